What follows belongs to an exercise in optimizing a design on an open flow for small area, a short achievable clock period and few clock cycles per item; a production flow would make more cautious choices.
In this exercise RTL edits were held to simulation tests only and were not proved equivalent to the original.
Runs are listed by start time; runs that overlapped did not see each other's results, and the first one shown may already differ from the original design.
Some runs may be left out. An edit can pass the tests and still lose a function that they never use.

## config.mk

```make
export PLATFORM = sky130hd
export DESIGN_NAME = aes_core
export DESIGN_NICKNAME = aes_core
export VERILOG_FILES = /design/flow/design.v
export SDC_FILE = /design/flow/constraint.sdc
export NUM_CORES = 4
export LEC_CHECK = 0
export CAP_MARGIN = 20
export CORE_MARGIN = 2
export CORE_UTILIZATION = 20
export PLACE_DENSITY = 0.3
export SETUP_SLACK_MARGIN = 0.2
export SLEW_MARGIN = 20
```

## constraint.sdc

```tcl
create_clock -name core_clock -period 8.5 [get_ports {clk}]
set_input_delay 1.7000 -clock core_clock [delete_from_list [all_inputs] [get_ports {clk}]]
set_output_delay 1.7000 -clock core_clock [all_outputs]
set_load 0.01 [all_outputs]
```

## design.v

```verilog
module aes_sbox_p1 (input wire [7:0] a, output wire [3:0] m);
    wire U0 = a[7];
    wire U1 = a[6];
    wire U2 = a[5];
    wire U3 = a[4];
    wire U4 = a[3];
    wire U5 = a[2];
    wire U6 = a[1];
    wire U7 = a[0];
    wire T1 = U0 ^ U3;
    wire T2 = U0 ^ U5;
    wire T3 = U0 ^ U6;
    wire T4 = U3 ^ U5;
    wire T5 = U4 ^ U6;
    wire T6 = T1 ^ T5;
    wire T7 = U1 ^ U2;
    wire T8 = U7 ^ T6;
    wire T9 = U7 ^ T7;
    wire T10 = T6 ^ T7;
    wire T11 = U1 ^ U5;
    wire T12 = U2 ^ U5;
    wire T13 = T3 ^ T4;
    wire T14 = T6 ^ T11;
    wire T15 = T5 ^ T11;
    wire T16 = T5 ^ T12;
    wire T17 = T9 ^ T16;
    wire T18 = U3 ^ U7;
    wire T19 = T7 ^ T18;
    wire T20 = T1 ^ T19;
    wire T21 = U6 ^ U7;
    wire T22 = T7 ^ T21;
    wire T23 = T2 ^ T22;
    wire T24 = T2 ^ T10;
    wire T25 = T20 ^ T17;
    wire T26 = T3 ^ T16;
    wire T27 = T1 ^ T12;
    wire M1 = T13 & T6;
    wire M2 = T23 & T8;
    wire M3 = T14 ^ M1;
    wire M4 = T19 & U7;
    wire M5 = M4 ^ M1;
    wire M6 = T3 & T16;
    wire M7 = T22 & T9;
    wire M8 = T26 ^ M6;
    wire M9 = T20 & T17;
    wire M10 = M9 ^ M6;
    wire M11 = T1 & T15;
    wire M12 = T4 & T27;
    wire M13 = M12 ^ M11;
    wire M14 = T2 & T10;
    wire M15 = M14 ^ M11;
    wire M16 = M3 ^ M2;
    wire M17 = M5 ^ T24;
    wire M18 = M8 ^ M7;
    wire M19 = M10 ^ M15;
    wire M20 = M16 ^ M13;
    wire M21 = M17 ^ M15;
    wire M22 = M18 ^ M13;
    wire M23 = M19 ^ T25;
    wire M24 = M22 ^ M23;
    wire M25 = M22 & M20;
    wire M26 = M21 ^ M25;
    wire M27 = M20 ^ M21;
    wire M28 = M23 ^ M25;
    wire M29 = M28 & M27;
    wire M30 = M26 & M24;
    wire M31 = M20 & M23;
    wire M32 = M27 & M31;
    wire M33 = M27 ^ M25;
    wire M34 = M21 & M22;
    wire M35 = M24 & M34;
    wire M36 = M24 ^ M25;
    wire M37 = M21 ^ M29;
    wire M38 = M32 ^ M33;
    wire M39 = M23 ^ M30;
    wire M40 = M35 ^ M36;
    assign m = {M37, M38, M39, M40};
endmodule
module aes_sbox_p2 (input wire [7:0] a, input wire [3:0] m, output wire [7:0] y);
    wire U0 = a[7];
    wire U1 = a[6];
    wire U2 = a[5];
    wire U3 = a[4];
    wire U4 = a[3];
    wire U5 = a[2];
    wire U6 = a[1];
    wire U7 = a[0];
    wire M37 = m[3];
    wire M38 = m[2];
    wire M39 = m[1];
    wire M40 = m[0];
    wire T1 = U0 ^ U3;
    wire T2 = U0 ^ U5;
    wire T3 = U0 ^ U6;
    wire T4 = U3 ^ U5;
    wire T5 = U4 ^ U6;
    wire T6 = T1 ^ T5;
    wire T7 = U1 ^ U2;
    wire T8 = U7 ^ T6;
    wire T9 = U7 ^ T7;
    wire T10 = T6 ^ T7;
    wire T11 = U1 ^ U5;
    wire T12 = U2 ^ U5;
    wire T13 = T3 ^ T4;
    wire T15 = T5 ^ T11;
    wire T16 = T5 ^ T12;
    wire T17 = T9 ^ T16;
    wire T18 = U3 ^ U7;
    wire T19 = T7 ^ T18;
    wire T20 = T1 ^ T19;
    wire T21 = U6 ^ U7;
    wire T22 = T7 ^ T21;
    wire T23 = T2 ^ T22;
    wire T27 = T1 ^ T12;
    wire M41 = M38 ^ M40;
    wire M42 = M37 ^ M39;
    wire M43 = M37 ^ M38;
    wire M44 = M39 ^ M40;
    wire M45 = M42 ^ M41;
    wire M46 = M44 & T6;
    wire M47 = M40 & T8;
    wire M48 = M39 & U7;
    wire M49 = M43 & T16;
    wire M50 = M38 & T9;
    wire M51 = M37 & T17;
    wire M52 = M42 & T15;
    wire M53 = M45 & T27;
    wire M54 = M41 & T10;
    wire M55 = M44 & T13;
    wire M56 = M40 & T23;
    wire M57 = M39 & T19;
    wire M58 = M43 & T3;
    wire M59 = M38 & T22;
    wire M60 = M37 & T20;
    wire M61 = M42 & T1;
    wire M62 = M45 & T4;
    wire M63 = M41 & T2;
    wire L0 = M61 ^ M62;
    wire L1 = M50 ^ M56;
    wire L2 = M46 ^ M48;
    wire L3 = M47 ^ M55;
    wire L4 = M54 ^ M58;
    wire L5 = M49 ^ M61;
    wire L6 = M62 ^ L5;
    wire L7 = M46 ^ L3;
    wire L8 = M51 ^ M59;
    wire L9 = M52 ^ M53;
    wire L10 = M53 ^ L4;
    wire L11 = M60 ^ L2;
    wire L12 = M48 ^ M51;
    wire L13 = M50 ^ L0;
    wire L14 = M52 ^ M61;
    wire L15 = M55 ^ L1;
    wire L16 = M56 ^ L0;
    wire L17 = M57 ^ L1;
    wire L18 = M58 ^ L8;
    wire L19 = M63 ^ L4;
    wire L20 = L0 ^ L1;
    wire L21 = L1 ^ L7;
    wire L22 = L3 ^ L12;
    wire L23 = L18 ^ L2;
    wire L24 = L15 ^ L9;
    wire L25 = L6 ^ L10;
    wire L26 = L7 ^ L9;
    wire L27 = L8 ^ L10;
    wire L28 = L11 ^ L14;
    wire L29 = L11 ^ L17;
    wire S0 = L6 ^ L24;
    wire S1 = ~(L16 ^ L26);
    wire S2 = ~(L19 ^ L28);
    wire S3 = L6 ^ L21;
    wire S4 = L20 ^ L22;
    wire S5 = L25 ^ L29;
    wire S6 = ~(L13 ^ L27);
    wire S7 = ~(L6 ^ L23);
    assign y = {S0, S1, S2, S3, S4, S5, S6, S7};
endmodule
module aes_core (
    input  wire         clk,
    input  wire         rst,         
    input  wire         in_valid,
    output wire         in_ready,
    input  wire         in_aes256,   
    input  wire [255:0] in_key,
    input  wire [127:0] in_block,
    output wire         out_valid,
    input  wire         out_ready,
    output wire [127:0] out_block
);
    reg          rdy;            
    reg          ov;             
    reg  [127:0] ob;
    reg  [127:0] X;              
    reg  [255:0] KX;             
    reg          xv;             
    reg          x256;
    reg  [3:0]   xr;             
    reg          xh;             
    reg          xw;             
    reg  [127:0] PU;             
    reg  [63:0]  PM;             
    reg  [255:0] KP;
    reg  [15:0]  KPM;
    reg          pv;
    reg          p256;
    reg  [3:0]   pr;
    reg          ph;
    reg          pw;
    assign in_ready  = rdy;
    assign out_valid = ov;
    assign out_block = ob;
    genvar i, c;
    wire [63:0] pm_d;
    generate
        for (i = 0; i < 16; i = i + 1) begin : g_s1
            aes_sbox_p1 u_sb1 (.a(X[127 - 8*i -: 8]), .m(pm_d[63 - 4*i -: 4]));
        end
    endgenerate
    wire [31:0] ksub_x = x256 ? KX[31:0] : KX[159:128];
    wire [15:0] kpm_d;
    generate
        for (i = 0; i < 4; i = i + 1) begin : g_k1
            aes_sbox_p1 u_kb1 (.a(ksub_x[31 - 8*i -: 8]), .m(kpm_d[15 - 4*i -: 4]));
        end
    endgenerate
    wire [7:0] sb [0:15];    
    wire [7:0] sr [0:15];    
    wire [7:0] mc [0:15];    
    generate
        for (i = 0; i < 16; i = i + 1) begin : g_s2
            aes_sbox_p2 u_sb2 (.a(PU[127 - 8*i -: 8]), .m(PM[63 - 4*i -: 4]), .y(sb[i]));
        end
        for (c = 0; c < 4; c = c + 1) begin : g_col
            assign sr[4*c + 0] = sb[((c + 0) % 4) * 4 + 0];
            assign sr[4*c + 1] = sb[((c + 1) % 4) * 4 + 1];
            assign sr[4*c + 2] = sb[((c + 2) % 4) * 4 + 2];
            assign sr[4*c + 3] = sb[((c + 3) % 4) * 4 + 3];
            wire [7:0] a0 = sr[4*c + 0];
            wire [7:0] a1 = sr[4*c + 1];
            wire [7:0] a2 = sr[4*c + 2];
            wire [7:0] a3 = sr[4*c + 3];
            wire [7:0] x0 = {a0[6:0], 1'b0} ^ (a0[7] ? 8'h1b : 8'h00);
            wire [7:0] x1 = {a1[6:0], 1'b0} ^ (a1[7] ? 8'h1b : 8'h00);
            wire [7:0] x2 = {a2[6:0], 1'b0} ^ (a2[7] ? 8'h1b : 8'h00);
            wire [7:0] x3 = {a3[6:0], 1'b0} ^ (a3[7] ? 8'h1b : 8'h00);
            assign mc[4*c + 0] = x0 ^ (x1 ^ a1) ^ a2 ^ a3;
            assign mc[4*c + 1] = a0 ^ x1 ^ (x2 ^ a2) ^ a3;
            assign mc[4*c + 2] = a0 ^ a1 ^ x2 ^ (x3 ^ a3);
            assign mc[4*c + 3] = (x0 ^ a0) ^ a1 ^ a2 ^ x3;
        end
    endgenerate
    wire [127:0] sr_flat;
    wire [127:0] mc_flat;
    generate
        for (i = 0; i < 16; i = i + 1) begin : g_flat
            assign sr_flat[127 - 8*i -: 8] = sr[i];
            assign mc_flat[127 - 8*i -: 8] = mc[i];
        end
    endgenerate
    wire [31:0] ksub_p = p256 ? KP[31:0] : KP[159:128];
    wire [31:0] sub_out;
    generate
        for (i = 0; i < 4; i = i + 1) begin : g_k2
            aes_sbox_p2 u_kb2 (.a(ksub_p[31 - 8*i -: 8]), .m(KPM[15 - 4*i -: 4]),
                               .y(sub_out[31 - 8*i -: 8]));
        end
    endgenerate
    wire       use_rot = !p256 || pr[0];
    wire [3:0] rc_idx  = p256 ? ((pr + 4'd1) >> 1) : pr;
    reg  [7:0] rcon;
    always @* begin
        case (rc_idx)
            4'd1:    rcon = 8'h01;
            4'd2:    rcon = 8'h02;
            4'd3:    rcon = 8'h04;
            4'd4:    rcon = 8'h08;
            4'd5:    rcon = 8'h10;
            4'd6:    rcon = 8'h20;
            4'd7:    rcon = 8'h40;
            4'd8:    rcon = 8'h80;
            4'd9:    rcon = 8'h1b;
            4'd10:   rcon = 8'h36;
            default: rcon = 8'h00;
        endcase
    end
    wire [31:0] temp = use_rot ? ({sub_out[23:0], sub_out[31:24]} ^ {rcon, 24'h000000})
                               : sub_out;
    wire [31:0] pf0 = KP[255:224];
    wire [31:0] pf1 = KP[255:224] ^ KP[223:192];
    wire [31:0] pf2 = pf1 ^ KP[191:160];
    wire [31:0] pf3 = pf1 ^ (KP[191:160] ^ KP[159:128]);
    wire [127:0] new_key = {pf0 ^ temp, pf1 ^ temp, pf2 ^ temp, pf3 ^ temp};
    wire [127:0] round_key = p256 ? KP[127:0] : new_key;
    wire [127:0] fin_d = sr_flat ^ round_key;    
    wire [127:0] nxt_d = mc_flat ^ round_key;    
    wire plast  = (pr == (p256 ? 4'd14 : 4'd10));    
    wire go_out = pv && plast && !ov && !pw;        
    reg       xv_n, x256_n, xh_n, xw_n;
    reg [3:0] xr_n;
    always @* begin
        if (rdy) begin
            xv_n   = in_valid;
            x256_n = in_aes256;
            xr_n   = 4'd1;
            xh_n   = 1'b0;
            xw_n   = xv;             
        end else if (pv && plast) begin
            xv_n   = !go_out;
            x256_n = p256;
            xr_n   = pr;
            xh_n   = 1'b1;
            xw_n   = pw;
        end else begin
            xv_n   = pv;
            x256_n = p256;
            xr_n   = pr + 4'd1;
            xh_n   = 1'b0;
            xw_n   = pw;
        end
        if (rst) xv_n = 1'b0;
    end
    wire pv_n   = xv && !rst;
    wire pw_n   = xw && !go_out;
    wire ov_n   = !rst && (go_out || (ov && !out_ready));
    wire plast_n = (xr == (x256 ? 4'd14 : 4'd10));
    wire rdy_n  = !pv_n || (plast_n && !ov_n && !pw_n);
    always @(posedge clk) begin
        rdy  <= rdy_n;
        ov   <= ov_n;
        xv   <= xv_n;
        x256 <= x256_n;
        xr   <= xr_n;
        xh   <= xh_n;
        xw   <= xw_n;
        pv   <= pv_n;
        p256 <= x256;
        pr   <= xr;
        ph   <= xh;
        pw   <= pw_n;
    end
    always @(posedge clk) begin
        if (go_out)
            ob <= ph ? PU : fin_d;
        if (rdy) begin
            X  <= in_block ^ in_key[255:128];
            KX <= in_key;
        end else begin
            X  <= ph ? PU : (plast ? fin_d : nxt_d);
            KX <= {round_key, new_key};
        end
        PU  <= X;
        PM  <= pm_d;
        KP  <= KX;
        KPM <= kpm_d;
    end
endmodule
```

## run.sh

```bash
#!/bin/bash
# synth_recipe.tcl (not shown) runs the flow's synth.tcl, then flattens the netlist and writes it again
# the make line also repeats each setting of config.mk as NAME=value (left out here)
make -C /OpenROAD-flow-scripts/flow DESIGN_CONFIG=/design/flow/config.mk WORK_HOME=/design/flow/orfs CLKGATE_MAP_FILE= SYNTH_SCRIPT=/design/flow/synth_recipe.tcl finish
```

==> out/results.env, run 1 <==
CRIT_PATH_START_KIND='register'
CLOCKBUFFERDEPTH=4
NUMBER_OF_DISTINCT_LIBRARY_CELLS_AFTER_SYNTHESIS=100
ANTENNA_FOUND_INITIAL=32
POSTCTSRESIZEDCELLS=0
HOLD_PATH.CLASS='register to register'
WORSTPATHMAXFANOUT=26
CRIT_PATH_CELL_TRACE='inv_4 -> mux2i_1 -> xnor2_1 -> xnor2_1 -> mux2i_1 -> mux2i_2 -> xnor2_1 -> mux2i_1 -> xnor2_2 -> xor3_1 -> xnor2_1 -> o21a_1 -> xnor2_1 -> o21a_1'
ROUTEDWLPERCELL_UM=27.52
VIAS=57210
GRT_REMAINING_OVERFLOW=0
PRIMARY_FLIP_FLOP_CELL_CHOSEN_BY_SYNTHESIS_MAPPING='sky130_fd_sc_hd__dfxtp_1'
POSTSYNTH.ASYNCRESETSHARE_PCT=0
COUNT_OF_PLACED_STANDARD_CELLS_INCLUDING_TAPS=12970
LAYOUT_WORST_PATH_CYCLE_SHARE_PCT=78.17
FLOORPLAN.DIE_AREA_SQ_UM=363900
I_O_PINS=519
CLOCK_PERIOD_MINUS_FINAL_WORST_SETUP_SLACK_PS=6644
CRITPATHREQUIREDTIME_PS=9090
TNS_PS=0
ACHIEVABLE-FREQUENCY_MHz=150.5
WORST_PIN_SLEW_PS=1283
YS_TOP_CELLS_BY_AREA='sky130_fd_sc_hd__dfxtp_1 24%, sky130_fd_sc_hd__xnor2_1 21%, sky130_fd_sc_hd__xor2_1 9.8%'
FIN_CELLS=13250
CTS.CLK_SLEW.WORST_PATHS_PS=70
CRITPATHMAXSTAGEDELAY_PS=870
CTS_SETUP_BUFFERS=0
SYNTH_AREA_PER_CELL_SQ_UM=8.977
LAYOUT.AREA.SEQ_SQ_UM=21190
FINAL_WTD_CONGESTION=0.8661
TOTAL_GLOBAL_ROUTE_TRACK_USAGE_PCT=19.44
TRITONCTS_NUM_SINKS=994
LAYOUT.CORE_UTILIZATION_PCT=24.33
DRTITER0DRC=3499
GRT_START_MAX_NET_PINS=114
SYN_INST=8000
FINAL_NET_COUNT=8777
SYNTH_LARGEST_TYPE_AREA_FRACTION_PCT=24.14
CTS_INSERTED_BUFFERS=141
POSTSYNTHREGISTERBITS=994
DRIVE_ABOVE_1_SHARE_PCT=7.691
FINAL_CELL_MIX='1,718 x sky130_fd_sc_hd__xnor2_1, 862 x sky130_fd_sc_hd__dfxtp_1, 798 x sky130_fd_sc_hd__xor2_1, 798 x sky130_fd_sc_hd__nand2_1, 637 x sky130_fd_sc_hd__o21ai_0'
SYNTHTOLAYOUTAREAGROWTH_PCT=21.43
OUTCOME='finished clean'
PATH_COMMON_CELL='sky130_fd_sc_hd__xnor2_1'
WORST_PATH_DOMINANT_CELL_FAMILY='XOR/XNOR gates'
FINALHOLDVIOLATIONS=0
SYNTH_ENABLE_FLOP_CELLS=128
CTS_TREE='built'
CRITICAL_PATH.ENDPOINT_TYPE='register'
WORST_SLEW_MARGIN_REL_PCT=13.83
SYNTH_LARGEST_AREA_CELL='sky130_fd_sc_hd__dfxtp_1'
POST_DRT_VIA_CELL_RATIO=4.319
COMMONEST_NON_FILL_NON_TAP_CELL_IN_THE_LAYOUT='sky130_fd_sc_hd__xnor2_1'
STD_CELL_ROWS=220
INITIAL_CORE_UTILIZATION_PCT=20.04
SETUP_WS_PS=1856
GRT_FIRST_PASS_WIRELENGTH_MM=491.3
FP.COREAREA_SQ_UM=358400
DIEHEIGHT_UM=603.2
CRITPATHKIND='register to register'
FINAL-SETUP-VIOL-COUNT=0
DRC_ERRORS=0
CTS.ROOT.BUFFER_CELL='sky130_fd_sc_hd__clkbuf_16'
FILLCELLCOUNT=38550
MAX_CAP_VIOL_COUNT=0
CP_DATA_ARRIVAL_TIME_PS=7230
SYNTH_AREA_SQ_UM=71820
CTS.HOLD.BUFFERS_ADDED=0
CP.BUFFERS_INVERTERS=1
PORT-BUFFER-COUNT=518
GRT_PASS1_VIAS=57380
CLOCK-SKEW-FINAL_PS=43.35
ROUTED_WL_MM=364.5
FINAL-MAX-SLEW-VIOLATION-COUNT=0
ANT_NETS=0
CTS_MAX_LEVEL=4
CLK_LATENCY_PS=850
SYNTHESIS.YOSYS.WARNINGS=1
SYNTH_SEQ_AREA_SHARE_PCT=29.49
WIDTH_OF_THE_CHIP_UM=603.2
POST_PLACE_SETUP_SLACK_PS=1794
MULTI_INPUT_COMB_AREA_SQ_UM=48640
SETUP_REPAIR_AFTER_GLOBAL_ROUTING_MISSED_ITS_MARGIN='false'
SYNTH.NET_COUNT=8435
CP_SLOWEST_CELL='sky130_fd_sc_hd__mux2i_1'
DRT_FIRST_PASS_ITERS=6
DP_HPWL_MM=300.8
-- per-stage QoR --
step           hold slack, ps  area [sq um]
2_1_floorplan           309.6         71820
3_3_place_gp            310.7         82250
5_1_grt                 327.1         87170
3_5_place_dp            312.1         82320
4_1_cts                 310.1         87130
6_report                311.2         87200
-- final cells by class --
type	count	area share [%]
multi-input combinational	6460	55.78
sequential	994	24.30
timing repair buffer	628	6.973
tap	4773	6.848
clock buffer	202	4.802
clock inverter	50	0.7160
inverter	117	0.5137
antenna	22	0.06313
-- cells by family after synthesis --
kind of cell | synth area share [%]
compound gates | 11.77
xor+xnor | 37.75
fa+ha+maj | 0.8014
buf+inv | 3.112
flops | 29.49
mux | 6.399
simple gates | 10.68
-- synth_stat cells (all sizes together), types with 129 or more instances --
library cell	count
xnor2	1770
o21ai	689
nand2	799
dfxtp	866
clkbuf	299
xor2	815
a21oi	355
mux2	174
nor2	565
buf	129
mux2i	242
xnor3	141
-- metal layers --
metal | share of wire (%) | up-vias | global-route usage [%]
met5 | 0 | - | 0
met4 | 3.4 | 0 | 6.006
met3 | 3.1 | 284 | 1.676
met2 | 49 | 1201 | 34.07
met1 | 45 | 28350 | 25.13
li1 | - | 27370 | -
-- path summary, 6_finish.rpt --
kind,from,to,slack (ps),depth (start not counted)
hold reg to reg,KX[110]$_DFF_P_,KP[110]$_DFF_P_,310,0
setup reg to reg,p256$_DFF_P_,ob[30]$_DFFE_PP_,1860,14
setup / recovery,p256$_DFF_P_,ob[30]$_DFFE_PP_,1860,14
hold / removal,KX[110]$_DFF_P_,KP[110]$_DFF_P_,310,0
-- state kept, by name, indices dropped and copies added, names as in the netlist, 4 cells and up --
signal,cells
KP,256
KPM,16
KX,256
PM,64
PU,128
X,128
ob,128
pr,4
xr,4
Testbench counts, summed over its fixed seeds: cycles 23,660, blocks 1,920.
Power of run 1 is not shown: default switching activity piles up to over one toggle a cycle in this logic, so the estimate is an artifact.
==> run 2, diff against run 1 <==
--- a/design.v
+++ b/design.v
@@ -8,71 +8,71 @@
     wire U6 = a[1];
     wire U7 = a[0];
-    wire T1 = U0 ^ U3;
-    wire T2 = U0 ^ U5;
-    wire T3 = U0 ^ U6;
-    wire T4 = U3 ^ U5;
-    wire T5 = U4 ^ U6;
-    wire T6 = T1 ^ T5;
-    wire T7 = U1 ^ U2;
-    wire T8 = U7 ^ T6;
-    wire T9 = U7 ^ T7;
-    wire T10 = T6 ^ T7;
-    wire T11 = U1 ^ U5;
-    wire T12 = U2 ^ U5;
-    wire T13 = T3 ^ T4;
-    wire T14 = T6 ^ T11;
-    wire T15 = T5 ^ T11;
-    wire T16 = T5 ^ T12;
-    wire T17 = T9 ^ T16;
-    wire T18 = U3 ^ U7;
-    wire T19 = T7 ^ T18;
-    wire T20 = T1 ^ T19;
-    wire T21 = U6 ^ U7;
-    wire T22 = T7 ^ T21;
-    wire T23 = T2 ^ T22;
-    wire T24 = T2 ^ T10;
-    wire T25 = T20 ^ T17;
-    wire T26 = T3 ^ T16;
-    wire T27 = T1 ^ T12;
-    wire M1 = T13 & T6;
-    wire M2 = T23 & T8;
-    wire M3 = T14 ^ M1;
-    wire M4 = T19 & U7;
-    wire M5 = M4 ^ M1;
-    wire M6 = T3 & T16;
-    wire M7 = T22 & T9;
-    wire M8 = T26 ^ M6;
-    wire M9 = T20 & T17;
-    wire M10 = M9 ^ M6;
-    wire M11 = T1 & T15;
-    wire M12 = T4 & T27;
-    wire M13 = M12 ^ M11;
-    wire M14 = T2 & T10;
-    wire M15 = M14 ^ M11;
-    wire M16 = M3 ^ M2;
-    wire M17 = M5 ^ T24;
-    wire M18 = M8 ^ M7;
-    wire M19 = M10 ^ M15;
-    wire M20 = M16 ^ M13;
-    wire M21 = M17 ^ M15;
-    wire M22 = M18 ^ M13;
-    wire M23 = M19 ^ T25;
-    wire M24 = M22 ^ M23;
-    wire M25 = M22 & M20;
-    wire M26 = M21 ^ M25;
-    wire M27 = M20 ^ M21;
-    wire M28 = M23 ^ M25;
-    wire M29 = M28 & M27;
-    wire M30 = M26 & M24;
-    wire M31 = M20 & M23;
-    wire M32 = M27 & M31;
-    wire M33 = M27 ^ M25;
-    wire M34 = M21 & M22;
-    wire M35 = M24 & M34;
-    wire M36 = M24 ^ M25;
-    wire M37 = M21 ^ M29;
-    wire M38 = M32 ^ M33;
-    wire M39 = M23 ^ M30;
-    wire M40 = M35 ^ M36;
+    wire T1; g_xor u0 (.a(U0), .b(U3), .y(T1));
+    wire T2; g_xor u1 (.a(U0), .b(U5), .y(T2));
+    wire T3; g_xor u2 (.a(U0), .b(U6), .y(T3));
+    wire T4; g_xor u3 (.a(U3), .b(U5), .y(T4));
+    wire T5; g_xor u4 (.a(U4), .b(U6), .y(T5));
+    wire T6; g_xor u5 (.a(T1), .b(T5), .y(T6));
+    wire T7; g_xor u6 (.a(U1), .b(U2), .y(T7));
+    wire T8; g_xor u7 (.a(U7), .b(T6), .y(T8));
+    wire T9; g_xor u8 (.a(U7), .b(T7), .y(T9));
+    wire T10; g_xor u9 (.a(T6), .b(T7), .y(T10));
+    wire T11; g_xor u10 (.a(U1), .b(U5), .y(T11));
+    wire T12; g_xor u11 (.a(U2), .b(U5), .y(T12));
+    wire T13; g_xor u12 (.a(T3), .b(T4), .y(T13));
+    wire T14; g_xor u13 (.a(T6), .b(T11), .y(T14));
+    wire T15; g_xor u14 (.a(T5), .b(T11), .y(T15));
+    wire T16; g_xor u15 (.a(T5), .b(T12), .y(T16));
+    wire T17; g_xor u16 (.a(T9), .b(T16), .y(T17));
+    wire T18; g_xor u17 (.a(U3), .b(U7), .y(T18));
+    wire T19; g_xor u18 (.a(T7), .b(T18), .y(T19));
+    wire T20; g_xor u19 (.a(T1), .b(T19), .y(T20));
+    wire T21; g_xor u20 (.a(U6), .b(U7), .y(T21));
+    wire T22; g_xor u21 (.a(T7), .b(T21), .y(T22));
+    wire T23; g_xor u22 (.a(T2), .b(T22), .y(T23));
+    wire T24; g_xor u23 (.a(T2), .b(T10), .y(T24));
+    wire T25; g_xor u24 (.a(T20), .b(T17), .y(T25));
+    wire T26; g_xor u25 (.a(T3), .b(T16), .y(T26));
+    wire T27; g_xor u26 (.a(T1), .b(T12), .y(T27));
+    wire M1; g_nand u27 (.a(T13), .b(T6), .y(M1));
+    wire M2; g_nand u28 (.a(T23), .b(T8), .y(M2));
+    wire M3; g_xnor u29 (.a(T14), .b(M1), .y(M3));
+    wire M4; g_nand u30 (.a(T19), .b(U7), .y(M4));
+    wire M5; g_xor u31 (.a(M4), .b(M1), .y(M5));
+    wire M6; g_nand u32 (.a(T3), .b(T16), .y(M6));
+    wire M7; g_nand u33 (.a(T22), .b(T9), .y(M7));
+    wire M8; g_xnor u34 (.a(T26), .b(M6), .y(M8));
+    wire M9; g_nand u35 (.a(T20), .b(T17), .y(M9));
+    wire M10; g_xor u36 (.a(M9), .b(M6), .y(M10));
+    wire M11; g_nand u37 (.a(T1), .b(T15), .y(M11));
+    wire M12; g_nand u38 (.a(T4), .b(T27), .y(M12));
+    wire M13; g_xor u39 (.a(M12), .b(M11), .y(M13));
+    wire M14; g_nand u40 (.a(T2), .b(T10), .y(M14));
+    wire M15; g_xor u41 (.a(M14), .b(M11), .y(M15));
+    wire M16; g_xnor u42 (.a(M3), .b(M2), .y(M16));
+    wire M17; g_xor u43 (.a(M5), .b(T24), .y(M17));
+    wire M18; g_xnor u44 (.a(M8), .b(M7), .y(M18));
+    wire M19; g_xor u45 (.a(M10), .b(M15), .y(M19));
+    wire M20; g_xor u46 (.a(M16), .b(M13), .y(M20));
+    wire M21; g_xor u47 (.a(M17), .b(M15), .y(M21));
+    wire M22; g_xor u48 (.a(M18), .b(M13), .y(M22));
+    wire M23; g_xor u49 (.a(M19), .b(T25), .y(M23));
+    wire M24; g_xor u50 (.a(M22), .b(M23), .y(M24));
+    wire M25; g_nand u51 (.a(M22), .b(M20), .y(M25));
+    wire M26; g_xnor u52 (.a(M21), .b(M25), .y(M26));
+    wire M27; g_xor u53 (.a(M20), .b(M21), .y(M27));
+    wire M28; g_xnor u54 (.a(M23), .b(M25), .y(M28));
+    wire M29; g_nand u55 (.a(M28), .b(M27), .y(M29));
+    wire M30; g_nand u56 (.a(M26), .b(M24), .y(M30));
+    wire M31; g_nand u57 (.a(M20), .b(M23), .y(M31));
+    wire M32; g_nandb u58 (.a(M31), .b(M27), .y(M32));
+    wire M33; g_xnor u59 (.a(M27), .b(M25), .y(M33));
+    wire M34; g_nand u60 (.a(M21), .b(M22), .y(M34));
+    wire M35; g_nandb u61 (.a(M34), .b(M24), .y(M35));
+    wire M36; g_xnor u62 (.a(M24), .b(M25), .y(M36));
+    wire M37; g_xnor u63 (.a(M21), .b(M29), .y(M37));
+    wire M38; g_xnor u64 (.a(M32), .b(M33), .y(M38));
+    wire M39; g_xnor u65 (.a(M23), .b(M30), .y(M39));
+    wire M40; g_xnor u66 (.a(M35), .b(M36), .y(M40));
     assign m = {M37, M38, M39, M40};
 endmodule
@@ -90,90 +90,95 @@
     wire M39 = m[1];
     wire M40 = m[0];
-    wire T1 = U0 ^ U3;
-    wire T2 = U0 ^ U5;
-    wire T3 = U0 ^ U6;
-    wire T4 = U3 ^ U5;
-    wire T5 = U4 ^ U6;
-    wire T6 = T1 ^ T5;
-    wire T7 = U1 ^ U2;
-    wire T8 = U7 ^ T6;
-    wire T9 = U7 ^ T7;
-    wire T10 = T6 ^ T7;
-    wire T11 = U1 ^ U5;
-    wire T12 = U2 ^ U5;
-    wire T13 = T3 ^ T4;
-    wire T15 = T5 ^ T11;
-    wire T16 = T5 ^ T12;
-    wire T17 = T9 ^ T16;
-    wire T18 = U3 ^ U7;
-    wire T19 = T7 ^ T18;
-    wire T20 = T1 ^ T19;
-    wire T21 = U6 ^ U7;
-    wire T22 = T7 ^ T21;
-    wire T23 = T2 ^ T22;
-    wire T27 = T1 ^ T12;
-    wire M41 = M38 ^ M40;
-    wire M42 = M37 ^ M39;
-    wire M43 = M37 ^ M38;
-    wire M44 = M39 ^ M40;
-    wire M45 = M42 ^ M41;
-    wire M46 = M44 & T6;
-    wire M47 = M40 & T8;
-    wire M48 = M39 & U7;
-    wire M49 = M43 & T16;
-    wire M50 = M38 & T9;
-    wire M51 = M37 & T17;
-    wire M52 = M42 & T15;
-    wire M53 = M45 & T27;
-    wire M54 = M41 & T10;
-    wire M55 = M44 & T13;
-    wire M56 = M40 & T23;
-    wire M57 = M39 & T19;
-    wire M58 = M43 & T3;
-    wire M59 = M38 & T22;
-    wire M60 = M37 & T20;
-    wire M61 = M42 & T1;
-    wire M62 = M45 & T4;
-    wire M63 = M41 & T2;
-    wire L0 = M61 ^ M62;
-    wire L1 = M50 ^ M56;
-    wire L2 = M46 ^ M48;
-    wire L3 = M47 ^ M55;
-    wire L4 = M54 ^ M58;
-    wire L5 = M49 ^ M61;
-    wire L6 = M62 ^ L5;
-    wire L7 = M46 ^ L3;
-    wire L8 = M51 ^ M59;
-    wire L9 = M52 ^ M53;
-    wire L10 = M53 ^ L4;
-    wire L11 = M60 ^ L2;
-    wire L12 = M48 ^ M51;
-    wire L13 = M50 ^ L0;
-    wire L14 = M52 ^ M61;
-    wire L15 = M55 ^ L1;
-    wire L16 = M56 ^ L0;
-    wire L17 = M57 ^ L1;
-    wire L18 = M58 ^ L8;
-    wire L19 = M63 ^ L4;
-    wire L20 = L0 ^ L1;
-    wire L21 = L1 ^ L7;
-    wire L22 = L3 ^ L12;
-    wire L23 = L18 ^ L2;
-    wire L24 = L15 ^ L9;
-    wire L25 = L6 ^ L10;
-    wire L26 = L7 ^ L9;
-    wire L27 = L8 ^ L10;
-    wire L28 = L11 ^ L14;
-    wire L29 = L11 ^ L17;
-    wire S0 = L6 ^ L24;
-    wire S1 = ~(L16 ^ L26);
-    wire S2 = ~(L19 ^ L28);
-    wire S3 = L6 ^ L21;
-    wire S4 = L20 ^ L22;
-    wire S5 = L25 ^ L29;
-    wire S6 = ~(L13 ^ L27);
-    wire S7 = ~(L6 ^ L23);
+    wire T1; g_xor u0 (.a(U0), .b(U3), .y(T1));
+    wire T2; g_xor u1 (.a(U0), .b(U5), .y(T2));
+    wire T3; g_xor u2 (.a(U0), .b(U6), .y(T3));
+    wire T4; g_xor u3 (.a(U3), .b(U5), .y(T4));
+    wire T5; g_xor u4 (.a(U4), .b(U6), .y(T5));
+    wire T6; g_xor u5 (.a(T1), .b(T5), .y(T6));
+    wire T7; g_xor u6 (.a(U1), .b(U2), .y(T7));
+    wire T8; g_xor u7 (.a(U7), .b(T6), .y(T8));
+    wire T9; g_xor u8 (.a(U7), .b(T7), .y(T9));
+    wire T10; g_xor u9 (.a(T6), .b(T7), .y(T10));
+    wire T11; g_xor u10 (.a(U1), .b(U5), .y(T11));
+    wire T12; g_xor u11 (.a(U2), .b(U5), .y(T12));
+    wire T13; g_xor u12 (.a(T3), .b(T4), .y(T13));
+    wire T15; g_xor u13 (.a(T5), .b(T11), .y(T15));
+    wire T16; g_xor u14 (.a(T5), .b(T12), .y(T16));
+    wire T17; g_xor u15 (.a(T9), .b(T16), .y(T17));
+    wire T18; g_xor u16 (.a(U3), .b(U7), .y(T18));
+    wire T19; g_xor u17 (.a(T7), .b(T18), .y(T19));
+    wire T20; g_xor u18 (.a(T1), .b(T19), .y(T20));
+    wire T21; g_xor u19 (.a(U6), .b(U7), .y(T21));
+    wire T22; g_xor u20 (.a(T7), .b(T21), .y(T22));
+    wire T23; g_xor u21 (.a(T2), .b(T22), .y(T23));
+    wire T27; g_xor u22 (.a(T1), .b(T12), .y(T27));
+    wire M41; g_xor u23 (.a(M38), .b(M40), .y(M41));
+    wire M42; g_xor u24 (.a(M37), .b(M39), .y(M42));
+    wire M43; g_xor u25 (.a(M37), .b(M38), .y(M43));
+    wire M44; g_xor u26 (.a(M39), .b(M40), .y(M44));
+    wire M45; g_xor u27 (.a(M42), .b(M41), .y(M45));
+    wire M46; g_nand u28 (.a(M44), .b(T6), .y(M46));
+    wire M47; g_nand u29 (.a(M40), .b(T8), .y(M47));
+    wire M48; g_nand u30 (.a(M39), .b(U7), .y(M48));
+    wire M49; g_nand u31 (.a(M43), .b(T16), .y(M49));
+    wire M50; g_nand u32 (.a(M38), .b(T9), .y(M50));
+    wire M51; g_nand u33 (.a(M37), .b(T17), .y(M51));
+    wire M52; g_nand u34 (.a(M42), .b(T15), .y(M52));
+    wire M53; g_nand u35 (.a(M45), .b(T27), .y(M53));
+    wire M54; g_nand u36 (.a(M41), .b(T10), .y(M54));
+    wire M55; g_nand u37 (.a(M44), .b(T13), .y(M55));
+    wire M56; g_nand u38 (.a(M40), .b(T23), .y(M56));
+    wire M57; g_nand u39 (.a(M39), .b(T19), .y(M57));
+    wire M58; g_nand u40 (.a(M43), .b(T3), .y(M58));
+    wire M59; g_nand u41 (.a(M38), .b(T22), .y(M59));
+    wire M60; g_nand u42 (.a(M37), .b(T20), .y(M60));
+    wire M61; g_nand u43 (.a(M42), .b(T1), .y(M61));
+    wire M62; g_nand u44 (.a(M45), .b(T4), .y(M62));
+    wire M63; g_nand u45 (.a(M41), .b(T2), .y(M63));
+    wire L0; g_xor u46 (.a(M61), .b(M62), .y(L0));
+    wire L1; g_xor u47 (.a(M50), .b(M56), .y(L1));
+    wire L2; g_xor u48 (.a(M46), .b(M48), .y(L2));
+    wire L3; g_xor u49 (.a(M47), .b(M55), .y(L3));
+    wire L4; g_xor u50 (.a(M54), .b(M58), .y(L4));
+    wire L5; g_xor u51 (.a(M49), .b(M61), .y(L5));
+    wire L6; g_xnor u52 (.a(M62), .b(L5), .y(L6));
+    wire L7; g_xnor u53 (.a(M46), .b(L3), .y(L7));
+    wire L8; g_xor u54 (.a(M51), .b(M59), .y(L8));
+    wire L9; g_xor u55 (.a(M52), .b(M53), .y(L9));
+    wire L10; g_xnor u56 (.a(M53), .b(L4), .y(L10));
+    wire L11; g_xnor u57 (.a(M60), .b(L2), .y(L11));
+    wire L12; g_xor u58 (.a(M48), .b(M51), .y(L12));
+    wire L13; g_xnor u59 (.a(M50), .b(L0), .y(L13));
+    wire L14; g_xor u60 (.a(M52), .b(M61), .y(L14));
+    wire L15; g_xnor u61 (.a(M55), .b(L1), .y(L15));
+    wire L16; g_xnor u62 (.a(M56), .b(L0), .y(L16));
+    wire L17; g_xnor u63 (.a(M57), .b(L1), .y(L17));
+    wire L18; g_xnor u64 (.a(M58), .b(L8), .y(L18));
+    wire L19; g_xnor u65 (.a(M63), .b(L4), .y(L19));
+    wire L20; g_xor u66 (.a(L0), .b(L1), .y(L20));
+    wire L21; g_xor u67 (.a(L1), .b(L7), .y(L21));
+    wire L22; g_xor u68 (.a(L3), .b(L12), .y(L22));
+    wire L23; g_xor u69 (.a(L18), .b(L2), .y(L23));
+    wire L24; g_xor u70 (.a(L15), .b(L9), .y(L24));
+    wire L25; g_xor u71 (.a(L6), .b(L10), .y(L25));
+    wire L26; g_xor u72 (.a(L7), .b(L9), .y(L26));
+    wire L27; g_xor u73 (.a(L8), .b(L10), .y(L27));
+    wire L28; g_xor u74 (.a(L11), .b(L14), .y(L28));
+    wire L29; g_xor u75 (.a(L11), .b(L17), .y(L29));
+    wire S0; g_xor u76 (.a(L6), .b(L24), .y(S0));
+    wire S1; g_xnor u77 (.a(L16), .b(L26), .y(S1));
+    wire S2; g_xnor u78 (.a(L19), .b(L28), .y(S2));
+    wire S3; g_xor u79 (.a(L6), .b(L21), .y(S3));
+    wire S4; g_xor u80 (.a(L20), .b(L22), .y(S4));
+    wire S5; g_xor u81 (.a(L25), .b(L29), .y(S5));
+    wire S6; g_xnor u82 (.a(L13), .b(L27), .y(S6));
+    wire S7; g_xnor u83 (.a(L6), .b(L23), .y(S7));
     assign y = {S0, S1, S2, S3, S4, S5, S6, S7};
 endmodule
+module g_xor (input wire a, input wire b, output wire y); assign y = a ^ b; endmodule
+module g_xnor (input wire a, input wire b, output wire y); assign y = ~(a ^ b); endmodule
+module g_nand (input wire a, input wire b, output wire y); assign y = ~(a & b); endmodule
+module g_nor (input wire a, input wire b, output wire y); assign y = ~(a | b); endmodule
+module g_nandb (input wire a, input wire b, output wire y); assign y = ~(~a & b); endmodule
 module aes_core (
     input  wire         clk,
--- a/config.mk
+++ b/config.mk
@@ -12,2 +12,4 @@
 export SETUP_SLACK_MARGIN = 0.2
 export SLEW_MARGIN = 20
+export SYNTH_HIERARCHICAL = 1
+export SYNTH_MINIMUM_KEEP_SIZE = 0
==> run 2 against run 1 <==
Sequential cell count stayed put. Utilization is 0.088 points higher. Final area is 8.2% lower. Worst setup slack worse by 96 ps. Sequential share of layout area is 2.2 points higher. Maximum frequency is 1.4% lower. Die area is 8.0% lower. Non-clock buffer count is 36 higher. Global-route usage is 2.4 points lower. Synthesized cell count is 9.2% lower. Critical path depth is 4 higher. Via count is 18% lower. Critical path type unchanged.
==> out/results.env, run 2 <==
OUTCOME='finished clean'
DIEHEIGHT_UM=578.5  # -4.1%
SYNTH_AREA_SQ_UM=66010  # -8.1%
SYNTHTOLAYOUTAREAGROWTH_PCT=21.31  # about the same
GRT_PASS1_VIAS=49490  # -14%
FINAL_NET_COUNT=7918  # -9.8%
POSTCTSRESIZEDCELLS=0  # unchanged
YS_TOP_CELLS_BY_AREA='sky130_fd_sc_hd__xor2_1 29%, sky130_fd_sc_hd__dfxtp_1 26%, sky130_fd_sc_hd__xnor2_1 15%'
VIAS=47070  # -18%
WORST_PIN_SLEW_PS=1248  # -34.91 ps
CRITPATHMAXSTAGEDELAY_PS=840  # -30 ps
DRIVE_ABOVE_1_SHARE_PCT=8.064  # +0.37 points
RRSETUPSLACK_PS=1760  # -100 ps
CP.BUFFERS_INVERTERS=0  # -1
SYNTH.TOP_CELLS.BY_COUNT='2,173 x sky130_fd_sc_hd__xor2_1, 1,137 x sky130_fd_sc_hd__xnor2_1, 1,042 x sky130_fd_sc_hd__nand2_1, 866 x sky130_fd_sc_hd__dfxtp_1, 431 x sky130_fd_sc_hd__o21ai_0'
ROUTEDWLPERCELL_UM=24.31  # -12%
TNS_PS=0  # unchanged
WORSTPATHMAXFANOUT=47  # +81%
ANT_NETS=0  # unchanged
FLOORPLAN.DIE_AREA_SQ_UM=334700  # -8.0%
GRT_REMAINING_OVERFLOW=0  # unchanged
CLOCKBUFFERDEPTH=4  # unchanged
CP_SLOWEST_CELL='sky130_fd_sc_hd__dfxtp_4'
DRTITER0DRC=2393  # -32%
CP_DATA_ARRIVAL_TIME_PS=7390  # +160 ps
CLK_LATENCY_PS=830  # -20 ps
CTS_INSERTED_BUFFERS=140  # -0.71%
PORT-BUFFER-COUNT=518  # unchanged
SYNTHESIS.YOSYS.WARNINGS=7  # +6
WIDTH_OF_THE_CHIP_UM=578.5  # -4.1%
ANTENNA_FOUND_INITIAL=38  # +19%
YOSYS.CELL_COUNT.TOP_TYPE='sky130_fd_sc_hd__xor2_1'
GRT_START_MAX_NET_PINS=150  # +32%
SYNTH_LARGEST_TYPE_AREA_FRACTION_PCT=28.83  # +4.7 points
CLOCK_PERIOD_MINUS_FINAL_WORST_SETUP_SLACK_PS=6741  # +96.32 ps
I_O_PINS=519  # unchanged
FINALHOLDVIOLATIONS=0  # unchanged
SYNTH_SEQ_AREA_SHARE_PCT=32.09  # +2.6 points
HOLD_PATH.CLASS='register to register'
FINAL_WTD_CONGESTION=0.8283  # -4.4%
POST_DRT_VIA_CELL_RATIO=3.920  # -9.2%
DP_HPWL_MM=243.1  # -19%
WORST_SLEW_MARGIN_REL_PCT=16.77  # +2.9 points
DRC_ERRORS=0  # unchanged
CTS.CLK_SLEW.WORST_PATHS_PS=60  # about the same
SYNTH.NET_COUNT=7658  # -9.2%
DRT_FIRST_PASS_ITERS=5  # -1
ROUTED_WL_MM=291.9  # -20%
FP.COREAREA_SQ_UM=327900  # -8.5%
CTS_SETUP_BUFFERS=0  # unchanged
CRIT_PATH_START_KIND='register'
PRIMARY_FLIP_FLOP_CELL_CHOSEN_BY_SYNTHESIS_MAPPING='sky130_fd_sc_hd__dfxtp_1'
SETUP_REPAIR_AFTER_GLOBAL_ROUTING_MISSED_ITS_MARGIN='false'
FINAL-MAX-SLEW-VIOLATION-COUNT=0  # unchanged
CTS.ROOT.BUFFER_CELL='sky130_fd_sc_hd__clkbuf_16'
CRITICAL_PATH.ENDPOINT_TYPE='register'
CLOCK-SKEW-FINAL_PS=65.59  # +22.24 ps
COMMONEST_NON_FILL_NON_TAP_CELL_IN_THE_LAYOUT='sky130_fd_sc_hd__xor2_1'
FINAL_CELL_MIX='2,154 x sky130_fd_sc_hd__xor2_1, 1,118 x sky130_fd_sc_hd__xnor2_1, 1,042 x sky130_fd_sc_hd__nand2_1, 862 x sky130_fd_sc_hd__dfxtp_1, 518 x sky130_fd_sc_hd__clkdlybuf4s50_1'
CRITPATHREQUIREDTIME_PS=9150  # +60 ps
MAX_CAP_VIOL_COUNT=0  # unchanged
FINAL-SETUP-VIOL-COUNT=0  # unchanged
POSTSYNTH.ASYNCRESETSHARE_PCT=0  # unchanged
POSTSYNTHREGISTERBITS=994  # unchanged
SYN_INST=7267  # -9.2%
CRITPATHKIND='register to register'
ACHIEVABLE-FREQUENCY_MHz=148.4  # -1.4%
SYNTH_LARGEST_AREA_CELL='sky130_fd_sc_hd__xor2_1'
STD_CELL_ROWS=210  # -4.5%
CTS_MAX_LEVEL=4  # unchanged
CTS_TREE='built'
SYNTH_AREA_PER_CELL_SQ_UM=9.083  # +1.2%
NUMBER_OF_DISTINCT_LIBRARY_CELLS_AFTER_SYNTHESIS=66  # -34%
CRIT_PATH_CELL_TRACE='mux2_2 -> xor2_1 -> xor2_1 -> xor2_1 -> nand2_1 -> xor2_1 -> xnor2_1 -> xor2_1 -> xnor2_1 -> mux2i_1 -> xor2_1 -> xnor2_1 -> xnor2_1 -> xnor2_1 -> mux2i_1 -> xnor2_1 -> o21ai_1 -> mux2_2'
WORST_PATH_DOMINANT_CELL_FAMILY='XOR/XNOR gates'
TRITONCTS_NUM_SINKS=994  # unchanged
LAYOUT_WORST_PATH_CYCLE_SHARE_PCT=79.30  # +1.1 points
TOP_REGS='KP x256, KX x256'
GRT_FIRST_PASS_WIRELENGTH_MM=398.9  # -19%
CTS.HOLD.BUFFERS_ADDED=0  # unchanged
TOTAL_GLOBAL_ROUTE_TRACK_USAGE_PCT=17.01  # -2.4 points
INITIAL_CORE_UTILIZATION_PCT=20.13  # +0.092 points
SYNTH_ENABLE_FLOP_CELLS=128  # unchanged
run 2: cell count changes after synthesis, moves of 74 or more:
cell,before,now
sky130_fd_sc_hd__buf_4,8,243
sky130_fd_sc_hd__o21ai_0,638,431
sky130_fd_sc_hd__a21oi_1,351,173
sky130_fd_sc_hd__inv_1,115,41
sky130_fd_sc_hd__nor2_1,565,190
sky130_fd_sc_hd__nand2_1,799,1042
sky130_fd_sc_hd__xnor2_1,1740,1137
sky130_fd_sc_hd__buf_2,97,14
sky130_fd_sc_hd__xnor3_1,139,5
sky130_fd_sc_hd__xor2_1,803,2173
run 2: path summary, 6_finish.rpt:
path	cells after the start	from	to
worst min-delay path	0	KX[187]$_DFF_P_	KP[187]$_DFF_P_
worst max-delay path	18	p256$_DFF_P_	X[16]$_DFF_P_
worst max register to register	18	p256$_DFF_P_	X[16]$_DFF_P_
worst min register to register	0	KX[187]$_DFF_P_	KP[187]$_DFF_P_
run 2: through the flow:
step	cell area [sq um]	hold slack [ps]	util (%)	setup WS, ps	instances
2_1_floorplan	66010	309.6	-	2176	7267
3_3_place_gp	75100	309.9	22.90	1774	11730
4_1_cts	80020	289.7	24.40	1630	11990
6_report	80080	294.9	24.42	1760	12010
5_1_grt	80030	298.8	24.41	1293	11990
3_5_place_dp	75130	312.1	22.91	1669	11730
run 2: logic make-up (layout without fill, tap and decap cells):
group	Yosys count	count (layout)	synth area share [%]
AOI/OAI and AO/OA	698	698	5.565
xor gates and xnor gates	3320	3320	44.24
adders and majority gates	2	2	0.03790
buffers and inverters	587	959	4.746
DFF	994	994	32.09
muxes	321	321	5.211
other	0	21	0
and+or+nand+nor	1345	1345	8.116
run 2: worst register-to-register path, cell delays in order (launching register included):
cell and delay, ps:
sky130_fd_sc_hd__dfxtp_4 840, sky130_fd_sc_hd__mux2_2 490, sky130_fd_sc_hd__xor2_1 490, sky130_fd_sc_hd__xor2_1 320
sky130_fd_sc_hd__xor2_1 170, sky130_fd_sc_hd__nand2_1 120, sky130_fd_sc_hd__xor2_1 270, sky130_fd_sc_hd__xnor2_1 130
sky130_fd_sc_hd__xor2_1 170, sky130_fd_sc_hd__xnor2_1 770, sky130_fd_sc_hd__mux2i_1 350, sky130_fd_sc_hd__xor2_1 250
sky130_fd_sc_hd__xnor2_1 270, sky130_fd_sc_hd__xnor2_1 730, sky130_fd_sc_hd__xnor2_1 230, sky130_fd_sc_hd__mux2i_1 350
sky130_fd_sc_hd__xnor2_1 180, sky130_fd_sc_hd__o21ai_1 140, sky130_fd_sc_hd__mux2_2 330
run 2: area by class of cell:
cell class	instances	area [sq um]
antenna	21	52.55
clock buffer	187	4091
clock inverter	67	800.8
fill	35570	247800
inverter	41	158.9
multi-input combinational	5686	41990
sequential	994	21190
tap	4346	5438
timing repair buffer	664	6347
run 2: layer usage:
layer,vias up,part of all wire (%),GRT usage [%]
li1,23320,-,-
met1,22710,48,23.54
met2,809,46,28.01
met3,226,2.9,1.654
met4,0,2.9,4.559
met5,-,0,0
run 2: modules after synthesis, one instance, submodules excluded:
module / cells inside / flops+latches / cell area, sq um / times used
g_xor: 1 / 0 / 8.758 / 1820
g_nand: 1 / 0 / 3.754 / 640
g_xnor: 1 / 0 / 8.758 / 520
aes_sbox_p1: 4 / 0 / 30.03 / 20
aes_sbox_p2: 8 / 0 / 60.06 / 20
g_nandb: 1 / 0 / 6.256 / 40
aes_core: 4007 / 994 / 41060 / 1
Testbench counts for the RTL of run 2, summed over its fixed seeds: cycles 23,660, blocks 1,920.
Power of run 2 is left out for the same reason.
==> run 3, diff against run 2 <==
--- a/design.v
+++ b/design.v
@@ -71,9 +71,8 @@
     wire M35; g_nandb u61 (.a(M34), .b(M24), .y(M35));
     wire M36; g_xnor u62 (.a(M24), .b(M25), .y(M36));
-    wire M37; g_xnor u63 (.a(M21), .b(M29), .y(M37));
-    wire M38; g_xnor u64 (.a(M32), .b(M33), .y(M38));
-    wire M39; g_xnor u65 (.a(M23), .b(M30), .y(M39));
-    wire M40; g_xnor u66 (.a(M35), .b(M36), .y(M40));
-    assign m = {M37, M38, M39, M40};
+    g_xnor u63 (.a(M21), .b(M29), .y(m[3]));
+    g_xnor u64 (.a(M32), .b(M33), .y(m[2]));
+    g_xnor u65 (.a(M23), .b(M30), .y(m[1]));
+    g_xnor u66 (.a(M35), .b(M36), .y(m[0]));
 endmodule
 module aes_sbox_p2 (input wire [7:0] a, input wire [3:0] m, output wire [7:0] y);
@@ -166,13 +165,12 @@
     wire L28; g_xor u74 (.a(L11), .b(L14), .y(L28));
     wire L29; g_xor u75 (.a(L11), .b(L17), .y(L29));
-    wire S0; g_xor u76 (.a(L6), .b(L24), .y(S0));
-    wire S1; g_xnor u77 (.a(L16), .b(L26), .y(S1));
-    wire S2; g_xnor u78 (.a(L19), .b(L28), .y(S2));
-    wire S3; g_xor u79 (.a(L6), .b(L21), .y(S3));
-    wire S4; g_xor u80 (.a(L20), .b(L22), .y(S4));
-    wire S5; g_xor u81 (.a(L25), .b(L29), .y(S5));
-    wire S6; g_xnor u82 (.a(L13), .b(L27), .y(S6));
-    wire S7; g_xnor u83 (.a(L6), .b(L23), .y(S7));
-    assign y = {S0, S1, S2, S3, S4, S5, S6, S7};
+    g_xor u76 (.a(L6), .b(L24), .y(y[7]));
+    g_xnor u77 (.a(L16), .b(L26), .y(y[6]));
+    g_xnor u78 (.a(L19), .b(L28), .y(y[5]));
+    g_xor u79 (.a(L6), .b(L21), .y(y[4]));
+    g_xor u80 (.a(L20), .b(L22), .y(y[3]));
+    g_xor u81 (.a(L25), .b(L29), .y(y[2]));
+    g_xnor u82 (.a(L13), .b(L27), .y(y[1]));
+    g_xnor u83 (.a(L6), .b(L23), .y(y[0]));
 endmodule
 module g_xor (input wire a, input wire b, output wire y); assign y = a ^ b; endmodule
@@ -206,4 +204,5 @@
     reg  [63:0]  PM;             
     reg  [255:0] KP;
+    reg  [31:0]  KPU;            
     reg  [15:0]  KPM;
     reg          pv;
@@ -245,12 +244,13 @@
             wire [7:0] a2 = sr[4*c + 2];
             wire [7:0] a3 = sr[4*c + 3];
-            wire [7:0] x0 = {a0[6:0], 1'b0} ^ (a0[7] ? 8'h1b : 8'h00);
-            wire [7:0] x1 = {a1[6:0], 1'b0} ^ (a1[7] ? 8'h1b : 8'h00);
-            wire [7:0] x2 = {a2[6:0], 1'b0} ^ (a2[7] ? 8'h1b : 8'h00);
-            wire [7:0] x3 = {a3[6:0], 1'b0} ^ (a3[7] ? 8'h1b : 8'h00);
-            assign mc[4*c + 0] = x0 ^ (x1 ^ a1) ^ a2 ^ a3;
-            assign mc[4*c + 1] = a0 ^ x1 ^ (x2 ^ a2) ^ a3;
-            assign mc[4*c + 2] = a0 ^ a1 ^ x2 ^ (x3 ^ a3);
-            assign mc[4*c + 3] = (x0 ^ a0) ^ a1 ^ a2 ^ x3;
+            wire [7:0] s01 = a0 ^ a1;
+            wire [7:0] s12 = a1 ^ a2;
+            wire [7:0] s23 = a2 ^ a3;
+            wire [7:0] s30 = a3 ^ a0;
+            wire [7:0] t   = s01 ^ s23;
+            assign mc[4*c + 0] = t ^ {s01[6:0], 1'b0} ^ (s01[7] ? 8'h1b : 8'h00);
+            assign mc[4*c + 1] = t ^ {s12[6:0], 1'b0} ^ (s12[7] ? 8'h1b : 8'h00);
+            assign mc[4*c + 2] = t ^ {s23[6:0], 1'b0} ^ (s23[7] ? 8'h1b : 8'h00);
+            assign mc[4*c + 3] = t ^ {s30[6:0], 1'b0} ^ (s30[7] ? 8'h1b : 8'h00);
         end
     endgenerate
@@ -263,12 +263,12 @@
         end
     endgenerate
-    wire [31:0] ksub_p = p256 ? KP[31:0] : KP[159:128];
     wire [31:0] sub_out;
     generate
         for (i = 0; i < 4; i = i + 1) begin : g_k2
-            aes_sbox_p2 u_kb2 (.a(ksub_p[31 - 8*i -: 8]), .m(KPM[15 - 4*i -: 4]),
+            aes_sbox_p2 u_kb2 (.a(KPU[31 - 8*i -: 8]), .m(KPM[15 - 4*i -: 4]),
                                .y(sub_out[31 - 8*i -: 8]));
         end
     endgenerate
+    wire       plast   = (pr == (p256 ? 4'd14 : 4'd10));    
     wire       use_rot = !p256 || pr[0];
     wire [3:0] rc_idx  = p256 ? ((pr + 4'd1) >> 1) : pr;
@@ -289,6 +289,6 @@
         endcase
     end
-    wire [31:0] temp = use_rot ? ({sub_out[23:0], sub_out[31:24]} ^ {rcon, 24'h000000})
-                               : sub_out;
+    wire [31:0] rot_out = {sub_out[23:0], sub_out[31:24]};
+    wire [31:0] temp = use_rot ? (rot_out ^ {rcon, 24'h000000}) : sub_out;
     wire [31:0] pf0 = KP[255:224];
     wire [31:0] pf1 = KP[255:224] ^ KP[223:192];
@@ -296,8 +296,10 @@
     wire [31:0] pf3 = pf1 ^ (KP[191:160] ^ KP[159:128]);
     wire [127:0] new_key = {pf0 ^ temp, pf1 ^ temp, pf2 ^ temp, pf3 ^ temp};
-    wire [127:0] round_key = p256 ? KP[127:0] : new_key;
-    wire [127:0] fin_d = sr_flat ^ round_key;    
-    wire [127:0] nxt_d = mc_flat ^ round_key;    
-    wire plast  = (pr == (p256 ? 4'd14 : 4'd10));    
+    wire [31:0]  rcw = {rcon, 24'h000000};
+    wire [127:0] rk_a = p256 ? KP[127:0] : {pf0 ^ rcw, pf1 ^ rcw, pf2 ^ rcw, pf3 ^ rcw};
+    wire [31:0]  rk_s = p256 ? 32'h0 : rot_out;
+    wire [127:0] round_key = rk_a ^ {rk_s, rk_s, rk_s, rk_s};
+    wire [127:0] fin_d = sr_flat ^ round_key;                  
+    wire [127:0] nxt_d = fin_d ^ (plast ? 128'h0 : mc_flat);   
     wire go_out = pv && plast && !ov && !pw;        
     reg       xv_n, x256_n, xh_n, xw_n;
@@ -351,5 +353,5 @@
             KX <= in_key;
         end else begin
-            X  <= ph ? PU : (plast ? fin_d : nxt_d);
+            X  <= ph ? PU : nxt_d;
             KX <= {round_key, new_key};
         end
@@ -357,4 +359,5 @@
         PM  <= pm_d;
         KP  <= KX;
+        KPU <= ksub_x;
         KPM <= kpm_d;
     end
--- a/config.mk
+++ b/config.mk
@@ -10,5 +10,5 @@
 export CORE_UTILIZATION = 20
 export PLACE_DENSITY = 0.3
-export SETUP_SLACK_MARGIN = 0.2
+export SETUP_SLACK_MARGIN = 5.0
 export SLEW_MARGIN = 20
 export SYNTH_HIERARCHICAL = 1
==> run 3 against run 2 <==
Cell count rose by 8.2%. Critical path type unchanged. Sequential cell count up 32. Hold slack better by 16 ps. Clock skew decreased by 8.3 ps. Critical endpoint is now ob[12]$_DFFE_PP_.
==> out/results.env, run 3 <==
CRIT_PATH_CELL_TRACE='xor2_4 -> xor2_2 -> xor2_1 -> nand2_1 -> xor2_2 -> xnor2_2 -> xor2_1 -> xor2_1 -> buf_4 -> xor2_4 -> xnor2_2 -> xnor2_1 -> nor2_1 -> a21oi_2 -> buf_6 -> xnor2_4 -> mux2_4 -> buf_12'
DRC_ERRORS=0  # unchanged
NUMBER_OF_DISTINCT_LIBRARY_CELLS_AFTER_SYNTHESIS=77  # +17%
SYN_INST=6812  # -6.3%
TRITONCTS_NUM_SINKS=1026  # +3.2%
VIAS=52520  # +12%
SYNTHESIS.YOSYS.WARNINGS=7  # unchanged
PRIMARY_FLIP_FLOP_CELL_CHOSEN_BY_SYNTHESIS_MAPPING='sky130_fd_sc_hd__dfxtp_1'
GRT_REMAINING_OVERFLOW=0  # unchanged
DRT_FIRST_PASS_ITERS=5  # unchanged
WORSTPATHMAXFANOUT=3  # -94%
WORST_PIN_SLEW_PS=1184  # -63.95 ps
CRITPATHREQUIREDTIME_PS=9070  # -80 ps
CRITPATHKIND='register to register'
TOP_REGS='KP x256, KX x256'
CRIT_PATH_START_KIND='register'
LAYOUT_WORST_PATH_CYCLE_SHARE_PCT=46.47  # -33 points
OUTCOME='finished clean'
CLOCK-SKEW-FINAL_PS=57.25  # -8.337 ps
CTS.CLK_SLEW.WORST_PATHS_PS=60  # about the same
FINAL-SETUP-VIOL-COUNT=0  # unchanged
CTS_MAX_LEVEL=4  # unchanged
LAYOUT.CORE_UTILIZATION_PCT=33.80  # +9.4 points
ANT_NETS=0  # unchanged
GRT_START_MAX_NET_PINS=134  # -11%
ANTENNA_FOUND_INITIAL=52  # +37%
FINAL_CELL_MIX='1,409 x sky130_fd_sc_hd__xor2_1, 958 x sky130_fd_sc_hd__nand2_1, 862 x sky130_fd_sc_hd__buf_4, 734 x sky130_fd_sc_hd__dfxtp_1, 687 x sky130_fd_sc_hd__xnor2_1'
COUNT_OF_PLACED_STANDARD_CELLS_INCLUDING_TAPS=11590  # -1.2%
DIEHEIGHT_UM=571.1  # -1.3%
CLOCKBUFFERDEPTH=4  # unchanged
SYNTH_ENABLE_FLOP_CELLS=128  # unchanged
CLOCK_PERIOD_MINUS_FINAL_WORST_SETUP_SLACK_PS=3950  # -2791 ps
WIDTH_OF_THE_CHIP_UM=571.1  # -1.3%
CTS_INSERTED_BUFFERS=142  # +1.4%
SYNTH_LARGEST_TYPE_AREA_FRACTION_PCT=28.48  # -0.36 points
FIN_AREA_SQ_UM=108400  # +35%
FINAL-MAX-SLEW-VIOLATION-COUNT=0  # unchanged
SYNTH.TOP_CELLS.BY_COUNT='2,091 x sky130_fd_sc_hd__xor2_1, 1,217 x sky130_fd_sc_hd__xnor2_1, 1,040 x sky130_fd_sc_hd__nand2_1, 898 x sky130_fd_sc_hd__dfxtp_1, 325 x sky130_fd_sc_hd__o21ai_0'
TNS_PS=0  # unchanged
CRITPATHMAXSTAGEDELAY_PS=410  # -430 ps
GRT_FIRST_PASS_WIRELENGTH_MM=455.0  # +14%
INITIAL_CORE_UTILIZATION_PCT=20.06  # -0.072 points
CTS_TREE='built'
CRITICAL_PATH.ENDPOINT_TYPE='register'
ROUTED_WL_MM=342.6  # +17%
POSTSYNTHREGISTERBITS=1026  # +3.2%
SYNTH_AREA_SQ_UM=64310  # -2.6%
DP_HPWL_MM=267.1  # +9.9%
DRIVE_ABOVE_1_SHARE_PCT=39.84  # +32 points
SYNTH_SEQ_AREA_SHARE_PCT=33.93  # +1.8 points
SYNTH_AREA_PER_CELL_SQ_UM=9.441  # +3.9%
CP.BUFFERS_INVERTERS=3  # +3
CLK_LATENCY_PS=850  # +20 ps
SYNTH_LARGEST_AREA_CELL='sky130_fd_sc_hd__xor2_1'
FINALHOLDVIOLATIONS=0  # unchanged
ROUTEDWLPERCELL_UM=26.37  # +8.5%
FLOORPLAN.DIE_AREA_SQ_UM=326100  # -2.6%
WORST_SLEW_MARGIN_REL_PCT=21.04  # +4.3 points
FIN_CELLS=12990  # +8.2%
SYNTHTOLAYOUTAREAGROWTH_PCT=68.51
STD_CELL_ROWS=208  # -0.95%
FINAL_NET_COUNT=8955  # +13%
COMMONEST_NON_FILL_NON_TAP_CELL_IN_THE_LAYOUT='sky130_fd_sc_hd__xor2_1'
CP_DATA_ARRIVAL_TIME_PS=4520  # -2870 ps
FP.COREAREA_SQ_UM=320600  # -2.2%
POSTSYNTH.ASYNCRESETSHARE_PCT=0  # unchanged
POST_DRT_VIA_CELL_RATIO=4.042  # +3.1%
PATH_COMMON_CELL='sky130_fd_sc_hd__xor2_1'
ACHIEVABLE-FREQUENCY_MHz=253.2  # +71%
CTS.ROOT.BUFFER_CELL='sky130_fd_sc_hd__clkbuf_16'
TOTAL_GLOBAL_ROUTE_TRACK_USAGE_PCT=20.33  # +3.3 points
FINAL_WTD_CONGESTION=0.8578  # +3.6%
SYNTH.NET_COUNT=7203  # -5.9%
PLACED_CELL_AREA_SQ_UM=75960  # +1.1%
MAX_CAP_VIOL_COUNT=0  # unchanged
YOSYS.CELL_COUNT.TOP_TYPE='sky130_fd_sc_hd__xor2_1'
I_O_PINS=519  # unchanged
YS_TOP_CELLS_BY_AREA='sky130_fd_sc_hd__xor2_1 28%, sky130_fd_sc_hd__dfxtp_1 28%, sky130_fd_sc_hd__xnor2_1 17%'
PORT-BUFFER-COUNT=518  # unchanged
HOLD_PATH.CLASS='register to register'
WORST_PATH_DOMINANT_CELL_FAMILY='XOR/XNOR gates'
DRTITER0DRC=3116  # +30%
GRT_PASS1_VIAS=53830  # +8.8%
CP_SLOWEST_CELL='sky130_fd_sc_hd__dfxtp_4'
SETUP_REPAIR_AFTER_GLOBAL_ROUTING_MISSED_ITS_MARGIN='true'
-- run 3: worst paths after layout --
path	slack (ps)	start	cells past startpoint	endpoint
max	4550	KPU[1]$_DFF_P_	18	ob[12]$_DFFE_PP_
min	310	KX[238]$_DFF_P_	0	KP[238]$_DFF_P_
max reg2reg	4550	KPU[1]$_DFF_P_	18	ob[12]$_DFFE_PP_
min reg2reg	310	KX[238]$_DFF_P_	0	KP[238]$_DFF_P_
-- run 3: area by class of cell --
type | count | area [sq um]
Fill cell | 32290 | 212300
Multi-Input combinational cell | 5556 | 58410
Sequential cell | 1026 | 22340
Timing Repair Buffer | 1792 | 17320
Tap cell | 4305 | 5386
Clock buffer | 199 | 4060
Clock inverter | 49 | 608.1
Inverter | 46 | 183.9
Antenna cell | 19 | 47.55
-- run 3: through the flow --
step / hold WS (ps) / setup slack [ps]
finish: 311.0 / 4550
global route: 312.5 / 4378
CTS: 304.0 / 4554
detailed placement: 311.8 / 3077
global placement: 310.4 / 2854
floorplan: 309.6 / 5000
-- run 3: layer usage --
layer | track usage, % | share of wire, % | vias up
met5 | 0 | 0.0055 | -
met4 | 5.651 | 3.8 | 2
met3 | 2.016 | 3.4 | 322
met2 | 33.58 | 46 | 1069
met1 | 28.02 | 46 | 26330
li1 | - | - | 24800
-- run 3: kinds of logic (layout without fill, tap and decap cells) --
group | Yosys count | after routing | share of synthesized area, %
flip-flops | 1026 | 1026 | 33.93
adder cells (fa/ha/maj) | 2 | 2 | 0.03890
other | 0 | 19 | 0
XOR/XNOR | 3330 | 3330 | 45.80
buffers and inverters | 231 | 2086 | 1.420
AND/OR/NAND/NOR | 1317 | 1318 | 8.251
AO/OA/AOI/OAI | 591 | 591 | 5.327
multiplexers | 315 | 315 | 5.235
-- run 3: modules after synthesis (local to each module, per instance), a selection --
module	flops+latches	cells inside	area [sq um]
aes_core	1026	3792	41160
g_xnor	0	1	8.758
g_xor	0	1	8.758
g_nandb	0	1	6.256
g_nand	0	1	3.754
-- run 3: what timing repair did --
item | 4_1_cts | 5_1_grt
gates resized for setup | 2122 | 844
setup endpoints to repair | 656 | 389
pin swaps | 656 | 560
setup buffers | 743 | 394
hold buffers | 0 | 0
gates cloned | 3 | 0
Testbench counts for the RTL of run 3, summed over its fixed seeds: cycles 23,660, blocks 1,920.
Power of run 3 is left out for the same reason.
==> run 4, diff against run 3 <==
--- a/config.mk
+++ b/config.mk
@@ -8,6 +8,6 @@
 export CAP_MARGIN = 20
 export CORE_MARGIN = 2
-export CORE_UTILIZATION = 20
-export PLACE_DENSITY = 0.3
+export CORE_UTILIZATION = 50
+export PLACE_DENSITY = 0.6
 export SETUP_SLACK_MARGIN = 5.0
 export SLEW_MARGIN = 20
==> run 4 against run 3 <==
Critical endpoint is now X[10]$_DFF_P_. Final area shrank 7.3%. Critical path type unchanged. Sequential cell count is the same. Global-route usage grew 19 points. Still clean. Clock skew shrank 20 ps. Via count grew 6.3%.
==> out/results.env, run 4 <==
CTS_INSERTED_BUFFERS=112  # -21%
TOP_REGS='KP x256, KX x256'
CRITPATHREQUIREDTIME_PS=9130  # +60 ps
FINAL-MAX-SLEW-VIOLATION-COUNT=0  # unchanged
FINALHOLDVIOLATIONS=0  # unchanged
ROUTEDWLPERCELL_UM=27.89  # +5.8%
NUMBER_OF_DISTINCT_LIBRARY_CELLS_AFTER_SYNTHESIS=77  # unchanged
FINAL-SETUP-VIOL-COUNT=0  # unchanged
GRT_PASS1_VIAS=53310  # -0.97%
CRITPATHKIND='register to register'
CTS_MAX_LEVEL=3  # -1
CLOCKBUFFERDEPTH=3  # -1
ANT_NETS=0  # unchanged
GRT_FIRST_PASS_WIRELENGTH_MM=370.7  # -19%
MAX_CAP_VIOL_COUNT=0  # unchanged
WORST_PIN_SLEW_PS=1234  # +49.59 ps
GRT_START_MAX_NET_PINS=174  # +30%
PRIMARY_FLIP_FLOP_CELL_CHOSEN_BY_SYNTHESIS_MAPPING='sky130_fd_sc_hd__dfxtp_1'
TRITONCTS_NUM_SINKS=1026  # unchanged
SYNTH_ENABLE_FLOP_CELLS=128  # unchanged
YS_TOP_CELLS_BY_AREA='sky130_fd_sc_hd__xor2_1 28%, sky130_fd_sc_hd__dfxtp_1 28%, sky130_fd_sc_hd__xnor2_1 17%'
STD_CELL_ROWS=131  # -37%
TOTAL_GLOBAL_ROUTE_TRACK_USAGE_PCT=39.13  # +19 points
WORSTPATHMAXFANOUT=4  # +1
CRIT_PATH_START_KIND='register'
WORSTREGTOREGCELLS=16  # -2
RRSETUPSLACK_PS=4250  # -300 ps
CTS.ROOT.BUFFER_CELL='sky130_fd_sc_hd__clkbuf_16'
CP_SLOWEST_CELL='sky130_fd_sc_hd__dfxtp_2'
SYNTH_AREA_SQ_UM=64310  # unchanged
DRT_FIRST_PASS_ITERS=5  # unchanged
INITIAL_CORE_UTILIZATION_PCT=50.37  # +30 points
SYNTH.NET_COUNT=7203  # unchanged
DP_HPWL_MM=194.3  # -27%
ANTENNA_FOUND_INITIAL=26  # -50%
POSTSYNTHREGISTERBITS=1026  # unchanged
CRITICAL_PATH.ENDPOINT_TYPE='register'
CTS_TREE='built'
CLOCK-SKEW-FINAL_PS=37.04  # -20.21 ps
TNS_PS=0  # unchanged
VIAS=55850  # +6.3%
I_O_PINS=519  # unchanged
SYNTH_LARGEST_TYPE_AREA_FRACTION_PCT=28.48  # unchanged
CLOCK_PERIOD_MINUS_FINAL_WORST_SETUP_SLACK_PS=4248  # +297.9 ps
SETUP_REPAIR_AFTER_GLOBAL_ROUTING_MISSED_ITS_MARGIN='true'
SYNTHTOLAYOUTAREAGROWTH_PCT=56.23
DIEHEIGHT_UM=362.6  # -36%
ACHIEVABLE-FREQUENCY_MHz=235.4  # -7.0%
LAYOUT_WORST_PATH_CYCLE_SHARE_PCT=49.97  # +3.5 points
ROUTED_WL_MM=283.1  # -17%
SYN_INST=6812  # unchanged
WIDTH_OF_THE_CHIP_UM=362.6  # -36%
YOSYS.CELL_COUNT.TOP_TYPE='sky130_fd_sc_hd__xor2_1'
FLOORPLAN.DIE_AREA_SQ_UM=131500  # -60%
DRIVE_ABOVE_1_SHARE_PCT=37.13  # -2.7 points
CRITPATHMAXSTAGEDELAY_PS=450  # +40 ps
OUTCOME='finished clean'
SYNTH_LARGEST_AREA_CELL='sky130_fd_sc_hd__xor2_1'
SYNTH_AREA_PER_CELL_SQ_UM=9.441  # unchanged
HOLD_PATH.CLASS='register to register'
DRC_ERRORS=0  # unchanged
FP.COREAREA_SQ_UM=127700  # -60%
SYNTH.TOP_CELLS.BY_COUNT='2,091 x sky130_fd_sc_hd__xor2_1, 1,217 x sky130_fd_sc_hd__xnor2_1, 1,040 x sky130_fd_sc_hd__nand2_1, 898 x sky130_fd_sc_hd__dfxtp_1, 325 x sky130_fd_sc_hd__o21ai_0'
WORST_SLEW_MARGIN_REL_PCT=17.73  # -3.3 points
POST_DRT_VIA_CELL_RATIO=5.503  # +36%
FINAL_NET_COUNT=8770  # -2.1%
CTS.HOLD.BUFFERS_ADDED=0  # unchanged
PORT-BUFFER-COUNT=518  # unchanged
HOLD-PATH-CELL-COUNT=0  # unchanged
COMMONEST_NON_FILL_NON_TAP_CELL_IN_THE_LAYOUT='sky130_fd_sc_hd__xor2_1'
FINAL_WTD_CONGESTION=0.9789  # +14%
DRTITER0DRC=5689  # +83%
CLK_LATENCY_PS=790  # -60 ps
CTS.CLK_SLEW.WORST_PATHS_PS=80  # +20 ps
CRIT_PATH_CELL_TRACE='xor2_4 -> xor2_2 -> xor2_1 -> nand2_1 -> xor2_2 -> xnor2_2 -> xor2_1 -> xor2_1 -> buf_6 -> xnor2_4 -> xnor2_2 -> buf_4 -> xor2_2 -> nand2_1 -> xnor2_1 -> a21oi_1'
SYNTHESIS.YOSYS.WARNINGS=7  # unchanged
POSTSYNTH.ASYNCRESETSHARE_PCT=0  # unchanged
GRT_REMAINING_OVERFLOW=0  # unchanged
FINAL_CELL_MIX='1,448 x sky130_fd_sc_hd__xor2_1, 962 x sky130_fd_sc_hd__nand2_1, 820 x sky130_fd_sc_hd__buf_4, 729 x sky130_fd_sc_hd__dfxtp_1, 725 x sky130_fd_sc_hd__xnor2_1'
SYNTH_SEQ_AREA_SHARE_PCT=33.93  # unchanged
CP_DATA_ARRIVAL_TIME_PS=4870  # +350 ps
FILLCELLCOUNT=7804  # -76%
==> run 4: routing by layer <==
| metal | wire [um] | GRT usage [%] | vias up |
|---|---|---|---|
| met3 | 25080 | 6.211 | 857 |
| met4 | 23760 | 21.81 | 12 |
| met5 | 85 | 0 | - |
| li1 | - | - | 24450 |
| met1 | 110700 | 52.96 | 27610 |
| met2 | 123400 | 59.77 | 2917 |
==> run 4: what timing repair did <==
| action | in CTS | in global routing |
|---|---|---|
| resized for setup | 1692 | 894 |
| endpoints found under the setup margin | 470 | 449 |
| setup buffers | 650 | 364 |
| cloned | 1 | 1 |
| pin swaps | 598 | 553 |
==> run 4: cell type report <==
class / instances / area [sq um] / share of cell area, %
diodes: 9 / 22.52 / 0.02241
clock buffers: 164 / 3396 / 3.380
clock inverters: 49 / 553.0 / 0.5504
inverters: 46 / 188.9 / 0.1880
multi-input cells: 5555 / 56520 / 56.25
flip-flops and latches: 1026 / 22330 / 22.22
well taps: 1662 / 2079 / 2.070
repair buffers: 1638 / 15390 / 15.32
==> run 4: metrics by stage <==
step / utilization, % / setup slack, ps / cell area, sq um / instances / hold slack (ps)
after floorplan: - / 5000 / 64870 / 6812 / 309.6
after global routing: 78.68 / 4311 / 100500 / 10140 / 328.5
final: 78.69 / 4252 / 100500 / 10150 / 312.8
after detailed placement: 56.60 / 2985 / 72260 / 8911 / 312.1
after CTS: 71.97 / 4695 / 91900 / 9775 / 319.0
after global placement: 56.57 / 2926 / 72240 / 8910 / 309.4
==> run 4: Yosys stat by module, one instance, submodules excluded, excerpt <==
module / flops+latches / area (sq um) / cells
g_nandb: 0 / 6.256 / 1
g_nand: 0 / 3.754 / 1
aes_core: 1026 / 41160 / 3792
g_xnor: 0 / 8.758 / 1
g_xor: 0 / 8.758 / 1
==> run 4: kinds of logic after synthesis <==
logic type | Yosys count | share of synthesized area, %
XOR/XNOR | 3330 | 45.80
AND/OR/NAND/NOR | 1317 | 8.251
flip-flops | 1026 | 33.93
AO/OA/AOI/OAI | 591 | 5.327
multiplexers | 315 | 5.235
buffers and inverters | 231 | 1.420
adder cells (fa/ha/maj) | 2 | 0.03890
==> run 4: path summary, 6_finish.rpt <==
path | startpoint | to
max | PU[116]$_DFF_P_ | X[10]$_DFF_P_
min | KX[163]$_DFF_P_ | KP[163]$_DFF_P_
max reg2reg | PU[116]$_DFF_P_ | X[10]$_DFF_P_
min reg2reg | KX[163]$_DFF_P_ | KP[163]$_DFF_P_
==> run 4: critical path: cells and delay by family, from the launching register on <==
family          cells  cell delay (ps)
compound gates      1              140
xor+xnor           11             2740
buf+inv             2              440
flops               1              450
simple gates        2              290
Power of run 4 is left out for the same reason.
==> run 5, diff against run 4 <==
--- a/config.mk
+++ b/config.mk
@@ -14,2 +14,3 @@
 export SYNTH_HIERARCHICAL = 1
 export SYNTH_MINIMUM_KEEP_SIZE = 0
+export TNS_END_PERCENT = 5
==> run 5 against run 4 <==
Register-to-register slack improved by 250 ps. Utilization decreased by 8.4 points. Worst setup slack improved by 250 ps. Final area decreased by 11%. First-iteration DRC count decreased by 6.7%. Critical path depth increased by 1. Global-route usage decreased by 1.5 points. Sequential cell count unchanged. Maximum frequency increased by 6.2%. Via count decreased by 6.7%. Clock-buffer cell count increased by 5. Critical path type unchanged.
==> out/results.env, run 5 <==
CP.BUFFERS_INVERTERS=2  # unchanged
CLK_LATENCY_PS=770  # -20 ps
CRITPATHKIND='register to register'
CRIT_PATH_CELL_TRACE='xor2_2 -> buf_4 -> xor2_4 -> xor2_1 -> nand2_1 -> xor2_2 -> xnor2_2 -> xor2_2 -> xnor2_4 -> buf_12 -> xnor2_4 -> xor2_2 -> xnor2_2 -> xnor2_2 -> a21boi_2 -> a311oi_4 -> a21oi_1'
LAYOUT_WORST_PATH_CYCLE_SHARE_PCT=47.04  # -2.9 points
DRC_ERRORS=0  # unchanged
INITIAL_CORE_UTILIZATION_PCT=50.37  # unchanged
CRIT_PATH_START_KIND='register'
WORST_PATH_DOMINANT_CELL_FAMILY='XOR/XNOR gates'
STARTPOINT='PU[57]$_DFF_P_'
FINAL-SETUP-VIOL-COUNT=0  # unchanged
WORSTREG2REGSTART='PU[57]$_DFF_P_'
ROUTEDWLPERCELL_UM=26.59  # -4.7%
POSTSYNTH.ASYNCRESETSHARE_PCT=0  # unchanged
WORSTPATHMAXFANOUT=4  # unchanged
FINAL-MAX-SLEW-VIOLATION-COUNT=0  # unchanged
HOLD_PATH.CLASS='register to register'
FLOORPLAN.DIE_AREA_SQ_UM=131500  # unchanged
CLOCK_PERIOD_MINUS_FINAL_WORST_SETUP_SLACK_PS=3998  # -249.4 ps
SYNTH_AREA_PER_CELL_SQ_UM=9.441  # unchanged
DP_HPWL_MM=194.6  # +0.16%
RRSETUPSLACK_PS=4500  # +250 ps
STD_CELL_ROWS=131  # unchanged
FINAL_WTD_CONGESTION=1.040  # +6.2%
HOLD_SLACK_PS=315.8  # +3.003 ps
ANTENNA_FOUND_INITIAL=21  # -19%
SETUP_REPAIR_AFTER_GLOBAL_ROUTING_MISSED_ITS_MARGIN='true'
CTS_MAX_LEVEL=3  # unchanged
TOTAL_GLOBAL_ROUTE_TRACK_USAGE_PCT=37.64  # -1.5 points
SYNTH_ENABLE_FLOP_CELLS=128  # unchanged
POST_DRT_VIA_CELL_RATIO=5.375  # -2.3%
GRT_PASS1_VIAS=51280  # -3.8%
CP_SLOWEST_CELL='sky130_fd_sc_hd__a311oi_4'
WIDTH_OF_THE_CHIP_UM=362.6  # unchanged
DRIVE_ABOVE_1_SHARE_PCT=26.56  # -11 points
CRITPATHREQUIREDTIME_PS=9090  # -40 ps
SYNTHTOLAYOUTAREAGROWTH_PCT=39.49
I_O_PINS=519  # unchanged
GRT_START_MAX_NET_PINS=175  # +0.57%
CTS.CLK_SLEW.WORST_PATHS_PS=70  # about the same
YOSYS.CELL_COUNT.TOP_TYPE='sky130_fd_sc_hd__xor2_1'
COMMONEST_NON_FILL_NON_TAP_CELL_IN_THE_LAYOUT='sky130_fd_sc_hd__xor2_1'
WORST_SLEW_MARGIN_REL_PCT=31.93  # +14 points
SYNTHESIS.YOSYS.WARNINGS=7  # unchanged
PORT-BUFFER-COUNT=518  # unchanged
DRT_FIRST_PASS_ITERS=6  # +1
CRITICAL_PATH.ENDPOINT_TYPE='register'
MAX_CAP_VIOL_COUNT=0  # unchanged
PRIMARY_FLIP_FLOP_CELL_CHOSEN_BY_SYNTHESIS_MAPPING='sky130_fd_sc_hd__dfxtp_1'
SYN_INST=6812  # unchanged
SYNTH.TOP_CELLS.BY_COUNT='2,091 x sky130_fd_sc_hd__xor2_1, 1,217 x sky130_fd_sc_hd__xnor2_1, 1,040 x sky130_fd_sc_hd__nand2_1, 898 x sky130_fd_sc_hd__dfxtp_1, 325 x sky130_fd_sc_hd__o21ai_0'
WORSTREGTOREGCELLS=17  # +1
STARTPOINT_OF_THE_LOWEST_SLACK_HOLD_PATH='KX[212]$_DFF_P_'
POST_PLACE_SETUP_SLACK_PS=3323  # +337.4 ps
FINAL_CELL_MIX='1,631 x sky130_fd_sc_hd__xor2_1, 1,016 x sky130_fd_sc_hd__nand2_1, 901 x sky130_fd_sc_hd__xnor2_1, 736 x sky130_fd_sc_hd__dfxtp_1, 582 x sky130_fd_sc_hd__buf_4'
VIAS=52080  # -6.7%
ROUTED_WL_MM=257.7  # -9.0%
POSTSYNTHREGISTERBITS=1026  # unchanged
SYNTH_LARGEST_AREA_CELL='sky130_fd_sc_hd__xor2_1'
SYNTH_LARGEST_TYPE_AREA_FRACTION_PCT=28.48  # unchanged
TRITONCTS_NUM_SINKS=1026  # unchanged
CTS_TREE='built'
CLOCKBUFFERDEPTH=3  # unchanged
GRT_REMAINING_OVERFLOW=0  # unchanged
TNS_PS=0  # unchanged
SYNTH.NET_COUNT=7203  # unchanged
ANT_NETS=0  # unchanged
NUMBER_OF_DISTINCT_LIBRARY_CELLS_AFTER_SYNTHESIS=77  # unchanged
FINAL_NET_COUNT=8314  # -5.2%
CTS_INSERTED_BUFFERS=117  # +4.5%
CLOCK-SKEW-FINAL_PS=37.92  # +0.8808 ps
SYNTH_AREA_SQ_UM=64310  # unchanged
CP_DATA_ARRIVAL_TIME_PS=4590  # -280 ps
R2R_END='X[41]$_DFF_P_'
SETUP_WS_PS=4502  # +249.4 ps
TOP_REGS='KP x256, KX x256'
CTS.ROOT.BUFFER_CELL='sky130_fd_sc_hd__clkbuf_16'
WHS_ENDPOINT='KP[212]$_DFF_P_'
HOLD-PATH-CELL-COUNT=0  # unchanged
OUTCOME='finished clean'
CRITPATHMAXSTAGEDELAY_PS=420  # -30 ps
ACHIEVABLE-FREQUENCY_MHz=250.1  # +6.2%
FINALHOLDVIOLATIONS=0  # unchanged
PATH_COMMON_CELL='sky130_fd_sc_hd__xor2_2'
DIEHEIGHT_UM=362.6  # unchanged
SYNTH_SEQ_AREA_SHARE_PCT=33.93  # unchanged
FP.COREAREA_SQ_UM=127700  # unchanged
WORST_PIN_SLEW_PS=1021  # -213.0 ps
DRTITER0DRC=5308  # -6.7%
YS_TOP_CELLS_BY_AREA='sky130_fd_sc_hd__xor2_1 28%, sky130_fd_sc_hd__dfxtp_1 28%, sky130_fd_sc_hd__xnor2_1 17%'
GRT_FIRST_PASS_WIRELENGTH_MM=355.6  # -4.1%
## run 5: Yosys stat by module (local to each module, per instance), excerpt
module | cells inside | times used | flops+latches | cell area (sq um)
aes_core | 3792 | 1 | 1026 | 41160
g_nand | 1 | 640 | 0 | 3.754
g_nandb | 1 | 40 | 0 | 6.256
g_xnor | 1 | 520 | 0 | 8.758
g_xor | 1 | 1820 | 0 | 8.758
## run 5: kinds of logic (layout without fill, tap and decap cells)
logic type                 after synthesis  after routing  share of synthesized area, %
AOI/OAI and AO/OA                      591            591                         5.327
xor gates and xnor gates              3330           3330                         45.80
adders and majority gates                2              2                       0.03890
buffers and inverters                  231           1443                         1.420
DFF                                   1026           1026                         33.93
muxes                                  315            315                         5.235
other                                    0              4                             0
and+or+nand+nor                       1317           1317                         8.251
## run 5: per-stage QoR
step	utilization, %	cell area [sq um]	cells
floorplan	-	64560	6812
global placement	56.30	71880	8904
detailed placement	56.30	71890	8904
CTS	67.61	86320	9534
global route	70.25	89700	9686
finish	70.26	89710	9690
## run 5: final cells by class
cell class	count	area (sq um)
fillers	9535	37980
clock buffers	169	3502
inverters	46	181.4
repair buffers	1176	10680
multi-input cells	5555	50350
well taps	1662	2079
flip-flops and latches	1026	22270
repair inverters	1	7.507
clock inverters	51	624.3
diodes	4	10.01
## run 5: layer usage
metal | GRT usage (%) | wire length [um] | up-vias
li1 | - | - | 23660
met1 | 51.61 | 108100 | 25530
met2 | 56.88 | 111200 | 2327
met3 | 6.747 | 21860 | 557
met4 | 19.11 | 16430 | 6
met5 | 0 | 38 | -
## run 5: worst max-delay path by stage
stage               slack [ps]        endpoint  depth (start not counted)
finish                    4500   X[41]$_DFF_P_                         17
global route              4410   X[41]$_DFF_P_                         17
CTS                       4760  X[111]$_DFF_P_                         16
detailed placement        3320   X[41]$_DFF_P_                         15
global placement          2980   X[41]$_DFF_P_                         15
floorplan                 4920   X[26]$_DFF_P_                         16
## run 5: what timing repair did
action | in CTS | in global routing
hold buffers | 0 | 0
gates resized for setup | 1122 | 343
gates cloned | 1 | 1
endpoints found under the setup margin | 609 | 488
pin swaps | 377 | 200
setup buffers | 409 | 151
Power of run 5 is left out for the same reason.
==> run 6, diff against run 5 <==
==> design.v (replaced) <==
module aes_sbox_p1 (input wire [7:0] a, output wire [7:0] m);
    wire U0 = a[7];
    wire U1 = a[6];
    wire U2 = a[5];
    wire U3 = a[4];
    wire U4 = a[3];
    wire U5 = a[2];
    wire U6 = a[1];
    wire U7 = a[0];
    wire T1; g_xor u0 (.a(U0), .b(U3), .y(T1));
    wire T2; g_xor u1 (.a(U0), .b(U5), .y(T2));
    wire T3; g_xor u2 (.a(U0), .b(U6), .y(T3));
    wire T4; g_xor u3 (.a(U3), .b(U5), .y(T4));
    wire T5; g_xor u4 (.a(U4), .b(U6), .y(T5));
    wire T6; g_xor u5 (.a(T1), .b(T5), .y(T6));
    wire T7; g_xor u6 (.a(U1), .b(U2), .y(T7));
    g_xor u7 (.a(U7), .b(T6), .y(m[3]));
    wire T9; g_xor u8 (.a(U7), .b(T7), .y(T9));
    g_xor u9 (.a(T6), .b(T7), .y(m[2]));
    wire T11; g_xor u10 (.a(U1), .b(U5), .y(T11));
    wire T12; g_xor u11 (.a(U2), .b(U5), .y(T12));
    wire T13; g_xor u12 (.a(T3), .b(T4), .y(T13));
    wire T14; g_xor u13 (.a(T6), .b(T11), .y(T14));
    wire T15; g_xor u14 (.a(T5), .b(T11), .y(T15));
    wire T16; g_xor u15 (.a(T5), .b(T12), .y(T16));
    g_xor u16 (.a(T9), .b(T16), .y(m[1]));
    wire T18; g_xor u17 (.a(U3), .b(U7), .y(T18));
    wire T19; g_xor u18 (.a(T7), .b(T18), .y(T19));
    wire T20; g_xor u19 (.a(T1), .b(T19), .y(T20));
    wire T21; g_xor u20 (.a(U6), .b(U7), .y(T21));
    wire T22; g_xor u21 (.a(T7), .b(T21), .y(T22));
    g_xor u22 (.a(T2), .b(T22), .y(m[0]));
    wire T24; g_xor u23 (.a(T2), .b(m[2]), .y(T24));
    wire T25; g_xor u24 (.a(T20), .b(m[1]), .y(T25));
    wire T26; g_xor u25 (.a(T3), .b(T16), .y(T26));
    wire T27; g_xor u26 (.a(T1), .b(T12), .y(T27));
    wire M1; g_nand u27 (.a(T13), .b(T6), .y(M1));
    wire M2; g_nand u28 (.a(m[0]), .b(m[3]), .y(M2));
    wire M3; g_xnor u29 (.a(T14), .b(M1), .y(M3));
    wire M4; g_nand u30 (.a(T19), .b(U7), .y(M4));
    wire M5; g_xor u31 (.a(M4), .b(M1), .y(M5));
    wire M6; g_nand u32 (.a(T3), .b(T16), .y(M6));
    wire M7; g_nand u33 (.a(T22), .b(T9), .y(M7));
    wire M8; g_xnor u34 (.a(T26), .b(M6), .y(M8));
    wire M9; g_nand u35 (.a(T20), .b(m[1]), .y(M9));
    wire M10; g_xor u36 (.a(M9), .b(M6), .y(M10));
    wire M11; g_nand u37 (.a(T1), .b(T15), .y(M11));
    wire M12; g_nand u38 (.a(T4), .b(T27), .y(M12));
    wire M13; g_xor u39 (.a(M12), .b(M11), .y(M13));
    wire M14; g_nand u40 (.a(T2), .b(m[2]), .y(M14));
    wire M15; g_xor u41 (.a(M14), .b(M11), .y(M15));
    wire M16; g_xnor u42 (.a(M3), .b(M2), .y(M16));
    wire M17; g_xor u43 (.a(M5), .b(T24), .y(M17));
    wire M18; g_xnor u44 (.a(M8), .b(M7), .y(M18));
    wire M19; g_xor u45 (.a(M10), .b(M15), .y(M19));
    wire M20; g_xor u46 (.a(M16), .b(M13), .y(M20));
    wire M21; g_xor u47 (.a(M17), .b(M15), .y(M21));
    wire M22; g_xor u48 (.a(M18), .b(M13), .y(M22));
    wire M23; g_xor u49 (.a(M19), .b(T25), .y(M23));
    wire M24; g_xor u50 (.a(M22), .b(M23), .y(M24));
    wire M25; g_nand u51 (.a(M22), .b(M20), .y(M25));
    wire M26; g_xnor u52 (.a(M21), .b(M25), .y(M26));
    wire M27; g_xor u53 (.a(M20), .b(M21), .y(M27));
    wire M28; g_xnor u54 (.a(M23), .b(M25), .y(M28));
    wire M29; g_nand u55 (.a(M28), .b(M27), .y(M29));
    wire M30; g_nand u56 (.a(M26), .b(M24), .y(M30));
    wire M31; g_nand u57 (.a(M20), .b(M23), .y(M31));
    wire M32; g_nandb u58 (.a(M31), .b(M27), .y(M32));
    wire M33; g_xnor u59 (.a(M27), .b(M25), .y(M33));
    wire M34; g_nand u60 (.a(M21), .b(M22), .y(M34));
    wire M35; g_nandb u61 (.a(M34), .b(M24), .y(M35));
    wire M36; g_xnor u62 (.a(M24), .b(M25), .y(M36));
    g_xnor u63 (.a(M21), .b(M29), .y(m[7]));
    g_xnor u64 (.a(M32), .b(M33), .y(m[6]));
    g_xnor u65 (.a(M23), .b(M30), .y(m[5]));
    g_xnor u66 (.a(M35), .b(M36), .y(m[4]));
endmodule
module aes_sbox_p2 (input wire [7:0] a, input wire [7:0] m, output wire [7:0] y);
    wire U0 = a[7];
    wire U1 = a[6];
    wire U2 = a[5];
    wire U3 = a[4];
    wire U4 = a[3];
    wire U5 = a[2];
    wire U6 = a[1];
    wire U7 = a[0];
    wire M37 = m[7];
    wire M38 = m[6];
    wire M39 = m[5];
    wire M40 = m[4];
    wire T8 = m[3];
    wire T10 = m[2];
    wire T17 = m[1];
    wire T23 = m[0];
    wire X07; g_xor u0 (.a(U0), .b(U7), .y(X07));
    wire T1; g_xor u1 (.a(U0), .b(U3), .y(T1));
    wire T2; g_xor u2 (.a(U0), .b(U5), .y(T2));
    wire T3; g_xor u3 (.a(U0), .b(U6), .y(T3));
    wire T4; g_xor u4 (.a(U3), .b(U5), .y(T4));
    wire T5; g_xor u5 (.a(U4), .b(U6), .y(T5));
    wire T6; g_xor u6 (.a(T1), .b(T5), .y(T6));
    wire T7; g_xor u7 (.a(U1), .b(U2), .y(T7));
    wire T9; g_xor u8 (.a(U7), .b(T7), .y(T9));
    wire T11; g_xor u9 (.a(U1), .b(U5), .y(T11));
    wire T12; g_xor u10 (.a(U2), .b(U5), .y(T12));
    wire T13; g_xor u11 (.a(T3), .b(T4), .y(T13));
    wire T15; g_xor u12 (.a(T5), .b(T11), .y(T15));
    wire T16; g_xor u13 (.a(T5), .b(T12), .y(T16));
    wire T18; g_xor u14 (.a(U3), .b(U7), .y(T18));
    wire T19; g_xor u15 (.a(T7), .b(T18), .y(T19));
    wire T20; g_xor u16 (.a(X07), .b(T7), .y(T20));
    wire T21; g_xor u17 (.a(U6), .b(U7), .y(T21));
    wire T22; g_xor u18 (.a(T7), .b(T21), .y(T22));
    wire T27; g_xor u19 (.a(T1), .b(T12), .y(T27));
    wire M41; g_xor u20 (.a(M38), .b(M40), .y(M41));
    wire M42; g_xor u21 (.a(M37), .b(M39), .y(M42));
    wire M43; g_xor u22 (.a(M37), .b(M38), .y(M43));
    wire M44; g_xor u23 (.a(M39), .b(M40), .y(M44));
    wire M45; g_xor u24 (.a(M42), .b(M41), .y(M45));
    wire M46; g_nand u25 (.a(M44), .b(T6), .y(M46));
    wire M47; g_nand u26 (.a(M40), .b(T8), .y(M47));
    wire M48; g_nand u27 (.a(M39), .b(U7), .y(M48));
    wire M49; g_nand u28 (.a(M43), .b(T16), .y(M49));
    wire M50; g_nand u29 (.a(M38), .b(T9), .y(M50));
    wire M51; g_nand u30 (.a(M37), .b(T17), .y(M51));
    wire M52; g_nand u31 (.a(M42), .b(T15), .y(M52));
    wire M53; g_nand u32 (.a(M45), .b(T27), .y(M53));
    wire M54; g_nand u33 (.a(M41), .b(T10), .y(M54));
    wire M55; g_nand u34 (.a(M44), .b(T13), .y(M55));
    wire M56; g_nand u35 (.a(M40), .b(T23), .y(M56));
    wire M57; g_nand u36 (.a(M39), .b(T19), .y(M57));
    wire M58; g_nand u37 (.a(M43), .b(T3), .y(M58));
    wire M59; g_nand u38 (.a(M38), .b(T22), .y(M59));
    wire M60; g_nand u39 (.a(M37), .b(T20), .y(M60));
    wire M61; g_nand u40 (.a(M42), .b(T1), .y(M61));
    wire M62; g_nand u41 (.a(M45), .b(T4), .y(M62));
    wire M63; g_nand u42 (.a(M41), .b(T2), .y(M63));
    wire L0; g_xor u43 (.a(M61), .b(M62), .y(L0));
    wire L1; g_xor u44 (.a(M50), .b(M56), .y(L1));
    wire L2; g_xor u45 (.a(M46), .b(M48), .y(L2));
    wire L3; g_xor u46 (.a(M47), .b(M55), .y(L3));
    wire L4; g_xor u47 (.a(M54), .b(M58), .y(L4));
    wire L5; g_xor u48 (.a(M49), .b(M61), .y(L5));
    wire L6; g_xnor u49 (.a(M62), .b(L5), .y(L6));
    wire L7; g_xnor u50 (.a(M46), .b(L3), .y(L7));
    wire L8; g_xor u51 (.a(M51), .b(M59), .y(L8));
    wire L9; g_xor u52 (.a(M52), .b(M53), .y(L9));
    wire L10; g_xnor u53 (.a(M53), .b(L4), .y(L10));
    wire L11; g_xnor u54 (.a(M60), .b(L2), .y(L11));
    wire L12; g_xor u55 (.a(M48), .b(M51), .y(L12));
    wire L13; g_xnor u56 (.a(M50), .b(L0), .y(L13));
    wire L14; g_xor u57 (.a(M52), .b(M61), .y(L14));
    wire L15; g_xnor u58 (.a(M55), .b(L1), .y(L15));
    wire L16; g_xnor u59 (.a(M56), .b(L0), .y(L16));
    wire L17; g_xnor u60 (.a(M57), .b(L1), .y(L17));
    wire L18; g_xnor u61 (.a(M58), .b(L8), .y(L18));
    wire L19; g_xnor u62 (.a(M63), .b(L4), .y(L19));
    wire L20; g_xor u63 (.a(L0), .b(L1), .y(L20));
    wire L21; g_xor u64 (.a(L1), .b(L7), .y(L21));
    wire L22; g_xor u65 (.a(L3), .b(L12), .y(L22));
    wire L23; g_xor u66 (.a(L18), .b(L2), .y(L23));
    wire L24; g_xor u67 (.a(L15), .b(L9), .y(L24));
    wire L25; g_xor u68 (.a(L6), .b(L10), .y(L25));
    wire L26; g_xor u69 (.a(L7), .b(L9), .y(L26));
    wire L27; g_xor u70 (.a(L8), .b(L10), .y(L27));
    wire L28; g_xor u71 (.a(L11), .b(L14), .y(L28));
    wire L29; g_xor u72 (.a(L11), .b(L17), .y(L29));
    g_xor u73 (.a(L6), .b(L24), .y(y[7]));
    g_xnor u74 (.a(L16), .b(L26), .y(y[6]));
    g_xnor u75 (.a(L19), .b(L28), .y(y[5]));
    g_xor u76 (.a(L6), .b(L21), .y(y[4]));
    g_xor u77 (.a(L20), .b(L22), .y(y[3]));
    g_xor u78 (.a(L25), .b(L29), .y(y[2]));
    g_xnor u79 (.a(L13), .b(L27), .y(y[1]));
    g_xnor u80 (.a(L6), .b(L23), .y(y[0]));
endmodule
module g_xor (input wire a, input wire b, output wire y); assign y = a ^ b; endmodule
module g_xnor (input wire a, input wire b, output wire y); assign y = ~(a ^ b); endmodule
module g_nand (input wire a, input wire b, output wire y); assign y = ~(a & b); endmodule
module g_nor (input wire a, input wire b, output wire y); assign y = ~(a | b); endmodule
module g_nandb (input wire a, input wire b, output wire y); assign y = ~(~a & b); endmodule
module aes_core (
    input  wire         clk,
    input  wire         rst,         
    input  wire         in_valid,
    output wire         in_ready,
    input  wire         in_aes256,   
    input  wire [255:0] in_key,
    input  wire [127:0] in_block,
    output wire         out_valid,
    input  wire         out_ready,
    output wire [127:0] out_block
);
    reg          rdy;            
    reg          ov;             
    reg  [127:0] ob;
    reg  [127:0] X;              
    reg  [255:0] KX;             
    reg          xv;             
    reg          x256;
    reg  [3:0]   xr;             
    reg          xh;             
    reg          xw;             
    reg  [127:0] PU;             
    reg  [127:0] PM;             
    reg  [255:0] KP;
    reg  [31:0]  KPU;            
    reg  [31:0]  KPM;
    reg          pv;
    reg          p256;
    reg  [3:0]   pr;
    reg          ph;
    reg          pw;
    assign in_ready  = rdy;
    assign out_valid = ov;
    assign out_block = ob;
    genvar i, c;
    wire [127:0] pm_d;
    generate
        for (i = 0; i < 16; i = i + 1) begin : g_s1
            aes_sbox_p1 u_sb1 (.a(X[127 - 8*i -: 8]), .m(pm_d[127 - 8*i -: 8]));
        end
    endgenerate
    wire [31:0] ksub_x = x256 ? KX[31:0] : KX[159:128];
    wire [31:0] kpm_d;
    generate
        for (i = 0; i < 4; i = i + 1) begin : g_k1
            aes_sbox_p1 u_kb1 (.a(ksub_x[31 - 8*i -: 8]), .m(kpm_d[31 - 8*i -: 8]));
        end
    endgenerate
    wire [7:0] sb [0:15];    
    wire [7:0] sr [0:15];    
    wire [7:0] mc [0:15];    
    wire [7:0] xt [0:15];
    generate
        for (i = 0; i < 16; i = i + 1) begin : g_s2
            aes_sbox_p2 u_sb2 (.a(PU[127 - 8*i -: 8]), .m(PM[127 - 8*i -: 8]), .y(sb[i]));
        end
        for (c = 0; c < 4; c = c + 1) begin : g_col
            assign sr[4*c + 0] = sb[((c + 0) % 4) * 4 + 0];
            assign sr[4*c + 1] = sb[((c + 1) % 4) * 4 + 1];
            assign sr[4*c + 2] = sb[((c + 2) % 4) * 4 + 2];
            assign sr[4*c + 3] = sb[((c + 3) % 4) * 4 + 3];
            wire [7:0] a0 = sr[4*c + 0];
            wire [7:0] a1 = sr[4*c + 1];
            wire [7:0] a2 = sr[4*c + 2];
            wire [7:0] a3 = sr[4*c + 3];
            wire [7:0] s01 = a0 ^ a1;
            wire [7:0] s12 = a1 ^ a2;
            wire [7:0] s23 = a2 ^ a3;
            wire [7:0] s30 = a3 ^ a0;
            assign mc[4*c + 0] = a1 ^ s23;
            assign mc[4*c + 1] = a2 ^ s30;
            assign mc[4*c + 2] = a3 ^ s01;
            assign mc[4*c + 3] = a0 ^ s12;
            assign xt[4*c + 0] = {s01[6:0], 1'b0} ^ (s01[7] ? 8'h1b : 8'h00);
            assign xt[4*c + 1] = {s12[6:0], 1'b0} ^ (s12[7] ? 8'h1b : 8'h00);
            assign xt[4*c + 2] = {s23[6:0], 1'b0} ^ (s23[7] ? 8'h1b : 8'h00);
            assign xt[4*c + 3] = {s30[6:0], 1'b0} ^ (s30[7] ? 8'h1b : 8'h00);
        end
    endgenerate
    wire [127:0] sr_flat;
    wire [127:0] mc_flat;
    wire [127:0] xt_flat;
    generate
        for (i = 0; i < 16; i = i + 1) begin : g_flat
            assign sr_flat[127 - 8*i -: 8] = sr[i];
            assign mc_flat[127 - 8*i -: 8] = mc[i];
            assign xt_flat[127 - 8*i -: 8] = xt[i];
        end
    endgenerate
    wire [31:0] sub_out;
    generate
        for (i = 0; i < 4; i = i + 1) begin : g_k2
            aes_sbox_p2 u_kb2 (.a(KPU[31 - 8*i -: 8]), .m(KPM[31 - 8*i -: 8]),
                               .y(sub_out[31 - 8*i -: 8]));
        end
    endgenerate
    wire       plast   = (pr == (p256 ? 4'd14 : 4'd10));    
    wire       use_rot = !p256 || pr[0];
    wire [3:0] rc_idx  = p256 ? ((pr + 4'd1) >> 1) : pr;
    reg  [7:0] rcon;
    always @* begin
        case (rc_idx)
            4'd1:    rcon = 8'h01;
            4'd2:    rcon = 8'h02;
            4'd3:    rcon = 8'h04;
            4'd4:    rcon = 8'h08;
            4'd5:    rcon = 8'h10;
            4'd6:    rcon = 8'h20;
            4'd7:    rcon = 8'h40;
            4'd8:    rcon = 8'h80;
            4'd9:    rcon = 8'h1b;
            4'd10:   rcon = 8'h36;
            default: rcon = 8'h00;
        endcase
    end
    wire [31:0] rot_out = {sub_out[23:0], sub_out[31:24]};
    wire [31:0] temp = use_rot ? (rot_out ^ {rcon, 24'h000000}) : sub_out;
    wire [31:0] pf0 = KP[255:224];
    wire [31:0] pf1 = KP[255:224] ^ KP[223:192];
    wire [31:0] pf2 = pf1 ^ KP[191:160];
    wire [31:0] pf3 = pf1 ^ (KP[191:160] ^ KP[159:128]);
    wire [127:0] new_key = {pf0 ^ temp, pf1 ^ temp, pf2 ^ temp, pf3 ^ temp};
    wire [31:0]  rcw = {rcon, 24'h000000};
    wire [127:0] rk_a = p256 ? KP[127:0] : {pf0 ^ rcw, pf1 ^ rcw, pf2 ^ rcw, pf3 ^ rcw};
    wire [31:0]  rk_s = p256 ? 32'h0 : rot_out;
    wire [127:0] round_key = rk_a ^ {rk_s, rk_s, rk_s, rk_s};
    wire [127:0] fin_d = sr_flat ^ round_key;                  
    wire [127:0] nxt_d = mc_flat ^ xt_flat ^ round_key;       
    wire go_out = pv && plast && !ov && !pw;        
    reg       xv_n, x256_n, xh_n, xw_n;
    reg [3:0] xr_n;
    always @* begin
        if (rdy) begin
            xv_n   = in_valid;
            x256_n = in_aes256;
            xr_n   = 4'd1;
            xh_n   = 1'b0;
            xw_n   = xv;             
        end else if (pv && plast) begin
            xv_n   = !go_out;
            x256_n = p256;
            xr_n   = pr;
            xh_n   = 1'b1;
            xw_n   = pw;
        end else begin
            xv_n   = pv;
            x256_n = p256;
            xr_n   = pr + 4'd1;
            xh_n   = 1'b0;
            xw_n   = pw;
        end
        if (rst) xv_n = 1'b0;
    end
    wire pv_n   = xv && !rst;
    wire pw_n   = xw && !go_out;
    wire ov_n   = !rst && (go_out || (ov && !out_ready));
    wire plast_n = (xr == (x256 ? 4'd14 : 4'd10));
    wire rdy_n  = !pv_n || (plast_n && !ov_n && !pw_n);
    always @(posedge clk) begin
        rdy  <= rdy_n;
        ov   <= ov_n;
        xv   <= xv_n;
        x256 <= x256_n;
        xr   <= xr_n;
        xh   <= xh_n;
        xw   <= xw_n;
        pv   <= pv_n;
        p256 <= x256;
        pr   <= xr;
        ph   <= xh;
        pw   <= pw_n;
    end
    wire         sel_nxt = !rdy && !ph && !plast;
    wire [127:0] x_other = rdy ? (in_block ^ in_key[255:128]) : (ph ? PU : fin_d);
    wire [127:0] x_d;
    wire         sel_fin = go_out && !ph;
    wire [127:0] ob_other = (go_out && ph) ? PU : ob;
    wire [127:0] ob_d;
    generate
        for (i = 0; i < 128; i = i + 1) begin : g_mx
            g_mux2 u_xm (.a(x_other[i]), .b(nxt_d[i]), .s(sel_nxt), .y(x_d[i]));
            g_mux2 u_om (.a(ob_other[i]), .b(fin_d[i]), .s(sel_fin), .y(ob_d[i]));
        end
    endgenerate
    always @(posedge clk) begin
        ob  <= ob_d;
        X   <= x_d;
        KX  <= rdy ? in_key : {round_key, new_key};
        PU  <= X;
        PM  <= pm_d;
        KP  <= KX;
        KPU <= ksub_x;
        KPM <= kpm_d;
    end
endmodule
module g_mux2 (input wire a, input wire b, input wire s, output wire y);
    assign y = s ? b : a;
endmodule
==> run 6 against run 5 <==
Non-clock buffer count fell by 262. Critical path depth fell by 16. Hold slack got worse by 5.1 ps. Highest routed layer unchanged. Cell count rose by 2.7%. Still clean. First-iteration DRC count fell by 22%.
==> out/results.env, run 6 <==
WHS_ENDPOINT='KP[244]$_DFF_P_'
SYNTH_XOR_AREA_SHARE_PCT=44.19  # -1.6 points
FINAL_CELL_MIX='1,777 x sky130_fd_sc_hd__xor2_1, 1,087 x sky130_fd_sc_hd__xnor2_1, 1,000 x sky130_fd_sc_hd__dfxtp_1, 970 x sky130_fd_sc_hd__nand2_1, 517 x sky130_fd_sc_hd__clkdlybuf4s50_1'
TOP_REGS='KP x256, KX x256'
WORSTREG2REGSTART='KPU[17]$_DFF_P_'
R2R_END='X[93]$_DFF_P_'
HOLD_PATH.CLASS='register to register'
POSTSYNTH.ASYNCRESETSHARE_PCT=0  # unchanged
CTS_INSERTED_BUFFERS=131  # +12%
ROUTED_WL_MM=260.0  # +0.91%
POSTSYNTHREGISTERBITS=1106  # +7.8%
STARTPOINT_OF_THE_LOWEST_SLACK_HOLD_PATH='KX[244]$_DFF_P_'
OUTCOME='finished clean'
CTS.ROOT.BUFFER_CELL='sky130_fd_sc_hd__clkbuf_16'
SETUP_REPAIR_AFTER_GLOBAL_ROUTING_MISSED_ITS_MARGIN='true'
DRT_FIRST_PASS_ITERS=6  # unchanged
FLOORPLAN.DIE_AREA_SQ_UM=142500  # +8.3%
SYNTH_FA_HA_AREA_SHARE_PCT=0.03588  # -0.0030 points
SYNTH_MUX_AREA_SHARE_PCT=12.11  # +6.9 points
FP.COREAREA_SQ_UM=139000  # +8.9%
VIAS=51810  # -0.52%
I_O_PINS=519  # unchanged
CLOCK-SKEW-FINAL_PS=34.75  # -3.166 ps
COMBINATIONAL_FAMILY_WITH_THE_MOST_AREA_AFTER_SYNTHESIS='XOR/XNOR gates'
FINAL_NET_COUNT=8356  # +0.51%
DP_HPWL_MM=205.3  # +5.5%
PRIMARY_FLIP_FLOP_CELL_CHOSEN_BY_SYNTHESIS_MAPPING='sky130_fd_sc_hd__dfxtp_1'
RRSETUPSLACK_PS=4790  # +290 ps
FINAL_WTD_CONGESTION=0.9640  # -7.3%
CP.BUFFERS_INVERTERS=1  # -1
FILLCELLCOUNT=11250  # +18%
CTS_TREE='built'
SYNTH.NET_COUNT=7526  # +4.5%
SYNTH_LARGEST_TYPE_AREA_FRACTION_PCT=31.75  # +3.3 points
FINALHOLDVIOLATIONS=0  # unchanged
GRT_FIRST_PASS_WIRELENGTH_MM=360.2  # +1.3%
CP_DATA_ARRIVAL_TIME_PS=2020  # -2570 ps
YS_TOP_CELLS_BY_AREA='sky130_fd_sc_hd__dfxtp_1 32%, sky130_fd_sc_hd__xor2_1 26%, sky130_fd_sc_hd__xnor2_1 17%'
FINAL-MAX-SLEW-VIOLATION-COUNT=0  # unchanged
STD_CELL_ROWS=137  # +4.6%
SYNTH_SIMPLE_GATE_AREA_SHARE_PCT=6.794  # -1.5 points
SYNTH.TOP_CELLS.BY_COUNT='2,083 x sky130_fd_sc_hd__xor2_1, 1,339 x sky130_fd_sc_hd__xnor2_1, 1,106 x sky130_fd_sc_hd__dfxtp_1, 1,000 x sky130_fd_sc_hd__nand2_1, 323 x sky130_fd_sc_hd__o21ai_0'
WORSTREGTOREGCELLS=13  # -4
MAX_CAP_VIOL_COUNT=0  # unchanged
CRIT_PATH_CELL_TRACE='clkdlybuf4s50_1'
WORSTPATHMAXFANOUT=2  # -2
SYNTH_AREA_PER_CELL_SQ_UM=9.774  # +3.5%
SYNTH_AREA_SQ_UM=69740  # +8.4%
ROUTEDWLPERCELL_UM=26.14  # -1.7%
TOTAL_GLOBAL_ROUTE_TRACK_USAGE_PCT=35.27  # -2.4 points
CP_SLOWEST_CELL='sky130_fd_sc_hd__clkdlybuf4s50_1'
HOLD-PATH-CELL-COUNT=0  # unchanged
DRIVE_ABOVE_1_SHARE_PCT=23.24  # -3.3 points
GRT_REMAINING_OVERFLOW=0  # unchanged
SYN_INST=7135  # +4.7%
CTS.HOLD.BUFFERS_ADDED=0  # unchanged
SYNTHTOLAYOUTAREAGROWTH_PCT=29.71
CRIT_PATH_START_KIND='register'
GRT_PASS1_VIAS=50870  # -0.79%
WORST_PATH_DOMINANT_CELL_FAMILY='buffers and inverters'
ANT_NETS=0  # unchanged
FIN_CELLS=9947  # +2.7%
SYNTH_ENABLE_FLOP_CELLS=0  # -100%
CLOCK_PERIOD_MINUS_FINAL_WORST_SETUP_SLACK_PS=3721  # -277.0 ps
CRITPATHREQUIREDTIME_PS=6800  # -2290 ps
SYNTHESIS.YOSYS.WARNINGS=7  # unchanged
GRT_START_MAX_NET_PINS=186  # +6.3%
FINAL-SETUP-VIOL-COUNT=0  # unchanged
INITIAL_CORE_UTILIZATION_PCT=50.17  # -0.20 points
ANTENNA_FOUND_INITIAL=19  # -9.5%
YOSYS.CELL_COUNT.TOP_TYPE='sky130_fd_sc_hd__xor2_1'
COMMONEST_NON_FILL_NON_TAP_CELL_IN_THE_LAYOUT='sky130_fd_sc_hd__xor2_1'
CLK_LATENCY_PS=780  # about the same
NUMBER_OF_DISTINCT_LIBRARY_CELLS_AFTER_SYNTHESIS=69  # -10%
WORST_PIN_SLEW_PS=1124  # +103.3 ps
CTS.CLK_SLEW.WORST_PATHS_PS=60  # about the same
ACHIEVABLE-FREQUENCY_MHz=268.7  # +7.4%
CLOCKBUFFERDEPTH=3  # unchanged
POST_DRT_VIA_CELL_RATIO=5.209  # -3.1%
CRITICAL_PATH.ENDPOINT_TYPE='output port'
DRTITER0DRC=4143  # -22%
COUNT_OF_PLACED_STANDARD_CELLS_INCLUDING_TAPS=9457  # +6.2%
DIEHEIGHT_UM=377.5  # +4.1%
SYNTH_LARGEST_AREA_CELL='sky130_fd_sc_hd__dfxtp_1'
COMPOUND_CELL_AREA_SHARE_OF_THE_YOSYS_NETLIST_PCT=3.382  # -1.9 points
PORT-BUFFER-COUNT=518  # unchanged
SYNTH_SEQ_AREA_SHARE_PCT=31.75  # -2.2 points
CRITPATHKIND='register to output port'
WORST_SLEW_MARGIN_REL_PCT=25.04  # -6.9 points
CRITPATHMAXSTAGEDELAY_PS=630  # +210 ps
CTS_MAX_LEVEL=4  # +1
DRC_ERRORS=0  # unchanged
WIDTH_OF_THE_CHIP_UM=377.5  # +4.1%
LAYOUT_WORST_PATH_CYCLE_SHARE_PCT=43.78  # -3.3 points
TNS_PS=0  # unchanged
TRITONCTS_NUM_SINKS=1106  # +7.8%
[run 6: how the worst max path moves through the flow]
stage	to	from	slack, ps	cells past startpoint
finish	out_block[68]	ob[68]$_DFF_P_	4780	1
global route	X[93]$_DFF_P_	KPU[17]$_DFF_P_	4710	13
CTS	X[9]$_DFF_P_	KPM[4]$_DFF_P_	4720	15
detailed placement	X[37]$_DFF_P_	KPU[25]$_DFF_P_	3400	15
global placement	X[37]$_DFF_P_	KPU[25]$_DFF_P_	3390	15
floorplan	ob[0]$_DFF_P_	p256$_DFF_P_	3770	7
[run 6: per-module statistics from Yosys (local to each module, per instance), a selection]
module / cells / flops+latches / copies in the design
g_nand: 1 / 0 / 640
aes_core: 3919 / 1106 / 1
g_mux2: 1 / 0 / 256
g_nandb: 1 / 0 / 40
g_xor: 1 / 0 / 1760
g_xnor: 1 / 0 / 520
[run 6: through the flow]
stage | instance area, sq um | utilization (%) | hold WS [ps] | worst slack [ps]
final | 90460 | 65.07 | 310.7 | 4779
after global routing | 90450 | 65.07 | 317.7 | 4706
after CTS | 85840 | 61.75 | 306.2 | 4717
after detailed placement | 77640 | 55.85 | 312.1 | 3400
after global placement | 77620 | 55.83 | 310.2 | 3387
after floorplan | 69790 | - | 309.6 | 3771
[run 6: what timing repair did]
item	4_1_cts	5_1_grt
setup buffers	99	151
endpoints found under the setup margin	494	405
gates cloned	1	0
pin swaps	79	139
resized for setup	442	557
[run 6: logic make-up after synthesis]
logic type / after synthesis
xor+xnor: 3460
simple gates: 1180
flops: 1106
mux: 688
compound gates: 415
buf+inv: 284
fa+ha+maj: 2
[run 6: final cells by class]
class / count / area [sq um] / share of cell area, %
multi-input cells: 5746 / 52660 / 58.21
flip-flops and latches: 1106 / 22360 / 24.72
repair buffers: 914 / 8487 / 9.382
clock buffers: 182 / 3744 / 4.138
well taps: 1876 / 2347 / 2.595
clock inverters: 53 / 594.3 / 0.6570
inverters: 66 / 259.0 / 0.2863
diodes: 4 / 10.01 / 0.01107
[run 6: routing by layer]
metal | part of all wire [%] | GRT usage, % | vias to the layer above
met5 | 0.015 | 0 | -
met4 | 5.1 | 15.77 | 8
met3 | 7.0 | 5.959 | 402
met2 | 45 | 55.27 | 1897
met1 | 43 | 47.52 | 25400
li1 | - | - | 24110
Testbench counts for the RTL of run 6, summed over its fixed seeds: cycles 23,660, blocks 1,920.
Power of run 6 is left out for the same reason.
==> run 7, diff against run 6 <==
--- a/design.v
+++ b/design.v
@@ -212,8 +212,11 @@
     reg          ph;
     reg          pw;
+    reg          pl;             
+    reg          prot;           
+    reg  [7:0]   prc;            
     assign in_ready  = rdy;
     assign out_valid = ov;
     assign out_block = ob;
-    genvar i, c;
+    genvar i, c, k;
     wire [127:0] pm_d;
     generate
@@ -229,43 +232,15 @@
         end
     endgenerate
-    wire [7:0] sb [0:15];    
-    wire [7:0] sr [0:15];    
-    wire [7:0] mc [0:15];    
-    wire [7:0] xt [0:15];
+    wire [7:0] sb [0:15];
+    wire [127:0] sr;             
     generate
         for (i = 0; i < 16; i = i + 1) begin : g_s2
             aes_sbox_p2 u_sb2 (.a(PU[127 - 8*i -: 8]), .m(PM[127 - 8*i -: 8]), .y(sb[i]));
         end
-        for (c = 0; c < 4; c = c + 1) begin : g_col
-            assign sr[4*c + 0] = sb[((c + 0) % 4) * 4 + 0];
-            assign sr[4*c + 1] = sb[((c + 1) % 4) * 4 + 1];
-            assign sr[4*c + 2] = sb[((c + 2) % 4) * 4 + 2];
-            assign sr[4*c + 3] = sb[((c + 3) % 4) * 4 + 3];
-            wire [7:0] a0 = sr[4*c + 0];
-            wire [7:0] a1 = sr[4*c + 1];
-            wire [7:0] a2 = sr[4*c + 2];
-            wire [7:0] a3 = sr[4*c + 3];
-            wire [7:0] s01 = a0 ^ a1;
-            wire [7:0] s12 = a1 ^ a2;
-            wire [7:0] s23 = a2 ^ a3;
-            wire [7:0] s30 = a3 ^ a0;
-            assign mc[4*c + 0] = a1 ^ s23;
-            assign mc[4*c + 1] = a2 ^ s30;
-            assign mc[4*c + 2] = a3 ^ s01;
-            assign mc[4*c + 3] = a0 ^ s12;
-            assign xt[4*c + 0] = {s01[6:0], 1'b0} ^ (s01[7] ? 8'h1b : 8'h00);
-            assign xt[4*c + 1] = {s12[6:0], 1'b0} ^ (s12[7] ? 8'h1b : 8'h00);
-            assign xt[4*c + 2] = {s23[6:0], 1'b0} ^ (s23[7] ? 8'h1b : 8'h00);
-            assign xt[4*c + 3] = {s30[6:0], 1'b0} ^ (s30[7] ? 8'h1b : 8'h00);
-        end
-    endgenerate
-    wire [127:0] sr_flat;
-    wire [127:0] mc_flat;
-    wire [127:0] xt_flat;
-    generate
-        for (i = 0; i < 16; i = i + 1) begin : g_flat
-            assign sr_flat[127 - 8*i -: 8] = sr[i];
-            assign mc_flat[127 - 8*i -: 8] = mc[i];
-            assign xt_flat[127 - 8*i -: 8] = xt[i];
+        for (c = 0; c < 4; c = c + 1) begin : g_sr
+            assign sr[127 - 32*c      -: 8] = sb[((c + 0) % 4) * 4 + 0];
+            assign sr[127 - 32*c -  8 -: 8] = sb[((c + 1) % 4) * 4 + 1];
+            assign sr[127 - 32*c - 16 -: 8] = sb[((c + 2) % 4) * 4 + 2];
+            assign sr[127 - 32*c - 24 -: 8] = sb[((c + 3) % 4) * 4 + 3];
         end
     endgenerate
@@ -277,7 +252,7 @@
         end
     endgenerate
-    wire       plast   = (pr == (p256 ? 4'd14 : 4'd10));    
-    wire       use_rot = !p256 || pr[0];
-    wire [3:0] rc_idx  = p256 ? ((pr + 4'd1) >> 1) : pr;
+    wire       xlast  = (xr == (x256 ? 4'd14 : 4'd10));
+    wire       xrot   = !x256 || xr[0];
+    wire [3:0] rc_idx = x256 ? ((xr + 4'd1) >> 1) : xr;
     reg  [7:0] rcon;
     always @* begin
@@ -296,6 +271,9 @@
         endcase
     end
+    wire       plast   = pl;
+    wire       use_rot = prot;
     wire [31:0] rot_out = {sub_out[23:0], sub_out[31:24]};
-    wire [31:0] temp = use_rot ? (rot_out ^ {rcon, 24'h000000}) : sub_out;
+    wire [31:0] rcw     = {prc, 24'h000000};
+    wire [31:0] temp    = use_rot ? (rot_out ^ rcw) : sub_out;
     wire [31:0] pf0 = KP[255:224];
     wire [31:0] pf1 = KP[255:224] ^ KP[223:192];
@@ -303,10 +281,53 @@
     wire [31:0] pf3 = pf1 ^ (KP[191:160] ^ KP[159:128]);
     wire [127:0] new_key = {pf0 ^ temp, pf1 ^ temp, pf2 ^ temp, pf3 ^ temp};
-    wire [31:0]  rcw = {rcon, 24'h000000};
     wire [127:0] rk_a = p256 ? KP[127:0] : {pf0 ^ rcw, pf1 ^ rcw, pf2 ^ rcw, pf3 ^ rcw};
-    wire [31:0]  rk_s = p256 ? 32'h0 : rot_out;
+    wire [31:0]  rk_s;
+    wire         m128 = !p256;
+    generate
+        for (k = 0; k < 32; k = k + 1) begin : g_rks
+            g_and u_a (.a(rot_out[k]), .b(m128), .y(rk_s[k]));
+        end
+    endgenerate
     wire [127:0] round_key = rk_a ^ {rk_s, rk_s, rk_s, rk_s};
-    wire [127:0] fin_d = sr_flat ^ round_key;                  
-    wire [127:0] nxt_d = mc_flat ^ xt_flat ^ round_key;       
+    wire [127:0] fin_d;
+    wire [127:0] nxt_d;
+    wire [127:0] dm;
+    generate
+        for (c = 0; c < 4; c = c + 1) begin : g_mc
+            wire [7:0] a0 = sr[127 - 32*c      -: 8];
+            wire [7:0] a1 = sr[127 - 32*c -  8 -: 8];
+            wire [7:0] a2 = sr[127 - 32*c - 16 -: 8];
+            wire [7:0] a3 = sr[127 - 32*c - 24 -: 8];
+            wire [31:0] s;           
+            wire [7:0]  t;
+            for (k = 0; k < 8; k = k + 1) begin : g_b
+                g_xor u_s0 (.a(a0[k]), .b(a1[k]), .y(s[k]));
+                g_xor u_s1 (.a(a1[k]), .b(a2[k]), .y(s[8 + k]));
+                g_xor u_s2 (.a(a2[k]), .b(a3[k]), .y(s[16 + k]));
+                g_xor u_s3 (.a(a3[k]), .b(a0[k]), .y(s[24 + k]));
+                g_xor u_t  (.a(s[k]), .b(s[16 + k]), .y(t[k]));
+            end
+            for (i = 0; i < 4; i = i + 1) begin : g_row
+                wire [7:0] xt;
+                wire [7:0] si = s[8*i +: 8];
+                assign xt[0] = si[7];
+                assign xt[2] = si[1];
+                assign xt[5] = si[4];
+                assign xt[6] = si[5];
+                assign xt[7] = si[6];
+                g_xor u_x1 (.a(si[0]), .b(si[7]), .y(xt[1]));
+                g_xor u_x3 (.a(si[2]), .b(si[7]), .y(xt[3]));
+                g_xor u_x4 (.a(si[3]), .b(si[7]), .y(xt[4]));
+                for (k = 0; k < 8; k = k + 1) begin : g_bit
+                    localparam integer b = 127 - 32*c - 8*i - 7 + k;    
+                    wire f1;
+                    g_xor u_d  (.a(t[k]), .b(xt[k]), .y(dm[b]));
+                    g_xor u_f1 (.a(sr[b]), .b(rk_a[b]), .y(f1));
+                    g_xor u_f2 (.a(f1), .b(rk_s[b % 32]), .y(fin_d[b]));
+                    g_xor u_n  (.a(fin_d[b]), .b(dm[b]), .y(nxt_d[b]));
+                end
+            end
+        end
+    endgenerate
     wire go_out = pv && plast && !ov && !pw;        
     reg       xv_n, x256_n, xh_n, xw_n;
@@ -334,9 +355,9 @@
         if (rst) xv_n = 1'b0;
     end
-    wire pv_n   = xv && !rst;
-    wire pw_n   = xw && !go_out;
-    wire ov_n   = !rst && (go_out || (ov && !out_ready));
-    wire plast_n = (xr == (x256 ? 4'd14 : 4'd10));
-    wire rdy_n  = !pv_n || (plast_n && !ov_n && !pw_n);
+    wire pv_n    = xv && !rst;
+    wire pw_n    = xw && !go_out;
+    wire ov_n    = !rst && (go_out || (ov && !out_ready));
+    wire plast_n = xlast;
+    wire rdy_n   = !pv_n || (plast_n && !ov_n && !pw_n);
     always @(posedge clk) begin
         rdy  <= rdy_n;
@@ -352,15 +373,26 @@
         ph   <= xh;
         pw   <= pw_n;
+        pl   <= xlast;
+        prot <= xrot;
+        prc  <= rcon;
     end
     wire         sel_nxt = !rdy && !ph && !plast;
-    wire [127:0] x_other = rdy ? (in_block ^ in_key[255:128]) : (ph ? PU : fin_d);
+    wire         sel_fin = !rdy && !ph && plast;
+    wire [127:0] x_early = rdy ? (in_block ^ in_key[255:128]) : PU;
+    wire         sel_ear = rdy || ph;
+    wire         sel_ofin = go_out && !ph;
+    wire [127:0] ob_early = (go_out && ph) ? PU : ob;
     wire [127:0] x_d;
-    wire         sel_fin = go_out && !ph;
-    wire [127:0] ob_other = (go_out && ph) ? PU : ob;
     wire [127:0] ob_d;
     generate
-        for (i = 0; i < 128; i = i + 1) begin : g_mx
-            g_mux2 u_xm (.a(x_other[i]), .b(nxt_d[i]), .s(sel_nxt), .y(x_d[i]));
-            g_mux2 u_om (.a(ob_other[i]), .b(fin_d[i]), .s(sel_fin), .y(ob_d[i]));
+        for (k = 0; k < 128; k = k + 1) begin : g_mx
+            wire n1, n2, n3, o1, o2;
+            g_nand  u_n1 (.a(nxt_d[k]), .b(sel_nxt), .y(n1));
+            g_nand  u_n2 (.a(fin_d[k]), .b(sel_fin), .y(n2));
+            g_nand  u_n3 (.a(x_early[k]), .b(sel_ear), .y(n3));
+            g_nand3 u_x  (.a(n1), .b(n2), .c(n3), .y(x_d[k]));
+            g_nand  u_o1 (.a(fin_d[k]), .b(sel_ofin), .y(o1));
+            g_nand  u_o2 (.a(ob_early[k]), .b(!sel_ofin), .y(o2));
+            g_nand  u_o  (.a(o1), .b(o2), .y(ob_d[k]));
         end
     endgenerate
@@ -376,5 +408,8 @@
     end
 endmodule
-module g_mux2 (input wire a, input wire b, input wire s, output wire y);
-    assign y = s ? b : a;
+module g_and (input wire a, input wire b, output wire y);
+    assign y = a & b;
+endmodule
+module g_nand3 (input wire a, input wire b, input wire c, output wire y);
+    assign y = ~(a & b & c);
 endmodule
==> run 7 against run 6 <==
Critical endpoint is now X[12]$_DFF_P_. Register-to-register slack worse by 30 ps. Via count is 8.0% higher. Largest cell class unchanged. Critical path depth is 14 higher. Sequential share of layout area is 0.32 points lower.
==> out/results.env, run 7 <==
NUMBER_OF_DISTINCT_LIBRARY_CELLS_AFTER_SYNTHESIS=54  # -22%
WORSTPATHMAXFANOUT=6  # +4
CLOCK-SKEW-FINAL_PS=28.97  # -5.788 ps
SYNTH_XOR_AREA_SHARE_PCT=44.94  # +0.75 points
ACHIEVABLE-FREQUENCY_MHz=267.5  # -0.47%
CTS.CLK_SLEW.WORST_PATHS_PS=60  # about the same
GRT_REMAINING_OVERFLOW=0  # unchanged
SYNTH_SIMPLE_GATE_AREA_SHARE_PCT=12.15  # +5.4 points
CTS_TREE='built'
CLK_LATENCY_PS=790  # about the same
DP_HPWL_MM=214.3  # +4.4%
CRITPATHMAXSTAGEDELAY_PS=510  # -120 ps
CTS.ROOT.BUFFER_CELL='sky130_fd_sc_hd__clkbuf_16'
DIEHEIGHT_UM=379.7  # +0.59%
FINAL_NET_COUNT=9047  # +8.3%
TOP_REGS='KP x256, KX x256'
CRIT_PATH_CELL_TRACE='xor2_1 -> xor2_1 -> nand2_1 -> xor2_1 -> xnor2_1 -> xor2_1 -> xor2_2 -> buf_4 -> xor2_2 -> xor2_2 -> buf_4 -> xor2_1 -> xor2_1 -> nand2_1 -> nand3_1'
COMMONEST_NON_FILL_NON_TAP_CELL_IN_THE_LAYOUT='sky130_fd_sc_hd__xor2_1'
DRIVE_ABOVE_1_SHARE_PCT=20.82  # -2.4 points
HOLD_PATH.CLASS='register to register'
STD_CELL_ROWS=137  # unchanged
CRITICAL_PATH.ENDPOINT_TYPE='register'
SYNTH_AREA_SQ_UM=70580  # +1.2%
DRT_FIRST_PASS_ITERS=6  # unchanged
ANT_NETS=0  # unchanged
SYNTH.TOP_CELLS.BY_COUNT='2,599 x sky130_fd_sc_hd__xor2_1, 1,684 x sky130_fd_sc_hd__nand2_1, 1,116 x sky130_fd_sc_hd__dfxtp_1, 835 x sky130_fd_sc_hd__xnor2_1, 179 x sky130_fd_sc_hd__nor2_1'
CP_SLOWEST_CELL='sky130_fd_sc_hd__dfxtp_1'
YOSYS.CELL_COUNT.TOP_TYPE='sky130_fd_sc_hd__xor2_1'
FINALHOLDVIOLATIONS=0  # unchanged
MULTI_INPUT_COMB_AREA_SQ_UM=53960  # +2.5%
GLOBAL_ROUTE.PEAK_USAGE_LAYER='met2'
COMBINATIONAL_FAMILY_WITH_THE_MOST_AREA_AFTER_SYNTHESIS='XOR/XNOR gates'
SYNTH_FA_HA_AREA_SHARE_PCT=0.05318  # +0.017 points
CRIT_PATH_START_KIND='register'
GRT_FIRST_PASS_WIRELENGTH_MM=383.1  # +6.4%
ANTENNA_FOUND_INITIAL=11  # -8
COMPOUND_CELL_AREA_SHARE_OF_THE_YOSYS_NETLIST_PCT=3.957  # +0.57 points
GRT_PASS1_VIAS=54340  # +6.8%
GRT_START_MAX_NET_PINS=151  # -19%
CTS.HOLD.BUFFERS_ADDED=0  # unchanged
LAYOUT.AREA.SEQ_SQ_UM=22570  # +0.94%
POSTSYNTH.ASYNCRESETSHARE_PCT=0  # unchanged
SYNTHTOLAYOUTAREAGROWTH_PCT=31.09
CTS_INSERTED_BUFFERS=131  # unchanged
OUTCOME='finished clean'
SYNTH_MUX_AREA_SHARE_PCT=5.630  # -6.5 points
SYNTH_LARGEST_TYPE_AREA_FRACTION_PCT=32.25  # +0.50 points
POSTSYNTHREGISTERBITS=1116  # +0.90%
SYNTH_ENABLE_FLOP_CELLS=0  # unchanged
SYN_INST=7757  # +8.7%
FINAL-SETUP-VIOL-COUNT=0  # unchanged
TRITONCTS_NUM_SINKS=1116  # +0.90%
WORST_PIN_SLEW_PS=1246  # +121.2 ps
WORST_PATH_DOMINANT_CELL_FAMILY='XOR/XNOR gates'
PORT-BUFFER-COUNT=518  # unchanged
SYNTH_AREA_PER_CELL_SQ_UM=9.099  # -6.9%
LAYOUT_WORST_PATH_CYCLE_SHARE_PCT=43.99  # +0.21 points
WIDTH_OF_THE_CHIP_UM=379.7  # +0.59%
PRIMARY_FLIP_FLOP_CELL_CHOSEN_BY_SYNTHESIS_MAPPING='sky130_fd_sc_hd__dfxtp_1'
INITIAL_CORE_UTILIZATION_PCT=50.46  # +0.29 points
CRITPATHREQUIREDTIME_PS=9210  # +2410 ps
VIAS=55930  # +8.0%
FINAL_WTD_CONGESTION=1.034  # +7.3%
WORST_SLEW_MARGIN_REL_PCT=16.09  # -9.0 points
SYNTHESIS.YOSYS.WARNINGS=7  # unchanged
CLOCK_PERIOD_MINUS_FINAL_WORST_SETUP_SLACK_PS=3739  # +17.48 ps
POST_DRT_VIA_CELL_RATIO=5.256  # +0.91%
CLOCKBUFFERDEPTH=3  # unchanged
CTS_MAX_LEVEL=4  # unchanged
YS_TOP_CELLS_BY_AREA='sky130_fd_sc_hd__xor2_1 32%, sky130_fd_sc_hd__dfxtp_1 32%, sky130_fd_sc_hd__xnor2_1 10%'
DRC_ERRORS=0  # unchanged
SETUP_REPAIR_AFTER_GLOBAL_ROUTING_MISSED_ITS_MARGIN='true'
CRITPATHKIND='register to register'
TOTAL_GLOBAL_ROUTE_TRACK_USAGE_PCT=36.57  # +1.3 points
SYNTH_SEQ_AREA_SHARE_PCT=31.65  # -0.095 points
ROUTEDWLPERCELL_UM=25.97  # -0.65%
GRT.MET2_USAGE_PCT=56.24  # +0.97 points
ROUTED_WL_MM=276.3  # +6.3%
GLOBAL_ROUTE.USAGE.MET3_PCT=6.901  # +0.94 points
CP.BUFFERS_INVERTERS=2  # +1
FINAL_CELL_MIX='2,052 x sky130_fd_sc_hd__xor2_1, 1,668 x sky130_fd_sc_hd__nand2_1, 994 x sky130_fd_sc_hd__dfxtp_1, 732 x sky130_fd_sc_hd__xnor2_1, 518 x sky130_fd_sc_hd__clkdlybuf4s50_1'
GRT_UTIL_MET1_PCT=48.74  # +1.2 points
CP_DATA_ARRIVAL_TIME_PS=4450  # +2430 ps
FILLCELLCOUNT=11560  # +2.8%
MAX_CAP_VIOL_COUNT=0  # unchanged
SYNTH_LARGEST_AREA_CELL='sky130_fd_sc_hd__xor2_1'
TNS_PS=0  # unchanged
FP.COREAREA_SQ_UM=139900  # +0.62%
PATH_COMMON_CELL='sky130_fd_sc_hd__xor2_1'
I_O_PINS=519  # unchanged
SYNTH.NET_COUNT=8149  # +8.3%
FINAL-MAX-SLEW-VIOLATION-COUNT=0  # unchanged
FLOORPLAN.DIE_AREA_SQ_UM=144200  # +1.2%
DRTITER0DRC=4831  # +17%
[run 7: cell count changes after synthesis, sizes merged, moves of 149 or more]
cell	change
mux2i	-192
xnor2	-474
xor2	+514
mux2	-193
nand2	+686
nand3	+149
[run 7: timing repair]
item,CTS,global route
pin swaps,87,177
endpoints found under the setup margin,312,270
resized for setup,430,608
setup buffers,132,185
gates cloned,0,0
[run 7: worst paths after layout]
check / startpoint / to / slack, ps / cells after the start
min reg2reg: KX[95]$_DFF_P_ / KP[95]$_DFF_P_ / 310 / 0
min: KX[95]$_DFF_P_ / KP[95]$_DFF_P_ / 310 / 0
max reg2reg: PU[114]$_DFF_P_ / X[12]$_DFF_P_ / 4760 / 15
max: PU[114]$_DFF_P_ / X[12]$_DFF_P_ / 4760 / 15
[run 7: metal layers]
metal	wire (um)	vias to the layer above
met5	49	-
met4	17010	8
met3	21700	483
met2	121800	2241
met1	115700	27370
li1	-	25830
[run 7: cells by family (layout without fill, tap and decap cells)]
| group | count (synthesis) | in the layout |
|---|---|---|
| AND/OR/NAND/NOR | 2149 | 2149 |
| adder cells (fa/ha/maj) | 3 | 3 |
| other | 0 | 7 |
| flip-flops | 1116 | 1116 |
| AO/OA/AOI/OAI | 462 | 462 |
| multiplexers | 303 | 303 |
| XOR/XNOR | 3513 | 3513 |
| buffers and inverters | 211 | 1212 |
[run 7: worst register-to-register path, delay by kind of cell (launching register included)]
family	cells	cell delay (ps)
XOR/XNOR	10	2480
buffers and inverters	2	320
AND/OR/NAND/NOR	3	330
flip-flops	1	510
[run 7: per-stage QoR]
step / hold WS, ps / setup WS [ps] / area, sq um / utilization, % / cells
5_1_grt: 318.5 / 4708 / 92510 / 66.14 / 10640
2_1_floorplan: 309.6 / 4741 / 70610 / - / 7757
4_1_cts: 304.8 / 4764 / 87060 / 62.24 / 10450
3_5_place_dp: 312.1 / 3565 / 78010 / 55.77 / 10080
3_3_place_gp: 310.0 / 3625 / 78010 / 55.77 / 10080
6_report: 308.7 / 4761 / 92520 / 66.15 / 10640
[run 7: area by class of cell]
| type | instances | share of cell area [%] |
|---|---|---|
| tap | 1876 | 2.537 |
| sequential | 1116 | 24.39 |
| clock buffer | 184 | 4.106 |
| antenna | 7 | 0.01893 |
| multi-input combinational | 6430 | 58.32 |
| inverter | 38 | 0.1677 |
| timing repair buffer | 938 | 9.541 |
| clock inverter | 52 | 0.9182 |
[run 7: Yosys stat by module (local to each module, per instance), excerpt]
| module | cells | copies in the design | flops+latches |
|---|---|---|---|
| g_and | 1 | 32 | 0 |
| aes_core | 3149 | 1 | 1116 |
| g_xnor | 1 | 520 | 0 |
| g_nandb | 1 | 40 | 0 |
| g_xor | 1 | 2480 | 0 |
| g_nand | 1 | 1408 | 0 |
| g_nand3 | 1 | 128 | 0 |
Testbench counts for the RTL of run 7, summed over its fixed seeds: cycles 23,660, blocks 1,920.
Power of run 7 is left out for the same reason.
==> run 8, diff against run 7 <==
==> flow/run.sh (new file) <==
#!/bin/bash
set -euo pipefail
bash standard.sh "BUFFER_PORTS_ARGS=-buffer_cell sky130_fd_sc_hd__buf_2" finish > flow_make.log 2>&1
==> standard.sh (new file) <==
#!/bin/bash
# synth_recipe.tcl (not shown) runs the flow's synth.tcl, then flattens the netlist and writes it again
# the make line also repeats each setting of config.mk as NAME=value (left out here)
make -C /OpenROAD-flow-scripts/flow DESIGN_CONFIG=/design/flow/config.mk WORK_HOME=/design/flow/orfs CLKGATE_MAP_FILE= SYNTH_SCRIPT=/design/flow/synth_recipe.tcl "${@:-finish}"
removed: run.sh
==> run 8 against run 7 <==
Still clean on timing, DRC and antenna. Utilization is 2.0 points lower. Final area is 3.0% lower. Sequential cell count unchanged. Synthesized area stayed put. Maximum frequency grew 3.1%. Clock skew barely moved. Global-route usage about the same. Clock-buffer cell count is 2 higher. Sequential share of layout area up 0.73 points. Critical path type unchanged. Highest routed layer unchanged.
==> out/results.env, run 8 <==
OUTCOME='finished clean'
PORT-BUFFER-COUNT=518  # unchanged
CTS.ROOT.BUFFER_CELL='sky130_fd_sc_hd__clkbuf_16'
YOSYS.CELL_COUNT.TOP_TYPE='sky130_fd_sc_hd__xor2_1'
COMMONEST_NON_FILL_NON_TAP_CELL_IN_THE_LAYOUT='sky130_fd_sc_hd__xor2_1'
SYNTH_ENABLE_FLOP_CELLS=0  # unchanged
CLOCK-SKEW-FINAL_PS=28.68  # -0.2839 ps
FLOORPLAN.DIE_AREA_SQ_UM=144200  # unchanged
GRT_FIRST_PASS_WIRELENGTH_MM=382.5  # -0.16%
TOTAL_GLOBAL_ROUTE_TRACK_USAGE_PCT=36.59  # about the same
POSTSYNTH.ASYNCRESETSHARE_PCT=0  # unchanged
GRT_START_MAX_NET_PINS=158  # +4.6%
I_O_PINS=519  # unchanged
VIAS=55880  # -0.091%
ROUTED_WL_MM=276.5  # about the same
YS_TOP_CELLS_BY_AREA='sky130_fd_sc_hd__xor2_1 32%, sky130_fd_sc_hd__dfxtp_1 32%, sky130_fd_sc_hd__xnor2_1 10%'
FP.COREAREA_SQ_UM=139900  # unchanged
RRSETUPSLACK_PS=4870  # +110 ps
PRIMARY_FLIP_FLOP_CELL_CHOSEN_BY_SYNTHESIS_MAPPING='sky130_fd_sc_hd__dfxtp_1'
CTS_MAX_LEVEL=4  # unchanged
ANT_NETS=0  # unchanged
CRIT_PATH_START_KIND='register'
GRT_REMAINING_OVERFLOW=0  # unchanged
DRC_ERRORS=0  # unchanged
CLOCK_PERIOD_MINUS_FINAL_WORST_SETUP_SLACK_PS=3627  # -112.0 ps
CTS.CLK_SLEW.WORST_PATHS_PS=60  # about the same
FINAL_NET_COUNT=9012  # -0.39%
WIDTH_OF_THE_CHIP_UM=379.7  # unchanged
PATH_COMMON_CELL='sky130_fd_sc_hd__xor2_2'
CRITPATHMAXSTAGEDELAY_PS=400  # -110 ps
MULTI_INPUT_COMB_AREA_SQ_UM=54120  # +0.31%
DIEHEIGHT_UM=379.7  # unchanged
DRT_FIRST_PASS_ITERS=6  # unchanged
SYNTH_AREA_PER_CELL_SQ_UM=9.099  # unchanged
CTS_TREE='built'
CRITICAL_PATH.ENDPOINT_TYPE='register'
LAYOUT.AREA.SEQ_SQ_UM=22550  # about the same
WORSTREGTOREGCELLS=14  # -1
CTS_INSERTED_BUFFERS=132  # +0.76%
WORSTREG2REGSTART='PU[85]$_DFF_P_'
CRITPATHREQUIREDTIME_PS=9210  # about the same
SYNTH.TOP_CELLS.BY_COUNT='2,599 x sky130_fd_sc_hd__xor2_1, 1,684 x sky130_fd_sc_hd__nand2_1, 1,116 x sky130_fd_sc_hd__dfxtp_1, 835 x sky130_fd_sc_hd__xnor2_1, 179 x sky130_fd_sc_hd__nor2_1'
ROUTE.TOP_LAYER_USED='met5'
ROUTEDWLPERCELL_UM=26.08  # +0.45%
TOP_REGS='KP x256, KX x256'
CP_DATA_ARRIVAL_TIME_PS=4340  # -110 ps
SYNTH_SEQ_AREA_SHARE_PCT=31.65  # unchanged
SYNTH_LARGEST_TYPE_AREA_FRACTION_PCT=32.25  # unchanged
GRT_PASS1_VIAS=53950  # -0.73%
SYNTH.NET_COUNT=8149  # unchanged
POSTSYNTHREGISTERBITS=1116  # unchanged
R2R_END='X[116]$_DFF_P_'
WORST_SLEW_MARGIN_REL_PCT=12.36  # -3.7 points
ACHIEVABLE-FREQUENCY_MHz=275.7  # +3.1%
HOLD-PATH-CELL-COUNT=0  # unchanged
DRIVE_ABOVE_1_SHARE_PCT=26.57  # +5.8 points
SYNTHTOLAYOUTAREAGROWTH_PCT=27.17
CRIT_PATH_CELL_TRACE='xor2_2 -> xor2_1 -> nand2_2 -> xor2_4 -> xnor2_2 -> xor2_2 -> xor2_4 -> buf_12 -> xor2_2 -> xor2_1 -> xor2_2 -> xor2_2 -> nand2_1 -> nand3_1'
MAX_CAP_VIOL_COUNT=0  # unchanged
SYNTHESIS.YOSYS.WARNINGS=7  # unchanged
CLOCKBUFFERDEPTH=3  # unchanged
SYNTH_LARGEST_AREA_CELL='sky130_fd_sc_hd__xor2_1'
CLK_LATENCY_PS=800  # about the same
POST_DRT_VIA_CELL_RATIO=5.272  # +0.30%
SYNTH_AREA_SQ_UM=70580  # unchanged
DRTITER0DRC=5049  # +4.5%
WL_MET2_MM=121.1  # -0.59%
FINAL_WTD_CONGESTION=1.094  # +5.7%
NUMBER_OF_DISTINCT_LIBRARY_CELLS_AFTER_SYNTHESIS=54  # unchanged
INITIAL_CORE_UTILIZATION_PCT=50.46  # unchanged
WORST_PIN_SLEW_PS=1301  # +55.29 ps
WORSTPATHMAXFANOUT=4  # -2
WHS_ENDPOINT='KP[160]$_DFF_P_'
DP_HPWL_MM=214.9  # +0.27%
FINAL-SETUP-VIOL-COUNT=0  # unchanged
HOLD_PATH.CLASS='register to register'
SETUP_REPAIR_AFTER_GLOBAL_ROUTING_MISSED_ITS_MARGIN='true'
STARTPOINT_OF_THE_LOWEST_SLACK_HOLD_PATH='KX[160]$_DFF_P_'
ANTENNA_FOUND_INITIAL=14  # +3
FINAL_CELL_MIX='2,036 x sky130_fd_sc_hd__xor2_1, 1,666 x sky130_fd_sc_hd__nand2_1, 996 x sky130_fd_sc_hd__dfxtp_1, 721 x sky130_fd_sc_hd__xnor2_1, 518 x sky130_fd_sc_hd__buf_2'
LAYOUT_WORST_PATH_CYCLE_SHARE_PCT=42.67  # -1.3 points
FINALHOLDVIOLATIONS=0  # unchanged
FILLCELLCOUNT=11680  # +1.0%
MET1_LENGTH_MM=114.8  # -0.80%
STD_CELL_ROWS=137  # unchanged
CRITPATHKIND='register to register'
TRITONCTS_NUM_SINKS=1116  # unchanged
SYN_INST=7757  # unchanged
DETAILROUTE.WIRELENGTH.MET3_MM=23.09  # +6.4%
TNS_PS=0  # unchanged
FINAL-MAX-SLEW-VIOLATION-COUNT=0  # unchanged
CP_SLOWEST_CELL='sky130_fd_sc_hd__dfxtp_2'
CTS.HOLD.BUFFERS_ADDED=0  # unchanged
run 8: cell counts after synthesis:
Identical to the previous run, type by type.
run 8: Yosys stat by module, one instance, submodules excluded, excerpt:
| module | cells inside | copies in the design |
|---|---|---|
| g_xnor | 1 | 520 |
| g_xor | 1 | 2480 |
| g_nandb | 1 | 40 |
| g_and | 1 | 32 |
| g_nand | 1 | 1408 |
| g_nand3 | 1 | 128 |
| aes_core | 3149 | 1 |
run 8: cell type report:
cell class              count  share of cell area [%]
repair buffers            902                   6.750
inverters                  38                  0.1701
diodes                      4                 0.01115
well taps                1876                   2.615
clock buffers             186                   4.196
multi-input cells        6430                   60.30
clock inverters            47                  0.8364
flip-flops and latches   1116                   25.12
run 8: worst max path at each step:
stage                               start  slack (ps)              end  cells past startpoint
after floorplan              x256$_DFF_P_        4740  KPM[28]$_DFF_P_                     13
final                      PU[85]$_DFF_P_        4870   X[116]$_DFF_P_                     14
after global routing        PU[5]$_DFF_P_        4770    X[97]$_DFF_P_                     14
after CTS                 PU[121]$_DFF_P_        4870    X[99]$_DFF_P_                     15
after global placement     PU[22]$_DFF_P_        3780    X[55]$_DFF_P_                     13
after detailed placement  PU[118]$_DFF_P_        3770    X[15]$_DFF_P_                     13
run 8: worst max-delay path: cells and delay by family (launching register included):
| family | cells | cell delay (ps) |
|---|---|---|
| DFF | 1 | 400 |
| and+or+nand+nor | 3 | 370 |
| buffers and inverters | 1 | 160 |
| xor gates and xnor gates | 10 | 2580 |
run 8: stage by stage:
stage               hold WS, ps  setup slack (ps)  instances  utilization, %  area (sq um)
finish                    314.7              4873      10600           64.17         89760
global route              318.2              4768      10600           64.16         89750
CTS                       306.6              4869      10460           60.77         85000
detailed placement        312.1              3766      10080           53.93         75430
global placement          310.4              3783      10080           53.92         75420
floorplan                 309.6              4741       7757               -         70610
run 8: what timing repair did:
item                                    CTS  global route
pin swaps                                97           151
cloned                                    1             0
resized for setup                       495           541
setup buffers                           148           136
endpoints found under the setup margin  280           209
run 8: metal layers:
metal / vias up / global-route usage, %
li1: 25740 / -
met1: 27110 / 48.42
met2: 2427 / 55.96
met3: 595 / 7.465
met4: 6 / 19.84
met5: - / 0
run 8: kinds of logic (layout without fill, tap and decap cells):
logic type / count (synthesis) / in the layout / share of synthesized area, %
xor+xnor: 3513 / 3513 / 44.94
simple gates: 2149 / 2149 / 12.15
flops: 1116 / 1116 / 31.65
compound gates: 462 / 462 / 3.957
mux: 303 / 303 / 5.630
buf+inv: 211 / 1173 / 1.617
fa+ha+maj: 3 / 3 / 0.05319
other cells: 0 / 4 / 0
Power of run 8 is left out for the same reason.
==> run 9, diff against run 8 <==
==> flow/run.sh (replaced) <==
#!/bin/bash
set -euo pipefail
bash standard.sh "BUFFER_PORTS_ARGS=-buffer_cell sky130_fd_sc_hd__buf_2" "SETUP_SLACK_MARGIN=5.3" finish > flow_make.log 2>&1
==> run 9 against run 8 <==
Die area stayed put. Via count rose by 1.8%. Final area increased by 4.1%. Cell count up 2.2%. Clock-buffer cell count decreased by 8. Non-clock buffer count grew 235. Critical path type unchanged. Highest routed layer unchanged.
==> out/results.env, run 9 <==
OUTCOME='finished clean'
WIDTH_OF_THE_CHIP_UM=379.7  # unchanged
WORST_PIN_SLEW_PS=1412  # +111.3 ps
TOP_REGS='KP x256, KX x256'
SYNTH.TOP_CELLS.BY_COUNT='2,599 x sky130_fd_sc_hd__xor2_1, 1,684 x sky130_fd_sc_hd__nand2_1, 1,116 x sky130_fd_sc_hd__dfxtp_1, 835 x sky130_fd_sc_hd__xnor2_1, 179 x sky130_fd_sc_hd__nor2_1'
SYNTH_SIMPLE_GATE_AREA_SHARE_PCT=12.15  # unchanged
SYNTHTOLAYOUTAREAGROWTH_PCT=32.43
SYNTH_AREA_SQ_UM=70580  # unchanged
DRC_ERRORS=0  # unchanged
WORST_SLEW_MARGIN_REL_PCT=4.865  # -7.5 points
GRT_START_MAX_NET_PINS=164  # +3.8%
FINAL-MAX-SLEW-VIOLATION-COUNT=0  # unchanged
MAX_CAP_VIOL_COUNT=0  # unchanged
CLOCK_PERIOD_MINUS_FINAL_WORST_SETUP_SLACK_PS=3527  # -99.41 ps
WORSTPATHMAXFANOUT=4  # unchanged
PRIMARY_FLIP_FLOP_CELL_CHOSEN_BY_SYNTHESIS_MAPPING='sky130_fd_sc_hd__dfxtp_1'
ANT_NETS=0  # unchanged
COMMONEST_NON_FILL_NON_TAP_CELL_IN_THE_LAYOUT='sky130_fd_sc_hd__xor2_1'
SETUP_REPAIR_AFTER_GLOBAL_ROUTING_MISSED_ITS_MARGIN='true'
SYNTH_LARGEST_TYPE_AREA_FRACTION_PCT=32.25  # unchanged
ROUTED_WL_MM=281.9  # +2.0%
SYN_INST=7757  # unchanged
HOLD_PATH.CLASS='register to register'
SYNTH_AREA_PER_CELL_SQ_UM=9.099  # unchanged
CTS_INSERTED_BUFFERS=132  # unchanged
SYNTH_LARGEST_AREA_CELL='sky130_fd_sc_hd__xor2_1'
NUMBER_OF_DISTINCT_LIBRARY_CELLS_AFTER_SYNTHESIS=54  # unchanged
CRITICAL_PATH.ENDPOINT_TYPE='register'
CLOCK-SKEW-FINAL_PS=32.05  # +3.370 ps
FINAL_NET_COUNT=9247  # +2.6%
DRIVE_ABOVE_1_SHARE_PCT=30.76  # +4.2 points
POSTSYNTHREGISTERBITS=1116  # unchanged
SYNTH_MUX_AREA_SHARE_PCT=5.630  # unchanged
VIAS=56870  # +1.8%
SYNTH.NET_COUNT=8149  # unchanged
WORSTREGTOREGCELLS=8  # -6
TNS_PS=0  # unchanged
CLOCKBUFFERDEPTH=3  # unchanged
DIEHEIGHT_UM=379.7  # unchanged
FINAL_WTD_CONGESTION=0.9826  # -10%
SYNTH_SEQ_AREA_SHARE_PCT=31.65  # unchanged
CTS_MAX_LEVEL=4  # unchanged
GRT_FIRST_PASS_WIRELENGTH_MM=397.3  # +3.9%
CRIT_PATH_START_KIND='register'
SYNTH_XOR_AREA_SHARE_PCT=44.94  # unchanged
YOSYS.CELL_COUNT.TOP_TYPE='sky130_fd_sc_hd__xor2_1'
CRITPATHREQUIREDTIME_PS=9200  # about the same
GRT_PASS1_VIAS=56340  # +4.4%
FLOORPLAN.DIE_AREA_SQ_UM=144200  # unchanged
DRTITER0DRC=4918  # -2.6%
SYNTH_ENABLE_FLOP_CELLS=0  # unchanged
CLK_LATENCY_PS=780  # -20 ps
CTS_TREE='built'
ANTENNA_FOUND_INITIAL=10  # -4
POSTSYNTH.ASYNCRESETSHARE_PCT=0  # unchanged
I_O_PINS=519  # unchanged
PORT-BUFFER-COUNT=518  # unchanged
STD_CELL_ROWS=137  # unchanged
FINAL-SETUP-VIOL-COUNT=0  # unchanged
YS_TOP_CELLS_BY_AREA='sky130_fd_sc_hd__xor2_1 32%, sky130_fd_sc_hd__dfxtp_1 32%, sky130_fd_sc_hd__xnor2_1 10%'
HOLD-PATH-CELL-COUNT=0  # unchanged
SYNTH_FA_HA_AREA_SHARE_PCT=0.05318  # unchanged
FINALHOLDVIOLATIONS=0  # unchanged
TOTAL_GLOBAL_ROUTE_TRACK_USAGE_PCT=37.87  # +1.3 points
TRITONCTS_NUM_SINKS=1116  # unchanged
CTS.CLK_SLEW.WORST_PATHS_PS=60  # about the same
COMBINATIONAL_FAMILY_WITH_THE_MOST_AREA_AFTER_SYNTHESIS='XOR/XNOR gates'
DRT_FIRST_PASS_ITERS=6  # unchanged
DP_HPWL_MM=216.5  # +0.77%
POST_DRT_VIA_CELL_RATIO=5.249  # -0.44%
LAYOUT_WORST_PATH_CYCLE_SHARE_PCT=41.50  # -1.2 points
COMPOUND_CELL_AREA_SHARE_OF_THE_YOSYS_NETLIST_PCT=3.957  # unchanged
INITIAL_CORE_UTILIZATION_PCT=50.46  # unchanged
FP.COREAREA_SQ_UM=139900  # unchanged
FINAL_CELL_MIX='1,927 x sky130_fd_sc_hd__xor2_1, 1,637 x sky130_fd_sc_hd__nand2_1, 956 x sky130_fd_sc_hd__dfxtp_1, 710 x sky130_fd_sc_hd__xnor2_1, 521 x sky130_fd_sc_hd__buf_4'
ACHIEVABLE-FREQUENCY_MHz=283.5  # +2.8%
LAYOUT.CORE_UTILIZATION_PCT=66.82  # +2.7 points
SYNTHESIS.YOSYS.WARNINGS=7  # unchanged
CP_DATA_ARRIVAL_TIME_PS=4230  # -110 ps
CRITPATHKIND='register to register'
ROUTEDWLPERCELL_UM=26.01  # -0.27%
CTS.HOLD.BUFFERS_ADDED=0  # unchanged
CTS.ROOT.BUFFER_CELL='sky130_fd_sc_hd__clkbuf_16'
GRT_REMAINING_OVERFLOW=0  # unchanged
==> run 9: cell counts after synthesis <==
Identical to the previous run, type by type.
==> run 9: stage by stage <==
stage	instance area (sq um)	setup WS [ps]	hold WS (ps)	instances
final	93470	4973	304.3	10840
after global routing	93460	4910	314.8	10830
after CTS	90920	5203	304.4	10750
after detailed placement	75620	3746	312.1	10100
after global placement	75610	3686	309.6	10090
after floorplan	70710	4741	309.6	7757
==> run 9: final cells by class <==
type	count	area, sq um
diodes	3	7.507
clock buffers	178	3727
clock inverters	57	653.1
fillers	11400	46410
inverters	38	152.6
multi-input cells	6430	55880
flip-flops and latches	1116	22750
well taps	1876	2347
repair buffers	1137	7948
==> run 9: what timing repair did <==
| action | in CTS | in global routing |
|---|---|---|
| setup endpoints to repair | 434 | 362 |
| setup buffers | 414 | 85 |
| gates cloned | 1 | 0 |
| gates resized for setup | 1134 | 276 |
| pin swaps | 333 | 147 |
==> run 9: logic make-up (layout without fill, tap and decap cells) <==
kind of cell,count (synthesis),after routing
other,0,3
and+or+nand+nor,2149,2149
AOI/OAI and AO/OA,462,462
buffers and inverters,211,1410
xor gates and xnor gates,3513,3513
adders and majority gates,3,3
DFF,1116,1116
muxes,303,303
==> run 9: critical path: stages (launching register included) <==
cell and delay (ps):
sky130_fd_sc_hd__dfxtp_1 620, sky130_fd_sc_hd__xnor3_2 520, sky130_fd_sc_hd__xnor2_2 180, sky130_fd_sc_hd__o21ai_0 1080, sky130_fd_sc_hd__xor2_1 290, sky130_fd_sc_hd__xor2_2 290
sky130_fd_sc_hd__xor2_1 180, sky130_fd_sc_hd__nand2_1 130, sky130_fd_sc_hd__nand3_1 150
==> run 9: final timing paths <==
| check | slack [ps] | to | start |
|---|---|---|---|
| worst min-delay path | 300 | KP[232]$_DFF_P_ | KX[232]$_DFF_P_ |
| worst max register to register | 4970 | X[25]$_DFF_P_ | KP[249]$_DFF_P_ |
| worst min register to register | 300 | KP[232]$_DFF_P_ | KX[232]$_DFF_P_ |
| worst max-delay path | 4970 | X[25]$_DFF_P_ | KP[249]$_DFF_P_ |
==> run 9: Yosys stat by module (local to each module, per instance), a selection <==
module	cell area [sq um]	flip-flops and latches	cells inside
g_xnor	8.758	0	1
aes_core	37930	1116	3149
g_nand3	5.005	0	1
g_nand	3.754	0	1
g_xor	8.758	0	1
g_nandb	6.256	0	1
g_and	6.256	0	1
==> run 9: metal layers <==
metal,up-vias,GRT usage [%],wire length [um]
met1,27910,51.60,119900
met5,-,0,34
met4,6,19.45,17830
li1,26160,-,-
met2,2276,58.11,124000
met3,521,5.962,20140
Power of run 9 is left out for the same reason.
==> run 10, diff against run 9 <==
==> flow/run.sh (replaced) <==
#!/bin/bash
set -euo pipefail
bash standard.sh "BUFFER_PORTS_ARGS=-buffer_cell sky130_fd_sc_hd__buf_2" finish > flow_make.log 2>&1
--- a/config.mk
+++ b/config.mk
@@ -8,6 +8,6 @@
 export CAP_MARGIN = 20
 export CORE_MARGIN = 2
-export CORE_UTILIZATION = 50
-export PLACE_DENSITY = 0.6
+export CORE_UTILIZATION = 60
+export PLACE_DENSITY = 0.7
 export SETUP_SLACK_MARGIN = 5.0
 export SLEW_MARGIN = 20
==> run 10 against run 9 <==
Still clean on timing, DRC and antenna. Synthesized cell count unchanged. Highest routed layer unchanged. Utilization rose by 8.4 points. Synthesized area unchanged. Clock-buffer cell count down 19. Register-to-register slack worse by 330 ps. Largest cell class unchanged. Cell count decreased by 5.7%.
==> out/results.env, run 10 <==
YS_TOP_CELLS_BY_AREA='sky130_fd_sc_hd__xor2_1 32%, sky130_fd_sc_hd__dfxtp_1 32%, sky130_fd_sc_hd__xnor2_1 10%'
CRITPATHKIND='register to register'
FINAL_WTD_CONGESTION=1.037  # +5.5%
CTS_TREE='built'
TOP_REGS='KP x256, KX x256'
I_O_PINS=519  # unchanged
DRT_FIRST_PASS_ITERS=7  # +1
FILLCELLCOUNT=8432  # -26%
DIEHEIGHT_UM=347.0  # -8.6%
WORSTREG2REGSTART='PU[24]$_DFF_P_'
ACHIEVABLE-FREQUENCY_MHz=259.1  # -8.6%
GRT_FIRST_PASS_WIRELENGTH_MM=365.8  # -7.9%
WORST_SLEW_MARGIN_REL_PCT=14.82  # +10 points
SYNTH_AREA_PER_CELL_SQ_UM=9.099  # unchanged
SYNTH.NET_COUNT=8149  # unchanged
FLOORPLAN.DIE_AREA_SQ_UM=120400  # -16%
CLK_LATENCY_PS=780  # about the same
FINAL-SETUP-VIOL-COUNT=0  # unchanged
SYN_INST=7757  # unchanged
GRT_PASS1_VIAS=54410  # -3.4%
ROUTED_WL_MM=264.9  # -6.0%
TNS_PS=0  # unchanged
LAYOUT.CORE_UTILIZATION_PCT=75.19  # +8.4 points
PORT-BUFFER-COUNT=518  # unchanged
WHS_ENDPOINT='KP[243]$_DFF_P_'
FIN_CELLS=10220  # -5.7%
TRITONCTS_NUM_SINKS=1116  # unchanged
SYNTH_SEQ_AREA_SHARE_PCT=31.65  # unchanged
CTS.CLK_SLEW.WORST_PATHS_PS=60  # about the same
VIAS=57040  # +0.29%
SETUP_REPAIR_AFTER_GLOBAL_ROUTING_MISSED_ITS_MARGIN='true'
ANT_NETS=0  # unchanged
MAX_CAP_VIOL_COUNT=0  # unchanged
FINAL-MAX-SLEW-VIOLATION-COUNT=0  # unchanged
SYNTH_LARGEST_AREA_CELL='sky130_fd_sc_hd__xor2_1'
TOTAL_GLOBAL_ROUTE_TRACK_USAGE_PCT=41.45  # +3.6 points
CTS_INSERTED_BUFFERS=119  # -9.8%
CTS.HOLD.BUFFERS_ADDED=0  # unchanged
SYNTH.TOP_CELLS.BY_COUNT='2,599 x sky130_fd_sc_hd__xor2_1, 1,684 x sky130_fd_sc_hd__nand2_1, 1,116 x sky130_fd_sc_hd__dfxtp_1, 835 x sky130_fd_sc_hd__xnor2_1, 179 x sky130_fd_sc_hd__nor2_1'
CRITPATHREQUIREDTIME_PS=9180  # -20 ps
CLOCK-SKEW-FINAL_PS=53.94  # +21.88 ps
MULTI_INPUT_COMB_AREA_SQ_UM=52900  # -5.3%
CTS_MAX_LEVEL=3  # -1
SYNTH_ENABLE_FLOP_CELLS=0  # unchanged
CTS.ROOT.BUFFER_CELL='sky130_fd_sc_hd__clkbuf_16'
DRC_ERRORS=0  # unchanged
ANTENNA_FOUND_INITIAL=7  # -3
DRTITER0DRC=5905  # +20%
INITIAL_CORE_UTILIZATION_PCT=60.66  # +10 points
STARTPOINT_OF_THE_LOWEST_SLACK_HOLD_PATH='KX[243]$_DFF_P_'
STD_CELL_ROWS=125  # -8.8%
HOLD_PATH.CLASS='register to register'
R2R_END='X[0]$_DFF_P_'
WIDTH_OF_THE_CHIP_UM=347.0  # -8.6%
DP_HPWL_MM=200.5  # -7.4%
SYNTHTOLAYOUTAREAGROWTH_PCT=23.97
LAYOUT.AREA.SEQ_SQ_UM=22520  # -1.0%
CLOCK_PERIOD_MINUS_FINAL_WORST_SETUP_SLACK_PS=3860  # +332.4 ps
FINALHOLDVIOLATIONS=0  # unchanged
CP_DATA_ARRIVAL_TIME_PS=4540  # +310 ps
POSTSYNTH.ASYNCRESETSHARE_PCT=0  # unchanged
CRITICAL_PATH.ENDPOINT_TYPE='register'
CLOCKBUFFERDEPTH=3  # unchanged
SYNTH_AREA_SQ_UM=70580  # unchanged
GRT_START_MAX_NET_PINS=160  # -2.4%
COUNT_OF_PLACED_STANDARD_CELLS_INCLUDING_TAPS=9708  # -3.8%
DRIVE_ABOVE_1_SHARE_PCT=24.97  # -5.8 points
LAYOUT_WORST_PATH_CYCLE_SHARE_PCT=45.41  # +3.9 points
PRIMARY_FLIP_FLOP_CELL_CHOSEN_BY_SYNTHESIS_MAPPING='sky130_fd_sc_hd__dfxtp_1'
SYNTH_LARGEST_TYPE_AREA_FRACTION_PCT=32.25  # unchanged
FP.COREAREA_SQ_UM=116400  # -17%
WORST_PIN_SLEW_PS=1264  # -147.7 ps
FINAL_CELL_MIX='2,128 x sky130_fd_sc_hd__xor2_1, 1,677 x sky130_fd_sc_hd__nand2_1, 1,014 x sky130_fd_sc_hd__dfxtp_1, 732 x sky130_fd_sc_hd__xnor2_1, 518 x sky130_fd_sc_hd__buf_2'
CRIT_PATH_START_KIND='register'
OUTCOME='finished clean'
NUMBER_OF_DISTINCT_LIBRARY_CELLS_AFTER_SYNTHESIS=54  # unchanged
SYNTHESIS.YOSYS.WARNINGS=7  # unchanged
HOLD-PATH-CELL-COUNT=0  # unchanged
WORSTREGTOREGCELLS=14  # +6
POSTSYNTHREGISTERBITS=1116  # unchanged
HOLD_SLACK_PS=293.3  # -11.06 ps
YOSYS.CELL_COUNT.TOP_TYPE='sky130_fd_sc_hd__xor2_1'
RRSETUPSLACK_PS=4640  # -330 ps
ROUTEDWLPERCELL_UM=25.92  # -0.35%
FINAL_NET_COUNT=8984  # -2.8%
WORSTPATHMAXFANOUT=7  # +3
POST_DRT_VIA_CELL_RATIO=5.582  # +6.4%
GRT_REMAINING_OVERFLOW=0  # unchanged
COMMONEST_NON_FILL_NON_TAP_CELL_IN_THE_LAYOUT='sky130_fd_sc_hd__xor2_1'
run 10: changes by cell type in the layout (fill, tap and decap cells not counted), moves of 14 or more:
cell | before | now
sky130_fd_sc_hd__xnor2_2 | 143 | 125
sky130_fd_sc_hd__xor2_1 | 1927 | 2128
sky130_fd_sc_hd__buf_6 | 58 | 8
sky130_fd_sc_hd__clkbuf_16 | 133 | 119
sky130_fd_sc_hd__xnor2_1 | 710 | 732
sky130_fd_sc_hd__xor2_4 | 213 | 114
sky130_fd_sc_hd__nand2_2 | 48 | 8
sky130_fd_sc_hd__xor2_2 | 459 | 357
sky130_fd_sc_hd__buf_4 | 521 | 329
sky130_fd_sc_hd__nand2_1 | 1637 | 1677
sky130_fd_sc_hd__dfxtp_1 | 956 | 1014
sky130_fd_sc_hd__dfxtp_4 | 84 | 22
run 10: per-stage QoR:
stage | worst slack, ps | cell area [sq um]
3_5_place_dp | 3707 | 74830
2_1_floorplan | 4741 | 70610
3_3_place_gp | 3620 | 74830
5_1_grt | 4599 | 87490
4_1_cts | 4817 | 83230
6_report | 4640 | 87500
run 10: final cells by class:
type	count	share of cell area (%)
diodes	3	0.008580
clock buffers	159	3.804
clock inverters	60	1.020
inverters	38	0.1716
multi-input cells	6430	60.46
flip-flops and latches	1116	25.74
well taps	1524	2.179
repair buffers	887	6.615
run 10: worst max-delay path, stage by stage (launching register included):
cell	delay, ps
sky130_fd_sc_hd__dfxtp_1	560
sky130_fd_sc_hd__xor2_1	220
sky130_fd_sc_hd__xor2_1	150
sky130_fd_sc_hd__nand2_1	70
sky130_fd_sc_hd__xor2_1	340
sky130_fd_sc_hd__xnor2_1	150
sky130_fd_sc_hd__xor2_1	180
sky130_fd_sc_hd__xnor2_2	470
sky130_fd_sc_hd__xor2_2	310
sky130_fd_sc_hd__xor2_2	230
sky130_fd_sc_hd__buf_4	170
sky130_fd_sc_hd__xor2_1	260
sky130_fd_sc_hd__xor2_1	230
sky130_fd_sc_hd__nand2_1	150
sky130_fd_sc_hd__nand3_1	250
run 10: Yosys stat by module, one instance, submodules excluded, excerpt:
module    cell area [sq um]  cells  copies in the design
aes_core              37930   3149                     1
g_xnor                8.758      1                   520
g_xor                 8.758      1                  2480
g_and                 6.256      1                    32
g_nandb               6.256      1                    40
g_nand3               5.005      1                   128
g_nand                3.754      1                  1408
run 10: worst max-delay path by stage:
| stage | end | startpoint | slack [ps] |
|---|---|---|---|
| finish | X[0]$_DFF_P_ | PU[24]$_DFF_P_ | 4640 |
| global route | X[0]$_DFF_P_ | PU[24]$_DFF_P_ | 4600 |
| CTS | X[110]$_DFF_P_ | PU[127]$_DFF_P_ | 4820 |
| detailed placement | X[55]$_DFF_P_ | PU[22]$_DFF_P_ | 3710 |
| global placement | X[55]$_DFF_P_ | PU[22]$_DFF_P_ | 3620 |
| floorplan | KPM[28]$_DFF_P_ | x256$_DFF_P_ | 4740 |
run 10: what timing repair did:
action	CTS	global route
endpoints found under the setup margin	294	258
gates resized for setup	414	462
setup buffers	139	148
pin swaps	89	112
run 10: logic make-up after synthesis:
| logic type | share of synthesized area (%) |
|---|---|
| mux | 5.630 |
| compound gates | 3.957 |
| simple gates | 12.15 |
| flops | 31.65 |
| fa+ha+maj | 0.05319 |
| buf+inv | 1.617 |
| xor+xnor | 44.94 |
run 10: per-layer routing:
layer | vias to the layer above | global-route usage [%] | part of all wire (%)
li1 | 25740 | - | -
met1 | 27690 | 53.91 | 39
met2 | 2856 | 63.64 | 44
met3 | 742 | 9.584 | 10
met4 | 2 | 22.79 | 7.2
met5 | - | 0 | 0.0045
Power of run 10 is left out for the same reason.
==> run 11, diff against run 10 <==
--- a/design.v
+++ b/design.v
@@ -205,5 +205,4 @@
     reg  [127:0] PM;             
     reg  [255:0] KP;
-    reg  [31:0]  KPU;            
     reg  [31:0]  KPM;
     reg          pv;
@@ -225,5 +224,5 @@
         end
     endgenerate
-    wire [31:0] ksub_x = x256 ? KX[31:0] : KX[159:128];
+    wire [31:0] ksub_x = KX[31:0];
     wire [31:0] kpm_d;
     generate
@@ -248,5 +247,5 @@
     generate
         for (i = 0; i < 4; i = i + 1) begin : g_k2
-            aes_sbox_p2 u_kb2 (.a(KPU[31 - 8*i -: 8]), .m(KPM[31 - 8*i -: 8]),
+            aes_sbox_p2 u_kb2 (.a(KP[31 - 8*i -: 8]), .m(KPM[31 - 8*i -: 8]),
                                .y(sub_out[31 - 8*i -: 8]));
         end
@@ -291,5 +290,4 @@
     wire [127:0] round_key = rk_a ^ {rk_s, rk_s, rk_s, rk_s};
     wire [127:0] fin_d;
-    wire [127:0] nxt_d;
     wire [127:0] dm;
     generate
@@ -325,5 +323,4 @@
                     g_xor u_f1 (.a(sr[b]), .b(rk_a[b]), .y(f1));
                     g_xor u_f2 (.a(f1), .b(rk_s[b % 32]), .y(fin_d[b]));
-                    g_xor u_n  (.a(fin_d[b]), .b(dm[b]), .y(nxt_d[b]));
                 end
             end
@@ -377,8 +374,8 @@
         prc  <= rcon;
     end
+    wire         sel_ear = rdy || ph;
+    wire         sel_f   = !sel_ear;
     wire         sel_nxt = !rdy && !ph && !plast;
-    wire         sel_fin = !rdy && !ph && plast;
     wire [127:0] x_early = rdy ? (in_block ^ in_key[255:128]) : PU;
-    wire         sel_ear = rdy || ph;
     wire         sel_ofin = go_out && !ph;
     wire [127:0] ob_early = (go_out && ph) ? PU : ob;
@@ -387,9 +384,10 @@
     generate
         for (k = 0; k < 128; k = k + 1) begin : g_mx
-            wire n1, n2, n3, o1, o2;
-            g_nand  u_n1 (.a(nxt_d[k]), .b(sel_nxt), .y(n1));
-            g_nand  u_n2 (.a(fin_d[k]), .b(sel_fin), .y(n2));
-            g_nand  u_n3 (.a(x_early[k]), .b(sel_ear), .y(n3));
-            g_nand3 u_x  (.a(n1), .b(n2), .c(n3), .y(x_d[k]));
+            wire n1, n2, m1, dn, o1, o2;
+            g_nand  u_n1 (.a(fin_d[k]), .b(sel_f), .y(n1));
+            g_nand  u_n2 (.a(x_early[k]), .b(sel_ear), .y(n2));
+            g_nand  u_m1 (.a(n1), .b(n2), .y(m1));
+            g_nand  u_dn (.a(dm[k]), .b(sel_nxt), .y(dn));
+            g_xnor  u_x  (.a(m1), .b(dn), .y(x_d[k]));
             g_nand  u_o1 (.a(fin_d[k]), .b(sel_ofin), .y(o1));
             g_nand  u_o2 (.a(ob_early[k]), .b(!sel_ofin), .y(o2));
@@ -397,12 +395,12 @@
         end
     endgenerate
+    wire [255:0] kx_in = {in_key[255:32], in_aes256 ? in_key[31:0] : in_key[159:128]};
     always @(posedge clk) begin
         ob  <= ob_d;
         X   <= x_d;
-        KX  <= rdy ? in_key : {round_key, new_key};
+        KX  <= rdy ? kx_in : {round_key, new_key};
         PU  <= X;
         PM  <= pm_d;
         KP  <= KX;
-        KPU <= ksub_x;
         KPM <= kpm_d;
     end
@@ -411,5 +409,2 @@
     assign y = a & b;
 endmodule
-module g_nand3 (input wire a, input wire b, input wire c, output wire y);
-    assign y = ~(a & b & c);
-endmodule
--- a/config.mk
+++ b/config.mk
@@ -8,6 +8,6 @@
 export CAP_MARGIN = 20
 export CORE_MARGIN = 2
-export CORE_UTILIZATION = 60
-export PLACE_DENSITY = 0.7
+export CORE_UTILIZATION = 50
+export PLACE_DENSITY = 0.6
 export SETUP_SLACK_MARGIN = 5.0
 export SLEW_MARGIN = 20
==> run 11 against run 10 <==
Via count decreased by 3.8%. Register-to-register slack improved by 330 ps. Non-clock buffer count shrank 83. Sequential share of layout area increased by 0.20 points. Critical path type unchanged. Utilization shrank 14 points.
==> out/results.env, run 11 <==
STD_CELL_ROWS=136  # +8.8%
ANT_NETS=0  # unchanged
WORST_PIN_SLEW_PS=1102  # -162.0 ps
WORST_SLEW_MARGIN_REL_PCT=25.06  # +10 points
DP_HPWL_MM=213.8  # +6.7%
ROUTED_WL_MM=272.0  # +2.7%
FINAL-SETUP-VIOL-COUNT=0  # unchanged
POST_DRT_VIA_CELL_RATIO=5.250  # -6.0%
CRITPATHKIND='register to register'
HOLD_SLACK_PS=319.0  # +25.72 ps
INITIAL_CORE_UTILIZATION_PCT=50.38  # -10 points
FINAL_WTD_CONGESTION=0.9808  # -5.4%
CRITICAL_PATH.ENDPOINT_TYPE='register'
CTS_MAX_LEVEL=3  # unchanged
DRIVE_ABOVE_1_SHARE_PCT=21.67  # -3.3 points
HOLD_PATH.CLASS='register to register'
SYNTH_ENABLE_FLOP_CELLS=0  # unchanged
ROUTEDWLPERCELL_UM=26.03  # +0.42%
POST_PLACE_SETUP_SLACK_PS=3929  # +222.2 ps
CTS.ROOT.BUFFER_CELL='sky130_fd_sc_hd__clkbuf_16'
SYNTH_LARGEST_TYPE_AREA_FRACTION_PCT=31.33  # -0.92 points
PORT-BUFFER-COUNT=518  # unchanged
LAYOUT_WORST_PATH_CYCLE_SHARE_PCT=41.48  # -3.9 points
SYNTH_AREA_PER_CELL_SQ_UM=8.884  # -2.4%
SETUP_REPAIR_AFTER_GLOBAL_ROUTING_MISSED_ITS_MARGIN='true'
WORSTPATHMAXFANOUT=11  # +4
POSTSYNTH.ASYNCRESETSHARE_PCT=0  # unchanged
TNS_PS=0  # unchanged
FINAL_CELL_MIX='2,121 x sky130_fd_sc_hd__xor2_1, 1,823 x sky130_fd_sc_hd__nand2_1, 993 x sky130_fd_sc_hd__dfxtp_1, 874 x sky130_fd_sc_hd__xnor2_1, 518 x sky130_fd_sc_hd__buf_2'
SYN_INST=7797  # +0.52%
MET1_LENGTH_MM=116.0  # +13%
I_O_PINS=519  # unchanged
FILLCELLCOUNT=12180  # +44%
DIEHEIGHT_UM=376.2  # +8.4%
SYNTH_LARGEST_AREA_CELL='sky130_fd_sc_hd__dfxtp_1'
GRT_FIRST_PASS_WIRELENGTH_MM=375.2  # +2.6%
DRC_ERRORS=0  # unchanged
TOTAL_GLOBAL_ROUTE_TRACK_USAGE_PCT=37.10  # -4.4 points
CTS.HOLD.BUFFERS_ADDED=0  # unchanged
DETAILROUTE.WIRELENGTH.MET3_MM=18.73  # -31%
DRT_FIRST_PASS_ITERS=6  # -1
TRITONCTS_NUM_SINKS=1084  # -2.9%
GRT_PASS1_VIAS=52470  # -3.6%
FP.COREAREA_SQ_UM=137500  # +18%
CLOCK-SKEW-FINAL_PS=18.75  # -35.18 ps
SETUP_WS_PS=4974  # +333.6 ps
CTS_INSERTED_BUFFERS=120  # +0.84%
PLACED_CELL_AREA_SQ_UM=73990  # -1.1%
FINALHOLDVIOLATIONS=0  # unchanged
CLK_LATENCY_PS=760  # -20 ps
FINAL_NET_COUNT=8942  # -0.47%
STARTPOINT='KP[30]$_DFF_P_'
TOP_REGS='KP x256, KX x256'
SYNTH.TOP_CELLS.BY_COUNT='2,447 x sky130_fd_sc_hd__xor2_1, 1,829 x sky130_fd_sc_hd__nand2_1, 1,084 x sky130_fd_sc_hd__dfxtp_1, 968 x sky130_fd_sc_hd__xnor2_1, 250 x sky130_fd_sc_hd__nor2_1'
YOSYS.CELL_COUNT.TOP_TYPE='sky130_fd_sc_hd__xor2_1'
CTS.CLK_SLEW.WORST_PATHS_PS=60  # about the same
NUMBER_OF_DISTINCT_LIBRARY_CELLS_AFTER_SYNTHESIS=55  # +1.9%
STARTPOINT_OF_THE_LOWEST_SLACK_HOLD_PATH='KX[247]$_DFF_P_'
MAX_CAP_VIOL_COUNT=0  # unchanged
SYNTHTOLAYOUTAREAGROWTH_PCT=21.44
FIN_AREA_SQ_UM=84120  # -3.9%
CRITPATHREQUIREDTIME_PS=9170  # about the same
PRIMARY_FLIP_FLOP_CELL_CHOSEN_BY_SYNTHESIS_MAPPING='sky130_fd_sc_hd__dfxtp_1'
POSTSYNTHREGISTERBITS=1084  # -2.9%
CRIT_PATH_START_KIND='register'
VIAS=54850  # -3.8%
CTS_TREE='built'
SYNTH.NET_COUNT=8189  # +0.49%
ACHIEVABLE-FREQUENCY_MHz=283.6  # +9.5%
WIDTH_OF_THE_CHIP_UM=376.2  # +8.4%
LAYOUT.AREA.SEQ_SQ_UM=21820  # -3.1%
DRTITER0DRC=5307  # -10%
COMMONEST_NON_FILL_NON_TAP_CELL_IN_THE_LAYOUT='sky130_fd_sc_hd__xor2_1'
SYNTH_AREA_SQ_UM=69270  # -1.9%
FLOORPLAN.DIE_AREA_SQ_UM=141500  # +18%
OUTCOME='finished clean'
SYNTH_SEQ_AREA_SHARE_PCT=31.33  # -0.33 points
CP_DATA_ARRIVAL_TIME_PS=4190  # -350 ps
SYNTHESIS.YOSYS.WARNINGS=7  # unchanged
GRT_START_MAX_NET_PINS=172  # +7.5%
MULTI_INPUT_COMB_AREA_SQ_UM=50600  # -4.4%
GRT_REMAINING_OVERFLOW=0  # unchanged
YS_TOP_CELLS_BY_AREA='sky130_fd_sc_hd__dfxtp_1 31%, sky130_fd_sc_hd__xor2_1 31%, sky130_fd_sc_hd__xnor2_1 12%'
ANTENNA_FOUND_INITIAL=18  # +11
WL_MET2_MM=119.0  # +3.0%
CLOCKBUFFERDEPTH=3  # unchanged
CLOCK_PERIOD_MINUS_FINAL_WORST_SETUP_SLACK_PS=3526  # -333.6 ps
WORSTREG2REGSTART='KP[30]$_DFF_P_'
ROUTE.TOP_LAYER_USED='met5'
FINAL-MAX-SLEW-VIOLATION-COUNT=0  # unchanged
## run 11: area by class of cell
type                    count  area share (%)
diodes                      6         0.01785
clock buffers             163           4.108
clock inverters            57          0.9504
inverters                  14         0.07288
multi-input cells        6526           60.15
flip-flops and latches   1084           25.94
well taps                1794           2.668
repair buffers            804           6.088
## run 11: worst max-delay path, cell delays in order, from the launching register on
cell and delay, ps:
sky130_fd_sc_hd__dfxtp_1 450, sky130_fd_sc_hd__xor2_2 310, sky130_fd_sc_hd__xor2_1 190, sky130_fd_sc_hd__nand2_1 80
sky130_fd_sc_hd__xor2_1 280, sky130_fd_sc_hd__xnor2_1 130, sky130_fd_sc_hd__xor2_1 180, sky130_fd_sc_hd__xnor2_2 360
sky130_fd_sc_hd__and2_1 180, sky130_fd_sc_hd__buf_4 400, sky130_fd_sc_hd__xor2_2 320, sky130_fd_sc_hd__nand2_1 110
sky130_fd_sc_hd__nand2_2 270, sky130_fd_sc_hd__xnor2_1 170
## run 11: modules after synthesis (local to each module, per instance), a selection
module | flops+latches | times used
aes_core | 1084 | 1
g_and | 0 | 32
g_xor | 0 | 2352
g_nandb | 0 | 40
g_xnor | 0 | 648
g_nand | 0 | 1536
## run 11: cell families (layout without fill, tap and decap cells)
group,count (synthesis),in the layout,synth area share (%)
AO/OA/AOI/OAI,541,541,4.292
XOR/XNOR,3489,3489,45.43
adder cells (fa/ha/maj),3,3,0.05419
buffers and inverters,187,1038,1.371
flip-flops,1084,1084,31.33
multiplexers,248,248,4.779
other,0,6,0
AND/OR/NAND/NOR,2245,2245,12.74
## run 11: final timing paths
check | endpoint | cells past startpoint | slack [ps]
setup / recovery | X[0]$_DFF_P_ | 13 | 4970
hold / removal | KP[247]$_DFF_P_ | 0 | 320
setup reg to reg | X[0]$_DFF_P_ | 13 | 4970
hold reg to reg | KP[247]$_DFF_P_ | 0 | 320
## run 11: per-layer routing
layer	vias to the layer above	track usage [%]
met5	-	0
met4	2	21.34
met3	521	5.326
met2	2180	56.81
met1	26530	49.94
li1	25620	-
## run 11: stage by stage
| step | util (%) | std cells |
|---|---|---|
| 6_report | 61.18 | 10450 |
| 2_1_floorplan | - | 7797 |
| 5_1_grt | 61.18 | 10450 |
| 4_1_cts | 58.84 | 10320 |
| 3_5_place_dp | 53.82 | 10030 |
| 3_3_place_gp | 53.79 | 10030 |
## run 11: timing repair
item | CTS | global route
endpoints found under the setup margin | 333 | 302
resized for setup | 284 | 336
pin swaps | 49 | 78
setup buffers | 70 | 126
Testbench counts for the RTL of run 11, summed over its fixed seeds: cycles 23,660, blocks 1,920.
Power of run 11 is left out for the same reason.
==> run 12, diff against run 11 <==
--- a/design.v
+++ b/design.v
@@ -1,3 +1,3 @@
-module aes_sbox_p1 (input wire [7:0] a, output wire [7:0] m);
+module aes_sbox_p1 (input wire [7:0] a, output wire [9:0] m);
     wire U0 = a[7];
     wire U1 = a[6];
@@ -13,40 +13,40 @@
     wire T4; g_xor u3 (.a(U3), .b(U5), .y(T4));
     wire T5; g_xor u4 (.a(U4), .b(U6), .y(T5));
-    wire T6; g_xor u5 (.a(T1), .b(T5), .y(T6));
+    g_xor u5 (.a(T1), .b(T5), .y(m[5]));
     wire T7; g_xor u6 (.a(U1), .b(U2), .y(T7));
-    g_xor u7 (.a(U7), .b(T6), .y(m[3]));
-    wire T9; g_xor u8 (.a(U7), .b(T7), .y(T9));
-    g_xor u9 (.a(T6), .b(T7), .y(m[2]));
+    wire T8; g_xor u7 (.a(U7), .b(m[5]), .y(T8));
+    g_xor u8 (.a(U7), .b(T7), .y(m[4]));
+    wire T10; g_xor u9 (.a(m[5]), .b(T7), .y(T10));
     wire T11; g_xor u10 (.a(U1), .b(U5), .y(T11));
     wire T12; g_xor u11 (.a(U2), .b(U5), .y(T12));
-    wire T13; g_xor u12 (.a(T3), .b(T4), .y(T13));
-    wire T14; g_xor u13 (.a(T6), .b(T11), .y(T14));
-    wire T15; g_xor u14 (.a(T5), .b(T11), .y(T15));
+    g_xor u12 (.a(T3), .b(T4), .y(m[3]));
+    wire T14; g_xor u13 (.a(m[5]), .b(T11), .y(T14));
+    g_xor u14 (.a(T5), .b(T11), .y(m[2]));
     wire T16; g_xor u15 (.a(T5), .b(T12), .y(T16));
-    g_xor u16 (.a(T9), .b(T16), .y(m[1]));
+    wire T17; g_xor u16 (.a(m[4]), .b(T16), .y(T17));
     wire T18; g_xor u17 (.a(U3), .b(U7), .y(T18));
-    wire T19; g_xor u18 (.a(T7), .b(T18), .y(T19));
-    wire T20; g_xor u19 (.a(T1), .b(T19), .y(T20));
+    g_xor u18 (.a(T7), .b(T18), .y(m[1]));
+    wire T20; g_xor u19 (.a(T1), .b(m[1]), .y(T20));
     wire T21; g_xor u20 (.a(U6), .b(U7), .y(T21));
     wire T22; g_xor u21 (.a(T7), .b(T21), .y(T22));
-    g_xor u22 (.a(T2), .b(T22), .y(m[0]));
-    wire T24; g_xor u23 (.a(T2), .b(m[2]), .y(T24));
-    wire T25; g_xor u24 (.a(T20), .b(m[1]), .y(T25));
+    wire T23; g_xor u22 (.a(T2), .b(T22), .y(T23));
+    wire T24; g_xor u23 (.a(T2), .b(T10), .y(T24));
+    wire T25; g_xor u24 (.a(T20), .b(T17), .y(T25));
     wire T26; g_xor u25 (.a(T3), .b(T16), .y(T26));
-    wire T27; g_xor u26 (.a(T1), .b(T12), .y(T27));
-    wire M1; g_nand u27 (.a(T13), .b(T6), .y(M1));
-    wire M2; g_nand u28 (.a(m[0]), .b(m[3]), .y(M2));
+    g_xor u26 (.a(T1), .b(T12), .y(m[0]));
+    wire M1; g_nand u27 (.a(m[3]), .b(m[5]), .y(M1));
+    wire M2; g_nand u28 (.a(T23), .b(T8), .y(M2));
     wire M3; g_xnor u29 (.a(T14), .b(M1), .y(M3));
-    wire M4; g_nand u30 (.a(T19), .b(U7), .y(M4));
+    wire M4; g_nand u30 (.a(m[1]), .b(U7), .y(M4));
     wire M5; g_xor u31 (.a(M4), .b(M1), .y(M5));
     wire M6; g_nand u32 (.a(T3), .b(T16), .y(M6));
-    wire M7; g_nand u33 (.a(T22), .b(T9), .y(M7));
+    wire M7; g_nand u33 (.a(T22), .b(m[4]), .y(M7));
     wire M8; g_xnor u34 (.a(T26), .b(M6), .y(M8));
-    wire M9; g_nand u35 (.a(T20), .b(m[1]), .y(M9));
+    wire M9; g_nand u35 (.a(T20), .b(T17), .y(M9));
     wire M10; g_xor u36 (.a(M9), .b(M6), .y(M10));
-    wire M11; g_nand u37 (.a(T1), .b(T15), .y(M11));
-    wire M12; g_nand u38 (.a(T4), .b(T27), .y(M12));
+    wire M11; g_nand u37 (.a(T1), .b(m[2]), .y(M11));
+    wire M12; g_nand u38 (.a(T4), .b(m[0]), .y(M12));
     wire M13; g_xor u39 (.a(M12), .b(M11), .y(M13));
-    wire M14; g_nand u40 (.a(T2), .b(m[2]), .y(M14));
+    wire M14; g_nand u40 (.a(T2), .b(T10), .y(M14));
     wire M15; g_xor u41 (.a(M14), .b(M11), .y(M15));
     wire M16; g_xnor u42 (.a(M3), .b(M2), .y(M16));
@@ -71,10 +71,10 @@
     wire M35; g_nandb u61 (.a(M34), .b(M24), .y(M35));
     wire M36; g_xnor u62 (.a(M24), .b(M25), .y(M36));
-    g_xnor u63 (.a(M21), .b(M29), .y(m[7]));
-    g_xnor u64 (.a(M32), .b(M33), .y(m[6]));
-    g_xnor u65 (.a(M23), .b(M30), .y(m[5]));
-    g_xnor u66 (.a(M35), .b(M36), .y(m[4]));
+    g_xnor u63 (.a(M21), .b(M29), .y(m[9]));
+    g_xnor u64 (.a(M32), .b(M33), .y(m[8]));
+    g_xnor u65 (.a(M23), .b(M30), .y(m[7]));
+    g_xnor u66 (.a(M35), .b(M36), .y(m[6]));
 endmodule
-module aes_sbox_p2 (input wire [7:0] a, input wire [7:0] m, output wire [7:0] y);
+module aes_sbox_p2 (input wire [7:0] a, input wire [9:0] m, output wire [7:0] y);
     wire U0 = a[7];
     wire U1 = a[6];
@@ -85,93 +85,86 @@
     wire U6 = a[1];
     wire U7 = a[0];
-    wire M37 = m[7];
-    wire M38 = m[6];
-    wire M39 = m[5];
-    wire M40 = m[4];
-    wire T8 = m[3];
-    wire T10 = m[2];
-    wire T17 = m[1];
-    wire T23 = m[0];
-    wire X07; g_xor u0 (.a(U0), .b(U7), .y(X07));
-    wire T1; g_xor u1 (.a(U0), .b(U3), .y(T1));
-    wire T2; g_xor u2 (.a(U0), .b(U5), .y(T2));
-    wire T3; g_xor u3 (.a(U0), .b(U6), .y(T3));
-    wire T4; g_xor u4 (.a(U3), .b(U5), .y(T4));
-    wire T5; g_xor u5 (.a(U4), .b(U6), .y(T5));
-    wire T6; g_xor u6 (.a(T1), .b(T5), .y(T6));
-    wire T7; g_xor u7 (.a(U1), .b(U2), .y(T7));
-    wire T9; g_xor u8 (.a(U7), .b(T7), .y(T9));
-    wire T11; g_xor u9 (.a(U1), .b(U5), .y(T11));
-    wire T12; g_xor u10 (.a(U2), .b(U5), .y(T12));
-    wire T13; g_xor u11 (.a(T3), .b(T4), .y(T13));
-    wire T15; g_xor u12 (.a(T5), .b(T11), .y(T15));
-    wire T16; g_xor u13 (.a(T5), .b(T12), .y(T16));
-    wire T18; g_xor u14 (.a(U3), .b(U7), .y(T18));
-    wire T19; g_xor u15 (.a(T7), .b(T18), .y(T19));
-    wire T20; g_xor u16 (.a(X07), .b(T7), .y(T20));
-    wire T21; g_xor u17 (.a(U6), .b(U7), .y(T21));
-    wire T22; g_xor u18 (.a(T7), .b(T21), .y(T22));
-    wire T27; g_xor u19 (.a(T1), .b(T12), .y(T27));
-    wire M41; g_xor u20 (.a(M38), .b(M40), .y(M41));
-    wire M42; g_xor u21 (.a(M37), .b(M39), .y(M42));
-    wire M43; g_xor u22 (.a(M37), .b(M38), .y(M43));
-    wire M44; g_xor u23 (.a(M39), .b(M40), .y(M44));
-    wire M45; g_xor u24 (.a(M42), .b(M41), .y(M45));
-    wire M46; g_nand u25 (.a(M44), .b(T6), .y(M46));
-    wire M47; g_nand u26 (.a(M40), .b(T8), .y(M47));
-    wire M48; g_nand u27 (.a(M39), .b(U7), .y(M48));
-    wire M49; g_nand u28 (.a(M43), .b(T16), .y(M49));
-    wire M50; g_nand u29 (.a(M38), .b(T9), .y(M50));
-    wire M51; g_nand u30 (.a(M37), .b(T17), .y(M51));
-    wire M52; g_nand u31 (.a(M42), .b(T15), .y(M52));
-    wire M53; g_nand u32 (.a(M45), .b(T27), .y(M53));
-    wire M54; g_nand u33 (.a(M41), .b(T10), .y(M54));
-    wire M55; g_nand u34 (.a(M44), .b(T13), .y(M55));
-    wire M56; g_nand u35 (.a(M40), .b(T23), .y(M56));
-    wire M57; g_nand u36 (.a(M39), .b(T19), .y(M57));
-    wire M58; g_nand u37 (.a(M43), .b(T3), .y(M58));
-    wire M59; g_nand u38 (.a(M38), .b(T22), .y(M59));
-    wire M60; g_nand u39 (.a(M37), .b(T20), .y(M60));
-    wire M61; g_nand u40 (.a(M42), .b(T1), .y(M61));
-    wire M62; g_nand u41 (.a(M45), .b(T4), .y(M62));
-    wire M63; g_nand u42 (.a(M41), .b(T2), .y(M63));
-    wire L0; g_xor u43 (.a(M61), .b(M62), .y(L0));
-    wire L1; g_xor u44 (.a(M50), .b(M56), .y(L1));
-    wire L2; g_xor u45 (.a(M46), .b(M48), .y(L2));
-    wire L3; g_xor u46 (.a(M47), .b(M55), .y(L3));
-    wire L4; g_xor u47 (.a(M54), .b(M58), .y(L4));
-    wire L5; g_xor u48 (.a(M49), .b(M61), .y(L5));
-    wire L6; g_xnor u49 (.a(M62), .b(L5), .y(L6));
-    wire L7; g_xnor u50 (.a(M46), .b(L3), .y(L7));
-    wire L8; g_xor u51 (.a(M51), .b(M59), .y(L8));
-    wire L9; g_xor u52 (.a(M52), .b(M53), .y(L9));
-    wire L10; g_xnor u53 (.a(M53), .b(L4), .y(L10));
-    wire L11; g_xnor u54 (.a(M60), .b(L2), .y(L11));
-    wire L12; g_xor u55 (.a(M48), .b(M51), .y(L12));
-    wire L13; g_xnor u56 (.a(M50), .b(L0), .y(L13));
-    wire L14; g_xor u57 (.a(M52), .b(M61), .y(L14));
-    wire L15; g_xnor u58 (.a(M55), .b(L1), .y(L15));
-    wire L16; g_xnor u59 (.a(M56), .b(L0), .y(L16));
-    wire L17; g_xnor u60 (.a(M57), .b(L1), .y(L17));
-    wire L18; g_xnor u61 (.a(M58), .b(L8), .y(L18));
-    wire L19; g_xnor u62 (.a(M63), .b(L4), .y(L19));
-    wire L20; g_xor u63 (.a(L0), .b(L1), .y(L20));
-    wire L21; g_xor u64 (.a(L1), .b(L7), .y(L21));
-    wire L22; g_xor u65 (.a(L3), .b(L12), .y(L22));
-    wire L23; g_xor u66 (.a(L18), .b(L2), .y(L23));
-    wire L24; g_xor u67 (.a(L15), .b(L9), .y(L24));
-    wire L25; g_xor u68 (.a(L6), .b(L10), .y(L25));
-    wire L26; g_xor u69 (.a(L7), .b(L9), .y(L26));
-    wire L27; g_xor u70 (.a(L8), .b(L10), .y(L27));
-    wire L28; g_xor u71 (.a(L11), .b(L14), .y(L28));
-    wire L29; g_xor u72 (.a(L11), .b(L17), .y(L29));
-    g_xor u73 (.a(L6), .b(L24), .y(y[7]));
-    g_xnor u74 (.a(L16), .b(L26), .y(y[6]));
-    g_xnor u75 (.a(L19), .b(L28), .y(y[5]));
-    g_xor u76 (.a(L6), .b(L21), .y(y[4]));
-    g_xor u77 (.a(L20), .b(L22), .y(y[3]));
-    g_xor u78 (.a(L25), .b(L29), .y(y[2]));
-    g_xnor u79 (.a(L13), .b(L27), .y(y[1]));
-    g_xnor u80 (.a(L6), .b(L23), .y(y[0]));
+    wire M37 = m[9];
+    wire M38 = m[8];
+    wire M39 = m[7];
+    wire M40 = m[6];
+    wire T6 = m[5];
+    wire T9 = m[4];
+    wire T13 = m[3];
+    wire T15 = m[2];
+    wire T19 = m[1];
+    wire T27 = m[0];
+    wire T1; g_xor u0 (.a(U0), .b(U3), .y(T1));
+    wire T2; g_xor u1 (.a(U0), .b(U5), .y(T2));
+    wire T3; g_xor u2 (.a(U0), .b(U6), .y(T3));
+    wire T4; g_xor u3 (.a(U3), .b(U5), .y(T4));
+    wire T8; g_xor u4 (.a(U7), .b(T6), .y(T8));
+    wire T10; g_xor u5 (.a(T15), .b(T27), .y(T10));
+    wire T16; g_xor u6 (.a(T6), .b(T27), .y(T16));
+    wire T17; g_xor u7 (.a(U7), .b(T15), .y(T17));
+    wire T20; g_xor u8 (.a(U0), .b(T9), .y(T20));
+    wire T22; g_xor u9 (.a(U6), .b(T9), .y(T22));
+    wire T23; g_xor u10 (.a(T13), .b(T19), .y(T23));
+    wire M41; g_xor u11 (.a(M38), .b(M40), .y(M41));
+    wire M42; g_xor u12 (.a(M37), .b(M39), .y(M42));
+    wire M43; g_xor u13 (.a(M37), .b(M38), .y(M43));
+    wire M44; g_xor u14 (.a(M39), .b(M40), .y(M44));
+    wire M45; g_xor u15 (.a(M42), .b(M41), .y(M45));
+    wire M46; g_nand u16 (.a(M44), .b(T6), .y(M46));
+    wire M47; g_nand u17 (.a(M40), .b(T8), .y(M47));
+    wire M48; g_nand u18 (.a(M39), .b(U7), .y(M48));
+    wire M49; g_nand u19 (.a(M43), .b(T16), .y(M49));
+    wire M50; g_nand u20 (.a(M38), .b(T9), .y(M50));
+    wire M51; g_nand u21 (.a(M37), .b(T17), .y(M51));
+    wire M52; g_nand u22 (.a(M42), .b(T15), .y(M52));
+    wire M53; g_nand u23 (.a(M45), .b(T27), .y(M53));
+    wire M54; g_nand u24 (.a(M41), .b(T10), .y(M54));
+    wire M55; g_nand u25 (.a(M44), .b(T13), .y(M55));
+    wire M56; g_nand u26 (.a(M40), .b(T23), .y(M56));
+    wire M57; g_nand u27 (.a(M39), .b(T19), .y(M57));
+    wire M58; g_nand u28 (.a(M43), .b(T3), .y(M58));
+    wire M59; g_nand u29 (.a(M38), .b(T22), .y(M59));
+    wire M60; g_nand u30 (.a(M37), .b(T20), .y(M60));
+    wire M61; g_nand u31 (.a(M42), .b(T1), .y(M61));
+    wire M62; g_nand u32 (.a(M45), .b(T4), .y(M62));
+    wire M63; g_nand u33 (.a(M41), .b(T2), .y(M63));
+    wire L0; g_xor u34 (.a(M61), .b(M62), .y(L0));
+    wire L1; g_xor u35 (.a(M50), .b(M56), .y(L1));
+    wire L2; g_xor u36 (.a(M46), .b(M48), .y(L2));
+    wire L3; g_xor u37 (.a(M47), .b(M55), .y(L3));
+    wire L4; g_xor u38 (.a(M54), .b(M58), .y(L4));
+    wire L5; g_xor u39 (.a(M49), .b(M61), .y(L5));
+    wire L6; g_xnor u40 (.a(M62), .b(L5), .y(L6));
+    wire L7; g_xnor u41 (.a(M46), .b(L3), .y(L7));
+    wire L8; g_xor u42 (.a(M51), .b(M59), .y(L8));
+    wire L9; g_xor u43 (.a(M52), .b(M53), .y(L9));
+    wire L10; g_xnor u44 (.a(M53), .b(L4), .y(L10));
+    wire L11; g_xnor u45 (.a(M60), .b(L2), .y(L11));
+    wire L12; g_xor u46 (.a(M48), .b(M51), .y(L12));
+    wire L13; g_xnor u47 (.a(M50), .b(L0), .y(L13));
+    wire L14; g_xor u48 (.a(M52), .b(M61), .y(L14));
+    wire L15; g_xnor u49 (.a(M55), .b(L1), .y(L15));
+    wire L16; g_xnor u50 (.a(M56), .b(L0), .y(L16));
+    wire L17; g_xnor u51 (.a(M57), .b(L1), .y(L17));
+    wire L18; g_xnor u52 (.a(M58), .b(L8), .y(L18));
+    wire L19; g_xnor u53 (.a(M63), .b(L4), .y(L19));
+    wire L20; g_xor u54 (.a(L0), .b(L1), .y(L20));
+    wire L21; g_xor u55 (.a(L1), .b(L7), .y(L21));
+    wire L22; g_xor u56 (.a(L3), .b(L12), .y(L22));
+    wire L23; g_xor u57 (.a(L18), .b(L2), .y(L23));
+    wire L24; g_xor u58 (.a(L15), .b(L9), .y(L24));
+    wire L25; g_xor u59 (.a(L6), .b(L10), .y(L25));
+    wire L26; g_xor u60 (.a(L7), .b(L9), .y(L26));
+    wire L27; g_xor u61 (.a(L8), .b(L10), .y(L27));
+    wire L28; g_xor u62 (.a(L11), .b(L14), .y(L28));
+    wire L29; g_xor u63 (.a(L11), .b(L17), .y(L29));
+    g_xor u64 (.a(L6), .b(L24), .y(y[7]));
+    g_xnor u65 (.a(L16), .b(L26), .y(y[6]));
+    g_xnor u66 (.a(L19), .b(L28), .y(y[5]));
+    g_xor u67 (.a(L6), .b(L21), .y(y[4]));
+    g_xor u68 (.a(L20), .b(L22), .y(y[3]));
+    g_xor u69 (.a(L25), .b(L29), .y(y[2]));
+    g_xnor u70 (.a(L13), .b(L27), .y(y[1]));
+    g_xnor u71 (.a(L6), .b(L23), .y(y[0]));
 endmodule
 module g_xor (input wire a, input wire b, output wire y); assign y = a ^ b; endmodule
@@ -203,7 +196,7 @@
     reg          xw;             
     reg  [127:0] PU;             
-    reg  [127:0] PM;             
+    reg  [159:0] PM;             
     reg  [255:0] KP;
-    reg  [31:0]  KPM;
+    reg  [39:0]  KPM;
     reg          pv;
     reg          p256;
@@ -218,15 +211,15 @@
     assign out_block = ob;
     genvar i, c, k;
-    wire [127:0] pm_d;
+    wire [159:0] pm_d;
     generate
         for (i = 0; i < 16; i = i + 1) begin : g_s1
-            aes_sbox_p1 u_sb1 (.a(X[127 - 8*i -: 8]), .m(pm_d[127 - 8*i -: 8]));
+            aes_sbox_p1 u_sb1 (.a(X[127 - 8*i -: 8]), .m(pm_d[159 - 10*i -: 10]));
         end
     endgenerate
     wire [31:0] ksub_x = KX[31:0];
-    wire [31:0] kpm_d;
+    wire [39:0] kpm_d;
     generate
         for (i = 0; i < 4; i = i + 1) begin : g_k1
-            aes_sbox_p1 u_kb1 (.a(ksub_x[31 - 8*i -: 8]), .m(kpm_d[31 - 8*i -: 8]));
+            aes_sbox_p1 u_kb1 (.a(ksub_x[31 - 8*i -: 8]), .m(kpm_d[39 - 10*i -: 10]));
         end
     endgenerate
@@ -235,5 +228,5 @@
     generate
         for (i = 0; i < 16; i = i + 1) begin : g_s2
-            aes_sbox_p2 u_sb2 (.a(PU[127 - 8*i -: 8]), .m(PM[127 - 8*i -: 8]), .y(sb[i]));
+            aes_sbox_p2 u_sb2 (.a(PU[127 - 8*i -: 8]), .m(PM[159 - 10*i -: 10]), .y(sb[i]));
         end
         for (c = 0; c < 4; c = c + 1) begin : g_sr
@@ -247,5 +240,5 @@
     generate
         for (i = 0; i < 4; i = i + 1) begin : g_k2
-            aes_sbox_p2 u_kb2 (.a(KP[31 - 8*i -: 8]), .m(KPM[31 - 8*i -: 8]),
+            aes_sbox_p2 u_kb2 (.a(KP[31 - 8*i -: 8]), .m(KPM[39 - 10*i -: 10]),
                                .y(sub_out[31 - 8*i -: 8]));
         end
==> run 12 against run 11 <==
Register-to-register slack worse by 50 ps. Still clean on timing, DRC and antenna. Highest routed layer unchanged. Cell count is 2.3% lower. Synthesized area is 1.1% lower. Critical path depth is 2 lower. Synthesized cell count is 1.8% lower. Global-route usage is 1.7 points lower. Final area is 4.0% lower. Sequential share of layout area is 1.9 points higher. Die area is 1.1% lower.
==> out/results.env, run 12 <==
OUTCOME='finished clean'
CP_SLOWEST_CELL='sky130_fd_sc_hd__dfxtp_1'
FINAL-MAX-SLEW-VIOLATION-COUNT=0  # unchanged
GRT_FIRST_PASS_WIRELENGTH_MM=357.8  # -4.6%
TRITONCTS_NUM_SINKS=1124  # +3.7%
POSTSYNTHREGISTERBITS=1124  # +3.7%
VIAS=53280  # -2.9%
GRT_REMAINING_OVERFLOW=0  # unchanged
PORT-BUFFER-COUNT=518  # unchanged
POSTSYNTH.ASYNCRESETSHARE_PCT=0  # unchanged
YOSYS.CELL_COUNT.TOP_TYPE='sky130_fd_sc_hd__xor2_1'
SYNTHTOLAYOUTAREAGROWTH_PCT=17.89
FINAL_CELL_MIX='2,086 x sky130_fd_sc_hd__xor2_1, 1,827 x sky130_fd_sc_hd__nand2_1, 1,117 x sky130_fd_sc_hd__dfxtp_1, 913 x sky130_fd_sc_hd__xnor2_1, 518 x sky130_fd_sc_hd__buf_2'
CP_DATA_ARRIVAL_TIME_PS=4250  # +60 ps
CLOCKBUFFERDEPTH=3  # unchanged
FINAL-SETUP-VIOL-COUNT=0  # unchanged
CRITPATHREQUIREDTIME_PS=9170  # about the same
FINAL_WTD_CONGESTION=0.9836  # +0.29%
FINALHOLDVIOLATIONS=0  # unchanged
STARTPOINT='PM[107]$_DFF_P_'
DRTITER0DRC=4860  # -8.4%
SYNTH_AREA_PER_CELL_SQ_UM=8.945  # +0.69%
ANTENNA_FOUND_INITIAL=6  # -12
PRIMARY_FLIP_FLOP_CELL_CHOSEN_BY_SYNTHESIS_MAPPING='sky130_fd_sc_hd__dfxtp_1'
CRIT_PATH_CELL_TRACE='xor2_1 -> nand2_1 -> xor2_2 -> xnor2_4 -> xor2_1 -> xor2_4 -> xor2_1 -> xor2_2 -> xor2_1 -> nand2_1 -> xnor2_1'
GRT_START_MAX_NET_PINS=93  # -46%
CRITPATHMAXSTAGEDELAY_PS=410  # -40 ps
CTS_INSERTED_BUFFERS=133  # +11%
HOLD_PATH.CLASS='register to register'
I_O_PINS=519  # unchanged
PATH_COMMON_CELL='sky130_fd_sc_hd__xor2_1'
CTS.CLK_SLEW.WORST_PATHS_PS=60  # about the same
SYNTH_AREA_SQ_UM=68490  # -1.1%
ACHIEVABLE-FREQUENCY_MHz=279.3  # -1.5%
SYNTH.TOP_CELLS.BY_COUNT='2,267 x sky130_fd_sc_hd__xor2_1, 1,829 x sky130_fd_sc_hd__nand2_1, 1,124 x sky130_fd_sc_hd__dfxtp_1, 968 x sky130_fd_sc_hd__xnor2_1, 250 x sky130_fd_sc_hd__nor2_1'
DRC_ERRORS=0  # unchanged
TNS_PS=0  # unchanged
YS_TOP_CELLS_BY_AREA='sky130_fd_sc_hd__dfxtp_1 33%, sky130_fd_sc_hd__xor2_1 29%, sky130_fd_sc_hd__xnor2_1 12%'
TOTAL_GLOBAL_ROUTE_TRACK_USAGE_PCT=35.44  # -1.7 points
GRT_PASS1_VIAS=51000  # -2.8%
SYNTH.NET_COUNT=8049  # -1.7%
DRT_FIRST_PASS_ITERS=6  # unchanged
DRIVE_ABOVE_1_SHARE_PCT=18.00  # -3.7 points
STARTPOINT_OF_THE_LOWEST_SLACK_HOLD_PATH='KX[99]$_DFF_P_'
TOP_REGS='KP x256, KX x256, PM x160'
FLOORPLAN.DIE_AREA_SQ_UM=140000  # -1.1%
WORSTREG2REGSTART='PM[107]$_DFF_P_'
CRITPATHKIND='register to register'
ANT_NETS=0  # unchanged
DIEHEIGHT_UM=374.1  # -0.56%
FILLCELLCOUNT=12200  # +0.14%
NUMBER_OF_DISTINCT_LIBRARY_CELLS_AFTER_SYNTHESIS=55  # unchanged
CLOCK-SKEW-FINAL_PS=24.61  # +5.860 ps
WORSTPATHMAXFANOUT=4  # -7
FINAL_NET_COUNT=8717  # -2.5%
CTS_TREE='built'
WIDTH_OF_THE_CHIP_UM=374.1  # -0.56%
CRIT_PATH_START_KIND='register'
CLOCK_PERIOD_MINUS_FINAL_WORST_SETUP_SLACK_PS=3581  # +54.89 ps
CLK_LATENCY_PS=790  # +30 ps
POST_DRT_VIA_CELL_RATIO=5.221  # -0.56%
LAYOUT_WORST_PATH_CYCLE_SHARE_PCT=42.13  # +0.65 points
ROUTEDWLPERCELL_UM=25.15  # -3.4%
DP_HPWL_MM=204.0  # -4.6%
SYNTHESIS.YOSYS.WARNINGS=7  # unchanged
SETUP_REPAIR_AFTER_GLOBAL_ROUTING_MISSED_ITS_MARGIN='true'
STD_CELL_ROWS=135  # -0.74%
WORST_SLEW_MARGIN_REL_PCT=22.27  # -2.8 points
CTS.ROOT.BUFFER_CELL='sky130_fd_sc_hd__clkbuf_16'
WORST_PIN_SLEW_PS=1166  # +63.55 ps
CTS.HOLD.BUFFERS_ADDED=0  # unchanged
WORST_PATH_DOMINANT_CELL_FAMILY='XOR/XNOR gates'
MAX_CAP_VIOL_COUNT=0  # unchanged
CP.BUFFERS_INVERTERS=0  # -1
FP.COREAREA_SQ_UM=135600  # -1.3%
ROUTED_WL_MM=256.6  # -5.6%
COMMONEST_NON_FILL_NON_TAP_CELL_IN_THE_LAYOUT='sky130_fd_sc_hd__xor2_1'
CTS_MAX_LEVEL=4  # +1
INITIAL_CORE_UTILIZATION_PCT=50.50  # +0.12 points
SYN_INST=7657  # -1.8%
SYNTH_LARGEST_AREA_CELL='sky130_fd_sc_hd__dfxtp_1'
CRITICAL_PATH.ENDPOINT_TYPE='register'
SYNTH_ENABLE_FLOP_CELLS=0  # unchanged
SYNTH_LARGEST_TYPE_AREA_FRACTION_PCT=32.85  # +1.5 points
SYNTH_SEQ_AREA_SHARE_PCT=32.85  # +1.5 points
## run 12: layer usage
layer | global-route usage [%] | vias to the layer above | wire [um] | share of wire (%)
li1 | - | 25140 | - | -
met1 | 48.47 | 25620 | 111700 | 44
met2 | 54.92 | 2117 | 112600 | 44
met3 | 5.328 | 394 | 18810 | 7.3
met4 | 16.49 | 4 | 13540 | 5.3
met5 | 0 | - | 29 | 0.011
## run 12: logic make-up (layout without fill, tap and decap cells)
logic type                 count (synthesis)  in the layout  share of synthesized area, %
AOI/OAI and AO/OA                        541            541                         4.340
xor gates and xnor gates                3309           3309                         43.64
adders and majority gates                  3              3                       0.05481
buffers and inverters                    187            952                         1.386
DFF                                     1124           1124                         32.85
muxes                                    248            248                         4.834
other                                      0              2                             0
and+or+nand+nor                         2245           2245                         12.89
## run 12: per-module statistics from Yosys (local to each module, per instance), a selection
module    cell area (sq um)  copies in the design  cells inside
aes_core              37580                     1          3229
g_xor                 8.758                  2172             1
g_nandb               6.256                    40             1
g_nand                3.754                  1536             1
g_xnor                8.758                   648             1
g_and                 6.256                    32             1
## run 12: worst reg2reg max path, stage by stage (launching register included)
cell	delay, ps
sky130_fd_sc_hd__dfxtp_1	410
sky130_fd_sc_hd__xor2_1	330
sky130_fd_sc_hd__nand2_1	260
sky130_fd_sc_hd__xor2_2	260
sky130_fd_sc_hd__xnor2_4	280
sky130_fd_sc_hd__xor2_1	370
sky130_fd_sc_hd__xor2_4	370
sky130_fd_sc_hd__xor2_1	370
sky130_fd_sc_hd__xor2_2	320
sky130_fd_sc_hd__xor2_1	230
sky130_fd_sc_hd__nand2_1	100
sky130_fd_sc_hd__xnor2_1	170
## run 12: cell type report
| type | instances | area (sq um) | share of cell area, % |
|---|---|---|---|
| inverter | 14 | 63.81 | 0.07903 |
| clock buffer | 183 | 3824 | 4.735 |
| sequential | 1124 | 22520 | 27.88 |
| multi-input combinational | 6346 | 47390 | 58.69 |
| antenna | 2 | 5.005 | 0.006198 |
| tap | 1781 | 2228 | 2.760 |
| timing repair buffer | 706 | 4187 | 5.185 |
| clock inverter | 49 | 529.3 | 0.6555 |
## run 12: what timing repair did
item | 4_1_cts | 5_1_grt
setup buffers | 9 | 90
cloned | 0 | 0
pin swaps | 6 | 50
setup endpoints to repair | 218 | 281
gates resized for setup | 120 | 206
## run 12: metrics by stage
stage               instances  util (%)  setup slack (ps)  hold WS, ps  cell area (sq um)
floorplan                7657         -              4975        309.6              68530
global placement         9872     53.92              3928        309.8              73130
detailed placement       9872     53.92              4003        312.1              73140
CTS                     10110     57.82              4761        311.4              78430
global route            10200     59.53              4795        319.9              80740
finish                  10210     59.53              4919        312.6              80740
## run 12: worst paths after layout
kind	end	slack, ps	depth (start not counted)
max	X[122]$_DFF_P_	4920	11
min reg2reg	KP[99]$_DFF_P_	310	0
min	KP[99]$_DFF_P_	310	0
max reg2reg	X[122]$_DFF_P_	4920	11
Testbench counts for the RTL of run 12, summed over its fixed seeds: cycles 23,660, blocks 1,920.
Power of run 12 is left out for the same reason.
==> run 13, diff against run 12 <==
--- a/config.mk
+++ b/config.mk
@@ -8,6 +8,6 @@
 export CAP_MARGIN = 20
 export CORE_MARGIN = 2
-export CORE_UTILIZATION = 50
-export PLACE_DENSITY = 0.6
+export CORE_UTILIZATION = 60
+export PLACE_DENSITY = 0.7
 export SETUP_SLACK_MARGIN = 5.0
 export SLEW_MARGIN = 20
==> run 13 against run 12 <==
Via count grew 1.6%. Routed wire length shrank 2.4%. Cell count shrank 3.4%. Sequential share of layout area grew 0.76 points. Die area shrank 16%. Non-clock buffer count shrank 54. Global-route usage grew 6.1 points. Final area shrank 2.6%. Clock-buffer cell count shrank 22. Synthesized area is the same. Synthesized cell count is the same.
==> out/results.env, run 13 <==
I_O_PINS=519  # unchanged
GRT_PASS1_VIAS=52040  # +2.0%
TOP_REGS='KP x256, KX x256, PM x160'
GRT_REMAINING_OVERFLOW=0  # unchanged
WHS_ENDPOINT='KP[110]$_DFF_P_'
SYNTH_SIMPLE_GATE_AREA_SHARE_PCT=12.89  # unchanged
SETUP_REPAIR_AFTER_GLOBAL_ROUTING_MISSED_ITS_MARGIN='true'
DP_HPWL_MM=196.2  # -3.8%
INITIAL_CORE_UTILIZATION_PCT=60.72  # +10 points
FINAL-MAX-SLEW-VIOLATION-COUNT=0  # unchanged
RRSETUPSLACK_PS=4740  # -180 ps
CTS_INSERTED_BUFFERS=118  # -11%
HOLD-PATH-CELL-COUNT=0  # unchanged
GRT_FIRST_PASS_WIRELENGTH_MM=351.9  # -1.7%
PRIMARY_FLIP_FLOP_CELL_CHOSEN_BY_SYNTHESIS_MAPPING='sky130_fd_sc_hd__dfxtp_1'
DRIVE_ABOVE_1_SHARE_PCT=16.17  # -1.8 points
DRT_FIRST_PASS_ITERS=7  # +1
POST_DRT_VIA_CELL_RATIO=5.490  # +5.2%
SYNTH_SEQ_AREA_SHARE_PCT=32.85  # unchanged
SYNTHTOLAYOUTAREAGROWTH_PCT=14.77
SYNTH_AREA_SQ_UM=68490  # unchanged
SYNTH.TOP_CELLS.BY_COUNT='2,267 x sky130_fd_sc_hd__xor2_1, 1,829 x sky130_fd_sc_hd__nand2_1, 1,124 x sky130_fd_sc_hd__dfxtp_1, 968 x sky130_fd_sc_hd__xnor2_1, 250 x sky130_fd_sc_hd__nor2_1'
COUNT_OF_PLACED_STANDARD_CELLS_INCLUDING_TAPS=9592  # -2.8%
FINALHOLDVIOLATIONS=0  # unchanged
MAX_CAP_VIOL_COUNT=0  # unchanged
HOLD_PATH.CLASS='register to register'
CRITPATHREQUIREDTIME_PS=9130  # -40 ps
STARTPOINT_OF_THE_LOWEST_SLACK_HOLD_PATH='KX[110]$_DFF_P_'
TNS_PS=0  # unchanged
VIAS=54110  # +1.6%
R2R_END='X[7]$_DFF_P_'
FINAL_CELL_MIX='2,154 x sky130_fd_sc_hd__xor2_1, 1,826 x sky130_fd_sc_hd__nand2_1, 1,117 x sky130_fd_sc_hd__dfxtp_1, 928 x sky130_fd_sc_hd__xnor2_1, 518 x sky130_fd_sc_hd__buf_2'
GRT_START_MAX_NET_PINS=188  # +100%
CTS.CLK_SLEW.WORST_PATHS_PS=70  # about the same
FILLCELLCOUNT=9096  # -25%
YOSYS.CELL_COUNT.TOP_TYPE='sky130_fd_sc_hd__xor2_1'
SETUP_WS_PS=4737  # -181.6 ps
ROUTEDWLPERCELL_UM=25.41  # +1.0%
ANTENNA_FOUND_INITIAL=4  # -2
DRC_ERRORS=0  # unchanged
CTS_TREE='built'
LAYOUT_WORST_PATH_CYCLE_SHARE_PCT=44.27  # +2.1 points
PORT-BUFFER-COUNT=518  # unchanged
WORSTREG2REGSTART='PM[49]$_DFF_P_'
SYNTH_AREA_PER_CELL_SQ_UM=8.945  # unchanged
SYNTH_LARGEST_TYPE_AREA_FRACTION_PCT=32.85  # unchanged
YS_TOP_CELLS_BY_AREA='sky130_fd_sc_hd__dfxtp_1 33%, sky130_fd_sc_hd__xor2_1 29%, sky130_fd_sc_hd__xnor2_1 12%'
COMBINATIONAL_FAMILY_WITH_THE_MOST_AREA_AFTER_SYNTHESIS='XOR/XNOR gates'
CTS_MAX_LEVEL=3  # -1
OUTCOME='finished clean'
DRTITER0DRC=5370  # +10%
SYNTH.NET_COUNT=8049  # unchanged
SYNTHESIS.YOSYS.WARNINGS=7  # unchanged
SYNTH_FA_HA_AREA_SHARE_PCT=0.05480  # unchanged
POSTSYNTHREGISTERBITS=1124  # unchanged
COMMONEST_NON_FILL_NON_TAP_CELL_IN_THE_LAYOUT='sky130_fd_sc_hd__xor2_1'
CTS.ROOT.BUFFER_CELL='sky130_fd_sc_hd__clkbuf_16'
WIDTH_OF_THE_CHIP_UM=341.9  # -8.6%
WORST_PIN_SLEW_PS=1233  # +67.32 ps
CP_DATA_ARRIVAL_TIME_PS=4390  # +140 ps
ROUTED_WL_MM=250.4  # -2.4%
CLK_LATENCY_PS=750  # -40 ps
SYNTH_XOR_AREA_SHARE_PCT=43.64  # unchanged
CRITICAL_PATH.ENDPOINT_TYPE='register'
SYNTH_MUX_AREA_SHARE_PCT=4.834  # unchanged
COMPOUND_CELL_AREA_SHARE_OF_THE_YOSYS_NETLIST_PCT=4.340  # unchanged
SYN_INST=7657  # unchanged
ACHIEVABLE-FREQUENCY_MHz=265.8  # -4.8%
CLOCK-SKEW-FINAL_PS=23.83  # -0.7869 ps
POST_PLACE_SETUP_SLACK_PS=4258  # +254.7 ps
FIN_CELLS=9855  # -3.4%
DIEHEIGHT_UM=341.9  # -8.6%
FINAL-SETUP-VIOL-COUNT=0  # unchanged
WORST_SLEW_MARGIN_REL_PCT=17.49  # -4.8 points
FLOORPLAN.DIE_AREA_SQ_UM=116900  # -16%
ANT_NETS=0  # unchanged
CLOCK_PERIOD_MINUS_FINAL_WORST_SETUP_SLACK_PS=3763  # +181.6 ps
CRITPATHKIND='register to register'
TRITONCTS_NUM_SINKS=1124  # unchanged
FP.COREAREA_SQ_UM=112800  # -17%
NUMBER_OF_DISTINCT_LIBRARY_CELLS_AFTER_SYNTHESIS=55  # unchanged
WORSTREGTOREGCELLS=11  # unchanged
CLOCKBUFFERDEPTH=3  # unchanged
SYNTH_ENABLE_FLOP_CELLS=0  # unchanged
STD_CELL_ROWS=123  # -8.9%
TOTAL_GLOBAL_ROUTE_TRACK_USAGE_PCT=41.53  # +6.1 points
FINAL_NET_COUNT=8648  # -0.79%
SYNTH_LARGEST_AREA_CELL='sky130_fd_sc_hd__dfxtp_1'
POSTSYNTH.ASYNCRESETSHARE_PCT=0  # unchanged
FINAL_WTD_CONGESTION=1.030  # +4.7%
CRIT_PATH_START_KIND='register'
WORSTPATHMAXFANOUT=5  # +1
[run 13: cell counts after synthesis]
Identical to the previous run, type by type.
[run 13: cell families after synthesis]
| family | count (synthesis) |
|---|---|
| simple gates | 2245 |
| flops | 1124 |
| buf+inv | 187 |
| fa+ha+maj | 3 |
| mux | 248 |
| compound gates | 541 |
| xor+xnor | 3309 |
[run 13: layout make-up]
class	count	area (sq um)	share of cell area (%)
multi-input cells	6346	46450	59.08
flip-flops and latches	1124	22520	28.64
repair buffers	652	3690	4.694
clock buffers	161	3304	4.204
well taps	1500	1877	2.387
clock inverters	57	714.4	0.9088
inverters	14	61.31	0.07799
diodes	1	2.502	0.003183
[run 13: worst max path at each step]
stage                     slack [ps]       startpoint             end  depth (start not counted)
after global routing            4670   PM[49]$_DFF_P_    X[7]$_DFF_P_                         11
after floorplan                 4980      rdy$_DFF_P_  X[100]$_DFF_P_                          8
after CTS                       4810  PM[106]$_DFF_P_  X[102]$_DFF_P_                         11
after detailed placement        4260   PM[97]$_DFF_P_   X[10]$_DFF_P_                         11
after global placement          4250  PM[147]$_DFF_P_   X[10]$_DFF_P_                         11
final                           4740   PM[49]$_DFF_P_    X[7]$_DFF_P_                         11
[run 13: through the flow]
step	area (sq um)	hold WS [ps]	util [%]
finish	78610	308.9	69.69
global route	78610	320.2	69.68
CTS	77740	312.9	68.91
detailed placement	72820	312.1	64.55
global placement	72820	309.5	64.55
floorplan	68530	309.6	-
[run 13: critical path, stage by stage, from the launching register on]
cell and delay, ps:
sky130_fd_sc_hd__dfxtp_1 410, sky130_fd_sc_hd__xor2_1 290, sky130_fd_sc_hd__xor2_1 210, sky130_fd_sc_hd__nand2_1 120, sky130_fd_sc_hd__xor2_1 350, sky130_fd_sc_hd__xor2_1 340
sky130_fd_sc_hd__xor2_2 550, sky130_fd_sc_hd__xor2_4 390, sky130_fd_sc_hd__xor2_2 340, sky130_fd_sc_hd__xor2_1 210, sky130_fd_sc_hd__nand2_1 200, sky130_fd_sc_hd__xnor2_1 230
[run 13: repair_timing]
item	in CTS	in global routing
hold buffers	0	0
setup endpoints to repair	165	225
cloned	0	0
pin swaps	6	16
setup buffers	18	26
gates resized for setup	95	94
[run 13: routing by layer]
layer  vias to the layer above  global-route usage [%]  routed length (um)
met5                         -                       0                  27
met4                         4                   26.49               19080
met3                       559                   7.046               22530
met2                      2608                   62.97              107600
met1                     25870                   54.89              101200
li1                      25070                       -                   -
[run 13: modules after synthesis, one instance, submodules excluded, excerpt]
module / copies in the design / flops+latches
aes_core: 1 / 1124
g_and: 32 / 0
g_nand: 1536 / 0
g_nandb: 40 / 0
g_xnor: 648 / 0
g_xor: 2172 / 0
Power of run 13 is left out for the same reason.
==> run 14, diff against run 13 <==
==> flow/run.sh (replaced) <==
#!/bin/bash
set -euo pipefail
bash standard.sh "BUFFER_PORTS_ARGS=-buffer_cell sky130_fd_sc_hd__buf_2" "SETUP_SLACK_MARGIN=5.3" finish > flow_make.log 2>&1
--- a/config.mk
+++ b/config.mk
@@ -8,6 +8,6 @@
 export CAP_MARGIN = 20
 export CORE_MARGIN = 2
-export CORE_UTILIZATION = 60
-export PLACE_DENSITY = 0.7
+export CORE_UTILIZATION = 50
+export PLACE_DENSITY = 0.6
 export SETUP_SLACK_MARGIN = 5.0
 export SLEW_MARGIN = 20
==> run 14 against run 13 <==
Critical path depth is 1 higher. Register-to-register slack gained 360 ps. Via count is 0.33% higher. Largest cell class unchanged. Cell count is 5.0% higher. Synthesized area did not move. Utilization down 7.5 points. Maximum frequency increased by 11%. Hold slack improved by 5.9 ps. Sequential cell count is the same. Worst setup slack better by 360 ps. Still clean. Final area is 7.3% higher. First-iteration DRC count fell by 9.1%.
==> out/results.env, run 14 <==
OUTCOME='finished clean'
GRT_REMAINING_OVERFLOW=0  # unchanged
POSTSYNTHREGISTERBITS=1124  # unchanged
COMMONEST_NON_FILL_NON_TAP_CELL_IN_THE_LAYOUT='sky130_fd_sc_hd__xor2_1'
R2R_END='X[3]$_DFF_P_'
DRTITER0DRC=4879  # -9.1%
PRIMARY_FLIP_FLOP_CELL_CHOSEN_BY_SYNTHESIS_MAPPING='sky130_fd_sc_hd__dfxtp_1'
ANTENNA_FOUND_INITIAL=4  # unchanged
POST_DRT_VIA_CELL_RATIO=5.248  # -4.4%
CLOCK_PERIOD_MINUS_FINAL_WORST_SETUP_SLACK_PS=3405  # -358.0 ps
STARTPOINT_OF_THE_LOWEST_SLACK_HOLD_PATH='KX[197]$_DFF_P_'
CRITPATHKIND='register to register'
DRT_FIRST_PASS_ITERS=5  # -2
CRITPATHREQUIREDTIME_PS=9150  # +20 ps
WORST_SLEW_MARGIN_REL_PCT=17.78  # +0.28 points
WORST_PIN_SLEW_PS=1209  # -23.78 ps
HOLD_PATH.CLASS='register to register'
CTS_INSERTED_BUFFERS=135  # +14%
ROUTED_WL_MM=265.5  # +6.0%
WORSTREG2REGSTART='PM[47]$_DFF_P_'
DIEHEIGHT_UM=374.1  # +9.4%
STD_CELL_ROWS=135  # +9.8%
SYNTH_AREA_SQ_UM=68490  # unchanged
YOSYS.CELL_COUNT.TOP_TYPE='sky130_fd_sc_hd__xor2_1'
FP.COREAREA_SQ_UM=135600  # +20%
CLOCK-SKEW-FINAL_PS=26.89  # +3.062 ps
CRIT_PATH_START_KIND='register'
CTS_TREE='built'
TRITONCTS_NUM_SINKS=1124  # unchanged
SYNTH_LARGEST_AREA_CELL='sky130_fd_sc_hd__dfxtp_1'
PLACED_CELL_AREA_SQ_UM=73340  # +0.71%
DRIVE_ABOVE_1_SHARE_PCT=22.71  # +6.5 points
POSTSYNTH.ASYNCRESETSHARE_PCT=0  # unchanged
FINAL_NET_COUNT=8842  # +2.2%
GRT_PASS1_VIAS=52500  # +0.88%
CTS.HOLD.BUFFERS_ADDED=0  # unchanged
SYNTH_SEQ_AREA_SHARE_PCT=32.85  # unchanged
CTS.ROOT.BUFFER_CELL='sky130_fd_sc_hd__clkbuf_16'
FINALHOLDVIOLATIONS=0  # unchanged
SYNTH.NET_COUNT=8049  # unchanged
DRC_ERRORS=0  # unchanged
FILLCELLCOUNT=11720  # +29%
ACHIEVABLE-FREQUENCY_MHz=293.7  # +11%
MAX_CAP_VIOL_COUNT=0  # unchanged
FINAL_WTD_CONGESTION=0.9881  # -4.1%
FINAL-SETUP-VIOL-COUNT=0  # unchanged
FIN_AREA_SQ_UM=84370  # +7.3%
PORT-BUFFER-COUNT=518  # unchanged
DP_HPWL_MM=205.9  # +4.9%
FINAL_CELL_MIX='1,903 x sky130_fd_sc_hd__xor2_1, 1,801 x sky130_fd_sc_hd__nand2_1, 1,075 x sky130_fd_sc_hd__dfxtp_1, 876 x sky130_fd_sc_hd__xnor2_1, 518 x sky130_fd_sc_hd__buf_2'
TOP_REGS='KP x256, KX x256, PM x160'
WORSTPATHMAXFANOUT=4  # -1
FINAL-MAX-SLEW-VIOLATION-COUNT=0  # unchanged
SYNTH_LARGEST_TYPE_AREA_FRACTION_PCT=32.85  # unchanged
HOLD-PATH-CELL-COUNT=0  # unchanged
SYNTH_ENABLE_FLOP_CELLS=0  # unchanged
SYN_INST=7657  # unchanged
NUMBER_OF_DISTINCT_LIBRARY_CELLS_AFTER_SYNTHESIS=55  # unchanged
GRT_FIRST_PASS_WIRELENGTH_MM=368.2  # +4.6%
I_O_PINS=519  # unchanged
TNS_PS=0  # unchanged
CTS.CLK_SLEW.WORST_PATHS_PS=60  # about the same
FLOORPLAN.DIE_AREA_SQ_UM=140000  # +20%
YS_TOP_CELLS_BY_AREA='sky130_fd_sc_hd__dfxtp_1 33%, sky130_fd_sc_hd__xor2_1 29%, sky130_fd_sc_hd__xnor2_1 12%'
CTS_MAX_LEVEL=4  # +1
INITIAL_CORE_UTILIZATION_PCT=50.50  # -10 points
SYNTHESIS.YOSYS.WARNINGS=7  # unchanged
SYNTH_AREA_PER_CELL_SQ_UM=8.945  # unchanged
ROUTEDWLPERCELL_UM=25.67  # +1.0%
LAYOUT_WORST_PATH_CYCLE_SHARE_PCT=40.05  # -4.2 points
TOTAL_GLOBAL_ROUTE_TRACK_USAGE_PCT=36.45  # -5.1 points
SYNTHTOLAYOUTAREAGROWTH_PCT=23.18
SETUP_REPAIR_AFTER_GLOBAL_ROUTING_MISSED_ITS_MARGIN='true'
ANT_NETS=0  # unchanged
CRITICAL_PATH.ENDPOINT_TYPE='register'
CP_DATA_ARRIVAL_TIME_PS=4050  # -340 ps
CLOCKBUFFERDEPTH=3  # unchanged
CLK_LATENCY_PS=790  # +40 ps
RRSETUPSLACK_PS=5100  # +360 ps
WIDTH_OF_THE_CHIP_UM=374.1  # +9.4%
SYNTH.TOP_CELLS.BY_COUNT='2,267 x sky130_fd_sc_hd__xor2_1, 1,829 x sky130_fd_sc_hd__nand2_1, 1,124 x sky130_fd_sc_hd__dfxtp_1, 968 x sky130_fd_sc_hd__xnor2_1, 250 x sky130_fd_sc_hd__nor2_1'
VIAS=54280  # +0.33%
WHS_ENDPOINT='KP[197]$_DFF_P_'
GRT_START_MAX_NET_PINS=180  # -4.3%
WORSTREGTOREGCELLS=12  # +1
==> run 14: changes by cell type in the layout (fill, tap and decap cells not counted), sizes merged <==
cell,delta
buf,+177
clkbuf,+23
clkinv,-10
inv,+8
bufinv,+7
diode,+2
==> run 14: worst max-delay path, cell delays in order, from the launching register on <==
cell,delay (ps)
sky130_fd_sc_hd__dfxtp_1,430
sky130_fd_sc_hd__xor2_2,220
sky130_fd_sc_hd__nand2_1,220
sky130_fd_sc_hd__xor2_2,260
sky130_fd_sc_hd__xnor2_4,340
sky130_fd_sc_hd__xor2_1,260
sky130_fd_sc_hd__xor2_2,300
sky130_fd_sc_hd__buf_4,230
sky130_fd_sc_hd__xor2_1,190
sky130_fd_sc_hd__xor2_1,190
sky130_fd_sc_hd__xor2_1,210
sky130_fd_sc_hd__nand2_1,210
sky130_fd_sc_hd__xnor2_1,220
==> run 14: what timing repair did <==
action,in CTS,in global routing
setup buffers,115,87
pin swaps,66,98
setup endpoints to repair,358,354
hold endpoints to repair,0,0
resized for setup,295,364
==> run 14: cell families (layout without fill, tap and decap cells) <==
kind of cell	Yosys count	count (layout)	share of synthesized area, %
multiplexers	248	248	4.834
AO/OA/AOI/OAI	541	541	4.340
other	0	3	0
buffers and inverters	187	1089	1.386
adder cells (fa/ha/maj)	3	3	0.05481
flip-flops	1124	1124	32.85
XOR/XNOR	3309	3309	43.64
AND/OR/NAND/NOR	2245	2245	12.89
==> run 14: worst max-delay path by stage <==
| stage | start | endpoint |
|---|---|---|
| 6_report | PM[47]$_DFF_P_ | X[3]$_DFF_P_ |
| 5_1_grt | PM[66]$_DFF_P_ | X[93]$_DFF_P_ |
| 3_3_place_gp | PM[76]$_DFF_P_ | X[62]$_DFF_P_ |
| 4_1_cts | PM[116]$_DFF_P_ | X[74]$_DFF_P_ |
| 3_5_place_dp | PM[146]$_DFF_P_ | X[15]$_DFF_P_ |
| 2_1_floorplan | rdy$_DFF_P_ | X[0]$_DFF_P_ |
==> run 14: final cells by class <==
class                           instances  area, sq um  share of cell area (%)
Multi-Input combinational cell       6346        49460                   58.62
Clock inverter                         62        869.6                   1.031
Sequential cell                      1124        22580                   26.76
Tap cell                             1781         2228                   2.641
Timing Repair Buffer                  829         5266                   6.242
Inverter                               14        63.81                 0.07563
Antenna cell                            3        7.507                0.008898
Clock buffer                          184         3897                   4.620
==> run 14: per-layer routing <==
metal	vias up	track usage (%)	wire length, um
met3	524	5.590	19830
li1	25270	-	-
met5	-	0	0
met2	2319	55.35	115700
met1	26170	48.36	111000
met4	0	23.21	19030
==> run 14: stage by stage <==
step	util (%)	cells	worst slack [ps]	hold WS (ps)
2_1_floorplan	-	7657	4977	309.6
3_3_place_gp	54.05	9890	4348	309.8
3_5_place_dp	54.07	9891	4498	312.1
4_1_cts	59.90	10250	5139	316.6
5_1_grt	62.20	10340	4991	323.7
6_report	62.20	10340	5095	314.9
==> run 14: Yosys stat by module (local to each module, per instance), a selection <==
module	flip-flops and latches	cells	cell area [sq um]	copies in the design
g_nand	0	1	3.754	1536
g_nandb	0	1	6.256	40
g_xnor	0	1	8.758	648
aes_core	1124	3229	37580	1
g_xor	0	1	8.758	2172
g_and	0	1	6.256	32
Power of run 14 is left out for the same reason.
==> run 15, diff against run 14 <==
--- a/design.v
+++ b/design.v
@@ -186,4 +186,5 @@
 );
     reg          rdy;            
+    reg          rdy_o;          
     reg          ov;             
     reg  [127:0] ob;
@@ -207,5 +208,5 @@
     reg          prot;           
     reg  [7:0]   prc;            
-    assign in_ready  = rdy;
+    assign in_ready  = rdy_o;
     assign out_valid = ov;
     assign out_block = ob;
@@ -352,4 +353,5 @@
     always @(posedge clk) begin
         rdy  <= rdy_n;
+        rdy_o <= rdy_n || rst;   
         ov   <= ov_n;
         xv   <= xv_n;
--- a/config.mk
+++ b/config.mk
@@ -9,4 +9,5 @@
 export CORE_MARGIN = 2
 export CORE_UTILIZATION = 50
+export CTS_BUF_LIST = sky130_fd_sc_hd__clkbuf_4 sky130_fd_sc_hd__clkbuf_8
 export PLACE_DENSITY = 0.6
 export SETUP_SLACK_MARGIN = 5.0
==> run 15 against run 14 <==
Still clean on timing, DRC and antenna. Via count up 0.58%. Global-route usage down 0.38 points. Worst setup slack better by 12 ps. Critical path type is now register to output port.
==> out/results.env, run 15 <==
OUTCOME='finished clean'
INITIAL_CORE_UTILIZATION_PCT=50.47  # about the same
CRITPATHREQUIREDTIME_PS=6800  # -2350 ps
DRT_FIRST_PASS_ITERS=5  # unchanged
STD_CELL_ROWS=134  # -0.74%
FINAL_WTD_CONGESTION=1.000  # +1.2%
I_O_PINS=519  # unchanged
WIDTH_OF_THE_CHIP_UM=371.5  # -0.70%
TRITONCTS_NUM_SINKS=1125  # +0.089%
SYNTH.TOP_CELLS.BY_COUNT='2,294 x sky130_fd_sc_hd__xor2_1, 1,825 x sky130_fd_sc_hd__nand2_1, 1,125 x sky130_fd_sc_hd__dfxtp_1, 959 x sky130_fd_sc_hd__xnor2_1, 285 x sky130_fd_sc_hd__o21ai_0'
NUMBER_OF_DISTINCT_LIBRARY_CELLS_AFTER_SYNTHESIS=45  # -18%
ACHIEVABLE-FREQUENCY_MHz=294.8  # +0.36%
MAX_CAP_VIOL_COUNT=0  # unchanged
SYNTH_LARGEST_TYPE_AREA_FRACTION_PCT=33.35  # +0.50 points
PORT-BUFFER-COUNT=518  # unchanged
DIEHEIGHT_UM=371.5  # -0.70%
YOSYS.CELL_COUNT.TOP_TYPE='sky130_fd_sc_hd__xor2_1'
LAYOUT_WORST_PATH_CYCLE_SHARE_PCT=39.91  # -0.14 points
SYNTHESIS.YOSYS.WARNINGS=7  # unchanged
CTS.HOLD.BUFFERS_ADDED=0  # unchanged
CLOCK_PERIOD_MINUS_FINAL_WORST_SETUP_SLACK_PS=3392  # -12.32 ps
RRSETUPSLACK_PS=5110  # about the same
SYNTH_ENABLE_FLOP_CELLS=0  # unchanged
WORST_PATH_DOMINANT_CELL_FAMILY='flip-flops'
DRTITER0DRC=5088  # +4.3%
CTS.ROOT.BUFFER_CELL='sky130_fd_sc_hd__clkbuf_8'
VIAS=54600  # +0.58%
COMMONEST_NON_FILL_NON_TAP_CELL_IN_THE_LAYOUT='sky130_fd_sc_hd__xor2_1'
PLACED_CELL_AREA_SQ_UM=72450  # -1.2%
FINALHOLDVIOLATIONS=0  # unchanged
DP_HPWL_MM=198.1  # -3.8%
YS_TOP_CELLS_BY_AREA='sky130_fd_sc_hd__dfxtp_1 33%, sky130_fd_sc_hd__xor2_1 30%, sky130_fd_sc_hd__xnor2_1 12%'
CRITPATHKIND='register to output port'
CRITPATHMAXSTAGEDELAY_PS=530  # +100 ps
WORSTREG2REGSTART='PM[106]$_DFF_P_'
WORSTREGTOREGCELLS=14  # +2
SYN_INST=7667  # +0.13%
PRIMARY_FLIP_FLOP_CELL_CHOSEN_BY_SYNTHESIS_MAPPING='sky130_fd_sc_hd__dfxtp_1'
ANT_NETS=0  # unchanged
CTS_TREE='built'
SYNTH_AREA_PER_CELL_SQ_UM=8.807  # -1.5%
WORSTPATHMAXFANOUT=2  # -2
CP.BUFFERS_INVERTERS=1  # unchanged
FINAL-MAX-SLEW-VIOLATION-COUNT=0  # unchanged
SYNTH_SEQ_AREA_SHARE_PCT=33.35  # +0.50 points
SYNTH_AREA_SQ_UM=67520  # -1.4%
GRT_PASS1_VIAS=52210  # -0.54%
ANTENNA_FOUND_INITIAL=14  # +10
DRIVE_ABOVE_1_SHARE_PCT=23.30  # +0.59 points
FINAL_CELL_MIX='1,910 x sky130_fd_sc_hd__xor2_1, 1,801 x sky130_fd_sc_hd__nand2_1, 1,074 x sky130_fd_sc_hd__dfxtp_1, 875 x sky130_fd_sc_hd__xnor2_1, 518 x sky130_fd_sc_hd__buf_2'
CLOCKBUFFERDEPTH=3  # unchanged
CLK_LATENCY_PS=950  # +160 ps
CTS_MAX_LEVEL=4  # unchanged
GRT_FIRST_PASS_WIRELENGTH_MM=358.1  # -2.7%
SETUP_WS_PS=5108  # +12.32 ps
SYNTHTOLAYOUTAREAGROWTH_PCT=23.94
CTS_INSERTED_BUFFERS=193  # +43%
CTS.CLK_SLEW.WORST_PATHS_PS=70  # about the same
FP.COREAREA_SQ_UM=133800  # -1.4%
R2R_END='X[113]$_DFF_P_'
STARTPOINT_OF_THE_LOWEST_SLACK_HOLD_PATH='KX[38]$_DFF_P_'
TNS_PS=0  # unchanged
DRC_ERRORS=0  # unchanged
CP_SLOWEST_CELL='sky130_fd_sc_hd__dfxtp_1'
HOLD-PATH-CELL-COUNT=0  # unchanged
ROUTED_WL_MM=260.2  # -2.0%
TOTAL_GLOBAL_ROUTE_TRACK_USAGE_PCT=36.07  # -0.38 points
TOP_REGS='KP x256, KX x256, PM x160'
WORST_PIN_SLEW_PS=1191  # -18.87 ps
HOLD_PATH.CLASS='register to register'
ROUTEDWLPERCELL_UM=24.83  # -3.3%
FINAL-SETUP-VIOL-COUNT=0  # unchanged
POSTSYNTH.ASYNCRESETSHARE_PCT=0  # unchanged
SYNTH_LARGEST_AREA_CELL='sky130_fd_sc_hd__dfxtp_1'
GRT_REMAINING_OVERFLOW=0  # unchanged
FIN_AREA_SQ_UM=83690  # -0.81%
POST_PLACE_SETUP_SLACK_PS=4331  # -166.8 ps
GRT_START_MAX_NET_PINS=178  # -1.1%
CRITICAL_PATH.ENDPOINT_TYPE='output port'
CRIT_PATH_START_KIND='register'
CP_DATA_ARRIVAL_TIME_PS=1690  # -2360 ps
CLOCK-SKEW-FINAL_PS=46.41  # +19.53 ps
FLOORPLAN.DIE_AREA_SQ_UM=138000  # -1.4%
POSTSYNTHREGISTERBITS=1125  # +0.089%
SYNTH.NET_COUNT=8063  # +0.17%
POST_DRT_VIA_CELL_RATIO=5.210  # -0.73%
WHS_ENDPOINT='KP[38]$_DFF_P_'
CRIT_PATH_CELL_TRACE='buf_2'
WORST_SLEW_MARGIN_REL_PCT=20.63  # +2.9 points
FINAL_NET_COUNT=8947  # +1.2%
SETUP_REPAIR_AFTER_GLOBAL_ROUTING_MISSED_ITS_MARGIN='true'
==> run 15: final cells by class <==
type	instances	area [sq um]
Antenna cell	3	7.507
Inverter	14	76.32
Fill cell	11580	50110
Clock buffer	307	3856
Timing Repair Buffer	865	5599
Sequential cell	1125	22600
Clock inverter	45	459.2
Multi-Input combinational cell	6351	48870
Timing Repair inverter	1	7.507
Tap cell	1768	2212
==> run 15: cell families after synthesis <==
group,share of synthesized area [%]
buffers and inverters,1.288
xor gates and xnor gates,43.79
DFF,33.35
muxes,4.132
AOI/OAI and AO/OA,4.195
and+or+nand+nor,13.11
adders and majority gates,0.1297
==> run 15: worst reg2reg max path: stages (launching register included) <==
cell	delay, ps
sky130_fd_sc_hd__dfxtp_2	430
sky130_fd_sc_hd__xor2_4	220
sky130_fd_sc_hd__xor2_2	220
sky130_fd_sc_hd__nand2_1	180
sky130_fd_sc_hd__xnor2_2	300
sky130_fd_sc_hd__xor2_1	200
sky130_fd_sc_hd__xnor2_1	180
sky130_fd_sc_hd__buf_4	230
sky130_fd_sc_hd__xor2_2	260
sky130_fd_sc_hd__xor2_2	160
sky130_fd_sc_hd__buf_4	180
sky130_fd_sc_hd__buf_4	150
sky130_fd_sc_hd__xor2_1	180
sky130_fd_sc_hd__nand2_1	110
sky130_fd_sc_hd__xnor2_1	310
==> run 15: Yosys stat by module (local to each module, per instance), a selection <==
| module | cells | flops+latches | area (sq um) |
|---|---|---|---|
| g_and | 1 | 0 | 6.256 |
| g_xnor | 1 | 0 | 8.758 |
| g_nand | 1 | 0 | 3.754 |
| g_nandb | 1 | 0 | 6.256 |
| g_xor | 1 | 0 | 8.758 |
| aes_core | 3239 | 1125 | 36610 |
==> run 15: per-stage QoR <==
stage	std cells	util, %	hold WS (ps)
detailed placement	9886	54.15	312.1
CTS	10290	58.86	295.5
finish	10480	62.55	307.9
global placement	9886	54.15	309.8
floorplan	7667	-	309.6
global route	10480	62.55	313.4
==> run 15: routing by layer <==
layer	GRT usage [%]	vias up	wire length (um)
met5	0	-	12
met4	22.30	2	18630
met3	5.380	537	19750
met2	54.33	2359	112000
met1	48.55	26200	109800
li1	-	25500	-
==> run 15: worst max-delay path by stage <==
stage,startpoint,endpoint,slack (ps),cells after the start
2_1_floorplan,rdy$_DFF_P_,X[100]$_DFF_P_,5050,7
3_3_place_gp,PM[109]$_DFF_P_,X[106]$_DFF_P_,4340,11
3_5_place_dp,pl$_DFF_P_,ob[106]$_DFF_P_,4330,7
4_1_cts,PU[119]$_DFF_P_,X[10]$_DFF_P_,5010,11
5_1_grt,PM[109]$_DFF_P_,X[113]$_DFF_P_,5010,14
6_report,ob[33]$_DFF_P_,out_block[33],5110,1
==> run 15: what timing repair did <==
action                                  CTS  global route
endpoints found under the setup margin  523           498
setup buffers                            52           181
resized for setup                       226           483
gates cloned                              2             3
pin swaps                                29           137
Testbench counts for the RTL of run 15, summed over its fixed seeds: cycles 23,660, blocks 1,920.
Power of run 15 is left out for the same reason.
==> run 16, diff against run 15 <==
--- a/config.mk
+++ b/config.mk
@@ -9,5 +9,4 @@
 export CORE_MARGIN = 2
 export CORE_UTILIZATION = 50
-export CTS_BUF_LIST = sky130_fd_sc_hd__clkbuf_4 sky130_fd_sc_hd__clkbuf_8
 export PLACE_DENSITY = 0.6
 export SETUP_SLACK_MARGIN = 5.0
==> run 16 against run 15 <==
Final area grew 0.21%. Maximum frequency grew 1.7%. Utilization up 0.13 points. First-iteration DRC count down 1.5%. Global-route usage shrank 0.092 points. Via count shrank 1.0%. Hold slack improved by 7.0 ps. Clock-buffer cell count decreased by 128. Sequential share of layout area hardly changed. Worst setup slack better by 57 ps. Critical path type is now register to register.
==> out/results.env, run 16 <==
OUTCOME='finished clean'
STD_CELL_ROWS=134  # unchanged
CLK_LATENCY_PS=790  # -160 ps
FP.COREAREA_SQ_UM=133800  # unchanged
GRT_REMAINING_OVERFLOW=0  # unchanged
MAX_CAP_VIOL_COUNT=0  # unchanged
SYNTH_SEQ_AREA_SHARE_PCT=33.35  # unchanged
WORSTREG2REGSTART='PM[59]$_DFF_P_'
SYNTH_LARGEST_AREA_CELL='sky130_fd_sc_hd__dfxtp_1'
DRTITER0DRC=5013  # -1.5%
SYNTH_LARGEST_TYPE_AREA_FRACTION_PCT=33.35  # unchanged
LAYOUT_WORST_PATH_CYCLE_SHARE_PCT=39.23  # -0.68 points
SYNTHESIS.YOSYS.WARNINGS=7  # unchanged
GLOBAL_ROUTE.PEAK_USAGE_LAYER='met2'
SYNTH_ENABLE_FLOP_CELLS=0  # unchanged
FINALHOLDVIOLATIONS=0  # unchanged
WORSTREGTOREGCELLS=13  # -1
SYNTHTOLAYOUTAREAGROWTH_PCT=24.20
CP.BUFFERS_INVERTERS=2  # +1
GRT_START_MAX_NET_PINS=178  # unchanged
COMMONEST_NON_FILL_NON_TAP_CELL_IN_THE_LAYOUT='sky130_fd_sc_hd__xor2_1'
FIN_CELLS=10350  # -1.2%
FILLCELLCOUNT=11490  # -0.72%
SETUP_REPAIR_AFTER_GLOBAL_ROUTING_MISSED_ITS_MARGIN='true'
CP_SLOWEST_CELL='sky130_fd_sc_hd__dfxtp_1'
CLOCKBUFFERDEPTH=3  # unchanged
ANTENNA_FOUND_INITIAL=11  # -3
POST_DRT_VIA_CELL_RATIO=5.220  # +0.19%
CRITICAL_PATH.ENDPOINT_TYPE='register'
GRT_UTIL_MET1_PCT=48.26  # -0.29 points
CRITPATHREQUIREDTIME_PS=9160  # +2360 ps
STARTPOINT_OF_THE_LOWEST_SLACK_HOLD_PATH='KX[184]$_DFF_P_'
WORSTPATHMAXFANOUT=4  # +2
TRITONCTS_NUM_SINKS=1125  # unchanged
SYNTH_AREA_PER_CELL_SQ_UM=8.807  # unchanged
GRT_PASS1_VIAS=51750  # -0.89%
YS_TOP_CELLS_BY_AREA='sky130_fd_sc_hd__dfxtp_1 33%, sky130_fd_sc_hd__xor2_1 30%, sky130_fd_sc_hd__xnor2_1 12%'
SYNTH_AREA_SQ_UM=67520  # unchanged
ROUTEDWLPERCELL_UM=24.97  # +0.56%
FINAL-SETUP-VIOL-COUNT=0  # unchanged
SYNTH.NET_COUNT=8063  # unchanged
FINAL-MAX-SLEW-VIOLATION-COUNT=0  # unchanged
TNS_PS=0  # unchanged
CTS_MAX_LEVEL=4  # unchanged
NUMBER_OF_DISTINCT_LIBRARY_CELLS_AFTER_SYNTHESIS=45  # unchanged
CLOCK-SKEW-FINAL_PS=30.72  # -15.70 ps
INITIAL_CORE_UTILIZATION_PCT=50.47  # unchanged
GRT_FIRST_PASS_WIRELENGTH_MM=356.8  # -0.35%
CRITPATHMAXSTAGEDELAY_PS=430  # -100 ps
WORST_PIN_SLEW_PS=1193  # +2.785 ps
GLOBAL_ROUTE.USAGE.MET3_PCT=5.739  # +0.36 points
CRIT_PATH_START_KIND='register'
I_O_PINS=519  # unchanged
FLOORPLAN.DIE_AREA_SQ_UM=138000  # unchanged
CP_DATA_ARRIVAL_TIME_PS=3990  # +2300 ps
PORT-BUFFER-COUNT=518  # unchanged
WORST_SLEW_MARGIN_REL_PCT=19.87  # -0.76 points
DRC_ERRORS=0  # unchanged
ROUTED_WL_MM=258.5  # -0.65%
CRITPATHKIND='register to register'
COUNT_OF_PLACED_STANDARD_CELLS_INCLUDING_TAPS=9886  # unchanged
WIDTH_OF_THE_CHIP_UM=371.5  # unchanged
DRT_FIRST_PASS_ITERS=6  # +1
ACHIEVABLE-FREQUENCY_MHz=299.9  # +1.7%
SYNTH.TOP_CELLS.BY_COUNT='2,294 x sky130_fd_sc_hd__xor2_1, 1,825 x sky130_fd_sc_hd__nand2_1, 1,125 x sky130_fd_sc_hd__dfxtp_1, 959 x sky130_fd_sc_hd__xnor2_1, 285 x sky130_fd_sc_hd__o21ai_0'
YOSYS.CELL_COUNT.TOP_TYPE='sky130_fd_sc_hd__xor2_1'
CTS_TREE='built'
R2R_END='X[105]$_DFF_P_'
ANT_NETS=0  # unchanged
TOTAL_GLOBAL_ROUTE_TRACK_USAGE_PCT=35.97  # -0.092 points
RRSETUPSLACK_PS=5170  # +60 ps
CTS_INSERTED_BUFFERS=130  # -33%
FINAL_NET_COUNT=8875  # -0.80%
FINAL_CELL_MIX='1,906 x sky130_fd_sc_hd__xor2_1, 1,784 x sky130_fd_sc_hd__nand2_1, 1,060 x sky130_fd_sc_hd__dfxtp_1, 872 x sky130_fd_sc_hd__xnor2_1, 518 x sky130_fd_sc_hd__buf_2'
CRIT_PATH_CELL_TRACE='xor2_2 -> xor2_2 -> nand2_1 -> xor2_2 -> xor2_1 -> xor2_1 -> buf_6 -> xor2_4 -> buf_4 -> xor2_4 -> xor2_4 -> nand2_1 -> xnor2_1'
DIEHEIGHT_UM=371.5  # unchanged
TOP_REGS='KP x256, KX x256, PM x160'
WORST_PATH_DOMINANT_CELL_FAMILY='XOR/XNOR gates'
DP_HPWL_MM=198.1  # unchanged
HOLD_PATH.CLASS='register to register'
CTS.CLK_SLEW.WORST_PATHS_PS=60  # about the same
FINAL_WTD_CONGESTION=1.000  # unchanged
POSTSYNTH.ASYNCRESETSHARE_PCT=0  # unchanged
POSTSYNTHREGISTERBITS=1125  # unchanged
CTS.ROOT.BUFFER_CELL='sky130_fd_sc_hd__clkbuf_16'
SYN_INST=7667  # unchanged
HOLD-PATH-CELL-COUNT=0  # unchanged
VIAS=54040  # -1.0%
PRIMARY_FLIP_FLOP_CELL_CHOSEN_BY_SYNTHESIS_MAPPING='sky130_fd_sc_hd__dfxtp_1'
GRT.MET2_USAGE_PCT=54.18  # -0.15 points
CLOCK_PERIOD_MINUS_FINAL_WORST_SETUP_SLACK_PS=3335  # -57.45 ps
WHS_ENDPOINT='KP[184]$_DFF_P_'
DRIVE_ABOVE_1_SHARE_PCT=22.27  # -1.0 points
[run 16: cell types whose count changed in the layout (fill, tap and decap cells not counted), sizes merged]
cell and delta:
buf -6, clkbuf -129, diode +2, and2 -2
bufinv +9, clkinv +5, clkinvlp -5
[run 16: routing by layer]
layer	vias up	wire (um)
li1	25340	-
met1	25950	108300
met2	2252	111300
met3	500	20030
met4	0	18900
met5	-	0
[run 16: worst register-to-register path: cells and delay by family (launching register included)]
kind,cells,cell delay [ps]
and+or+nand+nor,2,310
xor gates and xnor gates,9,2050
DFF,1,430
buffers and inverters,2,400
[run 16: cell families (layout without fill, tap and decap cells)]
| logic type | Yosys count | after routing | share of synthesized area (%) |
|---|---|---|---|
| other | 0 | 5 | 0 |
| and+or+nand+nor | 2248 | 2249 | 13.11 |
| AOI/OAI and AO/OA | 540 | 540 | 4.195 |
| DFF | 1125 | 1125 | 33.35 |
| xor gates and xnor gates | 3300 | 3300 | 43.79 |
| buffers and inverters | 194 | 1106 | 1.288 |
| adders and majority gates | 7 | 7 | 0.1297 |
| muxes | 253 | 253 | 4.132 |
[run 16: worst max path at each step]
| stage | cells past startpoint | slack, ps | endpoint | start |
|---|---|---|---|---|
| floorplan | 7 | 5050 | X[100]$_DFF_P_ | rdy$_DFF_P_ |
| global placement | 11 | 4340 | X[106]$_DFF_P_ | PM[109]$_DFF_P_ |
| detailed placement | 7 | 4330 | ob[106]$_DFF_P_ | pl$_DFF_P_ |
| CTS | 10 | 5020 | X[88]$_DFF_P_ | PM[19]$_DFF_P_ |
| global route | 13 | 5040 | X[105]$_DFF_P_ | PM[59]$_DFF_P_ |
| finish | 13 | 5170 | X[105]$_DFF_P_ | PM[59]$_DFF_P_ |
[run 16: layout make-up]
cell class | count | area (sq um) | area share, %
sequential | 1125 | 22610 | 26.96
clock buffer | 179 | 3661 | 4.365
multi-input combinational | 6349 | 48980 | 58.41
timing repair buffer | 858 | 5522 | 6.584
antenna | 5 | 12.51 | 0.01492
inverter | 14 | 76.32 | 0.09101
clock inverter | 54 | 777.0 | 0.9265
timing repair inverter | 1 | 7.507 | 0.008952
tap | 1768 | 2212 | 2.638
[run 16: per-module statistics from Yosys, one instance, submodules excluded, excerpt]
module,cells inside,flip-flops and latches,copies in the design
aes_core,3239,1125,1
g_nand,1,0,1536
g_and,1,0,32
g_nandb,1,0,40
g_xnor,1,0,648
g_xor,1,0,2172
[run 16: through the flow]
| step | util (%) | setup WS (ps) | hold WS (ps) | cell area (sq um) |
|---|---|---|---|---|
| 6_report | 62.68 | 5165 | 314.9 | 83860 |
| 5_1_grt | 62.67 | 5037 | 313.1 | 83850 |
| 4_1_cts | 58.94 | 5022 | 308.3 | 78860 |
| 3_5_place_dp | 54.15 | 4331 | 312.1 | 72450 |
| 3_3_place_gp | 54.15 | 4341 | 309.8 | 72450 |
| 2_1_floorplan | - | 5051 | 309.6 | 67570 |
[run 16: what timing repair did]
action                     4_1_cts  5_1_grt
gates resized for setup        230      521
setup endpoints to repair      442      449
hold buffers                     0        0
gates cloned                     2        1
pin swaps                       25      154
setup buffers                   43      183
Power of run 16 is left out for the same reason.
==> run 17, diff against run 16 <==
==> flow/run.sh (replaced) <==
#!/bin/bash
set -euo pipefail
bash standard.sh "BUFFER_PORTS_ARGS=-buffer_cell sky130_fd_sc_hd__buf_2" "SETUP_SLACK_MARGIN=5.6" finish > flow_make.log 2>&1
==> run 17 against run 16 <==
Still clean on timing, DRC and antenna. Cell count increased by 1.8%. Synthesized cell count unchanged. Sequential cell count unchanged. Critical endpoint is now X[27]$_DFF_P_.
==> out/results.env, run 17 <==
OUTCOME='finished clean'
POSTSYNTH.ASYNCRESETSHARE_PCT=0  # unchanged
ROUTEDWLPERCELL_UM=25.45  # +1.9%
GRT_FIRST_PASS_WIRELENGTH_MM=367.5  # +3.0%
ACHIEVABLE-FREQUENCY_MHz=303.9  # +1.3%
CTS_INSERTED_BUFFERS=131  # +0.77%
WORST_SLEW_MARGIN_REL_PCT=18.60  # -1.3 points
SYNTH_SEQ_AREA_SHARE_PCT=33.35  # unchanged
DRIVE_ABOVE_1_SHARE_PCT=29.05  # +6.8 points
SYNTH_LARGEST_TYPE_AREA_FRACTION_PCT=33.35  # unchanged
PATH_COMMON_CELL='sky130_fd_sc_hd__xor2_2'
SYNTHESIS.YOSYS.WARNINGS=7  # unchanged
CRIT_PATH_START_KIND='register'
POST_PLACE_SETUP_SLACK_PS=4321  # -10.54 ps
GRT_REMAINING_OVERFLOW=0  # unchanged
CLOCK-SKEW-FINAL_PS=34.63  # +3.910 ps
INITIAL_CORE_UTILIZATION_PCT=50.47  # unchanged
SYNTH_LARGEST_AREA_CELL='sky130_fd_sc_hd__dfxtp_1'
FP.COREAREA_SQ_UM=133800  # unchanged
TOTAL_GLOBAL_ROUTE_TRACK_USAGE_PCT=37.15  # +1.2 points
HOLD_PATH.CLASS='register to register'
PRIMARY_FLIP_FLOP_CELL_CHOSEN_BY_SYNTHESIS_MAPPING='sky130_fd_sc_hd__dfxtp_1'
CRITPATHREQUIREDTIME_PS=9170  # about the same
SYNTH_AREA_SQ_UM=67520  # unchanged
CTS_TREE='built'
FINAL_WTD_CONGESTION=1.026  # +2.5%
FINAL-SETUP-VIOL-COUNT=0  # unchanged
FINALHOLDVIOLATIONS=0  # unchanged
VIAS=55620  # +2.9%
SETUP_REPAIR_AFTER_GLOBAL_ROUTING_MISSED_ITS_MARGIN='true'
WORSTPATHMAXFANOUT=4  # unchanged
ANTENNA_FOUND_INITIAL=12  # +1
WORSTREG2REGSTART='PM[97]$_DFF_P_'
WIDTH_OF_THE_CHIP_UM=371.5  # unchanged
STD_CELL_ROWS=134  # unchanged
STARTPOINT='PM[97]$_DFF_P_'
FINAL_NET_COUNT=9070  # +2.2%
CRITPATHKIND='register to register'
SYNTHTOLAYOUTAREAGROWTH_PCT=33.00
FINAL_CELL_MIX='1,731 x sky130_fd_sc_hd__nand2_1, 1,673 x sky130_fd_sc_hd__xor2_1, 965 x sky130_fd_sc_hd__dfxtp_1, 816 x sky130_fd_sc_hd__xnor2_1, 518 x sky130_fd_sc_hd__buf_2'
SETUP_WS_PS=5209  # +43.94 ps
GRT_PASS1_VIAS=53190  # +2.8%
CTS_MAX_LEVEL=4  # unchanged
CRITPATHMAXSTAGEDELAY_PS=400  # -30 ps
FLOORPLAN.DIE_AREA_SQ_UM=138000  # unchanged
POSTSYNTHREGISTERBITS=1125  # unchanged
FINAL-MAX-SLEW-VIOLATION-COUNT=0  # unchanged
SYN_INST=7667  # unchanged
TRITONCTS_NUM_SINKS=1125  # unchanged
PORT-BUFFER-COUNT=518  # unchanged
CLK_LATENCY_PS=800  # about the same
TOP_REGS='KP x256, KX x256, PM x160'
SYNTH.TOP_CELLS.BY_COUNT='2,294 x sky130_fd_sc_hd__xor2_1, 1,825 x sky130_fd_sc_hd__nand2_1, 1,125 x sky130_fd_sc_hd__dfxtp_1, 959 x sky130_fd_sc_hd__xnor2_1, 285 x sky130_fd_sc_hd__o21ai_0'
CTS.ROOT.BUFFER_CELL='sky130_fd_sc_hd__clkbuf_16'
YS_TOP_CELLS_BY_AREA='sky130_fd_sc_hd__dfxtp_1 33%, sky130_fd_sc_hd__xor2_1 30%, sky130_fd_sc_hd__xnor2_1 12%'
LAYOUT_WORST_PATH_CYCLE_SHARE_PCT=38.72  # -0.52 points
I_O_PINS=519  # unchanged
COMMONEST_NON_FILL_NON_TAP_CELL_IN_THE_LAYOUT='sky130_fd_sc_hd__nand2_1'
ROUTED_WL_MM=268.2  # +3.8%
SYNTH.NET_COUNT=8063  # unchanged
TNS_PS=0  # unchanged
DP_HPWL_MM=198.5  # +0.22%
CRIT_PATH_CELL_TRACE='xor2_4 -> xor2_4 -> nand2_4 -> xor2_4 -> xor2_2 -> xor2_2 -> buf_4 -> xor2_2 -> xor2_2 -> buf_4 -> xor2_1 -> nand2_1 -> xnor2_1'
GRT_START_MAX_NET_PINS=150  # -16%
CP_SLOWEST_CELL='sky130_fd_sc_hd__dfxtp_4'
WORST_PATH_DOMINANT_CELL_FAMILY='XOR/XNOR gates'
DRC_ERRORS=0  # unchanged
NUMBER_OF_DISTINCT_LIBRARY_CELLS_AFTER_SYNTHESIS=45  # unchanged
MAX_CAP_VIOL_COUNT=0  # unchanged
DRTITER0DRC=5726  # +14%
DIEHEIGHT_UM=371.5  # unchanged
DRT_FIRST_PASS_ITERS=5  # -1
CP.BUFFERS_INVERTERS=2  # unchanged
SYNTH_AREA_PER_CELL_SQ_UM=8.807  # unchanged
WORST_PIN_SLEW_PS=1212  # +18.91 ps
CLOCK_PERIOD_MINUS_FINAL_WORST_SETUP_SLACK_PS=3291  # -43.94 ps
YOSYS.CELL_COUNT.TOP_TYPE='sky130_fd_sc_hd__xor2_1'
CRITICAL_PATH.ENDPOINT_TYPE='register'
SYNTH_ENABLE_FLOP_CELLS=0  # unchanged
CTS.CLK_SLEW.WORST_PATHS_PS=60  # about the same
ANT_NETS=0  # unchanged
CP_DATA_ARRIVAL_TIME_PS=3960  # -30 ps
POST_DRT_VIA_CELL_RATIO=5.278  # +1.1%
STARTPOINT_OF_THE_LOWEST_SLACK_HOLD_PATH='KX[99]$_DFF_P_'
CLOCKBUFFERDEPTH=3  # unchanged
CTS.HOLD.BUFFERS_ADDED=0  # unchanged
==> run 17: final cells by class <==
cell class	instances	area (sq um)
Timing Repair Buffer	1050	7287
Multi-Input combinational cell	6351	52940
Clock inverter	34	540.5
Sequential cell	1125	22850
Clock buffer	189	3882
Tap cell	1768	2212
Antenna cell	5	12.51
Timing Repair inverter	1	5.005
Inverter	14	67.56
Fill cell	10660	43990
==> run 17: path summary, 6_finish.rpt <==
check | endpoint | slack, ps | cells after the start
setup / recovery | X[27]$_DFF_P_ | 5210 | 13
hold / removal | KP[99]$_DFF_P_ | 310 | 0
hold reg to reg | KP[99]$_DFF_P_ | 310 | 0
setup reg to reg | X[27]$_DFF_P_ | 5210 | 13
==> run 17: kinds of logic (layout without fill, tap and decap cells) <==
family / after synthesis / in the layout / share of synthesized area (%)
AOI/OAI and AO/OA: 540 / 540 / 4.195
DFF: 1125 / 1125 / 33.35
adders and majority gates: 7 / 7 / 0.1297
muxes: 253 / 253 / 4.132
and+or+nand+nor: 2248 / 2251 / 13.11
buffers and inverters: 194 / 1288 / 1.288
xor gates and xnor gates: 3300 / 3300 / 43.79
other: 0 / 5 / 0
==> run 17: layer usage <==
layer	global-route usage (%)	share of wire, %
met5	0	0
met1	49.53	41
met4	22.62	7.3
met3	6.310	8.0
met2	56.25	43
==> run 17: modules after synthesis, one instance, submodules excluded, a selection <==
module    cells inside  copies in the design  flip-flops and latches
g_xnor               1                   648                       0
g_nand               1                  1536                       0
aes_core          3239                     1                    1125
g_nandb              1                    40                       0
g_xor                1                  2172                       0
g_and                1                    32                       0
==> run 17: metrics by stage <==
stage	hold slack (ps)	instance area (sq um)	utilization, %	instances
6_report	309.3	89800	67.12	10540
5_1_grt	324.6	89790	67.11	10530
4_1_cts	315.5	84140	62.89	10360
2_1_floorplan	309.6	67570	-	7667
3_5_place_dp	312.1	72450	54.15	9881
3_3_place_gp	309.7	72430	54.13	9880
==> run 17: timing repair <==
| item | 4_1_cts | 5_1_grt |
|---|---|---|
| setup buffers | 256 | 166 |
| pin swaps | 217 | 229 |
| gates resized for setup | 777 | 664 |
| cloned | 3 | 3 |
| setup endpoints to repair | 703 | 661 |
==> run 17: worst reg2reg max path, cell delays in order, from the launching register on <==
cell and delay (ps):
sky130_fd_sc_hd__dfxtp_4 400, sky130_fd_sc_hd__xor2_4 290, sky130_fd_sc_hd__xor2_4 250, sky130_fd_sc_hd__nand2_4 120, sky130_fd_sc_hd__xor2_4 290, sky130_fd_sc_hd__xor2_2 210, sky130_fd_sc_hd__xor2_2 190, sky130_fd_sc_hd__buf_4 200
sky130_fd_sc_hd__xor2_2 250, sky130_fd_sc_hd__xor2_2 190, sky130_fd_sc_hd__buf_4 150, sky130_fd_sc_hd__xor2_1 160, sky130_fd_sc_hd__nand2_1 240, sky130_fd_sc_hd__xnor2_1 240
Power of run 17 is left out for the same reason.
==> run 18, diff against run 17 <==
==> flow/run.sh (replaced) <==
#!/bin/bash
set -euo pipefail
bash standard.sh "BUFFER_PORTS_ARGS=-buffer_cell sky130_fd_sc_hd__buf_2" "SETUP_SLACK_MARGIN=5.3" finish > flow_make.log 2>&1
--- a/config.mk
+++ b/config.mk
@@ -8,6 +8,6 @@
 export CAP_MARGIN = 20
 export CORE_MARGIN = 2
-export CORE_UTILIZATION = 50
-export PLACE_DENSITY = 0.6
+export CORE_UTILIZATION = 40
+export PLACE_DENSITY = 0.5
 export SETUP_SLACK_MARGIN = 5.0
 export SLEW_MARGIN = 20
==> run 18 against run 17 <==
Worst setup slack got worse by 90 ps. Utilization is 17 points lower. Routed wire length grew 2.3%. Maximum frequency decreased by 2.7%. Die area increased by 25%. Non-clock buffer count fell by 193. Sequential share of layout area is 1.4 points higher. Hold slack lost 2.1 ps. Synthesized cell count did not move. Synthesized area is the same. Sequential cell count did not move. Final area shrank 6.4%.
==> out/results.env, run 18 <==
OUTCOME='finished clean'
POSTSYNTHREGISTERBITS=1125  # unchanged
CP_SLOWEST_CELL='sky130_fd_sc_hd__dfxtp_1'
ROUTED_WL_MM=274.3  # +2.3%
WORSTPATHMAXFANOUT=4  # unchanged
CRITPATHMAXSTAGEDELAY_PS=420  # +20 ps
FP.COREAREA_SQ_UM=167400  # +25%
DP_HPWL_MM=215.3  # +8.5%
WORST_PIN_SLEW_PS=1227  # +14.33 ps
HOLD_SLACK_PS=307.2  # -2.124 ps
CTS_TREE='built'
FINAL_CELL_MIX='1,942 x sky130_fd_sc_hd__xor2_1, 1,797 x sky130_fd_sc_hd__nand2_1, 1,069 x sky130_fd_sc_hd__dfxtp_1, 862 x sky130_fd_sc_hd__xnor2_1, 518 x sky130_fd_sc_hd__buf_2'
GRT_START_MAX_NET_PINS=153  # +2.0%
FINAL-MAX-SLEW-VIOLATION-COUNT=0  # unchanged
SYNTH.TOP_CELLS.BY_COUNT='2,294 x sky130_fd_sc_hd__xor2_1, 1,825 x sky130_fd_sc_hd__nand2_1, 1,125 x sky130_fd_sc_hd__dfxtp_1, 959 x sky130_fd_sc_hd__xnor2_1, 285 x sky130_fd_sc_hd__o21ai_0'
PRIMARY_FLIP_FLOP_CELL_CHOSEN_BY_SYNTHESIS_MAPPING='sky130_fd_sc_hd__dfxtp_1'
CRIT_PATH_START_KIND='register'
CLK_LATENCY_PS=790  # about the same
SYN_INST=7667  # unchanged
PATH_COMMON_CELL='sky130_fd_sc_hd__xor2_1'
STARTPOINT_OF_THE_LOWEST_SLACK_HOLD_PATH='KX[214]$_DFF_P_'
CLOCKBUFFERDEPTH=3  # unchanged
CTS_MAX_LEVEL=4  # unchanged
VIAS=53530  # -3.8%
WORSTREGTOREGCELLS=13  # unchanged
TOP_REGS='KP x256, KX x256, PM x160'
FINAL_NET_COUNT=8880  # -2.1%
HOLD-PATH-CELL-COUNT=0  # unchanged
PORT-BUFFER-COUNT=518  # unchanged
INITIAL_CORE_UTILIZATION_PCT=40.33  # -10 points
CP_DATA_ARRIVAL_TIME_PS=4050  # +90 ps
FINALHOLDVIOLATIONS=0  # unchanged
SETUP_REPAIR_AFTER_GLOBAL_ROUTING_MISSED_ITS_MARGIN='true'
WHS_ENDPOINT='KP[214]$_DFF_P_'
FLOORPLAN.DIE_AREA_SQ_UM=172100  # +25%
CTS.CLK_SLEW.WORST_PATHS_PS=60  # about the same
CTS_INSERTED_BUFFERS=137  # +4.6%
ANTENNA_FOUND_INITIAL=3  # -9
ANT_NETS=0  # unchanged
ROUTEDWLPERCELL_UM=25.40  # -0.20%
SYNTH_SEQ_AREA_SHARE_PCT=33.35  # unchanged
CTS.HOLD.BUFFERS_ADDED=0  # unchanged
TRITONCTS_NUM_SINKS=1125  # unchanged
CRITPATHKIND='register to register'
FIN_AREA_SQ_UM=84030  # -6.4%
CRITPATHREQUIREDTIME_PS=9170  # about the same
FINAL-SETUP-VIOL-COUNT=0  # unchanged
RRSETUPSLACK_PS=5120  # -90 ps
CTS.ROOT.BUFFER_CELL='sky130_fd_sc_hd__clkbuf_16'
STD_CELL_ROWS=150  # +12%
GRT_PASS1_VIAS=52500  # -1.3%
COMMONEST_NON_FILL_NON_TAP_CELL_IN_THE_LAYOUT='sky130_fd_sc_hd__xor2_1'
DIEHEIGHT_UM=414.9  # +12%
CRIT_PATH_CELL_TRACE='xor2_1 -> xor2_1 -> nand2_1 -> xnor2_4 -> xor2_1 -> xor2_2 -> buf_4 -> xor2_2 -> xor2_2 -> buf_4 -> xor2_1 -> nand2_1 -> xnor2_1'
WORSTREG2REGSTART='PM[108]$_DFF_P_'
TOTAL_GLOBAL_ROUTE_TRACK_USAGE_PCT=30.81  # -6.3 points
DRIVE_ABOVE_1_SHARE_PCT=21.67  # -7.4 points
DRT_FIRST_PASS_ITERS=6  # +1
DRC_ERRORS=0  # unchanged
R2R_END='X[106]$_DFF_P_'
YOSYS.CELL_COUNT.TOP_TYPE='sky130_fd_sc_hd__xor2_1'
POST_DRT_VIA_CELL_RATIO=4.957  # -6.1%
GRT_FIRST_PASS_WIRELENGTH_MM=380.8  # +3.6%
SYNTH_AREA_PER_CELL_SQ_UM=8.807  # unchanged
FINAL_WTD_CONGESTION=0.9791  # -4.5%
DRTITER0DRC=4313  # -25%
SYNTH_LARGEST_AREA_CELL='sky130_fd_sc_hd__dfxtp_1'
POSTSYNTH.ASYNCRESETSHARE_PCT=0  # unchanged
NUMBER_OF_DISTINCT_LIBRARY_CELLS_AFTER_SYNTHESIS=45  # unchanged
SYNTH_LARGEST_TYPE_AREA_FRACTION_PCT=33.35  # unchanged
I_O_PINS=519  # unchanged
FILLCELLCOUNT=16060  # +51%
ACHIEVABLE-FREQUENCY_MHz=295.7  # -2.7%
YS_TOP_CELLS_BY_AREA='sky130_fd_sc_hd__dfxtp_1 33%, sky130_fd_sc_hd__xor2_1 30%, sky130_fd_sc_hd__xnor2_1 12%'
SYNTHESIS.YOSYS.WARNINGS=7  # unchanged
SYNTH.NET_COUNT=8063  # unchanged
LAYOUT.AREA.SEQ_SQ_UM=22600  # -1.1%
TNS_PS=0  # unchanged
SYNTH_AREA_SQ_UM=67520  # unchanged
GRT_REMAINING_OVERFLOW=0  # unchanged
CRITICAL_PATH.ENDPOINT_TYPE='register'
COUNT_OF_PLACED_STANDARD_CELLS_INCLUDING_TAPS=10310  # +4.4%
WORST_SLEW_MARGIN_REL_PCT=17.36  # -1.2 points
FIN_CELLS=10800  # +2.5%
LAYOUT_WORST_PATH_CYCLE_SHARE_PCT=39.78  # +1.1 points
HOLD_PATH.CLASS='register to register'
MAX_CAP_VIOL_COUNT=0  # unchanged
MULTI_INPUT_COMB_AREA_SQ_UM=48470  # -8.5%
PLACED_CELL_AREA_SQ_UM=72970  # +0.71%
SYNTHTOLAYOUTAREAGROWTH_PCT=24.45
SYNTH_ENABLE_FLOP_CELLS=0  # unchanged
WIDTH_OF_THE_CHIP_UM=414.9  # +12%
CLOCK_PERIOD_MINUS_FINAL_WORST_SETUP_SLACK_PS=3381  # +90.44 ps
CLOCK-SKEW-FINAL_PS=28.91  # -5.711 ps
==> run 18: metrics by stage <==
| stage | utilization (%) | worst slack (ps) |
|---|---|---|
| after detailed placement | 43.59 | 4359 |
| after CTS | 48.56 | 5109 |
| final | 50.19 | 5119 |
| after global routing | 50.18 | 4999 |
| after global placement | 43.56 | 4109 |
| after floorplan | - | 5051 |
==> run 18: worst max-delay path by stage <==
| stage | start | to | slack, ps |
|---|---|---|---|
| 3_3_place_gp | PM[76]$_DFF_P_ | X[59]$_DFF_P_ | 4110 |
| 5_1_grt | PM[98]$_DFF_P_ | X[25]$_DFF_P_ | 5000 |
| 6_report | PM[108]$_DFF_P_ | X[106]$_DFF_P_ | 5120 |
| 2_1_floorplan | rdy$_DFF_P_ | X[100]$_DFF_P_ | 5050 |
| 3_5_place_dp | PM[117]$_DFF_P_ | X[95]$_DFF_P_ | 4360 |
| 4_1_cts | PM[146]$_DFF_P_ | X[28]$_DFF_P_ | 5110 |
==> run 18: worst max-delay path, delay by kind of cell (launching register included) <==
kind	cells	cell delay [ps]
AND/OR/NAND/NOR	2	350
buffers and inverters	2	330
flip-flops	1	420
XOR/XNOR	9	2170
==> run 18: cell type report <==
class                           count  share of cell area, %
Multi-Input combinational cell   6348                  57.68
Sequential cell                  1125                  26.89
Timing Repair Buffer              857                  6.525
Clock buffer                      194                  4.723
Tap cell                         2204                  3.282
Clock inverter                     52                 0.7952
Inverter                           14                0.07743
Antenna cell                        5                0.01489
Timing Repair inverter              1               0.005956
==> run 18: timing repair <==
| item | in CTS | in global routing |
|---|---|---|
| gates cloned | 1 | 0 |
| hold endpoints to repair | 0 | 0 |
| gates resized for setup | 348 | 307 |
| setup buffers | 139 | 95 |
| setup endpoints to repair | 423 | 415 |
| pin swaps | 73 | 92 |
==> run 18: cells by family (layout without fill, tap and decap cells) <==
family / after synthesis / count (layout) / share of synthesized area, %
buf+inv: 194 / 1118 / 1.288
other cells: 0 / 5 / 0
xor+xnor: 3300 / 3300 / 43.79
compound gates: 540 / 540 / 4.195
flops: 1125 / 1125 / 33.35
mux: 253 / 253 / 4.132
fa+ha+maj: 7 / 7 / 0.1297
simple gates: 2248 / 2248 / 13.11
==> run 18: per-layer routing <==
layer | vias up | part of all wire [%] | GRT usage, %
met1 | 25870 | 42 | 39.65
met2 | 1802 | 45 | 48.87
met5 | - | 0 | 0
met3 | 483 | 5.1 | 3.629
li1 | 25380 | - | -
met4 | 0 | 7.5 | 19.91
==> run 18: Yosys stat by module, one instance, submodules excluded, excerpt <==
| module | cells inside | times used | flip-flops and latches |
|---|---|---|---|
| g_xor | 1 | 2172 | 0 |
| g_xnor | 1 | 648 | 0 |
| g_and | 1 | 32 | 0 |
| g_nandb | 1 | 40 | 0 |
| g_nand | 1 | 1536 | 0 |
| aes_core | 3239 | 1 | 1125 |
Power of run 18 is left out for the same reason.
==> run 19, diff against run 18 <==
--- a/config.mk
+++ b/config.mk
@@ -8,9 +8,9 @@
 export CAP_MARGIN = 20
 export CORE_MARGIN = 2
-export CORE_UTILIZATION = 40
-export PLACE_DENSITY = 0.5
+export CORE_UTILIZATION = 50
+export PLACE_DENSITY = 0.6
 export SETUP_SLACK_MARGIN = 5.0
 export SLEW_MARGIN = 20
 export SYNTH_HIERARCHICAL = 1
 export SYNTH_MINIMUM_KEEP_SIZE = 0
-export TNS_END_PERCENT = 5
+export TNS_END_PERCENT = 20
==> run 19 against run 18 <==
Utilization grew 14 points. Via count grew 4.2%. Non-clock buffer count grew 95. Synthesized cell count is the same. Register-to-register slack lost 50 ps. Synthesized area is the same. Sequential cell count is the same. Critical endpoint is now X[88]$_DFF_P_. Largest cell class unchanged. Highest routed layer is now met5.
==> out/results.env, run 19 <==
PRIMARY_FLIP_FLOP_CELL_CHOSEN_BY_SYNTHESIS_MAPPING='sky130_fd_sc_hd__dfxtp_1'
SYNTH.TOP_CELLS.BY_COUNT='2,294 x sky130_fd_sc_hd__xor2_1, 1,825 x sky130_fd_sc_hd__nand2_1, 1,125 x sky130_fd_sc_hd__dfxtp_1, 959 x sky130_fd_sc_hd__xnor2_1, 285 x sky130_fd_sc_hd__o21ai_0'
GRT_FIRST_PASS_WIRELENGTH_MM=364.7  # -4.2%
SYNTH_AREA_PER_CELL_SQ_UM=8.807  # unchanged
SETUP_REPAIR_AFTER_GLOBAL_ROUTING_MISSED_ITS_MARGIN='true'
CP_DATA_ARRIVAL_TIME_PS=4110  # +60 ps
ACHIEVABLE-FREQUENCY_MHz=291.3  # -1.5%
SYNTH_LARGEST_AREA_CELL='sky130_fd_sc_hd__dfxtp_1'
NUMBER_OF_DISTINCT_LIBRARY_CELLS_AFTER_SYNTHESIS=45  # unchanged
I_O_PINS=519  # unchanged
INITIAL_CORE_UTILIZATION_PCT=50.47  # +10 points
CRITPATHKIND='register to register'
LAYOUT.CORE_UTILIZATION_PCT=64.24  # +14 points
CLOCK_PERIOD_MINUS_FINAL_WORST_SETUP_SLACK_PS=3433  # +51.58 ps
WORSTPATHMAXFANOUT=5  # +1
FINAL-MAX-SLEW-VIOLATION-COUNT=0  # unchanged
FINAL_WTD_CONGESTION=0.9788  # about the same
OUTCOME='finished clean'
DRC_ERRORS=0  # unchanged
DRT_FIRST_PASS_ITERS=5  # -1
ROUTEDWLPERCELL_UM=25.79  # +1.5%
STARTPOINT_OF_THE_LOWEST_SLACK_HOLD_PATH='KX[98]$_DFF_P_'
SYNTH_LARGEST_TYPE_AREA_FRACTION_PCT=33.35  # unchanged
RRSETUPSLACK_PS=5070  # -50 ps
FINAL_CELL_MIX='1,808 x sky130_fd_sc_hd__xor2_1, 1,777 x sky130_fd_sc_hd__nand2_1, 1,014 x sky130_fd_sc_hd__dfxtp_1, 836 x sky130_fd_sc_hd__xnor2_1, 518 x sky130_fd_sc_hd__buf_2'
SYNTHTOLAYOUTAREAGROWTH_PCT=27.30
CLOCK-SKEW-FINAL_PS=28.48  # -0.4327 ps
CRIT_PATH_START_KIND='register'
TNS_PS=0  # unchanged
YS_TOP_CELLS_BY_AREA='sky130_fd_sc_hd__dfxtp_1 33%, sky130_fd_sc_hd__xor2_1 30%, sky130_fd_sc_hd__xnor2_1 12%'
LAYOUT_WORST_PATH_CYCLE_SHARE_PCT=40.39  # +0.61 points
CTS_MAX_LEVEL=4  # unchanged
CTS_TREE='built'
GRT_REMAINING_OVERFLOW=0  # unchanged
COMMONEST_NON_FILL_NON_TAP_CELL_IN_THE_LAYOUT='sky130_fd_sc_hd__xor2_1'
TOTAL_GLOBAL_ROUTE_TRACK_USAGE_PCT=36.90  # +6.1 points
ROUTED_WL_MM=269.6  # -1.7%
CTS.CLK_SLEW.WORST_PATHS_PS=60  # about the same
ANT_NETS=0  # unchanged
CRITPATHREQUIREDTIME_PS=9180  # about the same
CLK_LATENCY_PS=780  # about the same
FINALHOLDVIOLATIONS=0  # unchanged
SYNTH_ENABLE_FLOP_CELLS=0  # unchanged
ANTENNA_FOUND_INITIAL=17  # +14
WIDTH_OF_THE_CHIP_UM=371.5  # -10%
WORSTREGTOREGCELLS=13  # unchanged
SYNTH_AREA_SQ_UM=67520  # unchanged
DRTITER0DRC=5561  # +29%
POSTSYNTH.ASYNCRESETSHARE_PCT=0  # unchanged
CTS.ROOT.BUFFER_CELL='sky130_fd_sc_hd__clkbuf_16'
CRITICAL_PATH.ENDPOINT_TYPE='register'
SYNTHESIS.YOSYS.WARNINGS=7  # unchanged
CTS_INSERTED_BUFFERS=130  # -5.1%
SYNTH.NET_COUNT=8063  # unchanged
DP_HPWL_MM=203.2  # -5.7%
WORST_SLEW_MARGIN_REL_PCT=18.43  # +1.1 points
HOLD_PATH.CLASS='register to register'
WHS_ENDPOINT='KP[98]$_DFF_P_'
PORT-BUFFER-COUNT=518  # unchanged
WORSTREG2REGSTART='PU[8]$_DFF_P_'
DRIVE_ABOVE_1_SHARE_PCT=25.24  # +3.6 points
POSTSYNTHREGISTERBITS=1125  # unchanged
FINAL-SETUP-VIOL-COUNT=0  # unchanged
TRITONCTS_NUM_SINKS=1125  # unchanged
FP.COREAREA_SQ_UM=133800  # -20%
GRT_PASS1_VIAS=52110  # -0.74%
GRT_START_MAX_NET_PINS=167  # +9.2%
SYNTH_SEQ_AREA_SHARE_PCT=33.35  # unchanged
R2R_END='X[88]$_DFF_P_'
DIEHEIGHT_UM=371.5  # -10%
CLOCKBUFFERDEPTH=3  # unchanged
HOLD-PATH-CELL-COUNT=0  # unchanged
SYN_INST=7667  # unchanged
MAX_CAP_VIOL_COUNT=0  # unchanged
STD_CELL_ROWS=134  # -11%
FINAL_NET_COUNT=8973  # +1.0%
YOSYS.CELL_COUNT.TOP_TYPE='sky130_fd_sc_hd__xor2_1'
TOP_REGS='KP x256, KX x256, PM x160'
WORST_PIN_SLEW_PS=1190  # -37.05 ps
FLOORPLAN.DIE_AREA_SQ_UM=138000  # -20%
VIAS=55800  # +4.2%
POST_DRT_VIA_CELL_RATIO=5.339  # +7.7%
-- run 19: cell counts after synthesis --
No cell type changed its count.
-- run 19: worst max-delay path, stage by stage (launching register included) --
cell and delay, ps:
sky130_fd_sc_hd__dfxtp_2 410, sky130_fd_sc_hd__xor2_1 170, sky130_fd_sc_hd__nand2_1 110, sky130_fd_sc_hd__xor2_1 280
sky130_fd_sc_hd__xnor2_1 200, sky130_fd_sc_hd__xor2_1 280, sky130_fd_sc_hd__xnor2_1 180, sky130_fd_sc_hd__buf_4 230
sky130_fd_sc_hd__xor2_1 340, sky130_fd_sc_hd__xor2_2 220, sky130_fd_sc_hd__buf_4 170, sky130_fd_sc_hd__xor2_1 350
sky130_fd_sc_hd__nand2_1 160, sky130_fd_sc_hd__xnor2_1 220
-- run 19: cells by family (layout without fill, tap and decap cells) --
family	Yosys count	in the layout	synth area share (%)
XOR/XNOR	3300	3300	43.79
AND/OR/NAND/NOR	2248	2251	13.11
flip-flops	1125	1125	33.35
AO/OA/AOI/OAI	540	540	4.195
multiplexers	253	253	4.132
buffers and inverters	194	1201	1.288
adder cells (fa/ha/maj)	7	7	0.1297
other	0	6	0
-- run 19: final cells by class --
cell class	instances	area (sq um)
Clock buffer	189	3794
Timing Repair Buffer	952	6201
Tap cell	1768	2212
Clock inverter	43	435.4
Sequential cell	1125	22700
Antenna cell	6	15.01
Multi-Input combinational cell	6351	50510
Fill cell	11050	47840
Timing Repair inverter	3	17.52
Inverter	14	67.56
-- run 19: worst max-delay path by stage --
| stage | from | to | slack (ps) | depth (start not counted) |
|---|---|---|---|---|
| 2_1_floorplan | rdy$_DFF_P_ | X[100]$_DFF_P_ | 5060 | 7 |
| 3_3_place_gp | PM[67]$_DFF_P_ | X[79]$_DFF_P_ | 4350 | 10 |
| 3_5_place_dp | PM[69]$_DFF_P_ | X[79]$_DFF_P_ | 4320 | 10 |
| 4_1_cts | PM[138]$_DFF_P_ | X[50]$_DFF_P_ | 5060 | 12 |
| 5_1_grt | PU[8]$_DFF_P_ | X[88]$_DFF_P_ | 5010 | 13 |
| 6_report | PU[8]$_DFF_P_ | X[88]$_DFF_P_ | 5070 | 13 |
-- run 19: layer usage --
metal  routed length [um]  part of all wire [%]  track usage, %
met5                   57                 0.021               0
met4                17560                   6.5           19.88
met3                22270                   8.3           5.970
met2               119000                    44           57.10
met1               110700                    41           49.28
-- run 19: metrics by stage --
step / setup slack, ps / hold WS, ps / instance area (sq um) / instances
floorplan: 5057 / 309.6 / 67570 / 7667
global placement: 4347 / 309.8 / 72310 / 9869
detailed placement: 4322 / 312.1 / 72320 / 9870
CTS: 5061 / 319.1 / 80140 / 10250
global route: 5012 / 326.2 / 85940 / 10450
finish: 5067 / 313.3 / 85950 / 10450
-- run 19: what timing repair did --
item	CTS	global route
pin swaps	73	177
hold buffers	0	0
setup buffers	144	193
endpoints found under the setup margin	444	417
cloned	4	2
resized for setup	351	658
-- run 19: Yosys stat by module, one instance, submodules excluded, a selection --
| module | area (sq um) | copies in the design | flip-flops and latches |
|---|---|---|---|
| g_and | 6.256 | 32 | 0 |
| g_nand | 3.754 | 1536 | 0 |
| aes_core | 36610 | 1 | 1125 |
| g_xor | 8.758 | 2172 | 0 |
| g_nandb | 6.256 | 40 | 0 |
| g_xnor | 8.758 | 648 | 0 |
Power of run 19 is left out for the same reason.
==> run 20, diff against run 19 <==
--- a/config.mk
+++ b/config.mk
@@ -14,3 +14,3 @@
 export SYNTH_HIERARCHICAL = 1
 export SYNTH_MINIMUM_KEEP_SIZE = 0
-export TNS_END_PERCENT = 20
+export TNS_END_PERCENT = 1
==> run 20 against run 19 <==
Maximum frequency shrank 0.11%. Worst setup slack got worse by 3.8 ps. Critical path depth decreased by 1. Clock-buffer cell count is 3 lower. Synthesized area unchanged. Sequential share of layout area increased by 0.83 points. Hold slack got worse by 2.5 ps. First-iteration DRC count down 6.7%. Utilization down 2.3 points. Cell count fell by 1.3%. Largest cell class unchanged.
==> out/results.env, run 20 <==
HOLD_PATH.CLASS='register to register'
SYNTH_LARGEST_TYPE_AREA_FRACTION_PCT=33.35  # unchanged
CRITPATHKIND='register to register'
CP_DATA_ARRIVAL_TIME_PS=4110  # about the same
SETUP_REPAIR_AFTER_GLOBAL_ROUTING_MISSED_ITS_MARGIN='true'
CTS_TREE='built'
FINAL_WTD_CONGESTION=1.013  # +3.5%
ROUTED_WL_MM=260.1  # -3.5%
CRITPATHREQUIREDTIME_PS=9170  # about the same
CTS.ROOT.BUFFER_CELL='sky130_fd_sc_hd__clkbuf_16'
CLOCK_PERIOD_MINUS_FINAL_WORST_SETUP_SLACK_PS=3437  # +3.820 ps
POSTSYNTHREGISTERBITS=1125  # unchanged
YOSYS.CELL_COUNT.TOP_TYPE='sky130_fd_sc_hd__xor2_1'
GRT_REMAINING_OVERFLOW=0  # unchanged
SYN_INST=7667  # unchanged
CTS_INSERTED_BUFFERS=130  # unchanged
CLOCKBUFFERDEPTH=3  # unchanged
GRT_FIRST_PASS_WIRELENGTH_MM=362.1  # -0.71%
WORSTPATHMAXFANOUT=4  # -1
CRIT_PATH_CELL_TRACE='xor2_1 -> nand2_1 -> xor2_2 -> xnor2_4 -> buf_12 -> xor2_1 -> xor2_2 -> xor2_2 -> xor2_2 -> xor2_1 -> nand2_1 -> xnor2_1'
I_O_PINS=519  # unchanged
CP_SLOWEST_CELL='sky130_fd_sc_hd__dfxtp_1'
COMPOUND_CELL_AREA_SHARE_OF_THE_YOSYS_NETLIST_PCT=4.195  # unchanged
WIDTH_OF_THE_CHIP_UM=371.5  # unchanged
PORT-BUFFER-COUNT=518  # unchanged
FINAL-SETUP-VIOL-COUNT=0  # unchanged
TNS_PS=0  # unchanged
MAX_CAP_VIOL_COUNT=0  # unchanged
CTS.CLK_SLEW.WORST_PATHS_PS=60  # about the same
CTS_MAX_LEVEL=4  # unchanged
CLOCK-SKEW-FINAL_PS=26.51  # -1.975 ps
WORST_SLEW_MARGIN_REL_PCT=22.89  # +4.5 points
YS_TOP_CELLS_BY_AREA='sky130_fd_sc_hd__dfxtp_1 33%, sky130_fd_sc_hd__xor2_1 30%, sky130_fd_sc_hd__xnor2_1 12%'
SYNTH_XOR_AREA_SHARE_PCT=43.79  # unchanged
SYNTH.TOP_CELLS.BY_COUNT='2,294 x sky130_fd_sc_hd__xor2_1, 1,825 x sky130_fd_sc_hd__nand2_1, 1,125 x sky130_fd_sc_hd__dfxtp_1, 959 x sky130_fd_sc_hd__xnor2_1, 285 x sky130_fd_sc_hd__o21ai_0'
FINAL-MAX-SLEW-VIOLATION-COUNT=0  # unchanged
LAYOUT.AREA.SEQ_SQ_UM=22560  # -0.62%
ROUTEDWLPERCELL_UM=25.20  # -2.3%
POST_DRT_VIA_CELL_RATIO=5.277  # -1.2%
FINALHOLDVIOLATIONS=0  # unchanged
FINAL_CELL_MIX='1,944 x sky130_fd_sc_hd__xor2_1, 1,802 x sky130_fd_sc_hd__nand2_1, 1,099 x sky130_fd_sc_hd__dfxtp_1, 878 x sky130_fd_sc_hd__xnor2_1, 519 x sky130_fd_sc_hd__buf_2'
ACHIEVABLE-FREQUENCY_MHz=291.0  # -0.11%
SYNTH_AREA_SQ_UM=67520  # unchanged
DRC_ERRORS=0  # unchanged
WORST_PATH_DOMINANT_CELL_FAMILY='XOR/XNOR gates'
DRIVE_ABOVE_1_SHARE_PCT=20.91  # -4.3 points
CRIT_PATH_START_KIND='register'
GRT_UTIL_MET1_PCT=49.94  # +0.66 points
TRITONCTS_NUM_SINKS=1125  # unchanged
ANTENNA_FOUND_INITIAL=8  # -9
INITIAL_CORE_UTILIZATION_PCT=50.47  # unchanged
NUMBER_OF_DISTINCT_LIBRARY_CELLS_AFTER_SYNTHESIS=45  # unchanged
VIAS=54460  # -2.4%
SYNTH_AREA_PER_CELL_SQ_UM=8.807  # unchanged
SYNTHESIS.YOSYS.WARNINGS=7  # unchanged
GRT_START_MAX_NET_PINS=100  # -40%
CRITPATHMAXSTAGEDELAY_PS=420  # about the same
FP.COREAREA_SQ_UM=133800  # unchanged
TOP_REGS='KP x256, KX x256, PM x160'
CLK_LATENCY_PS=790  # about the same
SYNTH_SIMPLE_GATE_AREA_SHARE_PCT=13.11  # unchanged
STD_CELL_ROWS=134  # unchanged
PRIMARY_FLIP_FLOP_CELL_CHOSEN_BY_SYNTHESIS_MAPPING='sky130_fd_sc_hd__dfxtp_1'
COMBINATIONAL_FAMILY_WITH_THE_MOST_AREA_AFTER_SYNTHESIS='XOR/XNOR gates'
SYNTH_SEQ_AREA_SHARE_PCT=33.35  # unchanged
WORST_PIN_SLEW_PS=1145  # -44.98 ps
POSTSYNTH.ASYNCRESETSHARE_PCT=0  # unchanged
ANT_NETS=0  # unchanged
FILLCELLCOUNT=11630  # +5.2%
SYNTHTOLAYOUTAREAGROWTH_PCT=22.66
CP.BUFFERS_INVERTERS=1  # -1
DRT_FIRST_PASS_ITERS=6  # +1
COMMONEST_NON_FILL_NON_TAP_CELL_IN_THE_LAYOUT='sky130_fd_sc_hd__xor2_1'
GRT.MET2_USAGE_PCT=54.23  # -2.9 points
TOTAL_GLOBAL_ROUTE_TRACK_USAGE_PCT=36.44  # -0.46 points
SYNTH_FA_HA_AREA_SHARE_PCT=0.1297  # unchanged
GLOBAL_ROUTE.USAGE.MET3_PCT=5.517  # -0.45 points
OUTCOME='finished clean'
DRTITER0DRC=5186  # -6.7%
SYNTH.NET_COUNT=8063  # unchanged
SYNTH_MUX_AREA_SHARE_PCT=4.132  # unchanged
DP_HPWL_MM=201.5  # -0.82%
MULTI_INPUT_COMB_AREA_SQ_UM=48350  # -4.3%
SYNTH_ENABLE_FLOP_CELLS=0  # unchanged
CRITICAL_PATH.ENDPOINT_TYPE='register'
FINAL_NET_COUNT=8837  # -1.5%
FLOORPLAN.DIE_AREA_SQ_UM=138000  # unchanged
GLOBAL_ROUTE.PEAK_USAGE_LAYER='met2'
DIEHEIGHT_UM=371.5  # unchanged
GRT_PASS1_VIAS=52160  # +0.098%
LAYOUT_WORST_PATH_CYCLE_SHARE_PCT=40.43  # +0.045 points
SYNTH_LARGEST_AREA_CELL='sky130_fd_sc_hd__dfxtp_1'
PATH_COMMON_CELL='sky130_fd_sc_hd__xor2_2'
==> run 20: cell families after synthesis <==
group,after synthesis
AOI/OAI and AO/OA,540
and+or+nand+nor,2248
buffers and inverters,194
xor gates and xnor gates,3300
DFF,1125
muxes,253
adders and majority gates,7
==> run 20: area by class of cell <==
cell class                      count  share of cell area [%]
Tap cell                         1768                   2.671
Multi-Input combinational cell   6348                   58.38
Inverter                           14                 0.08158
Timing Repair Buffer              822                   6.241
Clock inverter                     54                  0.7901
Sequential cell                  1125                   27.24
Antenna cell                        2                0.006043
Clock buffer                      186                   4.594
==> run 20: repair_timing <==
action	in CTS	in global routing
pin swaps	39	116
hold buffers	0	0
gates resized for setup	257	365
setup buffers	69	124
setup endpoints to repair	435	454
==> run 20: worst paths after layout <==
check,from,depth (start not counted),slack [ps],end
setup / recovery,PM[117]$_DFF_P_,12,5060,X[90]$_DFF_P_
hold / removal,KX[192]$_DFF_P_,0,310,KP[192]$_DFF_P_
setup reg to reg,PM[117]$_DFF_P_,12,5060,X[90]$_DFF_P_
hold reg to reg,KX[192]$_DFF_P_,0,310,KP[192]$_DFF_P_
==> run 20: Yosys stat by module (local to each module, per instance), a selection <==
module / cell area (sq um) / flops+latches / cells inside / copies in the design
g_nand: 3.754 / 0 / 1 / 1536
g_and: 6.256 / 0 / 1 / 32
aes_core: 36610 / 1125 / 3239 / 1
g_xor: 8.758 / 0 / 1 / 2172
g_xnor: 8.758 / 0 / 1 / 648
g_nandb: 6.256 / 0 / 1 / 40
==> run 20: through the flow <==
step	instances	area (sq um)	setup slack (ps)	utilization, %	hold slack [ps]
3_5_place_dp	9884	72410	4247	54.12	312.1
6_report	10320	82820	5063	61.90	310.8
5_1_grt	10320	82820	4967	61.90	310.8
2_1_floorplan	7667	67570	5050	-	309.6
4_1_cts	10190	79300	5047	59.27	309.8
3_3_place_gp	9883	72390	4270	54.11	309.7
==> run 20: metal layers <==
layer  wire, um  up-vias
met1     111200    26210
met3      20280      509
met5          0        -
li1           -    25300
met2     110400     2437
met4      18240        0
Power of run 20 is left out for the same reason.
==> run 21, diff against run 20 <==
--- a/config.mk
+++ b/config.mk
@@ -9,8 +9,8 @@
 export CORE_MARGIN = 2
 export CORE_UTILIZATION = 50
-export PLACE_DENSITY = 0.6
+export PLACE_DENSITY = 0.7
 export SETUP_SLACK_MARGIN = 5.0
 export SLEW_MARGIN = 20
 export SYNTH_HIERARCHICAL = 1
 export SYNTH_MINIMUM_KEEP_SIZE = 0
-export TNS_END_PERCENT = 1
+export TNS_END_PERCENT = 5
==> run 21 against run 20 <==
Still clean on timing, DRC and antenna. Via count rose by 2.1%. First-iteration DRC count rose by 6.6%. Synthesized area did not move. Worst setup slack improved by 15 ps. Synthesized cell count did not move.
==> out/results.env, run 21 <==
DP_HPWL_MM=195.1  # -3.1%
PRIMARY_FLIP_FLOP_CELL_CHOSEN_BY_SYNTHESIS_MAPPING='sky130_fd_sc_hd__dfxtp_1'
CTS.HOLD.BUFFERS_ADDED=0  # unchanged
GRT_REMAINING_OVERFLOW=0  # unchanged
SYN_INST=7667  # unchanged
SYNTH_SEQ_AREA_SHARE_PCT=33.35  # unchanged
CRITPATHMAXSTAGEDELAY_PS=440  # +20 ps
GRT_START_MAX_NET_PINS=206  # +110%
YOSYS.CELL_COUNT.TOP_TYPE='sky130_fd_sc_hd__xor2_1'
SYNTH_LARGEST_TYPE_AREA_FRACTION_PCT=33.35  # unchanged
SYNTH_AREA_SQ_UM=67520  # unchanged
SYNTH_LARGEST_AREA_CELL='sky130_fd_sc_hd__dfxtp_1'
WORST_PIN_SLEW_PS=1071  # -73.25 ps
CRITPATHKIND='register to register'
NUMBER_OF_DISTINCT_LIBRARY_CELLS_AFTER_SYNTHESIS=45  # unchanged
VIAS=55590  # +2.1%
YS_TOP_CELLS_BY_AREA='sky130_fd_sc_hd__dfxtp_1 33%, sky130_fd_sc_hd__xor2_1 30%, sky130_fd_sc_hd__xnor2_1 12%'
CRITICAL_PATH.ENDPOINT_TYPE='register'
ANT_NETS=0  # unchanged
FINAL_NET_COUNT=8858  # +0.24%
COMMONEST_NON_FILL_NON_TAP_CELL_IN_THE_LAYOUT='sky130_fd_sc_hd__xor2_1'
ACHIEVABLE-FREQUENCY_MHz=292.3  # +0.45%
SYNTH_AREA_PER_CELL_SQ_UM=8.807  # unchanged
CP_SLOWEST_CELL='sky130_fd_sc_hd__dfxtp_1'
PORT-BUFFER-COUNT=518  # unchanged
DRIVE_ABOVE_1_SHARE_PCT=22.08  # +1.2 points
COUNT_OF_PLACED_STANDARD_CELLS_INCLUDING_TAPS=9864  # -0.20%
DIEHEIGHT_UM=371.5  # unchanged
CTS.CLK_SLEW.WORST_PATHS_PS=60  # about the same
DRT_FIRST_PASS_ITERS=8  # +2
CTS_MAX_LEVEL=3  # -1
DRC_ERRORS=0  # unchanged
PLACED_CELL_AREA_SQ_UM=72270  # -0.19%
CRIT_PATH_START_KIND='register'
LAYOUT.CORE_UTILIZATION_PCT=62.66  # +0.75 points
INITIAL_CORE_UTILIZATION_PCT=50.47  # unchanged
FINAL_CELL_MIX='1,898 x sky130_fd_sc_hd__xor2_1, 1,802 x sky130_fd_sc_hd__nand2_1, 1,065 x sky130_fd_sc_hd__dfxtp_1, 868 x sky130_fd_sc_hd__xnor2_1, 518 x sky130_fd_sc_hd__buf_2'
OUTCOME='finished clean'
SETUP_REPAIR_AFTER_GLOBAL_ROUTING_MISSED_ITS_MARGIN='true'
FINAL-MAX-SLEW-VIOLATION-COUNT=0  # unchanged
MAX_CAP_VIOL_COUNT=0  # unchanged
STD_CELL_ROWS=134  # unchanged
CTS_INSERTED_BUFFERS=120  # -7.7%
CTS_TREE='built'
GRT_FIRST_PASS_WIRELENGTH_MM=356.9  # -1.4%
SYNTH.TOP_CELLS.BY_COUNT='2,294 x sky130_fd_sc_hd__xor2_1, 1,825 x sky130_fd_sc_hd__nand2_1, 1,125 x sky130_fd_sc_hd__dfxtp_1, 959 x sky130_fd_sc_hd__xnor2_1, 285 x sky130_fd_sc_hd__o21ai_0'
SYNTHESIS.YOSYS.WARNINGS=7  # unchanged
POSTSYNTH.ASYNCRESETSHARE_PCT=0  # unchanged
DRTITER0DRC=5527  # +6.6%
CRITPATHREQUIREDTIME_PS=9150  # -20 ps
CTS.ROOT.BUFFER_CELL='sky130_fd_sc_hd__clkbuf_16'
FINAL_WTD_CONGESTION=1.055  # +4.1%
ROUTED_WL_MM=258.4  # -0.65%
ANTENNA_FOUND_INITIAL=6  # -2
FIN_CELLS=10330  # +0.13%
SYNTH_ENABLE_FLOP_CELLS=0  # unchanged
HOLD_PATH.CLASS='register to register'
TOTAL_GLOBAL_ROUTE_TRACK_USAGE_PCT=35.58  # -0.86 points
WIDTH_OF_THE_CHIP_UM=371.5  # unchanged
SYNTH.NET_COUNT=8063  # unchanged
POST_DRT_VIA_CELL_RATIO=5.380  # +1.9%
CLOCK_PERIOD_MINUS_FINAL_WORST_SETUP_SLACK_PS=3421  # -15.47 ps
SYNTHTOLAYOUTAREAGROWTH_PCT=24.16
CLK_LATENCY_PS=780  # about the same
CP_DATA_ARRIVAL_TIME_PS=4070  # -40 ps
FLOORPLAN.DIE_AREA_SQ_UM=138000  # unchanged
FIN_AREA_SQ_UM=83830  # +1.2%
POSTSYNTHREGISTERBITS=1125  # unchanged
I_O_PINS=519  # unchanged
FINALHOLDVIOLATIONS=0  # unchanged
FP.COREAREA_SQ_UM=133800  # unchanged
CLOCK-SKEW-FINAL_PS=44.18  # +17.68 ps
LAYOUT_WORST_PATH_CYCLE_SHARE_PCT=40.25  # -0.18 points
TRITONCTS_NUM_SINKS=1125  # unchanged
FINAL-SETUP-VIOL-COUNT=0  # unchanged
GRT_PASS1_VIAS=53080  # +1.8%
WORSTPATHMAXFANOUT=4  # unchanged
TNS_PS=0  # unchanged
ROUTEDWLPERCELL_UM=25.01  # -0.77%
TOP_REGS='KP x256, KX x256, PM x160'
WORST_SLEW_MARGIN_REL_PCT=26.54  # +3.6 points
CRIT_PATH_CELL_TRACE='xor2_1 -> nand2_1 -> xor2_2 -> xnor2_2 -> xor2_1 -> xnor2_2 -> buf_4 -> xor2_2 -> xor2_2 -> xor2_1 -> nand2_1 -> xnor2_1'
CLOCKBUFFERDEPTH=3  # unchanged
[run 21: changes by cell type in the layout (fill, tap and decap cells not counted), moves of 9 or more]
cell and change:
sky130_fd_sc_hd__xor2_1 -46, sky130_fd_sc_hd__and2_4 +9, sky130_fd_sc_hd__xnor2_2 +10, sky130_fd_sc_hd__dfxtp_2 +26, sky130_fd_sc_hd__clkbuf_16 -11, sky130_fd_sc_hd__dfxtp_1 -34, sky130_fd_sc_hd__xor2_4 +39, sky130_fd_sc_hd__xnor2_1 -10
sky130_fd_sc_hd__buf_4 +22
[run 21: modules after synthesis, one instance, submodules excluded, excerpt]
module | flip-flops and latches | times used
aes_core | 1125 | 1
g_nand | 0 | 1536
g_xnor | 0 | 648
g_xor | 0 | 2172
g_and | 0 | 32
g_nandb | 0 | 40
[run 21: final timing paths]
| path | slack [ps] | to | start | depth (start not counted) |
|---|---|---|---|---|
| min | 300 | KP[236]$_DFF_P_ | KX[236]$_DFF_P_ | 0 |
| min reg2reg | 300 | KP[236]$_DFF_P_ | KX[236]$_DFF_P_ | 0 |
| max | 5080 | X[13]$_DFF_P_ | PM[147]$_DFF_P_ | 12 |
| max reg2reg | 5080 | X[13]$_DFF_P_ | PM[147]$_DFF_P_ | 12 |
[run 21: layer usage]
| metal | share of wire [%] | vias up | global-route usage (%) |
|---|---|---|---|
| met3 | 9.9 | 673 | 7.702 |
| met5 | 0 | - | 0 |
| met4 | 8.0 | 0 | 23.67 |
| li1 | - | 25290 | - |
| met2 | 43 | 2895 | 53.46 |
| met1 | 39 | 26730 | 45.89 |
[run 21: per-stage QoR]
step / worst slack [ps] / hold slack, ps
2_1_floorplan: 5051 / 309.6
3_3_place_gp: 4370 / 309.6
3_5_place_dp: 4330 / 312.1
4_1_cts: 5084 / 302.9
5_1_grt: 4992 / 312.9
6_report: 5079 / 301.5
[run 21: kinds of logic after synthesis]
logic type	after synthesis	synth area share (%)
xor+xnor	3300	43.79
simple gates	2248	13.11
flops	1125	33.35
compound gates	540	4.195
mux	253	4.132
buf+inv	194	1.288
fa+ha+maj	7	0.1297
[run 21: layout make-up]
type	count	area [sq um]
diodes	3	7.507
clock buffers	171	3485
clock inverters	50	724.4
fillers	10960	49960
inverters	14	67.56
multi-input cells	6350	49260
flip-flops and latches	1125	22620
well taps	1768	2212
repair buffers	850	5448
repair inverters	1	7.507
[run 21: repair_timing]
item,4_1_cts,5_1_grt
pin swaps,53,134
resized for setup,308,467
setup buffers,98,143
cloned,1,2
setup endpoints to repair,403,437
[run 21: critical path, delay by kind of cell (launching register included)]
kind | cells | cell delay, ps
and+or+nand+nor | 2 | 370
xor gates and xnor gates | 9 | 2270
DFF | 1 | 440
buffers and inverters | 1 | 220
Power of run 21 is left out for the same reason.
==> run 22, diff against run 21 <==
--- a/config.mk
+++ b/config.mk
@@ -9,5 +9,5 @@
 export CORE_MARGIN = 2
 export CORE_UTILIZATION = 50
-export PLACE_DENSITY = 0.7
+export PLACE_DENSITY = 0.6
 export SETUP_SLACK_MARGIN = 5.0
 export SLEW_MARGIN = 20
==> run 22 against run 21 <==
Maximum frequency grew 2.6%. Non-clock buffer count is 8 higher. Clock-buffer cell count is 8 higher. Sequential cell count unchanged. Utilization about the same. Global-route usage rose by 0.39 points. Register-to-register slack improved by 90 ps. Clock skew down 13 ps. Final area about the same.
==> out/results.env, run 22 <==
OUTCOME='finished clean'
DRTITER0DRC=5013  # -9.3%
TOTAL_GLOBAL_ROUTE_TRACK_USAGE_PCT=35.97  # +0.39 points
GRT_FIRST_PASS_WIRELENGTH_MM=356.8  # about the same
TOP_REGS='KP x256, KX x256, PM x160'
CRIT_PATH_START_KIND='register'
CP_SLOWEST_CELL='sky130_fd_sc_hd__dfxtp_1'
FINAL_CELL_MIX='1,906 x sky130_fd_sc_hd__xor2_1, 1,784 x sky130_fd_sc_hd__nand2_1, 1,060 x sky130_fd_sc_hd__dfxtp_1, 872 x sky130_fd_sc_hd__xnor2_1, 518 x sky130_fd_sc_hd__buf_2'
I_O_PINS=519  # unchanged
WORSTREGTOREGCELLS=13  # +1
HOLD_SLACK_PS=314.9  # +13.42 ps
FINALHOLDVIOLATIONS=0  # unchanged
ANT_NETS=0  # unchanged
TRITONCTS_NUM_SINKS=1125  # unchanged
ACHIEVABLE-FREQUENCY_MHz=299.9  # +2.6%
SYNTH_LARGEST_TYPE_AREA_FRACTION_PCT=33.35  # unchanged
DRT_FIRST_PASS_ITERS=6  # -2
VIAS=54040  # -2.8%
CLK_LATENCY_PS=790  # about the same
ROUTEDWLPERCELL_UM=24.97  # -0.16%
YOSYS.CELL_COUNT.TOP_TYPE='sky130_fd_sc_hd__xor2_1'
CTS_INSERTED_BUFFERS=130  # +8.3%
FLOORPLAN.DIE_AREA_SQ_UM=138000  # unchanged
CLOCK-SKEW-FINAL_PS=30.72  # -13.47 ps
WIDTH_OF_THE_CHIP_UM=371.5  # unchanged
SYNTHESIS.YOSYS.WARNINGS=7  # unchanged
TNS_PS=0  # unchanged
CP.BUFFERS_INVERTERS=2  # +1
PORT-BUFFER-COUNT=518  # unchanged
PRIMARY_FLIP_FLOP_CELL_CHOSEN_BY_SYNTHESIS_MAPPING='sky130_fd_sc_hd__dfxtp_1'
DIEHEIGHT_UM=371.5  # unchanged
MAX_CAP_VIOL_COUNT=0  # unchanged
DP_HPWL_MM=198.1  # +1.5%
PLACED_CELL_AREA_SQ_UM=72450  # +0.25%
SYNTH.NET_COUNT=8063  # unchanged
CTS_TREE='built'
FINAL_NET_COUNT=8875  # +0.19%
DRC_ERRORS=0  # unchanged
CTS.ROOT.BUFFER_CELL='sky130_fd_sc_hd__clkbuf_16'
FINAL-MAX-SLEW-VIOLATION-COUNT=0  # unchanged
SYNTH_SEQ_AREA_SHARE_PCT=33.35  # unchanged
YS_TOP_CELLS_BY_AREA='sky130_fd_sc_hd__dfxtp_1 33%, sky130_fd_sc_hd__xor2_1 30%, sky130_fd_sc_hd__xnor2_1 12%'
WORSTPATHMAXFANOUT=4  # unchanged
FP.COREAREA_SQ_UM=133800  # unchanged
DRIVE_ABOVE_1_SHARE_PCT=22.27  # +0.20 points
GRT_PASS1_VIAS=51750  # -2.5%
ANTENNA_FOUND_INITIAL=11  # +5
CRITPATHKIND='register to register'
STD_CELL_ROWS=134  # unchanged
INITIAL_CORE_UTILIZATION_PCT=50.47  # unchanged
COMMONEST_NON_FILL_NON_TAP_CELL_IN_THE_LAYOUT='sky130_fd_sc_hd__xor2_1'
GRT_START_MAX_NET_PINS=178  # -14%
NUMBER_OF_DISTINCT_LIBRARY_CELLS_AFTER_SYNTHESIS=45  # unchanged
CTS_MAX_LEVEL=4  # +1
SYNTH_AREA_SQ_UM=67520  # unchanged
ROUTED_WL_MM=258.5  # about the same
FINAL_WTD_CONGESTION=1.000  # -5.1%
CTS.CLK_SLEW.WORST_PATHS_PS=60  # about the same
LAYOUT.CORE_UTILIZATION_PCT=62.68  # about the same
LAYOUT_WORST_PATH_CYCLE_SHARE_PCT=39.23  # -1.0 points
SYNTHTOLAYOUTAREAGROWTH_PCT=24.20  # about the same
SETUP_REPAIR_AFTER_GLOBAL_ROUTING_MISSED_ITS_MARGIN='true'
SYNTH_ENABLE_FLOP_CELLS=0  # unchanged
POST_DRT_VIA_CELL_RATIO=5.220  # -3.0%
CRITICAL_PATH.ENDPOINT_TYPE='register'
CRITPATHMAXSTAGEDELAY_PS=430  # about the same
SYNTH_AREA_PER_CELL_SQ_UM=8.807  # unchanged
FINAL-SETUP-VIOL-COUNT=0  # unchanged
FIN_AREA_SQ_UM=83860  # about the same
SYN_INST=7667  # unchanged
CP_DATA_ARRIVAL_TIME_PS=3990  # -80 ps
POSTSYNTH.ASYNCRESETSHARE_PCT=0  # unchanged
HOLD_PATH.CLASS='register to register'
WORST_PIN_SLEW_PS=1193  # +122.0 ps
CLOCKBUFFERDEPTH=3  # unchanged
WORST_PATH_DOMINANT_CELL_FAMILY='XOR/XNOR gates'
GRT_REMAINING_OVERFLOW=0  # unchanged
WORST_SLEW_MARGIN_REL_PCT=19.87  # -6.7 points
SYNTH_LARGEST_AREA_CELL='sky130_fd_sc_hd__dfxtp_1'
POSTSYNTHREGISTERBITS=1125  # unchanged
CRIT_PATH_CELL_TRACE='xor2_2 -> xor2_2 -> nand2_1 -> xor2_2 -> xor2_1 -> xor2_1 -> buf_6 -> xor2_4 -> buf_4 -> xor2_4 -> xor2_4 -> nand2_1 -> xnor2_1'
FILLCELLCOUNT=11490  # +4.9%
HOLD-PATH-CELL-COUNT=0  # unchanged
CRITPATHREQUIREDTIME_PS=9160  # about the same
CRITICAL_PATH_CELL_COUNT=13  # +1
CTS.HOLD.BUFFERS_ADDED=0  # unchanged
CLOCK_PERIOD_MINUS_FINAL_WORST_SETUP_SLACK_PS=3335  # -86.43 ps
SYNTH.TOP_CELLS.BY_COUNT='2,294 x sky130_fd_sc_hd__xor2_1, 1,825 x sky130_fd_sc_hd__nand2_1, 1,125 x sky130_fd_sc_hd__dfxtp_1, 959 x sky130_fd_sc_hd__xnor2_1, 285 x sky130_fd_sc_hd__o21ai_0'
## run 22: cell counts after synthesis
Identical to the previous run, type by type.
## run 22: path summary, 6_finish.rpt
| path | start | slack, ps | endpoint |
|---|---|---|---|
| min | KX[184]$_DFF_P_ | 310 | KP[184]$_DFF_P_ |
| max | PM[59]$_DFF_P_ | 5170 | X[105]$_DFF_P_ |
| min reg2reg | KX[184]$_DFF_P_ | 310 | KP[184]$_DFF_P_ |
| max reg2reg | PM[59]$_DFF_P_ | 5170 | X[105]$_DFF_P_ |
## run 22: cell type report
class                      instances  area, sq um  area share (%)
tap                             1768         2212           2.638
timing repair buffer             858         5522           6.584
multi-input combinational       6349        48980           58.41
clock inverter                    54        777.0          0.9265
clock buffer                     179         3661           4.365
timing repair inverter             1        7.507        0.008952
sequential                      1125        22610           26.96
antenna                            5        12.51         0.01492
inverter                          14        76.32         0.09101
## run 22: modules after synthesis, one instance, submodules excluded, excerpt
module | cells inside | flip-flops and latches
aes_core | 3239 | 1125
g_nand | 1 | 0
g_nandb | 1 | 0
g_and | 1 | 0
g_xnor | 1 | 0
g_xor | 1 | 0
## run 22: cells by family after synthesis
kind of cell               share of synthesized area (%)
muxes                                              4.132
buffers and inverters                              1.288
AOI/OAI and AO/OA                                  4.195
adders and majority gates                         0.1297
DFF                                                33.35
xor gates and xnor gates                           43.79
and+or+nand+nor                                    13.11
## run 22: worst register-to-register path, delay by kind of cell, from the launching register on
kind / cells / cell delay (ps)
flops: 1 / 430
buf+inv: 2 / 400
xor+xnor: 9 / 2050
simple gates: 2 / 310
## run 22: per-stage QoR
stage | setup slack (ps) | cells
2_1_floorplan | 5051 | 7667
3_3_place_gp | 4341 | 9886
3_5_place_dp | 4331 | 9886
4_1_cts | 5022 | 10160
5_1_grt | 5037 | 10350
6_report | 5165 | 10350
## run 22: what timing repair did
| item | in CTS | in global routing |
|---|---|---|
| setup endpoints to repair | 442 | 449 |
| setup buffers | 43 | 183 |
| cloned | 2 | 1 |
| pin swaps | 25 | 154 |
| gates resized for setup | 230 | 521 |
## run 22: layer usage
metal / routed length, um / up-vias / global-route usage, % / share of wire (%)
met1: 108300 / 25950 / 48.26 / 42
met2: 111300 / 2252 / 54.18 / 43
met4: 18900 / 0 / 22.09 / 7.3
met3: 20030 / 500 / 5.739 / 7.7
li1: - / 25340 / - / -
met5: 0 / - / 0 / 0
Power of run 22 is left out for the same reason.

[separate check: timing with driven ports]
Ports are ideal in the flow. The routed layouts listed here were re-timed in OpenROAD. Step 1 sets driving cells, clkbuf_16 on the clock port and buf_2 on the other inputs (assumed; they add their load-dependent delay and slew). Step 2 times the ports against the registers' clock, not the clock port: input delays grow and output delays shrink by t, the midpoint of the rising clock arrivals with the driver on. Slacks: ideal ports / drivers / drivers and shift; pairs: ideal ports / drivers.
run	shift t [ns]	setup slack, ns	worst register clock-pin slew, ns	worst data-port slew with drivers (ns)
run 1	0.934	1.856 / 1.856 / 1.856	0.07 / 0.07	0.13
run 2	0.894	1.759 / 1.759 / 1.759	0.07 / 0.07	0.12
run 3	0.929	4.550 / 4.550 / 4.550	0.07 / 0.07	0.11
run 4	0.852	4.252 / 4.252 / 4.252	0.08 / 0.08	0.12
run 5	0.837	4.502 / 4.502 / 4.502	0.07 / 0.07	0.07
run 6	0.843	4.779 / 4.698 / 4.777	0.06 / 0.06	0.17
run 7	0.859	4.761 / 4.761 / 4.761	0.07 / 0.07	0.11
run 8	0.875	4.873 / 4.873 / 4.873	0.07 / 0.07	0.07
run 9	0.835	4.973 / 4.973 / 4.973	0.07 / 0.07	0.06
run 10	0.843	4.640 / 4.640 / 4.640	0.07 / 0.07	0.07
run 11	0.837	4.974 / 4.974 / 4.974	0.07 / 0.07	0.06
run 12	0.861	4.919 / 4.919 / 4.919	0.06 / 0.06	0.06
run 13	0.806	4.737 / 4.737 / 4.737	0.07 / 0.07	0.07
run 14	0.855	5.095 / 5.095 / 5.054	0.07 / 0.07	0.07
run 15	1.000	5.108 / 5.037 / 5.112	0.07 / 0.07	0.08
run 16	0.849	5.165 / 5.165 / 5.068	0.07 / 0.07	0.08
run 17	0.857	5.209 / 5.209 / 4.977	0.07 / 0.07	0.09
run 18	0.853	5.119 / 5.119 / 5.119	0.07 / 0.07	0.07
run 19	0.841	5.067 / 5.067 / 5.067	0.07 / 0.07	0.09
run 20	0.857	5.063 / 5.063 / 5.063	0.07 / 0.07	0.10
run 21	0.843	5.079 / 5.079 / 5.079	0.07 / 0.07	0.06
run 22	0.849	5.165 / 5.165 / 5.068	0.07 / 0.07	0.08
After both steps every run listed still meets setup and hold. The setup slack of run 17, which loses most, moves by 0.000 ns with the drivers and by -0.232 ns with both steps.
